This is an optimization exercise on Yosys and OpenROAD, whose aim is small area, a short achievable clock period and few clock cycles per item, not a production implementation. RTL that was checked went through simulation tests only; none was proved equivalent to the original. The runs stand in the order in which they began. Some may have run side by side, so a run need not build on the results above it, and the first need not be the original design. Some runs may be left out. An edit can pass the tests and still lose a function that they never use. Function not checked in runs 10, 11, 18, 19 and 32: the RTL went through the layout flow alone. The flow treats the clock pin as an ideal source, which a real chip does not have.

==> design.v <==
module layer_blend (
    input  wire        clk,
    input  wire        rst,
    input  wire        cfg_we,
    input  wire        cfg_addr,
    input  wire [31:0] cfg_wdata,
    input  wire        in_valid,
    output wire        in_ready,
    input  wire [11:0] fg_y,
    input  wire [11:0] fg_cb,
    input  wire [11:0] fg_cr,
    input  wire [10:0] fg_a,
    input  wire [11:0] key_y,
    input  wire [11:0] bg_y,
    input  wire [11:0] bg_cb,
    input  wire [11:0] bg_cr,
    output reg         out_valid,
    input  wire        out_ready,
    output reg  [11:0] out_y,
    output reg  [11:0] out_cb,
    output reg  [11:0] out_cr
);
    reg        premul;
    reg [1:0]  asrc;
    reg [10:0] galpha;
    reg        key_inv;
    reg [11:0] key_hi;
    reg [11:0] key_lo;
    always @(posedge clk) begin
        if (rst) begin
            premul  <= 1'b0;
            asrc    <= 2'b00;
            galpha  <= 11'h400;
            key_inv <= 1'b0;
            key_hi  <= 12'heb0;
            key_lo  <= 12'h100;
        end else if (cfg_we) begin
            if (cfg_addr == 1'b0) begin
                premul <= cfg_wdata[29];
                asrc   <= cfg_wdata[25:24];
                galpha <= cfg_wdata[10:0];
            end else begin
                key_inv <= cfg_wdata[31];
                key_hi  <= cfg_wdata[27:16];
                key_lo  <= cfg_wdata[11:0];
            end
        end
    end
    wire [11:0] key_range = key_hi - key_lo;
    wire [11:0] key_pos   = key_y - key_lo;
    wire [22:0] key_num   = {1'b0, key_pos, 10'd0} + {12'd0, key_range[11:1]};
    wire [22:0] key_quo   = key_num / {11'd0, key_range};
    reg  [10:0] a_key;
    always @(*) begin
        if (key_y < key_lo)
            a_key = 11'd0;
        else if (key_quo > 23'd1024)
            a_key = 11'd1024;
        else
            a_key = key_quo[10:0];
    end
    reg [10:0] a_p;
    always @(*) begin
        case (asrc)
            2'b01:   a_p = fg_a;
            2'b10:   a_p = key_inv ? (11'd1024 - a_key) : a_key;
            default: a_p = 11'd1024;
        endcase
    end
    wire [10:0] g_eff = (galpha > 11'd1024) ? 11'd1024 : galpha;
    wire [21:0] ga    = g_eff * a_p + 22'd512;
    wire [10:0] a     = ga[20:10];
    function [11:0] blend;
        input [11:0] fg;
        input [11:0] bg;
        input [11:0] p;
        input [10:0] al;
        input        pm;
        reg signed [12:0] fd;
        reg signed [12:0] bd;
        reg signed [24:0] f;
        reg signed [24:0] b;
        reg signed [24:0] o;
        begin
            fd = $signed({1'b0, fg}) - $signed({1'b0, p});
            bd = $signed({1'b0, bg}) - $signed({1'b0, p});
            f  = pm ? (fd * 25'sd1024) : (fd * $signed({1'b0, al}));
            b  = bd * $signed({1'b0, 11'd1024 - al});
            o  = ((f + b + 25'sd512) >>> 10) + $signed({13'd0, p});
            if (o < 0)
                blend = 12'd0;
            else if (o > 25'sd4095)
                blend = 12'hfff;
            else
                blend = o[11:0];
        end
    endfunction
    wire [11:0] b_y  = blend(fg_y,  bg_y,  12'd256,  a, premul);
    wire [11:0] b_cb = blend(fg_cb, bg_cb, 12'd2048, a, premul);
    wire [11:0] b_cr = blend(fg_cr, bg_cr, 12'd2048, a, premul);
    assign in_ready = !out_valid || out_ready;
    always @(posedge clk) begin
        if (rst)
            out_valid <= 1'b0;
        else if (in_ready)
            out_valid <= in_valid;
    end
    always @(posedge clk) begin
        if (in_valid && in_ready) begin
            out_y  <= b_y;
            out_cb <= b_cb;
            out_cr <= b_cr;
        end
    end
endmodule
==> run.sh <==
#!/bin/bash
# synth_recipe.tcl (not shown) runs the flow's synth.tcl, then flattens the netlist and writes it again
# the make line also repeats each setting of config.mk as NAME=value (left out here)
make -C /OpenROAD-flow-scripts/flow DESIGN_CONFIG=/design/flow/config.mk WORK_HOME=/design/flow/orfs CLKGATE_MAP_FILE= SYNTH_SCRIPT=/design/flow/synth_recipe.tcl finish
==> config.mk <==
export PLATFORM = sky130hd
export DESIGN_NAME = layer_blend
export DESIGN_NICKNAME = layer_blend
export VERILOG_FILES = /design/flow/design.v
export SDC_FILE = /design/flow/constraint.sdc
export NUM_CORES = 4
export LEC_CHECK = 0
export CAP_MARGIN = 20
export CORE_MARGIN = 2
export CORE_UTILIZATION = 40
export SLEW_MARGIN = 20
==> constraint.sdc <==
create_clock -name core_clock -period 95.0 [get_ports {clk}]
set_input_delay 19.0000 -clock core_clock [delete_from_list [all_inputs] [get_ports {clk}]]
set_output_delay 19.0000 -clock core_clock [all_outputs]
set_load 0.01 [all_outputs]
==> results.toml, run 1 <==
[setup_path]
cp_max_fo = 16
cp_common_cell = "o21a_1"
required_ps = 95170
crit_path_end_kind = "flip-flop"
worstPathArrival_ps = 90720
start_kind = "input port"
crit_slowest_cell = "fa_1"
critPathKind = "in -> reg"
max_stage_delay_ps = 580

[placed_design]
place_inst = 8848
dp_hpwl_um = 123000
port_buffers = 164
gp_congestion = 0.896
preCtsSetupSlack_ps = -473

[cells_and_area]
final_core_util_pct = 45.8
final_nets = 8848
fin_cells = 8891
fillerInstances = 13500
layout.area.seq_um2 = 1890
drive_above_1_share_pct = 10.6
multi_input_area_um2 = 47600
syn2layout_area_growth_pct = 14.1

[routing]
first_pass_iters = 5
route.detailed.drc = 0
num_vias = 45700
routed_wl_um = 147000
first_iter_violations = 2521
ant_nets = 0
vias_per_cell = 5.14
wl_per_cell_um = 16.6

[sta]
fmax_mhz = 11.0
fin_worst_skew_ps = 25.0
slew_violations = 0
relSlewSlack_pct = 27.3
worst_slack_ps = 4450
finalSetupTns_ps = 0
period_needed_ps = 90550
post-route-period-util_pct = 95.3
hold_violations = 0
worst_pin_slew_ps = 1080
finalSetupViolCount = 0

[clocking]
cts_sinks = 76
tritoncts = "done"
htreeDepth = 3
cts.clk_slew.worst_paths_ps = 80
numCtsBuffers = 9
postCtsHoldBufs = 0
clock_path_buffers = 2
worstSkewPairLatency_ps = 430
root_buffer = "clkbuf_16"

[synthesis]
synthArstFlopShare_pct = 0
netlist_top_cells_count = "1393 x inv_1, 932 x fa_1, 768 x nand2_1, 694 x ha_1, 319 x nor2_1"
yosysMostFrequentCell = "inv_1"
syn-cell-area_um2 = 55000
yosysWarnings = 1
synth_edf_count = 36
synth_ff_type = "dfxtp_1"
synthTopCellsByArea = "fa_1 34%, ha_1 16%, inv_1 9.5%, nand2_1 5.2%, and2_1 3.3%"
seq_area_frac_synth_pct = 3.42
syn_avg_cell_area_um2 = 8.24
ys_types = 117
syn_inst = 6678
yosys.area.top_type = "fa_1"
synthDominantCellAreaShare_pct = 33.9
ys_ff_latch = 76

[global_route]
grt_pass1_wl_um = 247000
grt_pass1_vias = 47600
grt_usage_pct = 21.6
antenna_found_initial = 17
grt_max_degree = 66
gr-total-overflow = 0

[die]
die_area_um2 = 140000
fp.dieW_um = 375
start_util_pct = 40.2
io_pins = 171
die_h_um = 375
core_um2 = 137000
rows = 136

[worst_hold_path]
hold_path_class = "reg -> reg"

[run_status]
status = "complete, no violations"

[run]
maxCapViolCount = 0
## critical path: cells and delay by family
kind,cells,cell delay [ps]
compound gates,187,34020
fa+ha+maj,45,15880
simple gates,89,15230
buf+inv,30,3820
mux,7,2300
xor+xnor,2,320
## kinds of logic after synthesis
| kind of cell | after synthesis | synth area share (%) |
|---|---|---|
| AND/OR/NAND/NOR | 2036 | 18.0 |
| buffers and inverters | 1634 | 11.2 |
| adder cells (fa/ha/maj) | 1627 | 49.7 |
| AO/OA/AOI/OAI | 991 | 12.3 |
| XOR/XNOR | 256 | 4.11 |
| flip-flops | 76 | 3.42 |
| multiplexers | 58 | 1.16 |
## per-layer routing
layer  part of all wire [%]  GRT usage, %  wire [um]
met1                     45          29.3      66900
met2                     48          37.0      70900
met3                    4.4          2.41       6510
met5                  0.078             0        115
met4                    1.9          4.35       2730
## sequential cells by signal, summed over array words and instances, names as in the netlist
signal     cells
out_valid      1
premul         1
out_cr        12
out_y         12
key_hi        12
galpha        11
key_lo        12
key_inv        1
out_cb        12
asrc           2
## timing repair
item                                    CTS  global route
setup buffers                             0            23
endpoints found under the setup margin   36            36
hold endpoints to repair                  0             0
resized for setup                         4           121
gates cloned                              0             1
pin swaps                                 0            21
## stage by stage
| stage | area, um^2 | hold WS, ps |
|---|---|---|
| 2_1_floorplan | 55000 | 436 |
| 3_3_place_gp | 61700 | 444 |
| 3_5_place_dp | 61700 | 446 |
| 4_1_cts | 62100 | 456 |
| 5_1_grt | 62800 | 471 |
| 6_report | 62800 | 457 |
## area by class of cell
| cell class | count | share of cell area (%) |
|---|---|---|
| Antenna cell | 3 | 0.0120 |
| Clock inverter | 5 | 0.0897 |
| Sequential cell | 76 | 3.00 |
| Clock buffer | 11 | 0.439 |
| Inverter | 1400 | 8.37 |
| Timing Repair Buffer | 634 | 8.61 |
| Tap cell | 1794 | 3.58 |
| Multi-Input combinational cell | 4968 | 75.9 |
## layout by cell type (no fill, tap or decap), types with 73 or more instances in the layout
cell / instances
a21o_1: 87
a21oi_1: 259
and2_1: 286
buf_4: 450
clkdlybuf4s50_1: 164
fa_1: 932
ha_1: 694
inv_1: 1393
nand2_1: 763
nand2b_1: 84
nor2_1: 315
nor3_1: 189
o21a_1: 178
o21ai_0: 86
xnor2_1: 160
xor2_1: 73
## final timing paths
kind / slack (ps) / depth (start not counted) / startpoint / end
worst max register to register: 22110 / 364 / key_lo[8] / out_cb[0]
worst min register to register: 460 / 2 / key_lo[1] / key_lo[1]
worst max-delay path: 4450 / 360 / key_y[0] / out_cb[0]
worst min-delay path: 460 / 2 / key_lo[1] / key_lo[1]
Testbench counts, summed over its fixed seeds: cycles 24,672, items 24,576.
Power of run 1 is not shown: default switching activity piles up to over one toggle a cycle in this logic, so the estimate is an artifact.
## Run 2: large edit since run 1, in outline
design.v: 115 -> 1071 lines; modules unchanged: 0
  layer_blend: edited, 115 -> 1071 lines, shown in part
==> module layer_blend, changes in run 2, first 50 of 1082 lines <==
@@ -47,69 +47,1025 @@
         end
     end
-    wire [11:0] key_range = key_hi - key_lo;
-    wire [11:0] key_pos   = key_y - key_lo;
-    wire [22:0] key_num   = {1'b0, key_pos, 10'd0} + {12'd0, key_range[11:1]};
-    wire [22:0] key_quo   = key_num / {11'd0, key_range};
-    reg  [10:0] a_key;
+    reg v0, v1, v2, vh, vs, rdy;
+    wire go      = !vs;
+    wire r2_free = !v2 || go;
+    wire r1_free = !v1 || r2_free;
+    wire r0_free = !v0 || r1_free;
+    wire push    = v2 && go;
+    wire pop     = vh && out_ready;
+    wire v0_n = r0_free ? in_valid : v0;
+    wire v1_n = r1_free ? v0 : v1;
+    wire v2_n = r2_free ? v1 : v2;
+    wire vh_n = (!vh || pop) ? (vs || push) : vh;
+    wire vs_n = vs ? !(!vh || pop) : (push && vh && !pop);
+    assign in_ready = rdy;
+    reg [11:0] r0_fy, r0_fcb, r0_fcr, r0_by, r0_bcb, r0_bcr, r0_key;
+    reg [10:0] r0_fa;
+    always @(posedge clk) begin
+        if (r0_free) begin
+            r0_fy  <= fg_y;  r0_fcb <= fg_cb; r0_fcr <= fg_cr;
+            r0_by  <= bg_y;  r0_bcb <= bg_cb; r0_bcr <= bg_cr;
+            r0_fa  <= fg_a;  r0_key <= key_y;
+        end
+    end
+    wire [11:0] r     = key_hi - key_lo;
+    wire        below = r0_key < key_lo;
+    wire        above = r0_key >= key_hi;
+    wire [11:0] pos   = r0_key - key_lo;
+    reg  [11:0] rem1;
+    reg  [5:0]  qa;
+    reg  [12:0] t1;
+    integer i;
+    always @(*) begin
+        rem1 = pos;
+        for (i = 5; i >= 0; i = i - 1) begin
+            t1    = {rem1, 1'b0} - {1'b0, r};
+            qa[i] = !t1[12] || rem1[11];
+            rem1  = qa[i] ? t1[11:0] : {rem1[10:0], 1'b0};
+        end
+    end
+    reg [11:0] r1_fy, r1_fcb, r1_fcr, r1_by, r1_bcb, r1_bcr;
+    reg [11:0] r1_rem;
+    reg [10:0] r1_fa;
+    reg [5:0]  r1_qa;
==> results.toml, run 2 <==
[global_route]
gr-total-overflow = 0
grt_max_degree = 82
grt_pass1_wl_um = 156000
grt_usage_pct = 19.6
grt_pass1_vias = 29200
antenna_found_initial = 6

[die]
io_pins = 171
die_h_um = 317
start_util_pct = 40.5
core_um2 = 97000
rows = 114
die_area_um2 = 101000
fp.dieW_um = 317

[synthesis]
syn_avg_cell_area_um2 = 9.32
synthArstFlopShare_pct = 0
yosysWarnings = 1
syn-cell-area_um2 = 39300
yosys.area.top_type = "edfxtp_1"
synth_edf_count = 317
netlist_top_cells_count = "661 x inv_1, 508 x nor2_1, 405 x fa_1, 330 x nand2_1, 317 x edfxtp_1"
syn_inst = 4217
ys_ff_latch = 398
synth_ff_type = "edfxtp_1"
synthDominantCellAreaShare_pct = 24.2
synthTopCellsByArea = "edfxtp_1 24%, fa_1 21%, ha_1 9.9%, inv_1 6.3%, nor2_1 4.9%"
yosysMostFrequentCell = "inv_1"
ys_types = 97
seq_area_frac_synth_pct = 28.4

[cells_and_area]
final_core_util_pct = 45.5
fillerInstances = 9310
layout_common_cells = "660 x inv_1, 508 x nor2_1, 405 x fa_1"
layout_commonest_cell = "inv_1"
regMostFlops = "s_q"
finish.instance_area_um2 = 44100
drive_above_1_share_pct = 5.65
syn2layout_area_growth_pct = 12.3
final_nets = 5182
largest_reg_flops = 36

[routing]
routed_wl_um = 96100
route.detailed.drc = 0
vias_per_cell = 5.15
num_vias = 29100
wl_per_cell_um = 17.0
first_pass_iters = 5
first_iter_violations = 1846
ant_nets = 0

[clocking]
postCtsSetupRepairBufs = 0
numCtsBuffers = 48
htreeDepth = 2
cts_sinks = 398
cts.clk_slew.worst_paths_ps = 70
postCtsHoldBufs = 0
ctsResizeCount = 0
clock_path_buffers = 3
tritoncts = "done"
worstSkewPairLatency_ps = 650
root_buffer = "clkbuf_16"

[setup_path]
path_buf_inv = 1
r2r_cells = 82
worstSetupPathDepth = 1
worstPathArrival_ps = 1550
crit_slowest_cell = "clkdlybuf4s50_1"
crit_chain = "clkdlybuf4s50_1"
critPathKind = "reg -> out"
crit_path_end_kind = "output port"
max_stage_delay_ps = 550
start_kind = "flip-flop"
cp_max_fo = 2
required_ps = 76000
crit_family = "buffers and inverters"

[sta]
slew_violations = 0
post-route-period-util_pct = 21.6
period_needed_ps = 20550
rsz0062_at_grt = "false"
finalSetupTns_ps = 0
fin_worst_skew_ps = 22.2
hold_violations = 0
worst_pin_slew_ps = 1130
relSlewSlack_pct = 23.4
finalSetupViolCount = 0
hold_ws_ps = 396
fmax_mhz = 48.7

[run_status]
status = "complete, no violations"

[placed_design]
dp_hpwl_um = 73200
gp_congestion = 0.848
port_buffers = 164
placed_cell_area_um2 = 42500

[run]
maxCapViolCount = 0

[worst_hold_path]
hold_depth = 0
hold_path_class = "reg -> reg"
==> run 2: changes by cell type after synthesis, sizes merged, moves of 38 or more <==
cell    previous run  this run
nor3             196        79
a21oi            281       235
nor2             323       511
ha               694       311
nand2            770       331
edfxtp            36       317
nand3             66        28
dfxtp             40        81
clkbuf           204       148
o21a             179        41
xnor2            176       137
fa               932       405
and2             291        81
inv             1398       668
==> run 2: kinds of logic (layout without fill, tap and decap cells) <==
| logic type | after synthesis | after routing | synth area share [%] |
|---|---|---|---|
| AND/OR/NAND/NOR | 1279 | 1279 | 14.9 |
| XOR/XNOR | 182 | 182 | 4.06 |
| AO/OA/AOI/OAI | 747 | 747 | 12.5 |
| buffers and inverters | 834 | 990 | 8.00 |
| adder cells (fa/ha/maj) | 721 | 721 | 30.7 |
| multiplexers | 56 | 56 | 1.52 |
| other | 0 | 1 | 0 |
| flip-flops | 398 | 398 | 28.4 |
==> run 2: routing by layer <==
layer | part of all wire, % | GRT usage [%] | routed length [um]
met5 | 0 | 0 | 0
met4 | 2.2 | 5.25 | 2140
met3 | 5.6 | 2.43 | 5430
met2 | 46 | 31.9 | 44100
met1 | 46 | 27.6 | 44500
==> run 2: final timing paths <==
kind	startpoint	end	slack, ps
min reg2reg	r1_fcr[11]	r2_fcr[11]	400
max	vh	out_valid	74450
max reg2reg	key_lo[0]	r1_rem[4]	76140
min	r1_fcr[11]	r2_fcr[11]	400
==> run 2: stage by stage <==
stage                     cells  setup slack, ps
after detailed placement   5559            74220
final                      5650            74450
after global routing       5650            74390
after floorplan            4217            74640
after global placement     5559            74260
after CTS                  5649            74430
==> run 2: worst reg2reg max path, delay by kind of cell, from the launching register on <==
| kind | cells | cell delay, ps |
|---|---|---|
| AND/OR/NAND/NOR | 21 | 3830 |
| adder cells (fa/ha/maj) | 8 | 2550 |
| multiplexers | 3 | 1050 |
| buffers and inverters | 5 | 820 |
| AO/OA/AOI/OAI | 43 | 9700 |
| XOR/XNOR | 2 | 250 |
| flip-flops | 1 | 390 |
==> run 2: cell type report <==
class / count / area, um^2 / area share (%)
flip-flops and latches: 398 / 11100 / 25.3
clock buffers: 62 / 1330 / 3.02
well taps: 1276 / 1600 / 3.62
diodes: 1 / 2.50 / 0.00568
inverters: 669 / 2520 / 5.71
multi-input cells: 2985 / 25100 / 57.0
clock inverters: 28 / 236 / 0.536
repair buffers: 231 / 2140 / 4.86
Testbench counts for the RTL of run 2, summed over its fixed seeds: cycles 24,768, items 24,576.
Power of run 2 is left out for the same reason.
==> run 3: too many edits to list; what changed since run 2 <==
design.v: 1071 -> 1079 lines; modules unchanged: 0
  layer_blend: edited, 1071 -> 1071 lines, shown in part
  lb_fa: new, 4 lines
  lb_ha: new, 4 lines
==> module layer_blend as of run 3, first 59 of 1071 lines <==
module layer_blend (
    input  wire        clk,
    input  wire        rst,
    input  wire        cfg_we,
    input  wire        cfg_addr,
    input  wire [31:0] cfg_wdata,
    input  wire        in_valid,
    output wire        in_ready,
    input  wire [11:0] fg_y,
    input  wire [11:0] fg_cb,
    input  wire [11:0] fg_cr,
    input  wire [10:0] fg_a,
    input  wire [11:0] key_y,
    input  wire [11:0] bg_y,
    input  wire [11:0] bg_cb,
    input  wire [11:0] bg_cr,
    output reg         out_valid,
    input  wire        out_ready,
    output reg  [11:0] out_y,
    output reg  [11:0] out_cb,
    output reg  [11:0] out_cr
);
    reg        premul;
    reg [1:0]  asrc;
    reg [10:0] galpha;
    reg        key_inv;
    reg [11:0] key_hi;
    reg [11:0] key_lo;
    always @(posedge clk) begin
        if (rst) begin
            premul  <= 1'b0;
            asrc    <= 2'b00;
            galpha  <= 11'h400;
            key_inv <= 1'b0;
            key_hi  <= 12'heb0;
            key_lo  <= 12'h100;
        end else if (cfg_we) begin
            if (cfg_addr == 1'b0) begin
                premul <= cfg_wdata[29];
                asrc   <= cfg_wdata[25:24];
                galpha <= cfg_wdata[10:0];
            end else begin
                key_inv <= cfg_wdata[31];
                key_hi  <= cfg_wdata[27:16];
                key_lo  <= cfg_wdata[11:0];
            end
        end
    end
    reg v0, v1, v2, vh, vs, rdy;
    wire go      = !vs;
    wire r2_free = !v2 || go;
    wire r1_free = !v1 || r2_free;
    wire r0_free = !v0 || r1_free;
    wire push    = v2 && go;
    wire pop     = vh && out_ready;
    wire v0_n = r0_free ? in_valid : v0;
    wire v1_n = r1_free ? v0 : v1;
    wire v2_n = r2_free ? v1 : v2;
    wire vh_n = (!vh || pop) ? (vs || push) : vh;
==> module lb_fa as of run 3 <==
module lb_fa (input wire a, input wire b, input wire c, output wire s, output wire co);
    assign s  = a ^ b ^ c;
    assign co = (a & b) | (a & c) | (b & c);
endmodule
==> module lb_ha as of run 3 <==
module lb_ha (input wire a, input wire b, output wire s, output wire co);
    assign s  = a ^ b;
    assign co = a & b;
endmodule
--- a/config.mk
+++ b/config.mk
@@ -10,2 +10,4 @@
 export CORE_UTILIZATION = 40
 export SLEW_MARGIN = 20
+export SYNTH_HIERARCHICAL = 1
+export SYNTH_MINIMUM_KEEP_SIZE = 0
==> results.toml, run 3 <==
[run_status]
status = "complete, no violations"

[cells_and_area]
syn2layout_area_growth_pct = 12.8
regMostFlops = "s_q"
layout.area.seq_um2 = 11100
layout_common_cells = "545 x nor2_1, 412 x fa_1, 317 x edfxtp_1"
multi_input_area_um2 = 25100
final_nets = 4654
fillerInstances = 8723
layout_commonest_cell = "nor2_1"
largest_reg_flops = 36
drive_above_1_share_pct = 6.95

[placed_design]
dp_hpwl_um = 68500
gp_congestion = 0.833
port_buffers = 164

[synthesis]
synthDominantCellAreaShare_pct = 25.5
synth_edf_count = 317
seq_area_frac_synth_pct = 29.8
yosysMostFrequentCell = "nor2_1"
synthTopCellsByArea = "edfxtp_1 25%, fa_1 22%, ha_1 10%, nor2_1 5.5%, dfxtp_1 4.3%"
ys_types = 106
yosysWarnings = 7
synth_ff_type = "edfxtp_1"
syn_avg_cell_area_um2 = 10.1
syn_inst = 3692
netlist_top_cells_count = "545 x nor2_1, 412 x fa_1, 317 x edfxtp_1, 304 x ha_1, 301 x nand2_1"
yosys.area.top_type = "edfxtp_1"
syn-cell-area_um2 = 37400
synthArstFlopShare_pct = 0
ys_ff_latch = 398

[die]
fp.dieW_um = 310
die_h_um = 310
die_area_um2 = 95900
io_pins = 171
rows = 112
core_um2 = 92900
start_util_pct = 40.2

[setup_path]
cp_max_fo = 1
start_kind = "flip-flop"
path_buf_inv = 1
r2r-start = "key_lo[1]"
crit_family = "buffers and inverters"
setup.worst_path.start = "out_y[3]"
crit_chain = "clkdlybuf4s50_1"
required_ps = 76000
critPathKind = "reg -> out"
crit_path_end_kind = "output port"
worstPathArrival_ps = 1490
crit_slowest_cell = "clkdlybuf4s50_1"
max_stage_delay_ps = 560

[global_route]
grt_pass1_wl_um = 146000
grt_max_degree = 73
grt_pass1_vias = 26800
antenna_found_initial = 1
gr-total-overflow = 0
grt_usage_pct = 19.3

[clocking]
root_buffer = "clkbuf_16"
postCtsSetupRepairBufs = 0
cts_sinks = 398
tritoncts = "done"
numCtsBuffers = 45
worstSkewPairLatency_ps = 610
postCtsHoldBufs = 0
ctsResizeCount = 0
cts.clk_slew.worst_paths_ps = 60
htreeDepth = 2
clock_path_buffers = 3

[sta]
finalSetupViolCount = 0
slew_violations = 0
worst_pin_slew_ps = 1180
rsz0062_at_grt = "false"
hold_violations = 0
relSlewSlack_pct = 20.2
post-route-period-util_pct = 21.6
period_needed_ps = 20490
fin_worst_skew_ps = 34.7
finalSetupTns_ps = 0
fmax_mhz = 48.8

[run]
maxCapViolCount = 0

[routing]
routed_wl_um = 90900
wl_per_cell_um = 17.8
ant_nets = 0
vias_per_cell = 5.24
first_pass_iters = 7
first_iter_violations = 1687
num_vias = 26700
route.detailed.drc = 0

[worst_hold_path]
hold_path_class = "reg -> reg"
min_from = "r1_fy[11]"
==> run 3: logic make-up (layout without fill, tap and decap cells) <==
group | count (synthesis) | in the layout | share of synthesized area, %
simple gates | 1244 | 1244 | 15.3
compound gates | 774 | 774 | 13.7
fa+ha+maj | 721 | 721 | 32.4
flops | 398 | 398 | 29.8
buf+inv | 334 | 477 | 3.41
xor+xnor | 178 | 178 | 4.17
mux | 42 | 42 | 1.22
other cells | 1 | 8 | 0.0100
==> run 3: per-layer routing <==
| metal | vias up | GRT usage, % | part of all wire [%] |
|---|---|---|---|
| met3 | 85 | 2.54 | 4.6 |
| met5 | - | 0 | 0 |
| met4 | 0 | 4.56 | 2.0 |
| li1 | 13000 | - | - |
| met1 | 13100 | 28.1 | 48 |
| met2 | 523 | 30.6 | 45 |
==> run 3: path summary, 6_finish.rpt <==
kind | to | cells past startpoint | slack [ps]
worst max-delay path | out_y[3] | 1 | 74510
worst min-delay path | r2_fy[11] | 0 | 410
worst max register to register | r1_rem[7] | 87 | 75430
worst min register to register | r2_fy[11] | 0 | 410
==> run 3: layout make-up <==
type | instances | area share [%]
Timing Repair Buffer | 234 | 5.17
Antenna cell | 1 | 0.00594
Sequential cell | 398 | 26.4
Inverter | 160 | 1.44
Tap cell | 1254 | 3.72
Clock inverter | 31 | 0.980
Multi-Input combinational cell | 2966 | 59.5
Clock buffer | 52 | 2.73
==> run 3: modules after synthesis, one instance, submodules excluded <==
module / cells / area [um^2] / copies in the design / flip-flops and latches
layer_blend: 3249 / 28800 / 1 / 398
lb_fa: 1 / 20.0 / 405 / 0
lb_ha: 1 / 12.5 / 38 / 0
==> run 3: through the flow <==
| stage | instances | setup WS (ps) | hold slack (ps) | area, um^2 | utilization [%] |
|---|---|---|---|---|---|
| after floorplan | 3698 | 74640 | 400 | 37400 | - |
| after global placement | 5011 | 74280 | 402 | 40500 | 43.6 |
| after detailed placement | 5011 | 74260 | 405 | 40500 | 43.6 |
| after CTS | 5094 | 74460 | 411 | 42100 | 45.3 |
| after global routing | 5095 | 73650 | 410 | 42100 | 45.4 |
| final | 5096 | 74510 | 406 | 42100 | 45.4 |
Testbench counts for the RTL of run 3, summed over its fixed seeds: cycles 24,768, items 24,576.
Power of run 3 is left out for the same reason.
==> run 4, diff against run 3 <==
--- a/design.v
+++ b/design.v
@@ -60,11 +60,11 @@
     wire vs_n = vs ? !(!vh || pop) : (push && vh && !pop);
     assign in_ready = rdy;
-    reg [11:0] r0_fy, r0_fcb, r0_fcr, r0_by, r0_bcb, r0_bcr, r0_key;
-    reg [10:0] r0_fa;
+    reg [11:0] r0_fy, r0_fcb, r0_fcr, r0_by, r0_bcb, r0_bcr;
+    reg [11:0] r0_key;     
     always @(posedge clk) begin
         if (r0_free) begin
             r0_fy  <= fg_y;  r0_fcb <= fg_cb; r0_fcr <= fg_cr;
             r0_by  <= bg_y;  r0_bcb <= bg_cb; r0_bcr <= bg_cr;
-            r0_fa  <= fg_a;  r0_key <= key_y;
+            r0_key <= (asrc == 2'b01) ? {1'b0, fg_a} : key_y;
         end
     end
@@ -86,6 +86,5 @@
     end
     reg [11:0] r1_fy, r1_fcb, r1_fcr, r1_by, r1_bcb, r1_bcr;
-    reg [11:0] r1_rem;
-    reg [10:0] r1_fa;
+    reg [11:0] r1_rem;     
     reg [5:0]  r1_qa;
     reg        r1_below, r1_above;
@@ -94,6 +93,5 @@
             r1_fy  <= r0_fy;  r1_fcb <= r0_fcb; r1_fcr <= r0_fcr;
             r1_by  <= r0_by;  r1_bcb <= r0_bcb; r1_bcr <= r0_bcr;
-            r1_rem <= rem1;
-            r1_fa  <= r0_fa;   r1_qa  <= qa;
+            r1_rem <= (asrc == 2'b01) ? r0_key : rem1;   r1_qa  <= qa;
             r1_below <= below; r1_above <= above;
         end
@@ -111,21 +109,36 @@
         end
     end
-    wire [10:0] q   = {1'b0, r1_qa, qb[4:1]} + {10'd0, qb[0]};
-    wire [10:0] a_k = r1_below ? 11'd0 : r1_above ? 11'd1024 : q;
-    reg [10:0] a_p;
+    reg [9:0] b;
+    reg       b10, rb;
     always @(*) begin
+        b   = 10'd0;
+        b10 = 1'b0;
+        rb  = 1'b0;
         case (asrc)
-            2'b01:   a_p = r1_fa;
-            2'b10:   a_p = key_inv ? (11'd1024 - a_k) : a_k;
-            default: a_p = 11'd1024;
+            2'b01: begin
+                b   = r1_rem[9:0];
+                b10 = r1_rem[10];
+            end
+            2'b10: begin
+                if (r1_below || r1_above)
+                    b10 = r1_above ^ key_inv;
+                else begin
+                    b  = {r1_qa, qb[4:1]} ^ {10{key_inv}};
+                    rb = qb[0] ^ key_inv;
+                end
+            end
+            default: b10 = 1'b1;
         endcase
     end
     reg [11:0] r2_fy, r2_fcb, r2_fcr, r2_by, r2_bcb, r2_bcr;
-    reg [10:0] r2_ap;
+    reg [9:0]  r2_b;
+    reg        r2_b10, r2_rb;
     always @(posedge clk) begin
         if (r2_free) begin
             r2_fy  <= r1_fy;  r2_fcb <= r1_fcb; r2_fcr <= r1_fcr;
             r2_by  <= r1_by;  r2_bcb <= r1_bcb; r2_bcr <= r1_bcr;
-            r2_ap  <= a_p;
+            r2_b   <= b;
+            r2_b10 <= b10;
+            r2_rb  <= rb;
         end
     end
@@ -133,165 +146,185 @@
     wire [9:0] g_lo = galpha[10] ? 10'd0 : galpha[9:0];
     wire ga_1, ga_2;
-    lb_fa ga_1_fa (.a((g_lo[0] & r2_ap[9])), .b((g_lo[1] & r2_ap[8])), .c((g_lo[2] & r2_ap[7])), .s(ga_1), .co(ga_2));
+    lb_ha ga_1_ha (.a((g_lo[0] & r2_b[8])), .b((g_lo[1] & r2_b[7])), .s(ga_1), .co(ga_2));
     wire ga_3, ga_4;
-    lb_fa ga_3_fa (.a((g_lo[1] & r2_ap[9])), .b((g_lo[2] & r2_ap[8])), .c((g_lo[3] & r2_ap[7])), .s(ga_3), .co(ga_4));
+    lb_fa ga_3_fa (.a((g_lo[0] & r2_b[9])), .b((g_lo[1] & r2_b[8])), .c((g_lo[2] & r2_b[7])), .s(ga_3), .co(ga_4));
     wire ga_5, ga_6;
-    lb_ha ga_5_ha (.a((g_lo[2] & r2_ap[9])), .b((g_lo[3] & r2_ap[8])), .s(ga_5), .co(ga_6));
+    lb_fa ga_5_fa (.a((g_lo[3] & r2_b[6])), .b((g_lo[4] & r2_b[5])), .c((g_lo[5] & r2_b[4])), .s(ga_5), .co(ga_6));
     wire ga_7, ga_8;
-    lb_ha ga_7_ha (.a((g_lo[0] & r2_ap[6])), .b((g_lo[1] & r2_ap[5])), .s(ga_7), .co(ga_8));
+    lb_fa ga_7_fa (.a((g_lo[1] & r2_b[9])), .b((g_lo[2] & r2_b[8])), .c((g_lo[3] & r2_b[7])), .s(ga_7), .co(ga_8));
     wire ga_9, ga_10;
-    lb_fa ga_9_fa (.a((g_lo[0] & r2_ap[7])), .b((g_lo[1] & r2_ap[6])), .c((g_lo[2] & r2_ap[5])), .s(ga_9), .co(ga_10));
+    lb_fa ga_9_fa (.a((g_lo[4] & r2_b[6])), .b((g_lo[5] & r2_b[5])), .c((g_lo[6] & r2_b[4])), .s(ga_9), .co(ga_10));
     wire ga_11, ga_12;
-    lb_ha ga_11_ha (.a((g_lo[3] & r2_ap[4])), .b((g_lo[4] & r2_ap[3])), .s(ga_11), .co(ga_12));
+    lb_fa ga_11_fa (.a((g_lo[2] & r2_b[9])), .b((g_lo[3] & r2_b[8])), .c((g_lo[4] & r2_b[7])), .s(ga_11), .co(ga_12));
     wire ga_13, ga_14;
-    lb_fa ga_13_fa (.a((g_lo[0] & r2_ap[8])), .b((g_lo[1] & r2_ap[7])), .c((g_lo[2] & r2_ap[6])), .s(ga_13), .co(ga_14));
+    lb_ha ga_13_ha (.a((g_lo[0] & r2_b[5])), .b((g_lo[1] & r2_b[4])), .s(ga_13), .co(ga_14));
     wire ga_15, ga_16;
-    lb_fa ga_15_fa (.a((g_lo[3] & r2_ap[5])), .b((g_lo[4] & r2_ap[4])), .c((g_lo[5] & r2_ap[3])), .s(ga_15), .co(ga_16));
+    lb_fa ga_15_fa (.a((g_lo[0] & r2_b[6])), .b((g_lo[1] & r2_b[5])), .c((g_lo[2] & r2_b[4])), .s(ga_15), .co(ga_16));
     wire ga_17, ga_18;
-    lb_ha ga_17_ha (.a((g_lo[6] & r2_ap[2])), .b((g_lo[7] & r2_ap[1])), .s(ga_17), .co(ga_18));
+    lb_ha ga_17_ha (.a((g_lo[3] & r2_b[3])), .b((g_lo[4] & r2_b[2])), .s(ga_17), .co(ga_18));
     wire ga_19, ga_20;
-    lb_fa ga_19_fa (.a(ga_1), .b((g_lo[3] & r2_ap[6])), .c((g_lo[4] & r2_ap[5])), .s(ga_19), .co(ga_20));
+    lb_fa ga_19_fa (.a((g_lo[0] & r2_b[7])), .b((g_lo[1] & r2_b[6])), .c((g_lo[2] & r2_b[5])), .s(ga_19), .co(ga_20));
     wire ga_21, ga_22;
-    lb_fa ga_21_fa (.a((g_lo[5] & r2_ap[4])), .b((g_lo[6] & r2_ap[3])), .c((g_lo[7] & r2_ap[2])), .s(ga_21), .co(ga_22));
+    lb_fa ga_21_fa (.a((g_lo[3] & r2_b[4])), .b((g_lo[4] & r2_b[3])), .c((g_lo[5] & r2_b[2])), .s(ga_21), .co(ga_22));
     wire ga_23, ga_24;
-    lb_fa ga_23_fa (.a((g_lo[8] & r2_ap[1])), .b((g_lo[9] & r2_ap[0])), .c(1'b1), .s(ga_23), .co(ga_24));
+    lb_ha ga_23_ha (.a((g_lo[6] & r2_b[1])), .b((g_lo[7] & r2_b[0])), .s(ga_23), .co(ga_24));
     wire ga_25, ga_26;
-    lb_fa ga_25_fa (.a(ga_2), .b(ga_3), .c((g_lo[4] & r2_ap[6])), .s(ga_25), .co(ga_26));
+    lb_fa ga_25_fa (.a(ga_1), .b((g_lo[2] & r2_b[6])), .c((g_lo[3] & r2_b[5])), .s(ga_25), .co(ga_26));
     wire ga_27, ga_28;
-    lb_fa ga_27_fa (.a((g_lo[5] & r2_ap[5])), .b((g_lo[6] & r2_ap[4])), .c((g_lo[7] & r2_ap[3])), .s(ga_27), .co(ga_28));
+    lb_fa ga_27_fa (.a((g_lo[4] & r2_b[4])), .b((g_lo[5] & r2_b[3])), .c((g_lo[6] & r2_b[2])), .s(ga_27), .co(ga_28));
     wire ga_29, ga_30;
-    lb_fa ga_29_fa (.a((g_lo[8] & r2_ap[2])), .b((g_lo[9] & r2_ap[1])), .c(((g10 & r2_ap[0]) | (r2_ap[10] & g_lo[0]))), .s(ga_29), .co(ga_30));
+    lb_fa ga_29_fa (.a((g_lo[7] & r2_b[1])), .b((g_lo[8] & r2_b[0])), .c((g_lo[8] & r2_rb)), .s(ga_29), .co(ga_30));
     wire ga_31, ga_32;
-    lb_fa ga_31_fa (.a(ga_4), .b(ga_5), .c((g_lo[4] & r2_ap[7])), .s(ga_31), .co(ga_32));
+    lb_fa ga_31_fa (.a(ga_2), .b(ga_3), .c(ga_5), .s(ga_31), .co(ga_32));
     wire ga_33, ga_34;
-    lb_fa ga_33_fa (.a((g_lo[5] & r2_ap[6])), .b((g_lo[6] & r2_ap[5])), .c((g_lo[7] & r2_ap[4])), .s(ga_33), .co(ga_34));
+    lb_fa ga_33_fa (.a((g_lo[6] & r2_b[3])), .b((g_lo[7] & r2_b[2])), .c((g_lo[8] & r2_b[1])), .s(ga_33), .co(ga_34));
     wire ga_35, ga_36;
-    lb_fa ga_35_fa (.a((g_lo[8] & r2_ap[3])), .b((g_lo[9] & r2_ap[2])), .c(((g10 & r2_ap[1]) | (r2_ap[10] & g_lo[1]))), .s(ga_35), .co(ga_36));
+    lb_fa ga_35_fa (.a((g_lo[9] & r2_b[0])), .b((g_lo[9] & r2_rb)), .c(1'b1), .s(ga_35), .co(ga_36));
     wire ga_37, ga_38;
-    lb_fa ga_37_fa (.a(ga_6), .b((g_lo[3] & r2_ap[9])), .c((g_lo[4] & r2_ap[8])), .s(ga_37), .co(ga_38));
+    lb_fa ga_37_fa (.a(ga_4), .b(ga_6), .c(ga_7), .s(ga_37), .co(ga_38));
     wire ga_39, ga_40;
-    lb_fa ga_39_fa (.a((g_lo[5] & r2_ap[7])), .b((g_lo[6] & r2_ap[6])), .c((g_lo[7] & r2_ap[5])), .s(ga_39), .co(ga_40));
+    lb_fa ga_39_fa (.a(ga_9), .b((g_lo[7] & r2_b[3])), .c((g_lo[8] & r2_b[2])), .s(ga_39), .co(ga_40));
     wire ga_41, ga_42;
-    lb_fa ga_41_fa (.a((g_lo[8] & r2_ap[4])), .b((g_lo[9] & r2_ap[3])), .c(((g10 & r2_ap[2]) | (r2_ap[10] & g_lo[2]))), .s(ga_41), .co(ga_42));
+    lb_fa ga_41_fa (.a((g_lo[9] & r2_b[1])), .b(((g10 & r2_b[0]) | (r2_b10 & g_lo[0]))), .c((g10 & r2_rb)), .s(ga_41), .co(ga_42));
     wire ga_43, ga_44;
-    lb_fa ga_43_fa (.a((g_lo[4] & r2_ap[9])), .b((g_lo[5] & r2_ap[8])), .c((g_lo[6] & r2_ap[7])), .s(ga_43), .co(ga_44));
+    lb_fa ga_43_fa (.a(ga_8), .b(ga_10), .c(ga_11), .s(ga_43), .co(ga_44));
     wire ga_45, ga_46;
-    lb_fa ga_45_fa (.a((g_lo[7] & r2_ap[6])), .b((g_lo[8] & r2_ap[5])), .c((g_lo[9] & r2_ap[4])), .s(ga_45), .co(ga_46));
+    lb_fa ga_45_fa (.a((g_lo[5] & r2_b[6])), .b((g_lo[6] & r2_b[5])), .c((g_lo[7] & r2_b[4])), .s(ga_45), .co(ga_46));
     wire ga_47, ga_48;
-    lb_fa ga_47_fa (.a((g_lo[5] & r2_ap[9])), .b((g_lo[6] & r2_ap[8])), .c((g_lo[7] & r2_ap[7])), .s(ga_47), .co(ga_48));
+    lb_fa ga_47_fa (.a((g_lo[8] & r2_b[3])), .b((g_lo[9] & r2_b[2])), .c(((g10 & r2_b[1]) | (r2_b10 & g_lo[1]))), .s(ga_47), .co(ga_48));
     wire ga_49, ga_50;
-    lb_ha ga_49_ha (.a((g_lo[0] & r2_ap[4])), .b((g_lo[1] & r2_ap[3])), .s(ga_49), .co(ga_50));
+    lb_fa ga_49_fa (.a(ga_12), .b((g_lo[3] & r2_b[9])), .c((g_lo[4] & r2_b[8])), .s(ga_49), .co(ga_50));
     wire ga_51, ga_52;
-    lb_fa ga_51_fa (.a((g_lo[0] & r2_ap[5])), .b((g_lo[1] & r2_ap[4])), .c((g_lo[2] & r2_ap[3])), .s(ga_51), .co(ga_52));
+    lb_fa ga_51_fa (.a((g_lo[5] & r2_b[7])), .b((g_lo[6] & r2_b[6])), .c((g_lo[7] & r2_b[5])), .s(ga_51), .co(ga_52));
     wire ga_53, ga_54;
-    lb_ha ga_53_ha (.a((g_lo[3] & r2_ap[2])), .b((g_lo[4] & r2_ap[1])), .s(ga_53), .co(ga_54));
+    lb_fa ga_53_fa (.a((g_lo[8] & r2_b[4])), .b((g_lo[9] & r2_b[3])), .c(((g10 & r2_b[2]) | (r2_b10 & g_lo[2]))), .s(ga_53), .co(ga_54));
     wire ga_55, ga_56;
-    lb_fa ga_55_fa (.a(ga_7), .b((g_lo[2] & r2_ap[4])), .c((g_lo[3] & r2_ap[3])), .s(ga_55), .co(ga_56));
+    lb_fa ga_55_fa (.a((g_lo[4] & r2_b[9])), .b((g_lo[5] & r2_b[8])), .c((g_lo[6] & r2_b[7])), .s(ga_55), .co(ga_56));
     wire ga_57, ga_58;
-    lb_fa ga_57_fa (.a((g_lo[4] & r2_ap[2])), .b((g_lo[5] & r2_ap[1])), .c((g_lo[6] & r2_ap[0])), .s(ga_57), .co(ga_58));
+    lb_fa ga_57_fa (.a((g_lo[7] & r2_b[6])), .b((g_lo[8] & r2_b[5])), .c((g_lo[9] & r2_b[4])), .s(ga_57), .co(ga_58));
     wire ga_59, ga_60;
-    lb_fa ga_59_fa (.a(ga_8), .b(ga_9), .c(ga_11), .s(ga_59), .co(ga_60));
+    lb_fa ga_59_fa (.a((g_lo[5] & r2_b[9])), .b((g_lo[6] & r2_b[8])), .c((g_lo[7] & r2_b[7])), .s(ga_59), .co(ga_60));
     wire ga_61, ga_62;
-    lb_fa ga_61_fa (.a((g_lo[5] & r2_ap[2])), .b((g_lo[6] & r2_ap[1])), .c((g_lo[7] & r2_ap[0])), .s(ga_61), .co(ga_62));
+    lb_ha ga_61_ha (.a((g_lo[0] & r2_b[3])), .b((g_lo[1] & r2_b[2])), .s(ga_61), .co(ga_62));
     wire ga_63, ga_64;
-    lb_fa ga_63_fa (.a(ga_10), .b(ga_12), .c(ga_13), .s(ga_63), .co(ga_64));
+    lb_fa ga_63_fa (.a((g_lo[0] & r2_b[4])), .b((g_lo[1] & r2_b[3])), .c((g_lo[2] & r2_b[2])), .s(ga_63), .co(ga_64));
     wire ga_65, ga_66;
-    lb_fa ga_65_fa (.a(ga_15), .b(ga_17), .c((g_lo[8] & r2_ap[0])), .s(ga_65), .co(ga_66));
+    lb_ha ga_65_ha (.a((g_lo[3] & r2_b[1])), .b((g_lo[4] & r2_b[0])), .s(ga_65), .co(ga_66));
     wire ga_67, ga_68;
-    lb_fa ga_67_fa (.a(ga_14), .b(ga_16), .c(ga_18), .s(ga_67), .co(ga_68));
+    lb_fa ga_67_fa (.a(ga_13), .b((g_lo[2] & r2_b[3])), .c((g_lo[3] & r2_b[2])), .s(ga_67), .co(ga_68));
     wire ga_69, ga_70;
-    lb_fa ga_69_fa (.a(ga_19), .b(ga_21), .c(ga_23), .s(ga_69), .co(ga_70));
+    lb_fa ga_69_fa (.a((g_lo[4] & r2_b[1])), .b((g_lo[5] & r2_b[0])), .c((g_lo[5] & r2_rb)), .s(ga_69), .co(ga_70));
     wire ga_71, ga_72;
-    lb_fa ga_71_fa (.a(ga_20), .b(ga_22), .c(ga_24), .s(ga_71), .co(ga_72));
+    lb_fa ga_71_fa (.a(ga_14), .b(ga_15), .c(ga_17), .s(ga_71), .co(ga_72));
     wire ga_73, ga_74;
-    lb_fa ga_73_fa (.a(ga_25), .b(ga_27), .c(ga_29), .s(ga_73), .co(ga_74));
+    lb_fa ga_73_fa (.a((g_lo[5] & r2_b[1])), .b((g_lo[6] & r2_b[0])), .c((g_lo[6] & r2_rb)), .s(ga_73), .co(ga_74));
     wire ga_75, ga_76;
-    lb_fa ga_75_fa (.a(ga_26), .b(ga_28), .c(ga_30), .s(ga_75), .co(ga_76));
+    lb_fa ga_75_fa (.a(ga_16), .b(ga_18), .c(ga_19), .s(ga_75), .co(ga_76));
     wire ga_77, ga_78;
-    lb_fa ga_77_fa (.a(ga_31), .b(ga_33), .c(ga_35), .s(ga_77), .co(ga_78));
+    lb_fa ga_77_fa (.a(ga_21), .b(ga_23), .c((g_lo[7] & r2_rb)), .s(ga_77), .co(ga_78));
     wire ga_79, ga_80;
-    lb_fa ga_79_fa (.a(ga_32), .b(ga_34), .c(ga_36), .s(ga_79), .co(ga_80));
+    lb_fa ga_79_fa (.a(ga_20), .b(ga_22), .c(ga_24), .s(ga_79), .co(ga_80));
     wire ga_81, ga_82;
-    lb_fa ga_81_fa (.a(ga_37), .b(ga_39), .c(ga_41), .s(ga_81), .co(ga_82));
+    lb_fa ga_81_fa (.a(ga_25), .b(ga_27), .c(ga_29), .s(ga_81), .co(ga_82));
     wire ga_83, ga_84;
-    lb_fa ga_83_fa (.a(ga_38), .b(ga_40), .c(ga_42), .s(ga_83), .co(ga_84));
+    lb_fa ga_83_fa (.a(ga_26), .b(ga_28), .c(ga_30), .s(ga_83), .co(ga_84));
     wire ga_85, ga_86;
-    lb_fa ga_85_fa (.a(ga_43), .b(ga_45), .c(((g10 & r2_ap[3]) | (r2_ap[10] & g_lo[3]))), .s(ga_85), .co(ga_86));
+    lb_fa ga_85_fa (.a(ga_31), .b(ga_33), .c(ga_35), .s(ga_85), .co(ga_86));
     wire ga_87, ga_88;
-    lb_fa ga_87_fa (.a(ga_44), .b(ga_46), .c(ga_47), .s(ga_87), .co(ga_88));
+    lb_fa ga_87_fa (.a(ga_32), .b(ga_34), .c(ga_36), .s(ga_87), .co(ga_88));
     wire ga_89, ga_90;
-    lb_fa ga_89_fa (.a((g_lo[8] & r2_ap[6])), .b((g_lo[9] & r2_ap[5])), .c(((g10 & r2_ap[4]) | (r2_ap[10] & g_lo[4]))), .s(ga_89), .co(ga_90));
+    lb_fa ga_89_fa (.a(ga_37), .b(ga_39), .c(ga_41), .s(ga_89), .co(ga_90));
     wire ga_91, ga_92;
-    lb_fa ga_91_fa (.a(ga_48), .b((g_lo[6] & r2_ap[9])), .c((g_lo[7] & r2_ap[8])), .s(ga_91), .co(ga_92));
+    lb_fa ga_91_fa (.a(ga_38), .b(ga_40), .c(ga_42), .s(ga_91), .co(ga_92));
     wire ga_93, ga_94;
-    lb_fa ga_93_fa (.a((g_lo[8] & r2_ap[7])), .b((g_lo[9] & r2_ap[6])), .c(((g10 & r2_ap[5]) | (r2_ap[10] & g_lo[5]))), .s(ga_93), .co(ga_94));
+    lb_fa ga_93_fa (.a(ga_43), .b(ga_45), .c(ga_47), .s(ga_93), .co(ga_94));
     wire ga_95, ga_96;
-    lb_fa ga_95_fa (.a((g_lo[7] & r2_ap[9])), .b((g_lo[8] & r2_ap[8])), .c((g_lo[9] & r2_ap[7])), .s(ga_95), .co(ga_96));
+    lb_fa ga_95_fa (.a(ga_44), .b(ga_46), .c(ga_48), .s(ga_95), .co(ga_96));
     wire ga_97, ga_98;
-    lb_ha ga_97_ha (.a((g_lo[0] & r2_ap[3])), .b((g_lo[1] & r2_ap[2])), .s(ga_97), .co(ga_98));
+    lb_fa ga_97_fa (.a(ga_49), .b(ga_51), .c(ga_53), .s(ga_97), .co(ga_98));
     wire ga_99, ga_100;
-    lb_fa ga_99_fa (.a(ga_49), .b((g_lo[2] & r2_ap[2])), .c((g_lo[3] & r2_ap[1])), .s(ga_99), .co(ga_100));
+    lb_fa ga_99_fa (.a(ga_50), .b(ga_52), .c(ga_54), .s(ga_99), .co(ga_100));
     wire ga_101, ga_102;
-    lb_fa ga_101_fa (.a(ga_50), .b(ga_51), .c(ga_53), .s(ga_101), .co(ga_102));
+    lb_fa ga_101_fa (.a(ga_55), .b(ga_57), .c(((g10 & r2_b[3]) | (r2_b10 & g_lo[3]))), .s(ga_101), .co(ga_102));
     wire ga_103, ga_104;
-    lb_fa ga_103_fa (.a(ga_52), .b(ga_54), .c(ga_55), .s(ga_103), .co(ga_104));
+    lb_fa ga_103_fa (.a(ga_56), .b(ga_58), .c(ga_59), .s(ga_103), .co(ga_104));
     wire ga_105, ga_106;
-    lb_fa ga_105_fa (.a(ga_56), .b(ga_58), .c(ga_59), .s(ga_105), .co(ga_106));
+    lb_fa ga_105_fa (.a((g_lo[8] & r2_b[6])), .b((g_lo[9] & r2_b[5])), .c(((g10 & r2_b[4]) | (r2_b10 & g_lo[4]))), .s(ga_105), .co(ga_106));
     wire ga_107, ga_108;
-    lb_fa ga_107_fa (.a(ga_60), .b(ga_62), .c(ga_63), .s(ga_107), .co(ga_108));
+    lb_fa ga_107_fa (.a(ga_60), .b((g_lo[6] & r2_b[9])), .c((g_lo[7] & r2_b[8])), .s(ga_107), .co(ga_108));
     wire ga_109, ga_110;
-    lb_fa ga_109_fa (.a(ga_64), .b(ga_66), .c(ga_67), .s(ga_109), .co(ga_110));
+    lb_fa ga_109_fa (.a((g_lo[8] & r2_b[7])), .b((g_lo[9] & r2_b[6])), .c(((g10 & r2_b[5]) | (r2_b10 & g_lo[5]))), .s(ga_109), .co(ga_110));
     wire ga_111, ga_112;
-    lb_fa ga_111_fa (.a(ga_68), .b(ga_70), .c(ga_71), .s(ga_111), .co(ga_112));
+    lb_fa ga_111_fa (.a((g_lo[7] & r2_b[9])), .b((g_lo[8] & r2_b[8])), .c((g_lo[9] & r2_b[7])), .s(ga_111), .co(ga_112));
     wire ga_113, ga_114;
-    lb_fa ga_113_fa (.a(ga_72), .b(ga_74), .c(ga_75), .s(ga_113), .co(ga_114));
+    lb_ha ga_113_ha (.a((g_lo[0] & r2_b[2])), .b((g_lo[1] & r2_b[1])), .s(ga_113), .co(ga_114));
     wire ga_115, ga_116;
-    lb_fa ga_115_fa (.a(ga_76), .b(ga_78), .c(ga_79), .s(ga_115), .co(ga_116));
+    lb_fa ga_115_fa (.a(ga_61), .b((g_lo[2] & r2_b[1])), .c((g_lo[3] & r2_b[0])), .s(ga_115), .co(ga_116));
     wire ga_117, ga_118;
-    lb_fa ga_117_fa (.a(ga_80), .b(ga_82), .c(ga_83), .s(ga_117), .co(ga_118));
+    lb_fa ga_117_fa (.a(ga_62), .b(ga_63), .c(ga_65), .s(ga_117), .co(ga_118));
     wire ga_119, ga_120;
-    lb_fa ga_119_fa (.a(ga_84), .b(ga_86), .c(ga_87), .s(ga_119), .co(ga_120));
+    lb_fa ga_119_fa (.a(ga_64), .b(ga_66), .c(ga_67), .s(ga_119), .co(ga_120));
     wire ga_121, ga_122;
-    lb_fa ga_121_fa (.a(ga_88), .b(ga_90), .c(ga_91), .s(ga_121), .co(ga_122));
+    lb_fa ga_121_fa (.a(ga_68), .b(ga_70), .c(ga_71), .s(ga_121), .co(ga_122));
     wire ga_123, ga_124;
-    lb_fa ga_123_fa (.a(ga_92), .b(ga_94), .c(ga_95), .s(ga_123), .co(ga_124));
+    lb_fa ga_123_fa (.a(ga_72), .b(ga_74), .c(ga_75), .s(ga_123), .co(ga_124));
     wire ga_125, ga_126;
-    lb_fa ga_125_fa (.a(ga_96), .b((g_lo[8] & r2_ap[9])), .c((g_lo[9] & r2_ap[8])), .s(ga_125), .co(ga_126));
+    lb_fa ga_125_fa (.a(ga_76), .b(ga_78), .c(ga_79), .s(ga_125), .co(ga_126));
     wire ga_127, ga_128;
-    lb_ha ga_127_ha (.a((g_lo[0] & r2_ap[2])), .b((g_lo[1] & r2_ap[1])), .s(ga_127), .co(ga_128));
+    lb_fa ga_127_fa (.a(ga_80), .b(ga_82), .c(ga_83), .s(ga_127), .co(ga_128));
     wire ga_129, ga_130;
-    lb_fa ga_129_fa (.a(ga_97), .b((g_lo[2] & r2_ap[1])), .c((g_lo[3] & r2_ap[0])), .s(ga_129), .co(ga_130));
+    lb_fa ga_129_fa (.a(ga_84), .b(ga_86), .c(ga_87), .s(ga_129), .co(ga_130));
     wire ga_131, ga_132;
-    lb_fa ga_131_fa (.a(ga_98), .b(ga_99), .c((g_lo[4] & r2_ap[0])), .s(ga_131), .co(ga_132));
+    lb_fa ga_131_fa (.a(ga_88), .b(ga_90), .c(ga_91), .s(ga_131), .co(ga_132));
     wire ga_133, ga_134;
-    lb_fa ga_133_fa (.a(ga_100), .b(ga_101), .c((g_lo[5] & r2_ap[0])), .s(ga_133), .co(ga_134));
+    lb_fa ga_133_fa (.a(ga_92), .b(ga_94), .c(ga_95), .s(ga_133), .co(ga_134));
     wire ga_135, ga_136;
-    lb_fa ga_135_fa (.a(ga_102), .b(ga_103), .c(ga_57), .s(ga_135), .co(ga_136));
+    lb_fa ga_135_fa (.a(ga_96), .b(ga_98), .c(ga_99), .s(ga_135), .co(ga_136));
     wire ga_137, ga_138;
-    lb_fa ga_137_fa (.a(ga_104), .b(ga_105), .c(ga_61), .s(ga_137), .co(ga_138));
+    lb_fa ga_137_fa (.a(ga_100), .b(ga_102), .c(ga_103), .s(ga_137), .co(ga_138));
     wire ga_139, ga_140;
-    lb_fa ga_139_fa (.a(ga_106), .b(ga_107), .c(ga_65), .s(ga_139), .co(ga_140));
+    lb_fa ga_139_fa (.a(ga_104), .b(ga_106), .c(ga_107), .s(ga_139), .co(ga_140));
     wire ga_141, ga_142;
-    lb_fa ga_141_fa (.a(ga_108), .b(ga_109), .c(ga_69), .s(ga_141), .co(ga_142));
+    lb_fa ga_141_fa (.a(ga_108), .b(ga_110), .c(ga_111), .s(ga_141), .co(ga_142));
     wire ga_143, ga_144;
-    lb_fa ga_143_fa (.a(ga_110), .b(ga_111), .c(ga_73), .s(ga_143), .co(ga_144));
+    lb_fa ga_143_fa (.a(ga_112), .b((g_lo[8] & r2_b[9])), .c((g_lo[9] & r2_b[8])), .s(ga_143), .co(ga_144));
     wire ga_145, ga_146;
-    lb_fa ga_145_fa (.a(ga_112), .b(ga_113), .c(ga_77), .s(ga_145), .co(ga_146));
+    lb_ha ga_145_ha (.a((g_lo[0] & r2_b[1])), .b((g_lo[1] & r2_b[0])), .s(ga_145), .co(ga_146));
     wire ga_147, ga_148;
-    lb_fa ga_147_fa (.a(ga_114), .b(ga_115), .c(ga_81), .s(ga_147), .co(ga_148));
+    lb_fa ga_147_fa (.a(ga_113), .b((g_lo[2] & r2_b[0])), .c((g_lo[2] & r2_rb)), .s(ga_147), .co(ga_148));
     wire ga_149, ga_150;
-    lb_fa ga_149_fa (.a(ga_116), .b(ga_117), .c(ga_85), .s(ga_149), .co(ga_150));
+    lb_fa ga_149_fa (.a(ga_114), .b(ga_115), .c((g_lo[3] & r2_rb)), .s(ga_149), .co(ga_150));
     wire ga_151, ga_152;
-    lb_fa ga_151_fa (.a(ga_118), .b(ga_119), .c(ga_89), .s(ga_151), .co(ga_152));
+    lb_fa ga_151_fa (.a(ga_116), .b(ga_117), .c((g_lo[4] & r2_rb)), .s(ga_151), .co(ga_152));
     wire ga_153, ga_154;
-    lb_fa ga_153_fa (.a(ga_120), .b(ga_121), .c(ga_93), .s(ga_153), .co(ga_154));
+    lb_fa ga_153_fa (.a(ga_118), .b(ga_119), .c(ga_69), .s(ga_153), .co(ga_154));
     wire ga_155, ga_156;
-    lb_fa ga_155_fa (.a(ga_122), .b(ga_123), .c(((g10 & r2_ap[6]) | (r2_ap[10] & g_lo[6]))), .s(ga_155), .co(ga_156));
+    lb_fa ga_155_fa (.a(ga_120), .b(ga_121), .c(ga_73), .s(ga_155), .co(ga_156));
     wire ga_157, ga_158;
-    lb_fa ga_157_fa (.a(ga_124), .b(ga_125), .c(((g10 & r2_ap[7]) | (r2_ap[10] & g_lo[7]))), .s(ga_157), .co(ga_158));
+    lb_fa ga_157_fa (.a(ga_122), .b(ga_123), .c(ga_77), .s(ga_157), .co(ga_158));
     wire ga_159, ga_160;
-    lb_fa ga_159_fa (.a(ga_126), .b((g_lo[9] & r2_ap[9])), .c(((g10 & r2_ap[8]) | (r2_ap[10] & g_lo[8]))), .s(ga_159), .co(ga_160));
-    wire [20:0] ga_x = {(g10 & r2_ap[10]), ga_160, ga_158, ga_156, ga_154, ga_152, ga_150, ga_148, ga_146, ga_144, ga_142, ga_140, ga_138, ga_136, ga_134, ga_132, ga_130, ga_128, ga_127, (g_lo[0] & r2_ap[1]), (g_lo[0] & r2_ap[0])};
-    wire [20:0] ga_y = {1'b0, ((g10 & r2_ap[9]) | (r2_ap[10] & g_lo[9])), ga_159, ga_157, ga_155, ga_153, ga_151, ga_149, ga_147, ga_145, ga_143, ga_141, ga_139, ga_137, ga_135, ga_133, ga_131, ga_129, (g_lo[2] & r2_ap[0]), (g_lo[1] & r2_ap[0]), 1'b0};
+    lb_fa ga_159_fa (.a(ga_124), .b(ga_125), .c(ga_81), .s(ga_159), .co(ga_160));
+    wire ga_161, ga_162;
+    lb_fa ga_161_fa (.a(ga_126), .b(ga_127), .c(ga_85), .s(ga_161), .co(ga_162));
+    wire ga_163, ga_164;
+    lb_fa ga_163_fa (.a(ga_128), .b(ga_129), .c(ga_89), .s(ga_163), .co(ga_164));
+    wire ga_165, ga_166;
+    lb_fa ga_165_fa (.a(ga_130), .b(ga_131), .c(ga_93), .s(ga_165), .co(ga_166));
+    wire ga_167, ga_168;
+    lb_fa ga_167_fa (.a(ga_132), .b(ga_133), .c(ga_97), .s(ga_167), .co(ga_168));
+    wire ga_169, ga_170;
+    lb_fa ga_169_fa (.a(ga_134), .b(ga_135), .c(ga_101), .s(ga_169), .co(ga_170));
+    wire ga_171, ga_172;
+    lb_fa ga_171_fa (.a(ga_136), .b(ga_137), .c(ga_105), .s(ga_171), .co(ga_172));
+    wire ga_173, ga_174;
+    lb_fa ga_173_fa (.a(ga_138), .b(ga_139), .c(ga_109), .s(ga_173), .co(ga_174));
+    wire ga_175, ga_176;
+    lb_fa ga_175_fa (.a(ga_140), .b(ga_141), .c(((g10 & r2_b[6]) | (r2_b10 & g_lo[6]))), .s(ga_175), .co(ga_176));
+    wire ga_177, ga_178;
+    lb_fa ga_177_fa (.a(ga_142), .b(ga_143), .c(((g10 & r2_b[7]) | (r2_b10 & g_lo[7]))), .s(ga_177), .co(ga_178));
+    wire ga_179, ga_180;
+    lb_fa ga_179_fa (.a(ga_144), .b((g_lo[9] & r2_b[9])), .c(((g10 & r2_b[8]) | (r2_b10 & g_lo[8]))), .s(ga_179), .co(ga_180));
+    wire [20:0] ga_x = {(g10 & r2_b10), ga_180, ga_178, ga_176, ga_174, ga_172, ga_170, ga_168, ga_166, ga_164, ga_162, ga_160, ga_158, ga_156, ga_154, ga_152, ga_150, ga_148, ga_146, ga_145, (g_lo[0] & r2_b[0])};
+    wire [20:0] ga_y = {1'b0, ((g10 & r2_b[9]) | (r2_b10 & g_lo[9])), ga_179, ga_177, ga_175, ga_173, ga_171, ga_169, ga_167, ga_165, ga_163, ga_161, ga_159, ga_157, ga_155, ga_153, ga_151, ga_149, ga_147, (g_lo[1] & r2_rb), (g_lo[0] & r2_rb)};
     wire [20:0] ga   = ga_x + ga_y;
     wire [10:0] a    = ga[20:10];
==> results.toml, run 4 <==
[setup_path]
path_buf_inv = 1
crit_family = "buffers and inverters"
cp_max_fo = 2
critPathKind = "reg -> out"
crit_chain = "clkdlybuf4s50_1"
crit_slowest_cell = "clkdlybuf4s50_1"
crit_path_end_kind = "output port"
worstPathArrival_ps = 1530
required_ps = 76000
max_stage_delay_ps = 560
start_kind = "flip-flop"

[clocking]
htreeDepth = 2
postCtsHoldBufs = 0
cts_sinks = 377
cts.clk_slew.worst_paths_ps = 60
clock_path_buffers = 3
root_buffer = "clkbuf_16"
numCtsBuffers = 43
postCtsSetupRepairBufs = 0
worstSkewPairLatency_ps = 630
ctsResizeCount = 0
tritoncts = "done"

[synthesis]
syn_avg_cell_area_um2 = 10.0
yosysWarnings = 7
seq_area_frac_synth_pct = 28.4
synth_edf_count = 296
syn-cell-area_um2 = 37000
netlist_top_cells_count = "589 x nor2_1, 422 x fa_1, 299 x ha_1, 296 x edfxtp_1, 260 x nand2_1"
synth_ff_type = "edfxtp_1"
synthTopCellsByArea = "edfxtp_1 24%, fa_1 23%, ha_1 10%, nor2_1 6.0%, dfxtp_1 4.4%"
synthDominantCellAreaShare_pct = 24.0
syn_inst = 3692
ys_types = 107
synthArstFlopShare_pct = 0
ys_ff_latch = 377
yosysMostFrequentCell = "nor2_1"
yosys.area.top_type = "edfxtp_1"

[routing]
first_pass_iters = 7
first_iter_violations = 1681
vias_per_cell = 5.34
routed_wl_um = 91200
ant_nets = 0
num_vias = 26800
route.detailed.drc = 0
wl_per_cell_um = 18.2

[placed_design]
port_buffers = 164
dp_hpwl_um = 69500
gp_congestion = 0.832
place_inst = 4937
placed_cell_area_um2 = 40100

[worst_hold_path]
hold_path_class = "reg -> reg"

[sta]
fin_worst_skew_ps = 40.8
slew_violations = 0
post-route-period-util_pct = 21.6
worst_pin_slew_ps = 1020
finalSetupViolCount = 0
relSlewSlack_pct = 31.9
period_needed_ps = 20530
fmax_mhz = 48.7
rsz0062_at_grt = "false"
hold_violations = 0
finalSetupTns_ps = 0

[die]
die_h_um = 308
fp.dieW_um = 308
die_area_um2 = 94900
io_pins = 171
rows = 111
start_util_pct = 40.4
core_um2 = 91700

[cells_and_area]
largest_reg_flops = 36
final_core_util_pct = 45.3
layout_commonest_cell = "nor2_1"
finish.instance_area_um2 = 41500
syn2layout_area_growth_pct = 12.3
layout_common_cells = "589 x nor2_1, 422 x fa_1, 299 x ha_1"
regMostFlops = "s_q"
drive_above_1_share_pct = 6.50
fin_cells = 5019
final_nets = 4650

[global_route]
grt_usage_pct = 19.7
grt_pass1_wl_um = 148000
grt_pass1_vias = 26900
gr-total-overflow = 0
grt_max_degree = 119
antenna_found_initial = 3

[run]
maxCapViolCount = 0

[run_status]
status = "complete, no violations"
run 4: cell count changes in the layout (fill, tap and decap cells not counted), moves of 13 or more:
| cell | delta |
|---|---|
| and2_1 | +22 |
| nor2_1 | +44 |
| a21oi_1 | +30 |
| a21o_1 | -14 |
| mux2_2 | +14 |
| edfxtp_1 | -21 |
| o31ai_1 | -13 |
| o21ai_0 | -53 |
| o21ba_2 | -35 |
| nand2_1 | -41 |
run 4: kinds of logic (layout without fill, tap and decap cells):
kind of cell | after synthesis | count (layout) | share of synthesized area (%)
AND/OR/NAND/NOR | 1286 | 1286 | 16.0
adder cells (fa/ha/maj) | 731 | 731 | 33.2
AO/OA/AOI/OAI | 712 | 712 | 12.7
flip-flops | 377 | 377 | 28.4
buffers and inverters | 344 | 477 | 3.57
XOR/XNOR | 189 | 189 | 4.55
multiplexers | 52 | 52 | 1.59
other | 1 | 9 | 0.0101
run 4: metrics by stage:
stage / hold slack (ps) / worst slack (ps)
CTS: 379 / 74440
finish: 385 / 74470
global placement: 401 / 74070
detailed placement: 405 / 74080
floorplan: 400 / 74640
global route: 390 / 73860
run 4: layout make-up:
type	instances	area, um^2
timing repair buffer	235	2170
multi-input combinational	2977	25400
clock inverter	26	191
antenna	2	5.00
clock buffer	54	1200
tap	1186	1480
fill	8706	50100
inverter	162	613
sequential	377	10500
run 4: final timing paths:
| check | startpoint | endpoint | slack (ps) | cells past startpoint |
|---|---|---|---|---|
| setup / recovery | vh | out_valid | 74470 | 1 |
| hold / removal | r0_bcb[7] | r1_bcb[7] | 380 | 0 |
| setup reg to reg | key_lo[1] | r1_rem[9] | 75400 | 87 |
| hold reg to reg | r0_bcb[7] | r1_bcb[7] | 380 | 0 |
run 4: metal layers:
layer / up-vias / GRT usage (%) / wire, um
li1: 12900 / - / -
met1: 13200 / 29.8 / 45100
met2: 582 / 29.6 / 39200
met3: 99 / 3.01 / 5240
met4: 4 / 4.06 / 1590
met5: - / 0 / 26
run 4: modules after synthesis (local to each module, per instance):
module	cells inside	flops+latches	copies in the design
lb_fa	1	0	415
lb_ha	1	0	38
layer_blend	3239	377	1
Testbench counts for the RTL of run 4, summed over its fixed seeds: cycles 24,768, items 24,576.
Power of run 4 is left out for the same reason.
==> run 5, diff against run 4 <==
==> flow/run.sh (new file) <==
#!/bin/bash
# The standard layout, with plain buf_2 cells as the port buffers instead of
# the delay buffers that buffer_ports picks by default.
set -euo pipefail
export BUFFER_PORTS_ARGS="-buffer_cell sky130_fd_sc_hd__buf_2"
bash standard.sh > standard_flow.log 2>&1
==> standard.sh (new file) <==
#!/bin/bash
# synth_recipe.tcl (not shown) runs the flow's synth.tcl, then flattens the netlist and writes it again
# the make line also repeats each setting of config.mk as NAME=value (left out here)
make -C /OpenROAD-flow-scripts/flow DESIGN_CONFIG=/design/flow/config.mk WORK_HOME=/design/flow/orfs CLKGATE_MAP_FILE= SYNTH_SCRIPT=/design/flow/synth_recipe.tcl "${@:-finish}"
removed: run.sh
==> results.toml, run 5 <==
[routing]
vias_per_cell = 5.37
num_vias = 27000
routed_wl_um = 91800
route.detailed.drc = 0
ant_nets = 0
first_iter_violations = 1850
first_pass_iters = 6
wl_per_cell_um = 18.3

[die]
io_pins = 171
die_area_um2 = 94900
core_um2 = 91700
fp.dieW_um = 308
die_h_um = 308
rows = 111
start_util_pct = 40.4

[setup_path]
worstSetupPathDepth = 1
required_ps = 76000
crit_slowest_cell = "edfxtp_1"
start_kind = "flip-flop"
r2r_cells = 87
crit_family = "flip-flops"
cp_max_fo = 1
worstPathArrival_ps = 1140
path_buf_inv = 1
crit_chain = "buf_2"
critPathKind = "reg -> out"
max_stage_delay_ps = 360
crit_path_end_kind = "output port"

[clocking]
postCtsSetupRepairBufs = 0
root_buffer = "clkbuf_16"
postCtsHoldBufs = 0
cts.clk_slew.worst_paths_ps = 60
htreeDepth = 2
ctsResizeCount = 0
clock_path_buffers = 3
numCtsBuffers = 43
cts_sinks = 377
tritoncts = "done"
worstSkewPairLatency_ps = 620

[cells_and_area]
fillerInstances = 8784
syn2layout_area_growth_pct = 10.2
layout_commonest_cell = "nor2_1"
final_nets = 4652
multi_input_area_um2 = 25400
fin_cells = 5019
largest_reg_flops = 36
drive_above_1_share_pct = 10.9
regMostFlops = "s_q"
layout.area.seq_um2 = 10500
layout_common_cells = "589 x nor2_1, 422 x fa_1, 299 x ha_1"

[placed_design]
dp_hpwl_um = 69300
preCtsSetupSlack_ps = 74740
place_inst = 4939
port_buffers = 164
gp_congestion = 0.863

[synthesis]
ys_types = 107
yosys.area.top_type = "edfxtp_1"
synthArstFlopShare_pct = 0
synthTopCellsByArea = "edfxtp_1 24%, fa_1 23%, ha_1 10%, nor2_1 6.0%, dfxtp_1 4.4%"
yosysMostFrequentCell = "nor2_1"
synthDominantCellAreaShare_pct = 24.0
seq_area_frac_synth_pct = 28.4
ys_ff_latch = 377
syn-cell-area_um2 = 37000
yosysWarnings = 7
syn_inst = 3692
netlist_top_cells_count = "589 x nor2_1, 422 x fa_1, 299 x ha_1, 296 x edfxtp_1, 260 x nand2_1"
synth_ff_type = "edfxtp_1"
synth_edf_count = 296
syn_avg_cell_area_um2 = 10.0

[global_route]
grt_pass1_vias = 27100
grt_max_degree = 113
grt_pass1_wl_um = 150000
grt_usage_pct = 19.8
gr-total-overflow = 0
antenna_found_initial = 10

[worst_hold_path]
hold_path_class = "reg -> reg"
hold_depth = 0

[sta]
fin_worst_skew_ps = 38.3
finalSetupTns_ps = 0
rsz0062_at_grt = "false"
fmax_mhz = 49.7
relSlewSlack_pct = 35.6
slew_violations = 0
worst_slack_ps = 74860
finalSetupViolCount = 0
post-route-period-util_pct = 21.2
hold_violations = 0
period_needed_ps = 20140
worst_pin_slew_ps = 966

[run_status]
status = "complete, no violations"

[run]
maxCapViolCount = 0
## run 5: cell counts after synthesis
No cell type changed its count.
## run 5: Yosys stat by module, one instance, submodules excluded
module | cells | flip-flops and latches
layer_blend | 3239 | 377
lb_fa | 1 | 0
lb_ha | 1 | 0
## run 5: path summary, 6_finish.rpt
path	endpoint	from	slack [ps]
hold / removal	r1_fy[9]	r0_fy[9]	390
setup reg to reg	r1_rem[9]	key_lo[1]	75420
hold reg to reg	r1_fy[9]	r0_fy[9]	390
setup / recovery	out_y[11]	out_y[11]	74860
## run 5: final cells by class
class / count / area share (%)
clock inverters: 29 / 0.779
well taps: 1186 / 3.64
inverters: 162 / 1.50
flip-flops and latches: 377 / 25.8
multi-input cells: 2977 / 62.2
clock buffers: 50 / 2.73
diodes: 1 / 0.00614
repair buffers: 237 / 3.36
## run 5: cells by family (layout without fill, tap and decap cells)
group                      count (synthesis)  after routing  share of synthesized area (%)
DFF                                      377            377                           28.4
and+or+nand+nor                         1286           1286                           16.0
adders and majority gates                731            731                           33.2
xor gates and xnor gates                 189            189                           4.55
buffers and inverters                    344            478                           3.57
other                                      1              8                         0.0101
AOI/OAI and AO/OA                        712            712                           12.7
muxes                                     52             52                           1.59
## run 5: through the flow
stage | util, % | hold WS [ps] | instance area (um^2)
after floorplan | - | 400 | 37000
after global placement | 42.9 | 402 | 39300
after detailed placement | 42.9 | 405 | 39300
after CTS | 44.5 | 387 | 40800
after global routing | 44.5 | 407 | 40800
final | 44.5 | 387 | 40800
## run 5: per-layer routing
metal / share of wire [%] / routed length, um / track usage (%)
met4: 2.4 / 2170 / 5.08
met2: 43 / 39600 / 29.7
met5: 0.11 / 98 / 0
met3: 5.6 / 5120 / 3.30
met1: 49 / 44800 / 29.6
Power of run 5 is left out for the same reason.
==> run 6, diff against run 5 <==
--- a/design.v
+++ b/design.v
@@ -74,10 +74,10 @@
     wire [11:0] pos   = r0_key - key_lo;
     reg  [11:0] rem1;
-    reg  [5:0]  qa;
+    reg  [4:0]  qa;
     reg  [12:0] t1;
     integer i;
     always @(*) begin
         rem1 = pos;
-        for (i = 5; i >= 0; i = i - 1) begin
+        for (i = 4; i >= 0; i = i - 1) begin
             t1    = {rem1, 1'b0} - {1'b0, r};
             qa[i] = !t1[12] || rem1[11];
@@ -87,5 +87,5 @@
     reg [11:0] r1_fy, r1_fcb, r1_fcr, r1_by, r1_bcb, r1_bcr;
     reg [11:0] r1_rem;     
-    reg [5:0]  r1_qa;
+    reg [4:0]  r1_qa;
     reg        r1_below, r1_above;
     always @(posedge clk) begin
@@ -98,10 +98,10 @@
     end
     reg  [11:0] rem2;
-    reg  [4:0]  qb;
+    reg  [5:0]  qb;
     reg  [12:0] t2;
     integer k;
     always @(*) begin
         rem2 = r1_rem;
-        for (k = 4; k >= 0; k = k - 1) begin
+        for (k = 5; k >= 0; k = k - 1) begin
             t2    = {rem2, 1'b0} - {1'b0, r};
             qb[k] = !t2[12] || rem2[11];
@@ -124,5 +124,5 @@
                     b10 = r1_above ^ key_inv;
                 else begin
-                    b  = {r1_qa, qb[4:1]} ^ {10{key_inv}};
+                    b  = {r1_qa, qb[5:1]} ^ {10{key_inv}};
                     rb = qb[0] ^ key_inv;
                 end
==> results.toml, run 6 <==
[synthesis]
synth_xor_area_share_pct = 4.10
yosysMostFrequentCell = "nor2_1"
synth_comb_area_leader = "adder cells"
ys_ff_latch = 376
yosysWarnings = 7
netlist_top_cells_count = "552 x nor2_1, 422 x fa_1, 301 x ha_1, 295 x edfxtp_1, 280 x nand2_1"
synthSimpleGateAreaFrac_pct = 15.4
yosys.area.top_type = "edfxtp_1"
syn_avg_cell_area_um2 = 10.0
synth_compound_area_share_pct = 13.0
synth_edf_count = 295
syn-cell-area_um2 = 36500
synthDominantCellAreaShare_pct = 24.2
synth_ff_type = "edfxtp_1"
synthAdderAreaFrac_pct = 33.6
synthTopCellsByArea = "edfxtp_1 24%, fa_1 23%, ha_1 10%, nor2_1 5.7%, dfxtp_1 4.4%"
synth.area.mux_share_pct = 1.74
synthArstFlopShare_pct = 0
seq_area_frac_synth_pct = 28.7
ys_types = 91
syn_inst = 3645

[die]
io_pins = 171
die_area_um2 = 93800
start_util_pct = 40.5
fp.dieW_um = 306
rows = 110
core_um2 = 90300
die_h_um = 306

[routing]
first_iter_violations = 1837
num_vias = 26700
first_pass_iters = 5
vias_per_cell = 5.36
ant_nets = 0
route.detailed.drc = 0
routed_wl_um = 90900
wl_per_cell_um = 18.3

[clocking]
htreeDepth = 2
cts.clk_slew.worst_paths_ps = 70
numCtsBuffers = 43
postCtsHoldBufs = 0
worstSkewPairLatency_ps = 620
clock_path_buffers = 3
root_buffer = "clkbuf_16"
tritoncts = "done"
cts_sinks = 376
ctsResizeCount = 0
postCtsSetupRepairBufs = 0

[setup_path]
crit_chain = "buf_2"
cp_max_fo = 1
crit_family = "flip-flops"
required_ps = 76000
start_kind = "flip-flop"
max_stage_delay_ps = 390
critPathKind = "reg -> out"
crit_slowest_cell = "edfxtp_1"
crit_path_end_kind = "output port"
path_buf_inv = 1
worstPathArrival_ps = 1160

[sta]
relSlewSlack_pct = 23.9
worst_pin_slew_ps = 1130
hold_ws_ps = 389
period_needed_ps = 20160
rsz0062_at_grt = "false"
post-route-period-util_pct = 21.2
fin_worst_skew_ps = 39.8
fmax_mhz = 49.6
finalSetupViolCount = 0
hold_violations = 0
finalSetupTns_ps = 0
slew_violations = 0

[cells_and_area]
fillerInstances = 8568
regMostFlops = "s_q"
layout_commonest_cell = "nor2_1"
largest_reg_flops = 36
syn2layout_area_growth_pct = 10.5
final_nets = 4616
layout_common_cells = "552 x nor2_1, 422 x fa_1, 301 x ha_1"
drive_above_1_share_pct = 11.1

[worst_hold_path]
hold_path_class = "reg -> reg"

[global_route]
grt_pass1_wl_um = 148000
antenna_found_initial = 9
gr-total-overflow = 0
grt_usage_pct = 19.8
grt_max_degree = 84
grt_pass1_vias = 26800

[run_status]
status = "complete, no violations"

[placed_design]
dp_hpwl_um = 68000
port_buffers = 164
gp_congestion = 0.847

[run]
maxCapViolCount = 0
[run 6: layer usage]
metal / vias to the layer above / global-route usage, % / part of all wire, %
met5: - / 0 / 0.070
li1: 12800 / - / -
met2: 579 / 29.9 / 43
met1: 13200 / 29.9 / 50
met3: 119 / 2.76 / 5.3
met4: 10 / 4.39 / 1.9
[run 6: cell families after synthesis]
logic type               after synthesis
multiplexers                          58
buffers and inverters                329
adder cells (fa/ha/maj)              731
AND/OR/NAND/NOR                     1238
other                                  1
XOR/XNOR                             171
AO/OA/AOI/OAI                        741
flip-flops                           376
[run 6: worst paths after layout]
path,from,to,slack [ps],depth (start not counted)
worst min-delay path,r1_by[11],r2_by[11],390,0
worst min register to register,r1_by[11],r2_by[11],390,0
worst max register to register,key_lo[0],r2_rb,75540,86
worst max-delay path,out_cb[2],out_cb[2],74840,1
[run 6: modules after synthesis (local to each module, per instance)]
module / cells inside / flops+latches / copies in the design
layer_blend: 3192 / 376 / 1
lb_fa: 1 / 0 / 415
lb_ha: 1 / 0 / 38
[run 6: final cells by class]
cell class	instances	area [um^2]	area share (%)
diodes	1	2.50	0.00620
clock buffers	54	1140	2.82
clock inverters	26	322	0.796
inverters	153	577	1.43
multi-input cells	2946	25000	61.9
flip-flops and latches	376	10500	26.0
well taps	1176	1470	3.64
repair buffers	240	1390	3.44
[run 6: metrics by stage]
stage | instance area (um^2) | utilization [%] | instances | setup WS (ps)
after floorplan | 36600 | - | 3651 | 74640
after global placement | 38900 | 43.1 | 4890 | 74690
after detailed placement | 38900 | 43.1 | 4891 | 74730
after CTS | 40400 | 44.7 | 4971 | 74800
after global routing | 40400 | 44.7 | 4972 | 73830
final | 40400 | 44.7 | 4972 | 74840
Testbench counts for the RTL of run 6, summed over its fixed seeds: cycles 24,768, items 24,576.
Power of run 6 is left out for the same reason.
==> run 7, diff against run 6 <==
--- a/config.mk
+++ b/config.mk
@@ -9,4 +9,5 @@
 export CORE_MARGIN = 2
 export CORE_UTILIZATION = 40
+export CTS_BUF_LIST = sky130_fd_sc_hd__clkbuf_8
 export SLEW_MARGIN = 20
 export SYNTH_HIERARCHICAL = 1
==> results.toml, run 7 <==
[run_status]
status = "complete, no violations"

[global_route]
gr-total-overflow = 0
grt_pass1_vias = 27100
grt_usage_pct = 19.9
grt_max_degree = 84
grt_pass1_wl_um = 148000
antenna_found_initial = 10

[die]
core_um2 = 90300
die_h_um = 306
io_pins = 171
die_area_um2 = 93800
fp.dieW_um = 306
start_util_pct = 40.5
rows = 110

[placed_design]
place_inst = 4891
port_buffers = 164
placed_cell_area_um2 = 38900
dp_hpwl_um = 68000
gp_congestion = 0.847

[synthesis]
yosys.area.top_type = "edfxtp_1"
yosysMostFrequentCell = "nor2_1"
ys_types = 91
seq_area_frac_synth_pct = 28.7
synthArstFlopShare_pct = 0
synth_ff_type = "edfxtp_1"
syn_inst = 3645
ys_ff_latch = 376
yosysWarnings = 7
synth_edf_count = 295
syn-cell-area_um2 = 36500
synthDominantCellAreaShare_pct = 24.2
syn_avg_cell_area_um2 = 10.0
netlist_top_cells_count = "552 x nor2_1, 422 x fa_1, 301 x ha_1, 295 x edfxtp_1, 280 x nand2_1"
synthTopCellsByArea = "edfxtp_1 24%, fa_1 23%, ha_1 10%, nor2_1 5.7%, dfxtp_1 4.4%"

[sta]
hold_ws_ps = 377
slew_violations = 0
finalSetupTns_ps = 0
post-route-period-util_pct = 21.3
worst_pin_slew_ps = 1140
finalSetupViolCount = 0
hold_violations = 0
relSlewSlack_pct = 23.7
rsz0062_at_grt = "false"
period_needed_ps = 20220
fin_worst_skew_ps = 53.2
fmax_mhz = 49.5

[setup_path]
critPathKind = "reg -> out"
cp_max_fo = 1
r2r-start = "key_lo[0]"
path_buf_inv = 1
max_stage_delay_ps = 390
crit_family = "flip-flops"
start_kind = "flip-flop"
worstSetupPathDepth = 1
crit_chain = "buf_2"
worstPathArrival_ps = 1220
setup.worst_path.start = "out_cb[2]"
r2r_cells = 86
crit_path_end_kind = "output port"
required_ps = 76000
crit_slowest_cell = "edfxtp_1"

[cells_and_area]
fillerInstances = 8569
largest_reg_flops = 36
fin_cells = 5019
drive_above_1_share_pct = 11.7
layout_commonest_cell = "nor2_1"
regMostFlops = "s_q"
final_nets = 4641
layout_common_cells = "552 x nor2_1, 422 x fa_1, 301 x ha_1"
finish.instance_area_um2 = 40300
syn2layout_area_growth_pct = 10.3

[worst_hold_path]
min_from = "r1_fcb[5]"
hold_depth = 0
hold_path_class = "reg -> reg"

[clocking]
tritoncts = "done"
htreeDepth = 3
clock_path_buffers = 3
postCtsHoldBufs = 0
numCtsBuffers = 68
postCtsSetupRepairBufs = 0
cts.clk_slew.worst_paths_ps = 70
ctsResizeCount = 0
worstSkewPairLatency_ps = 690
root_buffer = "clkbuf_8"
cts_sinks = 376

[routing]
wl_per_cell_um = 18.2
routed_wl_um = 91200
num_vias = 26800
route.detailed.drc = 0
wl_met2_um = 39200
top_layer_used = "met5"
met1_length_um = 45200
dr_wl_met3_um = 4910
first_iter_violations = 1622
first_pass_iters = 6
vias_per_cell = 5.34
ant_nets = 0

[run]
maxCapViolCount = 0
run 7: cell counts after synthesis:
No cell type changed its count.
run 7: layer usage:
layer / track usage [%] / vias up
met1: 29.8 / 13200
li1: - / 12900
met3: 3.01 / 127
met2: 29.9 / 590
met4: 5.13 / 10
met5: 0 / -
run 7: area by class of cell:
type	count	area, um^2	area share, %
multi-input combinational	2946	25000	62.0
sequential	376	10500	26.0
tap	1176	1470	3.65
timing repair buffer	240	1390	3.45
clock buffer	71	977	2.42
inverter	153	577	1.43
clock inverter	54	403	0.999
antenna	3	7.51	0.0186
run 7: per-stage QoR:
stage                     setup WS (ps)  util, %
after global routing              73850     44.6
after CTS                         74720     44.6
final                             74780     44.6
after detailed placement          74730     43.1
after global placement            74690     43.1
after floorplan                   74640        -
run 7: logic make-up after synthesis:
kind of cell | synth area share, %
simple gates | 15.4
compound gates | 13.0
fa+ha+maj | 33.6
flops | 28.7
buf+inv | 3.42
xor+xnor | 4.10
mux | 1.74
other cells | 0.0103
run 7: final timing paths:
check	slack (ps)	to
worst max-delay path	74780	out_cb[2]
worst min-delay path	380	r2_fcb[5]
worst max register to register	75580	r2_rb
worst min register to register	380	r2_fcb[5]
run 7: modules after synthesis (local to each module, per instance):
module       cell area, um^2  flops+latches  cells  copies in the design
layer_blend            27800            376   3192                     1
lb_fa                   20.0              0      1                   415
lb_ha                   12.5              0      1                    38
Power of run 7 is left out for the same reason.
==> run 8, diff against run 7 <==
--- a/config.mk
+++ b/config.mk
@@ -8,6 +8,7 @@
 export CAP_MARGIN = 20
 export CORE_MARGIN = 2
-export CORE_UTILIZATION = 40
+export CORE_UTILIZATION = 65
 export CTS_BUF_LIST = sky130_fd_sc_hd__clkbuf_8
+export CTS_CLUSTER_SIZE = 30
 export SLEW_MARGIN = 20
 export SYNTH_HIERARCHICAL = 1
==> results.toml, run 8 <==
[clocking]
worstSkewPairLatency_ps = 690
root_buffer = "clkbuf_8"
tritoncts = "done"
ctsResizeCount = 0
postCtsSetupRepairBufs = 0
cts.clk_slew.worst_paths_ps = 60
clock_path_buffers = 3
htreeDepth = 2
cts_sinks = 376
numCtsBuffers = 60
postCtsHoldBufs = 0

[setup_path]
worstPathArrival_ps = 1240
start_kind = "flip-flop"
crit_slowest_cell = "edfxtp_1"
path_buf_inv = 1
required_ps = 76000
crit_path_end_kind = "output port"
crit_chain = "buf_2"
critPathKind = "reg -> out"
crit_family = "flip-flops"
r2r_cells = 86
max_stage_delay_ps = 400
worstSetupPathDepth = 1
cp_max_fo = 1

[worst_hold_path]
hold_depth = 0
hold_path_class = "reg -> reg"

[run]
maxCapViolCount = 0

[placed_design]
port_buffers = 164
gp_congestion = 0.910
placed_cell_area_um2 = 38300
dp_hpwl_um = 67800

[routing]
route.detailed.drc = 0
ant_nets = 0
routed_wl_um = 89100
first_pass_iters = 7
wl_per_cell_um = 19.5
num_vias = 27700
first_iter_violations = 2206
vias_per_cell = 6.07

[synthesis]
yosysMostFrequentCell = "nor2_1"
yosys.area.top_type = "edfxtp_1"
netlist_top_cells_count = "552 x nor2_1, 422 x fa_1, 301 x ha_1, 295 x edfxtp_1, 280 x nand2_1"
synth_edf_count = 295
synthArstFlopShare_pct = 0
ys_types = 91
synth_ff_type = "edfxtp_1"
syn-cell-area_um2 = 36500
seq_area_frac_synth_pct = 28.7
syn_avg_cell_area_um2 = 10.0
yosysWarnings = 7
syn_inst = 3645
ys_ff_latch = 376
synthTopCellsByArea = "edfxtp_1 24%, fa_1 23%, ha_1 10%, nor2_1 5.7%, dfxtp_1 4.4%"
synthDominantCellAreaShare_pct = 24.2

[global_route]
grt_pass1_wl_um = 145000
antenna_found_initial = 2
grt_max_degree = 98
grt_usage_pct = 31.7
grt_pass1_vias = 27900
gr-total-overflow = 0

[cells_and_area]
drive_above_1_share_pct = 11.6
fillerInstances = 4130
layout.area.seq_um2 = 10500
syn2layout_area_growth_pct = 8.46
finish.instance_area_um2 = 39600
regMostFlops = "s_q"
largest_reg_flops = 36
layout_common_cells = "552 x nor2_1, 422 x fa_1, 301 x ha_1"
final_nets = 4624
multi_input_area_um2 = 25000
layout_commonest_cell = "nor2_1"

[die]
rows = 86
start_util_pct = 66.1
io_pins = 171
fp.dieW_um = 241
die_area_um2 = 58100
core_um2 = 55300
die_h_um = 241

[sta]
relSlewSlack_pct = 24.6
post-route-period-util_pct = 21.3
slew_violations = 0
rsz0062_at_grt = "false"
worst_pin_slew_ps = 1130
finalSetupViolCount = 0
period_needed_ps = 20240
hold_violations = 0
fmax_mhz = 49.4
finalSetupTns_ps = 0
fin_worst_skew_ps = 35.3

[run_status]
status = "complete, no violations"
## run 8: cell counts after synthesis
Identical to the previous run, type by type.
## run 8: final timing paths
kind,from,end,slack (ps)
max,out_cr[10],out_cr[10],74760
min,r0_bcb[6],r1_bcb[6],410
max reg2reg,key_lo[0],r2_rb,75120
min reg2reg,r0_bcb[6],r1_bcb[6],410
## run 8: per-module statistics from Yosys, one instance, submodules excluded
module / cells inside / copies in the design / flip-flops and latches / area [um^2]
lb_ha: 1 / 38 / 0 / 12.5
lb_fa: 1 / 415 / 0 / 20.0
layer_blend: 3192 / 1 / 376 / 27800
## run 8: kinds of logic (layout without fill, tap and decap cells)
kind of cell / count (synthesis) / in the layout / synth area share [%]
buffers and inverters: 329 / 492 / 3.42
AO/OA/AOI/OAI: 741 / 741 / 13.0
AND/OR/NAND/NOR: 1238 / 1238 / 15.4
other: 1 / 8 / 0.0103
flip-flops: 376 / 376 / 28.7
adder cells (fa/ha/maj): 731 / 731 / 33.6
multiplexers: 58 / 58 / 1.74
XOR/XNOR: 171 / 171 / 4.10
## run 8: area by class of cell
| cell class | count | area share [%] |
|---|---|---|
| Antenna cell | 1 | 0.00631 |
| Inverter | 153 | 1.45 |
| Tap cell | 748 | 2.36 |
| Sequential cell | 376 | 26.5 |
| Multi-Input combinational cell | 2946 | 63.0 |
| Clock buffer | 63 | 2.19 |
| Clock inverter | 45 | 1.16 |
| Timing Repair Buffer | 231 | 3.33 |
## run 8: per-stage QoR
stage	util (%)	worst slack, ps	hold slack (ps)	instances
after floorplan	-	74640	400	3651
after detailed placement	69.2	74560	405	4452
after global placement	69.2	74590	402	4452
after global routing	71.7	73500	417	4563
final	71.7	74760	408	4563
after CTS	71.6	74720	413	4560
## run 8: routing by layer
layer	global-route usage, %	wire length [um]
met2	47.1	38900
met1	48.2	40400
met4	8.68	2080
met3	5.63	7780
met5	0	0
Power of run 8 is left out for the same reason.
==> run 9, diff against run 8 <==
--- a/config.mk
+++ b/config.mk
@@ -9,6 +9,4 @@
 export CORE_MARGIN = 2
 export CORE_UTILIZATION = 65
-export CTS_BUF_LIST = sky130_fd_sc_hd__clkbuf_8
-export CTS_CLUSTER_SIZE = 30
 export SLEW_MARGIN = 20
 export SYNTH_HIERARCHICAL = 1
==> results.toml, run 9 <==
[run_status]
status = "complete, no violations"

[die]
fp.dieW_um = 241
die_h_um = 241
io_pins = 171
start_util_pct = 66.1
rows = 86
die_area_um2 = 58100
core_um2 = 55300

[synthesis]
synthTopCellsByArea = "edfxtp_1 24%, fa_1 23%, ha_1 10%, nor2_1 5.7%, dfxtp_1 4.4%"
synthArstFlopShare_pct = 0
yosysWarnings = 7
synth.area.mux_share_pct = 1.74
synth_xor_area_share_pct = 4.10
syn_inst = 3645
synth_ff_type = "edfxtp_1"
yosysMostFrequentCell = "nor2_1"
synth_edf_count = 295
synthAdderAreaFrac_pct = 33.6
netlist_top_cells_count = "552 x nor2_1, 422 x fa_1, 301 x ha_1, 295 x edfxtp_1, 280 x nand2_1"
seq_area_frac_synth_pct = 28.7
synth_comb_area_leader = "adder cells"
ys_ff_latch = 376
synth_compound_area_share_pct = 13.0
syn-cell-area_um2 = 36500
yosys.area.top_type = "edfxtp_1"
ys_types = 91
synthSimpleGateAreaFrac_pct = 15.4
synthDominantCellAreaShare_pct = 24.2
syn_avg_cell_area_um2 = 10.0

[sta]
finalSetupTns_ps = 0
period_needed_ps = 20150
hold_violations = 0
fmax_mhz = 49.6
post-route-period-util_pct = 21.2
finalSetupViolCount = 0
worst_pin_slew_ps = 1110
fin_worst_skew_ps = 35.1
rsz0062_at_grt = "false"
hold_ws_ps = 414
slew_violations = 0
relSlewSlack_pct = 26.0

[clocking]
htreeDepth = 2
root_buffer = "clkbuf_16"
worstSkewPairLatency_ps = 600
ctsResizeCount = 0
clock_path_buffers = 3
numCtsBuffers = 41
postCtsSetupRepairBufs = 0
cts_sinks = 376
postCtsHoldBufs = 0
cts.clk_slew.worst_paths_ps = 60
tritoncts = "done"

[routing]
first_iter_violations = 2355
first_pass_iters = 6
wl_per_cell_um = 20.0
vias_per_cell = 6.11
num_vias = 27700
routed_wl_um = 90400
route.detailed.drc = 0
ant_nets = 0

[run]
maxCapViolCount = 0

[global_route]
grt_pass1_wl_um = 147000
antenna_found_initial = 2
grt_max_degree = 98
grt_usage_pct = 32.1
gr-total-overflow = 0
grt_pass1_vias = 27900

[cells_and_area]
multi_input_area_um2 = 25000
layout_commonest_cell = "nor2_1"
largest_reg_flops = 36
fin_cells = 4529
syn2layout_area_growth_pct = 8.56
layout.area.seq_um2 = 10500
regMostFlops = "s_q"
drive_above_1_share_pct = 11.0
final_nets = 4605
fillerInstances = 4120
layout_common_cells = "552 x nor2_1, 422 x fa_1, 301 x ha_1"

[placed_design]
place_inst = 4452
dp_hpwl_um = 67800
gp_congestion = 0.910
port_buffers = 164

[setup_path]
crit_slowest_cell = "edfxtp_1"
critPathKind = "reg -> out"
path_buf_inv = 1
required_ps = 76000
worstSetupPathDepth = 1
r2r-end = "r2_rb"
r2r_setup_slack_ps = 75020
worstPathArrival_ps = 1150
crit_chain = "buf_2"
crit_family = "flip-flops"
crit_path_end_kind = "output port"
max_stage_delay_ps = 400
start_kind = "flip-flop"
r2r-start = "key_lo[0]"
r2r_cells = 86
cp_max_fo = 1

[worst_hold_path]
min_to = "r2_by[6]"
min_from = "r1_by[6]"
hold_path_class = "reg -> reg"
hold_depth = 0
## run 9: worst max-delay path by stage
stage	startpoint	to	slack [ps]
after CTS	out_y[6]	out_y[6]	74830
after global placement	out_ready	rdy	74590
final	out_cr[10]	out_cr[10]	74850
after floorplan	out_ready	out_cb[0]	74640
after global routing	key_lo[0]	r2_rb	73520
after detailed placement	out_ready	rdy	74560
## run 9: cell families (layout without fill, tap and decap cells)
logic type,count (synthesis),after routing
AOI/OAI and AO/OA,741,741
xor gates and xnor gates,171,171
adders and majority gates,731,731
buffers and inverters,329,458
DFF,376,376
muxes,58,58
other,1,8
and+or+nand+nor,1238,1238
## run 9: per-stage QoR
stage	utilization [%]	area [um^2]	setup WS (ps)
floorplan	-	36600	74640
global placement	69.2	38200	74590
detailed placement	69.2	38300	74560
CTS	71.6	39600	74830
global route	71.7	39700	73520
finish	71.7	39700	74850
## run 9: per-layer routing
layer  GRT usage [%]  wire length, um  vias to the layer above
li1                -                -                    12800
met1            48.7            41100                    13600
met2            48.4            39800                     1151
met3            5.38             7550                      141
met4            7.78             1890                        2
met5               0               17                        -
## run 9: final cells by class
type                       count  share of cell area, %
antenna                        1                0.00631
clock buffer                  51                   2.73
clock inverter                23                  0.700
inverter                     153                   1.45
multi-input combinational   2946                   63.0
sequential                   376                   26.4
tap                          748                   2.36
timing repair buffer         231                   3.33
## run 9: Yosys stat by module (local to each module, per instance)
module | flops+latches | area (um^2) | cells inside | copies in the design
layer_blend | 376 | 27800 | 3192 | 1
lb_fa | 0 | 20.0 | 1 | 415
lb_ha | 0 | 12.5 | 1 | 38
Power of run 9 is left out for the same reason.
==> run 10, diff against run 9 <==
--- a/design.v
+++ b/design.v
@@ -25,6 +25,7 @@
     reg [10:0] galpha;
     reg        key_inv;
-    reg [11:0] key_hi;
     reg [11:0] key_lo;
+    reg [11:0] key_r;
+    reg        key_new;
     always @(posedge clk) begin
         if (rst) begin
@@ -33,16 +34,21 @@
             galpha  <= 11'h400;
             key_inv <= 1'b0;
-            key_hi  <= 12'heb0;
+            key_r   <= 12'heb0 - 12'h100;
             key_lo  <= 12'h100;
-        end else if (cfg_we) begin
-            if (cfg_addr == 1'b0) begin
+            key_new <= 1'b0;
+        end else begin
+            if (cfg_we && cfg_addr == 1'b0) begin
                 premul <= cfg_wdata[29];
                 asrc   <= cfg_wdata[25:24];
                 galpha <= cfg_wdata[10:0];
-            end else begin
+            end
+            if (cfg_we && cfg_addr == 1'b1) begin
                 key_inv <= cfg_wdata[31];
-                key_hi  <= cfg_wdata[27:16];
+                key_r   <= cfg_wdata[27:16];
                 key_lo  <= cfg_wdata[11:0];
+            end else if (key_new) begin
+                key_r   <= key_r - key_lo;
             end
+            key_new <= cfg_we && cfg_addr == 1'b1;
         end
     end
@@ -69,8 +75,8 @@
         end
     end
-    wire [11:0] r     = key_hi - key_lo;
+    wire [11:0] r     = key_r;
     wire        below = r0_key < key_lo;
-    wire        above = r0_key >= key_hi;
     wire [11:0] pos   = r0_key - key_lo;
+    wire        above = !below && pos >= r;
     reg  [11:0] rem1;
     reg  [4:0]  qa;
--- a/config.mk
+++ b/config.mk
@@ -9,4 +9,6 @@
 export CORE_MARGIN = 2
 export CORE_UTILIZATION = 65
+export CTS_BUF_LIST = sky130_fd_sc_hd__clkbuf_8
+export CTS_CLUSTER_SIZE = 30
 export SLEW_MARGIN = 20
 export SYNTH_HIERARCHICAL = 1
==> results.toml, run 10 <==
[run_status]
status = "complete, no violations"

[setup_path]
path_buf_inv = 1
required_ps = 76000
crit_path_end_kind = "output port"
start_kind = "flip-flop"
max_stage_delay_ps = 460
crit_family = "flip-flops"
worstPathArrival_ps = 1290
cp_max_fo = 1
crit_slowest_cell = "edfxtp_1"
critPathKind = "reg -> out"
crit_chain = "buf_2"

[cells_and_area]
multi_input_area_um2 = 26300
syn2layout_area_growth_pct = 7.80
largest_reg_flops = 36
regMostFlops = "s_q"
fillerInstances = 4221
final_nets = 4725
drive_above_1_share_pct = 11.0
layout_common_cells = "541 x nor2_1, 422 x fa_1, 314 x ha_1"
layout_commonest_cell = "nor2_1"
layout.area.seq_um2 = 10500

[clocking]
postCtsHoldBufs = 0
htreeDepth = 3
clock_path_buffers = 3
cts_sinks = 377
postCtsSetupRepairBufs = 0
tritoncts = "done"
worstSkewPairLatency_ps = 660
root_buffer = "clkbuf_8"
ctsResizeCount = 0
numCtsBuffers = 66
cts.clk_slew.worst_paths_ps = 60

[synthesis]
synth_ff_type = "edfxtp_1"
syn-cell-area_um2 = 37800
ys_ff_latch = 377
synthArstFlopShare_pct = 0
seq_area_frac_synth_pct = 27.7
synthTopCellsByArea = "edfxtp_1 23%, fa_1 22%, ha_1 10%, nor2_1 5.4%, dfxtp_1 4.3%"
yosys.area.top_type = "edfxtp_1"
syn_inst = 3739
ys_types = 97
yosysWarnings = 7
synth_edf_count = 295
netlist_top_cells_count = "541 x nor2_1, 422 x fa_1, 315 x ha_1, 295 x edfxtp_1, 239 x nand2_1"
syn_avg_cell_area_um2 = 10.1
yosysMostFrequentCell = "nor2_1"
synthDominantCellAreaShare_pct = 23.4

[die]
fp.dieW_um = 245
die_h_um = 245
io_pins = 171
core_um2 = 57600
start_util_pct = 65.7
rows = 88
die_area_um2 = 60200

[placed_design]
gp_congestion = 0.919
port_buffers = 164
dp_hpwl_um = 73700

[global_route]
grt_usage_pct = 33.3
grt_pass1_vias = 30000
gr-total-overflow = 0
grt_pass1_wl_um = 157000
antenna_found_initial = 2
grt_max_degree = 104

[routing]
route.detailed.drc = 0
ant_nets = 0
first_pass_iters = 7
wl_per_cell_um = 21.0
routed_wl_um = 97900
vias_per_cell = 6.27
first_iter_violations = 2517
num_vias = 29300

[sta]
finalSetupTns_ps = 0
fmax_mhz = 49.3
fin_worst_skew_ps = 42.9
slew_violations = 0
relSlewSlack_pct = 23.1
rsz0062_at_grt = "false"
worst_pin_slew_ps = 1150
finalSetupViolCount = 0
period_needed_ps = 20290
hold_violations = 0
post-route-period-util_pct = 21.4

[run]
maxCapViolCount = 0

[worst_hold_path]
hold_path_class = "reg -> reg"
[run 10: cell count changes after synthesis, sizes merged, moves of 14 or more]
cell	before	now
o21ai	216	152
nand2	280	239
nor3	52	90
a21o	50	82
mux2	45	70
mux2i	13	32
nand4	8	26
nand2b	65	82
inv	151	135
nor2	556	541
and2	134	120
ha	301	315
[run 10: Yosys stat by module, one instance, submodules excluded]
module | cells | cell area, um^2 | flops+latches
layer_blend | 3286 | 29100 | 377
lb_ha | 1 | 12.5 | 0
lb_fa | 1 | 20.0 | 0
[run 10: kinds of logic (layout without fill, tap and decap cells)]
group	after synthesis	in the layout	share of synthesized area (%)
mux	102	102	2.95
xor+xnor	181	181	4.19
flops	377	377	27.7
simple gates	1276	1276	15.8
other cells	1	9	0.00991
buf+inv	317	475	3.25
compound gates	747	747	13.3
fa+ha+maj	738	738	32.8
[run 10: final timing paths]
path / to / from / slack (ps) / cells after the start
hold reg to reg: r1_fy[11] / r0_fy[11] / 410 / 0
hold / removal: r1_fy[11] / r0_fy[11] / 410 / 0
setup / recovery: out_y[11] / out_y[11] / 74710 / 1
setup reg to reg: r2_rb / key_r[7] / 79620 / 58
[run 10: worst reg2reg max path: cells and delay by family, from the launching register on]
kind,cells,cell delay [ps]
AO/OA/AOI/OAI,39,9490
adder cells (fa/ha/maj),6,2040
multiplexers,5,1630
AND/OR/NAND/NOR,6,1410
flip-flops,1,380
buffers and inverters,2,290
[run 10: layout make-up]
cell class,instances,area share [%]
Multi-Input combinational cell,3051,64.4
Sequential cell,377,25.8
Timing Repair Buffer,224,3.17
Tap cell,765,2.35
Clock buffer,66,2.23
Inverter,135,1.25
Clock inverter,50,0.844
Antenna cell,2,0.0123
[run 10: layer usage]
metal  track usage (%)  vias up  wire length [um]
met1              47.8    14400             42700
met5                 0        -                 0
met2              51.3     1308             43900
met3              6.79      200              8740
met4              9.90        0              2520
li1                  -    13400                 -
[run 10: through the flow]
stage          instances  hold slack [ps]  setup slack (ps)  util (%)  area (um^2)
2_1_floorplan       3745              400             74640         -        37900
3_3_place_gp        4550              400             74660      68.6        39500
3_5_place_dp        4550              405             74630      68.6        39500
4_1_cts             4666              411             74670      70.7        40700
5_1_grt             4670              416             74700      70.8        40800
6_report            4670              410             74710      70.8        40800
Power of run 10 is left out for the same reason.
==> run 11, diff against run 10 <==
--- a/config.mk
+++ b/config.mk
@@ -8,7 +8,5 @@
 export CAP_MARGIN = 20
 export CORE_MARGIN = 2
-export CORE_UTILIZATION = 65
-export CTS_BUF_LIST = sky130_fd_sc_hd__clkbuf_8
-export CTS_CLUSTER_SIZE = 30
+export CORE_UTILIZATION = 40
 export SLEW_MARGIN = 20
 export SYNTH_HIERARCHICAL = 1
==> results.toml, run 11 <==
[sta]
relSlewSlack_pct = 33.2
worst_pin_slew_ps = 995
period_needed_ps = 20150
finalSetupTns_ps = 0
finalSetupViolCount = 0
post-route-period-util_pct = 21.2
hold_ws_ps = 410
slew_violations = 0
fin_worst_skew_ps = 17.5
hold_violations = 0
fmax_mhz = 49.6
rsz0062_at_grt = "false"

[global_route]
gr-total-overflow = 0
grt_usage_pct = 20.0
grt_pass1_vias = 28300
antenna_found_initial = 1
grt_pass1_wl_um = 155000
grt_max_degree = 68

[placed_design]
gp_congestion = 0.851
place_inst = 5044
port_buffers = 164
placed_cell_area_um2 = 40200
dp_hpwl_um = 72500

[setup_path]
worstPathArrival_ps = 1150
critPathKind = "reg -> out"
endpoint = "out_y[8]"
crit_path_end_kind = "output port"
r2r_cells = 59
required_ps = 76000
r2r_setup_slack_ps = 79770
worstSetupPathDepth = 1
path_buf_inv = 1
r2r-start = "key_r[5]"
crit_family = "flip-flops"
crit_slowest_cell = "edfxtp_1"
cp_max_fo = 1
start_kind = "flip-flop"
r2r-end = "r2_rb"
crit_chain = "buf_2"
max_stage_delay_ps = 400
setup.worst_path.start = "out_y[8]"

[cells_and_area]
layout_commonest_cell = "nor2_1"
regMostFlops = "s_q"
finish.instance_area_um2 = 41700
largest_reg_flops = 36
fin_cells = 5126
syn2layout_area_growth_pct = 10.2
drive_above_1_share_pct = 10.9
num_antenna_cells = 0
layout_common_cells = "541 x nor2_1, 422 x fa_1, 314 x ha_1"
final_nets = 4706

[synthesis]
synthDominantCellAreaShare_pct = 23.4
yosysWarnings = 7
netlist_top_cells_count = "541 x nor2_1, 422 x fa_1, 315 x ha_1, 295 x edfxtp_1, 239 x nand2_1"
syn-cell-area_um2 = 37800
syn_avg_cell_area_um2 = 10.1
ys_ff_latch = 377
synthTopCellsByArea = "edfxtp_1 23%, fa_1 22%, ha_1 10%, nor2_1 5.4%, dfxtp_1 4.3%"
yosysMostFrequentCell = "nor2_1"
ys_types = 97
synth_ff_type = "edfxtp_1"
syn_inst = 3739
yosys.area.top_type = "edfxtp_1"
seq_area_frac_synth_pct = 27.7
synth_edf_count = 295
synthArstFlopShare_pct = 0

[routing]
routed_wl_um = 95700
first_iter_violations = 1720
wl_per_cell_um = 18.7
first_pass_iters = 5
vias_per_cell = 5.42
num_vias = 27800
route.detailed.drc = 0
ant_nets = 0

[die]
fp.dieW_um = 312
io_pins = 171
rows = 112
core_um2 = 93500
start_util_pct = 40.5
die_area_um2 = 97100
die_h_um = 312

[clocking]
numCtsBuffers = 44
htreeDepth = 2
tritoncts = "done"
cts.clk_slew.worst_paths_ps = 70
postCtsSetupRepairBufs = 0
postCtsHoldBufs = 0
clock_path_buffers = 3
root_buffer = "clkbuf_16"
ctsResizeCount = 0
cts_sinks = 377
worstSkewPairLatency_ps = 590

[run]
maxCapViolCount = 0

[run_status]
status = "complete, no violations"

[worst_hold_path]
hold_path_class = "reg -> reg"
[run 11: cell counts after synthesis]
No cell type changed its count.
[run 11: per-module statistics from Yosys, one instance, submodules excluded]
| module | flip-flops and latches | cells inside | cell area, um^2 | copies in the design |
|---|---|---|---|---|
| lb_ha | 0 | 1 | 12.5 | 38 |
| layer_blend | 377 | 3286 | 29100 | 1 |
| lb_fa | 0 | 1 | 20.0 | 415 |
[run 11: cell families after synthesis]
logic type      after synthesis  synth area share, %
flops                       377                 27.7
mux                         102                 2.95
other cells                   1              0.00991
xor+xnor                    181                 4.19
buf+inv                     317                 3.25
compound gates              747                 13.3
fa+ha+maj                   738                 32.8
simple gates               1276                 15.8
[run 11: worst min path at each step]
stage | from | endpoint | slack [ps] | cells after the start
after floorplan | r0_bcb[0] | r1_bcb[0] | 400 | 0
after global placement | r1_fy[7] | r2_fy[7] | 400 | 0
after detailed placement | r0_bcb[2] | r1_bcb[2] | 400 | 0
after CTS | r1_by[3] | r2_by[3] | 410 | 0
after global routing | r1_fy[3] | r2_fy[3] | 410 | 0
final | r1_fy[3] | r2_fy[3] | 410 | 0
[run 11: cell type report]
type                       count  area (um^2)
multi-input combinational   3051        26300
fill                        8910        51800
timing repair buffer         227         1290
sequential                   377        10500
tap                         1254         1570
inverter                     135          509
clock buffer                  51         1170
clock inverter                31          347
[run 11: through the flow]
step	setup slack, ps	util (%)
detailed placement	74520	43.0
global placement	74530	43.0
global route	74790	44.6
CTS	74800	44.6
floorplan	74640	-
finish	74850	44.6
[run 11: per-layer routing]
metal	up-vias	part of all wire [%]	GRT usage (%)
li1	13300	-	-
met1	13700	46	28.0
met2	606	46	32.3
met3	130	4.7	2.50
met4	0	2.9	5.98
met5	-	0	0
Power of run 11 is left out for the same reason.
==> run 12, diff against run 11 <==
--- a/design.v
+++ b/design.v
@@ -25,7 +25,6 @@
     reg [10:0] galpha;
     reg        key_inv;
+    reg [11:0] key_hi;
     reg [11:0] key_lo;
-    reg [11:0] key_r;
-    reg        key_new;
     always @(posedge clk) begin
         if (rst) begin
@@ -34,21 +33,16 @@
             galpha  <= 11'h400;
             key_inv <= 1'b0;
-            key_r   <= 12'heb0 - 12'h100;
+            key_hi  <= 12'heb0;
             key_lo  <= 12'h100;
-            key_new <= 1'b0;
-        end else begin
-            if (cfg_we && cfg_addr == 1'b0) begin
+        end else if (cfg_we) begin
+            if (cfg_addr == 1'b0) begin
                 premul <= cfg_wdata[29];
                 asrc   <= cfg_wdata[25:24];
                 galpha <= cfg_wdata[10:0];
-            end
-            if (cfg_we && cfg_addr == 1'b1) begin
+            end else begin
                 key_inv <= cfg_wdata[31];
-                key_r   <= cfg_wdata[27:16];
+                key_hi  <= cfg_wdata[27:16];
                 key_lo  <= cfg_wdata[11:0];
-            end else if (key_new) begin
-                key_r   <= key_r - key_lo;
             end
-            key_new <= cfg_we && cfg_addr == 1'b1;
         end
     end
@@ -75,8 +69,8 @@
         end
     end
-    wire [11:0] r     = key_r;
+    wire [11:0] r     = key_hi - key_lo;
     wire        below = r0_key < key_lo;
+    wire        above = r0_key >= key_hi;
     wire [11:0] pos   = r0_key - key_lo;
-    wire        above = !below && pos >= r;
     reg  [11:0] rem1;
     reg  [4:0]  qa;
--- a/config.mk
+++ b/config.mk
@@ -6,7 +6,8 @@
 export NUM_CORES = 4
 export LEC_CHECK = 0
+export ABC_AREA = 1
 export CAP_MARGIN = 20
 export CORE_MARGIN = 2
-export CORE_UTILIZATION = 40
+export CORE_UTILIZATION = 60
 export SLEW_MARGIN = 20
 export SYNTH_HIERARCHICAL = 1
==> results.toml, run 12 <==
[setup_path]
crit_chain = "buf_2 -> nand2_1 -> inv_1 -> nand2_1 -> o211ai_1"
crit_path_end_kind = "flip-flop"
critPathKind = "in -> reg"
crit_slowest_cell = "nand2_1"
max_stage_delay_ps = 730
cp_common_cell = "nand2_1"
cp_max_fo = 36
required_ps = 95450
start_kind = "input port"
worstPathArrival_ps = 20610

[clocking]
tritoncts = "done"
worstSkewPairLatency_ps = 590
numCtsBuffers = 41
clock_path_buffers = 3
ctsResizeCount = 0
root_buffer = "clkbuf_16"
postCtsSetupRepairBufs = 0
postCtsHoldBufs = 0
htreeDepth = 2
cts.clk_slew.worst_paths_ps = 60
cts_sinks = 376

[synthesis]
synth_comb_area_leader = "adder cells"
netlist_top_cells_count = "661 x nor2_1, 630 x nand2_1, 422 x fa_1, 301 x ha_1, 300 x inv_1"
yosysWarnings = 7
synthAdderAreaFrac_pct = 33.6
syn_avg_cell_area_um2 = 9.17
synth_xor_area_share_pct = 3.86
ys_ff_latch = 376
synthTopCellsByArea = "edfxtp_1 24%, fa_1 23%, ha_1 10%, nor2_1 6.8%, nand2_1 6.5%"
synthArstFlopShare_pct = 0
synth_compound_area_share_pct = 10.5
synthDominantCellAreaShare_pct = 24.4
yosys.area.top_type = "edfxtp_1"
synth_ff_type = "edfxtp_1"
syn-cell-area_um2 = 36300
syn_inst = 3959
synthSimpleGateAreaFrac_pct = 17.9
seq_area_frac_synth_pct = 28.9
synth.area.mux_share_pct = 0
ys_types = 71
synth_edf_count = 295
yosysMostFrequentCell = "nor2_1"

[cells_and_area]
layout_common_cells = "661 x nor2_1, 628 x nand2_1, 422 x fa_1"
fillerInstances = 4953
layout_commonest_cell = "nor2_1"
final_nets = 4927
drive_above_1_share_pct = 9.90
largest_reg_flops = 36
regMostFlops = "s_q"
num_antenna_cells = 0
syn2layout_area_growth_pct = 8.12

[sta]
worst_pin_slew_ps = 1060
fin_worst_skew_ps = 39.7
finalSetupTns_ps = 0
fmax_mhz = 49.6
hold_violations = 0
finalSetupViolCount = 0
slew_violations = 0
relSlewSlack_pct = 28.9
rsz0062_at_grt = "false"
period_needed_ps = 20160
post-route-period-util_pct = 21.2

[global_route]
grt_pass1_vias = 28400
grt_usage_pct = 30.1
antenna_found_initial = 4
gr-total-overflow = 0
grt_max_degree = 104
grt_pass1_wl_um = 149000

[routing]
num_vias = 28300
wl_per_cell_um = 18.8
first_iter_violations = 2608
vias_per_cell = 5.79
routed_wl_um = 91900
route.detailed.drc = 0
ant_nets = 0
first_pass_iters = 5

[worst_hold_path]
hold_path_class = "reg -> reg"

[die]
fp.dieW_um = 250
die_h_um = 250
start_util_pct = 60.4
die_area_um2 = 62500
io_pins = 171
core_um2 = 60100
rows = 90

[placed_design]
dp_hpwl_um = 71200
gp_congestion = 0.934
port_buffers = 164

[run_status]
status = "complete, no violations"

[run]
maxCapViolCount = 0
==> run 12: cell types whose count changed after synthesis, moves of 82 or more <==
cell	previous run	this run
nor2_1	541	661
nand2b_1	82	0
o21ai_0	148	233
inv_1	132	300
nand2_1	239	630
and2_1	120	2
==> run 12: metrics by stage <==
stage | util [%] | hold slack [ps] | setup WS, ps | cells | instance area (um^2)
after detailed placement | 63.1 | 405 | 74250 | 4809 | 37900
after global placement | 63.1 | 401 | 74300 | 4808 | 37900
after CTS | 65.2 | 393 | 74830 | 4881 | 39200
final | 65.3 | 399 | 74840 | 4882 | 39300
after global routing | 65.3 | 411 | 74590 | 4882 | 39300
after floorplan | - | 400 | 74830 | 3965 | 36300
==> run 12: per-layer routing <==
| metal | vias to the layer above | part of all wire, % | global-route usage, % |
|---|---|---|---|
| met5 | - | 0.050 | 0 |
| met4 | 6 | 1.8 | 6.42 |
| met3 | 121 | 9.3 | 6.49 |
| met2 | 1081 | 41 | 43.2 |
| met1 | 13800 | 47 | 46.9 |
| li1 | 13300 | - | - |
==> run 12: Yosys stat by module (local to each module, per instance) <==
module,times used,cells
lb_fa,415,1
layer_blend,1,3506
lb_ha,38,1
==> run 12: worst max-delay path, delay by kind of cell <==
family / cells / cell delay, ps
buffers and inverters: 2 / 590
AO/OA/AOI/OAI: 1 / 100
AND/OR/NAND/NOR: 2 / 910
==> run 12: path summary, 6_finish.rpt <==
| check | to | startpoint | cells past startpoint | slack [ps] |
|---|---|---|---|---|
| setup / recovery | key_hi[5] | cfg_addr | 5 | 74840 |
| setup reg to reg | r2_rb | key_lo[0] | 86 | 79270 |
| hold / removal | r1_fcr[8] | r0_fcr[8] | 0 | 400 |
| hold reg to reg | r1_fcr[8] | r0_fcr[8] | 0 | 400 |
==> run 12: final cells by class <==
type	instances	area, um^2	share of cell area [%]
well taps	782	978	2.49
repair buffers	218	1250	3.18
flip-flops and latches	376	10500	26.7
clock buffers	54	1090	2.79
multi-input cells	3107	24000	61.2
inverters	327	1240	3.16
clock inverters	18	191	0.488
==> run 12: cell families after synthesis <==
kind of cell | after synthesis
AO/OA/AOI/OAI | 663
XOR/XNOR | 160
adder cells (fa/ha/maj) | 723
buffers and inverters | 482
flip-flops | 376
other | 1
AND/OR/NAND/NOR | 1554
Testbench counts for the RTL of run 12, summed over its fixed seeds: cycles 24,768, items 24,576.
Power of run 12 is left out for the same reason.
==> run 13, diff against run 12 <==
--- a/config.mk
+++ b/config.mk
@@ -9,5 +9,5 @@
 export CAP_MARGIN = 20
 export CORE_MARGIN = 2
-export CORE_UTILIZATION = 60
+export CORE_UTILIZATION = 40
 export SLEW_MARGIN = 20
 export SYNTH_HIERARCHICAL = 1
==> results.toml, run 13 <==
[run_status]
status = "complete, no violations"

[routing]
first_iter_violations = 1715
route.detailed.drc = 0
routed_wl_um = 91800
wl_per_cell_um = 17.4
ant_nets = 0
vias_per_cell = 5.19
first_pass_iters = 5
num_vias = 27500

[worst_hold_path]
hold_path_class = "reg -> reg"
hold_depth = 0

[cells_and_area]
regMostFlops = "s_q"
fillerInstances = 8737
num_antenna_cells = 0
layout_commonest_cell = "nor2_1"
final_nets = 4933
layout_common_cells = "661 x nor2_1, 628 x nand2_1, 422 x fa_1"
largest_reg_flops = 36
syn2layout_area_growth_pct = 9.93
drive_above_1_share_pct = 10.3

[clocking]
clock_path_buffers = 3
worstSkewPairLatency_ps = 640
postCtsHoldBufs = 0
ctsResizeCount = 0
root_buffer = "clkbuf_16"
numCtsBuffers = 44
tritoncts = "done"
postCtsSetupRepairBufs = 0
cts_sinks = 376
htreeDepth = 2
cts.clk_slew.worst_paths_ps = 70

[sta]
hold_violations = 0
rsz0062_at_grt = "false"
hold_ws_ps = 410
worst_pin_slew_ps = 1170
relSlewSlack_pct = 21.7
fin_worst_skew_ps = 55.0
period_needed_ps = 20180
fmax_mhz = 49.5
finalSetupViolCount = 0
finalSetupTns_ps = 0
slew_violations = 0
post-route-period-util_pct = 21.2

[setup_path]
critPathKind = "reg -> out"
max_stage_delay_ps = 420
cp_max_fo = 1
crit_family = "flip-flops"
crit_path_end_kind = "output port"
worstSetupPathDepth = 1
crit_slowest_cell = "edfxtp_1"
worstPathArrival_ps = 1180
r2r_cells = 85
start_kind = "flip-flop"
required_ps = 76000
path_buf_inv = 1
crit_chain = "buf_2"

[synthesis]
seq_area_frac_synth_pct = 28.9
synthAdderAreaFrac_pct = 33.6
synth_xor_area_share_pct = 3.86
yosys.area.top_type = "edfxtp_1"
synthDominantCellAreaShare_pct = 24.4
yosysWarnings = 7
ys_types = 71
syn-cell-area_um2 = 36300
synth.area.mux_share_pct = 0
synth_comb_area_leader = "adder cells"
netlist_top_cells_count = "661 x nor2_1, 630 x nand2_1, 422 x fa_1, 301 x ha_1, 300 x inv_1"
synthSimpleGateAreaFrac_pct = 17.9
syn_inst = 3959
yosysMostFrequentCell = "nor2_1"
syn_avg_cell_area_um2 = 9.17
ys_ff_latch = 376
synthArstFlopShare_pct = 0
synth_ff_type = "edfxtp_1"
synthTopCellsByArea = "edfxtp_1 24%, fa_1 23%, ha_1 10%, nor2_1 6.8%, nand2_1 6.5%"
synth_compound_area_share_pct = 10.5
synth_edf_count = 295

[run]
maxCapViolCount = 0

[placed_design]
port_buffers = 164
gp_congestion = 0.877
dp_hpwl_um = 71600

[die]
fp.dieW_um = 305
io_pins = 171
core_um2 = 90000
rows = 110
die_h_um = 305
start_util_pct = 40.3
die_area_um2 = 93200

[global_route]
grt_usage_pct = 20.1
antenna_found_initial = 2
grt_pass1_vias = 27400
grt_max_degree = 109
gr-total-overflow = 0
grt_pass1_wl_um = 149000
## run 13: metrics by stage
stage / utilization, % / setup slack (ps) / area (um^2) / std cells
final: 44.4 / 74820 / 39900 / 5289
after global routing: 44.4 / 74740 / 39900 / 5289
after CTS: 44.3 / 74720 / 39900 / 5289
after detailed placement: 42.7 / 74420 / 38400 / 5207
after global placement: 42.7 / 74420 / 38400 / 5207
after floorplan: - / 74830 / 36300 / 3965
## run 13: logic make-up after synthesis
logic type	count (synthesis)
simple gates	1554
fa+ha+maj	723
other cells	1
flops	376
compound gates	663
xor+xnor	160
buf+inv	482
## run 13: final cells by class
type / instances / area (um^2) / area share [%]
clock buffers: 48 / 1150 / 2.87
multi-input cells: 3107 / 24000 / 60.1
well taps: 1176 / 1470 / 3.69
clock inverters: 34 / 325 / 0.815
inverters: 327 / 1240 / 3.11
flip-flops and latches: 376 / 10500 / 26.3
repair buffers: 221 / 1250 / 3.13
## run 13: routing by layer
layer / global-route usage (%) / vias to the layer above / share of wire (%)
li1: - / 13400 / -
met1: 29.1 / 13300 / 47
met2: 31.7 / 688 / 45
met3: 2.56 / 104 / 5.4
met4: 5.69 / 2 / 2.4
met5: 0 / - / 0.014
## run 13: worst paths after layout
kind,start,end,slack (ps)
worst max-delay path,out_cr[8],out_cr[8],74820
worst min-delay path,r1_fcb[1],r2_fcb[1],410
worst max register to register,key_lo[0],r2_rb,80410
worst min register to register,r1_fcb[1],r2_fcb[1],410
## run 13: Yosys stat by module, one instance, submodules excluded
module       times used  cells inside  flip-flops and latches  cell area [um^2]
layer_blend           1          3506                     376             27500
lb_ha                38             1                       0              12.5
lb_fa               415             1                       0              20.0
Power of run 13 is left out for the same reason.
==> run 14, diff against run 13 <==
--- a/config.mk
+++ b/config.mk
@@ -10,4 +10,6 @@
 export CORE_MARGIN = 2
 export CORE_UTILIZATION = 40
+export CTS_CLUSTER_DIAMETER = 100
+export CTS_CLUSTER_SIZE = 28
 export SLEW_MARGIN = 20
 export SYNTH_HIERARCHICAL = 1
==> results.toml, run 14 <==
[run_status]
status = "complete, no violations"

[setup_path]
cp_max_fo = 1
r2r-end = "r2_rb"
critPathKind = "reg -> out"
setup.worst_path.start = "out_cr[8]"
r2r_setup_slack_ps = 80330
start_kind = "flip-flop"
r2r_cells = 86
worstPathArrival_ps = 1230
max_stage_delay_ps = 440
crit_slowest_cell = "edfxtp_1"
required_ps = 76000
path_buf_inv = 1
crit_family = "flip-flops"
crit_chain = "buf_2"
r2r-start = "key_lo[0]"
crit_path_end_kind = "output port"

[clocking]
numCtsBuffers = 24
root_buffer = "clkbuf_16"
cts_sinks = 376
htreeDepth = 1
cts.clk_slew.worst_paths_ps = 110
worstSkewPairLatency_ps = 630
tritoncts = "done"
postCtsHoldBufs = 0
postCtsSetupRepairBufs = 0
clock_path_buffers = 3
ctsResizeCount = 0

[synthesis]
synth_edf_count = 295
synth_ff_type = "edfxtp_1"
syn_inst = 3959
syn-cell-area_um2 = 36300
synthDominantCellAreaShare_pct = 24.4
syn_avg_cell_area_um2 = 9.17
synthArstFlopShare_pct = 0
netlist_top_cells_count = "661 x nor2_1, 630 x nand2_1, 422 x fa_1, 301 x ha_1, 300 x inv_1"
seq_area_frac_synth_pct = 28.9
ys_ff_latch = 376
ys_types = 71
synthTopCellsByArea = "edfxtp_1 24%, fa_1 23%, ha_1 10%, nor2_1 6.8%, nand2_1 6.5%"
yosysWarnings = 7
yosysMostFrequentCell = "nor2_1"
yosys.area.top_type = "edfxtp_1"

[worst_hold_path]
min_to = "r2_by[8]"
min_from = "r1_by[8]"
hold_depth = 0
hold_path_class = "reg -> reg"

[sta]
finalSetupTns_ps = 0
rsz0062_at_grt = "false"
post-route-period-util_pct = 21.3
worst_pin_slew_ps = 1150
slew_violations = 0
hold_violations = 0
fmax_mhz = 49.4
finalSetupViolCount = 0
fin_worst_skew_ps = 35.4
relSlewSlack_pct = 23.1
period_needed_ps = 20230

[routing]
routed_wl_um = 90900
route.detailed.drc = 0
vias_per_cell = 5.18
first_pass_iters = 5
num_vias = 27200
wl_per_cell_um = 17.3
first_iter_violations = 1722
ant_nets = 0

[run]
maxCapViolCount = 0

[global_route]
grt_pass1_vias = 27100
gr-total-overflow = 0
grt_usage_pct = 19.8
grt_max_degree = 109
antenna_found_initial = 3
grt_pass1_wl_um = 148000

[placed_design]
port_buffers = 164
dp_hpwl_um = 71600
gp_congestion = 0.877

[die]
die_area_um2 = 93200
die_h_um = 305
start_util_pct = 40.3
io_pins = 171
core_um2 = 90000
fp.dieW_um = 305
rows = 110

[cells_and_area]
layout_common_cells = "661 x nor2_1, 628 x nand2_1, 422 x fa_1"
final_nets = 4913
largest_reg_flops = 36
drive_above_1_share_pct = 9.47
syn2layout_area_growth_pct = 8.42
regMostFlops = "s_q"
layout_commonest_cell = "nor2_1"
==> run 14: layer usage <==
metal	routed length [um]	global-route usage, %
met5	13	0
met4	2130	4.62
met3	4580	2.29
met2	40800	31.3
met1	43300	29.1
==> run 14: layout make-up <==
type,count,area (um^2)
fill,8776,50600
clock inverter,13,285
timing repair buffer,221,1250
inverter,327,1240
clock buffer,31,637
multi-input combinational,3107,24000
tap,1176,1470
antenna,1,2.50
sequential,376,10500
==> run 14: modules after synthesis, one instance, submodules excluded <==
module | flops+latches | cells | times used
layer_blend | 376 | 3506 | 1
lb_fa | 0 | 1 | 415
lb_ha | 0 | 1 | 38
==> run 14: logic make-up after synthesis <==
logic type               after synthesis  synth area share (%)
AND/OR/NAND/NOR                     1554                  17.9
adder cells (fa/ha/maj)              723                  33.6
AO/OA/AOI/OAI                        663                  10.5
buffers and inverters                482                  5.19
flip-flops                           376                  28.9
XOR/XNOR                             160                  3.86
other                                  1                0.0103
==> run 14: worst max path at each step <==
stage / depth (start not counted) / to
detailed placement: 5 / premul
global route: 1 / out_cr[8]
CTS: 1 / out_cr[11]
finish: 1 / out_cr[8]
global placement: 5 / premul
floorplan: 2 / out_cb[0]
==> run 14: through the flow <==
stage / worst slack, ps / hold slack (ps) / util [%] / cell area (um^2) / instances
6_report: 74770 / 405 / 43.7 / 39400 / 5252
3_5_place_dp: 74420 / 405 / 42.7 / 38400 / 5207
5_1_grt: 74690 / 418 / 43.7 / 39400 / 5252
3_3_place_gp: 74420 / 401 / 42.7 / 38400 / 5207
2_1_floorplan: 74830 / 400 / - / 36300 / 3965
4_1_cts: 74680 / 410 / 43.7 / 39400 / 5251
Power of run 14 is left out for the same reason.
==> run 15, diff against run 14 <==
--- a/config.mk
+++ b/config.mk
@@ -7,10 +7,10 @@
 export LEC_CHECK = 0
 export ABC_AREA = 1
-export CAP_MARGIN = 20
+export CAP_MARGIN = 0
 export CORE_MARGIN = 2
 export CORE_UTILIZATION = 40
-export CTS_CLUSTER_DIAMETER = 100
-export CTS_CLUSTER_SIZE = 28
-export SLEW_MARGIN = 20
+export CTS_CLUSTER_DIAMETER = 80
+export CTS_CLUSTER_SIZE = 22
+export SLEW_MARGIN = 0
 export SYNTH_HIERARCHICAL = 1
 export SYNTH_MINIMUM_KEEP_SIZE = 0
==> results.toml, run 15 <==
[run_status]
status = "complete, no violations"

[routing]
routed_wl_um = 90800
vias_per_cell = 5.19
wl_per_cell_um = 17.3
first_iter_violations = 1733
first_pass_iters = 6
num_vias = 27200
ant_nets = 0
route.detailed.drc = 0

[placed_design]
port_buffers = 164
dp_hpwl_um = 71600
place_inst = 5207
gp_congestion = 0.877

[clocking]
clock_path_buffers = 3
ctsResizeCount = 0
tritoncts = "done"
htreeDepth = 1
cts.clk_slew.worst_paths_ps = 100
numCtsBuffers = 28
root_buffer = "clkbuf_16"
postCtsSetupRepairBufs = 0
worstSkewPairLatency_ps = 640
cts_sinks = 376
postCtsHoldBufs = 0

[synthesis]
synthDominantCellAreaShare_pct = 24.4
ys_types = 71
syn-cell-area_um2 = 36300
synth_edf_count = 295
synthArstFlopShare_pct = 0
yosysWarnings = 7
synthTopCellsByArea = "edfxtp_1 24%, fa_1 23%, ha_1 10%, nor2_1 6.8%, nand2_1 6.5%"
ys_ff_latch = 376
syn_avg_cell_area_um2 = 9.17
seq_area_frac_synth_pct = 28.9
yosysMostFrequentCell = "nor2_1"
yosys.area.top_type = "edfxtp_1"
synth_ff_type = "edfxtp_1"
netlist_top_cells_count = "661 x nor2_1, 630 x nand2_1, 422 x fa_1, 301 x ha_1, 300 x inv_1"
syn_inst = 3959

[sta]
hold_ws_ps = 397
rsz0062_at_grt = "false"
finalSetupViolCount = 0
fin_worst_skew_ps = 29.9
slew_violations = 0
worst_pin_slew_ps = 1200
relSlewSlack_pct = 19.3
post-route-period-util_pct = 21.3
finalSetupTns_ps = 0
hold_violations = 0
period_needed_ps = 20220
fmax_mhz = 49.5

[die]
die_h_um = 305
die_area_um2 = 93200
start_util_pct = 40.3
rows = 110
fp.dieW_um = 305
core_um2 = 90000
io_pins = 171

[global_route]
antenna_found_initial = 1
gr-total-overflow = 0
grt_usage_pct = 19.8
grt_max_degree = 109
grt_pass1_vias = 27200
grt_pass1_wl_um = 148000

[run]
maxCapViolCount = 0

[setup_path]
path_buf_inv = 1
max_stage_delay_ps = 430
required_ps = 76000
crit_slowest_cell = "edfxtp_1"
crit_path_end_kind = "output port"
start_kind = "flip-flop"
critPathKind = "reg -> out"
worstPathArrival_ps = 1220
cp_max_fo = 1
crit_chain = "buf_2"
crit_family = "flip-flops"

[cells_and_area]
largest_reg_flops = 36
fillerInstances = 8773
num_antenna_cells = 0
final_nets = 4917
layout_common_cells = "661 x nor2_1, 628 x nand2_1, 422 x fa_1"
multi_input_area_um2 = 24000
final_core_util_pct = 43.8
syn2layout_area_growth_pct = 8.50
layout_commonest_cell = "nor2_1"
layout.area.seq_um2 = 10500
regMostFlops = "s_q"
fin_cells = 5252
drive_above_1_share_pct = 9.54

[worst_hold_path]
hold_path_class = "reg -> reg"
[run 15: cell counts after synthesis]
No cell type changed its count.
[run 15: cell type report]
type / instances / share of cell area [%]
Sequential cell: 376 / 26.6
Clock inverter: 13 / 0.559
Inverter: 327 / 3.15
Clock buffer: 32 / 1.87
Multi-Input combinational cell: 3107 / 60.9
Tap cell: 1176 / 3.73
Timing Repair Buffer: 221 / 3.17
[run 15: per-stage QoR]
step | setup slack (ps) | area [um^2]
2_1_floorplan | 74830 | 36300
3_3_place_gp | 74420 | 38400
3_5_place_dp | 74420 | 38400
4_1_cts | 74690 | 39400
5_1_grt | 74700 | 39400
6_report | 74780 | 39400
[run 15: layer usage]
metal	GRT usage (%)	part of all wire, %	routed length [um]
met2	31.7	45	41000
met1	29.1	48	43400
met4	3.92	2.0	1860
met5	0	0	0
met3	2.18	4.9	4460
[run 15: logic make-up after synthesis]
group,Yosys count,synth area share [%]
other cells,1,0.0103
xor+xnor,160,3.86
compound gates,663,10.5
buf+inv,482,5.19
flops,376,28.9
fa+ha+maj,723,33.6
simple gates,1554,17.9
[run 15: final timing paths]
check	from	slack, ps	to	cells after the start
setup / recovery	out_cr[11]	74780	out_cr[11]	1
setup reg to reg	key_lo[0]	80340	r2_rb	86
hold reg to reg	r1_by[8]	400	r2_by[8]	0
hold / removal	r1_by[8]	400	r2_by[8]	0
[run 15: per-module statistics from Yosys, one instance, submodules excluded]
module	cells	copies in the design
lb_ha	1	38
lb_fa	1	415
layer_blend	3506	1
Power of run 15 is left out for the same reason.
==> run 16, diff against run 15 <==
--- a/config.mk
+++ b/config.mk
@@ -9,5 +9,5 @@
 export CAP_MARGIN = 0
 export CORE_MARGIN = 2
-export CORE_UTILIZATION = 40
+export CORE_UTILIZATION = 60
 export CTS_CLUSTER_DIAMETER = 80
 export CTS_CLUSTER_SIZE = 22
==> results.toml, run 16 <==
[run_status]
status = "failed layout checks"
violations = "capacitance limit, slew limit"

[synthesis]
synthArstFlopShare_pct = 0
seq_area_frac_synth_pct = 28.9
ys_types = 71
syn_inst = 3959
synthDominantCellAreaShare_pct = 24.4
ys_ff_latch = 376
synth_ff_type = "edfxtp_1"
syn_avg_cell_area_um2 = 9.17
synth_edf_count = 295
synthTopCellsByArea = "edfxtp_1 24%, fa_1 23%, ha_1 10%, nor2_1 6.8%, nand2_1 6.5%"
yosysWarnings = 7
yosysMostFrequentCell = "nor2_1"
syn-cell-area_um2 = 36300
yosys.area.top_type = "edfxtp_1"
netlist_top_cells_count = "661 x nor2_1, 630 x nand2_1, 422 x fa_1, 301 x ha_1, 300 x inv_1"

[die]
die_h_um = 250
rows = 90
start_util_pct = 60.4
die_area_um2 = 62500
core_um2 = 60100
fp.dieW_um = 250
io_pins = 171

[sta]
post-route-period-util_pct = 21.2
fin_worst_skew_ps = 22.4
finalSetupTns_ps = 0
worst_pin_slew_ps = 1500
finalSetupViolCount = 0
hold_violations = 0
relSlewSlack_pct = -0.152
slew_violations = 11
fmax_mhz = 49.6
period_needed_ps = 20180
rsz0062_at_grt = "false"

[cells_and_area]
regMostFlops = "s_q"
drive_above_1_share_pct = 9.39
num_antenna_cells = 0
layout_commonest_cell = "nor2_1"
largest_reg_flops = 36
layout_common_cells = "661 x nor2_1, 628 x nand2_1, 422 x fa_1"
fin_cells = 4852
syn2layout_area_growth_pct = 6.89
final_nets = 4911

[setup_path]
cp_max_fo = 36
r2r_cells = 88
endpoint = "key_hi[5]"
required_ps = 95430
r2r-end = "r2_rb"
worstPathArrival_ps = 20610
crit_path_end_kind = "flip-flop"
start_kind = "input port"
r2r_setup_slack_ps = 79280
setup.worst_path.start = "cfg_addr"
r2r-start = "key_lo[0]"
critPathKind = "in -> reg"

[clocking]
clock_path_buffers = 3
numCtsBuffers = 27
htreeDepth = 1
root_buffer = "clkbuf_16"
cts_sinks = 376
worstSkewPairLatency_ps = 610
postCtsHoldBufs = 0
postCtsSetupRepairBufs = 0
tritoncts = "done"
ctsResizeCount = 0
cts.clk_slew.worst_paths_ps = 80

[routing]
wl_per_cell_um = 18.8
first_iter_violations = 2354
first_pass_iters = 5
num_vias = 28100
vias_per_cell = 5.80
ant_nets = 0
routed_wl_um = 91100
route.detailed.drc = 0

[global_route]
antenna_found_initial = 2
gr-total-overflow = 0
grt_pass1_wl_um = 148000
grt_usage_pct = 29.7
grt_max_degree = 104
grt_pass1_vias = 27900

[worst_hold_path]
hold_path_class = "reg -> reg"

[placed_design]
gp_congestion = 0.934
port_buffers = 164
dp_hpwl_um = 71300
place_inst = 4808

[run]
maxCapViolCount = 1
## run 16: cell counts after synthesis
Identical to the previous run, type by type.
## run 16: cell families after synthesis
kind of cell,after synthesis,share of synthesized area [%]
flops,376,28.9
buf+inv,482,5.19
simple gates,1554,17.9
xor+xnor,160,3.86
other cells,1,0.0103
compound gates,663,10.5
fa+ha+maj,723,33.6
## run 16: worst min-delay path by stage
stage	depth (start not counted)	slack, ps	start	end
2_1_floorplan	0	400	r0_bcb[0]	r1_bcb[0]
3_3_place_gp	0	400	r0_bcb[5]	r1_bcb[5]
3_5_place_dp	0	400	r0_by[5]	r1_by[5]
4_1_cts	0	420	r0_bcb[11]	r1_bcb[11]
5_1_grt	0	430	r1_bcb[10]	r2_bcb[10]
6_report	0	420	r1_fcb[0]	r2_fcb[0]
## run 16: area by class of cell
cell class / instances / area [um^2]
fill: 5055 / 21300
sequential: 376 / 10500
clock buffer: 30 / 708
multi-input combinational: 3107 / 24000
clock inverter: 14 / 195
tap: 782 / 978
timing repair buffer: 216 / 1210
inverter: 327 / 1240
## run 16: modules after synthesis (local to each module, per instance)
module	times used	cells	cell area, um^2	flip-flops and latches
lb_ha	38	1	12.5	0
lb_fa	415	1	20.0	0
layer_blend	1	3506	27500	376
## run 16: critical path, stage by stage
cell and delay, ps:
buf_2 100, nand2_1 710, inv_1 490, nand2_1 190, o211ai_1 100
## run 16: metal layers
metal,GRT usage (%),vias to the layer above,share of wire (%)
met3,5.64,113,8.8
met4,6.33,2,2.0
met5,0,-,0.014
met2,42.5,1089,41
li1,-,13300,-
met1,47.1,13600,48
## run 16: stage by stage
stage	hold slack, ps	instance area [um^2]	worst slack (ps)	utilization (%)
after floorplan	400	36300	74830	-
after global placement	401	37900	74300	63.1
after detailed placement	405	37900	74230	63.1
after CTS	423	38800	74810	64.6
after global routing	426	38800	74570	64.6
final	419	38800	74820	64.6
Power of run 16 is left out for the same reason.
==> run 17, diff against run 16 <==
--- a/config.mk
+++ b/config.mk
@@ -7,10 +7,10 @@
 export LEC_CHECK = 0
 export ABC_AREA = 1
-export CAP_MARGIN = 0
+export CAP_MARGIN = 20
 export CORE_MARGIN = 2
-export CORE_UTILIZATION = 60
+export CORE_UTILIZATION = 40
 export CTS_CLUSTER_DIAMETER = 80
 export CTS_CLUSTER_SIZE = 22
-export SLEW_MARGIN = 0
+export SLEW_MARGIN = 20
 export SYNTH_HIERARCHICAL = 1
 export SYNTH_MINIMUM_KEEP_SIZE = 0
==> results.toml, run 17 <==
[synthesis]
synth_ff_type = "edfxtp_1"
syn-cell-area_um2 = 36300
syn_inst = 3959
ys_types = 71
ys_ff_latch = 376
yosys.area.top_type = "edfxtp_1"
synthTopCellsByArea = "edfxtp_1 24%, fa_1 23%, ha_1 10%, nor2_1 6.8%, nand2_1 6.5%"
yosysWarnings = 7
yosysMostFrequentCell = "nor2_1"
seq_area_frac_synth_pct = 28.9
syn_avg_cell_area_um2 = 9.17
synth_edf_count = 295
synthArstFlopShare_pct = 0
netlist_top_cells_count = "661 x nor2_1, 630 x nand2_1, 422 x fa_1, 301 x ha_1, 300 x inv_1"
synthDominantCellAreaShare_pct = 24.4

[global_route]
gr-total-overflow = 0
grt_max_degree = 109
grt_pass1_vias = 27200
antenna_found_initial = 1
grt_usage_pct = 19.8
grt_pass1_wl_um = 148000

[sta]
post-route-period-util_pct = 21.3
finalSetupTns_ps = 0
relSlewSlack_pct = 19.3
hold_violations = 0
finalSetupViolCount = 0
period_needed_ps = 20220
rsz0062_at_grt = "false"
fin_worst_skew_ps = 30.1
fmax_mhz = 49.5
worst_pin_slew_ps = 1200
slew_violations = 0

[clocking]
htreeDepth = 1
postCtsSetupRepairBufs = 0
cts_sinks = 376
cts.clk_slew.worst_paths_ps = 100
ctsResizeCount = 0
tritoncts = "done"
root_buffer = "clkbuf_16"
clock_path_buffers = 3
numCtsBuffers = 28
postCtsHoldBufs = 0
worstSkewPairLatency_ps = 640

[setup_path]
crit_family = "flip-flops"
r2r_cells = 86
crit_path_end_kind = "output port"
r2r-start = "key_lo[0]"
required_ps = 76000
worstPathArrival_ps = 1220
worstSetupPathDepth = 1
crit_slowest_cell = "edfxtp_1"
crit_chain = "buf_2"
start_kind = "flip-flop"
max_stage_delay_ps = 430
cp_max_fo = 1
setup.worst_path.start = "out_cr[11]"
path_buf_inv = 1
critPathKind = "reg -> out"

[routing]
vias_per_cell = 5.19
first_pass_iters = 5
num_vias = 27200
route.detailed.drc = 0
first_iter_violations = 1728
ant_nets = 0
wl_per_cell_um = 17.3
routed_wl_um = 90800

[die]
die_h_um = 305
core_um2 = 90000
start_util_pct = 40.3
io_pins = 171
rows = 110
die_area_um2 = 93200
fp.dieW_um = 305

[cells_and_area]
layout_common_cells = "661 x nor2_1, 628 x nand2_1, 422 x fa_1"
largest_reg_flops = 36
regMostFlops = "s_q"
layout_commonest_cell = "nor2_1"
drive_above_1_share_pct = 9.57
final_nets = 4917
num_antenna_cells = 0
syn2layout_area_growth_pct = 8.51

[worst_hold_path]
min_from = "r1_by[8]"
hold_path_class = "reg -> reg"
hold_depth = 0

[run]
maxCapViolCount = 0

[run_status]
status = "complete, no violations"

[placed_design]
dp_hpwl_um = 71600
gp_congestion = 0.877
port_buffers = 164
==> run 17: cell types whose count changed in the layout (fill, tap and decap cells not counted), moves of 2 or more <==
cell     previous run  this run
o21ai_1            28        22
buf_4              52        57
o21ai_0           223       228
inv_8               2         0
==> run 17: through the flow <==
stage	setup slack, ps	hold slack [ps]	utilization [%]	std cells	instance area [um^2]
detailed placement	74420	405	42.7	5207	38400
global route	74700	403	43.8	5252	39400
floorplan	74830	400	-	3965	36300
finish	74780	397	43.8	5252	39400
CTS	74690	403	43.8	5252	39400
global placement	74420	401	42.7	5207	38400
==> run 17: final cells by class <==
type,count,area (um^2)
Clock buffer,32,737
Clock inverter,13,220
Fill cell,8773,50600
Inverter,327,1240
Multi-Input combinational cell,3107,24000
Sequential cell,376,10500
Tap cell,1176,1470
Timing Repair Buffer,221,1250
==> run 17: path summary, 6_finish.rpt <==
check                     to  slack [ps]
hold / removal      r2_by[8]         400
setup reg to reg       r2_rb       80340
hold reg to reg     r2_by[8]         400
setup / recovery  out_cr[11]       74780
==> run 17: kinds of logic after synthesis <==
| logic type | synth area share [%] |
|---|---|
| simple gates | 17.9 |
| fa+ha+maj | 33.6 |
| compound gates | 10.5 |
| buf+inv | 5.19 |
| flops | 28.9 |
| xor+xnor | 3.86 |
| other cells | 0.0103 |
==> run 17: metal layers <==
layer	wire (um)	global-route usage, %	share of wire (%)
met5	0	0	0
met3	4630	2.18	5.1
met2	41100	31.7	45
met4	1850	3.92	2.0
met1	43300	29.1	48
==> run 17: per-module statistics from Yosys, one instance, submodules excluded <==
module	flip-flops and latches	area (um^2)	cells	copies in the design
lb_ha	0	12.5	1	38
lb_fa	0	20.0	1	415
layer_blend	376	27500	3506	1
Power of run 17 is left out for the same reason.
==> run 18, diff against run 17 <==
--- a/design.v
+++ b/design.v
@@ -25,6 +25,7 @@
     reg [10:0] galpha;
     reg        key_inv;
-    reg [11:0] key_hi;
     reg [11:0] key_lo;
+    reg [11:0] key_r;
+    reg        key_new;
     always @(posedge clk) begin
         if (rst) begin
@@ -33,28 +34,31 @@
             galpha  <= 11'h400;
             key_inv <= 1'b0;
-            key_hi  <= 12'heb0;
+            key_r   <= 12'heb0 - 12'h100;
             key_lo  <= 12'h100;
-        end else if (cfg_we) begin
-            if (cfg_addr == 1'b0) begin
+            key_new <= 1'b0;
+        end else begin
+            if (cfg_we && cfg_addr == 1'b0) begin
                 premul <= cfg_wdata[29];
                 asrc   <= cfg_wdata[25:24];
                 galpha <= cfg_wdata[10:0];
-            end else begin
+            end
+            if (cfg_we && cfg_addr == 1'b1) begin
                 key_inv <= cfg_wdata[31];
-                key_hi  <= cfg_wdata[27:16];
+                key_r   <= cfg_wdata[27:16];
                 key_lo  <= cfg_wdata[11:0];
+            end else if (key_new) begin
+                key_r   <= key_r - key_lo;
             end
+            key_new <= cfg_we && cfg_addr == 1'b1;
         end
     end
-    reg v0, v1, v2, vh, vs, rdy;
+    reg v0, v1, vh, vs, rdy;
     wire go      = !vs;
-    wire r2_free = !v2 || go;
-    wire r1_free = !v1 || r2_free;
+    wire r1_free = !v1 || go;
     wire r0_free = !v0 || r1_free;
-    wire push    = v2 && go;
+    wire push    = v1 && go;
     wire pop     = vh && out_ready;
     wire v0_n = r0_free ? in_valid : v0;
     wire v1_n = r1_free ? v0 : v1;
-    wire v2_n = r2_free ? v1 : v2;
     wire vh_n = (!vh || pop) ? (vs || push) : vh;
     wire vs_n = vs ? !(!vh || pop) : (push && vh && !pop);
@@ -69,15 +73,16 @@
         end
     end
-    wire [11:0] r     = key_hi - key_lo;
-    wire        below = r0_key < key_lo;
-    wire        above = r0_key >= key_hi;
-    wire [11:0] pos   = r0_key - key_lo;
+    wire [11:0] r     = key_r;
+    wire [12:0] pos13 = {1'b0, r0_key} - {1'b0, key_lo};
+    wire [11:0] pos   = pos13[11:0];
+    wire        below = pos13[12];
+    wire        above = !below && pos >= r;
     reg  [11:0] rem1;
-    reg  [4:0]  qa;
+    reg  [6:0]  qa;
     reg  [12:0] t1;
     integer i;
     always @(*) begin
         rem1 = pos;
-        for (i = 4; i >= 0; i = i - 1) begin
+        for (i = 6; i >= 0; i = i - 1) begin
             t1    = {rem1, 1'b0} - {1'b0, r};
             qa[i] = !t1[12] || rem1[11];
@@ -87,5 +92,5 @@
     reg [11:0] r1_fy, r1_fcb, r1_fcr, r1_by, r1_bcb, r1_bcr;
     reg [11:0] r1_rem;     
-    reg [4:0]  r1_qa;
+    reg [6:0]  r1_qa;
     reg        r1_below, r1_above;
     always @(posedge clk) begin
@@ -93,15 +98,16 @@
             r1_fy  <= r0_fy;  r1_fcb <= r0_fcb; r1_fcr <= r0_fcr;
             r1_by  <= r0_by;  r1_bcb <= r0_bcb; r1_bcr <= r0_bcr;
-            r1_rem <= (asrc == 2'b01) ? r0_key : rem1;   r1_qa  <= qa;
+            r1_rem <= (asrc == 2'b01) ? r0_key : rem1;
+            r1_qa  <= qa;
             r1_below <= below; r1_above <= above;
         end
     end
     reg  [11:0] rem2;
-    reg  [5:0]  qb;
+    reg  [3:0]  qb;
     reg  [12:0] t2;
     integer k;
     always @(*) begin
         rem2 = r1_rem;
-        for (k = 5; k >= 0; k = k - 1) begin
+        for (k = 3; k >= 0; k = k - 1) begin
             t2    = {rem2, 1'b0} - {1'b0, r};
             qb[k] = !t2[12] || rem2[11];
@@ -109,227 +115,289 @@
         end
     end
-    reg [9:0] b;
-    reg       b10, rb;
-    always @(*) begin
-        b   = 10'd0;
-        b10 = 1'b0;
-        rb  = 1'b0;
-        case (asrc)
-            2'b01: begin
-                b   = r1_rem[9:0];
-                b10 = r1_rem[10];
-            end
-            2'b10: begin
-                if (r1_below || r1_above)
-                    b10 = r1_above ^ key_inv;
-                else begin
-                    b  = {r1_qa, qb[5:1]} ^ {10{key_inv}};
-                    rb = qb[0] ^ key_inv;
-                end
-            end
-            default: b10 = 1'b1;
-        endcase
-    end
-    reg [11:0] r2_fy, r2_fcb, r2_fcr, r2_by, r2_bcb, r2_bcr;
-    reg [9:0]  r2_b;
-    reg        r2_b10, r2_rb;
-    always @(posedge clk) begin
-        if (r2_free) begin
-            r2_fy  <= r1_fy;  r2_fcb <= r1_fcb; r2_fcr <= r1_fcr;
-            r2_by  <= r1_by;  r2_bcb <= r1_bcb; r2_bcr <= r1_bcr;
-            r2_b   <= b;
-            r2_b10 <= b10;
-            r2_rb  <= rb;
-        end
-    end
+    wire       key_on = (asrc == 2'b10) && !r1_below && !r1_above;
+    wire       fa_on  = (asrc == 2'b01);
+    wire [9:0] qk     = {r1_qa, qb[3:1]} ^ {10{key_inv}};
+    wire [9:0] b      = ({10{key_on}} & qk) | ({10{fa_on}} & r1_rem[9:0]);
+    wire       rb     = key_on & (qb[0] ^ key_inv);
+    wire       b10    = fa_on ? r1_rem[10] :
+                        (asrc == 2'b10) ? (!r1_below && r1_above) ^ (key_inv && (r1_below || r1_above)) :
+                        1'b1;
     wire       g10  = galpha[10];
     wire [9:0] g_lo = galpha[10] ? 10'd0 : galpha[9:0];
     wire ga_1, ga_2;
-    lb_ha ga_1_ha (.a((g_lo[0] & r2_b[8])), .b((g_lo[1] & r2_b[7])), .s(ga_1), .co(ga_2));
+    lb_fa ga_1_fa (.a((g_lo[6] & b[3])), .b((g_lo[5] & b[4])), .c((g_lo[4] & b[5])), .s(ga_1), .co(ga_2));
     wire ga_3, ga_4;
-    lb_fa ga_3_fa (.a((g_lo[0] & r2_b[9])), .b((g_lo[1] & r2_b[8])), .c((g_lo[2] & r2_b[7])), .s(ga_3), .co(ga_4));
+    lb_fa ga_3_fa (.a((g_lo[7] & b[3])), .b((g_lo[6] & b[4])), .c((g_lo[5] & b[5])), .s(ga_3), .co(ga_4));
     wire ga_5, ga_6;
-    lb_fa ga_5_fa (.a((g_lo[3] & r2_b[6])), .b((g_lo[4] & r2_b[5])), .c((g_lo[5] & r2_b[4])), .s(ga_5), .co(ga_6));
+    lb_ha ga_5_ha (.a((g_lo[4] & b[6])), .b((g_lo[3] & b[7])), .s(ga_5), .co(ga_6));
     wire ga_7, ga_8;
-    lb_fa ga_7_fa (.a((g_lo[1] & r2_b[9])), .b((g_lo[2] & r2_b[8])), .c((g_lo[3] & r2_b[7])), .s(ga_7), .co(ga_8));
+    lb_fa ga_7_fa (.a((g_lo[8] & b[3])), .b((g_lo[7] & b[4])), .c((g_lo[6] & b[5])), .s(ga_7), .co(ga_8));
     wire ga_9, ga_10;
-    lb_fa ga_9_fa (.a((g_lo[4] & r2_b[6])), .b((g_lo[5] & r2_b[5])), .c((g_lo[6] & r2_b[4])), .s(ga_9), .co(ga_10));
+    lb_fa ga_9_fa (.a((g_lo[5] & b[6])), .b((g_lo[4] & b[7])), .c((g_lo[3] & b[8])), .s(ga_9), .co(ga_10));
     wire ga_11, ga_12;
-    lb_fa ga_11_fa (.a((g_lo[2] & r2_b[9])), .b((g_lo[3] & r2_b[8])), .c((g_lo[4] & r2_b[7])), .s(ga_11), .co(ga_12));
+    lb_fa ga_11_fa (.a((g_lo[9] & b[3])), .b((g_lo[8] & b[4])), .c((g_lo[7] & b[5])), .s(ga_11), .co(ga_12));
     wire ga_13, ga_14;
-    lb_ha ga_13_ha (.a((g_lo[0] & r2_b[5])), .b((g_lo[1] & r2_b[4])), .s(ga_13), .co(ga_14));
+    lb_fa ga_13_fa (.a((g_lo[6] & b[6])), .b((g_lo[5] & b[7])), .c((g_lo[4] & b[8])), .s(ga_13), .co(ga_14));
     wire ga_15, ga_16;
-    lb_fa ga_15_fa (.a((g_lo[0] & r2_b[6])), .b((g_lo[1] & r2_b[5])), .c((g_lo[2] & r2_b[4])), .s(ga_15), .co(ga_16));
+    lb_fa ga_15_fa (.a((g10 & b[3])), .b((g_lo[9] & b[4])), .c((g_lo[8] & b[5])), .s(ga_15), .co(ga_16));
     wire ga_17, ga_18;
-    lb_ha ga_17_ha (.a((g_lo[3] & r2_b[3])), .b((g_lo[4] & r2_b[2])), .s(ga_17), .co(ga_18));
+    lb_fa ga_17_fa (.a((g_lo[7] & b[6])), .b((g_lo[6] & b[7])), .c((g_lo[5] & b[8])), .s(ga_17), .co(ga_18));
     wire ga_19, ga_20;
-    lb_fa ga_19_fa (.a((g_lo[0] & r2_b[7])), .b((g_lo[1] & r2_b[6])), .c((g_lo[2] & r2_b[5])), .s(ga_19), .co(ga_20));
+    lb_fa ga_19_fa (.a((g10 & b[4])), .b((g_lo[9] & b[5])), .c((g_lo[8] & b[6])), .s(ga_19), .co(ga_20));
     wire ga_21, ga_22;
-    lb_fa ga_21_fa (.a((g_lo[3] & r2_b[4])), .b((g_lo[4] & r2_b[3])), .c((g_lo[5] & r2_b[2])), .s(ga_21), .co(ga_22));
+    lb_ha ga_21_ha (.a((g_lo[7] & b[7])), .b((g_lo[6] & b[8])), .s(ga_21), .co(ga_22));
     wire ga_23, ga_24;
-    lb_ha ga_23_ha (.a((g_lo[6] & r2_b[1])), .b((g_lo[7] & r2_b[0])), .s(ga_23), .co(ga_24));
+    lb_fa ga_23_fa (.a((g10 & b[5])), .b((g_lo[9] & b[6])), .c((g_lo[8] & b[7])), .s(ga_23), .co(ga_24));
     wire ga_25, ga_26;
-    lb_fa ga_25_fa (.a(ga_1), .b((g_lo[2] & r2_b[6])), .c((g_lo[3] & r2_b[5])), .s(ga_25), .co(ga_26));
+    lb_ha ga_25_ha (.a((g_lo[4] & b[3])), .b((g_lo[3] & b[4])), .s(ga_25), .co(ga_26));
     wire ga_27, ga_28;
-    lb_fa ga_27_fa (.a((g_lo[4] & r2_b[4])), .b((g_lo[5] & r2_b[3])), .c((g_lo[6] & r2_b[2])), .s(ga_27), .co(ga_28));
+    lb_fa ga_27_fa (.a((g_lo[5] & b[3])), .b((g_lo[4] & b[4])), .c((g_lo[3] & b[5])), .s(ga_27), .co(ga_28));
     wire ga_29, ga_30;
-    lb_fa ga_29_fa (.a((g_lo[7] & r2_b[1])), .b((g_lo[8] & r2_b[0])), .c((g_lo[8] & r2_rb)), .s(ga_29), .co(ga_30));
+    lb_ha ga_29_ha (.a((g_lo[2] & b[6])), .b((g_lo[1] & b[7])), .s(ga_29), .co(ga_30));
     wire ga_31, ga_32;
-    lb_fa ga_31_fa (.a(ga_2), .b(ga_3), .c(ga_5), .s(ga_31), .co(ga_32));
+    lb_fa ga_31_fa (.a(ga_1), .b((g_lo[3] & b[6])), .c((g_lo[2] & b[7])), .s(ga_31), .co(ga_32));
     wire ga_33, ga_34;
-    lb_fa ga_33_fa (.a((g_lo[6] & r2_b[3])), .b((g_lo[7] & r2_b[2])), .c((g_lo[8] & r2_b[1])), .s(ga_33), .co(ga_34));
+    lb_fa ga_33_fa (.a((g_lo[1] & b[8])), .b((g_lo[0] & b[9])), .c(1'b1), .s(ga_33), .co(ga_34));
     wire ga_35, ga_36;
-    lb_fa ga_35_fa (.a((g_lo[9] & r2_b[0])), .b((g_lo[9] & r2_rb)), .c(1'b1), .s(ga_35), .co(ga_36));
+    lb_fa ga_35_fa (.a(ga_2), .b(ga_3), .c(ga_5), .s(ga_35), .co(ga_36));
     wire ga_37, ga_38;
-    lb_fa ga_37_fa (.a(ga_4), .b(ga_6), .c(ga_7), .s(ga_37), .co(ga_38));
+    lb_fa ga_37_fa (.a((g_lo[2] & b[8])), .b((g_lo[1] & b[9])), .c((b10 & g_lo[0])), .s(ga_37), .co(ga_38));
     wire ga_39, ga_40;
-    lb_fa ga_39_fa (.a(ga_9), .b((g_lo[7] & r2_b[3])), .c((g_lo[8] & r2_b[2])), .s(ga_39), .co(ga_40));
+    lb_fa ga_39_fa (.a(ga_4), .b(ga_6), .c(ga_7), .s(ga_39), .co(ga_40));
     wire ga_41, ga_42;
-    lb_fa ga_41_fa (.a((g_lo[9] & r2_b[1])), .b(((g10 & r2_b[0]) | (r2_b10 & g_lo[0]))), .c((g10 & r2_rb)), .s(ga_41), .co(ga_42));
+    lb_fa ga_41_fa (.a(ga_9), .b((g_lo[2] & b[9])), .c((b10 & g_lo[1])), .s(ga_41), .co(ga_42));
     wire ga_43, ga_44;
     lb_fa ga_43_fa (.a(ga_8), .b(ga_10), .c(ga_11), .s(ga_43), .co(ga_44));
     wire ga_45, ga_46;
-    lb_fa ga_45_fa (.a((g_lo[5] & r2_b[6])), .b((g_lo[6] & r2_b[5])), .c((g_lo[7] & r2_b[4])), .s(ga_45), .co(ga_46));
+    lb_fa ga_45_fa (.a(ga_13), .b((g_lo[3] & b[9])), .c((b10 & g_lo[2])), .s(ga_45), .co(ga_46));
     wire ga_47, ga_48;
-    lb_fa ga_47_fa (.a((g_lo[8] & r2_b[3])), .b((g_lo[9] & r2_b[2])), .c(((g10 & r2_b[1]) | (r2_b10 & g_lo[1]))), .s(ga_47), .co(ga_48));
+    lb_fa ga_47_fa (.a(ga_12), .b(ga_14), .c(ga_15), .s(ga_47), .co(ga_48));
     wire ga_49, ga_50;
-    lb_fa ga_49_fa (.a(ga_12), .b((g_lo[3] & r2_b[9])), .c((g_lo[4] & r2_b[8])), .s(ga_49), .co(ga_50));
+    lb_fa ga_49_fa (.a(ga_17), .b((g_lo[4] & b[9])), .c((b10 & g_lo[3])), .s(ga_49), .co(ga_50));
     wire ga_51, ga_52;
-    lb_fa ga_51_fa (.a((g_lo[5] & r2_b[7])), .b((g_lo[6] & r2_b[6])), .c((g_lo[7] & r2_b[5])), .s(ga_51), .co(ga_52));
+    lb_fa ga_51_fa (.a(ga_16), .b(ga_18), .c(ga_19), .s(ga_51), .co(ga_52));
     wire ga_53, ga_54;
-    lb_fa ga_53_fa (.a((g_lo[8] & r2_b[4])), .b((g_lo[9] & r2_b[3])), .c(((g10 & r2_b[2]) | (r2_b10 & g_lo[2]))), .s(ga_53), .co(ga_54));
+    lb_fa ga_53_fa (.a(ga_21), .b((g_lo[5] & b[9])), .c((b10 & g_lo[4])), .s(ga_53), .co(ga_54));
     wire ga_55, ga_56;
-    lb_fa ga_55_fa (.a((g_lo[4] & r2_b[9])), .b((g_lo[5] & r2_b[8])), .c((g_lo[6] & r2_b[7])), .s(ga_55), .co(ga_56));
+    lb_fa ga_55_fa (.a(ga_20), .b(ga_22), .c(ga_23), .s(ga_55), .co(ga_56));
     wire ga_57, ga_58;
-    lb_fa ga_57_fa (.a((g_lo[7] & r2_b[6])), .b((g_lo[8] & r2_b[5])), .c((g_lo[9] & r2_b[4])), .s(ga_57), .co(ga_58));
+    lb_fa ga_57_fa (.a((g_lo[7] & b[8])), .b((g_lo[6] & b[9])), .c((b10 & g_lo[5])), .s(ga_57), .co(ga_58));
     wire ga_59, ga_60;
-    lb_fa ga_59_fa (.a((g_lo[5] & r2_b[9])), .b((g_lo[6] & r2_b[8])), .c((g_lo[7] & r2_b[7])), .s(ga_59), .co(ga_60));
+    lb_fa ga_59_fa (.a(ga_24), .b((g10 & b[6])), .c((g_lo[9] & b[7])), .s(ga_59), .co(ga_60));
     wire ga_61, ga_62;
-    lb_ha ga_61_ha (.a((g_lo[0] & r2_b[3])), .b((g_lo[1] & r2_b[2])), .s(ga_61), .co(ga_62));
+    lb_fa ga_61_fa (.a((g_lo[8] & b[8])), .b((g_lo[7] & b[9])), .c((b10 & g_lo[6])), .s(ga_61), .co(ga_62));
     wire ga_63, ga_64;
-    lb_fa ga_63_fa (.a((g_lo[0] & r2_b[4])), .b((g_lo[1] & r2_b[3])), .c((g_lo[2] & r2_b[2])), .s(ga_63), .co(ga_64));
+    lb_fa ga_63_fa (.a((g10 & b[7])), .b((g_lo[9] & b[8])), .c((g_lo[8] & b[9])), .s(ga_63), .co(ga_64));
     wire ga_65, ga_66;
-    lb_ha ga_65_ha (.a((g_lo[3] & r2_b[1])), .b((g_lo[4] & r2_b[0])), .s(ga_65), .co(ga_66));
+    lb_ha ga_65_ha (.a((g_lo[3] & b[3])), .b((g_lo[2] & b[4])), .s(ga_65), .co(ga_66));
     wire ga_67, ga_68;
-    lb_fa ga_67_fa (.a(ga_13), .b((g_lo[2] & r2_b[3])), .c((g_lo[3] & r2_b[2])), .s(ga_67), .co(ga_68));
+    lb_fa ga_67_fa (.a(ga_25), .b((g_lo[2] & b[5])), .c((g_lo[1] & b[6])), .s(ga_67), .co(ga_68));
     wire ga_69, ga_70;
-    lb_fa ga_69_fa (.a((g_lo[4] & r2_b[1])), .b((g_lo[5] & r2_b[0])), .c((g_lo[5] & r2_rb)), .s(ga_69), .co(ga_70));
+    lb_fa ga_69_fa (.a(ga_26), .b(ga_27), .c(ga_29), .s(ga_69), .co(ga_70));
     wire ga_71, ga_72;
-    lb_fa ga_71_fa (.a(ga_14), .b(ga_15), .c(ga_17), .s(ga_71), .co(ga_72));
+    lb_fa ga_71_fa (.a(ga_28), .b(ga_30), .c(ga_31), .s(ga_71), .co(ga_72));
     wire ga_73, ga_74;
-    lb_fa ga_73_fa (.a((g_lo[5] & r2_b[1])), .b((g_lo[6] & r2_b[0])), .c((g_lo[6] & r2_rb)), .s(ga_73), .co(ga_74));
+    lb_fa ga_73_fa (.a(ga_32), .b(ga_34), .c(ga_35), .s(ga_73), .co(ga_74));
     wire ga_75, ga_76;
-    lb_fa ga_75_fa (.a(ga_16), .b(ga_18), .c(ga_19), .s(ga_75), .co(ga_76));
+    lb_fa ga_75_fa (.a(ga_36), .b(ga_38), .c(ga_39), .s(ga_75), .co(ga_76));
     wire ga_77, ga_78;
-    lb_fa ga_77_fa (.a(ga_21), .b(ga_23), .c((g_lo[7] & r2_rb)), .s(ga_77), .co(ga_78));
+    lb_fa ga_77_fa (.a(ga_40), .b(ga_42), .c(ga_43), .s(ga_77), .co(ga_78));
     wire ga_79, ga_80;
-    lb_fa ga_79_fa (.a(ga_20), .b(ga_22), .c(ga_24), .s(ga_79), .co(ga_80));
+    lb_fa ga_79_fa (.a(ga_44), .b(ga_46), .c(ga_47), .s(ga_79), .co(ga_80));
     wire ga_81, ga_82;
-    lb_fa ga_81_fa (.a(ga_25), .b(ga_27), .c(ga_29), .s(ga_81), .co(ga_82));
+    lb_fa ga_81_fa (.a(ga_48), .b(ga_50), .c(ga_51), .s(ga_81), .co(ga_82));
     wire ga_83, ga_84;
-    lb_fa ga_83_fa (.a(ga_26), .b(ga_28), .c(ga_30), .s(ga_83), .co(ga_84));
+    lb_fa ga_83_fa (.a(ga_52), .b(ga_54), .c(ga_55), .s(ga_83), .co(ga_84));
     wire ga_85, ga_86;
-    lb_fa ga_85_fa (.a(ga_31), .b(ga_33), .c(ga_35), .s(ga_85), .co(ga_86));
+    lb_fa ga_85_fa (.a(ga_56), .b(ga_58), .c(ga_59), .s(ga_85), .co(ga_86));
     wire ga_87, ga_88;
-    lb_fa ga_87_fa (.a(ga_32), .b(ga_34), .c(ga_36), .s(ga_87), .co(ga_88));
+    lb_fa ga_87_fa (.a(ga_60), .b(ga_62), .c(ga_63), .s(ga_87), .co(ga_88));
     wire ga_89, ga_90;
-    lb_fa ga_89_fa (.a(ga_37), .b(ga_39), .c(ga_41), .s(ga_89), .co(ga_90));
+    lb_fa ga_89_fa (.a(ga_64), .b((g10 & b[8])), .c((g_lo[9] & b[9])), .s(ga_89), .co(ga_90));
     wire ga_91, ga_92;
-    lb_fa ga_91_fa (.a(ga_38), .b(ga_40), .c(ga_42), .s(ga_91), .co(ga_92));
+    lb_ha ga_91_ha (.a((g_lo[2] & b[3])), .b((g_lo[1] & b[4])), .s(ga_91), .co(ga_92));
     wire ga_93, ga_94;
-    lb_fa ga_93_fa (.a(ga_43), .b(ga_45), .c(ga_47), .s(ga_93), .co(ga_94));
+    lb_fa ga_93_fa (.a(ga_65), .b((g_lo[1] & b[5])), .c((g_lo[0] & b[6])), .s(ga_93), .co(ga_94));
     wire ga_95, ga_96;
-    lb_fa ga_95_fa (.a(ga_44), .b(ga_46), .c(ga_48), .s(ga_95), .co(ga_96));
+    lb_fa ga_95_fa (.a(ga_66), .b(ga_67), .c((g_lo[0] & b[7])), .s(ga_95), .co(ga_96));
     wire ga_97, ga_98;
-    lb_fa ga_97_fa (.a(ga_49), .b(ga_51), .c(ga_53), .s(ga_97), .co(ga_98));
+    lb_fa ga_97_fa (.a(ga_68), .b(ga_69), .c((g_lo[0] & b[8])), .s(ga_97), .co(ga_98));
     wire ga_99, ga_100;
-    lb_fa ga_99_fa (.a(ga_50), .b(ga_52), .c(ga_54), .s(ga_99), .co(ga_100));
+    lb_fa ga_99_fa (.a(ga_70), .b(ga_71), .c(ga_33), .s(ga_99), .co(ga_100));
     wire ga_101, ga_102;
-    lb_fa ga_101_fa (.a(ga_55), .b(ga_57), .c(((g10 & r2_b[3]) | (r2_b10 & g_lo[3]))), .s(ga_101), .co(ga_102));
+    lb_fa ga_101_fa (.a(ga_72), .b(ga_73), .c(ga_37), .s(ga_101), .co(ga_102));
     wire ga_103, ga_104;
-    lb_fa ga_103_fa (.a(ga_56), .b(ga_58), .c(ga_59), .s(ga_103), .co(ga_104));
+    lb_fa ga_103_fa (.a(ga_74), .b(ga_75), .c(ga_41), .s(ga_103), .co(ga_104));
     wire ga_105, ga_106;
-    lb_fa ga_105_fa (.a((g_lo[8] & r2_b[6])), .b((g_lo[9] & r2_b[5])), .c(((g10 & r2_b[4]) | (r2_b10 & g_lo[4]))), .s(ga_105), .co(ga_106));
+    lb_fa ga_105_fa (.a(ga_76), .b(ga_77), .c(ga_45), .s(ga_105), .co(ga_106));
     wire ga_107, ga_108;
-    lb_fa ga_107_fa (.a(ga_60), .b((g_lo[6] & r2_b[9])), .c((g_lo[7] & r2_b[8])), .s(ga_107), .co(ga_108));
+    lb_fa ga_107_fa (.a(ga_78), .b(ga_79), .c(ga_49), .s(ga_107), .co(ga_108));
     wire ga_109, ga_110;
-    lb_fa ga_109_fa (.a((g_lo[8] & r2_b[7])), .b((g_lo[9] & r2_b[6])), .c(((g10 & r2_b[5]) | (r2_b10 & g_lo[5]))), .s(ga_109), .co(ga_110));
+    lb_fa ga_109_fa (.a(ga_80), .b(ga_81), .c(ga_53), .s(ga_109), .co(ga_110));
     wire ga_111, ga_112;
-    lb_fa ga_111_fa (.a((g_lo[7] & r2_b[9])), .b((g_lo[8] & r2_b[8])), .c((g_lo[9] & r2_b[7])), .s(ga_111), .co(ga_112));
+    lb_fa ga_111_fa (.a(ga_82), .b(ga_83), .c(ga_57), .s(ga_111), .co(ga_112));
     wire ga_113, ga_114;
-    lb_ha ga_113_ha (.a((g_lo[0] & r2_b[2])), .b((g_lo[1] & r2_b[1])), .s(ga_113), .co(ga_114));
+    lb_fa ga_113_fa (.a(ga_84), .b(ga_85), .c(ga_61), .s(ga_113), .co(ga_114));
     wire ga_115, ga_116;
-    lb_fa ga_115_fa (.a(ga_61), .b((g_lo[2] & r2_b[1])), .c((g_lo[3] & r2_b[0])), .s(ga_115), .co(ga_116));
+    lb_fa ga_115_fa (.a(ga_86), .b(ga_87), .c((b10 & g_lo[7])), .s(ga_115), .co(ga_116));
     wire ga_117, ga_118;
-    lb_fa ga_117_fa (.a(ga_62), .b(ga_63), .c(ga_65), .s(ga_117), .co(ga_118));
+    lb_fa ga_117_fa (.a(ga_88), .b(ga_89), .c((b10 & g_lo[8])), .s(ga_117), .co(ga_118));
     wire ga_119, ga_120;
-    lb_fa ga_119_fa (.a(ga_64), .b(ga_66), .c(ga_67), .s(ga_119), .co(ga_120));
+    lb_fa ga_119_fa (.a(ga_90), .b((g10 & b[9])), .c((b10 & g_lo[9])), .s(ga_119), .co(ga_120));
     wire ga_121, ga_122;
-    lb_fa ga_121_fa (.a(ga_68), .b(ga_70), .c(ga_71), .s(ga_121), .co(ga_122));
+    lb_ha ga_121_ha (.a((g_lo[1] & b[3])), .b((g_lo[0] & b[4])), .s(ga_121), .co(ga_122));
     wire ga_123, ga_124;
-    lb_fa ga_123_fa (.a(ga_72), .b(ga_74), .c(ga_75), .s(ga_123), .co(ga_124));
+    lb_fa ga_123_fa (.a(ga_91), .b((g_lo[0] & b[5])), .c((g_lo[3] & b[2])), .s(ga_123), .co(ga_124));
     wire ga_125, ga_126;
-    lb_fa ga_125_fa (.a(ga_76), .b(ga_78), .c(ga_79), .s(ga_125), .co(ga_126));
+    lb_fa ga_125_fa (.a(ga_92), .b(ga_93), .c((g_lo[4] & b[2])), .s(ga_125), .co(ga_126));
     wire ga_127, ga_128;
-    lb_fa ga_127_fa (.a(ga_80), .b(ga_82), .c(ga_83), .s(ga_127), .co(ga_128));
+    lb_fa ga_127_fa (.a(ga_94), .b(ga_95), .c((g_lo[5] & b[2])), .s(ga_127), .co(ga_128));
     wire ga_129, ga_130;
-    lb_fa ga_129_fa (.a(ga_84), .b(ga_86), .c(ga_87), .s(ga_129), .co(ga_130));
+    lb_fa ga_129_fa (.a(ga_96), .b(ga_97), .c((g_lo[6] & b[2])), .s(ga_129), .co(ga_130));
     wire ga_131, ga_132;
-    lb_fa ga_131_fa (.a(ga_88), .b(ga_90), .c(ga_91), .s(ga_131), .co(ga_132));
+    lb_fa ga_131_fa (.a(ga_98), .b(ga_99), .c((g_lo[7] & b[2])), .s(ga_131), .co(ga_132));
     wire ga_133, ga_134;
-    lb_fa ga_133_fa (.a(ga_92), .b(ga_94), .c(ga_95), .s(ga_133), .co(ga_134));
+    lb_fa ga_133_fa (.a(ga_100), .b(ga_101), .c((g_lo[8] & b[2])), .s(ga_133), .co(ga_134));
     wire ga_135, ga_136;
-    lb_fa ga_135_fa (.a(ga_96), .b(ga_98), .c(ga_99), .s(ga_135), .co(ga_136));
+    lb_fa ga_135_fa (.a(ga_102), .b(ga_103), .c((g_lo[9] & b[2])), .s(ga_135), .co(ga_136));
     wire ga_137, ga_138;
-    lb_fa ga_137_fa (.a(ga_100), .b(ga_102), .c(ga_103), .s(ga_137), .co(ga_138));
+    lb_fa ga_137_fa (.a(ga_104), .b(ga_105), .c((g10 & b[2])), .s(ga_137), .co(ga_138));
     wire ga_139, ga_140;
-    lb_fa ga_139_fa (.a(ga_104), .b(ga_106), .c(ga_107), .s(ga_139), .co(ga_140));
+    lb_ha ga_139_ha (.a(ga_106), .b(ga_107), .s(ga_139), .co(ga_140));
     wire ga_141, ga_142;
-    lb_fa ga_141_fa (.a(ga_108), .b(ga_110), .c(ga_111), .s(ga_141), .co(ga_142));
+    lb_ha ga_141_ha (.a(ga_108), .b(ga_109), .s(ga_141), .co(ga_142));
     wire ga_143, ga_144;
-    lb_fa ga_143_fa (.a(ga_112), .b((g_lo[8] & r2_b[9])), .c((g_lo[9] & r2_b[8])), .s(ga_143), .co(ga_144));
+    lb_ha ga_143_ha (.a(ga_110), .b(ga_111), .s(ga_143), .co(ga_144));
     wire ga_145, ga_146;
-    lb_ha ga_145_ha (.a((g_lo[0] & r2_b[1])), .b((g_lo[1] & r2_b[0])), .s(ga_145), .co(ga_146));
+    lb_ha ga_145_ha (.a(ga_112), .b(ga_113), .s(ga_145), .co(ga_146));
     wire ga_147, ga_148;
-    lb_fa ga_147_fa (.a(ga_113), .b((g_lo[2] & r2_b[0])), .c((g_lo[2] & r2_rb)), .s(ga_147), .co(ga_148));
+    lb_ha ga_147_ha (.a(ga_114), .b(ga_115), .s(ga_147), .co(ga_148));
     wire ga_149, ga_150;
-    lb_fa ga_149_fa (.a(ga_114), .b(ga_115), .c((g_lo[3] & r2_rb)), .s(ga_149), .co(ga_150));
+    lb_ha ga_149_ha (.a(ga_116), .b(ga_117), .s(ga_149), .co(ga_150));
     wire ga_151, ga_152;
-    lb_fa ga_151_fa (.a(ga_116), .b(ga_117), .c((g_lo[4] & r2_rb)), .s(ga_151), .co(ga_152));
+    lb_ha ga_151_ha (.a(ga_118), .b(ga_119), .s(ga_151), .co(ga_152));
     wire ga_153, ga_154;
-    lb_fa ga_153_fa (.a(ga_118), .b(ga_119), .c(ga_69), .s(ga_153), .co(ga_154));
+    lb_ha ga_153_ha (.a(ga_120), .b((g10 & b10)), .s(ga_153), .co(ga_154));
     wire ga_155, ga_156;
-    lb_fa ga_155_fa (.a(ga_120), .b(ga_121), .c(ga_73), .s(ga_155), .co(ga_156));
+    lb_ha ga_155_ha (.a((g_lo[0] & b[3])), .b((g_lo[1] & b[2])), .s(ga_155), .co(ga_156));
     wire ga_157, ga_158;
-    lb_fa ga_157_fa (.a(ga_122), .b(ga_123), .c(ga_77), .s(ga_157), .co(ga_158));
+    lb_fa ga_157_fa (.a(ga_121), .b((g_lo[2] & b[2])), .c((g_lo[3] & b[1])), .s(ga_157), .co(ga_158));
     wire ga_159, ga_160;
-    lb_fa ga_159_fa (.a(ga_124), .b(ga_125), .c(ga_81), .s(ga_159), .co(ga_160));
+    lb_fa ga_159_fa (.a(ga_122), .b(ga_123), .c((g_lo[4] & b[1])), .s(ga_159), .co(ga_160));
     wire ga_161, ga_162;
-    lb_fa ga_161_fa (.a(ga_126), .b(ga_127), .c(ga_85), .s(ga_161), .co(ga_162));
+    lb_fa ga_161_fa (.a(ga_124), .b(ga_125), .c((g_lo[5] & b[1])), .s(ga_161), .co(ga_162));
     wire ga_163, ga_164;
-    lb_fa ga_163_fa (.a(ga_128), .b(ga_129), .c(ga_89), .s(ga_163), .co(ga_164));
+    lb_fa ga_163_fa (.a(ga_126), .b(ga_127), .c((g_lo[6] & b[1])), .s(ga_163), .co(ga_164));
     wire ga_165, ga_166;
-    lb_fa ga_165_fa (.a(ga_130), .b(ga_131), .c(ga_93), .s(ga_165), .co(ga_166));
+    lb_fa ga_165_fa (.a(ga_128), .b(ga_129), .c((g_lo[7] & b[1])), .s(ga_165), .co(ga_166));
     wire ga_167, ga_168;
-    lb_fa ga_167_fa (.a(ga_132), .b(ga_133), .c(ga_97), .s(ga_167), .co(ga_168));
+    lb_fa ga_167_fa (.a(ga_130), .b(ga_131), .c((g_lo[8] & b[1])), .s(ga_167), .co(ga_168));
     wire ga_169, ga_170;
-    lb_fa ga_169_fa (.a(ga_134), .b(ga_135), .c(ga_101), .s(ga_169), .co(ga_170));
+    lb_fa ga_169_fa (.a(ga_132), .b(ga_133), .c((g_lo[9] & b[1])), .s(ga_169), .co(ga_170));
     wire ga_171, ga_172;
-    lb_fa ga_171_fa (.a(ga_136), .b(ga_137), .c(ga_105), .s(ga_171), .co(ga_172));
+    lb_fa ga_171_fa (.a(ga_134), .b(ga_135), .c((g10 & b[1])), .s(ga_171), .co(ga_172));
     wire ga_173, ga_174;
-    lb_fa ga_173_fa (.a(ga_138), .b(ga_139), .c(ga_109), .s(ga_173), .co(ga_174));
+    lb_ha ga_173_ha (.a(ga_136), .b(ga_137), .s(ga_173), .co(ga_174));
     wire ga_175, ga_176;
-    lb_fa ga_175_fa (.a(ga_140), .b(ga_141), .c(((g10 & r2_b[6]) | (r2_b10 & g_lo[6]))), .s(ga_175), .co(ga_176));
+    lb_ha ga_175_ha (.a(ga_138), .b(ga_139), .s(ga_175), .co(ga_176));
     wire ga_177, ga_178;
-    lb_fa ga_177_fa (.a(ga_142), .b(ga_143), .c(((g10 & r2_b[7]) | (r2_b10 & g_lo[7]))), .s(ga_177), .co(ga_178));
+    lb_ha ga_177_ha (.a(ga_140), .b(ga_141), .s(ga_177), .co(ga_178));
     wire ga_179, ga_180;
-    lb_fa ga_179_fa (.a(ga_144), .b((g_lo[9] & r2_b[9])), .c(((g10 & r2_b[8]) | (r2_b10 & g_lo[8]))), .s(ga_179), .co(ga_180));
-    wire [20:0] ga_x = {(g10 & r2_b10), ga_180, ga_178, ga_176, ga_174, ga_172, ga_170, ga_168, ga_166, ga_164, ga_162, ga_160, ga_158, ga_156, ga_154, ga_152, ga_150, ga_148, ga_146, ga_145, (g_lo[0] & r2_b[0])};
-    wire [20:0] ga_y = {1'b0, ((g10 & r2_b[9]) | (r2_b10 & g_lo[9])), ga_179, ga_177, ga_175, ga_173, ga_171, ga_169, ga_167, ga_165, ga_163, ga_161, ga_159, ga_157, ga_155, ga_153, ga_151, ga_149, ga_147, (g_lo[1] & r2_rb), (g_lo[0] & r2_rb)};
+    lb_ha ga_179_ha (.a(ga_142), .b(ga_143), .s(ga_179), .co(ga_180));
+    wire ga_181, ga_182;
+    lb_ha ga_181_ha (.a(ga_144), .b(ga_145), .s(ga_181), .co(ga_182));
+    wire ga_183, ga_184;
+    lb_ha ga_183_ha (.a(ga_146), .b(ga_147), .s(ga_183), .co(ga_184));
+    wire ga_185, ga_186;
+    lb_ha ga_185_ha (.a(ga_148), .b(ga_149), .s(ga_185), .co(ga_186));
+    wire ga_187, ga_188;
+    lb_ha ga_187_ha (.a(ga_150), .b(ga_151), .s(ga_187), .co(ga_188));
+    wire ga_189, ga_190;
+    lb_ha ga_189_ha (.a(ga_152), .b(ga_153), .s(ga_189), .co(ga_190));
+    wire ga_191, ga_192;
+    lb_ha ga_191_ha (.a((g_lo[0] & b[2])), .b((g_lo[1] & b[1])), .s(ga_191), .co(ga_192));
+    wire ga_193, ga_194;
+    lb_fa ga_193_fa (.a(ga_155), .b((g_lo[2] & b[1])), .c((g_lo[3] & b[0])), .s(ga_193), .co(ga_194));
+    wire ga_195, ga_196;
+    lb_fa ga_195_fa (.a(ga_156), .b(ga_157), .c((g_lo[4] & b[0])), .s(ga_195), .co(ga_196));
+    wire ga_197, ga_198;
+    lb_fa ga_197_fa (.a(ga_158), .b(ga_159), .c((g_lo[5] & b[0])), .s(ga_197), .co(ga_198));
+    wire ga_199, ga_200;
+    lb_fa ga_199_fa (.a(ga_160), .b(ga_161), .c((g_lo[6] & b[0])), .s(ga_199), .co(ga_200));
+    wire ga_201, ga_202;
+    lb_fa ga_201_fa (.a(ga_162), .b(ga_163), .c((g_lo[7] & b[0])), .s(ga_201), .co(ga_202));
+    wire ga_203, ga_204;
+    lb_fa ga_203_fa (.a(ga_164), .b(ga_165), .c((g_lo[8] & b[0])), .s(ga_203), .co(ga_204));
+    wire ga_205, ga_206;
+    lb_fa ga_205_fa (.a(ga_166), .b(ga_167), .c((g_lo[9] & b[0])), .s(ga_205), .co(ga_206));
+    wire ga_207, ga_208;
+    lb_fa ga_207_fa (.a(ga_168), .b(ga_169), .c((g10 & b[0])), .s(ga_207), .co(ga_208));
+    wire ga_209, ga_210;
+    lb_ha ga_209_ha (.a(ga_170), .b(ga_171), .s(ga_209), .co(ga_210));
+    wire ga_211, ga_212;
+    lb_ha ga_211_ha (.a(ga_172), .b(ga_173), .s(ga_211), .co(ga_212));
+    wire ga_213, ga_214;
+    lb_ha ga_213_ha (.a(ga_174), .b(ga_175), .s(ga_213), .co(ga_214));
+    wire ga_215, ga_216;
+    lb_ha ga_215_ha (.a(ga_176), .b(ga_177), .s(ga_215), .co(ga_216));
+    wire ga_217, ga_218;
+    lb_ha ga_217_ha (.a(ga_178), .b(ga_179), .s(ga_217), .co(ga_218));
+    wire ga_219, ga_220;
+    lb_ha ga_219_ha (.a(ga_180), .b(ga_181), .s(ga_219), .co(ga_220));
+    wire ga_221, ga_222;
+    lb_ha ga_221_ha (.a(ga_182), .b(ga_183), .s(ga_221), .co(ga_222));
+    wire ga_223, ga_224;
+    lb_ha ga_223_ha (.a(ga_184), .b(ga_185), .s(ga_223), .co(ga_224));
+    wire ga_225, ga_226;
+    lb_ha ga_225_ha (.a(ga_186), .b(ga_187), .s(ga_225), .co(ga_226));
+    wire ga_227, ga_228;
+    lb_ha ga_227_ha (.a(ga_188), .b(ga_189), .s(ga_227), .co(ga_228));
+    wire ga_229, ga_230;
+    lb_ha ga_229_ha (.a((g_lo[0] & b[1])), .b((g_lo[1] & b[0])), .s(ga_229), .co(ga_230));
+    wire ga_231, ga_232;
+    lb_fa ga_231_fa (.a(ga_191), .b((g_lo[2] & b[0])), .c((g_lo[2] & rb)), .s(ga_231), .co(ga_232));
+    wire ga_233, ga_234;
+    lb_fa ga_233_fa (.a(ga_192), .b(ga_193), .c((g_lo[3] & rb)), .s(ga_233), .co(ga_234));
+    wire ga_235, ga_236;
+    lb_fa ga_235_fa (.a(ga_194), .b(ga_195), .c((g_lo[4] & rb)), .s(ga_235), .co(ga_236));
+    wire ga_237, ga_238;
+    lb_fa ga_237_fa (.a(ga_196), .b(ga_197), .c((g_lo[5] & rb)), .s(ga_237), .co(ga_238));
+    wire ga_239, ga_240;
+    lb_fa ga_239_fa (.a(ga_198), .b(ga_199), .c((g_lo[6] & rb)), .s(ga_239), .co(ga_240));
+    wire ga_241, ga_242;
+    lb_fa ga_241_fa (.a(ga_200), .b(ga_201), .c((g_lo[7] & rb)), .s(ga_241), .co(ga_242));
+    wire ga_243, ga_244;
+    lb_fa ga_243_fa (.a(ga_202), .b(ga_203), .c((g_lo[8] & rb)), .s(ga_243), .co(ga_244));
+    wire ga_245, ga_246;
+    lb_fa ga_245_fa (.a(ga_204), .b(ga_205), .c((g_lo[9] & rb)), .s(ga_245), .co(ga_246));
+    wire ga_247, ga_248;
+    lb_fa ga_247_fa (.a(ga_206), .b(ga_207), .c((g10 & rb)), .s(ga_247), .co(ga_248));
+    wire ga_249, ga_250;
+    lb_ha ga_249_ha (.a(ga_208), .b(ga_209), .s(ga_249), .co(ga_250));
+    wire ga_251, ga_252;
+    lb_ha ga_251_ha (.a(ga_210), .b(ga_211), .s(ga_251), .co(ga_252));
+    wire ga_253, ga_254;
+    lb_ha ga_253_ha (.a(ga_212), .b(ga_213), .s(ga_253), .co(ga_254));
+    wire ga_255, ga_256;
+    lb_ha ga_255_ha (.a(ga_214), .b(ga_215), .s(ga_255), .co(ga_256));
+    wire ga_257, ga_258;
+    lb_ha ga_257_ha (.a(ga_216), .b(ga_217), .s(ga_257), .co(ga_258));
+    wire ga_259, ga_260;
+    lb_ha ga_259_ha (.a(ga_218), .b(ga_219), .s(ga_259), .co(ga_260));
+    wire ga_261, ga_262;
+    lb_ha ga_261_ha (.a(ga_220), .b(ga_221), .s(ga_261), .co(ga_262));
+    wire ga_263, ga_264;
+    lb_ha ga_263_ha (.a(ga_222), .b(ga_223), .s(ga_263), .co(ga_264));
+    wire ga_265, ga_266;
+    lb_ha ga_265_ha (.a(ga_224), .b(ga_225), .s(ga_265), .co(ga_266));
+    wire ga_267, ga_268;
+    lb_ha ga_267_ha (.a(ga_226), .b(ga_227), .s(ga_267), .co(ga_268));
+    wire [20:0] ga_x = {ga_266, ga_264, ga_262, ga_260, ga_258, ga_256, ga_254, ga_252, ga_250, ga_248, ga_246, ga_244, ga_242, ga_240, ga_238, ga_236, ga_234, ga_232, ga_230, ga_229, (g_lo[0] & b[0])};
+    wire [20:0] ga_y = {ga_267, ga_265, ga_263, ga_261, ga_259, ga_257, ga_255, ga_253, ga_251, ga_249, ga_247, ga_245, ga_243, ga_241, ga_239, ga_237, ga_235, ga_233, ga_231, (g_lo[1] & rb), (g_lo[0] & rb)};
     wire [20:0] ga   = ga_x + ga_y;
     wire [10:0] a    = ga[20:10];
     wire [10:0] m    = premul ? (11'd1024 - a) : a;
-    wire [12:0] by_d    = premul ? ({1'b0, r2_by} - 13'd256) : ({1'b0, r2_fy} - {1'b0, r2_by});
-    wire [11:0] by_base = premul ? r2_fy : r2_by;
+    wire [12:0] by_d    = premul ? ({1'b0, r1_by} - 13'd256) : ({1'b0, r1_fy} - {1'b0, r1_by});
+    wire [11:0] by_base = premul ? r1_fy : r1_by;
     wire byt_1, byt_2;
     lb_fa byt_1_fa (.a((by_d[9] & m[0])), .b((by_d[8] & m[1])), .c((by_d[7] & m[2])), .s(byt_1), .co(byt_2));
@@ -578,6 +646,6 @@
     wire [23:0] by_s = by_x + by_y;
     wire [11:0] by_o = by_s[23] ? 12'd0 : by_s[22] ? 12'hfff : by_s[21:10];
-    wire [12:0] bcb_d    = premul ? ({1'b0, r2_bcb} - 13'd2048) : ({1'b0, r2_fcb} - {1'b0, r2_bcb});
-    wire [11:0] bcb_base = premul ? r2_fcb : r2_bcb;
+    wire [12:0] bcb_d    = premul ? ({1'b0, r1_bcb} - 13'd2048) : ({1'b0, r1_fcb} - {1'b0, r1_bcb});
+    wire [11:0] bcb_base = premul ? r1_fcb : r1_bcb;
     wire bcbt_1, bcbt_2;
     lb_fa bcbt_1_fa (.a((bcb_d[9] & m[0])), .b((bcb_d[8] & m[1])), .c((bcb_d[7] & m[2])), .s(bcbt_1), .co(bcbt_2));
@@ -826,6 +894,6 @@
     wire [23:0] bcb_s = bcb_x + bcb_y;
     wire [11:0] bcb_o = bcb_s[23] ? 12'd0 : bcb_s[22] ? 12'hfff : bcb_s[21:10];
-    wire [12:0] bcr_d    = premul ? ({1'b0, r2_bcr} - 13'd2048) : ({1'b0, r2_fcr} - {1'b0, r2_bcr});
-    wire [11:0] bcr_base = premul ? r2_fcr : r2_bcr;
+    wire [12:0] bcr_d    = premul ? ({1'b0, r1_bcr} - 13'd2048) : ({1'b0, r1_fcr} - {1'b0, r1_bcr});
+    wire [11:0] bcr_base = premul ? r1_fcr : r1_bcr;
     wire bcrt_1, bcrt_2;
     lb_fa bcrt_1_fa (.a((bcr_d[9] & m[0])), .b((bcr_d[8] & m[1])), .c((bcr_d[7] & m[2])), .s(bcrt_1), .co(bcrt_2));
@@ -1088,5 +1156,4 @@
             v0 <= 1'b0;
             v1 <= 1'b0;
-            v2 <= 1'b0;
             vh <= 1'b0;
             vs <= 1'b0;
@@ -1095,8 +1162,7 @@
             v0 <= v0_n;
             v1 <= v1_n;
-            v2 <= v2_n;
             vh <= vh_n;
             vs <= vs_n;
-            rdy <= !(v0_n && v1_n && v2_n && vs_n);
+            rdy <= !(v0_n && v1_n && vs_n);
         end
     end
==> results.toml, run 18 <==
[cells_and_area]
drive_above_1_share_pct = 9.64
syn2layout_area_growth_pct = 8.05
largest_reg_flops = 36
layout_common_cells = "879 x nand2_1, 640 x nor2_1, 427 x fa_1"
num_antenna_cells = 0
fin_cells = 5731
layout_commonest_cell = "nand2_1"
final_nets = 5438
regMostFlops = "s_q"

[global_route]
grt_pass1_wl_um = 163000
gr-total-overflow = 0
grt_pass1_vias = 30200
antenna_found_initial = 1
grt_usage_pct = 21.6
grt_max_degree = 70

[worst_hold_path]
min_to = "r1_by[6]"
hold_depth = 0
min_from = "r0_by[6]"
hold_path_class = "reg -> reg"

[routing]
num_vias = 30100
top_layer_used = "met5"
first_iter_violations = 2027
wl_met2_um = 45700
first_pass_iters = 6
met1_length_um = 46400
dr_wl_met3_um = 6030
routed_wl_um = 101000
ant_nets = 0
vias_per_cell = 5.25
route.detailed.drc = 0
wl_per_cell_um = 17.6

[sta]
worst_slack_ps = 74480
fmax_mhz = 48.7
worst_pin_slew_ps = 1080
relSlewSlack_pct = 27.7
period_needed_ps = 20520
rsz0062_at_grt = "false"
slew_violations = 0
post-route-period-util_pct = 21.6
hold_violations = 0
fin_worst_skew_ps = 23.8
finalSetupViolCount = 0
finalSetupTns_ps = 0

[die]
core_um2 = 91400
rows = 111
fp.dieW_um = 307
io_pins = 171
die_h_um = 307
die_area_um2 = 94300
start_util_pct = 40.2

[synthesis]
synthDominantCellAreaShare_pct = 23.3
syn_inst = 4422
synth_edf_count = 213
ys_ff_latch = 294
synth_ff_type = "edfxtp_1"
netlist_top_cells_count = "881 x nand2_1, 640 x nor2_1, 427 x fa_1, 419 x inv_1, 352 x ha_1"
synthTopCellsByArea = "fa_1 23%, edfxtp_1 17%, ha_1 12%, nand2_1 9.0%, nor2_1 6.5%"
seq_area_frac_synth_pct = 21.8
yosys.area.top_type = "fa_1"
yosysMostFrequentCell = "nand2_1"
yosysWarnings = 7
ys_types = 77
syn_avg_cell_area_um2 = 8.31
synthArstFlopShare_pct = 0
syn-cell-area_um2 = 36700

[setup_path]
r2r-start = "r0_key[0]"
start_kind = "input port"
r2r-end = "r1_rem[11]"
r2r_setup_slack_ps = 75950
crit_path_end_kind = "flip-flop"
worstPathArrival_ps = 21080
cp_max_fo = 33
r2r_cells = 111
required_ps = 95560
critPathKind = "in -> reg"

[placed_design]
gp_congestion = 0.930
port_buffers = 164
dp_hpwl_um = 79300
place_inst = 5685
preCtsSetupSlack_ps = 73890

[clocking]
ctsResizeCount = 0
root_buffer = "clkbuf_16"
htreeDepth = 1
clock_path_buffers = 3
tritoncts = "done"
postCtsSetupRepairBufs = 0
cts_sinks = 294
numCtsBuffers = 25
postCtsHoldBufs = 0
cts.clk_slew.worst_paths_ps = 80
worstSkewPairLatency_ps = 630

[run_status]
status = "complete, no violations"

[run]
maxCapViolCount = 0
## run 18: changes by cell type after synthesis, moves of 22 or more
cell      change
buf_2        +22
a21oi_1      +45
nand2_1     +251
clkbuf_1     -32
nand3_1      +77
nor2_2       +51
edfxtp_1     -82
ha_1         +51
inv_1       +119
## run 18: layer usage
layer | up-vias | GRT usage (%)
li1 | 14600 | -
met1 | 14500 | 30.7
met2 | 829 | 35.4
met3 | 126 | 2.34
met4 | 2 | 5.16
met5 | - | 0
## run 18: worst max-delay path by stage
stage	to	start	slack [ps]	depth (start not counted)
after floorplan	out_cb[0]	out_ready	74840	2
after global placement	key_r[2]	cfg_addr	73880	9
after detailed placement	key_r[2]	cfg_addr	73890	9
after CTS	key_r[2]	cfg_addr	74550	9
after global routing	r1_rem[8]	r0_key[0]	73830	111
final	key_r[2]	cfg_addr	74480	9
## run 18: layout make-up
cell class / count / area, um^2
Inverter: 443 / 1670
Timing Repair Buffer: 231 / 1320
Fill cell: 9174 / 51700
Clock buffer: 26 / 629
Clock inverter: 20 / 253
Sequential cell: 294 / 8020
Multi-Input combinational cell: 3531 / 26300
Tap cell: 1186 / 1480
## run 18: kinds of logic (layout without fill, tap and decap cells)
family          Yosys count  count (layout)  share of synthesized area (%)
buf+inv                 603             720                           6.68
simple gates           1904            1904                           21.8
compound gates          685             685                           10.6
other cells               1               7                         0.0102
flops                   294             294                           21.8
fa+ha+maj               779             779                           35.3
xor+xnor                156             156                           3.85
## run 18: modules after synthesis, one instance, submodules excluded
| module | flip-flops and latches | cell area [um^2] | times used | cells inside |
|---|---|---|---|---|
| lb_ha | 0 | 12.5 | 77 | 1 |
| layer_blend | 294 | 27400 | 1 | 3925 |
| lb_fa | 0 | 20.0 | 420 | 1 |
## run 18: critical path, cell delays in order
cell,delay [ps]
buf_2,90
nand2_1,50
buf_4,220
inv_1,510
nor2_1,220
inv_1,430
o21ai_0,210
o21bai_1,200
a21oi_1,140
## run 18: stage by stage
| step | hold slack (ps) | utilization [%] | cell area (um^2) |
|---|---|---|---|
| 3_3_place_gp | 401 | 42.5 | 38800 |
| 4_1_cts | 409 | 43.4 | 39700 |
| 2_1_floorplan | 400 | - | 36800 |
| 6_report | 410 | 43.4 | 39700 |
| 5_1_grt | 417 | 43.4 | 39700 |
| 3_5_place_dp | 405 | 42.5 | 38800 |
Power of run 18 is left out for the same reason.
==> run 19, diff against run 18 <==
--- a/config.mk
+++ b/config.mk
@@ -6,5 +6,4 @@
 export NUM_CORES = 4
 export LEC_CHECK = 0
-export ABC_AREA = 1
 export CAP_MARGIN = 20
 export CORE_MARGIN = 2
==> results.toml, run 19 <==
[synthesis]
synth_edf_count = 213
synth_ff_type = "edfxtp_1"
yosys.area.top_type = "fa_1"
synthArstFlopShare_pct = 0
ys_types = 94
syn_avg_cell_area_um2 = 9.48
yosysMostFrequentCell = "nor2_1"
netlist_top_cells_count = "724 x nor2_1, 427 x fa_1, 352 x ha_1, 284 x nand2_1, 213 x edfxtp_1"
synthTopCellsByArea = "fa_1 24%, edfxtp_1 18%, ha_1 13%, nor2_1 7.8%, dfxtp_1 4.6%"
syn-cell-area_um2 = 35000
synthDominantCellAreaShare_pct = 24.5
seq_area_frac_synth_pct = 22.9
syn_inst = 3686
yosysWarnings = 7
ys_ff_latch = 294

[die]
die_h_um = 300
fp.dieW_um = 300
die_area_um2 = 89800
rows = 108
io_pins = 171
start_util_pct = 40.3
core_um2 = 86800

[sta]
finalSetupTns_ps = 0
worst_pin_slew_ps = 1110
hold_violations = 0
rsz0062_at_grt = "false"
post-route-period-util_pct = 22.6
finalSetupViolCount = 0
relSlewSlack_pct = 26.0
hold_ws_ps = 412
slew_violations = 0
fmax_mhz = 46.7
fin_worst_skew_ps = 24.7
period_needed_ps = 21430

[setup_path]
crit_slowest_cell = "a211oi_4"
start_kind = "flip-flop"
critPathKind = "reg -> reg"
crit_family = "compound AO/OA/AOI/OAI gates"
crit_path_end_kind = "flip-flop"
worstPathArrival_ps = 21750
required_ps = 95310
max_stage_delay_ps = 620
path_buf_inv = 2
cp_common_cell = "a21o_1"
cp_max_fo = 19

[clocking]
numCtsBuffers = 24
ctsResizeCount = 0
tritoncts = "done"
postCtsHoldBufs = 0
cts_sinks = 294
worstSkewPairLatency_ps = 590
root_buffer = "clkbuf_16"
clock_path_buffers = 3
htreeDepth = 1
postCtsSetupRepairBufs = 0
cts.clk_slew.worst_paths_ps = 90

[routing]
num_vias = 26700
ant_nets = 0
vias_per_cell = 5.40
first_iter_violations = 1950
route.detailed.drc = 0
first_pass_iters = 6
routed_wl_um = 91200
wl_per_cell_um = 18.4

[placed_design]
port_buffers = 164
gp_congestion = 0.877
dp_hpwl_um = 69800

[cells_and_area]
largest_reg_flops = 36
fillerInstances = 8452
final_nets = 4694
layout_common_cells = "724 x nor2_1, 427 x fa_1, 352 x ha_1"
layout_commonest_cell = "nor2_1"
regMostFlops = "s_q"
syn2layout_area_growth_pct = 8.99
drive_above_1_share_pct = 9.93

[global_route]
grt_usage_pct = 20.6
gr-total-overflow = 0
grt_pass1_vias = 27000
antenna_found_initial = 6
grt_max_degree = 96
grt_pass1_wl_um = 147000

[run]
maxCapViolCount = 0

[worst_hold_path]
hold_path_class = "reg -> reg"

[run_status]
status = "complete, no violations"
-- run 19: path summary, 6_finish.rpt --
| kind | depth (start not counted) | to | from | slack (ps) |
|---|---|---|---|---|
| max | 92 | r1_rem[10] | key_lo[0] | 73570 |
| min | 0 | r1_bcr[0] | r0_bcr[0] | 410 |
| max reg2reg | 92 | r1_rem[10] | key_lo[0] | 73570 |
| min reg2reg | 0 | r1_bcr[0] | r0_bcr[0] | 410 |
-- run 19: logic make-up (layout without fill, tap and decap cells) --
family | count (synthesis) | after routing | synth area share [%]
other | 1 | 8 | 0.0107
muxes | 86 | 86 | 2.66
buffers and inverters | 321 | 426 | 3.58
and+or+nand+nor | 1318 | 1318 | 16.3
AOI/OAI and AO/OA | 725 | 725 | 13.4
DFF | 294 | 294 | 22.9
adders and majority gates | 779 | 779 | 37.1
xor gates and xnor gates | 162 | 162 | 4.06
-- run 19: layout make-up --
type / instances / area (um^2) / area share (%)
well taps: 1155 / 1450 / 3.79
clock inverters: 14 / 195 / 0.512
multi-input cells: 3077 / 25900 / 67.9
flip-flops and latches: 294 / 8020 / 21.1
clock buffers: 27 / 633 / 1.66
diodes: 1 / 2.50 / 0.00657
inverters: 147 / 554 / 1.45
repair buffers: 238 / 1380 / 3.61
-- run 19: routing by layer --
layer	wire, um	GRT usage, %	part of all wire (%)	vias to the layer above
met4	1820	4.80	2.0	4
met2	40700	32.4	45	629
met1	44000	30.1	48	13200
met3	4680	2.49	5.1	96
li1	-	-	-	12800
met5	23	0	0.025	-
-- run 19: per-stage QoR --
stage	cell area (um^2)	std cells	setup WS [ps]	utilization, %
finish	38100	4953	73570	43.9
global route	38100	4953	72240	43.9
CTS	38100	4951	73610	43.9
detailed placement	37300	4910	73720	42.9
global placement	37300	4910	73780	42.9
floorplan	35000	3692	74660	-
-- run 19: modules after synthesis, one instance, submodules excluded --
module       cells  flops+latches
layer_blend   3189            294
lb_fa            1              0
lb_ha            1              0
Power of run 19 is left out for the same reason.
==> run 20, diff against run 19 <==
==> design.v: back to that of run 6 <==
==> flow/run.sh (replaced) <==
#!/bin/bash
# The standard layout, with two changes made through ORFS's step hooks:
# - ports.tcl buffers the ports itself (buf_1 on inputs, buf_2 on outputs)
#   in place of buffer_ports' default delay-buffer cells;
# - near.tcl, after global placement, moves each register that drives an
#   output port's buffer next to that buffer (detailed placement legalizes).
set -euo pipefail
export DONT_BUFFER_PORTS=1
export PRE_GLOBAL_PLACE_TCL="$PWD/flow/ports.tcl"
export POST_GLOBAL_PLACE_TCL="$PWD/flow/near.tcl"
bash standard.sh > standard_flow.log 2>&1
==> flow/near.tcl (new file) <==
# Move each register whose output only feeds an output port's buffer onto
# that buffer's location; detailed placement then legalizes it.
set block [ord::get_db_block]
set moved 0
foreach bterm [$block getBTerms] {
  if {[$bterm getIoType] != "OUTPUT"} { continue }
  set net [$bterm getNet]
  if {$net eq "NULL"} { continue }
  set buf ""
  foreach it [$net getITerms] {
    if {[$it isOutputSignal]} { set buf [$it getInst] }
  }
  if {$buf eq ""} { continue }
  set innet ""
  foreach it [$buf getITerms] {
    if {[$it isInputSignal]} { set innet [$it getNet] }
  }
  if {$innet eq "" || $innet eq "NULL"} { continue }
  if {[llength [$innet getITerms]] != 2} { continue }
  set ff ""
  foreach it [$innet getITerms] {
    if {[$it isOutputSignal]} { set ff [$it getInst] }
  }
  if {$ff eq ""} { continue }
  if {![string match "*dfxtp*" [[$ff getMaster] getName]] && ![string match "*edfxtp*" [[$ff getMaster] getName]]} { continue }
  set loc [$buf getLocation]
  $ff setLocation [lindex $loc 0] [lindex $loc 1]
  incr moved
}
puts "near.tcl: moved $moved output registers"
==> flow/ports.tcl (new file) <==
# Buffer every input and output port (the clock is left to CTS).
buffer_ports -inputs -buffer_cell sky130_fd_sc_hd__buf_1
buffer_ports -outputs -buffer_cell sky130_fd_sc_hd__buf_2
--- a/config.mk
+++ b/config.mk
@@ -6,4 +6,5 @@
 export NUM_CORES = 4
 export LEC_CHECK = 0
+export ABC_AREA = 1
 export CAP_MARGIN = 20
 export CORE_MARGIN = 2
==> results.toml, run 20 <==
[run_status]
status = "complete, no violations"

[setup_path]
crit_path_end_kind = "output port"
critPathKind = "reg -> out"
start_kind = "flip-flop"
cp_max_fo = 1
required_ps = 76000
worstPathArrival_ps = 1120

[clocking]
root_buffer = "clkbuf_16"
postCtsSetupRepairBufs = 0
clock_path_buffers = 3
worstSkewPairLatency_ps = 660
ctsResizeCount = 0
postCtsHoldBufs = 0
cts_sinks = 376
numCtsBuffers = 28
cts.clk_slew.worst_paths_ps = 90
tritoncts = "done"
htreeDepth = 1

[synthesis]
synth_ff_type = "edfxtp_1"
synthDominantCellAreaShare_pct = 24.4
yosysWarnings = 7
yosysMostFrequentCell = "nor2_1"
ys_ff_latch = 376
seq_area_frac_synth_pct = 28.9
syn_inst = 3959
ys_types = 71
syn_avg_cell_area_um2 = 9.17
yosys.area.top_type = "edfxtp_1"
netlist_top_cells_count = "661 x nor2_1, 630 x nand2_1, 422 x fa_1, 301 x ha_1, 300 x inv_1"
synth_edf_count = 295
synthArstFlopShare_pct = 0
synthTopCellsByArea = "edfxtp_1 24%, fa_1 23%, ha_1 10%, nor2_1 6.8%, nand2_1 6.5%"
syn-cell-area_um2 = 36300

[sta]
finalSetupTns_ps = 0
fmax_mhz = 49.7
slew_violations = 0
rsz0062_at_grt = "false"
finalSetupViolCount = 0
period_needed_ps = 20120
relSlewSlack_pct = 26.8
worst_pin_slew_ps = 1090
post-route-period-util_pct = 21.2
hold_violations = 0
fin_worst_skew_ps = 45.3

[worst_hold_path]
hold_path_class = "reg -> reg"

[die]
core_um2 = 90000
rows = 110
fp.dieW_um = 305
io_pins = 171
die_area_um2 = 93200
die_h_um = 305
start_util_pct = 40.3

[cells_and_area]
finish.instance_area_um2 = 38700
final_nets = 4753
regMostFlops = "s_q"
layout_common_cells = "661 x nor2_1, 628 x nand2_1, 422 x fa_1"
layout_commonest_cell = "nor2_1"
drive_above_1_share_pct = 5.89
fillerInstances = 8802
largest_reg_flops = 36
syn2layout_area_growth_pct = 6.49

[placed_design]
port_buffers = 164
dp_hpwl_um = 71000
placed_cell_area_um2 = 37600

[global_route]
grt_pass1_vias = 26800
grt_pass1_wl_um = 145000
antenna_found_initial = 4
gr-total-overflow = 0
grt_usage_pct = 19.5
grt_max_degree = 103

[routing]
num_vias = 26700
first_pass_iters = 6
wl_per_cell_um = 17.6
ant_nets = 0
first_iter_violations = 1749
routed_wl_um = 89700
route.detailed.drc = 0
vias_per_cell = 5.24

[run]
maxCapViolCount = 0
==> run 20: path summary, 6_finish.rpt <==
path	from	end	slack, ps	cells after the start
worst min-delay path	r1_fcr[5]	r2_fcr[5]	410	0
worst min register to register	r1_fcr[5]	r2_fcr[5]	410	0
worst max register to register	key_lo[0]	r2_rb	80170	90
worst max-delay path	rdy	in_ready	74880	0
==> run 20: logic make-up (layout without fill, tap and decap cells) <==
kind of cell             Yosys count  in the layout  share of synthesized area, %
AND/OR/NAND/NOR                 1554           1554                          17.9
XOR/XNOR                         160            160                          3.86
flip-flops                       376            376                          28.9
AO/OA/AOI/OAI                    663            663                          10.5
buffers and inverters            482            436                          5.19
adder cells (fa/ha/maj)          723            723                          33.6
other                              1              8                        0.0103
==> run 20: layer usage <==
metal	GRT usage, %	part of all wire (%)
met1	28.2	47
met2	31.3	46
met3	2.82	5.3
met4	3.76	1.8
met5	0	0
==> run 20: per-stage QoR <==
step / std cells / util [%] / setup WS [ps] / hold WS, ps
6_report: 5096 / 43.0 / 74880 / 415
3_3_place_gp: 5040 / 41.8 / 74580 / 402
4_1_cts: 5093 / 42.9 / 74810 / 419
3_5_place_dp: 5041 / 41.8 / 74650 / 405
5_1_grt: 5096 / 43.0 / 74820 / 428
2_1_floorplan: 3965 / - / 74830 / 400
==> run 20: Yosys stat by module (local to each module, per instance) <==
| module | times used | area, um^2 | flops+latches |
|---|---|---|---|
| lb_fa | 415 | 20.0 | 0 |
| lb_ha | 38 | 12.5 | 0 |
| layer_blend | 1 | 27500 | 376 |
==> run 20: area by class of cell <==
cell class | count | area (um^2) | area share, %
multi-input combinational | 3107 | 24000 | 62.1
sequential | 376 | 10500 | 27.1
tap | 1176 | 1470 | 3.80
inverter | 327 | 1240 | 3.21
clock buffer | 36 | 762 | 1.97
timing repair buffer | 57 | 444 | 1.15
clock inverter | 16 | 259 | 0.670
antenna | 1 | 2.50 | 0.00647
Testbench counts for the RTL of run 20, summed over its fixed seeds: cycles 24,768, items 24,576.
Power of run 20 is left out for the same reason.
==> run 21, diff against run 20 <==
--- a/flow/run.sh
+++ b/flow/run.sh
@@ -1,5 +1,5 @@
 #!/bin/bash
 # The standard layout, with two changes made through ORFS's step hooks:
-# - ports.tcl buffers the ports itself (buf_1 on inputs, buf_2 on outputs)
+# - ports.tcl buffers the ports itself (buf_2 on inputs and outputs)
 #   in place of buffer_ports' default delay-buffer cells;
 # - near.tcl, after global placement, moves each register that drives an
==> flow/ports.tcl (replaced) <==
# Buffer every input and output port (the clock is left to CTS).
buffer_ports -inputs -buffer_cell sky130_fd_sc_hd__buf_2
buffer_ports -outputs -buffer_cell sky130_fd_sc_hd__buf_2
==> results.toml, run 21 <==
[run_status]
status = "complete, no violations"

[synthesis]
synth_edf_count = 295
synthDominantCellAreaShare_pct = 24.4
synthArstFlopShare_pct = 0
syn_avg_cell_area_um2 = 9.17
netlist_top_cells_count = "661 x nor2_1, 630 x nand2_1, 422 x fa_1, 301 x ha_1, 300 x inv_1"
yosysWarnings = 7
syn-cell-area_um2 = 36300
ys_ff_latch = 376
syn_inst = 3959
ys_types = 71
synthTopCellsByArea = "edfxtp_1 24%, fa_1 23%, ha_1 10%, nor2_1 6.8%, nand2_1 6.5%"
yosysMostFrequentCell = "nor2_1"
synth_ff_type = "edfxtp_1"
yosys.area.top_type = "edfxtp_1"
seq_area_frac_synth_pct = 28.9

[clocking]
tritoncts = "done"
cts.clk_slew.worst_paths_ps = 90
htreeDepth = 1
numCtsBuffers = 28
clock_path_buffers = 3
postCtsHoldBufs = 0
postCtsSetupRepairBufs = 0
worstSkewPairLatency_ps = 660
root_buffer = "clkbuf_16"
ctsResizeCount = 0
cts_sinks = 376

[cells_and_area]
layout_commonest_cell = "nor2_1"
fillerInstances = 8802
layout_common_cells = "661 x nor2_1, 628 x nand2_1, 422 x fa_1"
final_nets = 4753
regMostFlops = "s_q"
largest_reg_flops = 36
syn2layout_area_growth_pct = 6.49
drive_above_1_share_pct = 5.89

[worst_hold_path]
min_from = "r1_fcr[5]"
hold_path_class = "reg -> reg"

[run]
maxCapViolCount = 0

[sta]
worst_pin_slew_ps = 1090
relSlewSlack_pct = 26.8
hold_violations = 0
finalSetupViolCount = 0
post-route-period-util_pct = 21.2
fmax_mhz = 49.7
rsz0062_at_grt = "false"
fin_worst_skew_ps = 45.3
slew_violations = 0
period_needed_ps = 20120
finalSetupTns_ps = 0

[die]
io_pins = 171
rows = 110
core_um2 = 90000
die_h_um = 305
die_area_um2 = 93200
fp.dieW_um = 305
start_util_pct = 40.3

[setup_path]
start_kind = "flip-flop"
crit_path_end_kind = "output port"
r2r-start = "key_lo[0]"
cp_max_fo = 1
critPathKind = "reg -> out"
setup.worst_path.start = "rdy"
worstPathArrival_ps = 1120
required_ps = 76000

[routing]
ant_nets = 0
routed_wl_um = 89700
num_vias = 26700
first_pass_iters = 6
first_iter_violations = 1749
vias_per_cell = 5.24
wl_per_cell_um = 17.6
route.detailed.drc = 0

[global_route]
gr-total-overflow = 0
grt_pass1_wl_um = 145000
grt_usage_pct = 19.5
grt_pass1_vias = 26800
antenna_found_initial = 4
grt_max_degree = 103

[placed_design]
port_buffers = 164
dp_hpwl_um = 71000
-- run 21: cell counts after synthesis --
No cell type changed its count.
-- run 21: final cells by class --
cell class              instances  area [um^2]  area share (%)
multi-input cells            3107        24000            62.1
flip-flops and latches        376        10500            27.1
well taps                    1176         1470            3.80
inverters                     327         1240            3.21
clock buffers                  36          762            1.97
repair buffers                 57          444            1.15
clock inverters                16          259           0.670
diodes                          1         2.50         0.00647
-- run 21: logic make-up after synthesis --
logic type	after synthesis	synth area share, %
other	1	0.0103
buffers and inverters	482	5.19
xor gates and xnor gates	160	3.86
adders and majority gates	723	33.6
DFF	376	28.9
and+or+nand+nor	1554	17.9
AOI/OAI and AO/OA	663	10.5
-- run 21: path summary, 6_finish.rpt --
path / to / slack (ps) / depth (start not counted)
setup / recovery: in_ready / 74880 / 0
hold / removal: r2_fcr[5] / 410 / 0
setup reg to reg: r2_rb / 80170 / 90
hold reg to reg: r2_fcr[5] / 410 / 0
-- run 21: routing by layer --
layer  GRT usage, %  wire length (um)  vias to the layer above
li1               -                 -                    13000
met4           3.76              1640                        0
met5              0                 0                        -
met3           2.82              4750                       92
met1           28.2             42400                    13000
met2           31.3             41000                      623
-- run 21: modules after synthesis, one instance, submodules excluded --
| module | flops+latches | cells | cell area (um^2) | times used |
|---|---|---|---|---|
| lb_fa | 0 | 1 | 20.0 | 415 |
| layer_blend | 376 | 3506 | 27500 | 1 |
| lb_ha | 0 | 1 | 12.5 | 38 |
-- run 21: per-stage QoR --
stage                     util (%)  worst slack [ps]  instance area (um^2)  std cells  hold slack (ps)
after floorplan                  -             74830                 36300       3965              400
after detailed placement      41.8             74650                 37600       5041              405
final                         43.0             74880                 38700       5096              415
after CTS                     42.9             74810                 38600       5093              419
after global routing          43.0             74820                 38700       5096              428
after global placement        41.8             74580                 37600       5040              402
Power of run 21 is left out for the same reason.
==> run 22, diff against run 21 <==
==> flow/run.sh (replaced) <==
#!/bin/bash
# The standard layout with plain buf_2 cells as the port buffers (instead of
# the delay buffers buffer_ports picks by default), and post_gpl.tcl (output registers moved next to their port buffers) run
# after global placement through ORFS's POST_GLOBAL_PLACE_TCL hook.
set -euo pipefail
export BUFFER_PORTS_ARGS="-buffer_cell sky130_fd_sc_hd__buf_2"
export POST_GLOBAL_PLACE_TCL="$PWD/flow/post_gpl.tcl"
bash standard.sh > standard_flow.log 2>&1
==> flow/post_gpl.tcl (new file) <==
# Move each register whose output only feeds an output port's buffer onto
# that buffer's location; detailed placement then legalizes it.
set block [ord::get_db_block]
set moved 0
foreach bterm [$block getBTerms] {
  if {[$bterm getIoType] != "OUTPUT"} { continue }
  set net [$bterm getNet]
  set buf ""
  foreach it [$net getITerms] {
    if {[$it isOutputSignal]} { set buf [$it getInst] }
  }
  if {$buf eq ""} { continue }
  if {![string match "*buf*" [[$buf getMaster] getName]]} { continue }
  set innet ""
  foreach it [$buf getITerms] {
    if {[$it isInputSignal]} { set innet [$it getNet] }
  }
  if {$innet eq ""} { continue }
  set ff ""
  set loads 0
  foreach it [$innet getITerms] {
    if {[$it isOutputSignal]} { set ff [$it getInst] } else { incr loads }
  }
  if {$ff eq "" || $loads != 1} { continue }
  if {![string match "*dfxtp*" [[$ff getMaster] getName]]} { continue }
  set loc [$buf getLocation]
  $ff setLocation [lindex $loc 0] [lindex $loc 1]
  incr moved
}
puts "post_gpl.tcl: moved $moved output registers"
removed: flow/near.tcl
removed: flow/ports.tcl
==> results.toml, run 22 <==
[run_status]
status = "complete, no violations"

[synthesis]
ys_types = 71
syn-cell-area_um2 = 36300
synth_ff_type = "edfxtp_1"
synthDominantCellAreaShare_pct = 24.4
yosysMostFrequentCell = "nor2_1"
syn_avg_cell_area_um2 = 9.17
netlist_top_cells_count = "661 x nor2_1, 630 x nand2_1, 422 x fa_1, 301 x ha_1, 300 x inv_1"
yosys.area.top_type = "edfxtp_1"
seq_area_frac_synth_pct = 28.9
yosysWarnings = 7
synthTopCellsByArea = "edfxtp_1 24%, fa_1 23%, ha_1 10%, nor2_1 6.8%, nand2_1 6.5%"
syn_inst = 3959
synth_edf_count = 295
synthArstFlopShare_pct = 0
ys_ff_latch = 376

[cells_and_area]
drive_above_1_share_pct = 9.66
layout_commonest_cell = "nor2_1"
final_nets = 4919
largest_reg_flops = 36
regMostFlops = "s_q"
syn2layout_area_growth_pct = 8.77
layout_common_cells = "661 x nor2_1, 628 x nand2_1, 422 x fa_1"

[sta]
fin_worst_skew_ps = 37.3
rsz0062_at_grt = "false"
relSlewSlack_pct = 20.7
period_needed_ps = 20160
post-route-period-util_pct = 21.2
fmax_mhz = 49.6
hold_violations = 0
worst_pin_slew_ps = 1180
finalSetupTns_ps = 0
slew_violations = 0
worst_slack_ps = 74840
finalSetupViolCount = 0

[global_route]
gr-total-overflow = 0
grt_pass1_wl_um = 148000
grt_max_degree = 109
grt_usage_pct = 19.8
grt_pass1_vias = 27300
antenna_found_initial = 2

[routing]
num_vias = 27300
ant_nets = 0
wl_per_cell_um = 17.3
first_iter_violations = 1787
first_pass_iters = 5
vias_per_cell = 5.19
route.detailed.drc = 0
routed_wl_um = 91100

[clocking]
cts.clk_slew.worst_paths_ps = 90
tritoncts = "done"
postCtsHoldBufs = 0
root_buffer = "clkbuf_16"
numCtsBuffers = 30
ctsResizeCount = 0
clock_path_buffers = 3
worstSkewPairLatency_ps = 630
cts_sinks = 376
htreeDepth = 1
postCtsSetupRepairBufs = 0

[setup_path]
r2r-end = "r2_rb"
r2r_setup_slack_ps = 80310
critPathKind = "reg -> out"
required_ps = 76000
crit_chain = "buf_2"
max_stage_delay_ps = 380
endpoint = "out_y[8]"
setup.worst_path.start = "out_y[8]"
path_buf_inv = 1
r2r_cells = 88
worstPathArrival_ps = 1160
cp_max_fo = 1
crit_slowest_cell = "edfxtp_1"
crit_path_end_kind = "output port"
start_kind = "flip-flop"
r2r-start = "key_lo[0]"
worstSetupPathDepth = 1
crit_family = "flip-flops"

[die]
io_pins = 171
start_util_pct = 40.3
core_um2 = 90000
die_h_um = 305
die_area_um2 = 93200
fp.dieW_um = 305
rows = 110

[placed_design]
preCtsSetupSlack_ps = 74460
dp_hpwl_um = 71700
port_buffers = 164

[worst_hold_path]
hold_path_class = "reg -> reg"

[run]
maxCapViolCount = 0
[run 22: final cells by class]
class / instances / area [um^2]
fillers: 8730 / 50500
multi-input cells: 3107 / 24000
flip-flops and latches: 376 / 10500
well taps: 1176 / 1470
repair buffers: 221 / 1250
inverters: 327 / 1240
clock buffers: 34 / 797
clock inverters: 15 / 251
diodes: 1 / 2.50
[run 22: cells by family (layout without fill, tap and decap cells)]
family / count (synthesis) / after routing / synth area share (%)
simple gates: 1554 / 1554 / 17.9
fa+ha+maj: 723 / 723 / 33.6
compound gates: 663 / 663 / 10.5
other cells: 1 / 8 / 0.0103
flops: 376 / 376 / 28.9
buf+inv: 482 / 597 / 5.19
xor+xnor: 160 / 160 / 3.86
[run 22: metal layers]
| metal | share of wire, % | track usage, % | vias to the layer above |
|---|---|---|---|
| li1 | - | - | 13300 |
| met1 | 47 | 29.0 | 13200 |
| met2 | 45 | 32.0 | 714 |
| met3 | 5.7 | 2.26 | 79 |
| met4 | 1.6 | 3.60 | 0 |
| met5 | 0 | 0 | - |
[run 22: metrics by stage]
step                      hold WS (ps)  utilization, %  std cells  instance area [um^2]
after detailed placement           405            42.7       5207                 38400
after global routing               421            43.9       5256                 39500
after global placement             401            42.7       5207                 38400
after CTS                          406            43.9       5256                 39500
final                              404            43.9       5257                 39500
after floorplan                    400               -       3965                 36300
[run 22: modules after synthesis (local to each module, per instance)]
module	flops+latches	cell area, um^2	copies in the design	cells inside
lb_fa	0	20.0	415	1
lb_ha	0	12.5	38	1
layer_blend	376	27500	1	3506
[run 22: worst min-delay path by stage]
stage,slack [ps],cells past startpoint,endpoint,startpoint
after floorplan,400,0,r1_bcb[0],r0_bcb[0]
after global placement,400,0,r2_bcb[1],r1_bcb[1]
after detailed placement,400,0,r1_bcb[9],r0_bcb[9]
after CTS,410,0,r2_by[8],r1_by[8]
after global routing,420,0,r2_by[8],r1_by[8]
final,400,0,r2_by[8],r1_by[8]
Power of run 22 is left out for the same reason.
==> run 23, diff against run 22 <==
==> flow/run.sh (replaced) <==
#!/bin/bash
# The standard layout with plain buf_2 cells as the port buffers (instead of
# the delay buffers buffer_ports picks by default), and post_gpl.tcl (output registers moved next to their port buffers, input port buffers made buf_1) run
# after global placement through ORFS's POST_GLOBAL_PLACE_TCL hook.
set -euo pipefail
export BUFFER_PORTS_ARGS="-buffer_cell sky130_fd_sc_hd__buf_2"
export POST_GLOBAL_PLACE_TCL="$PWD/flow/post_gpl.tcl"
bash standard.sh > standard_flow.log 2>&1
--- a/flow/post_gpl.tcl
+++ b/flow/post_gpl.tcl
@@ -29,2 +29,18 @@
 }
 puts "post_gpl.tcl: moved $moved output registers"
+
+# Input ports: swap their buf_2 buffers for buf_1.
+set swapped 0
+set buf1 [[ord::get_db] findMaster sky130_fd_sc_hd__buf_1]
+foreach bterm [$block getBTerms] {
+  if {[$bterm getIoType] != "INPUT"} { continue }
+  set net [$bterm getNet]
+  foreach it [$net getITerms] {
+    set inst [$it getInst]
+    if {[[$inst getMaster] getName] eq "sky130_fd_sc_hd__buf_2" && [string match "input*" [$inst getName]]} {
+      $inst swapMaster $buf1
+      incr swapped
+    }
+  }
+}
+puts "post_gpl.tcl: $swapped input buffers now buf_1"
==> results.toml, run 23 <==
[run_status]
status = "complete, no violations"

[clocking]
numCtsBuffers = 28
postCtsSetupRepairBufs = 0
tritoncts = "done"
htreeDepth = 1
cts.clk_slew.worst_paths_ps = 80
worstSkewPairLatency_ps = 650
postCtsHoldBufs = 0
cts_sinks = 376
ctsResizeCount = 0
clock_path_buffers = 3
root_buffer = "clkbuf_16"

[cells_and_area]
layout_common_cells = "661 x nor2_1, 628 x nand2_1, 422 x fa_1"
drive_above_1_share_pct = 6.50
syn2layout_area_growth_pct = 8.11
regMostFlops = "s_q"
finish.instance_area_um2 = 39300
layout_commonest_cell = "nor2_1"
final_nets = 4917
largest_reg_flops = 36

[setup_path]
crit_family = "flip-flops"
start_kind = "flip-flop"
worstPathArrival_ps = 1170
critPathKind = "reg -> out"
max_stage_delay_ps = 380
path_buf_inv = 1
crit_path_end_kind = "output port"
required_ps = 76000
crit_slowest_cell = "edfxtp_1"
cp_max_fo = 1
crit_chain = "buf_2"

[synthesis]
synthTopCellsByArea = "edfxtp_1 24%, fa_1 23%, ha_1 10%, nor2_1 6.8%, nand2_1 6.5%"
ys_types = 71
synthDominantCellAreaShare_pct = 24.4
synth_ff_type = "edfxtp_1"
yosys.area.top_type = "edfxtp_1"
syn_inst = 3959
synthArstFlopShare_pct = 0
yosysWarnings = 7
ys_ff_latch = 376
netlist_top_cells_count = "661 x nor2_1, 630 x nand2_1, 422 x fa_1, 301 x ha_1, 300 x inv_1"
syn_avg_cell_area_um2 = 9.17
yosysMostFrequentCell = "nor2_1"
syn-cell-area_um2 = 36300
synth_edf_count = 295
seq_area_frac_synth_pct = 28.9

[sta]
finalSetupTns_ps = 0
period_needed_ps = 20170
fmax_mhz = 49.6
hold_violations = 0
fin_worst_skew_ps = 49.2
worst_pin_slew_ps = 1190
slew_violations = 0
relSlewSlack_pct = 20.1
finalSetupViolCount = 0
rsz0062_at_grt = "false"
post-route-period-util_pct = 21.2

[die]
start_util_pct = 40.3
rows = 110
die_h_um = 305
io_pins = 171
core_um2 = 90000
die_area_um2 = 93200
fp.dieW_um = 305

[global_route]
gr-total-overflow = 0
antenna_found_initial = 2
grt_max_degree = 109
grt_usage_pct = 19.8
grt_pass1_vias = 27200
grt_pass1_wl_um = 148000

[routing]
ant_nets = 0
first_iter_violations = 1869
routed_wl_um = 90800
num_vias = 27300
vias_per_cell = 5.20
wl_per_cell_um = 17.3
first_pass_iters = 6
route.detailed.drc = 0

[placed_design]
placed_cell_area_um2 = 38300
port_buffers = 164
dp_hpwl_um = 71700

[run]
maxCapViolCount = 0

[worst_hold_path]
hold_path_class = "reg -> reg"
-- run 23: cell count changes in the layout (fill, tap and decap cells not counted) --
cell,previous run,this run
clkinv_8,2,4
buf_2,164,38
o21ai_2,5,6
inv_6,1,0
clkbuf_8,1,0
o21ai_1,22,21
clkinv_1,15,14
inv_8,1,2
inv_16,5,4
buf_1,0,126
clkbuf_16,31,29
inv_12,4,2
-- run 23: per-stage QoR --
| stage | instances | hold slack (ps) | utilization [%] | worst slack [ps] |
|---|---|---|---|---|
| 2_1_floorplan | 3965 | 400 | - | 74830 |
| 3_3_place_gp | 5207 | 401 | 42.7 | 74420 |
| 3_5_place_dp | 5207 | 405 | 42.5 | 74410 |
| 4_1_cts | 5251 | 406 | 43.6 | 74760 |
| 5_1_grt | 5252 | 416 | 43.6 | 74750 |
| 6_report | 5252 | 403 | 43.6 | 74830 |
-- run 23: final timing paths --
kind / from / end / slack, ps / cells after the start
worst max-delay path: out_y[8] / out_y[8] / 74830 / 1
worst min-delay path: r1_fcr[9] / r2_fcr[9] / 400 / 0
worst max register to register: key_lo[0] / r2_rb / 80300 / 89
worst min register to register: r1_fcr[9] / r2_fcr[9] / 400 / 0
-- run 23: layout make-up --
cell class | instances | area, um^2
diodes | 1 | 2.50
clock buffers | 31 | 733
clock inverters | 13 | 230
fillers | 8728 | 50700
inverters | 327 | 1240
multi-input cells | 3107 | 24000
flip-flops and latches | 376 | 10500
well taps | 1176 | 1470
repair buffers | 221 | 1090
-- run 23: modules after synthesis (local to each module, per instance) --
module / cell area, um^2 / cells / times used
lb_fa: 20.0 / 1 / 415
lb_ha: 12.5 / 1 / 38
layer_blend: 27500 / 3506 / 1
-- run 23: cell families (layout without fill, tap and decap cells) --
group | after synthesis | in the layout | share of synthesized area, %
adders and majority gates | 723 | 723 | 33.6
DFF | 376 | 376 | 28.9
buffers and inverters | 482 | 592 | 5.19
and+or+nand+nor | 1554 | 1554 | 17.9
xor gates and xnor gates | 160 | 160 | 3.86
other | 1 | 8 | 0.0103
AOI/OAI and AO/OA | 663 | 663 | 10.5
-- run 23: per-layer routing --
metal  track usage [%]  part of all wire (%)  up-vias
li1                  -                     -    13300
met3              2.31                   5.1      100
met5                 0                     0        -
met1              28.8                    48    13300
met4              5.38                   2.6        0
met2              31.3                    45      620
Power of run 23 is left out for the same reason.
==> run 24, diff against run 23 <==
==> flow/run.sh (replaced) <==
#!/bin/bash
# The standard layout with plain buf_2 cells as the port buffers (instead of
# the delay buffers buffer_ports picks by default), post_gpl.tcl (output
# registers moved next to their port buffers, input port buffers made buf_1)
# run after global placement through ORFS's POST_GLOBAL_PLACE_TCL hook, and
# CTS without dummy loads.
set -euo pipefail
export BUFFER_PORTS_ARGS="-buffer_cell sky130_fd_sc_hd__buf_2"
export POST_GLOBAL_PLACE_TCL="$PWD/flow/post_gpl.tcl"
export CTS_ARGS="-sink_clustering_enable -repair_clock_nets -sink_clustering_size 22 -sink_clustering_max_diameter 80 -dont_use_dummy_load"
bash standard.sh > standard_flow.log 2>&1
==> results.toml, run 24 <==
[run_status]
status = "complete, no violations"

[cells_and_area]
final_core_util_pct = 43.3
final_nets = 4917
syn2layout_area_growth_pct = 7.39
multi_input_area_um2 = 24000
layout_commonest_cell = "nor2_1"
drive_above_1_share_pct = 6.18
layout.area.seq_um2 = 10500
largest_reg_flops = 36
layout_common_cells = "661 x nor2_1, 628 x nand2_1, 422 x fa_1"
regMostFlops = "s_q"
fillerInstances = 8747
fin_cells = 5236

[sta]
fmax_mhz = 49.6
hold_violations = 0
finalSetupTns_ps = 0
fin_worst_skew_ps = 93.7
worst_pin_slew_ps = 1200
post-route-period-util_pct = 21.2
worst_slack_ps = 74830
slew_violations = 0
rsz0062_at_grt = "false"
relSlewSlack_pct = 19.3
period_needed_ps = 20170
finalSetupViolCount = 0

[synthesis]
syn_avg_cell_area_um2 = 9.17
yosysWarnings = 7
synth_edf_count = 295
syn_inst = 3959
yosysMostFrequentCell = "nor2_1"
syn-cell-area_um2 = 36300
netlist_top_cells_count = "661 x nor2_1, 630 x nand2_1, 422 x fa_1, 301 x ha_1, 300 x inv_1"
ys_types = 71
ys_ff_latch = 376
synthTopCellsByArea = "edfxtp_1 24%, fa_1 23%, ha_1 10%, nor2_1 6.8%, nand2_1 6.5%"
synthArstFlopShare_pct = 0
synthDominantCellAreaShare_pct = 24.4
yosys.area.top_type = "edfxtp_1"
seq_area_frac_synth_pct = 28.9
synth_ff_type = "edfxtp_1"

[global_route]
grt_pass1_vias = 27200
grt_pass1_wl_um = 147000
grt_usage_pct = 19.8
grt_max_degree = 109
antenna_found_initial = 2
gr-total-overflow = 0

[setup_path]
crit_chain = "buf_2"
critPathKind = "reg -> out"
cp_max_fo = 1
crit_family = "flip-flops"
r2r_setup_slack_ps = 80270
crit_slowest_cell = "edfxtp_1"
start_kind = "flip-flop"
path_buf_inv = 1
max_stage_delay_ps = 380
required_ps = 76000
crit_path_end_kind = "output port"
worstPathArrival_ps = 1170

[clocking]
numCtsBuffers = 28
ctsResizeCount = 0
clock_path_buffers = 3
worstSkewPairLatency_ps = 640
postCtsHoldBufs = 0
cts_sinks = 376
root_buffer = "clkbuf_16"
tritoncts = "done"
cts.clk_slew.worst_paths_ps = 80
postCtsSetupRepairBufs = 0
htreeDepth = 1

[die]
rows = 110
core_um2 = 90000
io_pins = 171
start_util_pct = 40.3
fp.dieW_um = 305
die_area_um2 = 93200
die_h_um = 305

[run]
maxCapViolCount = 0

[placed_design]
place_inst = 5207
dp_hpwl_um = 71700
port_buffers = 164
preCtsSetupSlack_ps = 74410

[routing]
num_vias = 27200
wl_per_cell_um = 17.3
route.detailed.drc = 0
first_iter_violations = 1801
first_pass_iters = 5
vias_per_cell = 5.20
ant_nets = 0
routed_wl_um = 90700

[worst_hold_path]
hold_path_class = "reg -> reg"
==> run 24: logic make-up after synthesis <==
kind of cell | after synthesis | synth area share, %
flip-flops | 376 | 28.9
buffers and inverters | 482 | 5.19
other | 1 | 0.0103
XOR/XNOR | 160 | 3.86
AND/OR/NAND/NOR | 1554 | 17.9
AO/OA/AOI/OAI | 663 | 10.5
adder cells (fa/ha/maj) | 723 | 33.6
==> run 24: path summary, 6_finish.rpt <==
path / start / to / cells after the start
worst max-delay path: out_y[8] / out_y[8] / 1
worst min-delay path: r1_fcr[9] / r2_fcr[9] / 0
worst max register to register: key_lo[0] / r2_rb / 87
worst min register to register: r1_fcr[9] / r2_fcr[9] / 0
==> run 24: final cells by class <==
| type | instances | area share (%) |
|---|---|---|
| clock buffers | 28 | 1.80 |
| diodes | 1 | 0.00642 |
| flip-flops and latches | 376 | 26.9 |
| multi-input cells | 3107 | 61.6 |
| repair buffers | 221 | 2.80 |
| well taps | 1176 | 3.77 |
| inverters | 327 | 3.18 |
==> run 24: worst register-to-register path: cells and delay by family, from the launching register on <==
kind | cells | cell delay (ps)
AO/OA/AOI/OAI | 35 | 6320
buffers and inverters | 9 | 1430
XOR/XNOR | 1 | 160
AND/OR/NAND/NOR | 34 | 3320
flip-flops | 1 | 480
adder cells (fa/ha/maj) | 8 | 2770
==> run 24: routing by layer <==
layer  vias up  GRT usage, %  part of all wire, %
met1     13200          28.7                   47
met4         0          5.43                  2.7
met5         -             0                    0
met2       669          31.2                   45
li1      13300             -                    -
met3       105          2.36                  5.2
==> run 24: per-stage QoR <==
step                      hold WS (ps)  instance area, um^2
after floorplan                    400                36300
after global placement             401                38400
after detailed placement           405                38300
after CTS                          377                39000
after global routing               385                39000
final                              376                39000
==> run 24: Yosys stat by module, one instance, submodules excluded <==
module	flip-flops and latches	times used	cells	cell area [um^2]
lb_fa	0	415	1	20.0
layer_blend	376	1	3506	27500
lb_ha	0	38	1	12.5
Power of run 24 is left out for the same reason.
==> run 25, diff against run 24 <==
==> flow/run.sh (replaced) <==
#!/bin/bash
# The standard layout with plain buf_2 cells as the port buffers (instead of
# the delay buffers buffer_ports picks by default), post_gpl.tcl (output
# registers moved next to their port buffers, input port buffers made buf_1)
# run after global placement through ORFS's POST_GLOBAL_PLACE_TCL hook, and
# CTS with clkbuf_8 leaf buffers and no dummy loads.
set -euo pipefail
export BUFFER_PORTS_ARGS="-buffer_cell sky130_fd_sc_hd__buf_2"
export POST_GLOBAL_PLACE_TCL="$PWD/flow/post_gpl.tcl"
export CTS_ARGS="-sink_clustering_enable -repair_clock_nets -sink_clustering_size 16 -sink_clustering_max_diameter 60 -sink_clustering_buffer sky130_fd_sc_hd__clkbuf_8 -dont_use_dummy_load"
bash standard.sh > standard_flow.log 2>&1
==> results.toml, run 25 <==
[setup_path]
worstPathArrival_ps = 1100
crit_family = "flip-flops"
crit_chain = "buf_2"
r2r-start = "key_lo[0]"
path_buf_inv = 1
crit_slowest_cell = "edfxtp_1"
endpoint = "out_y[3]"
r2r_setup_slack_ps = 80260
worstSetupPathDepth = 1
start_kind = "flip-flop"
r2r_cells = 87
r2r-end = "r2_rb"
crit_path_end_kind = "output port"
critPathKind = "reg -> out"
required_ps = 76000
cp_max_fo = 1
max_stage_delay_ps = 360
setup.worst_path.start = "out_y[3]"

[die]
core_um2 = 90000
start_util_pct = 40.3
die_h_um = 305
io_pins = 171
rows = 110
fp.dieW_um = 305
die_area_um2 = 93200

[sta]
slew_violations = 0
worst_pin_slew_ps = 1190
rsz0062_at_grt = "false"
finalSetupTns_ps = 0
hold_ws_ps = 389
relSlewSlack_pct = 20.1
fin_worst_skew_ps = 88.4
post-route-period-util_pct = 21.2
finalSetupViolCount = 0
period_needed_ps = 20100
hold_violations = 0
fmax_mhz = 49.7

[clocking]
clock_path_buffers = 3
worstSkewPairLatency_ps = 600
htreeDepth = 2
root_buffer = "clkbuf_16"
postCtsHoldBufs = 0
ctsResizeCount = 0
postCtsSetupRepairBufs = 0
numCtsBuffers = 41
cts_sinks = 376
tritoncts = "done"
cts.clk_slew.worst_paths_ps = 90

[worst_hold_path]
hold_path_class = "reg -> reg"

[routing]
wl_per_cell_um = 17.3
vias_per_cell = 5.20
num_vias = 27300
ant_nets = 0
routed_wl_um = 91100
first_pass_iters = 6
route.detailed.drc = 0
first_iter_violations = 1787

[cells_and_area]
num_antenna_cells = 0
syn2layout_area_growth_pct = 7.16
regMostFlops = "s_q"
finish.instance_area_um2 = 38900
largest_reg_flops = 36
layout_commonest_cell = "nor2_1"
layout_common_cells = "661 x nor2_1, 628 x nand2_1, 422 x fa_1"
fin_cells = 5248
drive_above_1_share_pct = 6.48
final_nets = 4930

[synthesis]
synth_ff_type = "edfxtp_1"
netlist_top_cells_count = "661 x nor2_1, 630 x nand2_1, 422 x fa_1, 301 x ha_1, 300 x inv_1"
syn_inst = 3959
synthTopCellsByArea = "edfxtp_1 24%, fa_1 23%, ha_1 10%, nor2_1 6.8%, nand2_1 6.5%"
synth_edf_count = 295
syn-cell-area_um2 = 36300
ys_types = 71
yosysWarnings = 7
yosysMostFrequentCell = "nor2_1"
syn_avg_cell_area_um2 = 9.17
synthArstFlopShare_pct = 0
synthDominantCellAreaShare_pct = 24.4
ys_ff_latch = 376
yosys.area.top_type = "edfxtp_1"
seq_area_frac_synth_pct = 28.9

[global_route]
grt_usage_pct = 20.0
gr-total-overflow = 0
antenna_found_initial = 1
grt_pass1_vias = 27300
grt_pass1_wl_um = 148000
grt_max_degree = 109

[placed_design]
place_inst = 5207
dp_hpwl_um = 71700
placed_cell_area_um2 = 38300
port_buffers = 164

[run]
maxCapViolCount = 0

[run_status]
status = "complete, no violations"
run 25: changes by cell type in the layout (fill, tap and decap cells not counted), sizes merged:
cell and change:
clkbuf +13, diode -1
run 25: worst min path at each step:
stage / startpoint / endpoint / slack, ps / cells after the start
global placement: r1_bcb[1] / r2_bcb[1] / 400 / 0
detailed placement: r0_bcb[9] / r1_bcb[9] / 400 / 0
finish: r0_fy[0] / r1_fy[0] / 390 / 0
global route: r1_by[7] / r2_by[7] / 390 / 0
CTS: r0_fy[0] / r1_fy[0] / 390 / 0
floorplan: r0_bcb[0] / r1_bcb[0] / 400 / 0
run 25: area by class of cell:
cell class / count / area, um^2
inverters: 327 / 1240
flip-flops and latches: 376 / 10500
multi-input cells: 3107 / 24000
repair buffers: 221 / 1090
well taps: 1176 / 1470
clock buffers: 41 / 621
fillers: 8769 / 51100
run 25: metrics by stage:
step	utilization, %	worst slack, ps
2_1_floorplan	-	74830
6_report	43.2	74900
4_1_cts	43.2	74840
3_3_place_gp	42.7	74420
3_5_place_dp	42.5	74410
5_1_grt	43.2	74700
run 25: logic make-up after synthesis:
family                     share of synthesized area, %
adders and majority gates                          33.6
and+or+nand+nor                                    17.9
buffers and inverters                              5.19
AOI/OAI and AO/OA                                  10.5
xor gates and xnor gates                           3.86
other                                            0.0103
DFF                                                28.9
run 25: metal layers:
| metal | global-route usage [%] | wire, um | share of wire, % |
|---|---|---|---|
| met1 | 28.8 | 43100 | 47 |
| met3 | 2.66 | 4840 | 5.3 |
| met5 | 0 | 0 | 0 |
| met2 | 31.2 | 40600 | 45 |
| met4 | 6.08 | 2510 | 2.8 |
run 25: Yosys stat by module (local to each module, per instance):
module	cell area [um^2]	cells inside
layer_blend	27500	3506
lb_fa	20.0	1
lb_ha	12.5	1
Power of run 25 is left out for the same reason.
--- run 26: outline of the changes from run 25 ---
design.v: 1112 -> 1052 lines; modules unchanged: 2
  layer_blend: edited, 1104 -> 1044 lines, shown in part
==> module layer_blend, changes in run 26, first 23 of 1142 lines <==
@@ -152,9 +152,9 @@
     lb_fa ga_5_fa (.a((g_lo[3] & r2_b[6])), .b((g_lo[4] & r2_b[5])), .c((g_lo[5] & r2_b[4])), .s(ga_5), .co(ga_6));
     wire ga_7, ga_8;
-    lb_fa ga_7_fa (.a((g_lo[1] & r2_b[9])), .b((g_lo[2] & r2_b[8])), .c((g_lo[3] & r2_b[7])), .s(ga_7), .co(ga_8));
+    lb_fa ga_7_fa (.a((g_lo[2] & r2_b[8])), .b((g_lo[3] & r2_b[7])), .c((g_lo[4] & r2_b[6])), .s(ga_7), .co(ga_8));
     wire ga_9, ga_10;
-    lb_fa ga_9_fa (.a((g_lo[4] & r2_b[6])), .b((g_lo[5] & r2_b[5])), .c((g_lo[6] & r2_b[4])), .s(ga_9), .co(ga_10));
+    lb_ha ga_9_ha (.a((g_lo[5] & r2_b[5])), .b((g_lo[6] & r2_b[4])), .s(ga_9), .co(ga_10));
     wire ga_11, ga_12;
-    lb_fa ga_11_fa (.a((g_lo[2] & r2_b[9])), .b((g_lo[3] & r2_b[8])), .c((g_lo[4] & r2_b[7])), .s(ga_11), .co(ga_12));
+    lb_ha ga_11_ha (.a((g_lo[3] & r2_b[8])), .b((g_lo[4] & r2_b[7])), .s(ga_11), .co(ga_12));
     wire ga_13, ga_14;
     lb_ha ga_13_ha (.a((g_lo[0] & r2_b[5])), .b((g_lo[1] & r2_b[4])), .s(ga_13), .co(ga_14));
@@ -186,5 +186,5 @@
     lb_fa ga_39_fa (.a(ga_9), .b((g_lo[7] & r2_b[3])), .c((g_lo[8] & r2_b[2])), .s(ga_39), .co(ga_40));
     wire ga_41, ga_42;
-    lb_fa ga_41_fa (.a((g_lo[9] & r2_b[1])), .b(((g10 & r2_b[0]) | (r2_b10 & g_lo[0]))), .c((g10 & r2_rb)), .s(ga_41), .co(ga_42));
+    lb_fa ga_41_fa (.a((g_lo[9] & r2_b[1])), .b(((g_lo[1] & r2_b[9]) | (g10 & r2_b[0]) | (r2_b10 & g_lo[0]))), .c((g10 & r2_rb)), .s(ga_41), .co(ga_42));
     wire ga_43, ga_44;
     lb_fa ga_43_fa (.a(ga_8), .b(ga_10), .c(ga_11), .s(ga_43), .co(ga_44));
@@ -192,17 +192,17 @@
     lb_fa ga_45_fa (.a((g_lo[5] & r2_b[6])), .b((g_lo[6] & r2_b[5])), .c((g_lo[7] & r2_b[4])), .s(ga_45), .co(ga_46));
     wire ga_47, ga_48;
==> results.toml, run 26 <==
[run_status]
status = "complete, no violations"

[cells_and_area]
drive_above_1_share_pct = 6.16
syn2layout_area_growth_pct = 7.11
num_antenna_cells = 0
layout.area.seq_um2 = 10500
layout_common_cells = "633 x nand2_1, 567 x nor2_1, 380 x fa_1"
largest_reg_flops = 36
fillerInstances = 8715
final_nets = 4819
regMostFlops = "s_q"
multi_input_area_um2 = 23100
layout_commonest_cell = "nand2_1"

[synthesis]
yosysMostFrequentCell = "nand2_1"
synthDominantCellAreaShare_pct = 25.0
synth_ff_type = "edfxtp_1"
ys_ff_latch = 376
syn_avg_cell_area_um2 = 9.13
synth_edf_count = 295
syn_inst = 3885
synthTopCellsByArea = "edfxtp_1 25%, fa_1 21%, ha_1 11%, nand2_1 6.7%, nor2_1 6.0%"
syn-cell-area_um2 = 35500
synthArstFlopShare_pct = 0
netlist_top_cells_count = "636 x nand2_1, 567 x nor2_1, 380 x fa_1, 313 x ha_1, 313 x inv_1"
seq_area_frac_synth_pct = 29.5
yosysWarnings = 7
ys_types = 67
yosys.area.top_type = "edfxtp_1"

[die]
die_h_um = 302
die_area_um2 = 91100
fp.dieW_um = 302
io_pins = 171
rows = 109
core_um2 = 88100
start_util_pct = 40.3

[routing]
first_iter_violations = 1816
routed_wl_um = 89100
wl_per_cell_um = 17.3
first_pass_iters = 5
met1_length_um = 41500
route.detailed.drc = 0
vias_per_cell = 5.18
num_vias = 26700
wl_met2_um = 40000
dr_wl_met3_um = 5210
top_layer_used = "met4"
ant_nets = 0

[sta]
slew_violations = 0
period_needed_ps = 20060
rsz0062_at_grt = "false"
post-route-period-util_pct = 21.1
finalSetupViolCount = 0
hold_violations = 0
relSlewSlack_pct = 25.2
fmax_mhz = 49.8
worst_pin_slew_ps = 1110
finalSetupTns_ps = 0
fin_worst_skew_ps = 81.2

[clocking]
postCtsSetupRepairBufs = 0
postCtsHoldBufs = 0
ctsResizeCount = 0
worstSkewPairLatency_ps = 550
tritoncts = "done"
numCtsBuffers = 39
cts_sinks = 376
cts.clk_slew.worst_paths_ps = 100
htreeDepth = 2
clock_path_buffers = 3
root_buffer = "clkbuf_16"

[setup_path]
crit_family = "flip-flops"
required_ps = 76000
crit_chain = "buf_2"
crit_path_end_kind = "output port"
worstPathArrival_ps = 1060
start_kind = "flip-flop"
max_stage_delay_ps = 380
crit_slowest_cell = "edfxtp_1"
path_buf_inv = 1
critPathKind = "reg -> out"
cp_max_fo = 1

[global_route]
gr-total-overflow = 0
grt_pass1_vias = 26700
grt_usage_pct = 19.9
grt_pass1_wl_um = 144000
antenna_found_initial = 1
grt_max_degree = 68

[worst_hold_path]
hold_path_class = "reg -> reg"

[placed_design]
port_buffers = 164
dp_hpwl_um = 69800

[run]
maxCapViolCount = 0
[run 26: cell type report]
class | count | share of cell area [%]
clock buffers | 39 | 1.56
multi-input cells | 3023 | 60.9
inverters | 339 | 3.40
well taps | 1165 | 3.84
flip-flops and latches | 376 | 27.6
repair buffers | 214 | 2.73
[run 26: Yosys stat by module (local to each module, per instance)]
module       cells inside  flops+latches
layer_blend          3462            376
lb_fa                   1              0
lb_ha                   1              0
[run 26: cell families (layout without fill, tap and decap cells)]
family                     after synthesis  count (layout)  synth area share [%]
xor gates and xnor gates               161             161                  3.98
and+or+nand+nor                       1455            1455                  17.2
buffers and inverters                  492             592                  5.38
other                                    1               7                0.0106
AOI/OAI and AO/OA                      707             707                  11.4
adders and majority gates              693             693                  32.5
DFF                                    376             376                  29.5
[run 26: metrics by stage]
step	util (%)	cell area, um^2	setup slack, ps	std cells	hold slack [ps]
global placement	42.6	37500	74140	5116	402
global route	43.1	38000	74680	5156	340
CTS	43.1	38000	74660	5156	344
floorplan	-	35500	74830	3891	400
detailed placement	42.4	37400	74120	5117	405
finish	43.1	38000	74940	5156	346
[run 26: per-layer routing]
metal  track usage [%]  up-vias
met5                 0        -
met3              3.58      102
met1              27.9    12800
met2              31.8      635
met4              5.45        0
li1                  -    13100
[run 26: path summary, 6_finish.rpt]
kind / cells after the start / start / slack [ps] / to
worst max-delay path: 1 / out_cb[8] / 74940 / out_cb[8]
worst max register to register: 93 / key_lo[0] / 80510 / r2_rb
worst min register to register: 0 / r0_fy[6] / 350 / r1_fy[6]
worst min-delay path: 0 / r0_fy[6] / 350 / r1_fy[6]
Testbench counts for the RTL of run 26, summed over its fixed seeds: cycles 24,768, items 24,576.
Power of run 26 is left out for the same reason.
==> run 27, diff against run 26 <==
--- a/config.mk
+++ b/config.mk
@@ -9,5 +9,5 @@
 export CAP_MARGIN = 20
 export CORE_MARGIN = 2
-export CORE_UTILIZATION = 40
+export CORE_UTILIZATION = 55
 export CTS_CLUSTER_DIAMETER = 80
 export CTS_CLUSTER_SIZE = 22
==> results.toml, run 27 <==
[die]
io_pins = 171
start_util_pct = 55.3
die_h_um = 258
die_area_um2 = 66500
core_um2 = 64100
rows = 93
fp.dieW_um = 258

[clocking]
clock_path_buffers = 3
postCtsSetupRepairBufs = 0
ctsResizeCount = 0
cts_sinks = 376
root_buffer = "clkbuf_16"
cts.clk_slew.worst_paths_ps = 90
postCtsHoldBufs = 0
worstSkewPairLatency_ps = 550
numCtsBuffers = 36
tritoncts = "done"
htreeDepth = 2

[cells_and_area]
drive_above_1_share_pct = 6.14
syn2layout_area_growth_pct = 5.94
final_nets = 4818
layout_commonest_cell = "nand2_1"
layout_common_cells = "634 x nand2_1, 567 x nor2_1, 380 x fa_1"
largest_reg_flops = 36
fillerInstances = 5632
regMostFlops = "s_q"
num_antenna_cells = 0

[run_status]
status = "complete, no violations"

[synthesis]
seq_area_frac_synth_pct = 29.5
syn-cell-area_um2 = 35500
synthTopCellsByArea = "edfxtp_1 25%, fa_1 21%, ha_1 11%, nand2_1 6.7%, nor2_1 6.0%"
ys_ff_latch = 376
synthDominantCellAreaShare_pct = 25.0
ys_types = 67
synth_ff_type = "edfxtp_1"
netlist_top_cells_count = "636 x nand2_1, 567 x nor2_1, 380 x fa_1, 313 x ha_1, 313 x inv_1"
yosysMostFrequentCell = "nand2_1"
synth_edf_count = 295
syn_avg_cell_area_um2 = 9.13
syn_inst = 3885
synthArstFlopShare_pct = 0
yosysWarnings = 7
yosys.area.top_type = "edfxtp_1"

[sta]
relSlewSlack_pct = 28.1
period_needed_ps = 20150
hold_violations = 0
finalSetupTns_ps = 0
fmax_mhz = 49.6
fin_worst_skew_ps = 81.8
slew_violations = 0
finalSetupViolCount = 0
rsz0062_at_grt = "false"
worst_pin_slew_ps = 1070
post-route-period-util_pct = 21.2

[setup_path]
crit_path_end_kind = "flip-flop"
required_ps = 95450
r2r-start = "key_lo[0]"
worstPathArrival_ps = 20600
cp_max_fo = 39
r2r-end = "r2_rb"
critPathKind = "in -> reg"
r2r_cells = 91
start_kind = "input port"
r2r_setup_slack_ps = 79780

[routing]
num_vias = 27400
vias_per_cell = 5.66
route.detailed.drc = 0
first_pass_iters = 6
wl_per_cell_um = 18.6
first_iter_violations = 2297
routed_wl_um = 90200
ant_nets = 0

[worst_hold_path]
hold_path_class = "reg -> reg"
hold_depth = 0
min_to = "r2_fy[0]"
min_from = "r1_fy[0]"

[global_route]
gr-total-overflow = 0
grt_usage_pct = 27.9
grt_max_degree = 79
antenna_found_initial = 1
grt_pass1_wl_um = 148000
grt_pass1_vias = 27700

[placed_design]
port_buffers = 164
dp_hpwl_um = 70700

[run]
maxCapViolCount = 0
==> run 27: cell types whose count changed in the layout (fill, tap and decap cells not counted) <==
cell       before  now
clkbuf_8       34   31
buf_4          50   52
o21ai_1        29   27
o21ai_2         6    8
a2bb2oi_1       5    6
a2bb2oi_2       1    0
clkinv_2        0    1
inv_4           3    2
nand2_1       633  634
nand2_2        23   22
==> run 27: logic make-up (layout without fill, tap and decap cells) <==
family          after synthesis  after routing  share of synthesized area (%)
fa+ha+maj                   693            693                           32.5
buf+inv                     492            591                           5.38
simple gates               1455           1455                           17.2
compound gates              707            707                           11.4
flops                       376            376                           29.5
other cells                   1              7                         0.0106
xor+xnor                    161            161                           3.98
==> run 27: final cells by class <==
cell class	instances	area [um^2]	area share, %
clock buffer	36	552	1.47
inverter	339	1290	3.43
multi-input combinational	3023	23100	61.6
sequential	376	10500	27.9
tap	855	1070	2.85
timing repair buffer	216	1050	2.80
==> run 27: worst max path at each step <==
stage,start,endpoint,depth (start not counted)
6_report,rst,key_inv,4
5_1_grt,rst,key_inv,4
4_1_cts,rst,key_inv,4
3_5_place_dp,rst,key_inv,4
3_3_place_gp,rst,key_inv,4
2_1_floorplan,out_ready,out_cb[0],2
==> run 27: per-stage QoR <==
step / std cells / setup WS (ps) / hold WS, ps / cell area (um^2) / utilization [%]
finish: 4845 / 74850 / 391 / 37600 / 58.6
global route: 4845 / 74710 / 383 / 37600 / 58.6
CTS: 4845 / 74870 / 386 / 37600 / 58.6
detailed placement: 4809 / 74300 / 405 / 37000 / 57.7
global placement: 4809 / 74410 / 402 / 37200 / 58.0
floorplan: 3891 / 74830 / 400 / 35500 / -
==> run 27: critical path: stages <==
cell     delay (ps)
buf_1           280
inv_1           820
o21ai_0         290
a21oi_1         190
==> run 27: modules after synthesis, one instance, submodules excluded <==
| module | flops+latches | cells inside | copies in the design | cell area, um^2 |
|---|---|---|---|---|
| lb_fa | 0 | 1 | 373 | 20.0 |
| layer_blend | 376 | 3462 | 1 | 27400 |
| lb_ha | 0 | 1 | 50 | 12.5 |
==> run 27: per-layer routing <==
metal | share of wire, % | vias to the layer above | global-route usage, %
met5 | 0 | - | 0
met4 | 1.9 | 0 | 6.01
met3 | 7.1 | 106 | 3.93
met2 | 42 | 846 | 41.5
met1 | 49 | 13300 | 43.5
li1 | - | 13100 | -
Power of run 27 is left out for the same reason.
==> run 28, diff against run 27 <==
--- a/design.v
+++ b/design.v
@@ -74,10 +74,10 @@
     wire [11:0] pos   = r0_key - key_lo;
     reg  [11:0] rem1;
-    reg  [4:0]  qa;
+    reg  [3:0]  qa;
     reg  [12:0] t1;
     integer i;
     always @(*) begin
         rem1 = pos;
-        for (i = 4; i >= 0; i = i - 1) begin
+        for (i = 3; i >= 0; i = i - 1) begin
             t1    = {rem1, 1'b0} - {1'b0, r};
             qa[i] = !t1[12] || rem1[11];
@@ -87,5 +87,5 @@
     reg [11:0] r1_fy, r1_fcb, r1_fcr, r1_by, r1_bcb, r1_bcr;
     reg [11:0] r1_rem;     
-    reg [4:0]  r1_qa;
+    reg [3:0]  r1_qa;
     reg        r1_below, r1_above;
     always @(posedge clk) begin
@@ -98,10 +98,10 @@
     end
     reg  [11:0] rem2;
-    reg  [5:0]  qb;
+    reg  [6:0]  qb;
     reg  [12:0] t2;
     integer k;
     always @(*) begin
         rem2 = r1_rem;
-        for (k = 5; k >= 0; k = k - 1) begin
+        for (k = 6; k >= 0; k = k - 1) begin
             t2    = {rem2, 1'b0} - {1'b0, r};
             qb[k] = !t2[12] || rem2[11];
@@ -124,5 +124,5 @@
                     b10 = r1_above ^ key_inv;
                 else begin
-                    b  = {r1_qa, qb[5:1]} ^ {10{key_inv}};
+                    b  = {r1_qa, qb[6:1]} ^ {10{key_inv}};
                     rb = qb[0] ^ key_inv;
                 end
--- a/config.mk
+++ b/config.mk
@@ -9,5 +9,5 @@
 export CAP_MARGIN = 20
 export CORE_MARGIN = 2
-export CORE_UTILIZATION = 55
+export CORE_UTILIZATION = 40
 export CTS_CLUSTER_DIAMETER = 80
 export CTS_CLUSTER_SIZE = 22
==> results.toml, run 28 <==
[run_status]
status = "complete, no violations"

[synthesis]
ys_types = 60
syn_avg_cell_area_um2 = 9.05
yosysMostFrequentCell = "nand2_1"
syn_inst = 3872
netlist_top_cells_count = "674 x nand2_1, 617 x nor2_1, 380 x fa_1, 319 x inv_1, 314 x ha_1"
seq_area_frac_synth_pct = 29.8
syn-cell-area_um2 = 35100
synth_ff_type = "edfxtp_1"
synth_edf_count = 294
yosys.area.top_type = "edfxtp_1"
synthArstFlopShare_pct = 0
yosysWarnings = 7
synthTopCellsByArea = "edfxtp_1 25%, fa_1 22%, ha_1 11%, nand2_1 7.2%, nor2_1 6.6%"
synthDominantCellAreaShare_pct = 25.2
ys_ff_latch = 375

[global_route]
grt_usage_pct = 19.2
gr-total-overflow = 0
grt_max_degree = 86
antenna_found_initial = 2
grt_pass1_vias = 26100
grt_pass1_wl_um = 138000

[routing]
num_vias = 26000
wl_per_cell_um = 16.3
first_iter_violations = 1714
routed_wl_um = 83900
route.detailed.drc = 0
first_pass_iters = 5
ant_nets = 0
vias_per_cell = 5.06

[clocking]
cts_sinks = 375
postCtsHoldBufs = 0
htreeDepth = 2
cts.clk_slew.worst_paths_ps = 90
ctsResizeCount = 0
clock_path_buffers = 3
postCtsSetupRepairBufs = 0
root_buffer = "clkbuf_16"
numCtsBuffers = 41
tritoncts = "done"
worstSkewPairLatency_ps = 590

[setup_path]
crit_path_end_kind = "flip-flop"
worstPathArrival_ps = 20680
cp_max_fo = 39
critPathKind = "in -> reg"
r2r_setup_slack_ps = 77590
start_kind = "input port"
required_ps = 95510

[sta]
finalSetupTns_ps = 0
hold_violations = 0
worst_pin_slew_ps = 1050
period_needed_ps = 20170
post-route-period-util_pct = 21.2
slew_violations = 0
relSlewSlack_pct = 29.8
fin_worst_skew_ps = 79.0
fmax_mhz = 49.6
rsz0062_at_grt = "false"
finalSetupViolCount = 0

[cells_and_area]
fillerInstances = 8589
syn2layout_area_growth_pct = 7.38
layout_commonest_cell = "nand2_1"
layout_common_cells = "672 x nand2_1, 617 x nor2_1, 380 x fa_1"
num_antenna_cells = 0
regMostFlops = "s_q"
drive_above_1_share_pct = 5.39
largest_reg_flops = 36
final_nets = 4815

[run]
maxCapViolCount = 0

[die]
fp.dieW_um = 300
rows = 108
die_area_um2 = 90000
start_util_pct = 40.4
io_pins = 171
core_um2 = 86800
die_h_um = 300

[placed_design]
dp_hpwl_um = 65000
port_buffers = 164

[worst_hold_path]
hold_path_class = "reg -> reg"
## run 28: cell types whose count changed in the layout (fill, tap and decap cells not counted), moves of 7 or more
| cell | before | now |
|---|---|---|
| nand3_1 | 111 | 101 |
| a21oi_1 | 247 | 224 |
| nand3b_1 | 11 | 3 |
| xor2_1 | 117 | 106 |
| nand4_1 | 17 | 10 |
| o21ai_0 | 242 | 255 |
| nor2_1 | 567 | 617 |
| nand2_2 | 22 | 8 |
| nand2_1 | 634 | 672 |
| inv_1 | 311 | 318 |
## run 28: final timing paths
| kind | from | endpoint | cells after the start |
|---|---|---|---|
| worst min-delay path | r0_fcb[11] | r1_fcb[11] | 0 |
| worst max register to register | key_lo[2] | r2_rb | 105 |
| worst max-delay path | rst | key_inv | 4 |
| worst min register to register | r0_fcb[11] | r1_fcb[11] | 0 |
## run 28: per-layer routing
layer  vias to the layer above  global-route usage [%]  part of all wire (%)  wire length [um]
met5                         -                       0                 0.013                11
met4                         2                    6.37                   3.2              2690
met3                       117                    2.28                   4.4              3660
met2                       524                    30.7                    45             37400
met1                     12400                    27.2                    48             40100
li1                      13000                       -                     -                 -
## run 28: layout make-up
type	count	area (um^2)	share of cell area [%]
Clock buffer	41	621	1.65
Inverter	342	1300	3.45
Multi-Input combinational cell	3009	22700	60.4
Sequential cell	375	10500	27.8
Tap cell	1155	1450	3.84
Timing Repair Buffer	219	1080	2.88
## run 28: cells by family (layout without fill, tap and decap cells)
| kind of cell | count (synthesis) | after routing | synth area share [%] |
|---|---|---|---|
| AND/OR/NAND/NOR | 1487 | 1487 | 17.2 |
| other | 1 | 7 | 0.0107 |
| AO/OA/AOI/OAI | 667 | 667 | 10.8 |
| XOR/XNOR | 154 | 154 | 3.85 |
| buffers and inverters | 494 | 602 | 5.43 |
| flip-flops | 375 | 375 | 29.8 |
| adder cells (fa/ha/maj) | 694 | 694 | 32.9 |
## run 28: per-stage QoR
step | hold WS, ps | util, % | cell area, um^2 | instances | worst slack [ps]
after global placement | 402 | 42.8 | 37200 | 5099 | 74140
final | 371 | 43.4 | 37600 | 5141 | 74830
after detailed placement | 405 | 42.7 | 37000 | 5099 | 74140
after CTS | 376 | 43.4 | 37600 | 5140 | 74800
after floorplan | 400 | - | 35100 | 3878 | 74830
after global routing | 386 | 43.4 | 37600 | 5141 | 74670
## run 28: Yosys stat by module, one instance, submodules excluded
module | cells inside | area, um^2 | times used | flops+latches
layer_blend | 3449 | 27000 | 1 | 375
lb_fa | 1 | 20.0 | 373 | 0
lb_ha | 1 | 12.5 | 50 | 0
## run 28: critical path, cell delays in order
cell     delay, ps
buf_1          280
inv_1          830
o21ai_0        310
a21oi_1        220
Testbench counts for the RTL of run 28, summed over its fixed seeds: cycles 24,768, items 24,576.
Power of run 28 is left out for the same reason.
==> run 29, diff against run 28 <==
==> flow/run.sh (replaced) <==
#!/bin/bash
# The standard layout with these changes, made through ORFS's step hooks:
# - plain buf_2 cells as the port buffers instead of the delay buffers that
#   buffer_ports picks by default;
# - post_gpl.tcl, after global placement: output registers moved next to
#   their port buffers, input port buffers made buf_1;
# - CTS with clkbuf_8 leaf buffers and no dummy loads;
# - post_cts.tcl, after CTS: timing repair of the paths nearest the period.
set -euo pipefail
export BUFFER_PORTS_ARGS="-buffer_cell sky130_fd_sc_hd__buf_2"
export POST_GLOBAL_PLACE_TCL="$PWD/flow/post_gpl.tcl"
export CTS_ARGS="-sink_clustering_enable -repair_clock_nets -sink_clustering_size 16 -sink_clustering_max_diameter 60 -sink_clustering_buffer sky130_fd_sc_hd__clkbuf_8 -dont_use_dummy_load"
export POST_CTS_TCL="$PWD/flow/post_cts.tcl"
bash standard.sh > standard_flow.log 2>&1
==> flow/post_cts.tcl (new file) <==
# After CTS: resize and buffer the port-to-register and register-to-port
# paths that come closest to the clock period (setup slack below 75.2 ns of
# the 95 ns period), then legalize the placement again.
repair_timing -setup -setup_margin 75.2 -skip_buffer_removal -skip_pin_swap -skip_gate_cloning -verbose
detailed_placement
check_placement -verbose
==> results.toml, run 29 <==
[run_status]
status = "complete, no violations"

[setup_path]
path_buf_inv = 1
worstPathArrival_ps = 1130
crit_family = "flip-flops"
r2r_setup_slack_ps = 77590
r2r-end = "r2_rb"
r2r_cells = 105
crit_path_end_kind = "output port"
cp_max_fo = 1
r2r-start = "key_lo[2]"
start_kind = "flip-flop"
crit_chain = "buf_2"
max_stage_delay_ps = 380
crit_slowest_cell = "edfxtp_1"
required_ps = 76000
worstSetupPathDepth = 1
critPathKind = "reg -> out"

[sta]
hold_violations = 0
fin_worst_skew_ps = 75.2
slew_violations = 0
rsz0062_at_grt = "false"
worst_pin_slew_ps = 1040
finalSetupTns_ps = 0
fmax_mhz = 49.7
post-route-period-util_pct = 21.2
relSlewSlack_pct = 30.3
period_needed_ps = 20130
worst_slack_ps = 74870
finalSetupViolCount = 0

[cells_and_area]
syn2layout_area_growth_pct = 7.44
layout_commonest_cell = "nand2_1"
final_nets = 4816
num_antenna_cells = 0
final_core_util_pct = 43.4
drive_above_1_share_pct = 5.54
largest_reg_flops = 36
layout_common_cells = "671 x nand2_1, 616 x nor2_1, 380 x fa_1"
regMostFlops = "s_q"
fillerInstances = 8581

[global_route]
gr-total-overflow = 0
grt_pass1_vias = 26100
antenna_found_initial = 2
grt_pass1_wl_um = 138000
grt_max_degree = 86
grt_usage_pct = 19.3

[clocking]
tritoncts = "done"
cts.clk_slew.worst_paths_ps = 100
worstSkewPairLatency_ps = 590
cts_sinks = 375

[routing]
ant_nets = 0
wl_per_cell_um = 16.4
route.detailed.drc = 0
num_vias = 26000
vias_per_cell = 5.06
first_iter_violations = 1730
routed_wl_um = 84100
first_pass_iters = 5

[synthesis]
synthTopCellsByArea = "edfxtp_1 25%, fa_1 22%, ha_1 11%, nand2_1 7.2%, nor2_1 6.6%"
syn_inst = 3872
synthDominantCellAreaShare_pct = 25.2
yosys.area.top_type = "edfxtp_1"
synth_ff_type = "edfxtp_1"
seq_area_frac_synth_pct = 29.8
synthArstFlopShare_pct = 0
synth_edf_count = 294
ys_ff_latch = 375
syn_avg_cell_area_um2 = 9.05
syn-cell-area_um2 = 35100
ys_types = 60
yosysWarnings = 7
netlist_top_cells_count = "674 x nand2_1, 617 x nor2_1, 380 x fa_1, 319 x inv_1, 314 x ha_1"
yosysMostFrequentCell = "nand2_1"

[placed_design]
dp_hpwl_um = 65000
port_buffers = 164
preCtsSetupSlack_ps = 74140

[die]
core_um2 = 86800
start_util_pct = 40.4
die_h_um = 300
fp.dieW_um = 300
rows = 108
die_area_um2 = 90000
io_pins = 171

[run]
maxCapViolCount = 0

[worst_hold_path]
hold_depth = 0
min_from = "r0_fcb[11]"
min_to = "r1_fcb[11]"
hold_path_class = "reg -> reg"
==> run 29: per-module statistics from Yosys (local to each module, per instance) <==
| module | cell area (um^2) | copies in the design |
|---|---|---|
| layer_blend | 27000 | 1 |
| lb_fa | 20.0 | 373 |
| lb_ha | 12.5 | 50 |
==> run 29: cell families (layout without fill, tap and decap cells) <==
logic type | Yosys count | in the layout | share of synthesized area, %
and+or+nand+nor | 1487 | 1487 | 17.2
DFF | 375 | 375 | 29.8
other | 1 | 7 | 0.0107
xor gates and xnor gates | 154 | 154 | 3.85
buffers and inverters | 494 | 603 | 5.43
adders and majority gates | 694 | 694 | 32.9
AOI/OAI and AO/OA | 667 | 667 | 10.8
==> run 29: worst max-delay path by stage <==
stage,startpoint,to,slack (ps)
after detailed placement,cfg_addr,key_hi[5],74140
after floorplan,out_ready,out_cb[0],74830
final,out_y[10],out_y[10],74870
after global placement,cfg_addr,key_hi[5],74140
after global routing,out_y[10],out_y[10],74830
==> run 29: final cells by class <==
cell class                      count  area (um^2)  area share (%)
Inverter                          342         1300            3.46
Sequential cell                   375        10500            27.8
Tap cell                         1155         1450            3.84
Multi-Input combinational cell   3009        22700            60.4
Clock buffer                       41          621            1.65
Timing Repair Buffer              220         1090            2.91
==> run 29: worst reg2reg max path, delay by kind of cell (launching register included) <==
family	cells	cell delay [ps]
AO/OA/AOI/OAI	39	7540
AND/OR/NAND/NOR	47	4590
buffers and inverters	10	1620
XOR/XNOR	1	160
flip-flops	1	320
adder cells (fa/ha/maj)	8	2900
==> run 29: routing by layer <==
layer | up-vias | part of all wire [%] | track usage [%]
li1 | 13000 | - | -
met1 | 12300 | 48 | 27.2
met2 | 569 | 45 | 30.9
met3 | 106 | 4.6 | 2.26
met4 | 2 | 3.1 | 6.32
met5 | - | 0.013 | 0
==> run 29: through the flow <==
step	cell area (um^2)	std cells	hold WS [ps]
after floorplan	35100	3878	400
after global placement	37200	5099	402
after global routing	37700	5142	386
final	37700	5142	373
after detailed placement	37000	5099	405
Power of run 29 is left out for the same reason.
==> run 30, diff against run 29 <==
--- a/design.v
+++ b/design.v
@@ -73,16 +73,58 @@
     wire        above = r0_key >= key_hi;
     wire [11:0] pos   = r0_key - key_lo;
+    wire [11:0] nr = ~r;
+    wire [11:0] rem1_a, rem1_b;
+    wire        qa3, qa2;
+    wire [12:0] ds3_t;
+    wire [13:0] ds3_c;
+    assign ds3_c[0] = 1'b1;
+    assign ds3_t[0] = r[0];
+    assign ds3_c[1] = nr[0];
+    lb_fa ds3_f1 (.a(pos[0]), .b(nr[1]), .c(ds3_c[1]), .s(ds3_t[1]), .co(ds3_c[2]));
+    lb_fa ds3_f2 (.a(pos[1]), .b(nr[2]), .c(ds3_c[2]), .s(ds3_t[2]), .co(ds3_c[3]));
+    lb_fa ds3_f3 (.a(pos[2]), .b(nr[3]), .c(ds3_c[3]), .s(ds3_t[3]), .co(ds3_c[4]));
+    lb_fa ds3_f4 (.a(pos[3]), .b(nr[4]), .c(ds3_c[4]), .s(ds3_t[4]), .co(ds3_c[5]));
+    lb_fa ds3_f5 (.a(pos[4]), .b(nr[5]), .c(ds3_c[5]), .s(ds3_t[5]), .co(ds3_c[6]));
+    lb_fa ds3_f6 (.a(pos[5]), .b(nr[6]), .c(ds3_c[6]), .s(ds3_t[6]), .co(ds3_c[7]));
+    lb_fa ds3_f7 (.a(pos[6]), .b(nr[7]), .c(ds3_c[7]), .s(ds3_t[7]), .co(ds3_c[8]));
+    lb_fa ds3_f8 (.a(pos[7]), .b(nr[8]), .c(ds3_c[8]), .s(ds3_t[8]), .co(ds3_c[9]));
+    lb_fa ds3_f9 (.a(pos[8]), .b(nr[9]), .c(ds3_c[9]), .s(ds3_t[9]), .co(ds3_c[10]));
+    lb_fa ds3_f10 (.a(pos[9]), .b(nr[10]), .c(ds3_c[10]), .s(ds3_t[10]), .co(ds3_c[11]));
+    lb_fa ds3_f11 (.a(pos[10]), .b(nr[11]), .c(ds3_c[11]), .s(ds3_t[11]), .co(ds3_c[12]));
+    assign ds3_t[12] = ~(pos[11] ^ ds3_c[12]);
+    assign qa3 = !ds3_t[12] || pos[11];
+    assign rem1_a = qa3 ? ds3_t[11:0] : {pos[10:0], 1'b0};
+    wire [12:0] ds2_t;
+    wire [13:0] ds2_c;
+    assign ds2_c[0] = 1'b1;
+    assign ds2_t[0] = r[0];
+    assign ds2_c[1] = nr[0];
+    lb_fa ds2_f1 (.a(rem1_a[0]), .b(nr[1]), .c(ds2_c[1]), .s(ds2_t[1]), .co(ds2_c[2]));
+    lb_fa ds2_f2 (.a(rem1_a[1]), .b(nr[2]), .c(ds2_c[2]), .s(ds2_t[2]), .co(ds2_c[3]));
+    lb_fa ds2_f3 (.a(rem1_a[2]), .b(nr[3]), .c(ds2_c[3]), .s(ds2_t[3]), .co(ds2_c[4]));
+    lb_fa ds2_f4 (.a(rem1_a[3]), .b(nr[4]), .c(ds2_c[4]), .s(ds2_t[4]), .co(ds2_c[5]));
+    lb_fa ds2_f5 (.a(rem1_a[4]), .b(nr[5]), .c(ds2_c[5]), .s(ds2_t[5]), .co(ds2_c[6]));
+    lb_fa ds2_f6 (.a(rem1_a[5]), .b(nr[6]), .c(ds2_c[6]), .s(ds2_t[6]), .co(ds2_c[7]));
+    lb_fa ds2_f7 (.a(rem1_a[6]), .b(nr[7]), .c(ds2_c[7]), .s(ds2_t[7]), .co(ds2_c[8]));
+    lb_fa ds2_f8 (.a(rem1_a[7]), .b(nr[8]), .c(ds2_c[8]), .s(ds2_t[8]), .co(ds2_c[9]));
+    lb_fa ds2_f9 (.a(rem1_a[8]), .b(nr[9]), .c(ds2_c[9]), .s(ds2_t[9]), .co(ds2_c[10]));
+    lb_fa ds2_f10 (.a(rem1_a[9]), .b(nr[10]), .c(ds2_c[10]), .s(ds2_t[10]), .co(ds2_c[11]));
+    lb_fa ds2_f11 (.a(rem1_a[10]), .b(nr[11]), .c(ds2_c[11]), .s(ds2_t[11]), .co(ds2_c[12]));
+    assign ds2_t[12] = ~(rem1_a[11] ^ ds2_c[12]);
+    assign qa2 = !ds2_t[12] || rem1_a[11];
+    assign rem1_b = qa2 ? ds2_t[11:0] : {rem1_a[10:0], 1'b0};
     reg  [11:0] rem1;
-    reg  [3:0]  qa;
+    reg  [1:0]  qlo;
     reg  [12:0] t1;
     integer i;
     always @(*) begin
-        rem1 = pos;
-        for (i = 3; i >= 0; i = i - 1) begin
+        rem1 = rem1_b;
+        for (i = 1; i >= 0; i = i - 1) begin
             t1    = {rem1, 1'b0} - {1'b0, r};
-            qa[i] = !t1[12] || rem1[11];
-            rem1  = qa[i] ? t1[11:0] : {rem1[10:0], 1'b0};
+            qlo[i] = !t1[12] || rem1[11];
+            rem1   = qlo[i] ? t1[11:0] : {rem1[10:0], 1'b0};
         end
     end
+    wire [3:0]  qa = {qa3, qa2, qlo};
     reg [11:0] r1_fy, r1_fcb, r1_fcr, r1_by, r1_bcb, r1_bcr;
     reg [11:0] r1_rem;     
==> results.toml, run 30 <==
[sta]
slew_violations = 0
finalSetupTns_ps = 0
fmax_mhz = 49.8
worst_pin_slew_ps = 992
finalSetupViolCount = 0
worst_slack_ps = 74910
rsz0062_at_grt = "false"
relSlewSlack_pct = 33.4
fin_worst_skew_ps = 89.4
post-route-period-util_pct = 21.1
period_needed_ps = 20090
hold_violations = 0

[setup_path]
crit_slowest_cell = "edfxtp_1"
path_buf_inv = 1
start_kind = "flip-flop"
crit_family = "flip-flops"
crit_path_end_kind = "output port"
crit_chain = "buf_2"
critPathKind = "reg -> out"
cp_max_fo = 1
worstPathArrival_ps = 1090
max_stage_delay_ps = 380
required_ps = 76000

[die]
core_um2 = 85300
rows = 107
start_util_pct = 40.4
io_pins = 171
die_area_um2 = 88500
fp.dieW_um = 298
die_h_um = 298

[cells_and_area]
regMostFlops = "s_q"
largest_reg_flops = 36
final_nets = 4656
layout_common_cells = "599 x nand2_1, 573 x nor2_1, 401 x fa_1"
num_antenna_cells = 0
finish.instance_area_um2 = 37200
syn2layout_area_growth_pct = 7.78
drive_above_1_share_pct = 6.01
layout_commonest_cell = "nand2_1"

[synthesis]
syn_avg_cell_area_um2 = 9.32
syn-cell-area_um2 = 34500
yosysWarnings = 7
ys_types = 59
netlist_top_cells_count = "602 x nand2_1, 574 x nor2_1, 401 x fa_1, 305 x inv_1, 295 x ha_1"
synthTopCellsByArea = "edfxtp_1 26%, fa_1 23%, ha_1 11%, nand2_1 6.6%, nor2_1 6.3%"
syn_inst = 3697
yosys.area.top_type = "edfxtp_1"
synth_edf_count = 294
yosysMostFrequentCell = "nand2_1"
synth_ff_type = "edfxtp_1"
ys_ff_latch = 375
synthArstFlopShare_pct = 0
synthDominantCellAreaShare_pct = 25.6
seq_area_frac_synth_pct = 30.3

[global_route]
grt_pass1_vias = 25500
antenna_found_initial = 3
grt_pass1_wl_um = 134000
grt_max_degree = 89
grt_usage_pct = 18.8
gr-total-overflow = 0

[clocking]
cts_sinks = 375
tritoncts = "done"
worstSkewPairLatency_ps = 560
cts.clk_slew.worst_paths_ps = 100

[routing]
routed_wl_um = 82100
vias_per_cell = 5.07
first_iter_violations = 1424
route.detailed.drc = 0
wl_per_cell_um = 16.5
ant_nets = 0
first_pass_iters = 7
num_vias = 25200

[placed_design]
port_buffers = 164
dp_hpwl_um = 64200
placed_cell_area_um2 = 36500
preCtsSetupSlack_ps = 74170

[run]
maxCapViolCount = 0

[worst_hold_path]
hold_path_class = "reg -> reg"

[run_status]
status = "complete, no violations"
[run 30: changes by cell type in the layout (fill, tap and decap cells not counted), sizes merged, moves of 15 or more]
cell,before,now
nand2,690,621
nor2,622,579
o21ai,285,259
fa,380,401
ha,314,295
nand3,116,101
[run 30: layer usage]
metal  track usage (%)  routed length [um]
met5                 0                   0
met4              4.21                1610
met3              2.14                3710
met2              31.6               38900
met1              26.0               37900
[run 30: cell families (layout without fill, tap and decap cells)]
logic type                 Yosys count  count (layout)  share of synthesized area [%]
and+or+nand+nor                   1362            1362                           16.1
adders and majority gates          696             696                           34.0
AOI/OAI and AO/OA                  653             653                           10.9
buffers and inverters              477             599                           5.30
DFF                                375             375                           30.3
xor gates and xnor gates           133             133                           3.38
other                                1               7                         0.0109
[run 30: stage by stage]
stage	instances	hold slack, ps	utilization [%]
global route	4969	384	43.6
finish	4969	372	43.6
floorplan	3703	400	-
detailed placement	4926	405	42.8
global placement	4926	401	43.0
[run 30: worst paths after layout]
check / start / end / slack [ps] / cells after the start
hold / removal: r1_fcb[8] / r2_fcb[8] / 370 / 0
hold reg to reg: r1_fcb[8] / r2_fcb[8] / 370 / 0
setup / recovery: out_cr[7] / out_cr[7] / 74910 / 1
setup reg to reg: key_lo[0] / r1_rem[10] / 77220 / 64
[run 30: final cells by class]
type                            count  area, um^2
Sequential cell                   375       10500
Timing Repair Buffer              223        1120
Inverter                          334        1280
Clock buffer                       42         634
Multi-Input combinational cell   2851       22200
Fill cell                        8354       48100
Tap cell                         1144        1430
[run 30: Yosys stat by module (local to each module, per instance)]
module,copies in the design,cells
layer_blend,1,3252
lb_ha,50,1
lb_fa,395,1
Testbench counts for the RTL of run 30, summed over its fixed seeds: cycles 24,768, items 24,576.
Power of run 30 is left out for the same reason.
==> run 31, diff against run 30 <==
--- a/design.v
+++ b/design.v
@@ -598,5 +598,23 @@
     wire [23:0] by_x = {byt_222, byt_220, byt_218, byt_216, byt_214, byt_212, byt_210, byt_208, byt_206, byt_204, byt_202, byt_200, byt_198, byt_196, byt_194, byt_192, byt_190, byt_188, byt_186, byt_184, byt_182, byt_181, (by_d[1] & m[0]), (by_d[0] & m[0])};
     wire [23:0] by_y = {1'b1, byt_221, byt_219, byt_217, byt_215, byt_213, byt_211, byt_209, byt_207, byt_205, byt_203, byt_201, byt_199, byt_197, byt_195, byt_193, byt_191, byt_189, byt_187, byt_185, byt_183, (by_d[0] & m[2]), (by_d[0] & m[1]), 1'b0};
-    wire [23:0] by_s = by_x + by_y;
+    wire [10:0] by_lo = {1'b0, by_x[9:0]} + {1'b0, by_y[9:0]};
+    wire [24:10] by_c;
+    wire [23:10] by_h;
+    assign by_c[10] = by_lo[10];
+    lb_fa by_r10 (.a(by_x[10]), .b(by_y[10]), .c(by_c[10]), .s(by_h[10]), .co(by_c[11]));
+    lb_fa by_r11 (.a(by_x[11]), .b(by_y[11]), .c(by_c[11]), .s(by_h[11]), .co(by_c[12]));
+    lb_fa by_r12 (.a(by_x[12]), .b(by_y[12]), .c(by_c[12]), .s(by_h[12]), .co(by_c[13]));
+    lb_fa by_r13 (.a(by_x[13]), .b(by_y[13]), .c(by_c[13]), .s(by_h[13]), .co(by_c[14]));
+    lb_fa by_r14 (.a(by_x[14]), .b(by_y[14]), .c(by_c[14]), .s(by_h[14]), .co(by_c[15]));
+    lb_fa by_r15 (.a(by_x[15]), .b(by_y[15]), .c(by_c[15]), .s(by_h[15]), .co(by_c[16]));
+    lb_fa by_r16 (.a(by_x[16]), .b(by_y[16]), .c(by_c[16]), .s(by_h[16]), .co(by_c[17]));
+    lb_fa by_r17 (.a(by_x[17]), .b(by_y[17]), .c(by_c[17]), .s(by_h[17]), .co(by_c[18]));
+    lb_fa by_r18 (.a(by_x[18]), .b(by_y[18]), .c(by_c[18]), .s(by_h[18]), .co(by_c[19]));
+    lb_fa by_r19 (.a(by_x[19]), .b(by_y[19]), .c(by_c[19]), .s(by_h[19]), .co(by_c[20]));
+    lb_fa by_r20 (.a(by_x[20]), .b(by_y[20]), .c(by_c[20]), .s(by_h[20]), .co(by_c[21]));
+    lb_fa by_r21 (.a(by_x[21]), .b(by_y[21]), .c(by_c[21]), .s(by_h[21]), .co(by_c[22]));
+    lb_fa by_r22 (.a(by_x[22]), .b(by_y[22]), .c(by_c[22]), .s(by_h[22]), .co(by_c[23]));
+    lb_fa by_r23 (.a(by_x[23]), .b(by_y[23]), .c(by_c[23]), .s(by_h[23]), .co(by_c[24]));
+    wire [23:0] by_s = {by_h, 10'd0};
     wire [11:0] by_o = by_s[23] ? 12'd0 : by_s[22] ? 12'hfff : by_s[21:10];
     wire [12:0] bcb_d    = premul ? ({1'b0, r2_bcb} - 13'd2048) : ({1'b0, r2_fcb} - {1'b0, r2_bcb});
@@ -826,5 +844,23 @@
     wire [23:0] bcb_x = {bcbt_222, bcbt_220, bcbt_218, bcbt_216, bcbt_214, bcbt_212, bcbt_210, bcbt_208, bcbt_206, bcbt_204, bcbt_202, bcbt_200, bcbt_198, bcbt_196, bcbt_194, bcbt_192, bcbt_190, bcbt_188, bcbt_186, bcbt_184, bcbt_182, bcbt_181, (bcb_d[1] & m[0]), (bcb_d[0] & m[0])};
     wire [23:0] bcb_y = {1'b1, bcbt_221, bcbt_219, bcbt_217, bcbt_215, bcbt_213, bcbt_211, bcbt_209, bcbt_207, bcbt_205, bcbt_203, bcbt_201, bcbt_199, bcbt_197, bcbt_195, bcbt_193, bcbt_191, bcbt_189, bcbt_187, bcbt_185, bcbt_183, (bcb_d[0] & m[2]), (bcb_d[0] & m[1]), 1'b0};
-    wire [23:0] bcb_s = bcb_x + bcb_y;
+    wire [10:0] bcb_lo = {1'b0, bcb_x[9:0]} + {1'b0, bcb_y[9:0]};
+    wire [24:10] bcb_c;
+    wire [23:10] bcb_h;
+    assign bcb_c[10] = bcb_lo[10];
+    lb_fa bcb_r10 (.a(bcb_x[10]), .b(bcb_y[10]), .c(bcb_c[10]), .s(bcb_h[10]), .co(bcb_c[11]));
+    lb_fa bcb_r11 (.a(bcb_x[11]), .b(bcb_y[11]), .c(bcb_c[11]), .s(bcb_h[11]), .co(bcb_c[12]));
+    lb_fa bcb_r12 (.a(bcb_x[12]), .b(bcb_y[12]), .c(bcb_c[12]), .s(bcb_h[12]), .co(bcb_c[13]));
+    lb_fa bcb_r13 (.a(bcb_x[13]), .b(bcb_y[13]), .c(bcb_c[13]), .s(bcb_h[13]), .co(bcb_c[14]));
+    lb_fa bcb_r14 (.a(bcb_x[14]), .b(bcb_y[14]), .c(bcb_c[14]), .s(bcb_h[14]), .co(bcb_c[15]));
+    lb_fa bcb_r15 (.a(bcb_x[15]), .b(bcb_y[15]), .c(bcb_c[15]), .s(bcb_h[15]), .co(bcb_c[16]));
+    lb_fa bcb_r16 (.a(bcb_x[16]), .b(bcb_y[16]), .c(bcb_c[16]), .s(bcb_h[16]), .co(bcb_c[17]));
+    lb_fa bcb_r17 (.a(bcb_x[17]), .b(bcb_y[17]), .c(bcb_c[17]), .s(bcb_h[17]), .co(bcb_c[18]));
+    lb_fa bcb_r18 (.a(bcb_x[18]), .b(bcb_y[18]), .c(bcb_c[18]), .s(bcb_h[18]), .co(bcb_c[19]));
+    lb_fa bcb_r19 (.a(bcb_x[19]), .b(bcb_y[19]), .c(bcb_c[19]), .s(bcb_h[19]), .co(bcb_c[20]));
+    lb_fa bcb_r20 (.a(bcb_x[20]), .b(bcb_y[20]), .c(bcb_c[20]), .s(bcb_h[20]), .co(bcb_c[21]));
+    lb_fa bcb_r21 (.a(bcb_x[21]), .b(bcb_y[21]), .c(bcb_c[21]), .s(bcb_h[21]), .co(bcb_c[22]));
+    lb_fa bcb_r22 (.a(bcb_x[22]), .b(bcb_y[22]), .c(bcb_c[22]), .s(bcb_h[22]), .co(bcb_c[23]));
+    lb_fa bcb_r23 (.a(bcb_x[23]), .b(bcb_y[23]), .c(bcb_c[23]), .s(bcb_h[23]), .co(bcb_c[24]));
+    wire [23:0] bcb_s = {bcb_h, 10'd0};
     wire [11:0] bcb_o = bcb_s[23] ? 12'd0 : bcb_s[22] ? 12'hfff : bcb_s[21:10];
     wire [12:0] bcr_d    = premul ? ({1'b0, r2_bcr} - 13'd2048) : ({1'b0, r2_fcr} - {1'b0, r2_bcr});
@@ -1054,5 +1090,23 @@
     wire [23:0] bcr_x = {bcrt_222, bcrt_220, bcrt_218, bcrt_216, bcrt_214, bcrt_212, bcrt_210, bcrt_208, bcrt_206, bcrt_204, bcrt_202, bcrt_200, bcrt_198, bcrt_196, bcrt_194, bcrt_192, bcrt_190, bcrt_188, bcrt_186, bcrt_184, bcrt_182, bcrt_181, (bcr_d[1] & m[0]), (bcr_d[0] & m[0])};
     wire [23:0] bcr_y = {1'b1, bcrt_221, bcrt_219, bcrt_217, bcrt_215, bcrt_213, bcrt_211, bcrt_209, bcrt_207, bcrt_205, bcrt_203, bcrt_201, bcrt_199, bcrt_197, bcrt_195, bcrt_193, bcrt_191, bcrt_189, bcrt_187, bcrt_185, bcrt_183, (bcr_d[0] & m[2]), (bcr_d[0] & m[1]), 1'b0};
-    wire [23:0] bcr_s = bcr_x + bcr_y;
+    wire [10:0] bcr_lo = {1'b0, bcr_x[9:0]} + {1'b0, bcr_y[9:0]};
+    wire [24:10] bcr_c;
+    wire [23:10] bcr_h;
+    assign bcr_c[10] = bcr_lo[10];
+    lb_fa bcr_r10 (.a(bcr_x[10]), .b(bcr_y[10]), .c(bcr_c[10]), .s(bcr_h[10]), .co(bcr_c[11]));
+    lb_fa bcr_r11 (.a(bcr_x[11]), .b(bcr_y[11]), .c(bcr_c[11]), .s(bcr_h[11]), .co(bcr_c[12]));
+    lb_fa bcr_r12 (.a(bcr_x[12]), .b(bcr_y[12]), .c(bcr_c[12]), .s(bcr_h[12]), .co(bcr_c[13]));
+    lb_fa bcr_r13 (.a(bcr_x[13]), .b(bcr_y[13]), .c(bcr_c[13]), .s(bcr_h[13]), .co(bcr_c[14]));
+    lb_fa bcr_r14 (.a(bcr_x[14]), .b(bcr_y[14]), .c(bcr_c[14]), .s(bcr_h[14]), .co(bcr_c[15]));
+    lb_fa bcr_r15 (.a(bcr_x[15]), .b(bcr_y[15]), .c(bcr_c[15]), .s(bcr_h[15]), .co(bcr_c[16]));
+    lb_fa bcr_r16 (.a(bcr_x[16]), .b(bcr_y[16]), .c(bcr_c[16]), .s(bcr_h[16]), .co(bcr_c[17]));
+    lb_fa bcr_r17 (.a(bcr_x[17]), .b(bcr_y[17]), .c(bcr_c[17]), .s(bcr_h[17]), .co(bcr_c[18]));
+    lb_fa bcr_r18 (.a(bcr_x[18]), .b(bcr_y[18]), .c(bcr_c[18]), .s(bcr_h[18]), .co(bcr_c[19]));
+    lb_fa bcr_r19 (.a(bcr_x[19]), .b(bcr_y[19]), .c(bcr_c[19]), .s(bcr_h[19]), .co(bcr_c[20]));
+    lb_fa bcr_r20 (.a(bcr_x[20]), .b(bcr_y[20]), .c(bcr_c[20]), .s(bcr_h[20]), .co(bcr_c[21]));
+    lb_fa bcr_r21 (.a(bcr_x[21]), .b(bcr_y[21]), .c(bcr_c[21]), .s(bcr_h[21]), .co(bcr_c[22]));
+    lb_fa bcr_r22 (.a(bcr_x[22]), .b(bcr_y[22]), .c(bcr_c[22]), .s(bcr_h[22]), .co(bcr_c[23]));
+    lb_fa bcr_r23 (.a(bcr_x[23]), .b(bcr_y[23]), .c(bcr_c[23]), .s(bcr_h[23]), .co(bcr_c[24]));
+    wire [23:0] bcr_s = {bcr_h, 10'd0};
     wire [11:0] bcr_o = bcr_s[23] ? 12'd0 : bcr_s[22] ? 12'hfff : bcr_s[21:10];
     wire [35:0] res = {by_o, bcb_o, bcr_o};
==> results.toml, run 31 <==
[die]
core_um2 = 83700
start_util_pct = 40.4
die_area_um2 = 86800
io_pins = 171
die_h_um = 295
rows = 106
fp.dieW_um = 295

[synthesis]
synth_edf_count = 294
seq_area_frac_synth_pct = 30.9
yosysMostFrequentCell = "nor2_1"
ys_ff_latch = 375
synthTopCellsByArea = "fa_1 26%, edfxtp_1 26%, ha_1 9.5%, nor2_1 6.7%, nand2_1 6.2%"
ys_types = 57
syn_avg_cell_area_um2 = 9.61
yosysWarnings = 7
syn-cell-area_um2 = 33800
synth_ff_type = "edfxtp_1"
syn_inst = 3517
netlist_top_cells_count = "603 x nor2_1, 559 x nand2_1, 443 x fa_1, 294 x edfxtp_1, 266 x inv_1"
synthDominantCellAreaShare_pct = 26.2
synthArstFlopShare_pct = 0
yosys.area.top_type = "fa_1"

[setup_path]
crit_chain = "buf_2"
cp_max_fo = 1
path_buf_inv = 1
required_ps = 76000
critPathKind = "reg -> out"
worstPathArrival_ps = 1080
start_kind = "flip-flop"
crit_path_end_kind = "output port"
crit_family = "flip-flops"
crit_slowest_cell = "edfxtp_1"
max_stage_delay_ps = 390

[global_route]
grt_pass1_wl_um = 132000
gr-total-overflow = 0
grt_usage_pct = 19.2
grt_max_degree = 91
antenna_found_initial = 1
grt_pass1_vias = 24600

[placed_design]
placed_cell_area_um2 = 35800
dp_hpwl_um = 62200
port_buffers = 164
preCtsSetupSlack_ps = 74200

[sta]
worst_slack_ps = 74920
worst_pin_slew_ps = 1080
relSlewSlack_pct = 27.5
finalSetupViolCount = 0
hold_violations = 0
post-route-period-util_pct = 21.1
fmax_mhz = 49.8
rsz0062_at_grt = "false"
fin_worst_skew_ps = 68.8
hold_ws_ps = 403
period_needed_ps = 20080
slew_violations = 0
finalSetupTns_ps = 0

[cells_and_area]
num_antenna_cells = 0
layout_commonest_cell = "nor2_1"
largest_reg_flops = 36
layout_common_cells = "602 x nor2_1, 556 x nand2_1, 443 x fa_1"
syn2layout_area_growth_pct = 7.83
fillerInstances = 8118
regMostFlops = "s_q"
finish.instance_area_um2 = 36400
final_nets = 4476
drive_above_1_share_pct = 5.99

[routing]
vias_per_cell = 5.07
num_vias = 24200
wl_per_cell_um = 16.8
first_pass_iters = 7
first_iter_violations = 1393
route.detailed.drc = 0
routed_wl_um = 80400
ant_nets = 0

[clocking]
tritoncts = "done"
cts.clk_slew.worst_paths_ps = 90
worstSkewPairLatency_ps = 570
cts_sinks = 375

[worst_hold_path]
hold_path_class = "reg -> reg"

[run]
maxCapViolCount = 0

[run_status]
status = "complete, no violations"
==> run 31: cell count changes in the layout (fill, tap and decap cells not counted), moves of 14 or more <==
cell / change
o21ai_1: -15
a21oi_1: -50
inv_1: -39
xor2_1: -16
fa_1: +42
nand2_1: -43
a22o_1: -14
nor2_1: +29
ha_1: -39
==> run 31: kinds of logic (layout without fill, tap and decap cells) <==
family / count (synthesis) / count (layout) / synth area share, %
buffers and inverters: 439 / 555 / 5.01
adders and majority gates: 699 / 699 / 35.7
xor gates and xnor gates: 114 / 114 / 2.95
other: 1 / 10 / 0.0111
and+or+nand+nor: 1318 / 1318 / 15.7
DFF: 375 / 375 / 30.9
AOI/OAI and AO/OA: 571 / 571 / 9.65
==> run 31: metrics by stage <==
stage,utilization [%],instances
global route,43.6,4776
global placement,43.0,4734
floorplan,-,3526
finish,43.6,4776
detailed placement,42.8,4734
==> run 31: modules after synthesis, one instance, submodules excluded <==
module | cell area (um^2) | times used
layer_blend | 24400 | 1
lb_fa | 20.0 | 437
lb_ha | 12.5 | 50
==> run 31: worst paths after layout <==
| check | start | to | slack, ps | depth (start not counted) |
|---|---|---|---|---|
| worst min register to register | r1_bcr[11] | r2_bcr[11] | 400 | 0 |
| worst max-delay path | out_cb[8] | out_cb[8] | 74920 | 1 |
| worst min-delay path | r1_bcr[11] | r2_bcr[11] | 400 | 0 |
| worst max register to register | key_lo[0] | r1_rem[10] | 77250 | 62 |
==> run 31: per-layer routing <==
metal,vias up,part of all wire [%],global-route usage (%)
li1,11800,-,-
met1,11900,47,27.1
met2,447,47,31.6
met3,107,4.0,2.28
met4,0,2.1,4.65
met5,-,0,0
==> run 31: worst reg2reg max path, delay by kind of cell (launching register included) <==
kind            cells  cell delay (ps)
flops               1              480
simple gates       10             2060
buf+inv             6             1050
compound gates     20             3270
fa+ha+maj          26            10640
==> run 31: area by class of cell <==
class | instances | area (um^2) | share of cell area [%]
Timing Repair Buffer | 228 | 1150 | 3.17
Tap cell | 1134 | 1420 | 3.89
Clock buffer | 41 | 621 | 1.70
Multi-Input combinational cell | 2712 | 21700 | 59.6
Sequential cell | 375 | 10500 | 28.7
Inverter | 286 | 1080 | 2.97
Testbench counts for the RTL of run 31, summed over its fixed seeds: cycles 24,768, items 24,576.
Power of run 31 is left out for the same reason.
==> run 32, diff against run 31 <==
--- a/design.v
+++ b/design.v
@@ -372,5 +372,21 @@
     wire [10:0] a    = ga[20:10];
     wire [10:0] m    = premul ? (11'd1024 - a) : a;
-    wire [12:0] by_d    = premul ? ({1'b0, r2_by} - 13'd256) : ({1'b0, r2_fy} - {1'b0, r2_by});
+    wire [12:0] by_fd;
+    wire [12:0] by_fc;
+    assign by_fc[0] = 1'b1;
+    lb_fa by_s0 (.a(r2_fy[0]), .b(~r2_by[0]), .c(by_fc[0]), .s(by_fd[0]), .co(by_fc[1]));
+    lb_fa by_s1 (.a(r2_fy[1]), .b(~r2_by[1]), .c(by_fc[1]), .s(by_fd[1]), .co(by_fc[2]));
+    lb_fa by_s2 (.a(r2_fy[2]), .b(~r2_by[2]), .c(by_fc[2]), .s(by_fd[2]), .co(by_fc[3]));
+    lb_fa by_s3 (.a(r2_fy[3]), .b(~r2_by[3]), .c(by_fc[3]), .s(by_fd[3]), .co(by_fc[4]));
+    lb_fa by_s4 (.a(r2_fy[4]), .b(~r2_by[4]), .c(by_fc[4]), .s(by_fd[4]), .co(by_fc[5]));
+    lb_fa by_s5 (.a(r2_fy[5]), .b(~r2_by[5]), .c(by_fc[5]), .s(by_fd[5]), .co(by_fc[6]));
+    lb_fa by_s6 (.a(r2_fy[6]), .b(~r2_by[6]), .c(by_fc[6]), .s(by_fd[6]), .co(by_fc[7]));
+    lb_fa by_s7 (.a(r2_fy[7]), .b(~r2_by[7]), .c(by_fc[7]), .s(by_fd[7]), .co(by_fc[8]));
+    lb_fa by_s8 (.a(r2_fy[8]), .b(~r2_by[8]), .c(by_fc[8]), .s(by_fd[8]), .co(by_fc[9]));
+    lb_fa by_s9 (.a(r2_fy[9]), .b(~r2_by[9]), .c(by_fc[9]), .s(by_fd[9]), .co(by_fc[10]));
+    lb_fa by_s10 (.a(r2_fy[10]), .b(~r2_by[10]), .c(by_fc[10]), .s(by_fd[10]), .co(by_fc[11]));
+    lb_fa by_s11 (.a(r2_fy[11]), .b(~r2_by[11]), .c(by_fc[11]), .s(by_fd[11]), .co(by_fc[12]));
+    assign by_fd[12] = ~by_fc[12];
+    wire [12:0] by_d    = premul ? ({1'b0, r2_by} - 13'd256) : by_fd;
     wire [11:0] by_base = premul ? r2_fy : r2_by;
     wire byt_1, byt_2;
@@ -618,5 +634,21 @@
     wire [23:0] by_s = {by_h, 10'd0};
     wire [11:0] by_o = by_s[23] ? 12'd0 : by_s[22] ? 12'hfff : by_s[21:10];
-    wire [12:0] bcb_d    = premul ? ({1'b0, r2_bcb} - 13'd2048) : ({1'b0, r2_fcb} - {1'b0, r2_bcb});
+    wire [12:0] bcb_fd;
+    wire [12:0] bcb_fc;
+    assign bcb_fc[0] = 1'b1;
+    lb_fa bcb_s0 (.a(r2_fcb[0]), .b(~r2_bcb[0]), .c(bcb_fc[0]), .s(bcb_fd[0]), .co(bcb_fc[1]));
+    lb_fa bcb_s1 (.a(r2_fcb[1]), .b(~r2_bcb[1]), .c(bcb_fc[1]), .s(bcb_fd[1]), .co(bcb_fc[2]));
+    lb_fa bcb_s2 (.a(r2_fcb[2]), .b(~r2_bcb[2]), .c(bcb_fc[2]), .s(bcb_fd[2]), .co(bcb_fc[3]));
+    lb_fa bcb_s3 (.a(r2_fcb[3]), .b(~r2_bcb[3]), .c(bcb_fc[3]), .s(bcb_fd[3]), .co(bcb_fc[4]));
+    lb_fa bcb_s4 (.a(r2_fcb[4]), .b(~r2_bcb[4]), .c(bcb_fc[4]), .s(bcb_fd[4]), .co(bcb_fc[5]));
+    lb_fa bcb_s5 (.a(r2_fcb[5]), .b(~r2_bcb[5]), .c(bcb_fc[5]), .s(bcb_fd[5]), .co(bcb_fc[6]));
+    lb_fa bcb_s6 (.a(r2_fcb[6]), .b(~r2_bcb[6]), .c(bcb_fc[6]), .s(bcb_fd[6]), .co(bcb_fc[7]));
+    lb_fa bcb_s7 (.a(r2_fcb[7]), .b(~r2_bcb[7]), .c(bcb_fc[7]), .s(bcb_fd[7]), .co(bcb_fc[8]));
+    lb_fa bcb_s8 (.a(r2_fcb[8]), .b(~r2_bcb[8]), .c(bcb_fc[8]), .s(bcb_fd[8]), .co(bcb_fc[9]));
+    lb_fa bcb_s9 (.a(r2_fcb[9]), .b(~r2_bcb[9]), .c(bcb_fc[9]), .s(bcb_fd[9]), .co(bcb_fc[10]));
+    lb_fa bcb_s10 (.a(r2_fcb[10]), .b(~r2_bcb[10]), .c(bcb_fc[10]), .s(bcb_fd[10]), .co(bcb_fc[11]));
+    lb_fa bcb_s11 (.a(r2_fcb[11]), .b(~r2_bcb[11]), .c(bcb_fc[11]), .s(bcb_fd[11]), .co(bcb_fc[12]));
+    assign bcb_fd[12] = ~bcb_fc[12];
+    wire [12:0] bcb_d    = premul ? ({1'b0, r2_bcb} - 13'd2048) : bcb_fd;
     wire [11:0] bcb_base = premul ? r2_fcb : r2_bcb;
     wire bcbt_1, bcbt_2;
@@ -864,5 +896,21 @@
     wire [23:0] bcb_s = {bcb_h, 10'd0};
     wire [11:0] bcb_o = bcb_s[23] ? 12'd0 : bcb_s[22] ? 12'hfff : bcb_s[21:10];
-    wire [12:0] bcr_d    = premul ? ({1'b0, r2_bcr} - 13'd2048) : ({1'b0, r2_fcr} - {1'b0, r2_bcr});
+    wire [12:0] bcr_fd;
+    wire [12:0] bcr_fc;
+    assign bcr_fc[0] = 1'b1;
+    lb_fa bcr_s0 (.a(r2_fcr[0]), .b(~r2_bcr[0]), .c(bcr_fc[0]), .s(bcr_fd[0]), .co(bcr_fc[1]));
+    lb_fa bcr_s1 (.a(r2_fcr[1]), .b(~r2_bcr[1]), .c(bcr_fc[1]), .s(bcr_fd[1]), .co(bcr_fc[2]));
+    lb_fa bcr_s2 (.a(r2_fcr[2]), .b(~r2_bcr[2]), .c(bcr_fc[2]), .s(bcr_fd[2]), .co(bcr_fc[3]));
+    lb_fa bcr_s3 (.a(r2_fcr[3]), .b(~r2_bcr[3]), .c(bcr_fc[3]), .s(bcr_fd[3]), .co(bcr_fc[4]));
+    lb_fa bcr_s4 (.a(r2_fcr[4]), .b(~r2_bcr[4]), .c(bcr_fc[4]), .s(bcr_fd[4]), .co(bcr_fc[5]));
+    lb_fa bcr_s5 (.a(r2_fcr[5]), .b(~r2_bcr[5]), .c(bcr_fc[5]), .s(bcr_fd[5]), .co(bcr_fc[6]));
+    lb_fa bcr_s6 (.a(r2_fcr[6]), .b(~r2_bcr[6]), .c(bcr_fc[6]), .s(bcr_fd[6]), .co(bcr_fc[7]));
+    lb_fa bcr_s7 (.a(r2_fcr[7]), .b(~r2_bcr[7]), .c(bcr_fc[7]), .s(bcr_fd[7]), .co(bcr_fc[8]));
+    lb_fa bcr_s8 (.a(r2_fcr[8]), .b(~r2_bcr[8]), .c(bcr_fc[8]), .s(bcr_fd[8]), .co(bcr_fc[9]));
+    lb_fa bcr_s9 (.a(r2_fcr[9]), .b(~r2_bcr[9]), .c(bcr_fc[9]), .s(bcr_fd[9]), .co(bcr_fc[10]));
+    lb_fa bcr_s10 (.a(r2_fcr[10]), .b(~r2_bcr[10]), .c(bcr_fc[10]), .s(bcr_fd[10]), .co(bcr_fc[11]));
+    lb_fa bcr_s11 (.a(r2_fcr[11]), .b(~r2_bcr[11]), .c(bcr_fc[11]), .s(bcr_fd[11]), .co(bcr_fc[12]));
+    assign bcr_fd[12] = ~bcr_fc[12];
+    wire [12:0] bcr_d    = premul ? ({1'b0, r2_bcr} - 13'd2048) : bcr_fd;
     wire [11:0] bcr_base = premul ? r2_fcr : r2_bcr;
     wire bcrt_1, bcrt_2;
==> results.toml, run 32 <==
[global_route]
grt_max_degree = 87
grt_pass1_wl_um = 130000
gr-total-overflow = 0
grt_pass1_vias = 24100
grt_usage_pct = 19.1
antenna_found_initial = 3

[setup_path]
crit_chain = "buf_2"
worstPathArrival_ps = 1060
r2r_cells = 66
r2r_setup_slack_ps = 77150
r2r-start = "key_lo[0]"
worstSetupPathDepth = 1
path_buf_inv = 1
cp_max_fo = 1
max_stage_delay_ps = 380
crit_family = "flip-flops"
crit_slowest_cell = "edfxtp_1"
crit_path_end_kind = "output port"
start_kind = "flip-flop"
required_ps = 76000
setup.worst_path.start = "out_y[9]"
endpoint = "out_y[9]"
critPathKind = "reg -> out"
r2r-end = "r1_rem[10]"

[die]
start_util_pct = 40.5
rows = 105
core_um2 = 82400
io_pins = 171
die_h_um = 293
die_area_um2 = 85800
fp.dieW_um = 293

[sta]
period_needed_ps = 20060
hold_violations = 0
slew_violations = 0
fin_worst_skew_ps = 79.4
rsz0062_at_grt = "false"
worst_pin_slew_ps = 1150
relSlewSlack_pct = 22.5
fmax_mhz = 49.8
post-route-period-util_pct = 21.1
hold_ws_ps = 355
worst_slack_ps = 74940
finalSetupTns_ps = 0
finalSetupViolCount = 0

[synthesis]
yosysMostFrequentCell = "nor2_1"
netlist_top_cells_count = "535 x nor2_1, 526 x nand2_1, 476 x fa_1, 294 x edfxtp_1, 263 x o21ai_0"
syn_avg_cell_area_um2 = 9.96
synthDominantCellAreaShare_pct = 28.5
seq_area_frac_synth_pct = 31.3
yosysWarnings = 7
yosys.area.top_type = "fa_1"
synthTopCellsByArea = "fa_1 29%, edfxtp_1 26%, ha_1 8.2%, nor2_1 6.0%, nand2_1 5.9%"
ys_types = 57
ys_ff_latch = 375
synthArstFlopShare_pct = 0
syn-cell-area_um2 = 33400
synth_ff_type = "edfxtp_1"
synth_edf_count = 294
syn_inst = 3353

[cells_and_area]
layout_common_cells = "534 x nor2_1, 524 x nand2_1, 476 x fa_1"
syn2layout_area_growth_pct = 7.53
drive_above_1_share_pct = 6.26
final_core_util_pct = 43.6
final_nets = 4311
layout_commonest_cell = "nor2_1"
num_antenna_cells = 0
regMostFlops = "s_q"
largest_reg_flops = 36

[routing]
routed_wl_um = 78300
vias_per_cell = 5.09
wl_per_cell_um = 17.2
ant_nets = 0
route.detailed.drc = 0
first_iter_violations = 1721
num_vias = 23100
first_pass_iters = 6

[run_status]
status = "complete, no violations"

[placed_design]
dp_hpwl_um = 61200
port_buffers = 164
preCtsSetupSlack_ps = 74360

[worst_hold_path]
hold_depth = 0
hold_path_class = "reg -> reg"

[clocking]
cts.clk_slew.worst_paths_ps = 90
cts_sinks = 375
worstSkewPairLatency_ps = 570
tritoncts = "done"

[run]
maxCapViolCount = 0
run 32: changes by cell type after synthesis, sizes merged, moves of 7 or more:
| cell | before | now |
|---|---|---|
| a21oi | 171 | 151 |
| xor2 | 83 | 72 |
| nor2 | 605 | 539 |
| fa | 443 | 476 |
| ha | 256 | 220 |
| o21ai | 254 | 269 |
| o21bai | 35 | 26 |
| inv | 274 | 236 |
| nand2 | 578 | 551 |
| a22oi | 7 | 0 |
run 32: routing by layer:
layer	vias to the layer above	track usage, %	part of all wire, %
met5	-	0	0.033
met4	4	4.44	2.2
met3	88	2.69	5.5
met2	528	29.8	45
met1	11300	28.2	48
li1	11300	-	-
run 32: kinds of logic (layout without fill, tap and decap cells):
group,after synthesis,in the layout,synth area share (%)
AO/OA/AOI/OAI,545,545,9.30
XOR/XNOR,109,109,2.86
adder cells (fa/ha/maj),696,696,36.8
buffers and inverters,403,518,4.74
flip-flops,375,375,31.3
multiplexers,1,1,0.0300
other,1,13,0.0112
AND/OR/NAND/NOR,1223,1223,15.0
run 32: modules after synthesis, one instance, submodules excluded:
module / area (um^2) / flip-flops and latches / cells inside
lb_ha: 12.5 / 0 / 1
lb_fa: 20.0 / 0 / 1
layer_blend: 23300 / 375 / 2830
run 32: through the flow:
| step | cells | area, um^2 |
|---|---|---|
| final | 4550 | 35900 |
| after global placement | 4513 | 35500 |
| after floorplan | 3365 | 33400 |
| after global routing | 4550 | 35900 |
| after detailed placement | 4513 | 35300 |
run 32: area by class of cell:
class                           count  area (um^2)
Fill cell                        7860        46500
Tap cell                         1070         1340
Inverter                          251          961
Sequential cell                   375        10500
Multi-Input combinational cell   2587        21400
Timing Repair Buffer              230         1160
Clock buffer                       37          566
run 32: worst min-delay path by stage:
stage               from        end  slack, ps
2_1_floorplan  r0_bcb[0]  r1_bcb[0]        400
3_3_place_gp   r0_fcb[2]  r1_fcb[2]        400
3_5_place_dp    r0_by[6]   r1_by[6]        400
5_1_grt         r0_fy[8]   r1_fy[8]        370
6_report        r0_fy[8]   r1_fy[8]        350
Power of run 32 is left out for the same reason.
==> run 33, diff against run 32 <==
--- a/design.v
+++ b/design.v
@@ -70,7 +70,21 @@
     end
     wire [11:0] r     = key_hi - key_lo;
-    wire        below = r0_key < key_lo;
+    wire [11:0] pos;
+    wire [12:0] pos_c;
+    assign pos_c[0] = 1'b1;
+    lb_fa pos_f0 (.a(r0_key[0]), .b(~key_lo[0]), .c(pos_c[0]), .s(pos[0]), .co(pos_c[1]));
+    lb_fa pos_f1 (.a(r0_key[1]), .b(~key_lo[1]), .c(pos_c[1]), .s(pos[1]), .co(pos_c[2]));
+    lb_fa pos_f2 (.a(r0_key[2]), .b(~key_lo[2]), .c(pos_c[2]), .s(pos[2]), .co(pos_c[3]));
+    lb_fa pos_f3 (.a(r0_key[3]), .b(~key_lo[3]), .c(pos_c[3]), .s(pos[3]), .co(pos_c[4]));
+    lb_fa pos_f4 (.a(r0_key[4]), .b(~key_lo[4]), .c(pos_c[4]), .s(pos[4]), .co(pos_c[5]));
+    lb_fa pos_f5 (.a(r0_key[5]), .b(~key_lo[5]), .c(pos_c[5]), .s(pos[5]), .co(pos_c[6]));
+    lb_fa pos_f6 (.a(r0_key[6]), .b(~key_lo[6]), .c(pos_c[6]), .s(pos[6]), .co(pos_c[7]));
+    lb_fa pos_f7 (.a(r0_key[7]), .b(~key_lo[7]), .c(pos_c[7]), .s(pos[7]), .co(pos_c[8]));
+    lb_fa pos_f8 (.a(r0_key[8]), .b(~key_lo[8]), .c(pos_c[8]), .s(pos[8]), .co(pos_c[9]));
+    lb_fa pos_f9 (.a(r0_key[9]), .b(~key_lo[9]), .c(pos_c[9]), .s(pos[9]), .co(pos_c[10]));
+    lb_fa pos_f10 (.a(r0_key[10]), .b(~key_lo[10]), .c(pos_c[10]), .s(pos[10]), .co(pos_c[11]));
+    lb_fa pos_f11 (.a(r0_key[11]), .b(~key_lo[11]), .c(pos_c[11]), .s(pos[11]), .co(pos_c[12]));
+    wire        below = !pos_c[12];
     wire        above = r0_key >= key_hi;
-    wire [11:0] pos   = r0_key - key_lo;
     wire [11:0] nr = ~r;
     wire [11:0] rem1_a, rem1_b;
==> results.toml, run 33 <==
[run_status]
status = "complete, no violations"

[die]
rows = 105
start_util_pct = 40.3
core_um2 = 81800
die_area_um2 = 84700
fp.dieW_um = 291
die_h_um = 291
io_pins = 171

[placed_design]
place_inst = 4442
port_buffers = 164
dp_hpwl_um = 60000

[routing]
route.detailed.drc = 0
vias_per_cell = 5.10
first_iter_violations = 1655
first_pass_iters = 5
wl_per_cell_um = 17.2
ant_nets = 0
routed_wl_um = 77100
num_vias = 22900

[synthesis]
syn_avg_cell_area_um2 = 10.0
yosysWarnings = 7
seq_area_frac_synth_pct = 31.7
synthDominantCellAreaShare_pct = 29.6
syn-cell-area_um2 = 33000
yosysMostFrequentCell = "nor2_1"
yosys.area.top_type = "fa_1"
ys_ff_latch = 375
synth_ff_type = "edfxtp_1"
synth_edf_count = 294
syn_inst = 3281
synthTopCellsByArea = "fa_1 30%, edfxtp_1 27%, ha_1 7.8%, nor2_1 6.3%, nand2_1 5.8%"
ys_types = 50
netlist_top_cells_count = "551 x nor2_1, 506 x nand2_1, 487 x fa_1, 294 x edfxtp_1, 253 x o21ai_0"
synthArstFlopShare_pct = 0

[sta]
relSlewSlack_pct = 33.4
fin_worst_skew_ps = 94.2
post-route-period-util_pct = 21.1
rsz0062_at_grt = "false"
hold_ws_ps = 389
period_needed_ps = 20070
finalSetupTns_ps = 0
finalSetupViolCount = 0
fmax_mhz = 49.8
worst_pin_slew_ps = 993
slew_violations = 0
hold_violations = 0

[cells_and_area]
syn2layout_area_growth_pct = 7.84
fin_cells = 4479
num_antenna_cells = 0
drive_above_1_share_pct = 6.19
fillerInstances = 7858
layout_commonest_cell = "nor2_1"
layout_common_cells = "550 x nor2_1, 504 x nand2_1, 487 x fa_1"
regMostFlops = "s_q"
final_nets = 4237
final_core_util_pct = 43.4
largest_reg_flops = 36

[setup_path]
start_kind = "flip-flop"
crit_slowest_cell = "edfxtp_1"
r2r-end = "r1_rem[10]"
crit_path_end_kind = "output port"
r2r-start = "key_hi[0]"
worstPathArrival_ps = 1070
r2r_setup_slack_ps = 77000
critPathKind = "reg -> out"
path_buf_inv = 1
max_stage_delay_ps = 370
crit_family = "flip-flops"
r2r_cells = 65
required_ps = 76000
crit_chain = "buf_2"
cp_max_fo = 1

[worst_hold_path]
min_from = "r1_by[11]"
hold_depth = 0
min_to = "r2_by[11]"
hold_path_class = "reg -> reg"

[global_route]
grt_usage_pct = 18.8
grt_pass1_vias = 23400
gr-total-overflow = 0
grt_max_degree = 135
grt_pass1_wl_um = 127000
antenna_found_initial = 7

[clocking]
cts.clk_slew.worst_paths_ps = 90
worstSkewPairLatency_ps = 570
cts_sinks = 375
tritoncts = "done"

[run]
maxCapViolCount = 0
run 33: per-layer routing:
layer	share of wire, %	global-route usage, %
met1	47	27.4
met2	45	29.7
met3	5.3	2.66
met4	2.3	4.54
met5	0.049	0
run 33: logic make-up after synthesis:
kind of cell             after synthesis  synth area share (%)
other                                  1                0.0114
flip-flops                           375                  31.7
AO/OA/AOI/OAI                        516                  8.81
AND/OR/NAND/NOR                     1208                  14.8
multiplexers                           2                0.0607
XOR/XNOR                             105                  2.79
adder cells (fa/ha/maj)              693                  37.4
buffers and inverters                381                  4.43
run 33: modules after synthesis, one instance, submodules excluded:
| module | flip-flops and latches | cells inside | area [um^2] | copies in the design |
|---|---|---|---|---|
| lb_ha | 0 | 1 | 12.5 | 50 |
| layer_blend | 375 | 2746 | 22600 | 1 |
| lb_fa | 0 | 1 | 20.0 | 485 |
run 33: worst max path at each step:
stage,cells after the start,start,endpoint
finish,1,out_cb[8],out_cb[8]
global route,1,out_y[10],out_y[10]
detailed placement,6,cfg_we,premul
global placement,5,cfg_addr,premul
floorplan,2,out_ready,out_cb[0]
run 33: final cells by class:
| cell class | count | area [um^2] | area share, % |
|---|---|---|---|
| multi-input cells | 2538 | 21100 | 59.4 |
| flip-flops and latches | 375 | 10500 | 29.4 |
| well taps | 1070 | 1340 | 3.77 |
| repair buffers | 232 | 1200 | 3.38 |
| inverters | 228 | 865 | 2.43 |
| clock buffers | 36 | 552 | 1.55 |
run 33: metrics by stage:
| stage | worst slack, ps | instance area (um^2) |
|---|---|---|
| 2_1_floorplan | 74830 | 33000 |
| 3_3_place_gp | 74350 | 35100 |
| 3_5_place_dp | 74320 | 34900 |
| 5_1_grt | 74870 | 35500 |
| 6_report | 74930 | 35500 |
Testbench counts for the RTL of run 33, summed over its fixed seeds: cycles 24,768, items 24,576.
Power of run 33 is left out for the same reason.
==> run 34, diff against run 33 <==
--- a/flow/run.sh
+++ b/flow/run.sh
@@ -10,5 +10,5 @@
 export BUFFER_PORTS_ARGS="-buffer_cell sky130_fd_sc_hd__buf_2"
 export POST_GLOBAL_PLACE_TCL="$PWD/flow/post_gpl.tcl"
-export CTS_ARGS="-sink_clustering_enable -repair_clock_nets -sink_clustering_size 16 -sink_clustering_max_diameter 60 -sink_clustering_buffer sky130_fd_sc_hd__clkbuf_8 -dont_use_dummy_load"
+export CTS_ARGS="-sink_clustering_enable -repair_clock_nets -sink_clustering_size 20 -sink_clustering_max_diameter 70 -sink_clustering_buffer sky130_fd_sc_hd__clkbuf_8 -dont_use_dummy_load"
 export POST_CTS_TCL="$PWD/flow/post_cts.tcl"
 bash standard.sh > standard_flow.log 2>&1
==> results.toml, run 34 <==
[run_status]
status = "complete, no violations"

[worst_hold_path]
hold_path_class = "reg -> reg"
min_from = "r0_fy[10]"
min_to = "r1_fy[10]"
hold_depth = 0

[clocking]
worstSkewPairLatency_ps = 590
tritoncts = "done"
cts_sinks = 375
cts.clk_slew.worst_paths_ps = 120

[setup_path]
r2r_cells = 65
worstPathArrival_ps = 1090
r2r_setup_slack_ps = 76980
critPathKind = "reg -> out"
crit_chain = "buf_2"
max_stage_delay_ps = 380
crit_slowest_cell = "edfxtp_1"
r2r-start = "key_hi[0]"
required_ps = 76000
r2r-end = "r1_rem[10]"
crit_family = "flip-flops"
start_kind = "flip-flop"
cp_max_fo = 1
path_buf_inv = 1
crit_path_end_kind = "output port"

[die]
fp.dieW_um = 291
io_pins = 171
core_um2 = 81800
start_util_pct = 40.3
die_area_um2 = 84700
die_h_um = 291
rows = 105

[synthesis]
syn_inst = 3281
synth_edf_count = 294
ys_ff_latch = 375
synthArstFlopShare_pct = 0
ys_types = 50
syn_avg_cell_area_um2 = 10.0
synth_compound_area_share_pct = 8.81
synth_comb_area_leader = "adder cells"
synthAdderAreaFrac_pct = 37.4
yosys.area.top_type = "fa_1"
synthSimpleGateAreaFrac_pct = 14.8
yosysWarnings = 7
netlist_top_cells_count = "551 x nor2_1, 506 x nand2_1, 487 x fa_1, 294 x edfxtp_1, 253 x o21ai_0"
synthDominantCellAreaShare_pct = 29.6
synth_ff_type = "edfxtp_1"
syn-cell-area_um2 = 33000
synthTopCellsByArea = "fa_1 30%, edfxtp_1 27%, ha_1 7.8%, nor2_1 6.3%, nand2_1 5.8%"
seq_area_frac_synth_pct = 31.7
synth_xor_area_share_pct = 2.79
synth.area.mux_share_pct = 0.0607
yosysMostFrequentCell = "nor2_1"

[cells_and_area]
drive_above_1_share_pct = 6.13
layout_common_cells = "550 x nor2_1, 504 x nand2_1, 487 x fa_1"
num_antenna_cells = 0
largest_reg_flops = 36
layout_commonest_cell = "nor2_1"
syn2layout_area_growth_pct = 7.75
regMostFlops = "s_q"
final_nets = 4235

[sta]
worst_pin_slew_ps = 1010
finalSetupTns_ps = 0
post-route-period-util_pct = 21.1
fin_worst_skew_ps = 137
fmax_mhz = 49.8
finalSetupViolCount = 0
rsz0062_at_grt = "false"
period_needed_ps = 20090
relSlewSlack_pct = 32.1
hold_violations = 0
slew_violations = 0

[routing]
wl_per_cell_um = 17.2
first_pass_iters = 5
route.detailed.drc = 0
vias_per_cell = 5.08
ant_nets = 0
num_vias = 22700
top_layer_used = "met5"
wl_met2_um = 34900
routed_wl_um = 76900
met1_length_um = 36700
dr_wl_met3_um = 3560
first_iter_violations = 1603

[placed_design]
port_buffers = 164
dp_hpwl_um = 60000

[global_route]
antenna_found_initial = 7
grt_pass1_vias = 23400
gr-total-overflow = 0
grt_max_degree = 135
grt_pass1_wl_um = 127000
grt_usage_pct = 18.8

[run]
maxCapViolCount = 0
[run 34: cell types whose count changed in the layout (fill, tap and decap cells not counted), sizes merged]
cell	delta
clkbuf	-2
[run 34: logic make-up (layout without fill, tap and decap cells)]
kind of cell,after synthesis,count (layout)
AO/OA/AOI/OAI,516,516
multiplexers,2,2
other,1,14
XOR/XNOR,105,105
flip-flops,375,375
buffers and inverters,381,494
AND/OR/NAND/NOR,1208,1208
adder cells (fa/ha/maj),693,693
[run 34: through the flow]
step / hold slack [ps] / std cells / cell area, um^2 / utilization (%) / worst slack (ps)
2_1_floorplan: 400 / 3294 / 33000 / - / 74830
3_3_place_gp: 401 / 4442 / 35100 / 42.9 / 74350
3_5_place_dp: 405 / 4442 / 34900 / 42.7 / 74320
5_1_grt: 391 / 4477 / 35500 / 43.4 / 74850
6_report: 386 / 4477 / 35500 / 43.4 / 74910
[run 34: cell type report]
cell class              count  area, um^2
inverters                 228         862
flip-flops and latches    375       10500
multi-input cells        2538       21100
fillers                  7854       46300
clock buffers              34         524
well taps                1070        1340
repair buffers            232        1200
[run 34: metal layers]
| metal | vias up | global-route usage [%] |
|---|---|---|
| met5 | - | 0 |
| met4 | 8 | 4.71 |
| met3 | 86 | 2.58 |
| met2 | 448 | 29.6 |
| met1 | 11200 | 27.4 |
| li1 | 11000 | - |
[run 34: worst register-to-register path: cells and delay by family (launching register included)]
kind | cells | cell delay, ps
fa+ha+maj | 25 | 10140
buf+inv | 5 | 1290
simple gates | 17 | 2840
compound gates | 18 | 3150
flops | 1 | 340
[run 34: modules after synthesis, one instance, submodules excluded]
module,times used,cells
layer_blend,1,2746
lb_fa,485,1
lb_ha,50,1
[run 34: worst max-delay path by stage]
stage | from | endpoint | slack (ps) | cells after the start
floorplan | out_ready | out_cb[0] | 74830 | 2
global placement | cfg_addr | premul | 74350 | 5
detailed placement | cfg_we | premul | 74320 | 6
global route | out_cb[8] | out_cb[8] | 74850 | 1
finish | out_cb[8] | out_cb[8] | 74910 | 1
Power of run 34 is left out for the same reason.
==> run 35, diff against run 34 <==
--- a/flow/run.sh
+++ b/flow/run.sh
@@ -10,5 +10,5 @@
 export BUFFER_PORTS_ARGS="-buffer_cell sky130_fd_sc_hd__buf_2"
 export POST_GLOBAL_PLACE_TCL="$PWD/flow/post_gpl.tcl"
-export CTS_ARGS="-sink_clustering_enable -repair_clock_nets -sink_clustering_size 20 -sink_clustering_max_diameter 70 -sink_clustering_buffer sky130_fd_sc_hd__clkbuf_8 -dont_use_dummy_load"
+export CTS_ARGS="-sink_clustering_enable -repair_clock_nets -sink_clustering_size 16 -sink_clustering_max_diameter 60 -sink_clustering_buffer sky130_fd_sc_hd__clkbuf_8 -dont_use_dummy_load"
 export POST_CTS_TCL="$PWD/flow/post_cts.tcl"
 bash standard.sh > standard_flow.log 2>&1
--- a/config.mk
+++ b/config.mk
@@ -9,5 +9,5 @@
 export CAP_MARGIN = 20
 export CORE_MARGIN = 2
-export CORE_UTILIZATION = 40
+export CORE_UTILIZATION = 50
 export CTS_CLUSTER_DIAMETER = 80
 export CTS_CLUSTER_SIZE = 22
==> results.toml, run 35 <==
[setup_path]
setup.worst_path.start = "out_y[4]"
worstPathArrival_ps = 1090
path_buf_inv = 1
worstSetupPathDepth = 1
crit_chain = "buf_2"
r2r-start = "key_hi[0]"
r2r_cells = 65
critPathKind = "reg -> out"
r2r-end = "r1_rem[10]"
r2r_setup_slack_ps = 76830
crit_slowest_cell = "edfxtp_1"
required_ps = 76000
max_stage_delay_ps = 390
crit_family = "flip-flops"
cp_max_fo = 1
start_kind = "flip-flop"
crit_path_end_kind = "output port"

[routing]
vias_per_cell = 5.45
ant_nets = 0
first_iter_violations = 1672
first_pass_iters = 5
routed_wl_um = 79600
route.detailed.drc = 0
wl_per_cell_um = 18.6
num_vias = 23300

[cells_and_area]
largest_reg_flops = 36
regMostFlops = "s_q"
final_nets = 4238
layout_commonest_cell = "nor2_1"
syn2layout_area_growth_pct = 7.05
layout_common_cells = "550 x nor2_1, 504 x nand2_1, 487 x fa_1"
final_core_util_pct = 53.9
drive_above_1_share_pct = 6.13
fin_cells = 4274
finish.instance_area_um2 = 35300
num_antenna_cells = 0

[sta]
finalSetupTns_ps = 0
rsz0062_at_grt = "false"
period_needed_ps = 20090
finalSetupViolCount = 0
post-route-period-util_pct = 21.1
worst_pin_slew_ps = 1150
hold_violations = 0
slew_violations = 0
fin_worst_skew_ps = 79.1
relSlewSlack_pct = 22.5
fmax_mhz = 49.8

[synthesis]
synthSimpleGateAreaFrac_pct = 14.8
synth_ff_type = "edfxtp_1"
synth_xor_area_share_pct = 2.79
synth.area.mux_share_pct = 0.0607
synth_compound_area_share_pct = 8.81
synthTopCellsByArea = "fa_1 30%, edfxtp_1 27%, ha_1 7.8%, nor2_1 6.3%, nand2_1 5.8%"
seq_area_frac_synth_pct = 31.7
synth_edf_count = 294
netlist_top_cells_count = "551 x nor2_1, 506 x nand2_1, 487 x fa_1, 294 x edfxtp_1, 253 x o21ai_0"
synthAdderAreaFrac_pct = 37.4
synthDominantCellAreaShare_pct = 29.6
yosysWarnings = 7
syn-cell-area_um2 = 33000
syn_inst = 3281
yosysMostFrequentCell = "nor2_1"
syn_avg_cell_area_um2 = 10.0
yosys.area.top_type = "fa_1"
synth_comb_area_leader = "adder cells"
ys_ff_latch = 375
synthArstFlopShare_pct = 0
ys_types = 50

[global_route]
grt_max_degree = 102
gr-total-overflow = 0
busiest_layer = "met2"
use_met1_pct = 33.1
grt_pass1_wl_um = 129000
grt_pass1_vias = 24600
use_met2_pct = 40.3
grtUsageMet3_pct = 3.25
grt_usage_pct = 24.3
antenna_found_initial = 0

[placed_design]
port_buffers = 164
placed_cell_area_um2 = 34700
place_inst = 4234
dp_hpwl_um = 62200

[worst_hold_path]
min_to = "r1_by[7]"
min_from = "r0_by[7]"
hold_path_class = "reg -> reg"
hold_depth = 0

[run]
maxCapViolCount = 0

[die]
rows = 94
die_h_um = 261
fp.dieW_um = 261
io_pins = 171
start_util_pct = 50.3
die_area_um2 = 68000
core_um2 = 65500

[run_status]
status = "complete, no violations"

[clocking]
cts_sinks = 375
worstSkewPairLatency_ps = 560
tritoncts = "done"
cts.clk_slew.worst_paths_ps = 90
[run 35: area by class of cell]
cell class	instances	area, um^2
fill	5792	30200
sequential	375	10500
clock buffer	39	593
multi-input combinational	2538	21100
tap	864	1080
inverter	228	866
timing repair buffer	230	1170
[run 35: kinds of logic (layout without fill, tap and decap cells)]
group                    after synthesis  after routing
AO/OA/AOI/OAI                        516            516
XOR/XNOR                             105            105
adder cells (fa/ha/maj)              693            693
buffers and inverters                381            497
flip-flops                           375            375
multiplexers                           2              2
other                                  1             14
AND/OR/NAND/NOR                     1208           1208
[run 35: worst register-to-register path, delay by kind of cell (launching register included)]
| kind | cells | cell delay [ps] |
|---|---|---|
| AOI/OAI and AO/OA | 18 | 3230 |
| DFF | 1 | 340 |
| buffers and inverters | 5 | 1360 |
| and+or+nand+nor | 17 | 2810 |
| adders and majority gates | 25 | 10130 |
[run 35: metrics by stage]
stage	hold slack, ps	setup WS (ps)
2_1_floorplan	400	74830
3_3_place_gp	401	74450
3_5_place_dp	405	74370
5_1_grt	398	74860
6_report	399	74910
[run 35: worst max-delay path by stage]
| stage | endpoint | slack [ps] |
|---|---|---|
| 2_1_floorplan | out_cb[0] | 74830 |
| 3_3_place_gp | key_lo[0] | 74450 |
| 3_5_place_dp | key_lo[0] | 74370 |
| 5_1_grt | out_cr[7] | 74860 |
| 6_report | out_y[4] | 74910 |
[run 35: per-layer routing]
| layer | share of wire [%] | vias up |
|---|---|---|
| li1 | - | 11000 |
| met2 | 48 | 605 |
| met3 | 5.3 | 144 |
| met5 | 0 | - |
| met1 | 43 | 11600 |
| met4 | 3.2 | 0 |
[run 35: modules after synthesis, one instance, submodules excluded]
| module | copies in the design | area [um^2] | cells inside |
|---|---|---|---|
| layer_blend | 1 | 22600 | 2746 |
| lb_fa | 485 | 20.0 | 1 |
| lb_ha | 50 | 12.5 | 1 |
Power of run 35 is left out for the same reason.
==> run 36, diff against run 35 <==
--- a/config.mk
+++ b/config.mk
@@ -9,5 +9,5 @@
 export CAP_MARGIN = 20
 export CORE_MARGIN = 2
-export CORE_UTILIZATION = 50
+export CORE_UTILIZATION = 30
 export CTS_CLUSTER_DIAMETER = 80
 export CTS_CLUSTER_SIZE = 22
==> results.toml, run 36 <==
[run_status]
status = "complete, no violations"

[routing]
route.detailed.drc = 0
first_iter_violations = 1343
vias_per_cell = 4.73
ant_nets = 0
num_vias = 22800
routed_wl_um = 79900
first_pass_iters = 5
wl_per_cell_um = 16.6

[sta]
fin_worst_skew_ps = 97.3
post-route-period-util_pct = 21.1
fmax_mhz = 49.8
relSlewSlack_pct = 28.7
hold_violations = 0
finalSetupViolCount = 0
worst_pin_slew_ps = 1060
finalSetupTns_ps = 0
rsz0062_at_grt = "false"
worst_slack_ps = 74920
period_needed_ps = 20080
slew_violations = 0

[cells_and_area]
fillerInstances = 11000
drive_above_1_share_pct = 6.22
largest_reg_flops = 36
layout_common_cells = "550 x nor2_1, 503 x nand2_1, 487 x fa_1"
finish.instance_area_um2 = 36000
final_nets = 4239
syn2layout_area_growth_pct = 9.23
regMostFlops = "s_q"
multi_input_area_um2 = 21100
final_core_util_pct = 33.1
layout.area.seq_um2 = 10500
layout_commonest_cell = "nor2_1"

[synthesis]
synthDominantCellAreaShare_pct = 29.6
yosys.area.top_type = "fa_1"
synthTopCellsByArea = "fa_1 30%, edfxtp_1 27%, ha_1 7.8%, nor2_1 6.3%, nand2_1 5.8%"
seq_area_frac_synth_pct = 31.7
syn_inst = 3281
yosysWarnings = 7
ys_types = 50
synth_ff_type = "edfxtp_1"
syn-cell-area_um2 = 33000
yosysMostFrequentCell = "nor2_1"
synth_edf_count = 294
syn_avg_cell_area_um2 = 10.0
ys_ff_latch = 375
netlist_top_cells_count = "551 x nor2_1, 506 x nand2_1, 487 x fa_1, 294 x edfxtp_1, 253 x o21ai_0"
synthArstFlopShare_pct = 0

[die]
core_um2 = 109000
die_area_um2 = 113000
fp.dieW_um = 335
io_pins = 171
rows = 121
start_util_pct = 30.3
die_h_um = 335

[clocking]
worstSkewPairLatency_ps = 610
cts.clk_slew.worst_paths_ps = 90
tritoncts = "done"
cts_sinks = 375

[setup_path]
r2r-start = "key_hi[0]"
crit_path_end_kind = "output port"
max_stage_delay_ps = 380
r2r_cells = 66
path_buf_inv = 1
required_ps = 76000
worstPathArrival_ps = 1080
cp_max_fo = 1
crit_family = "flip-flops"
crit_chain = "buf_2"
critPathKind = "reg -> out"
r2r_setup_slack_ps = 77070
r2r-end = "r1_rem[10]"
start_kind = "flip-flop"
crit_slowest_cell = "edfxtp_1"

[worst_hold_path]
min_from = "r0_by[0]"
hold_path_class = "reg -> reg"
min_to = "r1_by[0]"
hold_depth = 0

[global_route]
grt_pass1_wl_um = 130000
gr-total-overflow = 0
grt_pass1_vias = 23700
grt_usage_pct = 14.6
grt_max_degree = 116
antenna_found_initial = 12

[placed_design]
port_buffers = 164
placed_cell_area_um2 = 35300
dp_hpwl_um = 62100
preCtsSetupSlack_ps = 74140

[run]
maxCapViolCount = 0
## run 36: cell counts after synthesis
No cell type changed its count.
## run 36: Yosys stat by module, one instance, submodules excluded
module,area [um^2],flip-flops and latches
layer_blend,22600,375
lb_fa,20.0,0
lb_ha,12.5,0
## run 36: worst max path at each step
stage | startpoint | end | slack (ps) | depth (start not counted)
2_1_floorplan | out_ready | out_cb[0] | 74830 | 2
3_5_place_dp | cfg_addr | key_hi[4] | 74140 | 5
5_1_grt | out_cb[9] | out_cb[9] | 74840 | 1
6_report | out_cr[0] | out_cr[0] | 74920 | 1
3_3_place_gp | cfg_addr | key_hi[4] | 74150 | 5
## run 36: layer usage
| layer | share of wire, % | wire (um) | vias up | track usage [%] |
|---|---|---|---|---|
| met2 | 45 | 36100 | 515 | 23.1 |
| met3 | 4.8 | 3830 | 92 | 2.24 |
| met5 | 0.026 | 21 | - | 0 |
| met4 | 2.0 | 1590 | 4 | 3.57 |
| li1 | - | - | 11000 | - |
| met1 | 48 | 38400 | 11200 | 20.9 |
## run 36: cell type report
cell class	count	share of cell area (%)
clock buffer	42	1.76
tap	1414	4.91
timing repair buffer	228	3.19
sequential	375	29.1
antenna	1	0.00695
multi-input combinational	2538	58.7
inverter	228	2.40
## run 36: kinds of logic (layout without fill, tap and decap cells)
group,count (synthesis),count (layout),share of synthesized area (%)
buffers and inverters,381,498,4.43
AND/OR/NAND/NOR,1208,1208,14.8
other,1,15,0.0114
XOR/XNOR,105,105,2.79
multiplexers,2,2,0.0607
AO/OA/AOI/OAI,516,516,8.81
adder cells (fa/ha/maj),693,693,37.4
flip-flops,375,375,31.7
## run 36: stage by stage
| stage | hold WS (ps) | cells |
|---|---|---|
| finish | 381 | 4826 |
| global route | 378 | 4825 |
| global placement | 402 | 4783 |
| floorplan | 400 | 3294 |
| detailed placement | 405 | 4783 |
Power of run 36 is left out for the same reason.

[separate check: timing with driven ports]
The results above use ideal ports. As a check the final layouts listed here were re-extracted and re-timed, cells and wires unchanged. Step 1 (the two cells are an assumption about what drives the block):
set clk [get_ports {clk}]
set_driving_cell -lib_cell sky130_fd_sc_hd__clkbuf_16 $clk
set_driving_cell -lib_cell sky130_fd_sc_hd__buf_2 [delete_from_list [all_inputs] $clk]
Step 2, shift: input delay + t, output delay - t, t = (earliest + latest rising clock arrival at the registers) / 2. This alone moves slack from input paths to output paths. Three values: ideal ports, drivers, drivers and shift; two values: the first two.
| run | t (ns) | setup WS [ns] | worst hold slack (ns) | worst setup path at the end |
|---|---|---|---|---|
| run 1 | 0.477 | 4.448 / 4.482 / 4.005 | 0.457 / 0.457 / 0.457 | input to register |
| run 2 | 0.706 | 74.453 / 74.381 / 74.235 | 0.396 / 0.396 / 0.396 | input to register |
| run 3 | 0.661 | 74.512 / 74.445 / 74.251 | 0.406 / 0.406 / 0.406 | input to register |
| run 4 | 0.672 | 74.469 / 74.403 / 74.378 | 0.385 / 0.385 / 0.385 | input to register |
| run 5 | 0.667 | 74.864 / 74.798 / 74.693 | 0.387 / 0.387 / 0.387 | input to register |
| run 6 | 0.657 | 74.843 / 74.782 / 74.759 | 0.389 / 0.389 / 0.389 | input to register |
| run 7 | 0.722 | 74.780 / 74.720 / 74.751 | 0.377 / 0.377 / 0.377 | input to register |
| run 8 | 0.732 | 74.758 / 74.702 / 74.550 | 0.408 / 0.408 / 0.408 | input to register |
| run 9 | 0.647 | 74.847 / 74.785 / 74.554 | 0.414 / 0.414 / 0.414 | input to register |
| run 10 | 0.702 | 74.713 / 74.653 / 74.479 | 0.410 / 0.410 / 0.410 | input to register |
| run 11 | 0.646 | 74.854 / 74.791 / 74.551 | 0.410 / 0.410 / 0.410 | input to register |
| run 12 | 0.641 | 74.844 / 74.801 / 74.244 | 0.399 / 0.399 / 0.399 | input to register |
| run 13 | 0.679 | 74.816 / 74.750 / 74.407 | 0.410 / 0.410 / 0.410 | input to register |
| run 14 | 0.679 | 74.773 / 74.707 / 74.433 | 0.405 / 0.405 / 0.405 | input to register |
| run 15 | 0.692 | 74.781 / 74.711 / 74.387 | 0.397 / 0.397 / 0.397 | input to register |
| run 16 | 0.659 | 74.820 / 74.768 / 74.204 | 0.419 / 0.419 / 0.419 | input to register |
| run 17 | 0.693 | 74.780 / 74.710 / 74.383 | 0.397 / 0.397 / 0.397 | input to register |
| run 18 | 0.691 | 74.480 / 74.528 / 73.837 | 0.410 / 0.410 / 0.410 | input to register |
| run 19 | 0.643 | 73.565 / 73.565 / 73.565 | 0.412 / 0.412 / 0.412 | register to register |
| run 20 | 0.704 | 74.882 / 74.813 / 74.658 | 0.415 / 0.415 / 0.415 | input to register |
| run 21 | 0.704 | 74.882 / 74.813 / 74.658 | 0.415 / 0.415 / 0.415 | input to register |
| run 22 | 0.688 | 74.842 / 74.770 / 74.473 | 0.404 / 0.404 / 0.404 | input to register |
| run 23 | 0.689 | 74.827 / 74.761 / 74.485 | 0.403 / 0.403 / 0.403 | input to register |
| run 24 | 0.664 | 74.829 / 74.762 / 74.504 | 0.376 / 0.376 / 0.376 | input to register |
| run 25 | 0.618 | 74.899 / 74.832 / 74.495 | 0.389 / 0.389 / 0.389 | input to register |
| run 26 | 0.580 | 74.936 / 74.869 / 74.404 | 0.346 / 0.346 / 0.346 | input to register |
| run 27 | 0.576 | 74.847 / 74.847 / 74.301 | 0.391 / 0.391 / 0.391 | input to register |
| run 28 | 0.625 | 74.832 / 74.803 / 74.260 | 0.371 / 0.371 / 0.371 | input to register |
| run 29 | 0.629 | 74.872 / 74.799 / 74.626 | 0.373 / 0.373 / 0.373 | input to register |
| run 30 | 0.589 | 74.911 / 74.845 / 74.417 | 0.372 / 0.372 / 0.372 | input to register |
| run 31 | 0.611 | 74.925 / 74.852 / 74.682 | 0.403 / 0.403 / 0.403 | input to register |
| run 32 | 0.590 | 74.939 / 74.877 / 74.655 | 0.355 / 0.355 / 0.355 | input to register |
| run 33 | 0.590 | 74.934 / 74.867 / 74.593 | 0.389 / 0.389 / 0.389 | input to register |
| run 34 | 0.591 | 74.914 / 74.848 / 74.582 | 0.386 / 0.386 / 0.386 | input to register |
| run 35 | 0.591 | 74.914 / 74.849 / 74.683 | 0.399 / 0.399 / 0.399 | input to register |
| run 36 | 0.622 | 74.920 / 74.851 / 74.608 | 0.381 / 0.381 / 0.381 | input to register |
For run 18, which loses most, drivers alone change the setup slack by +0.048 ns; drivers and shift together by -0.643 ns.
